This is an optimization exercise on Yosys and OpenROAD, whose aim is small area, a short achievable clock period and few clock cycles per item, not a production implementation. At most, simulation tests tie the RTL to the original design; equivalence was not proved. Order is by start time. A run may have started before the one above it ended, and the first run may already hold edits. Some runs may be left out. An edit can pass the tests and still lose a function that they never use. Function not checked in runs 9, 10, 27 and 28: the RTL went through the layout flow alone.

File: design/flow/run.sh
#!/bin/bash
# synth_recipe.tcl (not shown) runs the flow's synth.tcl, then flattens the netlist and writes it again
# the make line also repeats each setting of config.mk as NAME=value (left out here)
make -C /OpenROAD-flow-scripts/flow DESIGN_CONFIG=/design/flow/config.mk WORK_HOME=/design/flow/orfs CLKGATE_MAP_FILE= SYNTH_SCRIPT=/design/flow/synth_recipe.tcl finish
File: design/flow/config.mk
export PLATFORM = sky130hd
export DESIGN_NAME = aes_dp
export DESIGN_NICKNAME = aes_dp
export VERILOG_FILES = /design/flow/design.v
export SDC_FILE = /design/flow/constraint.sdc
export NUM_CORES = 8
export LEC_CHECK = 0
export CAP_MARGIN = 20
export CORE_MARGIN = 2
export CORE_UTILIZATION = 25
export PLACE_DENSITY = 0.35
export SLEW_MARGIN = 20
File: design/flow/constraint.sdc
create_clock -name core_clock -period 12.0 [get_ports {clk}]
set_input_delay 2.4000 -clock core_clock [delete_from_list [all_inputs] [get_ports {clk}]]
set_output_delay 2.4000 -clock core_clock [all_outputs]
set_load 0.01 [all_outputs]
File: design/flow/design.v
module aes_sbox (
  input  wire [7:0] a,
  output reg  [7:0] y
);
  always @(*) begin
    case (a)
      8'h00: y = 8'h63;
      8'h01: y = 8'h7c;
      8'h02: y = 8'h77;
      8'h03: y = 8'h7b;
      8'h04: y = 8'hf2;
      8'h05: y = 8'h6b;
      8'h06: y = 8'h6f;
      8'h07: y = 8'hc5;
      8'h08: y = 8'h30;
      8'h09: y = 8'h01;
      8'h0a: y = 8'h67;
      8'h0b: y = 8'h2b;
      8'h0c: y = 8'hfe;
      8'h0d: y = 8'hd7;
      8'h0e: y = 8'hab;
      8'h0f: y = 8'h76;
      8'h10: y = 8'hca;
      8'h11: y = 8'h82;
      8'h12: y = 8'hc9;
      8'h13: y = 8'h7d;
      8'h14: y = 8'hfa;
      8'h15: y = 8'h59;
      8'h16: y = 8'h47;
      8'h17: y = 8'hf0;
      8'h18: y = 8'had;
      8'h19: y = 8'hd4;
      8'h1a: y = 8'ha2;
      8'h1b: y = 8'haf;
      8'h1c: y = 8'h9c;
      8'h1d: y = 8'ha4;
      8'h1e: y = 8'h72;
      8'h1f: y = 8'hc0;
      8'h20: y = 8'hb7;
      8'h21: y = 8'hfd;
      8'h22: y = 8'h93;
      8'h23: y = 8'h26;
      8'h24: y = 8'h36;
      8'h25: y = 8'h3f;
      8'h26: y = 8'hf7;
      8'h27: y = 8'hcc;
      8'h28: y = 8'h34;
      8'h29: y = 8'ha5;
      8'h2a: y = 8'he5;
      8'h2b: y = 8'hf1;
      8'h2c: y = 8'h71;
      8'h2d: y = 8'hd8;
      8'h2e: y = 8'h31;
      8'h2f: y = 8'h15;
      8'h30: y = 8'h04;
      8'h31: y = 8'hc7;
      8'h32: y = 8'h23;
      8'h33: y = 8'hc3;
      8'h34: y = 8'h18;
      8'h35: y = 8'h96;
      8'h36: y = 8'h05;
      8'h37: y = 8'h9a;
      8'h38: y = 8'h07;
      8'h39: y = 8'h12;
      8'h3a: y = 8'h80;
      8'h3b: y = 8'he2;
      8'h3c: y = 8'heb;
      8'h3d: y = 8'h27;
      8'h3e: y = 8'hb2;
      8'h3f: y = 8'h75;
      8'h40: y = 8'h09;
      8'h41: y = 8'h83;
      8'h42: y = 8'h2c;
      8'h43: y = 8'h1a;
      8'h44: y = 8'h1b;
      8'h45: y = 8'h6e;
      8'h46: y = 8'h5a;
      8'h47: y = 8'ha0;
      8'h48: y = 8'h52;
      8'h49: y = 8'h3b;
      8'h4a: y = 8'hd6;
      8'h4b: y = 8'hb3;
      8'h4c: y = 8'h29;
      8'h4d: y = 8'he3;
      8'h4e: y = 8'h2f;
      8'h4f: y = 8'h84;
      8'h50: y = 8'h53;
      8'h51: y = 8'hd1;
      8'h52: y = 8'h00;
      8'h53: y = 8'hed;
      8'h54: y = 8'h20;
      8'h55: y = 8'hfc;
      8'h56: y = 8'hb1;
      8'h57: y = 8'h5b;
      8'h58: y = 8'h6a;
      8'h59: y = 8'hcb;
      8'h5a: y = 8'hbe;
      8'h5b: y = 8'h39;
      8'h5c: y = 8'h4a;
      8'h5d: y = 8'h4c;
      8'h5e: y = 8'h58;
      8'h5f: y = 8'hcf;
      8'h60: y = 8'hd0;
      8'h61: y = 8'hef;
      8'h62: y = 8'haa;
      8'h63: y = 8'hfb;
      8'h64: y = 8'h43;
      8'h65: y = 8'h4d;
      8'h66: y = 8'h33;
      8'h67: y = 8'h85;
      8'h68: y = 8'h45;
      8'h69: y = 8'hf9;
      8'h6a: y = 8'h02;
      8'h6b: y = 8'h7f;
      8'h6c: y = 8'h50;
      8'h6d: y = 8'h3c;
      8'h6e: y = 8'h9f;
      8'h6f: y = 8'ha8;
      8'h70: y = 8'h51;
      8'h71: y = 8'ha3;
      8'h72: y = 8'h40;
      8'h73: y = 8'h8f;
      8'h74: y = 8'h92;
      8'h75: y = 8'h9d;
      8'h76: y = 8'h38;
      8'h77: y = 8'hf5;
      8'h78: y = 8'hbc;
      8'h79: y = 8'hb6;
      8'h7a: y = 8'hda;
      8'h7b: y = 8'h21;
      8'h7c: y = 8'h10;
      8'h7d: y = 8'hff;
      8'h7e: y = 8'hf3;
      8'h7f: y = 8'hd2;
      8'h80: y = 8'hcd;
      8'h81: y = 8'h0c;
      8'h82: y = 8'h13;
      8'h83: y = 8'hec;
      8'h84: y = 8'h5f;
      8'h85: y = 8'h97;
      8'h86: y = 8'h44;
      8'h87: y = 8'h17;
      8'h88: y = 8'hc4;
      8'h89: y = 8'ha7;
      8'h8a: y = 8'h7e;
      8'h8b: y = 8'h3d;
      8'h8c: y = 8'h64;
      8'h8d: y = 8'h5d;
      8'h8e: y = 8'h19;
      8'h8f: y = 8'h73;
      8'h90: y = 8'h60;
      8'h91: y = 8'h81;
      8'h92: y = 8'h4f;
      8'h93: y = 8'hdc;
      8'h94: y = 8'h22;
      8'h95: y = 8'h2a;
      8'h96: y = 8'h90;
      8'h97: y = 8'h88;
      8'h98: y = 8'h46;
      8'h99: y = 8'hee;
      8'h9a: y = 8'hb8;
      8'h9b: y = 8'h14;
      8'h9c: y = 8'hde;
      8'h9d: y = 8'h5e;
      8'h9e: y = 8'h0b;
      8'h9f: y = 8'hdb;
      8'ha0: y = 8'he0;
      8'ha1: y = 8'h32;
      8'ha2: y = 8'h3a;
      8'ha3: y = 8'h0a;
      8'ha4: y = 8'h49;
      8'ha5: y = 8'h06;
      8'ha6: y = 8'h24;
      8'ha7: y = 8'h5c;
      8'ha8: y = 8'hc2;
      8'ha9: y = 8'hd3;
      8'haa: y = 8'hac;
      8'hab: y = 8'h62;
      8'hac: y = 8'h91;
      8'had: y = 8'h95;
      8'hae: y = 8'he4;
      8'haf: y = 8'h79;
      8'hb0: y = 8'he7;
      8'hb1: y = 8'hc8;
      8'hb2: y = 8'h37;
      8'hb3: y = 8'h6d;
      8'hb4: y = 8'h8d;
      8'hb5: y = 8'hd5;
      8'hb6: y = 8'h4e;
      8'hb7: y = 8'ha9;
      8'hb8: y = 8'h6c;
      8'hb9: y = 8'h56;
      8'hba: y = 8'hf4;
      8'hbb: y = 8'hea;
      8'hbc: y = 8'h65;
      8'hbd: y = 8'h7a;
      8'hbe: y = 8'hae;
      8'hbf: y = 8'h08;
      8'hc0: y = 8'hba;
      8'hc1: y = 8'h78;
      8'hc2: y = 8'h25;
      8'hc3: y = 8'h2e;
      8'hc4: y = 8'h1c;
      8'hc5: y = 8'ha6;
      8'hc6: y = 8'hb4;
      8'hc7: y = 8'hc6;
      8'hc8: y = 8'he8;
      8'hc9: y = 8'hdd;
      8'hca: y = 8'h74;
      8'hcb: y = 8'h1f;
      8'hcc: y = 8'h4b;
      8'hcd: y = 8'hbd;
      8'hce: y = 8'h8b;
      8'hcf: y = 8'h8a;
      8'hd0: y = 8'h70;
      8'hd1: y = 8'h3e;
      8'hd2: y = 8'hb5;
      8'hd3: y = 8'h66;
      8'hd4: y = 8'h48;
      8'hd5: y = 8'h03;
      8'hd6: y = 8'hf6;
      8'hd7: y = 8'h0e;
      8'hd8: y = 8'h61;
      8'hd9: y = 8'h35;
      8'hda: y = 8'h57;
      8'hdb: y = 8'hb9;
      8'hdc: y = 8'h86;
      8'hdd: y = 8'hc1;
      8'hde: y = 8'h1d;
      8'hdf: y = 8'h9e;
      8'he0: y = 8'he1;
      8'he1: y = 8'hf8;
      8'he2: y = 8'h98;
      8'he3: y = 8'h11;
      8'he4: y = 8'h69;
      8'he5: y = 8'hd9;
      8'he6: y = 8'h8e;
      8'he7: y = 8'h94;
      8'he8: y = 8'h9b;
      8'he9: y = 8'h1e;
      8'hea: y = 8'h87;
      8'heb: y = 8'he9;
      8'hec: y = 8'hce;
      8'hed: y = 8'h55;
      8'hee: y = 8'h28;
      8'hef: y = 8'hdf;
      8'hf0: y = 8'h8c;
      8'hf1: y = 8'ha1;
      8'hf2: y = 8'h89;
      8'hf3: y = 8'h0d;
      8'hf4: y = 8'hbf;
      8'hf5: y = 8'he6;
      8'hf6: y = 8'h42;
      8'hf7: y = 8'h68;
      8'hf8: y = 8'h41;
      8'hf9: y = 8'h99;
      8'hfa: y = 8'h2d;
      8'hfb: y = 8'h0f;
      8'hfc: y = 8'hb0;
      8'hfd: y = 8'h54;
      8'hfe: y = 8'hbb;
      8'hff: y = 8'h16;
      default: y = 8'h00;
    endcase
  end
endmodule
module aes_inv_sbox (
  input  wire [7:0] a,
  output reg  [7:0] y
);
  always @(*) begin
    case (a)
      8'h00: y = 8'h52;
      8'h01: y = 8'h09;
      8'h02: y = 8'h6a;
      8'h03: y = 8'hd5;
      8'h04: y = 8'h30;
      8'h05: y = 8'h36;
      8'h06: y = 8'ha5;
      8'h07: y = 8'h38;
      8'h08: y = 8'hbf;
      8'h09: y = 8'h40;
      8'h0a: y = 8'ha3;
      8'h0b: y = 8'h9e;
      8'h0c: y = 8'h81;
      8'h0d: y = 8'hf3;
      8'h0e: y = 8'hd7;
      8'h0f: y = 8'hfb;
      8'h10: y = 8'h7c;
      8'h11: y = 8'he3;
      8'h12: y = 8'h39;
      8'h13: y = 8'h82;
      8'h14: y = 8'h9b;
      8'h15: y = 8'h2f;
      8'h16: y = 8'hff;
      8'h17: y = 8'h87;
      8'h18: y = 8'h34;
      8'h19: y = 8'h8e;
      8'h1a: y = 8'h43;
      8'h1b: y = 8'h44;
      8'h1c: y = 8'hc4;
      8'h1d: y = 8'hde;
      8'h1e: y = 8'he9;
      8'h1f: y = 8'hcb;
      8'h20: y = 8'h54;
      8'h21: y = 8'h7b;
      8'h22: y = 8'h94;
      8'h23: y = 8'h32;
      8'h24: y = 8'ha6;
      8'h25: y = 8'hc2;
      8'h26: y = 8'h23;
      8'h27: y = 8'h3d;
      8'h28: y = 8'hee;
      8'h29: y = 8'h4c;
      8'h2a: y = 8'h95;
      8'h2b: y = 8'h0b;
      8'h2c: y = 8'h42;
      8'h2d: y = 8'hfa;
      8'h2e: y = 8'hc3;
      8'h2f: y = 8'h4e;
      8'h30: y = 8'h08;
      8'h31: y = 8'h2e;
      8'h32: y = 8'ha1;
      8'h33: y = 8'h66;
      8'h34: y = 8'h28;
      8'h35: y = 8'hd9;
      8'h36: y = 8'h24;
      8'h37: y = 8'hb2;
      8'h38: y = 8'h76;
      8'h39: y = 8'h5b;
      8'h3a: y = 8'ha2;
      8'h3b: y = 8'h49;
      8'h3c: y = 8'h6d;
      8'h3d: y = 8'h8b;
      8'h3e: y = 8'hd1;
      8'h3f: y = 8'h25;
      8'h40: y = 8'h72;
      8'h41: y = 8'hf8;
      8'h42: y = 8'hf6;
      8'h43: y = 8'h64;
      8'h44: y = 8'h86;
      8'h45: y = 8'h68;
      8'h46: y = 8'h98;
      8'h47: y = 8'h16;
      8'h48: y = 8'hd4;
      8'h49: y = 8'ha4;
      8'h4a: y = 8'h5c;
      8'h4b: y = 8'hcc;
      8'h4c: y = 8'h5d;
      8'h4d: y = 8'h65;
      8'h4e: y = 8'hb6;
      8'h4f: y = 8'h92;
      8'h50: y = 8'h6c;
      8'h51: y = 8'h70;
      8'h52: y = 8'h48;
      8'h53: y = 8'h50;
      8'h54: y = 8'hfd;
      8'h55: y = 8'hed;
      8'h56: y = 8'hb9;
      8'h57: y = 8'hda;
      8'h58: y = 8'h5e;
      8'h59: y = 8'h15;
      8'h5a: y = 8'h46;
      8'h5b: y = 8'h57;
      8'h5c: y = 8'ha7;
      8'h5d: y = 8'h8d;
      8'h5e: y = 8'h9d;
      8'h5f: y = 8'h84;
      8'h60: y = 8'h90;
      8'h61: y = 8'hd8;
      8'h62: y = 8'hab;
      8'h63: y = 8'h00;
      8'h64: y = 8'h8c;
      8'h65: y = 8'hbc;
      8'h66: y = 8'hd3;
      8'h67: y = 8'h0a;
      8'h68: y = 8'hf7;
      8'h69: y = 8'he4;
      8'h6a: y = 8'h58;
      8'h6b: y = 8'h05;
      8'h6c: y = 8'hb8;
      8'h6d: y = 8'hb3;
      8'h6e: y = 8'h45;
      8'h6f: y = 8'h06;
      8'h70: y = 8'hd0;
      8'h71: y = 8'h2c;
      8'h72: y = 8'h1e;
      8'h73: y = 8'h8f;
      8'h74: y = 8'hca;
      8'h75: y = 8'h3f;
      8'h76: y = 8'h0f;
      8'h77: y = 8'h02;
      8'h78: y = 8'hc1;
      8'h79: y = 8'haf;
      8'h7a: y = 8'hbd;
      8'h7b: y = 8'h03;
      8'h7c: y = 8'h01;
      8'h7d: y = 8'h13;
      8'h7e: y = 8'h8a;
      8'h7f: y = 8'h6b;
      8'h80: y = 8'h3a;
      8'h81: y = 8'h91;
      8'h82: y = 8'h11;
      8'h83: y = 8'h41;
      8'h84: y = 8'h4f;
      8'h85: y = 8'h67;
      8'h86: y = 8'hdc;
      8'h87: y = 8'hea;
      8'h88: y = 8'h97;
      8'h89: y = 8'hf2;
      8'h8a: y = 8'hcf;
      8'h8b: y = 8'hce;
      8'h8c: y = 8'hf0;
      8'h8d: y = 8'hb4;
      8'h8e: y = 8'he6;
      8'h8f: y = 8'h73;
      8'h90: y = 8'h96;
      8'h91: y = 8'hac;
      8'h92: y = 8'h74;
      8'h93: y = 8'h22;
      8'h94: y = 8'he7;
      8'h95: y = 8'had;
      8'h96: y = 8'h35;
      8'h97: y = 8'h85;
      8'h98: y = 8'he2;
      8'h99: y = 8'hf9;
      8'h9a: y = 8'h37;
      8'h9b: y = 8'he8;
      8'h9c: y = 8'h1c;
      8'h9d: y = 8'h75;
      8'h9e: y = 8'hdf;
      8'h9f: y = 8'h6e;
      8'ha0: y = 8'h47;
      8'ha1: y = 8'hf1;
      8'ha2: y = 8'h1a;
      8'ha3: y = 8'h71;
      8'ha4: y = 8'h1d;
      8'ha5: y = 8'h29;
      8'ha6: y = 8'hc5;
      8'ha7: y = 8'h89;
      8'ha8: y = 8'h6f;
      8'ha9: y = 8'hb7;
      8'haa: y = 8'h62;
      8'hab: y = 8'h0e;
      8'hac: y = 8'haa;
      8'had: y = 8'h18;
      8'hae: y = 8'hbe;
      8'haf: y = 8'h1b;
      8'hb0: y = 8'hfc;
      8'hb1: y = 8'h56;
      8'hb2: y = 8'h3e;
      8'hb3: y = 8'h4b;
      8'hb4: y = 8'hc6;
      8'hb5: y = 8'hd2;
      8'hb6: y = 8'h79;
      8'hb7: y = 8'h20;
      8'hb8: y = 8'h9a;
      8'hb9: y = 8'hdb;
      8'hba: y = 8'hc0;
      8'hbb: y = 8'hfe;
      8'hbc: y = 8'h78;
      8'hbd: y = 8'hcd;
      8'hbe: y = 8'h5a;
      8'hbf: y = 8'hf4;
      8'hc0: y = 8'h1f;
      8'hc1: y = 8'hdd;
      8'hc2: y = 8'ha8;
      8'hc3: y = 8'h33;
      8'hc4: y = 8'h88;
      8'hc5: y = 8'h07;
      8'hc6: y = 8'hc7;
      8'hc7: y = 8'h31;
      8'hc8: y = 8'hb1;
      8'hc9: y = 8'h12;
      8'hca: y = 8'h10;
      8'hcb: y = 8'h59;
      8'hcc: y = 8'h27;
      8'hcd: y = 8'h80;
      8'hce: y = 8'hec;
      8'hcf: y = 8'h5f;
      8'hd0: y = 8'h60;
      8'hd1: y = 8'h51;
      8'hd2: y = 8'h7f;
      8'hd3: y = 8'ha9;
      8'hd4: y = 8'h19;
      8'hd5: y = 8'hb5;
      8'hd6: y = 8'h4a;
      8'hd7: y = 8'h0d;
      8'hd8: y = 8'h2d;
      8'hd9: y = 8'he5;
      8'hda: y = 8'h7a;
      8'hdb: y = 8'h9f;
      8'hdc: y = 8'h93;
      8'hdd: y = 8'hc9;
      8'hde: y = 8'h9c;
      8'hdf: y = 8'hef;
      8'he0: y = 8'ha0;
      8'he1: y = 8'he0;
      8'he2: y = 8'h3b;
      8'he3: y = 8'h4d;
      8'he4: y = 8'hae;
      8'he5: y = 8'h2a;
      8'he6: y = 8'hf5;
      8'he7: y = 8'hb0;
      8'he8: y = 8'hc8;
      8'he9: y = 8'heb;
      8'hea: y = 8'hbb;
      8'heb: y = 8'h3c;
      8'hec: y = 8'h83;
      8'hed: y = 8'h53;
      8'hee: y = 8'h99;
      8'hef: y = 8'h61;
      8'hf0: y = 8'h17;
      8'hf1: y = 8'h2b;
      8'hf2: y = 8'h04;
      8'hf3: y = 8'h7e;
      8'hf4: y = 8'hba;
      8'hf5: y = 8'h77;
      8'hf6: y = 8'hd6;
      8'hf7: y = 8'h26;
      8'hf8: y = 8'he1;
      8'hf9: y = 8'h69;
      8'hfa: y = 8'h14;
      8'hfb: y = 8'h63;
      8'hfc: y = 8'h55;
      8'hfd: y = 8'h21;
      8'hfe: y = 8'h0c;
      8'hff: y = 8'h7d;
      default: y = 8'h00;
    endcase
  end
endmodule
module aes_dp (
  input  wire         clk,
  input  wire         rst,         
  input  wire         in_valid,
  output wire         in_ready,
  input  wire [1:0]   in_op,       
  input  wire         in_key256,   
  input  wire [255:0] in_key,
  input  wire [127:0] in_data,
  output reg          out_valid,
  output wire [127:0] out_data
);
  localparam OP_ENC = 2'd0;
  localparam OP_DEC = 2'd1;
  localparam OP_KEY = 2'd2;
  localparam S_IDLE  = 2'd0;
  localparam S_KEYX  = 2'd1;
  localparam S_ROUND = 2'd2;
  function automatic [7:0] xt(input [7:0] b);
    xt = {b[6:0], 1'b0} ^ (b[7] ? 8'h1b : 8'h00);
  endfunction
  function automatic [31:0] mix_col(input [31:0] c);
    reg [7:0] a0, a1, a2, a3;
    begin
      a0 = c[31:24]; a1 = c[23:16]; a2 = c[15:8]; a3 = c[7:0];
      mix_col[31:24] = xt(a0) ^ xt(a1) ^ a1 ^ a2 ^ a3;
      mix_col[23:16] = a0 ^ xt(a1) ^ xt(a2) ^ a2 ^ a3;
      mix_col[15:8]  = a0 ^ a1 ^ xt(a2) ^ xt(a3) ^ a3;
      mix_col[7:0]   = xt(a0) ^ a0 ^ a1 ^ a2 ^ xt(a3);
    end
  endfunction
  function automatic [31:0] inv_mix_col(input [31:0] c);
    reg [7:0] a [0:3];
    reg [7:0] x2 [0:3];
    reg [7:0] x4 [0:3];
    reg [7:0] x8 [0:3];
    reg [7:0] m9 [0:3];
    reg [7:0] mb [0:3];
    reg [7:0] md [0:3];
    reg [7:0] me [0:3];
    integer i;
    begin
      a[0] = c[31:24]; a[1] = c[23:16]; a[2] = c[15:8]; a[3] = c[7:0];
      for (i = 0; i < 4; i = i + 1) begin
        x2[i] = xt(a[i]);
        x4[i] = xt(x2[i]);
        x8[i] = xt(x4[i]);
        m9[i] = x8[i] ^ a[i];
        mb[i] = x8[i] ^ x2[i] ^ a[i];
        md[i] = x8[i] ^ x4[i] ^ a[i];
        me[i] = x8[i] ^ x4[i] ^ x2[i];
      end
      inv_mix_col[31:24] = me[0] ^ mb[1] ^ md[2] ^ m9[3];
      inv_mix_col[23:16] = m9[0] ^ me[1] ^ mb[2] ^ md[3];
      inv_mix_col[15:8]  = md[0] ^ m9[1] ^ me[2] ^ mb[3];
      inv_mix_col[7:0]   = mb[0] ^ md[1] ^ m9[2] ^ me[3];
    end
  endfunction
  function automatic [127:0] shift_rows(input [127:0] s);
    integer r, c;
    begin
      for (c = 0; c < 4; c = c + 1)
        for (r = 0; r < 4; r = r + 1)
          shift_rows[127 - 8*(r + 4*c) -: 8] = s[127 - 8*(r + 4*((c + r) % 4)) -: 8];
    end
  endfunction
  function automatic [127:0] inv_shift_rows(input [127:0] s);
    integer r, c;
    begin
      for (c = 0; c < 4; c = c + 1)
        for (r = 0; r < 4; r = r + 1)
          inv_shift_rows[127 - 8*(r + 4*((c + r) % 4)) -: 8] = s[127 - 8*(r + 4*c) -: 8];
    end
  endfunction
  reg [1:0]   state;
  reg         aes256;        
  reg         decrypt;       
  reg [3:0]   rnd;           
  reg [3:0]   kidx;          
  reg [7:0]   rcon;
  reg [127:0] st;            
  reg [127:0] rk [0:14];     
  reg [127:0] kprev2;        
  reg [127:0] kprev1;        
  wire [3:0] nr = aes256 ? 4'd14 : 4'd10;
  assign in_ready = (state == S_IDLE);
  assign out_data = st;
  wire        kx_rot = !aes256 || !kidx[0];
  wire [31:0] kx_last = kprev1[31:0];
  wire [31:0] kx_sub_in = kx_rot ? {kx_last[23:0], kx_last[31:24]} : kx_last;
  wire [31:0] kx_sub;
  genvar g;
  generate
    for (g = 0; g < 4; g = g + 1) begin : g_ksbox
      aes_sbox u_sbox (.a(kx_sub_in[8*g +: 8]), .y(kx_sub[8*g +: 8]));
    end
  endgenerate
  wire [31:0]  kx_t    = kx_sub ^ (kx_rot ? {rcon, 24'h0} : 32'h0);
  wire [127:0] kx_base = aes256 ? kprev2 : kprev1;
  wire [31:0]  kx_w0   = kx_base[127:96] ^ kx_t;
  wire [31:0]  kx_w1   = kx_base[95:64]  ^ kx_w0;
  wire [31:0]  kx_w2   = kx_base[63:32]  ^ kx_w1;
  wire [31:0]  kx_w3   = kx_base[31:0]   ^ kx_w2;
  wire [127:0] kx_next = {kx_w0, kx_w1, kx_w2, kx_w3};
  wire [127:0] round_key = rk[rnd];
  wire [127:0] enc_sb;
  wire [127:0] dec_sb;
  wire [127:0] dec_sr = inv_shift_rows(st);
  generate
    for (g = 0; g < 16; g = g + 1) begin : g_sbox
      aes_sbox     u_sbox  (.a(st[8*g +: 8]),     .y(enc_sb[8*g +: 8]));
      aes_inv_sbox u_isbox (.a(dec_sr[8*g +: 8]), .y(dec_sb[8*g +: 8]));
    end
  endgenerate
  wire [127:0] enc_sr = shift_rows(enc_sb);
  wire [127:0] enc_mc = {mix_col(enc_sr[127:96]), mix_col(enc_sr[95:64]),
                         mix_col(enc_sr[63:32]),  mix_col(enc_sr[31:0])};
  wire         last_round = decrypt ? (rnd == 4'd0) : (rnd == nr);
  wire [127:0] enc_out = (last_round ? enc_sr : enc_mc) ^ round_key;
  wire [127:0] dec_ak  = dec_sb ^ round_key;
  wire [127:0] dec_imc = {inv_mix_col(dec_ak[127:96]), inv_mix_col(dec_ak[95:64]),
                          inv_mix_col(dec_ak[63:32]),  inv_mix_col(dec_ak[31:0])};
  wire [127:0] dec_out = last_round ? dec_ak : dec_imc;
  wire [127:0] white_key = (in_op == OP_DEC) ? rk[nr] : rk[0];
  integer i;
  always @(posedge clk) begin
    if (rst) begin
      state     <= S_IDLE;
      out_valid <= 1'b0;
    end else begin
      out_valid <= 1'b0;
      case (state)
        S_IDLE: begin
          if (in_valid) begin
            case (in_op)
              OP_KEY: begin
                state  <= S_KEYX;
                aes256 <= in_key256;
                rk[0]  <= in_key[255:128];
                kprev1 <= in_key[255:128];
                if (in_key256) begin
                  rk[1]  <= in_key[127:0];
                  kprev2 <= in_key[255:128];
                  kprev1 <= in_key[127:0];
                  kidx   <= 4'd2;
                end else begin
                  kidx   <= 4'd1;
                end
                rcon   <= 8'h01;
              end
              OP_ENC, OP_DEC: begin
                state   <= S_ROUND;
                decrypt <= (in_op == OP_DEC);
                st      <= in_data ^ white_key;
                rnd     <= (in_op == OP_DEC) ? nr - 4'd1 : 4'd1;
              end
              default: ;
            endcase
          end
        end
        S_KEYX: begin
          for (i = 0; i < 15; i = i + 1)
            if (kidx == i) rk[i] <= kx_next;
          kprev2 <= kprev1;
          kprev1 <= kx_next;
          kidx   <= kidx + 4'd1;
          if (kx_rot) rcon <= xt(rcon);
          if (kidx == nr) state <= S_IDLE;
        end
        S_ROUND: begin
          st <= decrypt ? dec_out : enc_out;
          if (last_round) begin
            state     <= S_IDLE;
            out_valid <= 1'b1;
          end else begin
            rnd <= decrypt ? rnd - 4'd1 : rnd + 4'd1;
          end
        end
        default: state <= S_IDLE;
      endcase
    end
  end
endmodule
==> results by group, run 1 <==
Run status
  • Status: finished clean

Synthesis
  • Yosys Warn Count: 36
  • Synth async-reset ratio: 0
  • Sequential cell area fraction in the yosys report: 0.328
  • Synthesized area per cell: around 8.3 um^2
  • Number of synthesized flops with an enable pin: 2322
  • Yosys reg bits: 2581
  • Dominant synthesized flop cell: edfxtp_1
  • Area of the mapped netlist: 0.228 mm^2
  • Cell count after synthesis: between 20000 and 30000
  • Netlist cell types: 139

Detailed routing
  • Initial drt markers: 45900
  • DR WL met3: 206000 um
  • Routed Antenna Nets: 0
  • Via density: 6.60
  • WL met1: 747000 um
  • DR pass1 iterations: 9
  • Highest Signal Layer: met5
  • Routed Wire Length: ~1900000 um
  • Vias: 263000
  • Remaining DRCs: 0
  • DR WL met2: roughly 770000 um
  • WL per Instance: 46.7 um

CTS
  • Clk root buf: clkbuf_16
  • H-tree depth: 5
  • Maximum clock path buffer count: 4
  • Post_cts resized: 0
  • Num CTS Buffers: 342
  • Clk sinks: 2581
  • Worst-path clk slew: around 60 ps
  • Post-CTS Setup Bufs: 0
  • Later-pin clock latency in the skew report: between 1000 and 1500 ps
  • Hold_buf cts: 0
  • TritonCTS clock tree: built

Timing
  • Final Critical Period: 10730 ps
  • Final setup margin: 1270 ps
  • Slew Limit Fails: 0
  • Period Utilization, post-route: 0.894
  • Max Clock Skew: around 220 ps
  • Final hold violations: 0
  • RSZ-0062 raised after global routing: false
  • Highest clock rate: 93.2 MHz
  • Measured slew at the worst slew-check pin: 1280 ps
  • Setup violation total in the final timing report: 0
  • Slew headroom: 0.137

Run
  • Max-cap violations: 0

Worst setup path
  • Reg2reg start: rnd[3]
  • Slowest stage delay, CP: 1080 ps
  • CP required: around 13000 ps
  • Worst-path cell chain: nand2b_4 -> buf_4 -> buf_4 -> o22ai_1 -> a2111oi_0 -> a31oi_2 -> xnor2_2 -> xnor2_1 -> xnor2_1 -> xnor2_1 -> xnor2_2 -> o211a_1 -> nor2_1 -> buf_4 -> inv_1 -> buf_4 -> ha_1 -> nor2_1 -> nor3_1 -> a31oi_1 -> o21ai_0 -> a221oi_1 -> nor4_1
  • Buf+Inv Stages, Crit Path: 5
  • Critical Path End Type: flip-flop
  • CP startpoint: rnd[3]
  • Crit Path Max Fanout: 31
  • Worst Setup Start Kind: flip-flop
  • R2R cell count: 23
  • Critical path type: flip-flop to flip-flop
  • WP data arrival: 11560 ps
  • Largest delay share family, worst path: compound AO/OA/AOI/OAI gates
  • Most used cell, CP: buf_4
  • R2R Setup Slk: 1270 ps
  • Crit. path cell count: 23
  • Cell at the slowest stage of the critical path: edfxtp_1
  • FF-to-FF End: g_sbox[4].u_sbox.y[4]

Worst hold path
  • Hold Startpoint: kprev1[56]
  • Worst Hold End: kprev2[56]
  • Hold crit path type: flip-flop to flip-flop
  • Hold Path Stages: 2

GRT
  • Global route total overflow: 0
  • Global-route wire length before repair: 2430000 um
  • Vias in the first global route: 242000
  • Largest net degree at the start of global routing: 153
  • Antenna violations before repair: ~180
  • GRT Overall Usage: 0.382

Placed design
  • DP HPWL: about 1400000 um
  • Number of I/O port buffers: roughly 520
  • Post-Place Worst Slack: 1790 ps
  • GPL Wtd Cong: 1.08

Final layout
  • Share of cells above drive strength 1: 0.113
  • Nets: 28100
  • Area delta synth->final: 16.1%
  • FF+latch area: between 0.07 and 0.08 mm^2
  • Most frequent cells in the layout: nand2_1 (3340), edfxtp_1 (2322), nor2_1 (2316)
  • Leading cell type in the layout, fill and taps excluded: nand2_1
  • Fillers: 98300
  • Multi-input gate area: 0.143 mm^2

Floorplan
  • Core area: between 0.9 and 1 mm^2
  • Initial Utilization: 0.250
  • # IOs: 520
  • Die area: 0.921 mm^2
  • Die span in y: 959 um
  • Die X-Extent: 959 um
  • Cell Rows: 351
state kept, by name (all words and copies together), names as in the netlist:
signal            count
decrypt               1
st                  128
kprev1              128
g_sbox.u_isbox.y    128
kprev2              128
rnd                   4
out_valid             1
rcon                  8
kidx                  4
state                 2
aes256                1
rk                 1920
g_sbox.u_sbox.y     128
cell type report:
class | count | share of cell area
Antenna cell | 97 | 0.000916
Clock buffer | 430 | 0.0343
Clock inverter | 197 | 0.00774
Inverter | 190 | 0.00279
Multi-Input combinational cell | 21900 | 0.541
Sequential cell | 2581 | 0.283
Tap cell | 12200 | 0.0575
Timing Repair Buffer | 2225 | 0.0730
Yosys cell counts (all sizes together) (259+ instances only):
cell    instances  share of area
nor2         2381          0.040
xnor2        1105          0.047
xor2          340          0.014
o21ai        2318          0.051
a211oi        528          0.018
a221oi        361          0.014
nand2        3364          0.055
a311oi        445          0.017
clkbuf       1340          0.022
edfxtp       2322           0.31
o211ai        546          0.018
mux2i         703          0.031
a31oi         717          0.020
buf          1397          0.032
dfxtp         259          0.023
a22oi         367          0.012
ha            413          0.023
o221ai        291          0.011
a21oi        2302          0.051
nor3          881          0.020
o311ai        304          0.012
nand3         982          0.022
o22ai         427          0.012
metal layers:
metal,vias up,global-route usage
met5,-,0
li1,105000,-
met2,19900,0.560
met3,4057,0.106
met1,134000,0.504
met4,44,0.219
worst max path at each step:
stage | slack [ps] | endpoint
detailed placement | 1790 | g_sbox[4].u_sbox.y[4]
global placement | 1580 | g_sbox[3].u_sbox.y[0]
floorplan | -110 | rk[10][0]
global route | 1420 | g_sbox[4].u_sbox.y[4]
CTS | 1730 | g_sbox[4].u_sbox.y[4]
finish | 1270 | g_sbox[4].u_sbox.y[4]
worst min-delay path, stage by stage, from the launching register on:
cell and delay [ps]:
edfxtp_1 340, nand2_1 50, nand2_1 60
logic make-up after synthesis:
logic type,after synthesis,share of synthesized area
DFF,2581,0.328
xor gates and xnor gates,1700,0.0858
and+or+nand+nor,8636,0.166
AOI/OAI and AO/OA,10400,0.305
buffers and inverters,2927,0.0574
muxes,782,0.0354
adders and majority gates,413,0.0226
per-stage QoR:
stage	hold WS (ps)	util	area (um^2)	std cells	TNS, ps
floorplan	509	-	228000	27400	-43760
global placement	481	0.278	253000	39100	0
detailed placement	494	0.278	253000	39100	0
CTS	479	0.290	264000	39700	0
global route	514	0.290	265000	39700	0
finish	492	0.291	265000	39800	0
Testbench counts, summed over its fixed seeds: cycles 25,037, blocks 1,732.
Power of run 1 is not shown: the default activity estimate is doubtful for this run.
==> run 2, diff against run 1 <==
==> design/flow/design.v (replaced) <==
module aes_gf_inv (input wire [7:0] t, output wire [7:0] u);
  function automatic [1:0] m4(input [1:0] a, input [1:0] b);
    reg h; begin h = a[1]&b[1]; m4 = {((a[1]&b[0])^(a[0]&b[1]))^h, (a[0]&b[0])^h}; end
  endfunction
  function automatic [1:0] m4c(input [1:0] a, input [1:0] c);   
    m4c = m4(a, c);
  endfunction
  function automatic [3:0] m16(input [3:0] a, input [3:0] b);
    reg [1:0] h, m, l; begin
      h = m4(a[3:2], b[3:2]); m = m4(a[3:2], b[1:0]) ^ m4(a[1:0], b[3:2]); l = m4(a[1:0], b[1:0]);
      m16 = {m ^ h, l ^ m4c(h, 2'd3)};
    end
  endfunction
  function automatic [3:0] inv16(input [3:0] a);
    case (a)
      4'd0: inv16 = 4'd0;
      4'd1: inv16 = 4'd1;
      4'd2: inv16 = 4'd3;
      4'd3: inv16 = 4'd2;
      4'd4: inv16 = 4'd10;
      4'd5: inv16 = 4'd8;
      4'd6: inv16 = 4'd14;
      4'd7: inv16 = 4'd13;
      4'd8: inv16 = 4'd5;
      4'd9: inv16 = 4'd11;
      4'd10: inv16 = 4'd4;
      4'd11: inv16 = 4'd9;
      4'd12: inv16 = 4'd15;
      4'd13: inv16 = 4'd7;
      4'd14: inv16 = 4'd6;
      4'd15: inv16 = 4'd12;
    endcase
  endfunction
  function automatic [3:0] sqlam(input [3:0] a);
    case (a)
      4'd0: sqlam = 4'd0;
      4'd1: sqlam = 4'd8;
      4'd2: sqlam = 4'd4;
      4'd3: sqlam = 4'd12;
      4'd4: sqlam = 4'd13;
      4'd5: sqlam = 4'd5;
      4'd6: sqlam = 4'd9;
      4'd7: sqlam = 4'd1;
      4'd8: sqlam = 4'd11;
      4'd9: sqlam = 4'd3;
      4'd10: sqlam = 4'd15;
      4'd11: sqlam = 4'd7;
      4'd12: sqlam = 4'd6;
      4'd13: sqlam = 4'd14;
      4'd14: sqlam = 4'd2;
      4'd15: sqlam = 4'd10;
    endcase
  endfunction
  function automatic [3:0] sq(input [3:0] a);
    case (a)
      4'd0: sq = 4'd0;
      4'd1: sq = 4'd1;
      4'd2: sq = 4'd3;
      4'd3: sq = 4'd2;
      4'd4: sq = 4'd7;
      4'd5: sq = 4'd6;
      4'd6: sq = 4'd4;
      4'd7: sq = 4'd5;
      4'd8: sq = 4'd14;
      4'd9: sq = 4'd15;
      4'd10: sq = 4'd13;
      4'd11: sq = 4'd12;
      4'd12: sq = 4'd9;
      4'd13: sq = 4'd8;
      4'd14: sq = 4'd10;
      4'd15: sq = 4'd11;
    endcase
  endfunction
  wire [3:0] a1 = t[7:4], a0 = t[3:0];
  wire [3:0] d = sqlam(a1) ^ m16(a1, a0) ^ sq(a0);
  wire [3:0] di = inv16(d);
  assign u = {m16(a1, di), m16(a0 ^ a1, di)};
endmodule
module aes_sbox (input wire [7:0] a, output wire [7:0] y);
  wire [7:0] t, u;
  assign t[0] = a[0] ^ a[2] ^ a[5];
  assign t[1] = a[2] ^ a[4] ^ a[5] ^ a[6];
  assign t[2] = a[2] ^ a[3] ^ a[4] ^ a[5];
  assign t[3] = a[1] ^ a[2] ^ a[4];
  assign t[4] = a[1] ^ a[2] ^ a[3];
  assign t[5] = a[1] ^ a[4] ^ a[6] ^ a[7];
  assign t[6] = a[1] ^ a[2] ^ a[3] ^ a[4] ^ a[6] ^ a[7];
  assign t[7] = a[5] ^ a[7];
  aes_gf_inv c (.t(t), .u(u));
  assign y[0] = ~(u[0] ^ u[1] ^ u[7]);
  assign y[1] = ~(u[0] ^ u[3] ^ u[4] ^ u[6]);
  assign y[2] = u[0] ^ u[2] ^ u[6];
  assign y[3] = u[0] ^ u[1] ^ u[6];
  assign y[4] = u[0] ^ u[1] ^ u[2] ^ u[5] ^ u[7];
  assign y[5] = ~(u[2] ^ u[4] ^ u[5] ^ u[6]);
  assign y[6] = ~(u[4] ^ u[5] ^ u[7]);
  assign y[7] = u[2] ^ u[3] ^ u[5];
endmodule
module aes_sbox_ed (input wire [7:0] a, input wire dec, output wire [7:0] y);
  wire [7:0] t, u, te, td, ye, yd;
  assign te[0] = a[0] ^ a[2] ^ a[5];
  assign te[1] = a[2] ^ a[4] ^ a[5] ^ a[6];
  assign te[2] = a[2] ^ a[3] ^ a[4] ^ a[5];
  assign te[3] = a[1] ^ a[2] ^ a[4];
  assign te[4] = a[1] ^ a[2] ^ a[3];
  assign te[5] = a[1] ^ a[4] ^ a[6] ^ a[7];
  assign te[6] = a[1] ^ a[2] ^ a[3] ^ a[4] ^ a[6] ^ a[7];
  assign te[7] = a[5] ^ a[7];
  assign td[0] = a[1] ^ a[5] ^ a[7];
  assign td[1] = ~(a[0] ^ a[2] ^ a[5] ^ a[6]);
  assign td[2] = ~(a[0] ^ a[3] ^ a[5] ^ a[6]);
  assign td[3] = ~(a[0] ^ a[4] ^ a[7]);
  assign td[4] = ~(a[1] ^ a[2] ^ a[3] ^ a[4] ^ a[5] ^ a[6] ^ a[7]);
  assign td[5] = a[3] ^ a[4] ^ a[5] ^ a[6];
  assign td[6] = ~(a[0] ^ a[1] ^ a[2] ^ a[3] ^ a[6] ^ a[7]);
  assign td[7] = a[1] ^ a[2] ^ a[6] ^ a[7];
  assign t = dec ? td : te;
  aes_gf_inv c (.t(t), .u(u));
  assign ye[0] = ~(u[0] ^ u[1] ^ u[7]);
  assign ye[1] = ~(u[0] ^ u[3] ^ u[4] ^ u[6]);
  assign ye[2] = u[0] ^ u[2] ^ u[6];
  assign ye[3] = u[0] ^ u[1] ^ u[6];
  assign ye[4] = u[0] ^ u[1] ^ u[2] ^ u[5] ^ u[7];
  assign ye[5] = ~(u[2] ^ u[4] ^ u[5] ^ u[6]);
  assign ye[6] = ~(u[4] ^ u[5] ^ u[7]);
  assign ye[7] = u[2] ^ u[3] ^ u[5];
  assign yd[0] = u[0] ^ u[2] ^ u[3] ^ u[4];
  assign yd[1] = u[4] ^ u[5] ^ u[6];
  assign yd[2] = u[1] ^ u[4] ^ u[6] ^ u[7];
  assign yd[3] = u[1] ^ u[4] ^ u[5] ^ u[7];
  assign yd[4] = u[1] ^ u[3] ^ u[5] ^ u[7];
  assign yd[5] = u[1] ^ u[2] ^ u[3] ^ u[6] ^ u[7];
  assign yd[6] = u[2] ^ u[4] ^ u[5] ^ u[7];
  assign yd[7] = u[1] ^ u[2] ^ u[3] ^ u[6];
  assign y = dec ? yd : ye;
endmodule
module aes_dp (
  input  wire         clk,
  input  wire         rst,         
  input  wire         in_valid,
  output wire         in_ready,
  input  wire [1:0]   in_op,       
  input  wire         in_key256,   
  input  wire [255:0] in_key,
  input  wire [127:0] in_data,
  output reg          out_valid,
  output wire [127:0] out_data
);
  function automatic [7:0] xt(input [7:0] b);
    xt = {b[6:0], 1'b0} ^ (b[7] ? 8'h1b : 8'h00);
  endfunction
  function automatic [31:0] mix_col(input [31:0] c);
    reg [7:0] a0, a1, a2, a3;
    begin
      a0 = c[31:24]; a1 = c[23:16]; a2 = c[15:8]; a3 = c[7:0];
      mix_col[31:24] = xt(a0 ^ a1) ^ a1 ^ a2 ^ a3;
      mix_col[23:16] = xt(a1 ^ a2) ^ a2 ^ a3 ^ a0;
      mix_col[15:8]  = xt(a2 ^ a3) ^ a3 ^ a0 ^ a1;
      mix_col[7:0]   = xt(a3 ^ a0) ^ a0 ^ a1 ^ a2;
    end
  endfunction
  function automatic [31:0] pre_col(input [31:0] c);
    reg [7:0] a0, a1, a2, a3, u, v;
    begin
      a0 = c[31:24]; a1 = c[23:16]; a2 = c[15:8]; a3 = c[7:0];
      u = xt(xt(a0 ^ a2));
      v = xt(xt(a1 ^ a3));
      pre_col = {a0 ^ u, a1 ^ v, a2 ^ u, a3 ^ v};
    end
  endfunction
  function automatic [127:0] shift_rows(input [127:0] s);
    integer r, c;
    begin
      for (c = 0; c < 4; c = c + 1)
        for (r = 0; r < 4; r = r + 1)
          shift_rows[127 - 8*(r + 4*c) -: 8] = s[127 - 8*(r + 4*((c + r) % 4)) -: 8];
    end
  endfunction
  function automatic [127:0] inv_shift_rows(input [127:0] s);
    integer r, c;
    begin
      for (c = 0; c < 4; c = c + 1)
        for (r = 0; r < 4; r = r + 1)
          inv_shift_rows[127 - 8*(r + 4*((c + r) % 4)) -: 8] = s[127 - 8*(r + 4*c) -: 8];
    end
  endfunction
  function automatic [7:0] rcon_of(input [3:0] n);
    case (n)
      4'd1:  rcon_of = 8'h01;
      4'd2:  rcon_of = 8'h02;
      4'd3:  rcon_of = 8'h04;
      4'd4:  rcon_of = 8'h08;
      4'd5:  rcon_of = 8'h10;
      4'd6:  rcon_of = 8'h20;
      4'd7:  rcon_of = 8'h40;
      4'd8:  rcon_of = 8'h80;
      4'd9:  rcon_of = 8'h1b;
      4'd10: rcon_of = 8'h36;
      default: rcon_of = 8'h00;
    endcase
  endfunction
  reg [127:0] ra, rb, rout;
  reg [255:0] ks, kw;
  reg         grp;           
  reg [4:0]   gcnt;          
  reg         gdec;          
  reg         g256;          
  reg         s1;            
  reg         pk, pk_dec, pk_ra;    
  reg         kraw;          
  reg         kdir;          
  reg         k256;
  reg         kw_cur;        
  reg [3:0]   khp;           
  reg         kfwd;          
  reg         kw256;
  reg         a_act, a_byp, a_dec, a_selks, a_usekw, a_last;
  reg         b_byp, b_dec, b_fin;
  reg         rdy;
  assign in_ready = rdy;
  assign out_data = rout;
  wire [127:0] key_a = ({128{a_selks}} & ks[255:128]) | ({128{a_usekw}} & kw[255:128]);
  wire [127:0] sa = ra ^ key_a;
  wire [127:0] sb_out;
  genvar g;
  generate
    for (g = 0; g < 16; g = g + 1) begin : g_sbox
      aes_sbox_ed u_sbox (.a(sa[8*g +: 8]), .dec(a_dec), .y(sb_out[8*g +: 8]));
    end
  endgenerate
  wire [127:0] z  = b_dec ? inv_shift_rows(rb) : shift_rows(rb);
  wire [127:0] q  = z ^ kw[127:0];
  wire [127:0] pq = {pre_col(q[127:96]), pre_col(q[95:64]), pre_col(q[63:32]), pre_col(q[31:0])};
  wire [127:0] v  = b_dec ? pq : z;
  wire [127:0] m  = {mix_col(v[127:96]), mix_col(v[95:64]), mix_col(v[63:32]), mix_col(v[31:0])};
  localparam OP_NONE = 3'd0, OP_LOAD = 3'd1, OP_FWD = 3'd2, OP_BWD = 3'd3, OP_SWAP = 3'd4;
  reg  [2:0] kop;            
  reg        kcommit;        
  reg        kc_dir;         
  wire [3:0] nr_w   = kw256 ? 4'd14 : 4'd10;
  wire [4:0] kh_s   = {1'b0, khp} - 5'd1;
  wire [4:0] t_fwd  = kh_s + 5'd2;
  wire [4:0] t_bwd  = kw256 ? kh_s : kh_s - 5'd1;
  wire [4:0] t_idx  = (kop == OP_BWD) ? t_bwd : t_fwd;
  wire       k_rot  = !kw256 || !t_idx[0];
  wire [7:0] k_rcon = !kw256 ? rcon_of(t_idx[3:0]) : (t_idx[0] ? 8'h00 : rcon_of({1'b0, t_idx[3:1]}));
  wire [127:0] kA = kw[255:128];
  wire [127:0] kB = kw[127:0];
  wire [31:0]  k_tin  = (!kw256 && kop == OP_BWD) ? (kB[31:0] ^ kB[63:32]) : kB[31:0];
  wire [31:0]  k_rin  = k_rot ? {k_tin[23:0], k_tin[31:24]} : k_tin;
  wire [31:0]  k_sub;
  generate
    for (g = 0; g < 4; g = g + 1) begin : g_ksbox
      aes_sbox u_sbox (.a(k_rin[8*g +: 8]), .y(k_sub[8*g +: 8]));
    end
  endgenerate
  wire [31:0]  k_t    = k_sub ^ {k_rcon, 24'h0};
  wire         k_pass = (kop == OP_SWAP);
  wire         k_isf  = (kop == OP_FWD);
  wire [127:0] k_base = (kw256 || k_pass) ? kA : kB;
  wire [31:0]  b0 = k_base[127:96], b1 = k_base[95:64], b2 = k_base[63:32], b3 = k_base[31:0];
  wire [31:0]  x0 = b0;
  wire [31:0]  x1 = k_pass ? b1 : k_isf ? (b0 ^ b1)           : (b1 ^ b0);
  wire [31:0]  x2 = k_pass ? b2 : k_isf ? (b0 ^ b1 ^ b2)      : (b2 ^ b1);
  wire [31:0]  x3 = k_pass ? b3 : k_isf ? (b0 ^ b1 ^ b2 ^ b3) : (b3 ^ b2);
  wire [31:0]  t0 = k_pass ? 32'h0 : k_t;
  wire [31:0]  tf = k_isf  ? k_t   : 32'h0;
  wire [127:0] k_n = {x0 ^ t0, x1 ^ tf, x2 ^ tf, x3 ^ tf};
  wire       acc     = in_valid & rdy;
  wire       acc_key = acc & (in_op == 2'd2);
  wire       acc_blk = acc & ~in_op[1];
  wire       acc_dec = in_op[0];
  wire [4:0] last    = g256 ? 5'd28 : 5'd20;
  wire       kw_free  = !grp || (gcnt == last);
  wire       need_cv  = kw_free && (kraw || (pk && (kdir != pk_dec)));
  wire       cv_dec   = pk ? pk_dec : 1'b0;
  wire [3:0] nr_k     = k256 ? 4'd14 : 4'd10;
  always @(*) begin
    kop = OP_NONE;
    kcommit = 1'b0;
    kc_dir = cv_dec;
    if (grp && gcnt == 5'd0) begin
      kop = OP_LOAD;
    end else if (grp && gcnt != last) begin
      if (!gdec && gcnt[0] && gcnt <= last - 5'd3) kop = OP_FWD;
      if (gdec && !gcnt[0] && gcnt <= last - 5'd2) kop = OP_BWD;
    end else if (need_cv) begin
      if (!kw_cur) begin
        kop = OP_LOAD;
      end else if (!cv_dec) begin
        if (kfwd) begin
          if (khp == 4'd0) begin kop = OP_FWD; kcommit = 1'b1; end
          else kop = OP_SWAP;
        end else begin
          if (khp == 4'd2) begin kop = OP_SWAP; kcommit = 1'b1; end
          else if (khp > 4'd2) kop = OP_BWD;
          else kop = OP_SWAP;
        end
      end else begin
        if (kfwd) begin
          if (khp == nr_w) begin kop = OP_SWAP; kcommit = 1'b1; end
          else kop = OP_FWD;
        end else begin
          kop = OP_SWAP;
        end
      end
    end
  end
  reg        grp_n, gdec_n, g256_n, s1_n;
  reg [4:0]  gcnt_n;
  reg        pk_n, pk_dec_n, pk_ra_n;
  reg        kraw_n, kdir_n, k256_n;
  reg        kw_cur_n, kfwd_n, kw256_n;
  reg [3:0]  khp_n;
  reg        a_act_n, a_byp_n, a_dec_n, a_selks_n, a_usekw_n, a_last_n;
  reg        rdy_n;
  reg        grp_c, s1_c, g_mid_n, x_start, x_join, p_start, start_n, start_dec;
  reg [4:0]  gcnt_c, last_n;
  always @(*) begin
    kraw_n = kraw; kdir_n = kdir; k256_n = k256;
    if (acc_key) begin
      kraw_n = !in_key256;
      kdir_n = 1'b0;
      k256_n = in_key256;
    end else if (kcommit) begin
      kraw_n = 1'b0;
      kdir_n = kc_dir;
    end
    kw_cur_n = kw_cur; khp_n = khp; kfwd_n = kfwd; kw256_n = kw256;
    case (kop)
      OP_LOAD: begin
        kw_cur_n = 1'b1;
        kw256_n  = k256;
        khp_n    = (!kraw && kdir) ? nr_k + 4'd1 : 4'd1;
        kfwd_n   = !kraw && !kdir;
      end
      OP_FWD:  khp_n = khp + 4'd1;
      OP_BWD:  khp_n = khp - 4'd1;
      OP_SWAP: begin
        khp_n  = kfwd ? khp + 4'd1 : khp - 4'd1;
        kfwd_n = !kfwd;
      end
      default: ;
    endcase
    if (acc_key) kw_cur_n = 1'b0;
    grp_c   = grp && (gcnt != last);
    gcnt_c  = gcnt + 5'd1;
    s1_c    = (gcnt == 5'd0) ? (acc_blk && (acc_dec == gdec)) : s1;
    g_mid_n = grp_c && (gcnt_c != last);
    x_join  = acc_blk && grp && (gcnt == 5'd0) && (acc_dec == gdec);
    x_start = acc_blk && !g_mid_n && !kraw_n && (kdir_n == acc_dec);
    p_start = pk && !pk_ra && !g_mid_n && !kraw_n && (kdir_n == pk_dec);
    start_n = x_start || p_start;
    start_dec = acc_blk ? acc_dec : pk_dec;
    pk_n = pk; pk_dec_n = pk_dec; pk_ra_n = !pk_ra;
    if (acc_blk && !x_join && !x_start) begin
      pk_n = 1'b1; pk_dec_n = acc_dec; pk_ra_n = 1'b1;
    end else if (p_start) begin
      pk_n = 1'b0;
    end
    if (start_n) begin
      grp_n = 1'b1; gcnt_n = 5'd0; gdec_n = start_dec; g256_n = k256_n; s1_n = 1'b0;
    end else begin
      grp_n = grp_c; gcnt_n = gcnt_c; gdec_n = gdec; g256_n = g256; s1_n = s1_c;
    end
    a_act_n = 1'b0; a_byp_n = pk_n && pk_ra_n; a_dec_n = gdec;
    a_selks_n = 1'b0; a_usekw_n = 1'b0; a_last_n = 1'b0;
    if (start_n) begin
      a_act_n = 1'b1; a_dec_n = start_dec; a_selks_n = 1'b1;
    end else if (g_mid_n) begin
      if (!gcnt_c[0]) begin
        a_act_n = 1'b1; a_usekw_n = !gdec; a_last_n = (gcnt_c == last - 5'd2);
      end else if (s1_c) begin
        a_act_n = 1'b1; a_usekw_n = !gdec || (gcnt_c == 5'd1); a_last_n = (gcnt_c == last - 5'd1);
      end
    end
    last_n = g256_n ? 5'd28 : 5'd20;
    rdy_n  = !pk_n && (!grp_n || (gcnt_n == last_n - 5'd1) || (gcnt_n == last_n) ||
                       (!gcnt_n[0] && !s1_n));
  end
  always @(posedge clk) begin
    rb   <= a_byp ? ra : sb_out;
    ra   <= rdy ? in_data : (b_byp ? rb : m);
    rout <= q;
    if (kop != OP_NONE) kw <= (kop == OP_LOAD) ? ks : {kB, k_n};
    if (acc_key)      ks <= in_key;
    else if (kcommit) ks <= {kB, k_n};
    if (rst) begin
      grp <= 1'b0; gcnt <= 5'd0; gdec <= 1'b0; g256 <= 1'b0; s1 <= 1'b0;
      pk <= 1'b0; pk_dec <= 1'b0; pk_ra <= 1'b0;
      kraw <= 1'b0; kdir <= 1'b0; k256 <= 1'b0;
      kw_cur <= 1'b0; khp <= 4'd0; kfwd <= 1'b0; kw256 <= 1'b0;
      a_act <= 1'b0; a_byp <= 1'b0; a_dec <= 1'b0; a_selks <= 1'b0; a_usekw <= 1'b0; a_last <= 1'b0;
      b_byp <= 1'b0; b_dec <= 1'b0; b_fin <= 1'b0;
      rdy <= 1'b1;
      out_valid <= 1'b0;
    end else begin
      grp <= grp_n; gcnt <= gcnt_n; gdec <= gdec_n; g256 <= g256_n; s1 <= s1_n;
      pk <= pk_n; pk_dec <= pk_dec_n; pk_ra <= pk_ra_n;
      kraw <= kraw_n; kdir <= kdir_n; k256 <= k256_n;
      kw_cur <= kw_cur_n; khp <= khp_n; kfwd <= kfwd_n; kw256 <= kw256_n;
      a_act <= a_act_n; a_byp <= a_byp_n; a_dec <= a_dec_n;
      a_selks <= a_selks_n; a_usekw <= a_usekw_n; a_last <= a_last_n;
      b_byp <= a_byp; b_dec <= a_dec; b_fin <= a_act && a_last;
      rdy <= rdy_n;
      out_valid <= b_fin;
    end
  end
endmodule
==> run 2 against run 1 <==
Against the previous run: clock-buffer cell count fell by 251; sequential share of layout area shrank 5.0 points; global-route usage down 13 points; register-to-register slack worse by 200 ps; worst hold slack got worse by 33 ps; die area down 62%; critical path depth up 9; synthesized cell count decreased by 61%.
==> results by group, run 2 <==
Timing
  • Slew Limit Fails: 0 (unchanged)
  • RSZ-0062 raised after global routing: false
  • Setup violation total in the final timing report: 0 (unchanged)
  • Slew headroom: 0.135 (-0.00177)
  • Period Utilization, post-route: 0.911 (+0.0165)
  • Setup TNS: 0 ps (unchanged)
  • Highest clock rate: 91.5 MHz (-1.8%)
  • Final Critical Period: 10930 ps (+198 ps)
  • Max Clock Skew: 51.2 ps (-167 ps)
  • Final hold violations: 0 (unchanged)
  • Measured slew at the worst slew-check pin: 1290 ps (+3.29 ps)

Worst setup path
  • CP required: 12550 ps (-280 ps)
  • FF-to-FF End: kw[52]
  • Worst Setup Start Kind: flip-flop
  • Critical path type: flip-flop to flip-flop
  • R2R Setup Slk: 1070 ps (-200 ps)
  • Buf+Inv Stages, Crit Path: 3 (-2)
  • R2R cell count: 32 (+39%)
  • WP data arrival: 11480 ps (-80 ps)
  • Cell at the slowest stage of the critical path: xnor2_1
  • Critical Path End Type: flip-flop
  • Slowest stage delay, CP: 1000 ps (-80 ps)
  • Crit Path Max Fanout: 58 (+87%)
  • Reg2reg start: khp[0]
  • Largest delay share family, worst path: XOR/XNOR gates

Synthesis
  • Area of the mapped netlist: 0.0869 mm^2 (-62%)
  • Largest cells by area after synthesis: xnor2_1 (20%), edfxtp_1 (18%), dfxtp_1 (9.6%), xor2_1 (8.7%), nand2_1 (8.2%)
  • Yosys reg bits: 928 (-64%)
  • Most numerous cell in the Yosys netlist: xnor2_1
  • Yosys top cell by area: xnor2_1
  • Sequential cell area fraction in the yosys report: 0.273 (-0.0553)
  • Synth top cells by count: xnor2_1 (1964), nand2_1 (1886), xor2_1 (862)
  • Synthesized area per cell: 8.18 um^2 (-1.6%)
  • Post-synth top area share: 0.198 (-0.107)
  • Synth async-reset ratio: 0 (unchanged)
  • Dominant synthesized flop cell: edfxtp_1
  • Yosys Warn Count: 2 (-94%)
  • Number of synthesized flops with an enable pin: 512 (-78%)
  • Netlist cell types: 113 (-19%)
  • Cell count after synthesis: 10600 (-61%)

Worst hold path
  • Hold Path Stages: 2 (unchanged)
  • Hold crit path type: flip-flop to flip-flop
  • Worst Hold End: b_fin
  • Hold Startpoint: a_last

Final layout
  • Fillers: 36900 (-62%)
  • FF+latch area: 0.0237 mm^2 (-68%)
  • Leading cell type in the layout, fill and taps excluded: xnor2_1
  • Multi-input gate area: 0.0601 mm^2 (-58%)
  • Area delta synth->final: 17.3%
  • Top Registers: ks x256, kw x256
  • Most frequent cells in the layout: xnor2_1 (1961), nand2_1 (1881), xor2_1 (862)
  • Share of cells above drive strength 1: 0.0651 (-0.0478)
  • Nets: 11500 (-59%)

Floorplan
  • Die span in y: 593 um (-38%)
  • Core area: 0.346 mm^2 (-62%)
  • # IOs: 520 (unchanged)
  • Die area: 0.352 mm^2 (-62%)
  • Initial Utilization: 0.251 (+0.000758)
  • Die X-Extent: 593 um (-38%)
  • Cell Rows: 216 (-38%)

CTS
  • Hold_buf cts: 0 (unchanged)
  • TritonCTS clock tree: built
  • Post_cts resized: 0 (unchanged)
  • Maximum clock path buffer count: 4 (unchanged)
  • Clk root buf: clkbuf_16
  • Clk sinks: 928 (-64%)
  • Post-CTS Setup Bufs: 0 (unchanged)
  • H-tree depth: 4 (-1)
  • Num CTS Buffers: 136 (-60%)
  • Later-pin clock latency in the skew report: 850 ps (-320 ps)
  • Worst-path clk slew: 50 ps (about the same)

Placed design
  • GPL Wtd Cong: 0.912 (-15%)
  • Number of I/O port buffers: 519 (unchanged)
  • DP HPWL: 376000 um (-73%)

GRT
  • Global-route wire length before repair: 631000 um (-74%)
  • Antenna violations before repair: 53 (-70%)
  • GRT Overall Usage: 0.254 (-0.128)
  • Vias in the first global route: 75400 (-69%)
  • Global route total overflow: 0 (unchanged)
  • Largest net degree at the start of global routing: 170 (+11%)

Detailed routing
  • Remaining DRCs: 0 (unchanged)
  • Via density: 5.04 (-24%)
  • Routed Wire Length: 465000 um (-75%)
  • Routed Antenna Nets: 0 (unchanged)
  • Initial drt markers: 8133 (-82%)
  • WL per Instance: 29.8 um (-36%)
  • Vias: 78700 (-70%)
  • DR pass1 iterations: 6 (-3)

Run status
  • Status: finished clean

Run
  • Max-cap violations: 0 (unchanged)
[run 2: cell count changes in the layout (fill, tap and decap cells not counted), sizes merged, moves of 869 or more]
| cell | delta |
|---|---|
| nand2 | -1477 |
| xnor2 | +869 |
| o21ai | -1563 |
| buf | -1435 |
| nor2 | -1691 |
| a21oi | -1691 |
| edfxtp | -1810 |
[run 2: worst max path at each step]
stage | from | to | slack [ps] | depth (start not counted)
after floorplan | in_op[0] | ks[0] | 2150 | 6
after global placement | khp[0] | kw[52] | 1410 | 32
after detailed placement | khp[0] | kw[52] | 1350 | 32
after CTS | khp[0] | kw[52] | 1280 | 32
after global routing | gcnt[0] | kw[84] | 490 | 32
final | khp[0] | kw[52] | 1070 | 32
[run 2: tightest hold or removal path, cell delays in order (launching register included)]
cell	delay, ps
dfxtp_1	300
nand2_1	70
nor2_1	50
[run 2: per-layer routing]
metal  vias to the layer above  global-route usage  share of wire
met5                         -                   0        0.00011
met4                         8               0.100          0.046
met3                       440              0.0320          0.057
met2                      2726               0.397           0.44
met1                     39000               0.354           0.46
li1                      36600                   -              -
[run 2: logic make-up (layout without fill, tap and decap cells)]
group	count (synthesis)	after routing	synth area share
and+or+nand+nor	3217	3217	0.157
xor gates and xnor gates	2926	2926	0.310
AOI/OAI and AO/OA	2121	2121	0.147
DFF	928	928	0.273
buffers and inverters	823	1235	0.0370
muxes	457	457	0.0563
adders and majority gates	140	140	0.0201
other	0	15	0
[run 2: through the flow]
stage	instances	worst slack, ps	instance area (um^2)	hold slack (ps)	util
floorplan	10600	2150	86900	395	-
global placement	15400	1410	97600	455	0.282
detailed placement	15400	1350	97600	452	0.282
CTS	15600	1280	102000	466	0.294
global route	15600	487	102000	476	0.295
finish	15600	1070	102000	459	0.295
[run 2: cell type report]
type,instances,area share
Antenna cell,15,0.000368
Clock buffer,179,0.0368
Clock inverter,55,0.00468
Inverter,213,0.00792
Multi-Input combinational cell,8861,0.589
Sequential cell,928,0.233
Tap cell,4578,0.0562
Timing Repair Buffer,788,0.0719
Testbench counts for the RTL of run 2, summed over its fixed seeds: cycles 23,495, blocks 1,732.
Power of run 2 is left out: the tool's default activity adds up to more than one toggle a clock period on the data nets, which glitch-free logic cannot reach.
==> run 3, diff against run 2 <==
==> design/flow/design.v (replaced) <==
module aes_sb_mid (input wire [7:0] t, output wire [11:0] r);
  function automatic [1:0] m4(input [1:0] a, input [1:0] b);
    reg h; begin h = a[1] & b[1]; m4 = {((a[1] & b[0]) ^ (a[0] & b[1])) ^ h, (a[0] & b[0]) ^ h}; end
  endfunction
  function automatic [3:0] m16(input [3:0] a, input [3:0] b);
    reg [1:0] h, m, l; begin
      h = m4(a[3:2], b[3:2]); m = m4(a[3:2], b[1:0]) ^ m4(a[1:0], b[3:2]); l = m4(a[1:0], b[1:0]);
      m16 = {m ^ h, l ^ m4(h, 2'd3)};
    end
  endfunction
  function automatic [3:0] inv16(input [3:0] a);
    case (a)
      4'd0: inv16 = 4'd0;
      4'd1: inv16 = 4'd1;
      4'd2: inv16 = 4'd3;
      4'd3: inv16 = 4'd2;
      4'd4: inv16 = 4'd10;
      4'd5: inv16 = 4'd8;
      4'd6: inv16 = 4'd14;
      4'd7: inv16 = 4'd13;
      4'd8: inv16 = 4'd5;
      4'd9: inv16 = 4'd11;
      4'd10: inv16 = 4'd4;
      4'd11: inv16 = 4'd9;
      4'd12: inv16 = 4'd15;
      4'd13: inv16 = 4'd7;
      4'd14: inv16 = 4'd6;
      4'd15: inv16 = 4'd12;
    endcase
  endfunction
  function automatic [3:0] sqlam(input [3:0] a);
    case (a)
      4'd0: sqlam = 4'd0;
      4'd1: sqlam = 4'd8;
      4'd2: sqlam = 4'd4;
      4'd3: sqlam = 4'd12;
      4'd4: sqlam = 4'd13;
      4'd5: sqlam = 4'd5;
      4'd6: sqlam = 4'd9;
      4'd7: sqlam = 4'd1;
      4'd8: sqlam = 4'd11;
      4'd9: sqlam = 4'd3;
      4'd10: sqlam = 4'd15;
      4'd11: sqlam = 4'd7;
      4'd12: sqlam = 4'd6;
      4'd13: sqlam = 4'd14;
      4'd14: sqlam = 4'd2;
      4'd15: sqlam = 4'd10;
    endcase
  endfunction
  function automatic [3:0] sq(input [3:0] a);
    case (a)
      4'd0: sq = 4'd0;
      4'd1: sq = 4'd1;
      4'd2: sq = 4'd3;
      4'd3: sq = 4'd2;
      4'd4: sq = 4'd7;
      4'd5: sq = 4'd6;
      4'd6: sq = 4'd4;
      4'd7: sq = 4'd5;
      4'd8: sq = 4'd14;
      4'd9: sq = 4'd15;
      4'd10: sq = 4'd13;
      4'd11: sq = 4'd12;
      4'd12: sq = 4'd9;
      4'd13: sq = 4'd8;
      4'd14: sq = 4'd10;
      4'd15: sq = 4'd11;
    endcase
  endfunction
  wire [3:0] a1 = t[7:4], a0 = t[3:0];
  wire [3:0] d = sqlam(a1) ^ m16(a1, a0) ^ sq(a0);
  assign r = {a1, a0, inv16(d)};
endmodule
module aes_sb_mul (input wire [11:0] r, output wire [7:0] u);
  function automatic [1:0] m4(input [1:0] a, input [1:0] b);
    reg h; begin h = a[1] & b[1]; m4 = {((a[1] & b[0]) ^ (a[0] & b[1])) ^ h, (a[0] & b[0]) ^ h}; end
  endfunction
  function automatic [3:0] m16(input [3:0] a, input [3:0] b);
    reg [1:0] h, m, l; begin
      h = m4(a[3:2], b[3:2]); m = m4(a[3:2], b[1:0]) ^ m4(a[1:0], b[3:2]); l = m4(a[1:0], b[1:0]);
      m16 = {m ^ h, l ^ m4(h, 2'd3)};
    end
  endfunction
  assign u = {m16(r[11:8], r[3:0]), m16(r[11:8] ^ r[7:4], r[3:0])};
endmodule
module aes_sb_in (input wire [7:0] x, output wire [7:0] te, output wire [7:0] td);
  assign te[0] = x[0] ^ x[2] ^ x[5];
  assign te[1] = x[2] ^ x[4] ^ x[5] ^ x[6];
  assign te[2] = x[2] ^ x[3] ^ x[4] ^ x[5];
  assign te[3] = x[1] ^ x[2] ^ x[4];
  assign te[4] = x[1] ^ x[2] ^ x[3];
  assign te[5] = x[1] ^ x[4] ^ x[6] ^ x[7];
  assign te[6] = x[1] ^ x[2] ^ x[3] ^ x[4] ^ x[6] ^ x[7];
  assign te[7] = x[5] ^ x[7];
  assign td[0] = x[1] ^ x[5] ^ x[7];
  assign td[1] = ~(x[0] ^ x[2] ^ x[5] ^ x[6]);
  assign td[2] = ~(x[0] ^ x[3] ^ x[5] ^ x[6]);
  assign td[3] = ~(x[0] ^ x[4] ^ x[7]);
  assign td[4] = ~(x[1] ^ x[2] ^ x[3] ^ x[4] ^ x[5] ^ x[6] ^ x[7]);
  assign td[5] = x[3] ^ x[4] ^ x[5] ^ x[6];
  assign td[6] = ~(x[0] ^ x[1] ^ x[2] ^ x[3] ^ x[6] ^ x[7]);
  assign td[7] = x[1] ^ x[2] ^ x[6] ^ x[7];
endmodule
module aes_sb_ine (input wire [7:0] x, output wire [7:0] te);
  assign te[0] = x[0] ^ x[2] ^ x[5];
  assign te[1] = x[2] ^ x[4] ^ x[5] ^ x[6];
  assign te[2] = x[2] ^ x[3] ^ x[4] ^ x[5];
  assign te[3] = x[1] ^ x[2] ^ x[4];
  assign te[4] = x[1] ^ x[2] ^ x[3];
  assign te[5] = x[1] ^ x[4] ^ x[6] ^ x[7];
  assign te[6] = x[1] ^ x[2] ^ x[3] ^ x[4] ^ x[6] ^ x[7];
  assign te[7] = x[5] ^ x[7];
endmodule
module aes_sb_out (input wire [11:0] r, output wire [7:0] ye, output wire [7:0] yd);
  wire [7:0] u;
  aes_sb_mul u_mul (.r(r), .u(u));
  assign ye[0] = ~(u[0] ^ u[1] ^ u[7]);
  assign ye[1] = ~(u[0] ^ u[3] ^ u[4] ^ u[6]);
  assign ye[2] = u[0] ^ u[2] ^ u[6];
  assign ye[3] = u[0] ^ u[1] ^ u[6];
  assign ye[4] = u[0] ^ u[1] ^ u[2] ^ u[5] ^ u[7];
  assign ye[5] = ~(u[2] ^ u[4] ^ u[5] ^ u[6]);
  assign ye[6] = ~(u[4] ^ u[5] ^ u[7]);
  assign ye[7] = u[2] ^ u[3] ^ u[5];
  assign yd[0] = u[0] ^ u[2] ^ u[3] ^ u[4];
  assign yd[1] = u[4] ^ u[5] ^ u[6];
  assign yd[2] = u[1] ^ u[4] ^ u[6] ^ u[7];
  assign yd[3] = u[1] ^ u[4] ^ u[5] ^ u[7];
  assign yd[4] = u[1] ^ u[3] ^ u[5] ^ u[7];
  assign yd[5] = u[1] ^ u[2] ^ u[3] ^ u[6] ^ u[7];
  assign yd[6] = u[2] ^ u[4] ^ u[5] ^ u[7];
  assign yd[7] = u[1] ^ u[2] ^ u[3] ^ u[6];
endmodule
module aes_sb_oute (input wire [11:0] r, output wire [7:0] ye);
  wire [7:0] u;
  aes_sb_mul u_mul (.r(r), .u(u));
  assign ye[0] = ~(u[0] ^ u[1] ^ u[7]);
  assign ye[1] = ~(u[0] ^ u[3] ^ u[4] ^ u[6]);
  assign ye[2] = u[0] ^ u[2] ^ u[6];
  assign ye[3] = u[0] ^ u[1] ^ u[6];
  assign ye[4] = u[0] ^ u[1] ^ u[2] ^ u[5] ^ u[7];
  assign ye[5] = ~(u[2] ^ u[4] ^ u[5] ^ u[6]);
  assign ye[6] = ~(u[4] ^ u[5] ^ u[7]);
  assign ye[7] = u[2] ^ u[3] ^ u[5];
endmodule
module aes_dp (
  input  wire         clk,
  input  wire         rst,         
  input  wire         in_valid,
  output wire         in_ready,
  input  wire [1:0]   in_op,       
  input  wire         in_key256,   
  input  wire [255:0] in_key,
  input  wire [127:0] in_data,
  output reg          out_valid,
  output wire [127:0] out_data
);
  function automatic [7:0] xt(input [7:0] b);
    xt = {b[6:0], 1'b0} ^ (b[7] ? 8'h1b : 8'h00);
  endfunction
  function automatic [31:0] mix_col(input [31:0] c);
    reg [7:0] a0, a1, a2, a3;
    begin
      a0 = c[31:24]; a1 = c[23:16]; a2 = c[15:8]; a3 = c[7:0];
      mix_col[31:24] = xt(a0 ^ a1) ^ a1 ^ a2 ^ a3;
      mix_col[23:16] = xt(a1 ^ a2) ^ a2 ^ a3 ^ a0;
      mix_col[15:8]  = xt(a2 ^ a3) ^ a3 ^ a0 ^ a1;
      mix_col[7:0]   = xt(a3 ^ a0) ^ a0 ^ a1 ^ a2;
    end
  endfunction
  function automatic [31:0] pre_col(input [31:0] c);
    reg [7:0] a0, a1, a2, a3, u, v;
    begin
      a0 = c[31:24]; a1 = c[23:16]; a2 = c[15:8]; a3 = c[7:0];
      u = xt(xt(a0 ^ a2));
      v = xt(xt(a1 ^ a3));
      pre_col = {a0 ^ u, a1 ^ v, a2 ^ u, a3 ^ v};
    end
  endfunction
  function automatic [7:0] rcon_of(input [3:0] n);
    case (n)
      4'd1:  rcon_of = 8'h01;
      4'd2:  rcon_of = 8'h02;
      4'd3:  rcon_of = 8'h04;
      4'd4:  rcon_of = 8'h08;
      4'd5:  rcon_of = 8'h10;
      4'd6:  rcon_of = 8'h20;
      4'd7:  rcon_of = 8'h40;
      4'd8:  rcon_of = 8'h80;
      4'd9:  rcon_of = 8'h1b;
      4'd10: rcon_of = 8'h36;
      default: rcon_of = 8'h00;
    endcase
  endfunction
  function integer sr_src(input integer p);
    sr_src = (p % 4) + 4 * (((p / 4) + (p % 4)) % 4);
  endfunction
  function integer isr_src(input integer p);
    isr_src = (p % 4) + 4 * (((p / 4) - (p % 4) + 4) % 4);
  endfunction
  reg [127:0] ra, rout;
  reg [191:0] rb;            
  reg [255:0] ks, kw;
  reg [47:0]  kmid;          
  reg         grp;           
  reg [4:0]   gcnt;          
  reg         gdec;          
  reg         g256;          
  reg         s1;            
  reg         pk, pk_dec, pk_ra;    
  reg         kraw;          
  reg         kdir;          
  reg         k256;
  reg         kw_cur;        
  reg [3:0]   khp;           
  reg         kfwd;          
  reg         kw256;
  reg         kx_load, kx_swap, kx_cmt;
  reg         k1_go, k1_ks, k1_fwd, k1_cmt, k1_cdir;
  reg         k2_go, k2_fwd, k2_cmt, k2_cdir;
  reg [7:0]   k2_rcon;
  reg         a_act, a_byp, a_dec, a_selks, a_usekw, a_last;
  reg         b_byp, b_dec, b_fin;
  reg         rdy;
  assign in_ready = rdy;
  assign out_data = rout;
  genvar g;
  wire [127:0] key_a = ({128{a_selks}} & ks[255:128]) | ({128{a_usekw}} & kw[255:128]);
  wire [127:0] xa = ra ^ key_a;
  wire [127:0] te, td;
  wire [191:0] rb_d;
  generate
    for (g = 0; g < 16; g = g + 1) begin : g_sa
      aes_sb_in u_in (.x(xa[127-8*g -: 8]), .te(te[127-8*g -: 8]), .td(td[127-8*g -: 8]));
    end
    for (g = 0; g < 16; g = g + 1) begin : g_sm
      wire [7:0]  t = a_dec ? td[127-8*isr_src(g) -: 8] : te[127-8*sr_src(g) -: 8];
      wire [11:0] r;
      aes_sb_mid u_mid (.t(t), .r(r));
      assign rb_d[191-12*g -: 12] = a_byp ? {ra[127-8*g -: 8], 4'h0} : r;
    end
  endgenerate
  wire [127:0] ye, yd, rb_byp;
  generate
    for (g = 0; g < 16; g = g + 1) begin : g_sb
      aes_sb_out u_out (.r(rb[191-12*g -: 12]), .ye(ye[127-8*g -: 8]), .yd(yd[127-8*g -: 8]));
      assign rb_byp[127-8*g -: 8] = rb[191-12*g -: 8];
    end
  endgenerate
  wire [127:0] kb = kw[127:0];
  wire [127:0] qd = yd ^ kb;
  wire [127:0] y  = b_dec ? yd : ye;
  wire [127:0] pq = {pre_col(qd[127:96]), pre_col(qd[95:64]), pre_col(qd[63:32]), pre_col(qd[31:0])};
  wire [127:0] v  = b_dec ? pq : ye;
  wire [127:0] m  = {mix_col(v[127:96]), mix_col(v[95:64]), mix_col(v[63:32]), mix_col(v[31:0])};
  function automatic [7:0] rcon_for(input [3:0] khp_i, input fwd, input aes256);
    reg [4:0] kh, t;
    begin
      kh = {1'b0, khp_i} - 5'd1;
      t  = fwd ? kh + 5'd2 : (aes256 ? kh : kh - 5'd1);
      rcon_for = !aes256 ? rcon_of(t[3:0]) : (t[0] ? 8'h00 : rcon_of({1'b0, t[3:1]}));
    end
  endfunction
  wire         k1_rot  = k1_ks || !kw256 || khp[0];
  wire         k1_tinx = !k1_fwd && !kw256;
  wire [127:0] k1_b    = k1_ks ? ks[127:0] : kw[127:0];
  wire [31:0]  k_tin   = k1_tinx ? (k1_b[31:0] ^ k1_b[63:32]) : k1_b[31:0];
  wire [31:0]  k_rin   = k1_rot ? {k_tin[23:0], k_tin[31:24]} : k_tin;
  wire [7:0]   k1_rcon = k1_ks ? rcon_for(4'd1, 1'b1, k256) : rcon_for(khp, k1_fwd, kw256);
  wire [47:0]  kmid_d;
  generate
    for (g = 0; g < 4; g = g + 1) begin : g_k1
      wire [7:0] kt;
      aes_sb_ine u_in (.x(k_rin[8*g +: 8]), .te(kt));
      aes_sb_mid u_mid (.t(kt), .r(kmid_d[12*g +: 12]));
    end
  endgenerate
  wire [31:0] k_sub;
  generate
    for (g = 0; g < 4; g = g + 1) begin : g_k2
      aes_sb_oute u_out (.r(kmid[12*g +: 12]), .ye(k_sub[8*g +: 8]));
    end
  endgenerate
  wire [31:0]  k_t    = k_sub ^ {k2_rcon, 24'h0};
  wire [127:0] kA = kw[255:128];
  wire [127:0] kB = kw[127:0];
  wire [127:0] k_base = kw256 ? kA : kB;
  wire [31:0]  b0 = k_base[127:96], b1 = k_base[95:64], b2 = k_base[63:32], b3 = k_base[31:0];
  wire [127:0] k_n = k2_fwd ? {b0 ^ k_t, b0 ^ b1 ^ k_t, b0 ^ b1 ^ b2 ^ k_t, b0 ^ b1 ^ b2 ^ b3 ^ k_t}
                            : {b0 ^ k_t, b1 ^ b0, b2 ^ b1, b3 ^ b2};
  wire         sw_cmt = kx_swap && kx_cmt && kw_cur;
  wire         k2c    = k2_go && k2_cmt && kw_cur;
  wire       acc     = in_valid & rdy;
  wire       acc_key = acc & (in_op == 2'd2);
  wire       acc_blk = acc & ~in_op[1];
  wire       acc_dec = in_op[0];
  wire [4:0] last    = g256 ? 5'd28 : 5'd20;
  wire [3:0] nr_k    = k256 ? 4'd14 : 4'd10;
  wire       kraw_s = kraw && !sw_cmt && !k2c;
  wire       kdir_s = sw_cmt ? kfwd : (k2c ? k2_cdir : kdir);
  reg        kw_cur_s, kfwd_s, kw256_s;
  reg  [3:0] khp_s;
  always @(*) begin
    kw_cur_s = kw_cur; khp_s = khp; kfwd_s = kfwd; kw256_s = kw256;
    if (kx_load) begin
      kw_cur_s = 1'b1;
      kw256_s  = k256;
      khp_s    = (!kraw && kdir) ? nr_k + 4'd1 : 4'd1;
      kfwd_s   = !kraw && !kdir;
    end else if (kx_swap) begin
      khp_s  = kfwd ? khp + 4'd1 : khp - 4'd1;
      kfwd_s = !kfwd;
    end else if (k2_go) begin
      khp_s  = k2_fwd ? khp + 4'd1 : khp - 4'd1;
    end
  end
  wire [3:0] nrw_s = kw256_s ? 4'd14 : 4'd10;
  reg        grp_n, gdec_n, g256_n, s1_n;
  reg [4:0]  gcnt_n, gcnt_c, last_n;
  reg        pk_n, pk_dec_n, pk_ra_n;
  reg        kx_load_n, kx_swap_n, kx_cmt_n;
  reg        k1_go_n, k1_ks_n, k1_fwd_n, k1_cmt_n;
  reg        cv_go, cv_load, cv_swap, cv_swcmt, cv_k1, cv_fwd, cv_k1cmt;
  reg        a_act_n, a_byp_n, a_dec_n, a_selks_n, a_usekw_n, a_last_n;
  reg        rdy_n;
  reg        grp_c, s1_c, g_mid_n, x_join, x_start, p_start, start_n, start_dec;
  always @(*) begin
    cv_load = 1'b0; cv_swap = 1'b0; cv_swcmt = 1'b0; cv_k1 = 1'b0; cv_fwd = 1'b1; cv_k1cmt = 1'b0;
    cv_go = !k1_go && (kraw_s || (pk && (kdir_s != pk_dec)));
    if (!kw_cur_s) begin
      cv_load = 1'b1;
    end else if (!(pk && pk_dec)) begin
      if (kfwd_s) begin
        if (khp_s == 4'd0) begin cv_k1 = 1'b1; cv_k1cmt = 1'b1; end
        else cv_swap = 1'b1;
      end else if (khp_s > 4'd2) begin
        cv_k1 = 1'b1; cv_fwd = 1'b0;
      end else begin
        cv_swap = 1'b1; cv_swcmt = (khp_s == 4'd2);
      end
    end else begin
      if (kfwd_s) begin
        if (khp_s == nrw_s) begin cv_swap = 1'b1; cv_swcmt = 1'b1; end
        else cv_k1 = 1'b1;
      end else begin
        cv_swap = 1'b1;
      end
    end
  end
  always @(*) begin
    grp_c   = grp && (gcnt != last);
    gcnt_c  = gcnt + 5'd1;
    s1_c    = (gcnt == 5'd0) ? (acc_blk && (acc_dec == gdec)) : s1;
    g_mid_n = grp_c && (gcnt_c != last);
    x_join  = acc_blk && grp && (gcnt == 5'd0) && (acc_dec == gdec);
    x_start = acc_blk && !g_mid_n && !kraw_s && (kdir_s == acc_dec);
    p_start = pk && !pk_ra && !g_mid_n && !kraw_s && (kdir_s == pk_dec);
    start_n = x_start || p_start;
    start_dec = acc_blk ? acc_dec : pk_dec;
    pk_n = pk; pk_dec_n = pk_dec; pk_ra_n = !pk_ra;
    if (acc_blk && !x_join && !x_start) begin
      pk_n = 1'b1; pk_dec_n = acc_dec; pk_ra_n = 1'b1;
    end else if (p_start) begin
      pk_n = 1'b0;
    end
    if (start_n) begin
      grp_n = 1'b1; gcnt_n = 5'd0; gdec_n = start_dec; g256_n = k256; s1_n = 1'b0;
    end else begin
      grp_n = grp_c; gcnt_n = gcnt_c; gdec_n = gdec; g256_n = g256; s1_n = s1_c;
    end
    a_act_n = 1'b0; a_byp_n = pk_n && pk_ra_n; a_dec_n = gdec;
    a_selks_n = 1'b0; a_usekw_n = 1'b0; a_last_n = 1'b0;
    if (start_n) begin
      a_act_n = 1'b1; a_dec_n = start_dec; a_selks_n = 1'b1;
    end else if (g_mid_n) begin
      if (!gcnt_c[0]) begin
        a_act_n = 1'b1; a_usekw_n = !gdec; a_last_n = (gcnt_c == last - 5'd2);
      end else if (s1_c) begin
        a_act_n = 1'b1; a_usekw_n = !gdec || (gcnt_c == 5'd1); a_last_n = (gcnt_c == last - 5'd1);
      end
    end
    kx_load_n = 1'b0; kx_swap_n = 1'b0; kx_cmt_n = 1'b0;
    k1_go_n = 1'b0; k1_ks_n = 1'b0; k1_fwd_n = 1'b1; k1_cmt_n = 1'b0;
    if (start_n) begin
      kx_load_n = 1'b1;
      k1_go_n = !start_dec; k1_ks_n = 1'b1;
    end else if (g_mid_n) begin
      if (!gdec && !gcnt_c[0] && gcnt_c <= last - 5'd4) k1_go_n = 1'b1;
      if (gdec && gcnt_c[0] && gcnt_c <= last - 5'd3) begin k1_go_n = 1'b1; k1_fwd_n = 1'b0; end
    end else if (cv_go) begin
      kx_load_n = cv_load; kx_swap_n = cv_swap; kx_cmt_n = cv_swcmt;
      k1_go_n = cv_k1; k1_fwd_n = cv_fwd; k1_cmt_n = cv_k1cmt;
    end
    last_n = g256_n ? 5'd28 : 5'd20;
    rdy_n  = !pk_n && (!grp_n || (gcnt_n == last_n - 5'd1) || (gcnt_n == last_n) ||
                       (!gcnt_n[0] && !s1_n));
  end
  always @(posedge clk) begin
    rb   <= rb_d;
    ra   <= rdy ? in_data : (b_byp ? rb_byp : m);
    rout <= y ^ kb;
    kmid <= kmid_d;
    if (kx_load)      kw <= ks;
    else if (kx_swap) kw <= {kB, kA};
    else if (k2_go)   kw <= {kB, k_n};
    if (acc_key)     ks <= in_key;
    else if (sw_cmt) ks <= {kB, kA};
    else if (k2c)    ks <= {kB, k_n};
    k2_rcon <= k1_rcon;
    k2_fwd  <= k1_fwd;
    if (rst) begin
      grp <= 1'b0; gcnt <= 5'd0; gdec <= 1'b0; g256 <= 1'b0; s1 <= 1'b0;
      pk <= 1'b0; pk_dec <= 1'b0; pk_ra <= 1'b0;
      kraw <= 1'b0; kdir <= 1'b0; k256 <= 1'b0;
      kw_cur <= 1'b0; khp <= 4'd0; kfwd <= 1'b0; kw256 <= 1'b0;
      kx_load <= 1'b0; kx_swap <= 1'b0; kx_cmt <= 1'b0;
      k1_go <= 1'b0; k1_ks <= 1'b0; k1_fwd <= 1'b0; k1_cmt <= 1'b0; k1_cdir <= 1'b0;
      k2_go <= 1'b0; k2_cmt <= 1'b0; k2_cdir <= 1'b0;
      a_act <= 1'b0; a_byp <= 1'b0; a_dec <= 1'b0; a_selks <= 1'b0; a_usekw <= 1'b0; a_last <= 1'b0;
      b_byp <= 1'b0; b_dec <= 1'b0; b_fin <= 1'b0;
      rdy <= 1'b1;
      out_valid <= 1'b0;
    end else begin
      grp <= grp_n; gcnt <= gcnt_n; gdec <= gdec_n; g256 <= g256_n; s1 <= s1_n;
      pk <= pk_n; pk_dec <= pk_dec_n; pk_ra <= pk_ra_n;
      if (acc_key) begin
        kraw <= !in_key256; kdir <= 1'b0; k256 <= in_key256;
      end else begin
        kraw <= kraw_s; kdir <= kdir_s;
      end
      kw_cur <= kw_cur_s && !acc_key; khp <= khp_s; kfwd <= kfwd_s; kw256 <= kw256_s;
      kx_load <= kx_load_n; kx_swap <= kx_swap_n; kx_cmt <= kx_cmt_n;
      k1_go <= k1_go_n; k1_ks <= k1_ks_n; k1_fwd <= k1_fwd_n; k1_cmt <= k1_cmt_n;
      k1_cdir <= pk && pk_dec;
      k2_go <= k1_go; k2_cmt <= k1_cmt; k2_cdir <= k1_cdir;
      a_act <= a_act_n; a_byp <= a_byp_n; a_dec <= a_dec_n;
      a_selks <= a_selks_n; a_usekw <= a_usekw_n; a_last <= a_last_n;
      b_byp <= a_byp; b_dec <= a_dec; b_fin <= a_act && a_last;
      rdy <= rdy_n;
      out_valid <= b_fin;
    end
  end
endmodule
==> run 3 against run 2 <==
Against the previous run: wire length rose by 3.6%; non-clock buffer count fell by 48; cell count rose by 1.9%; clock skew fell by 0.52 ps; core utilization fell by 0.12 points; sequential share of layout area rose by 1.1 points.
==> results by group, run 3 <==
GRT
  • Antenna violations before repair: 34 (-36%)
  • GRT Overall Usage: 0.249 (-0.00562)
  • Vias in the first global route: 76100 (+0.84%)
  • Largest net degree at the start of global routing: 162 (-4.7%)
  • Global-route wire length before repair: 648000 um (+2.7%)
  • Global route total overflow: 0 (unchanged)

Timing
  • Final hold violations: 0 (unchanged)
  • Final Critical Period: 6480 ps (-4450 ps)
  • Measured slew at the worst slew-check pin: 1440 ps (+156 ps)
  • RSZ-0062 raised after global routing: false
  • Slew headroom: 0.0376 (-0.0978)
  • Setup TNS: 0 ps (unchanged)
  • Max Clock Skew: 50.7 ps (-0.523 ps)
  • Setup violation total in the final timing report: 0 (unchanged)
  • Period Utilization, post-route: 0.540 (-0.371)
  • Slew Limit Fails: 0 (unchanged)
  • Hold Worst Slack: 429 ps (-29.3 ps)
  • Highest clock rate: 154 MHz (+69%)

Detailed routing
  • Via density: 4.89 (-3.0%)
  • DR pass1 iterations: 6 (unchanged)
  • Vias: 77800 (-1.1%)
  • WL per Instance: 30.3 um (+1.7%)
  • Routed Wire Length: 482000 um (+3.6%)
  • Initial drt markers: 7373 (-9.3%)
  • Remaining DRCs: 0 (unchanged)
  • Routed Antenna Nets: 0 (unchanged)

Synthesis
  • Dominant synthesized flop cell: dfxtp_1
  • Sequential cell area fraction in the yosys report: 0.284 (+0.0115)
  • Synth top cells by count: xnor2_1 (2100), nand2_1 (1638), xor2_1 (943)
  • Area of the mapped netlist: 0.0926 mm^2 (+6.6%)
  • Synthesized area per cell: 8.74 um^2 (+6.8%)
  • Synth async-reset ratio: 0 (unchanged)
  • Yosys top cell by area: xnor2_1
  • Most numerous cell in the Yosys netlist: xnor2_1
  • Yosys reg bits: 1059 (+14%)
  • Largest cells by area after synthesis: xnor2_1 (20%), edfxtp_1 (17%), dfxtp_1 (12%), xor2_1 (8.9%), nand2_1 (6.6%)
  • Cell count after synthesis: 10600 (-0.25%)
  • Number of synthesized flops with an enable pin: 512 (unchanged)
  • Netlist cell types: 91 (-19%)
  • Post-synth top area share: 0.199 (+0.000669)
  • Yosys Warn Count: 3 (+1)

Final layout
  • Area delta synth->final: 16.9%
  • Most frequent cells in the layout: xnor2_1 (2098), nand2_1 (1637), xor2_1 (942)
  • Leading cell type in the layout, fill and taps excluded: xnor2_1
  • Nets: 11300 (-1.5%)
  • Top Registers: ks x256, kw x256, rb x192
  • Share of cells above drive strength 1: 0.0840 (+0.0189)

Worst setup path
  • Reg2reg start: k1_ks
  • Crit path to: rb[120]
  • Crit Path Max Fanout: 135 (+130%)
  • R2R cell count: 17 (-47%)
  • Worst Setup Start Kind: flip-flop
  • FF-to-FF End: rb[120]
  • R2R Setup Slk: 5520 ps (+4450 ps)
  • CP startpoint: k1_ks
  • Critical Path End Type: flip-flop
  • WP data arrival: 7180 ps (-4300 ps)
  • CP required: 12710 ps (+160 ps)
  • Critical path type: flip-flop to flip-flop

Floorplan
  • # IOs: 520 (unchanged)
  • Cell Rows: 223 (+3.2%)
  • Die X-Extent: 612 um (+3.2%)
  • Core area: 0.369 mm^2 (+6.6%)
  • Die area: 0.375 mm^2 (+6.5%)
  • Die span in y: 612 um (+3.2%)
  • Initial Utilization: 0.251 (about the same)

Placed design
  • GPL Wtd Cong: 0.922 (+1.2%)
  • Number of I/O port buffers: 519 (unchanged)
  • DP HPWL: 390000 um (+3.7%)

Worst hold path
  • Hold Path Stages: 2 (unchanged)
  • Hold crit path type: flip-flop to flip-flop

CTS
  • Worst-path clk slew: 60 ps (about the same)
  • Maximum clock path buffer count: 4 (unchanged)
  • Clk root buf: clkbuf_16
  • Hold_buf cts: 0 (unchanged)
  • Post-CTS Setup Bufs: 0 (unchanged)
  • Post_cts resized: 0 (unchanged)
  • Clk sinks: 1059 (+14%)
  • TritonCTS clock tree: built
  • Num CTS Buffers: 150 (+10%)
  • H-tree depth: 4 (unchanged)
  • Later-pin clock latency in the skew report: 870 ps (+20 ps)

Run status
  • Status: finished clean

Run
  • Max-cap violations: 0 (unchanged)
run 3: per-stage QoR:
step / worst slack, ps / std cells / utilization / instance area (um^2)
floorplan: 2740 / 10600 / - / 92600
global placement: 5810 / 15600 / 0.280 / 103000
detailed placement: 5650 / 15600 / 0.280 / 103000
CTS: 5650 / 15900 / 0.293 / 108000
global route: 5320 / 15900 / 0.293 / 108000
finish: 5520 / 15900 / 0.293 / 108000
run 3: worst max-delay path, cell delays in order (launching register included):
cell and delay [ps]:
dfxtp_4 620, buf_12 620, buf_4 600, a22oi_1 390, xnor2_1 660, xnor2_1 260
xor2_1 320, xor2_1 110, a21oi_1 710, nand2_1 90, mux2_2 290, o22ai_1 180
xnor2_1 320, ha_1 240, nand2b_1 90, o31a_1 140, nor2_1 40, a2111oi_0 440
run 3: area by class of cell:
cell class / count / area [um^2]
Inverter: 151 / 577
Sequential cell: 1059 / 26400
Tap cell: 4950 / 6190
Clock inverter: 52 / 519
Clock buffer: 213 / 4370
Fill cell: 39400 / 261000
Timing Repair Buffer: 740 / 6970
Antenna cell: 14 / 35.0
Multi-Input combinational cell: 8736 / 63200
run 3: cells by family (layout without fill, tap and decap cells):
logic type	count (synthesis)	count (layout)	synth area share
mux	723	723	0.0839
other cells	0	14	0
simple gates	2837	2837	0.128
compound gates	1824	1824	0.117
flops	1059	1059	0.284
buf+inv	790	1156	0.0335
xor+xnor	3293	3293	0.345
fa+ha+maj	59	59	0.00795
run 3: how the worst min path moves through the flow:
stage,end,startpoint
6_report,b_fin,a_last
3_5_place_dp,b_fin,a_last
3_3_place_gp,b_fin,a_last
2_1_floorplan,b_fin,a_last
5_1_grt,b_fin,a_last
4_1_cts,b_fin,a_last
run 3: routing by layer:
metal | track usage | share of wire
met1 | 0.344 | 0.46
met2 | 0.407 | 0.46
met3 | 0.0220 | 0.043
met4 | 0.0787 | 0.035
met5 | 0 | 0.000056
Testbench counts for the RTL of run 3, summed over its fixed seeds: cycles 24,681, blocks 1,732.
Power of run 3 is left out for the same reason.
==> run 4, diff against run 3 <==
--- a/design/flow/design.v
+++ b/design/flow/design.v
@@ -200,6 +200,7 @@
     isr_src = (p % 4) + 4 * (((p / 4) - (p % 4) + 4) % 4);
   endfunction
-  reg [127:0] ra, rout;
+  reg [127:0] ra, rout;      
   reg [191:0] rb;            
+  reg [127:0] ka;            
   reg [255:0] ks, kw;
   reg [47:0]  kmid;          
@@ -221,5 +222,5 @@
   reg         k2_go, k2_fwd, k2_cmt, k2_cdir;
   reg [7:0]   k2_rcon;
-  reg         a_act, a_byp, a_dec, a_selks, a_usekw, a_last;
+  reg         a_act, a_byp, a_dec, a_first, a_last;
   reg         b_byp, b_dec, b_fin;
   reg         rdy;
@@ -227,6 +228,6 @@
   assign out_data = rout;
   genvar g;
-  wire [127:0] key_a = ({128{a_selks}} & ks[255:128]) | ({128{a_usekw}} & kw[255:128]);
-  wire [127:0] xa = ra ^ key_a;
+  wire [127:0] mc = {mix_col(ra[127:96]), mix_col(ra[95:64]), mix_col(ra[63:32]), mix_col(ra[31:0])};
+  wire [127:0] xa = (a_first ? ra : mc) ^ ka;
   wire [127:0] te, td;
   wire [191:0] rb_d;
@@ -254,5 +255,4 @@
   wire [127:0] pq = {pre_col(qd[127:96]), pre_col(qd[95:64]), pre_col(qd[63:32]), pre_col(qd[31:0])};
   wire [127:0] v  = b_dec ? pq : ye;
-  wire [127:0] m  = {mix_col(v[127:96]), mix_col(v[95:64]), mix_col(v[63:32]), mix_col(v[31:0])};
   function automatic [7:0] rcon_for(input [3:0] khp_i, input fwd, input aes256);
     reg [4:0] kh, t;
@@ -323,5 +323,5 @@
   reg        k1_go_n, k1_ks_n, k1_fwd_n, k1_cmt_n;
   reg        cv_go, cv_load, cv_swap, cv_swcmt, cv_k1, cv_fwd, cv_k1cmt;
-  reg        a_act_n, a_byp_n, a_dec_n, a_selks_n, a_usekw_n, a_last_n;
+  reg        a_act_n, a_byp_n, a_dec_n, a_last_n;
   reg        rdy_n;
   reg        grp_c, s1_c, g_mid_n, x_join, x_start, p_start, start_n, start_dec;
@@ -370,13 +370,12 @@
       grp_n = grp_c; gcnt_n = gcnt_c; gdec_n = gdec; g256_n = g256; s1_n = s1_c;
     end
-    a_act_n = 1'b0; a_byp_n = pk_n && pk_ra_n; a_dec_n = gdec;
-    a_selks_n = 1'b0; a_usekw_n = 1'b0; a_last_n = 1'b0;
+    a_act_n = 1'b0; a_byp_n = pk_n && pk_ra_n; a_dec_n = gdec; a_last_n = 1'b0;
     if (start_n) begin
-      a_act_n = 1'b1; a_dec_n = start_dec; a_selks_n = 1'b1;
+      a_act_n = 1'b1; a_dec_n = start_dec;
     end else if (g_mid_n) begin
       if (!gcnt_c[0]) begin
-        a_act_n = 1'b1; a_usekw_n = !gdec; a_last_n = (gcnt_c == last - 5'd2);
+        a_act_n = 1'b1; a_last_n = (gcnt_c == last - 5'd2);
       end else if (s1_c) begin
-        a_act_n = 1'b1; a_usekw_n = !gdec || (gcnt_c == 5'd1); a_last_n = (gcnt_c == last - 5'd1);
+        a_act_n = 1'b1; a_last_n = (gcnt_c == last - 5'd1);
       end
     end
@@ -397,7 +396,12 @@
                        (!gcnt_n[0] && !s1_n));
   end
+  wire [127:0] ks_h_s = (sw_cmt || k2c) ? kB : ks[255:128];
+  wire [127:0] kw_h_s = kx_load ? ks[255:128] : ((kx_swap || k2_go) ? kB : kA);
+  wire         ka_ks  = !g_mid_n;
+  wire         ka_0   = gdec && (gcnt_c != 5'd1);
   always @(posedge clk) begin
     rb   <= rb_d;
-    ra   <= rdy ? in_data : (b_byp ? rb_byp : m);
+    ra   <= rdy ? in_data : (b_byp ? rb_byp : v);
+    ka   <= ka_ks ? ks_h_s : (ka_0 ? 128'h0 : kw_h_s);
     rout <= y ^ kb;
     kmid <= kmid_d;
@@ -418,5 +422,5 @@
       k1_go <= 1'b0; k1_ks <= 1'b0; k1_fwd <= 1'b0; k1_cmt <= 1'b0; k1_cdir <= 1'b0;
       k2_go <= 1'b0; k2_cmt <= 1'b0; k2_cdir <= 1'b0;
-      a_act <= 1'b0; a_byp <= 1'b0; a_dec <= 1'b0; a_selks <= 1'b0; a_usekw <= 1'b0; a_last <= 1'b0;
+      a_act <= 1'b0; a_byp <= 1'b0; a_dec <= 1'b0; a_first <= 1'b0; a_last <= 1'b0;
       b_byp <= 1'b0; b_dec <= 1'b0; b_fin <= 1'b0;
       rdy <= 1'b1;
@@ -436,5 +440,5 @@
       k2_go <= k1_go; k2_cmt <= k1_cmt; k2_cdir <= k1_cdir;
       a_act <= a_act_n; a_byp <= a_byp_n; a_dec <= a_dec_n;
-      a_selks <= a_selks_n; a_usekw <= a_usekw_n; a_last <= a_last_n;
+      a_first <= !g_mid_n || (gcnt_c == 5'd1); a_last <= a_last_n;
       b_byp <= a_byp; b_dec <= a_dec; b_fin <= a_act && a_last;
       rdy <= rdy_n;
--- a/design/flow/config.mk
+++ b/design/flow/config.mk
@@ -8,5 +8,5 @@
 export CAP_MARGIN = 20
 export CORE_MARGIN = 2
-export CORE_UTILIZATION = 25
-export PLACE_DENSITY = 0.35
+export CORE_UTILIZATION = 50
+export PLACE_DENSITY = 0.6
 export SLEW_MARGIN = 20
==> run 4 against run 3 <==
Against the previous run: setup slack improved by 430 ps; sequential share of layout area grew 1.3 points; core utilization grew 27 points; wire length down 12%; critical path type unchanged; clock skew decreased by 16 ps; first-iteration DRC count increased by 52%; register-to-register slack gained 430 ps.
==> results by group, run 4 <==
Worst setup path
  • Slowest stage delay, CP: 740 ps (+30 ps)
  • Worst Setup Start Kind: flip-flop
  • CP required: 12710 ps (about the same)
  • Worst-path cell chain: buf_4 -> clkinv_1 -> buf_4 -> nor3_1 -> buf_4 -> o21ai_0 -> o21ai_1 -> xnor2_1 -> xnor2_1 -> xor2_1 -> inv_1 -> a21boi_0 -> xor2_1 -> xor2_1 -> mux4_2
  • Buf+Inv Stages, Crit Path: 5 (+3)
  • Critical Path End Type: flip-flop
  • Cell at the slowest stage of the critical path: buf_4
  • Crit Path Max Fanout: 59 (-56%)
  • WP data arrival: 6760 ps (-420 ps)
  • Critical path type: flip-flop to flip-flop
  • Largest delay share family, worst path: buffers and inverters

Floorplan
  • Cell Rows: 164 (-26%)
  • # IOs: 520 (unchanged)
  • Die area: 0.205 mm^2 (-45%)
  • Core area: 0.200 mm^2 (-46%)
  • Die X-Extent: 453 um (-26%)
  • Initial Utilization: 0.504 (+0.253)
  • Die span in y: 453 um (-26%)

Synthesis
  • Synthesized area per cell: 8.76 um^2 (+0.20%)
  • Dominant synthesized flop cell: dfxtp_1
  • Yosys top cell by area: edfxtp_1
  • Synth async-reset ratio: 0 (unchanged)
  • Yosys Warn Count: 3 (unchanged)
  • Cell count after synthesis: 11500 (+8.6%)
  • Area of the mapped netlist: 0.101 mm^2 (+8.8%)
  • Yosys reg bits: 1187 (+12%)
  • Number of synthesized flops with an enable pin: 512 (unchanged)
  • Sequential cell area fraction in the yosys report: 0.287 (+0.00234)
  • Netlist cell types: 102 (+12%)
  • Post-synth top area share: 0.153 (-0.0461)
  • Largest cells by area after synthesis: edfxtp_1 (15%), xnor2_1 (14%), dfxtp_1 (13%), xor2_1 (9.1%), nand2_1 (6.7%)
  • Synth top cells by count: nand2_1 (1805), xnor2_1 (1591), xor2_1 (1043)
  • Most numerous cell in the Yosys netlist: nand2_1

Placed design
  • DP HPWL: 327000 um (-16%)
  • Number of I/O port buffers: 519 (unchanged)
  • DP Area: 0.108 mm^2 (+4.2%)
  • GPL Wtd Cong: 1.02 (+10%)

Detailed routing
  • Routed Antenna Nets: 0 (unchanged)
  • Remaining DRCs: 0 (unchanged)
  • Initial drt markers: 11200 (+52%)
  • DR pass1 iterations: 6 (unchanged)
  • WL per Instance: 29.6 um (-2.3%)
  • Via density: 6.06 (+24%)
  • Routed Wire Length: 423000 um (-12%)
  • Vias: 86700 (+11%)

Final layout
  • Leading cell type in the layout, fill and taps excluded: nand2_1
  • Final Instance Area: 0.113 mm^2 (+4.1%)
  • Share of cells above drive strength 1: 0.0802 (-0.00380)
  • Area delta synth->final: 11.9%
  • Most frequent cells in the layout: nand2_1 (1803), xnor2_1 (1584), xor2_1 (1043)
  • Nets: 12000 (+6.0%)
  • Final Util: 0.563 (+0.270)
  • Top Registers: ks x256, kw x256, rb x192

CTS
  • H-tree depth: 4 (unchanged)
  • Post-CTS Setup Bufs: 0 (unchanged)
  • Post_cts resized: 0 (unchanged)
  • Num CTS Buffers: 146 (-2.7%)
  • Hold_buf cts: 0 (unchanged)
  • TritonCTS clock tree: built
  • Clk root buf: clkbuf_16
  • Worst-path clk slew: 50 ps (about the same)
  • Clk sinks: 1187 (+12%)
  • Later-pin clock latency in the skew report: 840 ps (-30 ps)
  • Maximum clock path buffer count: 3 (-1)

GRT
  • Global route total overflow: 0 (unchanged)
  • Vias in the first global route: 80500 (+5.9%)
  • Largest net degree at the start of global routing: 186 (+15%)
  • Global-route wire length before repair: 591000 um (-8.8%)
  • Antenna violations before repair: 36 (+5.9%)
  • GRT Overall Usage: 0.399 (+0.150)

Timing
  • Setup TNS: 0 ps (unchanged)
  • RSZ-0062 raised after global routing: false
  • Final Critical Period: 6050 ps (-428 ps)
  • Period Utilization, post-route: 0.504 (-0.0357)
  • Slew headroom: 0.0999 (+0.0623)
  • Setup violation total in the final timing report: 0 (unchanged)
  • Final hold violations: 0 (unchanged)
  • Measured slew at the worst slew-check pin: 1320 ps (-120 ps)
  • Slew Limit Fails: 0 (unchanged)
  • Highest clock rate: 165 MHz (+7.1%)
  • Max Clock Skew: 34.5 ps (-16.2 ps)

Worst hold path
  • Hold crit path type: flip-flop to flip-flop

Run status
  • Status: finished clean

Run
  • Max-cap violations: 0 (unchanged)
==> run 4: cell count changes after synthesis, sizes merged, moves of 31 or more <==
cell    previous run  this run
nor2b            105        74
nand2           1638      1806
mux2i            423       684
dfxtp            547       675
a21oi            617       826
o21ai            617       841
xor2             969      1092
xnor3            138       214
buf              200       246
a22oi            198        99
xnor2           2146      1674
clkbuf           439       592
nor2             729       688
o22ai             40       157
==> run 4: through the flow <==
stage	std cells	hold slack, ps	setup WS (ps)
5_1_grt	14300	449	5520
6_report	14300	420	5950
3_5_place_dp	14000	412	5940
2_1_floorplan	11500	384	2740
4_1_cts	14300	420	5910
3_3_place_gp	14000	400	6020
==> run 4: cell type report <==
class / instances / area, um^2
antenna: 14 / 35.0
fill: 18200 / 87400
timing repair buffer: 717 / 6820
sequential: 1187 / 28900
tap: 2656 / 3320
clock buffer: 200 / 4190
multi-input combinational: 9338 / 68100
inverter: 135 / 517
clock inverter: 68 / 798
==> run 4: cells by family (layout without fill, tap and decap cells) <==
| logic type | after synthesis | count (layout) | share of synthesized area |
|---|---|---|---|
| XOR/XNOR | 3046 | 3046 | 0.315 |
| flip-flops | 1187 | 1187 | 0.287 |
| other | 0 | 14 | 0 |
| multiplexers | 950 | 950 | 0.0993 |
| adder cells (fa/ha/maj) | 49 | 49 | 0.00599 |
| AO/OA/AOI/OAI | 2315 | 2315 | 0.131 |
| buffers and inverters | 973 | 1120 | 0.0386 |
| AND/OR/NAND/NOR | 2978 | 2978 | 0.123 |
==> run 4: worst paths after layout <==
path / startpoint / depth (start not counted) / slack [ps] / end
hold reg to reg: a_last / 2 / 420 / b_fin
hold / removal: a_last / 2 / 420 / b_fin
setup / recovery: kw256 / 15 / 5950 / kmid[0]
setup reg to reg: kw256 / 15 / 5950 / kmid[0]
==> run 4: worst reg2reg max path, delay by kind of cell (launching register included) <==
| kind | cells | cell delay (ps) |
|---|---|---|
| compound gates | 3 | 730 |
| xor+xnor | 5 | 1850 |
| buf+inv | 5 | 1920 |
| flops | 1 | 690 |
| mux | 1 | 570 |
| simple gates | 1 | 170 |
==> run 4: per-layer routing <==
layer | vias up | track usage | part of all wire
met5 | - | 0 | 0.00021
met4 | 14 | 0.231 | 0.068
met3 | 775 | 0.0691 | 0.097
met2 | 4554 | 0.594 | 0.43
met1 | 42500 | 0.543 | 0.41
li1 | 38900 | - | -
Testbench counts for the RTL of run 4, summed over its fixed seeds: cycles 24,681, blocks 1,732.
Power of run 4 is left out for the same reason.
==> run 5, diff against run 4 <==
==> design/flow/flow/run.sh (new file) <==
#!/bin/bash
# The standard layout (standard.sh: standard synthesis, floorplan,
# placement, CTS, routing) with repair_timing asked to keep a larger setup
# margin, so that it sizes and buffers the longest paths further.
set -euo pipefail
bash standard.sh SETUP_SLACK_MARGIN=7.5 finish > standard.log 2>&1
==> design/flow/standard.sh (new file) <==
#!/bin/bash
# synth_recipe.tcl (not shown) runs the flow's synth.tcl, then flattens the netlist and writes it again
# the make line also repeats each setting of config.mk as NAME=value (left out here)
make -C /OpenROAD-flow-scripts/flow DESIGN_CONFIG=/design/flow/config.mk WORK_HOME=/design/flow/orfs CLKGATE_MAP_FILE= SYNTH_SCRIPT=/design/flow/synth_recipe.tcl "${@:-finish}"
removed: design/flow/run.sh
==> run 5 against run 4 <==
Against the previous run: still clean; setup slack better by 1500 ps; via count is 1.1% higher; register-to-register slack improved by 1500 ps; die area stayed put; clock-buffer cell count is 4 lower; synthesized area unchanged; first-iteration DRC count shrank 1.5%; clock skew is 22 ps higher; sequential share of layout area down 1.2 points; fmax rose by 33%; synthesized cell count did not move; critical endpoint is now kmid[12]; largest cell class unchanged.
==> results by group, run 5 <==
Placed design
  • DP Area: 0.108 mm^2 (about the same)
  • Inst Count DP: 14000 (-0.064%)
  • GPL Wtd Cong: 0.988 (-2.8%)
  • Number of I/O port buffers: 519 (unchanged)
  • DP HPWL: 323000 um (-1.2%)

Synthesis
  • Yosys top cell by area: edfxtp_1
  • Sequential cell area fraction in the yosys report: 0.287 (unchanged)
  • Synthesized area per cell: 8.76 um^2 (unchanged)
  • Dominant synthesized flop cell: dfxtp_1
  • Area of the mapped netlist: 0.101 mm^2 (unchanged)
  • Synth async-reset ratio: 0 (unchanged)
  • Number of synthesized flops with an enable pin: 512 (unchanged)
  • Cell count after synthesis: 11500 (unchanged)
  • Yosys Warn Count: 3 (unchanged)
  • Synth top cells by count: nand2_1 (1805), xnor2_1 (1591), xor2_1 (1043)
  • Yosys reg bits: 1187 (unchanged)
  • Most numerous cell in the Yosys netlist: nand2_1
  • Largest cells by area after synthesis: edfxtp_1 (15%), xnor2_1 (14%), dfxtp_1 (13%), xor2_1 (9.1%), nand2_1 (6.7%)
  • Post-synth top area share: 0.153 (unchanged)
  • Netlist cell types: 102 (unchanged)

Floorplan
  • Cell Rows: 164 (unchanged)
  • Initial Utilization: 0.504 (unchanged)
  • # IOs: 520 (unchanged)
  • Core area: 0.200 mm^2 (unchanged)
  • Die area: 0.205 mm^2 (unchanged)
  • Die X-Extent: 453 um (unchanged)
  • Die span in y: 453 um (unchanged)

Final layout
  • Leading cell type in the layout, fill and taps excluded: nand2_1
  • Final Non-Filler Cells: 14500 (+1.5%)
  • Nets: 12200 (+1.8%)
  • Area delta synth->final: 18.3%
  • Final Instance Area: 0.119 mm^2 (+5.8%)
  • Top Registers: ks x256, kw x256, rb x192
  • Share of cells above drive strength 1: 0.148 (+0.0677)
  • Most frequent cells in the layout: nand2_1 (1803), xnor2_1 (1401), xor2_1 (888)

CTS
  • H-tree depth: 4 (unchanged)
  • Clk root buf: clkbuf_16
  • Clk sinks: 1187 (unchanged)
  • Maximum clock path buffer count: 3 (unchanged)
  • Worst-path clk slew: 60 ps (about the same)
  • Num CTS Buffers: 146 (unchanged)
  • Later-pin clock latency in the skew report: 870 ps (+30 ps)
  • TritonCTS clock tree: built

Timing
  • RSZ-0062 raised after global routing: true
  • Measured slew at the worst slew-check pin: 1230 ps (-92.4 ps)
  • Setup TNS: 0 ps (unchanged)
  • Final hold violations: 0 (unchanged)
  • Slew Limit Fails: 0 (unchanged)
  • Setup violation total in the final timing report: 0 (unchanged)
  • Slew headroom: 0.172 (+0.0717)
  • Period Utilization, post-route: 0.380 (-0.124)
  • Max Clock Skew: 56.9 ps (+22.4 ps)
  • Highest clock rate: 219 MHz (+33%)
  • Final Critical Period: 4560 ps (-1490 ps)

Detailed routing
  • WL per Instance: 29.6 um (+0.14%)
  • Initial drt markers: 11000 (-1.5%)
  • Via density: 6.03 (-0.44%)
  • Vias: 87700 (+1.1%)
  • Routed Antenna Nets: 0 (unchanged)
  • Routed Wire Length: 431000 um (+1.7%)
  • Remaining DRCs: 0 (unchanged)
  • DR pass1 iterations: 6 (unchanged)

Worst hold path
  • Worst Hold End: b_fin
  • Hold crit path type: flip-flop to flip-flop
  • Hold Path Stages: 2 (unchanged)
  • Hold Startpoint: a_act

GRT
  • Global route total overflow: 0 (unchanged)
  • GRT Overall Usage: 0.402 (+0.00334)
  • Antenna violations before repair: 34 (-5.6%)
  • Global-route wire length before repair: 595000 um (+0.61%)
  • Vias in the first global route: 81200 (+0.86%)
  • Largest net degree at the start of global routing: 183 (-1.6%)

Worst setup path
  • Worst Setup Start Kind: flip-flop
  • Critical path type: flip-flop to flip-flop
  • CP required: 12710 ps (about the same)
  • FF-to-FF End: kmid[12]
  • R2R Setup Slk: 7440 ps (+1490 ps)
  • R2R cell count: 15 (unchanged)
  • Critical Path End Type: flip-flop
  • WP data arrival: 5280 ps (-1480 ps)
  • Reg2reg start: k1_fwd
  • Crit Path Max Fanout: 43 (-27%)

Run status
  • Status: finished clean

Run
  • Max-cap violations: 0 (unchanged)
[run 5: changes by cell type in the layout (fill, tap and decap cells not counted), moves of 61 or more]
cell / before / now
xor2_2: 48 / 168
xor2_1: 1043 / 888
dfxtp_1: 663 / 519
dfxtp_2: 2 / 126
xnor2_1: 1584 / 1401
buf_4: 185 / 368
xnor2_2: 79 / 225
mux2i_1: 663 / 602
[run 5: metal layers]
layer	routed length [um]	vias up	GRT usage
met5	87	-	0
met4	31200	14	0.242
met3	40500	970	0.0761
met2	190000	4538	0.616
met1	169000	42800	0.526
li1	-	39300	-
[run 5: critical path: stages (launching register included)]
cell	delay, ps
dfxtp_1	330
buf_6	380
nor3b_1	120
xnor2_1	160
mux2i_1	530
mux2i_1	300
xnor2_2	400
xor2_2	410
nor2_1	110
xor2_1	180
xnor2_1	200
xnor2_1	130
xnor2_2	260
inv_1	90
ha_1	320
mux4_2	460
[run 5: worst max path at each step]
stage             start        to  depth (start not counted)  slack [ps]
3_3_place_gp   in_op[0]   ks[243]                          5        5840
2_1_floorplan  in_op[0]     ks[0]                          4        7520
5_1_grt           k1_ks  kmid[12]                         16        7260
4_1_cts           kw256  kmid[12]                         16        7250
6_report         k1_fwd  kmid[12]                         15        7440
3_5_place_dp   in_op[0]   ks[119]                          5        5810
[run 5: final cells by class]
| cell class | count | area, um^2 |
|---|---|---|
| antenna | 11 | 27.5 |
| clock buffer | 196 | 4040 |
| clock inverter | 75 | 856 |
| fill | 17300 | 80900 |
| inverter | 135 | 519 |
| multi-input combinational | 9342 | 72400 |
| sequential | 1187 | 29200 |
| tap | 2656 | 3320 |
| timing repair buffer | 934 | 8870 |
[run 5: kinds of logic (layout without fill, tap and decap cells)]
group / Yosys count / after routing / synth area share
flip-flops: 1187 / 1187 / 0.287
multiplexers: 950 / 950 / 0.0993
buffers and inverters: 973 / 1340 / 0.0386
other: 0 / 11 / 0
AND/OR/NAND/NOR: 2978 / 2981 / 0.123
adder cells (fa/ha/maj): 49 / 49 / 0.00599
XOR/XNOR: 3046 / 3047 / 0.315
AO/OA/AOI/OAI: 2315 / 2315 / 0.131
[run 5: what timing repair did]
action	4_1_cts	5_1_grt
cloned	5	6
hold buffers	0	0
setup buffers	89	131
resized for setup	426	398
setup endpoints to repair	237	238
pin swaps	40	79
[run 5: through the flow]
| stage | setup WS [ps] | hold WS, ps | util |
|---|---|---|---|
| 5_1_grt | 7260 | 473 | 0.596 |
| 4_1_cts | 7250 | 420 | 0.579 |
| 6_report | 7440 | 418 | 0.596 |
| 3_5_place_dp | 5810 | 410 | 0.538 |
| 3_3_place_gp | 5840 | 402 | 0.538 |
| 2_1_floorplan | 7520 | 384 | - |
Power of run 5 is left out for the same reason.
==> run 6, diff against run 5 <==
--- a/design/flow/flow/run.sh
+++ b/design/flow/flow/run.sh
@@ -4,3 +4,3 @@
 # margin, so that it sizes and buffers the longest paths further.
 set -euo pipefail
-bash standard.sh SETUP_SLACK_MARGIN=7.5 finish > standard.log 2>&1
+bash standard.sh SETUP_SLACK_MARGIN=8.0 finish > standard.log 2>&1
==> run 6 against run 5 <==
Against the previous run: still clean; global-route usage up 1.3 points; design area grew 11%; via count rose by 5.4%; synthesized cell count stayed put; clock skew increased by 2.3 ps; non-clock buffer count grew 694; critical path type unchanged; critical endpoint is now rb[72].
==> results by group, run 6 <==
Run status
  • Status: finished clean

CTS
  • Later-pin clock latency in the skew report: 860 ps (about the same)
  • Maximum clock path buffer count: 3 (unchanged)
  • TritonCTS clock tree: built
  • Clk root buf: clkbuf_16
  • H-tree depth: 4 (unchanged)
  • Hold_buf cts: 0 (unchanged)
  • Worst-path clk slew: 60 ps (about the same)
  • Num CTS Buffers: 146 (unchanged)
  • Clk sinks: 1187 (unchanged)

Timing
  • Slew Limit Fails: 0 (unchanged)
  • Highest clock rate: 237 MHz (+8.3%)
  • Max Clock Skew: 59.2 ps (+2.33 ps)
  • Final Critical Period: 4210 ps (-351 ps)
  • Setup violation total in the final timing report: 0 (unchanged)
  • Measured slew at the worst slew-check pin: 1300 ps (+66.1 ps)
  • RSZ-0062 raised after global routing: true
  • Slew headroom: 0.110 (-0.0615)
  • Period Utilization, post-route: 0.351 (-0.0292)
  • Setup TNS: 0 ps (unchanged)
  • Final hold violations: 0 (unchanged)

Floorplan
  • Die area: 0.205 mm^2 (unchanged)
  • # IOs: 520 (unchanged)
  • Die span in y: 453 um (unchanged)
  • Die X-Extent: 453 um (unchanged)
  • Initial Utilization: 0.504 (unchanged)
  • Core area: 0.200 mm^2 (unchanged)
  • Cell Rows: 164 (unchanged)

Worst setup path
  • Crit path to: rb[72]
  • R2R cell count: 18 (+3)
  • Worst Setup Start Kind: flip-flop
  • FF-to-FF End: rb[72]
  • CP startpoint: ra[91]
  • Slowest stage delay, CP: 450 ps (-80 ps)
  • Crit Path Max Fanout: 6 (-86%)
  • Critical Path End Type: flip-flop
  • R2R Setup Slk: 7790 ps (+350 ps)
  • WP data arrival: 4950 ps (-330 ps)
  • Worst-path cell chain: buf_4 -> xnor2_2 -> xnor3_1 -> mux2i_2 -> xor2_2 -> buf_4 -> buf_4 -> xnor2_2 -> xnor2_1 -> nand2_1 -> o21ai_2 -> mux2i_2 -> xnor2_2 -> ha_1 -> inv_1 -> or2_2 -> a21o_1 -> a21oi_2
  • Critical path type: flip-flop to flip-flop
  • Buf+Inv Stages, Crit Path: 4 (+2)
  • CP required: 12740 ps (+30 ps)
  • Reg2reg start: ra[91]
  • Crit. path cell count: 18 (+3)
  • Cell at the slowest stage of the critical path: xnor2_1
  • Largest delay share family, worst path: XOR/XNOR gates

Final layout
  • Area delta synth->final: 31.7%
  • Most frequent cells in the layout: nand2_1 (1777), xnor2_1 (1194), buf_4 (963)
  • Leading cell type in the layout, fill and taps excluded: nand2_1
  • Share of cells above drive strength 1: 0.267 (+0.119)
  • Fillers: 16000 (-7.6%)
  • Top Registers: ks x256, kw x256, rb x192
  • Nets: 12900 (+5.7%)

Synthesis
  • Post-synth top area share: 0.153 (unchanged)
  • Netlist cell types: 102 (unchanged)
  • Cell count after synthesis: 11500 (unchanged)
  • Area of the mapped netlist: 0.101 mm^2 (unchanged)
  • Yosys reg bits: 1187 (unchanged)
  • Synth async-reset ratio: 0 (unchanged)
  • Yosys Warn Count: 3 (unchanged)
  • Yosys top cell by area: edfxtp_1
  • Synth top cells by count: nand2_1 (1805), xnor2_1 (1591), xor2_1 (1043)
  • Dominant synthesized flop cell: dfxtp_1
  • Synthesized area per cell: 8.76 um^2 (unchanged)
  • Largest cells by area after synthesis: edfxtp_1 (15%), xnor2_1 (14%), dfxtp_1 (13%), xor2_1 (9.1%), nand2_1 (6.7%)
  • Most numerous cell in the Yosys netlist: nand2_1
  • Number of synthesized flops with an enable pin: 512 (unchanged)
  • Sequential cell area fraction in the yosys report: 0.287 (unchanged)

Detailed routing
  • Routed Antenna Nets: 0 (unchanged)
  • Initial drt markers: 11500 (+4.8%)
  • Routed Wire Length: 453000 um (+5.1%)
  • Via density: 6.06 (+0.46%)
  • WL per Instance: 29.7 um (+0.25%)
  • Remaining DRCs: 0 (unchanged)
  • Vias: 92400 (+5.4%)
  • DR pass1 iterations: 8 (+2)

GRT
  • GRT Overall Usage: 0.415 (+0.0132)
  • Antenna violations before repair: 33 (-2.9%)
  • Vias in the first global route: 85700 (+5.5%)
  • Largest net degree at the start of global routing: 177 (-3.3%)
  • Global route total overflow: 0 (unchanged)
  • Global-route wire length before repair: 617000 um (+3.7%)

Run
  • Max-cap violations: 0 (unchanged)

Worst hold path
  • Hold crit path type: flip-flop to flip-flop
  • Hold Path Stages: 2 (unchanged)

Placed design
  • GPL Wtd Cong: 0.982 (-0.62%)
  • DP HPWL: 322000 um (-0.55%)
  • Number of I/O port buffers: 519 (unchanged)
## run 6: cell counts after synthesis
No cell type changed its count.
## run 6: cell type report
type | count | area (um^2) | share of cell area
Multi-Input combinational cell | 9347 | 79300 | 0.598
Sequential cell | 1187 | 29600 | 0.223
Timing Repair Buffer | 1628 | 14800 | 0.112
Clock buffer | 203 | 4270 | 0.0322
Tap cell | 2656 | 3320 | 0.0251
Clock inverter | 65 | 805 | 0.00607
Inverter | 135 | 519 | 0.00391
Antenna cell | 23 | 57.6 | 0.000434
## run 6: worst min-delay path by stage
stage,to,start
floorplan,k2_fwd,k1_fwd
global placement,b_fin,a_last
detailed placement,b_fin,a_last
CTS,b_fin,a_last
global route,out_valid,b_fin
finish,b_fin,a_last
## run 6: cell families (layout without fill, tap and decap cells)
kind of cell | count (synthesis) | after routing | synth area share
compound gates | 2315 | 2316 | 0.131
xor+xnor | 3046 | 3050 | 0.315
fa+ha+maj | 49 | 49 | 0.00599
buf+inv | 973 | 2031 | 0.0386
flops | 1187 | 1187 | 0.287
mux | 950 | 952 | 0.0993
other cells | 0 | 23 | 0
simple gates | 2978 | 2980 | 0.123
## run 6: worst reg2reg max path: stages (launching register included)
cell     delay (ps)
dfxtp_4         370
buf_4           180
xnor2_2         210
xnor3_1         350
mux2i_2         240
xor2_2          110
buf_4           160
buf_4           140
xnor2_2         170
xnor2_1         450
nand2_1         220
o21ai_2         270
mux2i_2         320
xnor2_2         160
ha_1            180
inv_1            30
or2_2           290
a21o_1          180
a21oi_2         100
## run 6: layer usage
layer,global-route usage,routed length (um),part of all wire,vias to the layer above
li1,-,-,-,40700
met1,0.535,172000,0.38,45400
met5,0,70,0.00015,-
met2,0.630,198000,0.44,5181
met3,0.0899,46200,0.10,1178
met4,0.267,36800,0.081,10
## run 6: stage by stage
stage               utilization  setup WS, ps  hold WS [ps]  cell area (um^2)  cells
floorplan                     -          7620           384            101000  11500
global placement          0.538          6160           400            108000  14000
detailed placement        0.538          6070           399            108000  14000
CTS                       0.622          7760           407            124000  14800
global route              0.663          7620           470            133000  15200
finish                    0.663          7790           409            133000  15200
## run 6: what timing repair did
item / in CTS / in global routing
pin swaps: 317 / 407
gates cloned: 18 / 11
resized for setup: 1433 / 908
endpoints found under the setup margin: 837 / 462
setup buffers: 527 / 372
Power of run 6 is left out for the same reason.
==> run 7, diff against run 6 <==
==> design/flow/design.v: back to that of run 3 <==
==> run 7 against run 6 <==
Against the previous run: via count is 3.1% lower; register-to-register slack worse by 520 ps; synthesized area shrank 8.1%; setup slack got worse by 520 ps; clock-buffer cell count down 28; synthesized cell count is 7.9% lower; fmax fell by 11%; clock skew shrank 25 ps; first-iteration DRC count rose by 5.9%; cell count fell by 4.1%; non-clock buffer count is 326 higher; highest routed layer unchanged.
==> results by group, run 7 <==
Run status
  • Status: finished clean

Synthesis
  • Synthesized area per cell: 8.74 um^2 (-0.20%)
  • Number of synthesized flops with an enable pin: 512 (unchanged)
  • Area of the mapped netlist: 0.0926 mm^2 (-8.1%)
  • Yosys top cell by area: xnor2_1
  • Largest cells by area after synthesis: xnor2_1 (20%), edfxtp_1 (17%), dfxtp_1 (12%), xor2_1 (8.9%), nand2_1 (6.6%)
  • Post-synth top area share: 0.199 (+0.0461)
  • Dominant synthesized flop cell: dfxtp_1
  • Yosys reg bits: 1059 (-11%)
  • Cell count after synthesis: 10600 (-7.9%)
  • Synth async-reset ratio: 0 (unchanged)
  • Most numerous cell in the Yosys netlist: xnor2_1
  • Yosys Warn Count: 3 (unchanged)
  • Sequential cell area fraction in the yosys report: 0.284 (-0.00234)
  • Synth top cells by count: xnor2_1 (2100), nand2_1 (1638), xor2_1 (943)
  • Netlist cell types: 91 (-11%)

Timing
  • Period Utilization, post-route: 0.394 (+0.0429)
  • Final Critical Period: 4730 ps (+515 ps)
  • Measured slew at the worst slew-check pin: 1350 ps (+54.1 ps)
  • Slew headroom: 0.0989 (-0.0113)
  • Setup TNS: 0 ps (unchanged)
  • Setup violation total in the final timing report: 0 (unchanged)
  • Slew Limit Fails: 0 (unchanged)
  • Max Clock Skew: 34.1 ps (-25.1 ps)
  • Final hold violations: 0 (unchanged)
  • Highest clock rate: 212 MHz (-11%)
  • RSZ-0062 raised after global routing: true

Run
  • Max-cap violations: 0 (unchanged)

Floorplan
  • Cell Rows: 157 (-4.3%)
  • Die span in y: 434 um (-4.1%)
  • # IOs: 520 (unchanged)
  • Core area: 0.183 mm^2 (-8.3%)
  • Die X-Extent: 434 um (-4.1%)
  • Die area: 0.189 mm^2 (-8.0%)
  • Initial Utilization: 0.504 (+0.000953)

Final layout
  • Share of cells above drive strength 1: 0.351 (+0.0831)
  • Nets: 12500 (-3.1%)
  • Most frequent cells in the layout: nand2_1 (1600), xnor2_1 (1223), buf_4 (1173)
  • Top Registers: ks x256, kw x256, rb x192
  • Leading cell type in the layout, fill and taps excluded: nand2_1
  • Area delta synth->final: 44.2%
  • Fillers: 13000 (-19%)
  • Final Instance Area: 0.133 mm^2 (+0.62%)

Worst setup path
  • Critical Path End Type: flip-flop
  • Worst Setup Start Kind: flip-flop
  • CP required: 12740 ps (about the same)
  • WP data arrival: 5470 ps (+520 ps)
  • Crit Path Max Fanout: 4 (-2)
  • Critical path type: flip-flop to flip-flop

Placed design
  • DP Area: 0.101 mm^2 (-6.2%)
  • DP HPWL: 313000 um (-2.8%)
  • Number of I/O port buffers: 519 (unchanged)
  • GPL Wtd Cong: 1.05 (+7.0%)

GRT
  • Vias in the first global route: 81900 (-4.5%)
  • GRT Overall Usage: 0.441 (+0.0253)
  • Global-route wire length before repair: 592000 um (-4.0%)
  • Largest net degree at the start of global routing: 166 (-6.2%)
  • Antenna violations before repair: 30 (-9.1%)
  • Global route total overflow: 0 (unchanged)

CTS
  • Maximum clock path buffer count: 3 (unchanged)
  • H-tree depth: 4 (unchanged)
  • Worst-path clk slew: 60 ps (about the same)
  • Clk sinks: 1059 (-11%)
  • TritonCTS clock tree: built
  • Later-pin clock latency in the skew report: 840 ps (-20 ps)
  • Num CTS Buffers: 132 (-9.6%)
  • Clk root buf: clkbuf_16

Detailed routing
  • Remaining DRCs: 0 (unchanged)
  • Vias: 89500 (-3.1%)
  • Via density: 6.12 (+0.98%)
  • Initial drt markers: 12200 (+5.9%)
  • DR pass1 iterations: 9 (+1)
  • Routed Antenna Nets: 0 (unchanged)
  • Routed Wire Length: 449000 um (-0.76%)
  • WL per Instance: 30.7 um (+3.5%)

Worst hold path
  • Hold crit path type: flip-flop to flip-flop
-- run 7: cell count changes after synthesis, sizes merged, moves of 76 or more --
cell,change
a21oi,-209
a22oi,+99
clkbuf,-153
dfxtp,-128
mux2i,-261
nand2,-168
o21ai,-224
o22ai,-117
xnor2,+472
xnor3,-76
xor2,-123
-- run 7: path summary, 6_finish.rpt --
path,slack (ps),to,cells past startpoint,from
max,7270,ra[98],18,rb[187]
max reg2reg,7270,ra[98],18,rb[187]
min reg2reg,410,b_fin,2,a_last
min,410,b_fin,2,a_last
-- run 7: layout make-up --
class | count | area (um^2) | area share
diodes | 14 | 35.0 | 0.000262
clock buffers | 175 | 3780 | 0.0283
clock inverters | 65 | 732 | 0.00548
inverters | 151 | 591 | 0.00442
multi-input cells | 8740 | 80300 | 0.601
flip-flops and latches | 1059 | 27000 | 0.202
well taps | 2464 | 3080 | 0.0231
repair buffers | 1954 | 18000 | 0.135
-- run 7: routing by layer --
layer	global-route usage	wire length, um	vias up
li1	-	-	38300
met1	0.577	165000	44000
met2	0.654	193000	5845
met3	0.102	53600	1352
met4	0.281	37700	8
met5	0	52	-
-- run 7: timing repair --
item | 4_1_cts | 5_1_grt
setup buffers | 745 | 490
cloned | 19 | 12
setup endpoints to repair | 885 | 380
pin swaps | 651 | 649
gates resized for setup | 2183 | 910
hold buffers | 0 | 0
-- run 7: kinds of logic (layout without fill, tap and decap cells) --
kind of cell	count (synthesis)	in the layout	share of synthesized area
multiplexers	723	723	0.0839
buffers and inverters	790	2345	0.0335
other	0	14	0
AO/OA/AOI/OAI	1824	1825	0.117
adder cells (fa/ha/maj)	59	59	0.00795
XOR/XNOR	3293	3293	0.345
flip-flops	1059	1059	0.284
AND/OR/NAND/NOR	2837	2840	0.128
-- run 7: per-stage QoR --
step	setup WS (ps)	utilization	instances	hold WS [ps]
finish	7270	0.727	14600	410
global route	7230	0.727	14600	429
CTS	7400	0.674	14100	417
floorplan	7650	-	10600	395
global placement	6000	0.550	13100	403
detailed placement	5910	0.550	13100	409
-- run 7: critical path: stages (launching register included) --
cell	delay, ps
dfxtp_4	370
xor2_4	200
buf_6	130
mux2i_2	160
o221ai_2	150
xnor2_2	250
xnor3_2	560
xnor2_4	220
xnor3_2	580
xnor2_4	200
buf_4	150
buf_6	110
xor2_2	170
a21oi_4	300
xnor2_1	190
xnor2_1	130
xnor2_2	350
mux2i_1	220
o21ai_1	190
Testbench counts for the RTL of run 7, summed over its fixed seeds: cycles 24,681, blocks 1,732.
Power of run 7 is left out for the same reason.
==> run 8, diff against run 7 <==
==> design/flow/design.v: back to that of run 4 <==
--- a/design/flow/flow/run.sh
+++ b/design/flow/flow/run.sh
@@ -4,3 +4,3 @@
 # margin, so that it sizes and buffers the longest paths further.
 set -euo pipefail
-bash standard.sh SETUP_SLACK_MARGIN=8.0 finish > standard.log 2>&1
+bash standard.sh SETUP_SLACK_MARGIN=7.0 finish > standard.log 2>&1
==> run 8 against run 7 <==
Against the previous run: still clean on timing, DRC and antenna; design area is 14% lower; clock-buffer cell count up 32; global-route usage fell by 4.7 points; via count shrank 3.3%; die area grew 8.8%; synthesized area up 8.8%; wire length down 6.7%; sequential share of layout area increased by 5.0 points; core utilization is 15 points lower; largest cell class unchanged.
==> results by group, run 8 <==
Timing
  • Slew Limit Fails: 0 (unchanged)
  • Final Critical Period: 4970 ps (+241 ps)
  • Setup TNS: 0 ps (unchanged)
  • Period Utilization, post-route: 0.414 (+0.0201)
  • Slew headroom: 0.178 (+0.0787)
  • RSZ-0062 raised after global routing: true
  • Hold Worst Slack: 412 ps (+1.35 ps)
  • Setup violation total in the final timing report: 0 (unchanged)
  • Final hold violations: 0 (unchanged)
  • Max Clock Skew: 44.2 ps (+10.1 ps)
  • Highest clock rate: 201 MHz (-4.8%)
  • Measured slew at the worst slew-check pin: 1230 ps (-122 ps)

Synthesis
  • Largest family of logic cells by synthesized area: XOR/XNOR gates
  • Cell count after synthesis: 11500 (+8.6%)
  • Yosys top cell by area: edfxtp_1
  • Simple-gate portion of the synthesized area: 0.123 (-0.00487)
  • Yosys reg bits: 1187 (+12%)
  • Post-synthesis xor/xnor area fraction: 0.315 (-0.0300)
  • Number of synthesized flops with an enable pin: 512 (unchanged)
  • Multiplexer area fraction after synthesis: 0.0993 (+0.0155)
  • Netlist cell types: 102 (+12%)
  • Largest cells by area after synthesis: edfxtp_1 (15%), xnor2_1 (14%), dfxtp_1 (13%), xor2_1 (9.1%), nand2_1 (6.7%)
  • Sequential cell area fraction in the yosys report: 0.287 (+0.00234)
  • Post-synthesis compound-gate area fraction: 0.131 (+0.0139)
  • Synth async-reset ratio: 0 (unchanged)
  • Yosys Warn Count: 3 (unchanged)
  • Area of the mapped netlist: 0.101 mm^2 (+8.8%)
  • Synthesized area per cell: 8.76 um^2 (+0.20%)
  • Most numerous cell in the Yosys netlist: nand2_1
  • Dominant synthesized flop cell: dfxtp_1
  • Synth top cells by count: nand2_1 (1805), xnor2_1 (1591), xor2_1 (1043)
  • Post-synth top area share: 0.153 (-0.0461)
  • Post-synthesis adder-cell area fraction: 0.00599 (-0.00196)

Worst setup path
  • Crit. path cell count: 15 (-3)
  • Slowest stage delay, CP: 590 ps (about the same)
  • Worst-path cell chain: buf_12 -> buf_16 -> nor3b_1 -> xnor2_1 -> mux2i_2 -> mux2i_1 -> xor2_1 -> xnor2_2 -> inv_1 -> mux2_2 -> a21oi_1 -> xor2_1 -> inv_1 -> ha_1 -> mux4_2
  • R2R cell count: 15 (-3)
  • Crit Path Max Fanout: 46 (+42)
  • Cell at the slowest stage of the critical path: dfxtp_4
  • Largest delay share family, worst path: multiplexers
  • WP data arrival: 5680 ps (+210 ps)
  • CP required: 12710 ps (-30 ps)
  • Critical Path End Type: flip-flop
  • Buf+Inv Stages, Crit Path: 4 (+1)
  • Critical path type: flip-flop to flip-flop
  • Worst Setup Start Kind: flip-flop

GRT
  • Global route total overflow: 0 (unchanged)
  • Antenna violations before repair: 25 (-17%)
  • Global-route wire length before repair: 585000 um (-1.3%)
  • GRT Overall Usage: 0.394 (-0.0471)
  • Largest net degree at the start of global routing: 180 (+8.4%)
  • Vias in the first global route: 80600 (-1.5%)

Final layout
  • Most frequent cells in the layout: nand2_1 (1803), xnor2_1 (1511), xor2_1 (994)
  • Share of cells above drive strength 1: 0.0984 (-0.252)
  • Area delta synth->final: 13.8%
  • Nets: 12000 (-3.9%)
  • Top Registers: ks x256, kw x256, rb x192
  • Final Util: 0.573 (-0.154)
  • Leading cell type in the layout, fill and taps excluded: nand2_1

CTS
  • H-tree depth: 4 (unchanged)
  • Num CTS Buffers: 149 (+13%)
  • Clk sinks: 1187 (+12%)
  • Later-pin clock latency in the skew report: 840 ps (about the same)
  • Clk root buf: clkbuf_16
  • TritonCTS clock tree: built
  • Maximum clock path buffer count: 3 (unchanged)
  • Worst-path clk slew: 60 ps (about the same)
  • Hold_buf cts: 0 (unchanged)

Detailed routing
  • DR pass1 iterations: 7 (-2)
  • Vias: 86500 (-3.3%)
  • Via density: 6.03 (-1.5%)
  • WL per Instance: 29.2 um (-4.9%)
  • Initial drt markers: 10700 (-12%)
  • Remaining DRCs: 0 (unchanged)
  • Routed Wire Length: 419000 um (-6.7%)
  • Routed Antenna Nets: 0 (unchanged)

Floorplan
  • Die X-Extent: 453 um (+4.3%)
  • # IOs: 520 (unchanged)
  • Die area: 0.205 mm^2 (+8.8%)
  • Die span in y: 453 um (+4.3%)
  • Initial Utilization: 0.504 (-0.000953)
  • Cell Rows: 164 (+4.5%)
  • Core area: 0.200 mm^2 (+9.0%)

Placed design
  • DP HPWL: 320000 um (+2.5%)
  • Number of I/O port buffers: 519 (unchanged)
  • GPL Wtd Cong: 1.00 (-4.8%)

Run status
  • Status: finished clean

Run
  • Max-cap violations: 0 (unchanged)

Worst hold path
  • Hold crit path type: flip-flop to flip-flop
  • Hold Path Stages: 2 (unchanged)
-- run 8: logic make-up (layout without fill, tap and decap cells) --
family	count (synthesis)	count (layout)
muxes	950	950
other	0	7
and+or+nand+nor	2978	2978
AOI/OAI and AO/OA	2315	2315
xor gates and xnor gates	3046	3046
adders and majority gates	49	49
DFF	1187	1187
buffers and inverters	973	1161
-- run 8: worst paths after layout --
kind	slack (ps)	start	to
setup / recovery	7030	kw256	kmid[36]
hold / removal	410	a_last	b_fin
setup reg to reg	7030	kw256	kmid[36]
hold reg to reg	410	a_last	b_fin
-- run 8: routing by layer --
metal | vias up | share of wire | global-route usage
met5 | - | 0.00037 | 0
met4 | 16 | 0.067 | 0.223
met3 | 816 | 0.093 | 0.0722
met2 | 4297 | 0.43 | 0.596
met1 | 42400 | 0.41 | 0.527
li1 | 39000 | - | -
-- run 8: final cells by class --
| cell class | instances | area, um^2 |
|---|---|---|
| diodes | 7 | 17.5 |
| clock buffers | 207 | 4410 |
| clock inverters | 69 | 821 |
| fillers | 17800 | 85400 |
| inverters | 135 | 517 |
| multi-input cells | 9338 | 69400 |
| flip-flops and latches | 1187 | 28900 |
| well taps | 2656 | 3320 |
| repair buffers | 750 | 7210 |
-- run 8: per-stage QoR --
stage               setup slack, ps  std cells  cell area (um^2)
finish                         7030      14300            115000
global route                   6850      14300            115000
CTS                            7010      14300            113000
detailed placement             5460      14000            108000
global placement               5480      14000            108000
floorplan                      7150      11500            101000
-- run 8: what timing repair did --
item / in CTS / in global routing
pin swaps: 2 / 10
resized for setup: 69 / 162
endpoints found under the setup margin: 136 / 211
gates cloned: 2 / 0
setup buffers: 7 / 23
-- run 8: worst register-to-register path, stage by stage, from the launching register on --
cell	delay (ps)
dfxtp_4	590
buf_12	330
buf_16	410
nor3b_1	180
xnor2_1	170
mux2i_2	400
mux2i_1	260
xor2_1	220
xnor2_2	390
inv_1	170
mux2_2	300
a21oi_1	170
xor2_1	300
inv_1	130
ha_1	350
mux4_2	460
Testbench counts for the RTL of run 8, summed over its fixed seeds: cycles 24,681, blocks 1,732.
Power of run 8 is left out for the same reason.
==> run 9, diff against run 8 <==
--- a/design/flow/design.v
+++ b/design/flow/design.v
@@ -211,4 +211,5 @@
   reg         s1;            
   reg         pk, pk_dec, pk_ra;    
+  reg         pk_ev;         
   reg         kraw;          
   reg         kdir;          
@@ -222,6 +223,7 @@
   reg         k2_go, k2_fwd, k2_cmt, k2_cdir;
   reg [7:0]   k2_rcon;
-  reg         a_act, a_byp, a_dec, a_first, a_last;
-  reg         b_byp, b_dec, b_fin;
+  reg         a_act, a_park, a_dec, a_first, a_last;
+  reg         k1_rot, k1_tinx;
+  reg         b_dec, b_fin;
   reg         rdy;
   assign in_ready = rdy;
@@ -237,15 +239,13 @@
     end
     for (g = 0; g < 16; g = g + 1) begin : g_sm
-      wire [7:0]  t = a_dec ? td[127-8*isr_src(g) -: 8] : te[127-8*sr_src(g) -: 8];
-      wire [11:0] r;
-      aes_sb_mid u_mid (.t(t), .r(r));
-      assign rb_d[191-12*g -: 12] = a_byp ? {ra[127-8*g -: 8], 4'h0} : r;
+      wire [7:0]  t_d = (a_park && (g % 4 != 0)) ? td[127-8*g -: 8] : td[127-8*isr_src(g) -: 8];
+      wire [7:0]  t   = a_dec ? t_d : te[127-8*sr_src(g) -: 8];
+      aes_sb_mid u_mid (.t(t), .r(rb_d[191-12*g -: 12]));
     end
   endgenerate
-  wire [127:0] ye, yd, rb_byp;
+  wire [127:0] ye, yd;
   generate
     for (g = 0; g < 16; g = g + 1) begin : g_sb
       aes_sb_out u_out (.r(rb[191-12*g -: 12]), .ye(ye[127-8*g -: 8]), .yd(yd[127-8*g -: 8]));
-      assign rb_byp[127-8*g -: 8] = rb[191-12*g -: 8];
     end
   endgenerate
@@ -263,6 +263,4 @@
     end
   endfunction
-  wire         k1_rot  = k1_ks || !kw256 || khp[0];
-  wire         k1_tinx = !k1_fwd && !kw256;
   wire [127:0] k1_b    = k1_ks ? ks[127:0] : kw[127:0];
   wire [31:0]  k_tin   = k1_tinx ? (k1_b[31:0] ^ k1_b[63:32]) : k1_b[31:0];
@@ -319,9 +317,9 @@
   reg        grp_n, gdec_n, g256_n, s1_n;
   reg [4:0]  gcnt_n, gcnt_c, last_n;
-  reg        pk_n, pk_dec_n, pk_ra_n;
+  reg        pk_n, pk_dec_n, pk_ra_n, pk_ev_n;
   reg        kx_load_n, kx_swap_n, kx_cmt_n;
   reg        k1_go_n, k1_ks_n, k1_fwd_n, k1_cmt_n;
   reg        cv_go, cv_load, cv_swap, cv_swcmt, cv_k1, cv_fwd, cv_k1cmt;
-  reg        a_act_n, a_byp_n, a_dec_n, a_last_n;
+  reg        a_act_n, a_park_n, a_dec_n, a_last_n;
   reg        rdy_n;
   reg        grp_c, s1_c, g_mid_n, x_join, x_start, p_start, start_n, start_dec;
@@ -356,10 +354,10 @@
     x_join  = acc_blk && grp && (gcnt == 5'd0) && (acc_dec == gdec);
     x_start = acc_blk && !g_mid_n && !kraw_s && (kdir_s == acc_dec);
-    p_start = pk && !pk_ra && !g_mid_n && !kraw_s && (kdir_s == pk_dec);
+    p_start = pk && !pk_ra && !pk_ev && !g_mid_n && !kraw_s && (kdir_s == pk_dec);
     start_n = x_start || p_start;
     start_dec = acc_blk ? acc_dec : pk_dec;
-    pk_n = pk; pk_dec_n = pk_dec; pk_ra_n = !pk_ra;
+    pk_n = pk; pk_dec_n = pk_dec; pk_ra_n = !pk_ra; pk_ev_n = pk_ra ? pk_ev : !pk_ev;
     if (acc_blk && !x_join && !x_start) begin
-      pk_n = 1'b1; pk_dec_n = acc_dec; pk_ra_n = 1'b1;
+      pk_n = 1'b1; pk_dec_n = acc_dec; pk_ra_n = 1'b1; pk_ev_n = 1'b1;
     end else if (p_start) begin
       pk_n = 1'b0;
@@ -370,5 +368,5 @@
       grp_n = grp_c; gcnt_n = gcnt_c; gdec_n = gdec; g256_n = g256; s1_n = s1_c;
     end
-    a_act_n = 1'b0; a_byp_n = pk_n && pk_ra_n; a_dec_n = gdec; a_last_n = 1'b0;
+    a_act_n = 1'b0; a_park_n = pk_n && pk_ra_n; a_dec_n = gdec || a_park_n; a_last_n = 1'b0;
     if (start_n) begin
       a_act_n = 1'b1; a_dec_n = start_dec;
@@ -402,6 +400,6 @@
   always @(posedge clk) begin
     rb   <= rb_d;
-    ra   <= rdy ? in_data : (b_byp ? rb_byp : v);
-    ka   <= ka_ks ? ks_h_s : (ka_0 ? 128'h0 : kw_h_s);
+    ra   <= rdy ? in_data : v;
+    ka   <= a_park_n ? 128'h0 : (ka_ks ? ks_h_s : (ka_0 ? 128'h0 : kw_h_s));
     rout <= y ^ kb;
     kmid <= kmid_d;
@@ -416,5 +414,5 @@
     if (rst) begin
       grp <= 1'b0; gcnt <= 5'd0; gdec <= 1'b0; g256 <= 1'b0; s1 <= 1'b0;
-      pk <= 1'b0; pk_dec <= 1'b0; pk_ra <= 1'b0;
+      pk <= 1'b0; pk_dec <= 1'b0; pk_ra <= 1'b0; pk_ev <= 1'b0;
       kraw <= 1'b0; kdir <= 1'b0; k256 <= 1'b0;
       kw_cur <= 1'b0; khp <= 4'd0; kfwd <= 1'b0; kw256 <= 1'b0;
@@ -422,11 +420,12 @@
       k1_go <= 1'b0; k1_ks <= 1'b0; k1_fwd <= 1'b0; k1_cmt <= 1'b0; k1_cdir <= 1'b0;
       k2_go <= 1'b0; k2_cmt <= 1'b0; k2_cdir <= 1'b0;
-      a_act <= 1'b0; a_byp <= 1'b0; a_dec <= 1'b0; a_first <= 1'b0; a_last <= 1'b0;
-      b_byp <= 1'b0; b_dec <= 1'b0; b_fin <= 1'b0;
+      a_act <= 1'b0; a_park <= 1'b0; a_dec <= 1'b0; a_first <= 1'b0; a_last <= 1'b0;
+      k1_rot <= 1'b0; k1_tinx <= 1'b0;
+      b_dec <= 1'b0; b_fin <= 1'b0;
       rdy <= 1'b1;
       out_valid <= 1'b0;
     end else begin
       grp <= grp_n; gcnt <= gcnt_n; gdec <= gdec_n; g256 <= g256_n; s1 <= s1_n;
-      pk <= pk_n; pk_dec <= pk_dec_n; pk_ra <= pk_ra_n;
+      pk <= pk_n; pk_dec <= pk_dec_n; pk_ra <= pk_ra_n; pk_ev <= pk_ev_n;
       if (acc_key) begin
         kraw <= !in_key256; kdir <= 1'b0; k256 <= in_key256;
@@ -439,7 +438,9 @@
       k1_cdir <= pk && pk_dec;
       k2_go <= k1_go; k2_cmt <= k1_cmt; k2_cdir <= k1_cdir;
-      a_act <= a_act_n; a_byp <= a_byp_n; a_dec <= a_dec_n;
-      a_first <= !g_mid_n || (gcnt_c == 5'd1); a_last <= a_last_n;
-      b_byp <= a_byp; b_dec <= a_dec; b_fin <= a_act && a_last;
+      a_act <= a_act_n; a_park <= a_park_n; a_dec <= a_dec_n;
+      a_first <= !g_mid_n || (gcnt_c == 5'd1) || a_park_n; a_last <= a_last_n;
+      k1_rot  <= k1_ks_n || !kw256_s || khp_s[0];
+      k1_tinx <= !k1_fwd_n && !kw256_s;
+      b_dec <= a_dec && !a_park; b_fin <= a_act && a_last;
       rdy <= rdy_n;
       out_valid <= b_fin;
--- a/design/flow/flow/run.sh
+++ b/design/flow/flow/run.sh
@@ -4,3 +4,3 @@
 # margin, so that it sizes and buffers the longest paths further.
 set -euo pipefail
-bash standard.sh SETUP_SLACK_MARGIN=7.0 finish > standard.log 2>&1
+bash standard.sh SETUP_SLACK_MARGIN=7.5 finish > standard.log 2>&1
--- a/design/flow/config.mk
+++ b/design/flow/config.mk
@@ -8,5 +8,5 @@
 export CAP_MARGIN = 20
 export CORE_MARGIN = 2
-export CORE_UTILIZATION = 50
-export PLACE_DENSITY = 0.6
+export CORE_UTILIZATION = 65
+export PLACE_DENSITY = 0.72
 export SLEW_MARGIN = 20
==> run 9 against run 8 <==
Against the previous run: register-to-register slack improved by 310 ps; synthesized cell count decreased by 0.56%; worst hold slack improved by 5.5 ps; global-route usage increased by 9.0 points; clock-buffer cell count decreased by 20; first-iteration DRC count increased by 32%; die area decreased by 25%.
==> results by group, run 9 <==
Synthesis
  • Post-synth top area share: 0.160 (+0.00761)
  • Synth top cells by count: xnor2_1 (1793), nand2_1 (1641), xor2_1 (910)
  • Dominant synthesized flop cell: dfxtp_1
  • Netlist cell types: 101 (-0.98%)
  • Largest cells by area after synthesis: xnor2_1 (16%), edfxtp_1 (16%), dfxtp_1 (14%), xor2_1 (8.1%), nand2_1 (6.3%)
  • Yosys Warn Count: 3 (unchanged)
  • Yosys top cell by area: xnor2_1
  • Post-synthesis compound-gate area fraction: 0.142 (+0.0112)
  • Most numerous cell in the Yosys netlist: xnor2_1
  • Cell count after synthesis: 11400 (-0.56%)
  • Simple-gate portion of the synthesized area: 0.127 (+0.00397)
  • Largest family of logic cells by synthesized area: XOR/XNOR gates
  • Synth async-reset ratio: 0 (unchanged)
  • Sequential cell area fraction in the yosys report: 0.295 (+0.00860)
  • Number of synthesized flops with an enable pin: 512 (unchanged)
  • Area of the mapped netlist: 0.0980 mm^2 (-2.7%)
  • Post-synthesis xor/xnor area fraction: 0.308 (-0.00668)
  • Multiplexer area fraction after synthesis: 0.0789 (-0.0204)
  • Yosys reg bits: 1190 (+0.25%)
  • Synthesized area per cell: 8.57 um^2 (-2.2%)
  • Post-synthesis adder-cell area fraction: 0.00597 (-0.0000120)

Run
  • Max-cap violations: 0 (unchanged)

Timing
  • Final setup margin: 7340 ps (+310 ps)
  • Final hold violations: 0 (unchanged)
  • Period Utilization, post-route: 0.388 (-0.0258)
  • Slew headroom: 0.110 (-0.0680)
  • Setup violation total in the final timing report: 0 (unchanged)
  • RSZ-0062 raised after global routing: true
  • Max Clock Skew: 37.0 ps (-7.24 ps)
  • Final Critical Period: 4660 ps (-310 ps)
  • Slew Limit Fails: 0 (unchanged)
  • Highest clock rate: 215 MHz (+6.6%)
  • Measured slew at the worst slew-check pin: 1340 ps (+106 ps)
  • Setup TNS: 0 ps (unchanged)

CTS
  • Clk root buf: clkbuf_16
  • Worst-path clk slew: 60 ps (about the same)
  • Maximum clock path buffer count: 3 (unchanged)
  • Clk sinks: 1190 (+0.25%)
  • Num CTS Buffers: 140 (-6.0%)
  • Later-pin clock latency in the skew report: 820 ps (-20 ps)
  • TritonCTS clock tree: built
  • H-tree depth: 4 (unchanged)

Worst setup path
  • Crit Path Max Fanout: 5 (-89%)
  • Worst-path cell chain: xnor3_1 -> xor2_1 -> o21ai_1 -> xnor2_2 -> xor3_1 -> xnor2_1 -> mux2i_1 -> a21o_2 -> or4_1 -> nand3_1 -> xnor2_2 -> inv_1 -> ha_1 -> and2_1 -> mux2i_1 -> o211ai_1
  • Critical Path End Type: flip-flop
  • Worst Setup Start Kind: flip-flop
  • Buf+Inv Stages, Crit Path: 1 (-3)
  • WP data arrival: 5320 ps (-360 ps)
  • Cell at the slowest stage of the critical path: xor3_1
  • Largest delay share family, worst path: XOR/XNOR gates
  • Slowest stage delay, CP: 520 ps (-70 ps)
  • Critical path type: flip-flop to flip-flop
  • CP required: 12660 ps (-50 ps)

GRT
  • GRT Overall Usage: 0.484 (+0.0901)
  • Global route total overflow: 0 (unchanged)
  • Global-route wire length before repair: 549000 um (-6.1%)
  • Largest net degree at the start of global routing: 252 (+40%)
  • Vias in the first global route: 84100 (+4.4%)
  • Antenna violations before repair: 33 (+32%)

Final layout
  • Most frequent cells in the layout: nand2_1 (1636), xnor2_1 (1537), o21ai_0 (845)
  • Leading cell type in the layout, fill and taps excluded: nand2_1
  • Share of cells above drive strength 1: 0.156 (+0.0578)
  • Area delta synth->final: 20.7%
  • Nets: 12300 (+2.7%)
  • Top Registers: ks x256, kw x256, rb x192

Detailed routing
  • Initial drt markers: 14200 (+32%)
  • Vias: 91100 (+5.2%)
  • Routed Antenna Nets: 0 (unchanged)
  • Routed Wire Length: 396000 um (-5.6%)
  • WL per Instance: 28.2 um (-3.4%)
  • DR pass1 iterations: 9 (+2)
  • Remaining DRCs: 0 (unchanged)
  • Via density: 6.50 (+7.7%)

Run status
  • Status: finished clean

Floorplan
  • Initial Utilization: 0.654 (+0.151)
  • Die area: 0.154 mm^2 (-25%)
  • Die X-Extent: 392 um (-13%)
  • # IOs: 520 (unchanged)
  • Cell Rows: 142 (-13%)
  • Die span in y: 392 um (-13%)
  • Core area: 0.150 mm^2 (-25%)

Placed design
  • Number of I/O port buffers: 519 (unchanged)
  • DP HPWL: 283000 um (-12%)
  • GPL Wtd Cong: 1.06 (+5.7%)
  • Post-Place Worst Slack: 5890 ps (+438 ps)

Worst hold path
  • Hold crit path type: flip-flop to flip-flop
==> run 9: routing by layer <==
layer  global-route usage  up-vias  routed length, um
li1                     -    39400                  -
met1                0.590    43100             133000
met2                0.697     6856             164000
met3                0.182     1709              60500
met4                0.351       30              37100
met5              0.00223        -                224
==> run 9: final timing paths <==
check,depth (start not counted),startpoint,slack [ps],to
worst max-delay path,16,ra[110],7340,rb[168]
worst min-delay path,2,a_last,420,b_fin
worst max register to register,16,ra[110],7340,rb[168]
worst min register to register,2,a_last,420,b_fin
==> run 9: per-stage QoR <==
step / util / instance area (um^2) / instances / hold slack, ps
final: 0.790 / 118000 / 14000 / 417
after global routing: 0.789 / 118000 / 14000 / 457
after CTS: 0.756 / 113000 / 13800 / 419
after detailed placement: 0.695 / 104000 / 13400 / 410
after global placement: 0.695 / 104000 / 13400 / 409
after floorplan: - / 98000 / 11400 / 395
==> run 9: kinds of logic after synthesis <==
kind of cell    after synthesis
flops                      1190
fa+ha+maj                    47
mux                         740
buf+inv                    1055
simple gates               2992
xor+xnor                   3002
compound gates             2408
==> run 9: area by class of cell <==
type	instances	area [um^2]
sequential	1190	29200
antenna	11	27.5
fill	9968	31500
clock inverter	59	693
clock buffer	187	3880
multi-input combinational	9191	71000
tap	2016	2520
timing repair buffer	1047	9710
inverter	316	1220
==> run 9: timing repair <==
| item | 4_1_cts | 5_1_grt |
|---|---|---|
| pin swaps | 82 | 138 |
| endpoints found under the setup margin | 445 | 316 |
| cloned | 4 | 4 |
| hold buffers | 0 | 0 |
| setup buffers | 163 | 216 |
| resized for setup | 511 | 555 |
==> run 9: worst reg2reg max path: stages (launching register included) <==
cell      delay (ps)
dfxtp_2          440
xnor3_1          460
xor2_1           170
o21ai_1          350
xnor2_2          220
xor3_1           520
xnor2_1          340
mux2i_1          170
a21o_2           290
or4_1            500
nand3_1          150
xnor2_2          180
inv_1            130
ha_1             220
and2_1           140
mux2i_1          140
o211ai_1         110
Power of run 9 is left out for the same reason.
==> run 10, diff against run 9 <==
--- a/design/flow/config.mk
+++ b/design/flow/config.mk
@@ -8,5 +8,5 @@
 export CAP_MARGIN = 20
 export CORE_MARGIN = 2
-export CORE_UTILIZATION = 65
-export PLACE_DENSITY = 0.72
+export CORE_UTILIZATION = 50
+export PLACE_DENSITY = 0.6
 export SLEW_MARGIN = 20
==> run 10 against run 9 <==
Against the previous run: still clean; die area grew 30%; synthesized area stayed put; worst hold slack improved by 9.5 ps; clock-buffer cell count rose by 18; critical endpoint is now rb[60]; largest cell class unchanged.
==> results by group, run 10 <==
Synthesis
  • Cell count after synthesis: 11400 (unchanged)
  • Simple-gate portion of the synthesized area: 0.127 (unchanged)
  • Yosys Warn Count: 3 (unchanged)
  • Most numerous cell in the Yosys netlist: xnor2_1
  • Synth async-reset ratio: 0 (unchanged)
  • Sequential cell area fraction in the yosys report: 0.295 (unchanged)
  • Post-synth top area share: 0.160 (unchanged)
  • Largest cells by area after synthesis: xnor2_1 (16%), edfxtp_1 (16%), dfxtp_1 (14%), xor2_1 (8.1%), nand2_1 (6.3%)
  • Area of the mapped netlist: 0.0980 mm^2 (unchanged)
  • Largest family of logic cells by synthesized area: XOR/XNOR gates
  • Yosys top cell by area: xnor2_1
  • Post-synthesis adder-cell area fraction: 0.00597 (unchanged)
  • Yosys reg bits: 1190 (unchanged)
  • Post-synthesis compound-gate area fraction: 0.142 (unchanged)
  • Multiplexer area fraction after synthesis: 0.0789 (unchanged)
  • Synthesized area per cell: 8.57 um^2 (unchanged)
  • Dominant synthesized flop cell: dfxtp_1
  • Synth top cells by count: xnor2_1 (1793), nand2_1 (1641), xor2_1 (910)
  • Netlist cell types: 101 (unchanged)
  • Number of synthesized flops with an enable pin: 512 (unchanged)
  • Post-synthesis xor/xnor area fraction: 0.308 (unchanged)

Timing
  • Slew Limit Fails: 0 (unchanged)
  • Max Clock Skew: 39.5 ps (+2.59 ps)
  • Period Utilization, post-route: 0.388 (-0.000472)
  • Measured slew at the worst slew-check pin: 1190 ps (-142 ps)
  • Final Critical Period: 4650 ps (-5.66 ps)
  • Highest clock rate: 215 MHz (+0.12%)
  • Hold Worst Slack: 427 ps (+9.55 ps)
  • Setup TNS: 0 ps (unchanged)
  • RSZ-0062 raised after global routing: true
  • Slew headroom: 0.182 (+0.0721)
  • Final hold violations: 0 (unchanged)
  • Setup violation total in the final timing report: 0 (unchanged)

CTS
  • Clk root buf: clkbuf_16
  • Num CTS Buffers: 149 (+6.4%)
  • Maximum clock path buffer count: 3 (unchanged)
  • Clk sinks: 1190 (unchanged)
  • H-tree depth: 4 (unchanged)
  • Hold_buf cts: 0 (unchanged)
  • Later-pin clock latency in the skew report: 840 ps (+20 ps)
  • TritonCTS clock tree: built
  • Worst-path clk slew: 60 ps (about the same)

Detailed routing
  • Routed Wire Length: 422000 um (+6.7%)
  • Remaining DRCs: 0 (unchanged)
  • WL per Instance: 28.8 um (+1.9%)
  • Initial drt markers: 10600 (-25%)
  • DR pass1 iterations: 9 (unchanged)
  • Vias: 88000 (-3.4%)
  • Routed Antenna Nets: 0 (unchanged)
  • Via density: 6.00 (-7.7%)

Final layout
  • Most frequent cells in the layout: nand2_1 (1637), xnor2_1 (1536), o21ai_0 (854)
  • Share of cells above drive strength 1: 0.156 (-0.000226)
  • Leading cell type in the layout, fill and taps excluded: nand2_1
  • Top Registers: ks x256, kw x256, rb x192
  • Final Instance Area: 0.119 mm^2 (+0.94%)
  • Area delta synth->final: 21.8%
  • Nets: 12300 (+0.20%)

Worst setup path
  • Buf+Inv Stages, Crit Path: 3 (+2)
  • R2R cell count: 16 (unchanged)
  • Worst Setup Start Kind: flip-flop
  • Slowest stage delay, CP: 640 ps (+120 ps)
  • Crit. path cell count: 16 (unchanged)
  • Worst-path cell chain: xnor3_1 -> xnor3_1 -> mux2i_2 -> xnor2_2 -> buf_6 -> xor2_4 -> buf_6 -> xnor3_2 -> nor2_2 -> or4_4 -> and4b_1 -> a211oi_2 -> xor2_1 -> buf_4 -> and3_4 -> or4_1
  • Critical Path End Type: flip-flop
  • Largest delay share family, worst path: simple AND/OR/NAND/NOR gates
  • WP data arrival: 5350 ps (+30 ps)
  • Critical path type: flip-flop to flip-flop
  • Cell at the slowest stage of the critical path: or4_4
  • Crit Path Max Fanout: 7 (+2)
  • CP required: 12700 ps (+40 ps)

GRT
  • Global route total overflow: 0 (unchanged)
  • Largest net degree at the start of global routing: 229 (-9.1%)
  • Global-route wire length before repair: 585000 um (+6.6%)
  • Vias in the first global route: 81200 (-3.5%)
  • GRT Overall Usage: 0.407 (-0.0765)
  • Antenna violations before repair: 29 (-12%)

Placed design
  • Number of I/O port buffers: 519 (unchanged)
  • GPL Wtd Cong: 1.03 (-2.8%)
  • DP Area: 0.105 mm^2 (+0.78%)
  • DP HPWL: 316000 um (+12%)

Floorplan
  • Initial Utilization: 0.503 (-0.151)
  • Cell Rows: 162 (+14%)
  • Die X-Extent: 447 um (+14%)
  • # IOs: 520 (unchanged)
  • Die span in y: 447 um (+14%)
  • Die area: 0.200 mm^2 (+30%)
  • Core area: 0.195 mm^2 (+30%)

Run status
  • Status: finished clean

Worst hold path
  • Hold Path Stages: 2 (unchanged)
  • Hold crit path type: flip-flop to flip-flop

Run
  • Max-cap violations: 0 (unchanged)
## run 10: tightest hold or removal path, stage by stage, from the launching register on
cell	delay, ps
dfxtp_1	300
nand2_1	50
nor2_1	40
## run 10: final timing paths
| check | endpoint | slack [ps] | from |
|---|---|---|---|
| worst max-delay path | rb[60] | 7350 | ra[121] |
| worst min-delay path | b_fin | 430 | a_last |
| worst max register to register | rb[60] | 7350 | ra[121] |
| worst min register to register | b_fin | 430 | a_last |
## run 10: what timing repair did
item,CTS,global route
gates cloned,6,2
pin swaps,106,139
gates resized for setup,552,449
setup buffers,192,204
setup endpoints to repair,488,321
## run 10: final cells by class
type,count,area [um^2]
fill,16800,75400
multi-input combinational,9196,70600
sequential,1190,29200
timing repair buffer,1058,9940
clock buffer,205,4270
tap,2624,3280
inverter,316,1210
clock inverter,68,771
antenna,13,32.5
## run 10: cells by family (layout without fill, tap and decap cells)
logic type,Yosys count,count (layout)
AOI/OAI and AO/OA,2408,2408
buffers and inverters,1055,1647
muxes,740,740
and+or+nand+nor,2992,2998
adders and majority gates,47,47
xor gates and xnor gates,3002,3003
DFF,1190,1190
other,0,13
## run 10: per-stage QoR
step	worst slack, ps	utilization	std cells
floorplan	7520	-	11400
global placement	5490	0.538	14000
detailed placement	5440	0.539	14000
CTS	7360	0.591	14500
global route	7200	0.613	14700
finish	7350	0.613	14700
## run 10: layer usage
layer | global-route usage | vias up | wire [um]
met1 | 0.529 | 42700 | 162000
met3 | 0.0957 | 987 | 45700
met2 | 0.605 | 4731 | 181000
met4 | 0.266 | 18 | 33100
li1 | - | 39500 | -
met5 | 0 | - | 114
Power of run 10 is left out for the same reason.
==> run 11, diff against run 10 <==
--- a/design/flow/design.v
+++ b/design/flow/design.v
@@ -212,17 +212,20 @@
   reg         pk, pk_dec, pk_ra;    
   reg         pk_ev;         
-  reg         kraw;          
-  reg         kdir;          
+  reg         pr, pr_dec;    
+  reg         to_rout;       
+  reg [3:0]   khs;
+  reg         ksf;
   reg         k256;
-  reg         kw_cur;        
-  reg [3:0]   khp;           
-  reg         kfwd;          
+  reg [3:0]   gkh;
   reg         kw256;
-  reg         kx_load, kx_swap, kx_cmt;
-  reg         k1_go, k1_ks, k1_fwd, k1_cmt, k1_cdir;
-  reg         k2_go, k2_fwd, k2_cmt, k2_cdir;
+  reg         kdir_ld;       
+  reg         kx_load, ks_swap;
+  reg         k1_go, k1_ks, k1_fwd, k1_cv;
+  reg [9:0]   k1_p;          
+  reg         k2_go, k2_fwd, k2_cv;
   reg [7:0]   k2_rcon;
   reg         a_act, a_park, a_dec, a_first, a_last;
-  reg         k1_rot, k1_tinx;
+  wire        k1_rot  = k1_p[9];
+  wire        k1_tinx = k1_p[8];
   reg         b_dec, b_fin;
   reg         rdy;
@@ -255,10 +258,11 @@
   wire [127:0] pq = {pre_col(qd[127:96]), pre_col(qd[95:64]), pre_col(qd[63:32]), pre_col(qd[31:0])};
   wire [127:0] v  = b_dec ? pq : ye;
-  function automatic [7:0] rcon_for(input [3:0] khp_i, input fwd, input aes256);
+  function automatic [9:0] kparm(input [3:0] khp_i, input fwd, input aes256);
     reg [4:0] kh, t;
     begin
       kh = {1'b0, khp_i} - 5'd1;
       t  = fwd ? kh + 5'd2 : (aes256 ? kh : kh - 5'd1);
-      rcon_for = !aes256 ? rcon_of(t[3:0]) : (t[0] ? 8'h00 : rcon_of({1'b0, t[3:1]}));
+      kparm = {!aes256 || !t[0], !fwd && !aes256,
+               !aes256 ? rcon_of(t[3:0]) : (t[0] ? 8'h00 : rcon_of({1'b0, t[3:1]}))};
     end
   endfunction
@@ -266,5 +270,4 @@
   wire [31:0]  k_tin   = k1_tinx ? (k1_b[31:0] ^ k1_b[63:32]) : k1_b[31:0];
   wire [31:0]  k_rin   = k1_rot ? {k_tin[23:0], k_tin[31:24]} : k_tin;
-  wire [7:0]   k1_rcon = k1_ks ? rcon_for(4'd1, 1'b1, k256) : rcon_for(khp, k1_fwd, kw256);
   wire [47:0]  kmid_d;
   generate
@@ -284,10 +287,10 @@
   wire [127:0] kA = kw[255:128];
   wire [127:0] kB = kw[127:0];
-  wire [127:0] k_base = kw256 ? kA : kB;
+  wire [127:0] k_base = k2_cv ? (k256 ? ks[255:128] : ks[127:0]) : (kw256 ? kA : kB);
   wire [31:0]  b0 = k_base[127:96], b1 = k_base[95:64], b2 = k_base[63:32], b3 = k_base[31:0];
   wire [127:0] k_n = k2_fwd ? {b0 ^ k_t, b0 ^ b1 ^ k_t, b0 ^ b1 ^ b2 ^ k_t, b0 ^ b1 ^ b2 ^ b3 ^ k_t}
                             : {b0 ^ k_t, b1 ^ b0, b2 ^ b1, b3 ^ b2};
-  wire         sw_cmt = kx_swap && kx_cmt && kw_cur;
-  wire         k2c    = k2_go && k2_cmt && kw_cur;
+  wire         k2_ks  = k2_go && k2_cv;     
+  wire         k2_kw  = k2_go && !k2_cv;    
   wire       acc     = in_valid & rdy;
   wire       acc_key = acc & (in_op == 2'd2);
@@ -296,49 +299,39 @@
   wire [4:0] last    = g256 ? 5'd28 : 5'd20;
   wire [3:0] nr_k    = k256 ? 4'd14 : 4'd10;
-  wire       kraw_s = kraw && !sw_cmt && !k2c;
-  wire       kdir_s = sw_cmt ? kfwd : (k2c ? k2_cdir : kdir);
-  reg        kw_cur_s, kfwd_s, kw256_s;
-  reg  [3:0] khp_s;
-  always @(*) begin
-    kw_cur_s = kw_cur; khp_s = khp; kfwd_s = kfwd; kw256_s = kw256;
-    if (kx_load) begin
-      kw_cur_s = 1'b1;
-      kw256_s  = k256;
-      khp_s    = (!kraw && kdir) ? nr_k + 4'd1 : 4'd1;
-      kfwd_s   = !kraw && !kdir;
-    end else if (kx_swap) begin
-      khp_s  = kfwd ? khp + 4'd1 : khp - 4'd1;
-      kfwd_s = !kfwd;
-    end else if (k2_go) begin
-      khp_s  = k2_fwd ? khp + 4'd1 : khp - 4'd1;
-    end
-  end
-  wire [3:0] nrw_s = kw256_s ? 4'd14 : 4'd10;
+  wire [3:0] khs_s = ks_swap ? (ksf ? khs + 4'd1 : khs - 4'd1)
+                   : (k2_ks ? (k2_fwd ? khs + 4'd1 : khs - 4'd1) : khs);
+  wire       ksf_s = ks_swap ? !ksf : ksf;
+  wire       ks_enc_s = ksf_s && (khs_s == 4'd1);
+  wire       ks_dec_s = !ksf_s && (khs_s == nr_k + 4'd1);
+  wire       ks_ok_e = ks_enc_s && !k1_cv;
+  wire       ks_ok_d = ks_dec_s && !k1_cv;
+  wire [3:0] gkh_s = kx_load ? (kdir_ld ? nr_k + 4'd1 : 4'd1)
+                   : (k2_kw ? (k2_fwd ? gkh + 4'd1 : gkh - 4'd1) : gkh);
   reg        grp_n, gdec_n, g256_n, s1_n;
   reg [4:0]  gcnt_n, gcnt_c, last_n;
-  reg        pk_n, pk_dec_n, pk_ra_n, pk_ev_n;
-  reg        kx_load_n, kx_swap_n, kx_cmt_n;
-  reg        k1_go_n, k1_ks_n, k1_fwd_n, k1_cmt_n;
-  reg        cv_go, cv_load, cv_swap, cv_swcmt, cv_k1, cv_fwd, cv_k1cmt;
+  reg        pk_n, pk_dec_n, pk_ra_n, pk_ev_n, pr_n, pr_dec_n, xin, xin_dec, xfer;
+  reg        kx_load_n, ks_swap_n;
+  reg        k1_go_n, k1_ks_n, k1_fwd_n, k1_cv_n;
+  reg [9:0]  k1_p_n;
+  reg        cv_want, cv_dec, cv_swap, cv_k1, cv_fwd, grp_k1;
   reg        a_act_n, a_park_n, a_dec_n, a_last_n;
   reg        rdy_n;
   reg        grp_c, s1_c, g_mid_n, x_join, x_start, p_start, start_n, start_dec;
   always @(*) begin
-    cv_load = 1'b0; cv_swap = 1'b0; cv_swcmt = 1'b0; cv_k1 = 1'b0; cv_fwd = 1'b1; cv_k1cmt = 1'b0;
-    cv_go = !k1_go && (kraw_s || (pk && (kdir_s != pk_dec)));
-    if (!kw_cur_s) begin
-      cv_load = 1'b1;
-    end else if (!(pk && pk_dec)) begin
-      if (kfwd_s) begin
-        if (khp_s == 4'd0) begin cv_k1 = 1'b1; cv_k1cmt = 1'b1; end
+    cv_swap = 1'b0; cv_k1 = 1'b0; cv_fwd = 1'b1;
+    cv_dec  = pk ? pk_dec : (pr && pr_dec);
+    cv_want = !k1_cv && ((pk || pr) ? !(cv_dec ? ks_dec_s : ks_enc_s) : (!ksf_s && (khs_s == 4'd1)));
+    if (!cv_dec) begin
+      if (ksf_s) begin
+        if (khs_s == 4'd0) cv_k1 = 1'b1;
         else cv_swap = 1'b1;
-      end else if (khp_s > 4'd2) begin
+      end else if (khs_s > 4'd2) begin
         cv_k1 = 1'b1; cv_fwd = 1'b0;
       end else begin
-        cv_swap = 1'b1; cv_swcmt = (khp_s == 4'd2);
+        cv_swap = 1'b1;
       end
     end else begin
-      if (kfwd_s) begin
-        if (khp_s == nrw_s) begin cv_swap = 1'b1; cv_swcmt = 1'b1; end
+      if (ksf_s) begin
+        if (khs_s == nr_k) cv_swap = 1'b1;
         else cv_k1 = 1'b1;
       end else begin
@@ -352,15 +345,20 @@
     s1_c    = (gcnt == 5'd0) ? (acc_blk && (acc_dec == gdec)) : s1;
     g_mid_n = grp_c && (gcnt_c != last);
-    x_join  = acc_blk && grp && (gcnt == 5'd0) && (acc_dec == gdec);
-    x_start = acc_blk && !g_mid_n && !kraw_s && (kdir_s == acc_dec);
-    p_start = pk && !pk_ra && !pk_ev && !g_mid_n && !kraw_s && (kdir_s == pk_dec);
+    xfer    = pr && grp && (gcnt == last - 5'd1);
+    xin     = (acc_blk && !to_rout) || xfer;
+    xin_dec = xfer ? pr_dec : acc_dec;
+    x_join  = acc_blk && !to_rout && grp && (gcnt == 5'd0) && (acc_dec == gdec);
+    x_start = xin && !g_mid_n && (xin_dec ? ks_ok_d : ks_ok_e);
+    p_start = pk && !pk_ra && !pk_ev && !g_mid_n && (pk_dec ? ks_ok_d : ks_ok_e);
     start_n = x_start || p_start;
-    start_dec = acc_blk ? acc_dec : pk_dec;
+    start_dec = xin ? xin_dec : pk_dec;
     pk_n = pk; pk_dec_n = pk_dec; pk_ra_n = !pk_ra; pk_ev_n = pk_ra ? pk_ev : !pk_ev;
-    if (acc_blk && !x_join && !x_start) begin
-      pk_n = 1'b1; pk_dec_n = acc_dec; pk_ra_n = 1'b1; pk_ev_n = 1'b1;
+    if (xin && !x_join && !x_start) begin
+      pk_n = 1'b1; pk_dec_n = xin_dec; pk_ra_n = 1'b1; pk_ev_n = 1'b1;
     end else if (p_start) begin
       pk_n = 1'b0;
     end
+    pr_n = (pr && !xfer) || (acc_blk && to_rout);
+    pr_dec_n = pr ? pr_dec : acc_dec;
     if (start_n) begin
       grp_n = 1'b1; gcnt_n = 5'd0; gdec_n = start_dec; g256_n = k256; s1_n = 1'b0;
@@ -378,48 +376,51 @@
       end
     end
-    kx_load_n = 1'b0; kx_swap_n = 1'b0; kx_cmt_n = 1'b0;
-    k1_go_n = 1'b0; k1_ks_n = 1'b0; k1_fwd_n = 1'b1; k1_cmt_n = 1'b0;
+    grp_k1 = g_mid_n && (gdec ? (gcnt_c[0] && gcnt_c <= last - 5'd3)
+                            : (!gcnt_c[0] && gcnt_c <= last - 5'd4));
+    kx_load_n = start_n;
+    ks_swap_n = 1'b0;
+    k1_go_n = 1'b0; k1_ks_n = 1'b0; k1_fwd_n = 1'b1; k1_cv_n = 1'b0;
+    k1_p_n  = kparm(gkh_s, !gdec, g256);
     if (start_n) begin
-      kx_load_n = 1'b1;
       k1_go_n = !start_dec; k1_ks_n = 1'b1;
-    end else if (g_mid_n) begin
-      if (!gdec && !gcnt_c[0] && gcnt_c <= last - 5'd4) k1_go_n = 1'b1;
-      if (gdec && gcnt_c[0] && gcnt_c <= last - 5'd3) begin k1_go_n = 1'b1; k1_fwd_n = 1'b0; end
-    end else if (cv_go) begin
-      kx_load_n = cv_load; kx_swap_n = cv_swap; kx_cmt_n = cv_swcmt;
-      k1_go_n = cv_k1; k1_fwd_n = cv_fwd; k1_cmt_n = cv_k1cmt;
+      k1_p_n  = {1'b1, 1'b0, k256 ? 8'h01 : 8'h02};
+    end else if (grp_k1) begin
+      k1_go_n = 1'b1; k1_fwd_n = !gdec;
+    end else if (cv_want && !acc_key) begin
+      ks_swap_n = cv_swap;
+      k1_go_n = cv_k1; k1_ks_n = 1'b1; k1_fwd_n = cv_fwd; k1_cv_n = cv_k1;
+      k1_p_n  = kparm(khs_s, cv_fwd, k256);
     end
     last_n = g256_n ? 5'd28 : 5'd20;
-    rdy_n  = !pk_n && (!grp_n || (gcnt_n == last_n - 5'd1) || (gcnt_n == last_n) ||
-                       (!gcnt_n[0] && !s1_n));
+    rdy_n  = !pk_n && !pr_n;
   end
-  wire [127:0] ks_h_s = (sw_cmt || k2c) ? kB : ks[255:128];
-  wire [127:0] kw_h_s = kx_load ? ks[255:128] : ((kx_swap || k2_go) ? kB : kA);
+  wire [127:0] ks_h_s = (ks_swap || k2_ks) ? ks[127:0] : ks[255:128];
+  wire [127:0] kw_h_s = kx_load ? ks[255:128] : (k2_kw ? kB : kA);
   wire         ka_ks  = !g_mid_n;
   wire         ka_0   = gdec && (gcnt_c != 5'd1);
   always @(posedge clk) begin
     rb   <= rb_d;
-    ra   <= rdy ? in_data : v;
+    ra   <= (rdy && !to_rout) ? in_data : (xfer ? rout : v);
     ka   <= a_park_n ? 128'h0 : (ka_ks ? ks_h_s : (ka_0 ? 128'h0 : kw_h_s));
-    rout <= y ^ kb;
+    if (rdy && to_rout)  rout <= in_data;
+    else if (!pr || xfer) rout <= y ^ kb;
     kmid <= kmid_d;
-    if (kx_load)      kw <= ks;
-    else if (kx_swap) kw <= {kB, kA};
-    else if (k2_go)   kw <= {kB, k_n};
-    if (acc_key)     ks <= in_key;
-    else if (sw_cmt) ks <= {kB, kA};
-    else if (k2c)    ks <= {kB, k_n};
-    k2_rcon <= k1_rcon;
+    if (kx_load)    kw <= ks;
+    else if (k2_kw) kw <= {kB, k_n};
+    if (acc_key)      ks <= in_key;
+    else if (ks_swap) ks <= {ks[127:0], ks[255:128]};
+    else if (k2_ks)   ks <= {ks[127:0], k_n};
+    k2_rcon <= k1_p[7:0];
     k2_fwd  <= k1_fwd;
     if (rst) begin
       grp <= 1'b0; gcnt <= 5'd0; gdec <= 1'b0; g256 <= 1'b0; s1 <= 1'b0;
       pk <= 1'b0; pk_dec <= 1'b0; pk_ra <= 1'b0; pk_ev <= 1'b0;
-      kraw <= 1'b0; kdir <= 1'b0; k256 <= 1'b0;
-      kw_cur <= 1'b0; khp <= 4'd0; kfwd <= 1'b0; kw256 <= 1'b0;
-      kx_load <= 1'b0; kx_swap <= 1'b0; kx_cmt <= 1'b0;
-      k1_go <= 1'b0; k1_ks <= 1'b0; k1_fwd <= 1'b0; k1_cmt <= 1'b0; k1_cdir <= 1'b0;
-      k2_go <= 1'b0; k2_cmt <= 1'b0; k2_cdir <= 1'b0;
+      pr <= 1'b0; pr_dec <= 1'b0; to_rout <= 1'b0;
+      khs <= 4'd1; ksf <= 1'b1; k256 <= 1'b0; kdir_ld <= 1'b0;
+      gkh <= 4'd0; kw256 <= 1'b0;
+      kx_load <= 1'b0; ks_swap <= 1'b0;
+      k1_go <= 1'b0; k1_ks <= 1'b0; k1_fwd <= 1'b0; k1_cv <= 1'b0; k1_p <= 10'd0;
+      k2_go <= 1'b0; k2_cv <= 1'b0;
       a_act <= 1'b0; a_park <= 1'b0; a_dec <= 1'b0; a_first <= 1'b0; a_last <= 1'b0;
-      k1_rot <= 1'b0; k1_tinx <= 1'b0;
       b_dec <= 1'b0; b_fin <= 1'b0;
       rdy <= 1'b1;
@@ -428,18 +429,20 @@
       grp <= grp_n; gcnt <= gcnt_n; gdec <= gdec_n; g256 <= g256_n; s1 <= s1_n;
       pk <= pk_n; pk_dec <= pk_dec_n; pk_ra <= pk_ra_n; pk_ev <= pk_ev_n;
+      pr <= pr_n; pr_dec <= pr_dec_n;
+      to_rout <= grp_n && (gcnt_n != 5'd0) && (gcnt_n < last_n - 5'd1);
       if (acc_key) begin
-        kraw <= !in_key256; kdir <= 1'b0; k256 <= in_key256;
+        khs <= 4'd1; ksf <= in_key256; k256 <= in_key256;
       end else begin
-        kraw <= kraw_s; kdir <= kdir_s;
+        khs <= khs_s; ksf <= ksf_s;
       end
-      kw_cur <= kw_cur_s && !acc_key; khp <= khp_s; kfwd <= kfwd_s; kw256 <= kw256_s;
-      kx_load <= kx_load_n; kx_swap <= kx_swap_n; kx_cmt <= kx_cmt_n;
-      k1_go <= k1_go_n; k1_ks <= k1_ks_n; k1_fwd <= k1_fwd_n; k1_cmt <= k1_cmt_n;
-      k1_cdir <= pk && pk_dec;
-      k2_go <= k1_go; k2_cmt <= k1_cmt; k2_cdir <= k1_cdir;
+      kdir_ld <= start_dec;
+      gkh <= gkh_s;
+      if (kx_load) kw256 <= k256;
+      kx_load <= kx_load_n; ks_swap <= ks_swap_n;
+      k1_go <= k1_go_n; k1_ks <= k1_ks_n; k1_fwd <= k1_fwd_n; k1_cv <= k1_cv_n && !acc_key;
+      k1_p <= k1_p_n;
+      k2_go <= k1_go && !(k1_cv && acc_key); k2_cv <= k1_cv;
       a_act <= a_act_n; a_park <= a_park_n; a_dec <= a_dec_n;
       a_first <= !g_mid_n || (gcnt_c == 5'd1) || a_park_n; a_last <= a_last_n;
-      k1_rot  <= k1_ks_n || !kw256_s || khp_s[0];
-      k1_tinx <= !k1_fwd_n && !kw256_s;
       b_dec <= a_dec && !a_park; b_fin <= a_act && a_last;
       rdy <= rdy_n;
==> design/flow/flow/run.sh (replaced) <==
#!/bin/bash
# The standard layout (standard.sh: standard synthesis, floorplan,
# placement, CTS, routing) with two changes to how it is made:
# - repair_timing is asked to keep a larger setup margin, so that it sizes
#   and buffers the longest paths further;
# - the buffer that every input and output port gets is a buf_2 rather than
#   the cell buffer_ports picks by default (a delay buffer).
set -euo pipefail
bash standard.sh SETUP_SLACK_MARGIN=7.5 "BUFFER_PORTS_ARGS=-buffer_cell sky130_fd_sc_hd__buf_2" finish > standard.log 2>&1
==> run 11 against run 10 <==
Against the previous run: the layout now fails its checks (max-slew violations); core utilization shrank 1.6 points; global-route usage grew 0.45 points; synthesized cell count rose by 8.8%; first-iteration DRC count rose by 33%; setup slack improved by 130 ps; die area increased by 4.1%; highest routed layer unchanged; non-clock buffer count down 27; wire length rose by 7.4%; clock skew rose by 16 ps.
==> results by group, run 11 <==
Timing
  • RSZ-0062 raised after global routing: true
  • Setup TNS: 0 ps (unchanged)
  • Final hold violations: 0 (unchanged)
  • Hold Worst Slack: 325 ps (-102 ps)
  • Highest clock rate: 221 MHz (+3.0%)
  • Max Clock Skew: 56.0 ps (+16.4 ps)
  • Final Critical Period: 4520 ps (-134 ps)
  • Slew headroom: -0.0577 (-0.239)
  • Slew Limit Fails: 103 (+103)
  • Final setup margin: 7480 ps (+134 ps)
  • Setup violation total in the final timing report: 0 (unchanged)
  • Measured slew at the worst slew-check pin: 1590 ps (+393 ps)
  • Period Utilization, post-route: 0.377 (-0.0112)

CTS
  • Worst-path clk slew: 60 ps (about the same)
  • TritonCTS clock tree: built
  • Clk root buf: clkbuf_16
  • H-tree depth: 4 (unchanged)
  • Maximum clock path buffer count: 3 (unchanged)
  • Later-pin clock latency in the skew report: 850 ps (about the same)
  • Num CTS Buffers: 149 (unchanged)
  • Clk sinks: 1200 (+0.84%)

Detailed routing
  • Remaining DRCs: 0 (unchanged)
  • Initial drt markers: 14100 (+33%)
  • Routed Wire Length: 453000 um (+7.4%)
  • Vias: 96000 (+9.2%)
  • Via density: 6.13 (+2.2%)
  • WL per Instance: 28.9 um (+0.60%)
  • Routed Antenna Nets: 0 (unchanged)
  • DR pass1 iterations: 7 (-2)

Worst setup path
  • WP data arrival: 5040 ps (-310 ps)
  • Critical Path End Type: flip-flop
  • Crit Path Max Fanout: 94 (+87)
  • R2R cell count: 11 (-5)
  • Worst Setup Start Kind: flip-flop
  • Critical path type: flip-flop to flip-flop
  • CP required: 12520 ps (-180 ps)

Synthesis
  • Synth top cells by count: nand2_1 (1991), xnor2_1 (1828), a21oi_1 (1243)
  • Most numerous cell in the Yosys netlist: nand2_1
  • Simple-gate portion of the synthesized area: 0.147 (+0.0196)
  • Yosys Warn Count: 3 (unchanged)
  • Netlist cell types: 108 (+6.9%)
  • Area of the mapped netlist: 0.102 mm^2 (+4.1%)
  • Post-synthesis adder-cell area fraction: 0.00767 (+0.00170)
  • Largest cells by area after synthesis: edfxtp_1 (19%), xnor2_1 (16%), dfxtp_1 (11%), xor2_1 (7.7%), nand2_1 (7.3%)
  • Cell count after synthesis: 12400 (+8.8%)
  • Dominant synthesized flop cell: edfxtp_1
  • Post-synthesis xor/xnor area fraction: 0.293 (-0.0151)
  • Synthesized area per cell: 8.21 um^2 (-4.2%)
  • Largest family of logic cells by synthesized area: XOR/XNOR gates
  • Sequential cell area fraction in the yosys report: 0.298 (+0.00278)
  • Post-synth top area share: 0.188 (+0.0281)
  • Number of synthesized flops with an enable pin: 640 (+25%)
  • Yosys top cell by area: edfxtp_1
  • Yosys reg bits: 1200 (+0.84%)
  • Multiplexer area fraction after synthesis: 0.0530 (-0.0259)
  • Post-synthesis compound-gate area fraction: 0.160 (+0.0181)
  • Synth async-reset ratio: 0 (unchanged)

Run
  • Max-cap violations: 0 (unchanged)

Final layout
  • FF+latch area: 0.0307 mm^2 (+4.9%)
  • Fillers: 18000 (+7.1%)
  • Top Registers: ks x256, kw x256, rb x192
  • Nets: 13300 (+7.8%)
  • Most frequent cells in the layout: nand2_1 (1987), xnor2_1 (1565), a21oi_1 (1210)
  • Multi-input gate area: 0.0734 mm^2 (+3.9%)
  • Share of cells above drive strength 1: 0.181 (+0.0252)
  • Final Util: 0.597 (-0.0160)
  • Area delta synth->final: 18.4%
  • Leading cell type in the layout, fill and taps excluded: nand2_1

GRT
  • Antenna violations before repair: 55 (+90%)
  • Largest net degree at the start of global routing: 208 (-9.2%)
  • Global route total overflow: 0 (unchanged)
  • GRT Overall Usage: 0.412 (+0.00454)
  • Global-route wire length before repair: 624000 um (+6.6%)
  • Vias in the first global route: 86900 (+7.0%)

Floorplan
  • Initial Utilization: 0.504 (+0.000810)
  • # IOs: 520 (unchanged)
  • Core area: 0.203 mm^2 (+4.0%)
  • Die area: 0.208 mm^2 (+4.1%)
  • Die X-Extent: 456 um (+2.0%)
  • Die span in y: 456 um (+2.0%)
  • Cell Rows: 165 (+1.9%)

Placed design
  • DP HPWL: 337000 um (+6.6%)
  • Post-Place Worst Slack: 6200 ps (+763 ps)
  • Number of I/O port buffers: 519 (unchanged)
  • GPL Wtd Cong: 1.07 (+4.0%)

Run status
  • Status: failed layout checks
  • Failed Checks: max-slew violations

Worst hold path
  • Hold Path Stages: 0 (-2)
  • Hold crit path type: flip-flop to flip-flop
run 11: changes by cell type in the layout (fill, tap and decap cells not counted), moves of 81 or more:
cell	change
buf_2	+519
clkdlybuf4s50_1	-516
a21oi_1	+407
nor2_1	+357
nand2_1	+350
mux2i_1	-171
edfxtp_1	+128
dfxtp_1	-101
a211oi_1	+81
run 11: cell type report:
cell class | count | area share
Antenna cell | 17 | 0.000352
Clock buffer | 215 | 0.0357
Clock inverter | 61 | 0.00540
Inverter | 307 | 0.00967
Multi-Input combinational cell | 10200 | 0.607
Sequential cell | 1200 | 0.254
Tap cell | 2672 | 0.0277
Timing Repair Buffer | 1031 | 0.0602
run 11: repair_timing:
action,CTS,global route
gates cloned,6,5
setup buffers,126,246
pin swaps,66,129
gates resized for setup,534,479
hold buffers,0,0
endpoints found under the setup margin,403,364
run 11: logic make-up (layout without fill, tap and decap cells):
group	after synthesis	after routing
DFF	1200	1200
buffers and inverters	1073	1614
adders and majority gates	62	62
AOI/OAI and AO/OA	2884	2884
and+or+nand+nor	3694	3696
xor gates and xnor gates	3009	3009
muxes	513	513
other	0	17
run 11: per-stage QoR:
stage,std cells,area (um^2)
after CTS,15400,116000
final,15700,121000
after global routing,15700,121000
after global placement,15000,106000
after floorplan,12400,102000
after detailed placement,15000,106000
run 11: worst max-delay path, stage by stage, from the launching register on:
cell and delay, ps:
dfxtp_4 700, buf_16 440, buf_8 460, mux2i_1 230
a21oi_1 130, xnor2_1 330, xor2_1 220, nand2_1 350
o21ai_2 350, xor2_1 190, mux2i_2 450, a21oi_1 130
run 11: path summary, 6_finish.rpt:
path                            startpoint         end  slack, ps
worst min register to register     k1_p[3]  k2_rcon[3]        330
worst max register to register        k256      ks[55]       7480
worst max-delay path                  k256      ks[55]       7480
worst min-delay path               k1_p[3]  k2_rcon[3]        330
run 11: metal layers:
layer | GRT usage | share of wire
met1 | 0.549 | 0.39
met2 | 0.614 | 0.42
met3 | 0.105 | 0.12
met4 | 0.214 | 0.068
met5 | 0 | 0.00052
Testbench counts for the RTL of run 11, summed over its fixed seeds: cycles 22,591, blocks 1,732.
Power of run 11 is left out for the same reason.
==> run 12, diff against run 11 <==
==> design/flow/flow/run.sh (replaced) <==
#!/bin/bash
# The standard layout (standard.sh: standard synthesis, floorplan,
# placement, CTS, routing) with repair_timing asked to keep a larger setup
# margin, so that it sizes and buffers the longest paths further.
set -euo pipefail
bash standard.sh SETUP_SLACK_MARGIN=7.5 finish > standard.log 2>&1
==> run 12 against run 11 <==
Against the previous run: the run now finishes clean; worst hold slack got worse by 2.3 ps; sequential share of layout area fell by 0.41 points; setup slack improved by 20 ps; clock-buffer cell count fell by 13; core utilization rose by 0.94 points; global-route usage fell by 0.45 points; fmax rose by 0.44%; critical path depth rose by 5; clock skew fell by 13 ps; via count fell by 0.32%.
==> results by group, run 12 <==
Run status
  • Status: finished clean

Synthesis
  • Netlist cell types: 108 (unchanged)
  • Number of synthesized flops with an enable pin: 640 (unchanged)
  • Synth top cells by count: nand2_1 (1991), xnor2_1 (1828), a21oi_1 (1243)
  • Synthesized area per cell: 8.21 um^2 (unchanged)
  • Yosys reg bits: 1200 (unchanged)
  • Cell count after synthesis: 12400 (unchanged)
  • Sequential cell area fraction in the yosys report: 0.298 (unchanged)
  • Synth async-reset ratio: 0 (unchanged)
  • Post-synth top area share: 0.188 (unchanged)
  • Area of the mapped netlist: 0.102 mm^2 (unchanged)
  • Yosys Warn Count: 3 (unchanged)
  • Most numerous cell in the Yosys netlist: nand2_1
  • Largest cells by area after synthesis: edfxtp_1 (19%), xnor2_1 (16%), dfxtp_1 (11%), xor2_1 (7.7%), nand2_1 (7.3%)
  • Yosys top cell by area: edfxtp_1
  • Dominant synthesized flop cell: edfxtp_1

Timing
  • Setup TNS: 0 ps (unchanged)
  • Highest clock rate: 222 MHz (+0.44%)
  • Measured slew at the worst slew-check pin: 1210 ps (-378 ps)
  • Max Clock Skew: 42.6 ps (-13.3 ps)
  • Setup violation total in the final timing report: 0 (unchanged)
  • Final hold violations: 0 (unchanged)
  • RSZ-0062 raised after global routing: true
  • Slew Limit Fails: 0 (-100%)
  • Final Critical Period: 4500 ps (-19.7 ps)
  • Period Utilization, post-route: 0.375 (-0.00164)
  • Slew headroom: 0.194 (+0.252)

Floorplan
  • Core area: 0.203 mm^2 (unchanged)
  • Die X-Extent: 456 um (unchanged)
  • Cell Rows: 165 (unchanged)
  • Die area: 0.208 mm^2 (unchanged)
  • Die span in y: 456 um (unchanged)
  • # IOs: 520 (unchanged)
  • Initial Utilization: 0.504 (unchanged)

GRT
  • Largest net degree at the start of global routing: 243 (+17%)
  • Antenna violations before repair: 30 (-45%)
  • Vias in the first global route: 87100 (+0.29%)
  • GRT Overall Usage: 0.407 (-0.00445)
  • Global-route wire length before repair: 619000 um (-0.81%)
  • Global route total overflow: 0 (unchanged)

Worst setup path
  • CP required: 12770 ps (+250 ps)
  • Largest delay share family, worst path: XOR/XNOR gates
  • WP data arrival: 5270 ps (+230 ps)
  • Slowest stage delay, CP: 460 ps (-240 ps)
  • Critical path type: flip-flop to flip-flop
  • CP startpoint: ra[31]
  • Worst Setup Start Kind: flip-flop
  • Crit Path Max Fanout: 7 (-93%)
  • Critical Path End Type: flip-flop
  • Cell at the slowest stage of the critical path: mux4_2
  • Buf+Inv Stages, Crit Path: 3 (+1)
  • Reg2reg start: ra[31]
  • Worst-path cell chain: xnor2_4 -> buf_4 -> xor2_1 -> mux2i_1 -> xnor2_2 -> buf_4 -> xnor2_1 -> o21ai_0 -> xor2_2 -> or3_1 -> o21ai_0 -> a22o_1 -> xor2_2 -> ha_1 -> mux4_2 -> inv_1

Final layout
  • Area delta synth->final: 20.3%
  • Top Registers: ks x256, kw x256, rb x192
  • Nets: 13300 (-0.32%)
  • Fillers: 17600 (-2.1%)
  • Share of cells above drive strength 1: 0.135 (-0.0462)
  • Final Non-Filler Cells: 15600 (-0.36%)
  • Final Util: 0.606 (+0.00939)
  • Most frequent cells in the layout: nand2_1 (1989), xnor2_1 (1573), a21oi_1 (1213)
  • Leading cell type in the layout, fill and taps excluded: nand2_1

Placed design
  • DP HPWL: 334000 um (-0.90%)
  • GPL Wtd Cong: 1.08 (+1.4%)
  • Inst Count DP: 15000 (-0.10%)
  • Number of I/O port buffers: 519 (unchanged)

Detailed routing
  • DR WL met2: 188000 um (-2.4%)
  • DR pass1 iterations: 9 (+2)
  • Remaining DRCs: 0 (unchanged)
  • Via density: 6.13 (about the same)
  • WL per Instance: 28.7 um (-0.79%)
  • DR WL met3: 55600 um (+1.2%)
  • Vias: 95700 (-0.32%)
  • WL met1: 172000 um (-1.7%)
  • Initial drt markers: 14000 (-0.44%)
  • Routed Wire Length: 448000 um (-1.2%)
  • Highest Signal Layer: met5
  • Routed Antenna Nets: 0 (unchanged)

Worst hold path
  • Hold Startpoint: k1_fwd
  • Hold crit path type: flip-flop to flip-flop

CTS
  • Clk root buf: clkbuf_16
  • TritonCTS clock tree: built
  • Later-pin clock latency in the skew report: 840 ps (about the same)
  • Num CTS Buffers: 145 (-2.7%)
  • Maximum clock path buffer count: 3 (unchanged)
  • H-tree depth: 4 (unchanged)
  • Worst-path clk slew: 60 ps (about the same)
  • Clk sinks: 1200 (unchanged)

Run
  • Max-cap violations: 0 (unchanged)
==> run 12: cell counts after synthesis <==
No cell type changed its count.
==> run 12: path summary, 6_finish.rpt <==
kind / endpoint / slack [ps] / cells past startpoint
worst max-delay path: rb[36] / 7500 / 16
worst min-delay path: k2_fwd / 320 / 0
worst max register to register: rb[36] / 7500 / 16
worst min register to register: k2_fwd / 320 / 0
==> run 12: timing repair <==
item | CTS | global route
hold buffers | 0 | 0
endpoints found under the hold margin | 0 | 0
setup endpoints to repair | 487 | 344
gates resized for setup | 487 | 476
cloned | 6 | 5
pin swaps | 64 | 127
setup buffers | 157 | 191
==> run 12: cells by family (layout without fill, tap and decap cells) <==
| logic type | Yosys count | after routing | synth area share |
|---|---|---|---|
| buf+inv | 1073 | 1559 | 0.0406 |
| compound gates | 2884 | 2885 | 0.160 |
| other cells | 0 | 12 | 0 |
| mux | 513 | 513 | 0.0530 |
| fa+ha+maj | 62 | 62 | 0.00767 |
| simple gates | 3694 | 3698 | 0.147 |
| flops | 1200 | 1200 | 0.298 |
| xor+xnor | 3009 | 3009 | 0.293 |
==> run 12: through the flow <==
stage	setup slack [ps]	area, um^2	hold WS [ps]
3_5_place_dp	5360	109000	312
3_3_place_gp	5450	109000	312
5_1_grt	7310	123000	338
4_1_cts	7320	118000	325
6_report	7500	123000	323
2_1_floorplan	7500	102000	310
==> run 12: metal layers <==
metal,track usage,up-vias
li1,-,42500
met1,0.543,46200
met2,0.594,5872
met3,0.104,1056
met4,0.241,18
met5,0,-
==> run 12: cell type report <==
| cell class | count | area, um^2 | area share |
|---|---|---|---|
| multi-input cells | 10200 | 73200 | 0.597 |
| flip-flops and latches | 1200 | 30600 | 0.250 |
| repair buffers | 989 | 9520 | 0.0776 |
| clock buffers | 202 | 4200 | 0.0342 |
| well taps | 2672 | 3340 | 0.0272 |
| inverters | 307 | 1170 | 0.00954 |
| clock inverters | 61 | 636 | 0.00518 |
| diodes | 12 | 30.0 | 0.000245 |
Power of run 12 is left out for the same reason.
==> run 13, diff against run 12 <==
==> design/flow/flow/run.sh (replaced) <==
#!/bin/bash
# The standard layout (standard.sh: standard synthesis, floorplan,
# placement, CTS, routing) with two changes to how it is made:
# - repair_timing is asked to keep a larger setup margin, so that it sizes
#   and buffers the longest paths further;
# - the buffer that every input and output port gets is a buf_2 rather than
#   the cell buffer_ports picks by default (a delay buffer).
set -euo pipefail
bash standard.sh SETUP_SLACK_MARGIN=7.5 "BUFFER_PORTS_ARGS=-buffer_cell sky130_fd_sc_hd__buf_2" finish > standard.log 2>&1
--- a/design/flow/config.mk
+++ b/design/flow/config.mk
@@ -10,3 +10,4 @@
 export CORE_UTILIZATION = 50
 export PLACE_DENSITY = 0.6
-export SLEW_MARGIN = 20
+export SLEW_MARGIN = 40
+export TNS_END_PERCENT = 0
==> run 13 against run 12 <==
Against the previous run: clock skew up 25 ps; non-clock buffer count shrank 69; setup slack worse by 150 ps; first-iteration DRC count shrank 4.4%; core utilization fell by 1.8 points; synthesized area is the same; die area stayed put; global-route usage grew 0.40 points; sequential cell count unchanged; worst hold slack gained 3.8 ps; register-to-register slack worse by 150 ps.
==> results by group, run 13 <==
Timing
  • Highest clock rate: 215 MHz (-3.2%)
  • Slew headroom: 0.328 (+0.134)
  • Slew Limit Fails: 0 (unchanged)
  • Final hold violations: 0 (unchanged)
  • Setup TNS: 0 ps (unchanged)
  • Measured slew at the worst slew-check pin: 1010 ps (-200 ps)
  • Period Utilization, post-route: 0.387 (+0.0122)
  • Max Clock Skew: 67.6 ps (+25.0 ps)
  • Final setup margin: 7350 ps (-147 ps)
  • RSZ-0062 raised after global routing: true
  • Setup violation total in the final timing report: 0 (unchanged)
  • Hold Worst Slack: 327 ps (+3.79 ps)
  • Final Critical Period: 4650 ps (+147 ps)

Worst setup path
  • FF-to-FF End: ra[11]
  • WP data arrival: 5250 ps (-20 ps)
  • Crit. path cell count: 12 (-4)
  • Crit Path Max Fanout: 15 (+8)
  • Worst-path cell chain: nor2_1 -> mux2_2 -> a22oi_1 -> xor2_2 -> xor2_1 -> xnor2_1 -> xnor2_1 -> xnor2_1 -> xnor2_1 -> a21oi_1 -> mux2i_1 -> o21ai_0
  • Most used cell, CP: xnor2_1
  • Cell at the slowest stage of the critical path: o21ai_0
  • Critical path type: flip-flop to flip-flop
  • R2R cell count: 12 (-4)
  • CP required: 12610 ps (-160 ps)
  • Slowest stage delay, CP: 720 ps (+260 ps)
  • Critical Path End Type: flip-flop
  • Crit path to: ra[11]
  • Buf+Inv Stages, Crit Path: 0 (-3)
  • R2R Setup Slk: 7350 ps (-150 ps)
  • Largest delay share family, worst path: XOR/XNOR gates
  • Worst Setup Start Kind: flip-flop
  • CP startpoint: rb[12]
  • Reg2reg start: rb[12]

Synthesis
  • Number of synthesized flops with an enable pin: 640 (unchanged)
  • Yosys Warn Count: 3 (unchanged)
  • Post-synth top area share: 0.188 (unchanged)
  • Synth top cells by count: nand2_1 (1991), xnor2_1 (1828), a21oi_1 (1243)
  • Netlist cell types: 108 (unchanged)
  • Largest cells by area after synthesis: edfxtp_1 (19%), xnor2_1 (16%), dfxtp_1 (11%), xor2_1 (7.7%), nand2_1 (7.3%)
  • Dominant synthesized flop cell: edfxtp_1
  • Synth async-reset ratio: 0 (unchanged)
  • Yosys reg bits: 1200 (unchanged)
  • Cell count after synthesis: 12400 (unchanged)
  • Most numerous cell in the Yosys netlist: nand2_1
  • Yosys top cell by area: edfxtp_1
  • Sequential cell area fraction in the yosys report: 0.298 (unchanged)
  • Synthesized area per cell: 8.21 um^2 (unchanged)
  • Area of the mapped netlist: 0.102 mm^2 (unchanged)

CTS
  • TritonCTS clock tree: built
  • H-tree depth: 4 (unchanged)
  • Worst-path clk slew: 60 ps (about the same)
  • Num CTS Buffers: 150 (+3.4%)
  • Maximum clock path buffer count: 3 (unchanged)
  • Later-pin clock latency in the skew report: 860 ps (+20 ps)
  • Clk sinks: 1200 (unchanged)
  • Hold_buf cts: 0 (unchanged)
  • Clk root buf: clkbuf_16

Detailed routing
  • Initial drt markers: 13400 (-4.4%)
  • Routed Antenna Nets: 0 (unchanged)
  • Via density: 6.13 (about the same)
  • Routed Wire Length: 451000 um (+0.58%)
  • WL per Instance: 28.9 um (+0.81%)
  • DR pass1 iterations: 7 (-2)
  • Vias: 95400 (-0.32%)
  • Remaining DRCs: 0 (unchanged)

Final layout
  • Final Non-Filler Cells: 15600 (-0.23%)
  • Multi-input gate area: 0.0725 mm^2 (-1.0%)
  • Most frequent cells in the layout: nand2_1 (1989), xnor2_1 (1604), a21oi_1 (1199)
  • Area delta synth->final: 16.7%
  • Leading cell type in the layout, fill and taps excluded: nand2_1
  • Fillers: 18100 (+2.7%)
  • Top Registers: ks x256, kw x256, rb x192
  • Share of cells above drive strength 1: 0.164 (+0.0291)
  • Nets: 13200 (-0.51%)
  • FF+latch area: 0.0305 mm^2 (-0.27%)

GRT
  • Largest net degree at the start of global routing: 143 (-41%)
  • Vias in the first global route: 86600 (-0.65%)
  • Antenna violations before repair: 59 (+97%)
  • Global-route wire length before repair: 622000 um (+0.54%)
  • Global route total overflow: 0 (unchanged)
  • GRT Overall Usage: 0.411 (+0.00398)

Floorplan
  • Die span in y: 456 um (unchanged)
  • Cell Rows: 165 (unchanged)
  • Core area: 0.203 mm^2 (unchanged)
  • Die X-Extent: 456 um (unchanged)
  • # IOs: 520 (unchanged)
  • Die area: 0.208 mm^2 (unchanged)
  • Initial Utilization: 0.504 (unchanged)

Placed design
  • Post-Place Worst Slack: 5810 ps (+452 ps)
  • Inst Count DP: 15000 (+0.17%)
  • DP HPWL: 342000 um (+2.6%)
  • Number of I/O port buffers: 519 (unchanged)
  • GPL Wtd Cong: 1.09 (+0.89%)

Run status
  • Status: finished clean

Worst hold path
  • Hold crit path type: flip-flop to flip-flop

Run
  • Max-cap violations: 0 (unchanged)
## run 13: cell type report
cell class	instances	area share
Inverter	307	0.00970
Timing Repair Buffer	920	0.0543
Clock inverter	73	0.00596
Clock buffer	204	0.0365
Antenna cell	35	0.000735
Tap cell	2672	0.0281
Sequential cell	1200	0.256
Multi-Input combinational cell	10200	0.608
## run 13: cell families after synthesis
kind of cell / count (synthesis) / synth area share
AO/OA/AOI/OAI: 2884 / 0.160
XOR/XNOR: 3009 / 0.293
adder cells (fa/ha/maj): 62 / 0.00767
buffers and inverters: 1073 / 0.0406
flip-flops: 1200 / 0.298
multiplexers: 513 / 0.0530
AND/OR/NAND/NOR: 3694 / 0.147
## run 13: metrics by stage
| step | util | instance area, um^2 |
|---|---|---|
| floorplan | - | 102000 |
| global placement | 0.525 | 106000 |
| detailed placement | 0.528 | 107000 |
| CTS | 0.568 | 115000 |
| global route | 0.588 | 119000 |
| finish | 0.588 | 119000 |
## run 13: worst min path at each step
stage                      end    start  slack, ps  depth (start not counted)
floorplan               k2_fwd   k1_fwd        310                          0
global placement    k2_rcon[3]  k1_p[3]        310                          0
detailed placement  k2_rcon[0]  k1_p[0]        310                          0
CTS                 k2_rcon[5]  k1_p[5]        330                          0
global route        k2_rcon[0]  k1_p[0]        330                          0
finish              k2_rcon[5]  k1_p[5]        330                          0
## run 13: repair_timing
item / CTS / global route
gates resized for setup: 366 / 371
setup buffers: 78 / 167
cloned: 6 / 4
pin swaps: 39 / 89
setup endpoints to repair: 355 / 307
## run 13: layer usage
| layer | up-vias | wire, um | track usage |
|---|---|---|---|
| li1 | 42500 | - | - |
| met5 | - | 229 | 0 |
| met2 | 5652 | 190000 | 0.605 |
| met4 | 34 | 33200 | 0.242 |
| met3 | 1147 | 55900 | 0.113 |
| met1 | 46100 | 172000 | 0.539 |
Power of run 13 is left out for the same reason.
==> run 14, diff against run 13 <==
--- a/design/flow/config.mk
+++ b/design/flow/config.mk
@@ -11,3 +11,2 @@
 export PLACE_DENSITY = 0.6
 export SLEW_MARGIN = 40
-export TNS_END_PERCENT = 0
==> run 14 against run 13 <==
Against the previous run: sequential cell count stayed put; critical endpoint is now ks[55]; first-iteration DRC count rose by 5.5%; setup slack better by 140 ps; critical path type unchanged; non-clock buffer count rose by 98; highest routed layer unchanged.
==> results by group, run 14 <==
Run status
  • Status: finished clean

Timing
  • Setup TNS: 0 ps (unchanged)
  • RSZ-0062 raised after global routing: true
  • Highest clock rate: 222 MHz (+3.1%)
  • Slew headroom: 0.318 (-0.00951)
  • Final hold violations: 0 (unchanged)
  • Measured slew at the worst slew-check pin: 1020 ps (+14.3 ps)
  • Period Utilization, post-route: 0.376 (-0.0116)
  • Slew Limit Fails: 0 (unchanged)
  • Final Critical Period: 4510 ps (-139 ps)
  • Setup violation total in the final timing report: 0 (unchanged)
  • Max Clock Skew: 51.0 ps (-16.6 ps)

Detailed routing
  • Routed Wire Length: 450000 um (-0.16%)
  • DR pass1 iterations: 7 (unchanged)
  • Via density: 6.09 (-0.50%)
  • Vias: 95400 (+0.0073%)
  • Initial drt markers: 14100 (+5.5%)
  • WL per Instance: 28.8 um (-0.66%)
  • Routed Antenna Nets: 0 (unchanged)
  • Remaining DRCs: 0 (unchanged)

Synthesis
  • Synth async-reset ratio: 0 (unchanged)
  • Most numerous cell in the Yosys netlist: nand2_1
  • Number of synthesized flops with an enable pin: 640 (unchanged)
  • Netlist cell types: 108 (unchanged)
  • Yosys Warn Count: 3 (unchanged)
  • Yosys top cell by area: edfxtp_1
  • Area of the mapped netlist: 0.102 mm^2 (unchanged)
  • Dominant synthesized flop cell: edfxtp_1
  • Cell count after synthesis: 12400 (unchanged)
  • Post-synth top area share: 0.188 (unchanged)
  • Synth top cells by count: nand2_1 (1991), xnor2_1 (1828), a21oi_1 (1243)
  • Synthesized area per cell: 8.21 um^2 (unchanged)
  • Yosys reg bits: 1200 (unchanged)
  • Largest cells by area after synthesis: edfxtp_1 (19%), xnor2_1 (16%), dfxtp_1 (11%), xor2_1 (7.7%), nand2_1 (7.3%)
  • Sequential cell area fraction in the yosys report: 0.298 (unchanged)

CTS
  • Hold_buf cts: 0 (unchanged)
  • Clk sinks: 1200 (unchanged)
  • H-tree depth: 4 (unchanged)
  • TritonCTS clock tree: built
  • Clk root buf: clkbuf_16
  • Num CTS Buffers: 148 (-1.3%)
  • Maximum clock path buffer count: 3 (unchanged)
  • Worst-path clk slew: 60 ps (about the same)
  • Later-pin clock latency in the skew report: 840 ps (-20 ps)

Placed design
  • DP Area: 0.107 mm^2 (about the same)
  • Number of I/O port buffers: 519 (unchanged)
  • GPL Wtd Cong: 1.07 (-2.2%)
  • DP HPWL: 338000 um (-1.3%)

Final layout
  • Most frequent cells in the layout: nand2_1 (1987), xnor2_1 (1566), a21oi_1 (1190)
  • Area delta synth->final: 18.4%
  • Leading cell type in the layout, fill and taps excluded: nand2_1
  • Final Instance Area: 0.121 mm^2 (+1.4%)
  • Top Registers: ks x256, kw x256, rb x192
  • Nets: 13300 (+0.74%)
  • Share of cells above drive strength 1: 0.181 (+0.0172)

Worst setup path
  • CP startpoint: k256
  • Critical path type: flip-flop to flip-flop
  • R2R cell count: 11 (-1)
  • Reg2reg start: k256
  • CP required: 12560 ps (-50 ps)
  • WP data arrival: 5070 ps (-180 ps)
  • Worst-path cell chain: buf_16 -> buf_6 -> mux2i_1 -> a21oi_1 -> xnor2_1 -> xor2_1 -> nand2_1 -> o21ai_2 -> xor2_1 -> mux2i_2 -> a21oi_1
  • Slowest stage delay, CP: 690 ps (-30 ps)
  • R2R Setup Slk: 7490 ps (+140 ps)
  • FF-to-FF End: ks[55]
  • Crit Path Max Fanout: 94 (+79)
  • Worst Setup Start Kind: flip-flop
  • Cell at the slowest stage of the critical path: dfxtp_4
  • Critical Path End Type: flip-flop

Floorplan
  • Die X-Extent: 456 um (unchanged)
  • # IOs: 520 (unchanged)
  • Die span in y: 456 um (unchanged)
  • Cell Rows: 165 (unchanged)
  • Core area: 0.203 mm^2 (unchanged)
  • Die area: 0.208 mm^2 (unchanged)
  • Initial Utilization: 0.504 (unchanged)

Worst hold path
  • Hold crit path type: flip-flop to flip-flop
  • Worst Hold End: k2_rcon[3]
  • Hold Path Stages: 0 (unchanged)
  • Hold Startpoint: k1_p[3]

GRT
  • Global-route wire length before repair: 623000 um (+0.15%)
  • Global route total overflow: 0 (unchanged)
  • Largest net degree at the start of global routing: 208 (+45%)
  • Antenna violations before repair: 58 (-1.7%)
  • Vias in the first global route: 86800 (+0.28%)
  • GRT Overall Usage: 0.412 (+0.000659)

Run
  • Max-cap violations: 0 (unchanged)
[run 14: how the worst max path moves through the flow]
stage	endpoint	slack, ps
after floorplan	ks[0]	7500
after global placement	ks[179]	6330
after detailed placement	rb[171]	6390
after CTS	rb[108]	7390
after global routing	rb[180]	7400
final	ks[55]	7490
[run 14: cell families after synthesis]
| kind of cell | count (synthesis) | synth area share |
|---|---|---|
| and+or+nand+nor | 3694 | 0.147 |
| xor gates and xnor gates | 3009 | 0.293 |
| AOI/OAI and AO/OA | 2884 | 0.160 |
| DFF | 1200 | 0.298 |
| buffers and inverters | 1073 | 0.0406 |
| muxes | 513 | 0.0530 |
| adders and majority gates | 62 | 0.00767 |
[run 14: through the flow]
stage	util	setup slack, ps	hold slack [ps]	instances
after global routing	0.596	7400	333	15600
after global placement	0.525	6330	313	15000
final	0.596	7490	326	15700
after floorplan	-	7500	310	12400
after CTS	0.574	7390	326	15400
after detailed placement	0.528	6390	312	15000
[run 14: what timing repair did]
| item | 4_1_cts | 5_1_grt |
|---|---|---|
| setup buffers | 137 | 212 |
| pin swaps | 69 | 128 |
| endpoints found under the setup margin | 380 | 326 |
| cloned | 8 | 4 |
| resized for setup | 485 | 442 |
[run 14: worst max-delay path, delay by kind of cell (launching register included)]
family          cells  cell delay [ps]
compound gates      3              620
buf+inv             2              960
flops               1              690
mux                 2              670
simple gates        1              360
xor+xnor            3              700
[run 14: area by class of cell]
class	instances	area [um^2]
diodes	16	40.0
clock buffers	207	4330
clock inverters	68	619
fillers	17900	81700
inverters	307	1170
multi-input cells	10200	73400
flip-flops and latches	1200	30600
well taps	2672	3340
repair buffers	1018	7280
[run 14: routing by layer]
metal / track usage / up-vias / share of wire
met4: 0.234 / 36 / 0.070
met2: 0.605 / 5649 / 0.42
met1: 0.551 / 46000 / 0.39
li1: - / 42600 / -
met3: 0.102 / 1025 / 0.12
met5: 0 / - / 0.00054
Power of run 14 is left out for the same reason.
==> run 15, diff against run 14 <==
--- a/design/flow/config.mk
+++ b/design/flow/config.mk
@@ -9,4 +9,5 @@
 export CORE_MARGIN = 2
 export CORE_UTILIZATION = 50
+export GPL_TIMING_DRIVEN = 1
 export PLACE_DENSITY = 0.6
 export SLEW_MARGIN = 40
==> run 15 against run 14 <==
Against the previous run: synthesized cell count stayed put; sequential share of layout area unchanged; synthesized area unchanged; via count did not move; design area stayed put; critical path depth is the same; cell count unchanged; largest cell class unchanged; die area is the same; still clean; critical path type unchanged.
==> results by group, run 15 <==
Timing
  • Slew headroom: 0.318 (unchanged)
  • RSZ-0062 raised after global routing: true
  • Max Clock Skew: 51.0 ps (unchanged)
  • Setup TNS: 0 ps (unchanged)
  • Final hold violations: 0 (unchanged)
  • Setup violation total in the final timing report: 0 (unchanged)
  • Hold Worst Slack: 326 ps (unchanged)
  • Highest clock rate: 222 MHz (unchanged)
  • Final setup margin: 7490 ps (unchanged)
  • Period Utilization, post-route: 0.376 (unchanged)
  • Slew Limit Fails: 0 (unchanged)
  • Final Critical Period: 4510 ps (unchanged)
  • Measured slew at the worst slew-check pin: 1020 ps (unchanged)

Floorplan
  • Cell Rows: 165 (unchanged)
  • # IOs: 520 (unchanged)
  • Die span in y: 456 um (unchanged)
  • Core area: 0.203 mm^2 (unchanged)
  • Die area: 0.208 mm^2 (unchanged)
  • Die X-Extent: 456 um (unchanged)
  • Initial Utilization: 0.504 (unchanged)

GRT
  • Global route total overflow: 0 (unchanged)
  • Vias in the first global route: 86800 (unchanged)
  • GRT Overall Usage: 0.412 (unchanged)
  • Largest net degree at the start of global routing: 208 (unchanged)
  • Global-route wire length before repair: 623000 um (unchanged)
  • Antenna violations before repair: 58 (unchanged)

Final layout
  • Area delta synth->final: 18.4% (unchanged)
  • Final Util: 0.596 (unchanged)
  • Share of cells above drive strength 1: 0.181 (unchanged)
  • Most frequent cells in the layout: nand2_1 (1987), xnor2_1 (1566), a21oi_1 (1190)
  • Leading cell type in the layout, fill and taps excluded: nand2_1
  • Nets: 13300 (unchanged)
  • Top Registers: ks x256, kw x256, rb x192

CTS
  • Hold_buf cts: 0 (unchanged)
  • Num CTS Buffers: 148 (unchanged)
  • Clk root buf: clkbuf_16
  • Clk sinks: 1200 (unchanged)
  • H-tree depth: 4 (unchanged)
  • Later-pin clock latency in the skew report: 840 ps (about the same)
  • Worst-path clk slew: 60 ps (about the same)
  • TritonCTS clock tree: built
  • Maximum clock path buffer count: 3 (unchanged)

Synthesis
  • Yosys top cell by area: edfxtp_1
  • Sequential cell area fraction in the yosys report: 0.298 (unchanged)
  • Number of synthesized flops with an enable pin: 640 (unchanged)
  • Yosys reg bits: 1200 (unchanged)
  • Yosys Warn Count: 3 (unchanged)
  • Most numerous cell in the Yosys netlist: nand2_1
  • Area of the mapped netlist: 0.102 mm^2 (unchanged)
  • Post-synth top area share: 0.188 (unchanged)
  • Dominant synthesized flop cell: edfxtp_1
  • Cell count after synthesis: 12400 (unchanged)
  • Synth async-reset ratio: 0 (unchanged)
  • Synthesized area per cell: 8.21 um^2 (unchanged)
  • Largest cells by area after synthesis: edfxtp_1 (19%), xnor2_1 (16%), dfxtp_1 (11%), xor2_1 (7.7%), nand2_1 (7.3%)
  • Netlist cell types: 108 (unchanged)
  • Synth top cells by count: nand2_1 (1991), xnor2_1 (1828), a21oi_1 (1243)

Detailed routing
  • Remaining DRCs: 0 (unchanged)
  • WL per Instance: 28.8 um (unchanged)
  • Initial drt markers: 14100 (unchanged)
  • Routed Antenna Nets: 0 (unchanged)
  • Routed Wire Length: 450000 um (unchanged)
  • Vias: 95400 (unchanged)
  • Via density: 6.09 (unchanged)
  • DR pass1 iterations: 7 (unchanged)

Worst setup path
  • R2R cell count: 11 (unchanged)
  • Critical Path End Type: flip-flop
  • Crit Path Max Fanout: 94 (unchanged)
  • CP required: 12560 ps (about the same)
  • WP data arrival: 5070 ps (about the same)
  • Worst Setup Start Kind: flip-flop
  • Critical path type: flip-flop to flip-flop

Worst hold path
  • Hold crit path type: flip-flop to flip-flop
  • Hold Path Stages: 0 (unchanged)

Placed design
  • Post-Place Worst Slack: 6390 ps (unchanged)
  • GPL Wtd Cong: 1.07 (unchanged)
  • DP HPWL: 338000 um (unchanged)
  • Number of I/O port buffers: 519 (unchanged)

Run status
  • Status: finished clean

Run
  • Max-cap violations: 0 (unchanged)
run 15: cell type report:
class | count | area (um^2)
clock buffer | 207 | 4330
fill | 17900 | 81700
clock inverter | 68 | 619
sequential | 1200 | 30600
tap | 2672 | 3340
antenna | 16 | 40.0
timing repair buffer | 1018 | 7280
inverter | 307 | 1170
multi-input combinational | 10200 | 73400
run 15: worst max-delay path, cell delays in order (launching register included):
cell,delay [ps]
dfxtp_4,690
buf_16,430
buf_6,530
mux2i_1,240
a21oi_1,130
xnor2_1,320
xor2_1,190
nand2_1,360
o21ai_2,360
xor2_1,190
mux2i_2,430
a21oi_1,130
run 15: through the flow:
| stage | std cells | area, um^2 |
|---|---|---|
| 2_1_floorplan | 12400 | 102000 |
| 3_3_place_gp | 15000 | 106000 |
| 3_5_place_dp | 15000 | 107000 |
| 4_1_cts | 15400 | 116000 |
| 6_report | 15700 | 121000 |
| 5_1_grt | 15600 | 121000 |
run 15: path summary, 6_finish.rpt:
| check | slack, ps | start | to |
|---|---|---|---|
| min reg2reg | 330 | k1_p[3] | k2_rcon[3] |
| max | 7490 | k256 | ks[55] |
| max reg2reg | 7490 | k256 | ks[55] |
| min | 330 | k1_p[3] | k2_rcon[3] |
run 15: what timing repair did:
action,in CTS,in global routing
resized for setup,485,442
setup buffers,137,212
endpoints found under the setup margin,380,326
cloned,8,4
pin swaps,69,128
run 15: cells by family after synthesis:
group | Yosys count | synth area share
mux | 513 | 0.0530
buf+inv | 1073 | 0.0406
compound gates | 2884 | 0.160
flops | 1200 | 0.298
simple gates | 3694 | 0.147
fa+ha+maj | 62 | 0.00767
xor+xnor | 3009 | 0.293
run 15: metal layers:
layer,vias to the layer above,global-route usage,wire (um)
met2,5649,0.605,189000
met5,-,0,241
li1,42600,-,-
met3,1025,0.102,55000
met4,36,0.234,31600
met1,46000,0.551,174000
Power of run 15 is left out for the same reason.
==> run 16, diff against run 15 <==
==> design/flow/flow/run.sh (replaced) <==
#!/bin/bash
# The standard layout (standard.sh: standard synthesis, floorplan,
# placement, CTS, routing) with two changes to how it is made:
# - repair_timing is asked to keep a larger setup margin, so that it sizes
#   and buffers the longest paths further;
# - the buffer that every input and output port gets is a buf_1 rather than
#   the cell buffer_ports picks by default (a delay buffer).
set -euo pipefail
bash standard.sh SETUP_SLACK_MARGIN=7.5 "BUFFER_PORTS_ARGS=-buffer_cell sky130_fd_sc_hd__buf_1" finish > standard.log 2>&1
--- a/design/flow/config.mk
+++ b/design/flow/config.mk
@@ -9,5 +9,4 @@
 export CORE_MARGIN = 2
 export CORE_UTILIZATION = 50
-export GPL_TIMING_DRIVEN = 1
 export PLACE_DENSITY = 0.6
 export SLEW_MARGIN = 40
==> run 16 against run 15 <==
Against the previous run: core utilization down 0.38 points; clock skew decreased by 23 ps; design area down 0.64%; global-route usage increased by 0.23 points; synthesized area unchanged; critical endpoint is now rb[147].
==> results by group, run 16 <==
Worst setup path
  • Critical path type: flip-flop to flip-flop
  • Buf+Inv Stages, Crit Path: 2 (unchanged)
  • Most used cell, CP: xnor2_1
  • Crit. path cell count: 16 (+5)
  • Slowest stage delay, CP: 510 ps (-180 ps)
  • CP required: 12710 ps (+150 ps)
  • Cell at the slowest stage of the critical path: xnor3_1
  • WP data arrival: 5300 ps (+230 ps)
  • Worst Setup Start Kind: flip-flop
  • Largest delay share family, worst path: XOR/XNOR gates
  • Crit Path Max Fanout: 10 (-89%)
  • R2R cell count: 16 (+5)
  • Worst-path cell chain: xnor3_1 -> xnor2_1 -> o21ai_0 -> xor2_2 -> buf_4 -> xor2_4 -> xor2_1 -> nor2_1 -> a31oi_2 -> nand2b_1 -> a32oi_1 -> xnor2_1 -> inv_1 -> ha_1 -> a21oi_1 -> a31o_2
  • Critical Path End Type: flip-flop

Floorplan
  • Cell Rows: 165 (unchanged)
  • Initial Utilization: 0.504 (unchanged)
  • Core area: 0.203 mm^2 (unchanged)
  • Die area: 0.208 mm^2 (unchanged)
  • Die span in y: 456 um (unchanged)
  • Die X-Extent: 456 um (unchanged)
  • # IOs: 520 (unchanged)

Timing
  • Setup violation total in the final timing report: 0 (unchanged)
  • Setup TNS: 0 ps (unchanged)
  • Measured slew at the worst slew-check pin: 1020 ps (-2.85 ps)
  • Highest clock rate: 218 MHz (-1.7%)
  • Final hold violations: 0 (unchanged)
  • Slew headroom: 0.320 (+0.00190)
  • RSZ-0062 raised after global routing: true
  • Final setup margin: 7420 ps (-76.9 ps)
  • Max Clock Skew: 28.4 ps (-22.6 ps)
  • Final Critical Period: 4580 ps (+76.9 ps)
  • Slew Limit Fails: 0 (unchanged)
  • Period Utilization, post-route: 0.382 (+0.00641)

CTS
  • Maximum clock path buffer count: 3 (unchanged)
  • Hold_buf cts: 0 (unchanged)
  • TritonCTS clock tree: built
  • Worst-path clk slew: 60 ps (about the same)
  • Clk sinks: 1200 (unchanged)
  • Clk root buf: clkbuf_16
  • Later-pin clock latency in the skew report: 840 ps (about the same)
  • Num CTS Buffers: 148 (unchanged)
  • H-tree depth: 4 (unchanged)

Synthesis
  • Most numerous cell in the Yosys netlist: nand2_1
  • Synth top cells by count: nand2_1 (1991), xnor2_1 (1828), a21oi_1 (1243)
  • Dominant synthesized flop cell: edfxtp_1
  • Synth async-reset ratio: 0 (unchanged)
  • Yosys top cell by area: edfxtp_1
  • Cell count after synthesis: 12400 (unchanged)
  • Sequential cell area fraction in the yosys report: 0.298 (unchanged)
  • Synthesized area per cell: 8.21 um^2 (unchanged)
  • Post-synth top area share: 0.188 (unchanged)
  • Yosys reg bits: 1200 (unchanged)
  • Yosys Warn Count: 3 (unchanged)
  • Area of the mapped netlist: 0.102 mm^2 (unchanged)
  • Netlist cell types: 108 (unchanged)
  • Largest cells by area after synthesis: edfxtp_1 (19%), xnor2_1 (16%), dfxtp_1 (11%), xor2_1 (7.7%), nand2_1 (7.3%)
  • Number of synthesized flops with an enable pin: 640 (unchanged)

Run
  • Max-cap violations: 0 (unchanged)

Detailed routing
  • DR pass1 iterations: 7 (unchanged)
  • Via density: 6.08 (-0.28%)
  • Routed Wire Length: 451000 um (+0.20%)
  • WL per Instance: 28.8 um (+0.30%)
  • Vias: 95000 (-0.39%)
  • Remaining DRCs: 0 (unchanged)
  • Initial drt markers: 13000 (-8.3%)
  • Routed Antenna Nets: 0 (unchanged)

Final layout
  • Most frequent cells in the layout: nand2_1 (1988), xnor2_1 (1551), a21oi_1 (1192)
  • Top Registers: ks x256, kw x256, rb x192
  • Nets: 13300 (-0.17%)
  • Share of cells above drive strength 1: 0.141 (-0.0401)
  • Area delta synth->final: 17.6%
  • Fillers: 18000 (+0.60%)
  • Leading cell type in the layout, fill and taps excluded: nand2_1

GRT
  • Antenna violations before repair: 50 (-14%)
  • GRT Overall Usage: 0.414 (+0.00229)
  • Largest net degree at the start of global routing: 183 (-12%)
  • Global-route wire length before repair: 627000 um (+0.54%)
  • Vias in the first global route: 86800 (+0.0023%)
  • Global route total overflow: 0 (unchanged)

Placed design
  • GPL Wtd Cong: 1.07 (about the same)
  • Post-Place Worst Slack: 6100 ps (-295 ps)
  • Number of I/O port buffers: 519 (unchanged)
  • DP HPWL: 343000 um (+1.4%)

Run status
  • Status: finished clean

Worst hold path
  • Hold crit path type: flip-flop to flip-flop
  • Hold Path Stages: 0 (unchanged)
==> run 16: per-layer routing <==
layer  share of wire  track usage  vias up
li1                -            -    42600
met1            0.39        0.551    45800
met2            0.42        0.607     5595
met3            0.12        0.106     1011
met4           0.069        0.239       28
met5         0.00064      0.00321        -
==> run 16: cell type report <==
class / count / area (um^2) / area share
Clock buffer: 202 / 4350 / 0.0362
Antenna cell: 23 / 57.6 / 0.000479
Multi-Input combinational cell: 10200 / 73400 / 0.611
Clock inverter: 72 / 831 / 0.00692
Tap cell: 2672 / 3340 / 0.0279
Inverter: 307 / 1160 / 0.00969
Sequential cell: 1200 / 30700 / 0.255
Timing Repair Buffer: 995 / 6250 / 0.0521
==> run 16: logic make-up (layout without fill, tap and decap cells) <==
| family | after synthesis | count (layout) | synth area share |
|---|---|---|---|
| xor gates and xnor gates | 3009 | 3010 | 0.293 |
| muxes | 513 | 513 | 0.0530 |
| buffers and inverters | 1073 | 1576 | 0.0406 |
| adders and majority gates | 62 | 62 | 0.00767 |
| DFF | 1200 | 1200 | 0.298 |
| AOI/OAI and AO/OA | 2884 | 2885 | 0.160 |
| other | 0 | 23 | 0 |
| and+or+nand+nor | 3694 | 3695 | 0.147 |
==> run 16: worst paths after layout <==
kind         startpoint      end  slack (ps)
max              ra[29]  rb[147]        7420
min reg2reg      k1_fwd   k2_fwd         330
max reg2reg      ra[29]  rb[147]        7420
min              k1_fwd   k2_fwd         330
==> run 16: stage by stage <==
| step | area, um^2 | utilization | std cells | hold WS (ps) |
|---|---|---|---|---|
| finish | 120000 | 0.593 | 15600 | 330 |
| CTS | 116000 | 0.571 | 15400 | 332 |
| floorplan | 102000 | - | 12400 | 310 |
| global route | 120000 | 0.593 | 15600 | 342 |
| global placement | 106000 | 0.522 | 15000 | 310 |
| detailed placement | 106000 | 0.525 | 15000 | 320 |
==> run 16: repair_timing <==
action / in CTS / in global routing
resized for setup: 492 / 457
pin swaps: 77 / 110
endpoints found under the setup margin: 322 / 238
setup buffers: 145 / 181
gates cloned: 3 / 2
Power of run 16 is left out for the same reason.
==> run 17, diff against run 16 <==
--- a/design/flow/flow/run.sh
+++ b/design/flow/flow/run.sh
@@ -7,3 +7,3 @@
 #   the cell buffer_ports picks by default (a delay buffer).
 set -euo pipefail
-bash standard.sh SETUP_SLACK_MARGIN=7.5 "BUFFER_PORTS_ARGS=-buffer_cell sky130_fd_sc_hd__buf_1" finish > standard.log 2>&1
+bash standard.sh SETUP_SLACK_MARGIN=7.7 "BUFFER_PORTS_ARGS=-buffer_cell sky130_fd_sc_hd__buf_1" finish > standard.log 2>&1
==> run 17 against run 16 <==
Against the previous run: setup slack better by 97 ps; worst hold slack worse by 11 ps; highest routed layer unchanged; wire length is 3.0% higher; global-route usage is 0.68 points higher; cell count is 1.6% higher; sequential share of layout area is 0.80 points lower; non-clock buffer count is 259 higher.
==> results by group, run 17 <==
GRT
  • M3 GR Usage: 0.113 (+0.00639)
  • Most Used Layer, Global Route: met2
  • Global-route wire length before repair: 637000 um (+1.6%)
  • Global route total overflow: 0 (unchanged)
  • M2 GR Usage: 0.608 (+0.00152)
  • Met1 Use GR: 0.564 (+0.0127)
  • GRT Overall Usage: 0.421 (+0.00679)
  • Largest net degree at the start of global routing: 246 (+34%)
  • Antenna violations before repair: 39 (-22%)
  • Vias in the first global route: 88400 (+1.9%)

Worst hold path
  • Worst Hold End: k2_rcon[6]
  • Hold crit path type: flip-flop to flip-flop
  • Hold Startpoint: k1_p[6]
  • Hold Path Stages: 0 (unchanged)

CTS
  • Maximum clock path buffer count: 3 (unchanged)
  • Clk sinks: 1200 (unchanged)
  • Worst-path clk slew: 60 ps (about the same)
  • Clk root buf: clkbuf_16
  • TritonCTS clock tree: built
  • Num CTS Buffers: 150 (+1.4%)
  • H-tree depth: 4 (unchanged)
  • Later-pin clock latency in the skew report: 860 ps (+20 ps)

Detailed routing
  • DR pass1 iterations: 6 (-1)
  • Routed Wire Length: 464000 um (+3.0%)
  • Remaining DRCs: 0 (unchanged)
  • WL per Instance: 29.2 um (+1.3%)
  • Initial drt markers: 14100 (+8.5%)
  • Routed Antenna Nets: 0 (unchanged)
  • Via density: 6.13 (+0.79%)
  • Vias: 97400 (+2.4%)

Timing
  • Final Critical Period: 4490 ps (-96.8 ps)
  • Setup TNS: 0 ps (unchanged)
  • Highest clock rate: 223 MHz (+2.2%)
  • Slew headroom: 0.336 (+0.0157)
  • RSZ-0062 raised after global routing: true
  • Setup violation total in the final timing report: 0 (unchanged)
  • Period Utilization, post-route: 0.374 (-0.00807)
  • Slew Limit Fails: 0 (unchanged)
  • Max Clock Skew: 57.7 ps (+29.3 ps)
  • Final hold violations: 0 (unchanged)
  • Measured slew at the worst slew-check pin: 996 ps (-23.6 ps)

Worst setup path
  • Largest delay share family, worst path: XOR/XNOR gates
  • R2R cell count: 17 (+1)
  • Most used cell, CP: o21ai_0
  • R2R Setup Slk: 7510 ps (+100 ps)
  • Crit. path cell count: 17 (+1)
  • WP data arrival: 5210 ps (-90 ps)
  • Worst-path cell chain: xor2_2 -> xnor3_1 -> mux2i_2 -> xnor2_2 -> buf_6 -> xor2_4 -> xor2_1 -> mux2_2 -> mux2_2 -> inv_2 -> and3_1 -> o21ai_0 -> o21ai_0 -> xnor2_2 -> o21ai_0 -> o211a_1 -> a211oi_1
  • FF-to-FF End: rb[0]
  • Buf+Inv Stages, Crit Path: 2 (unchanged)
  • Critical path type: flip-flop to flip-flop
  • CP required: 12720 ps (about the same)
  • Slowest stage delay, CP: 450 ps (-60 ps)
  • Worst Setup Start Kind: flip-flop
  • Critical Path End Type: flip-flop
  • Reg2reg start: ra[124]
  • Crit Path Max Fanout: 8 (-2)
  • Cell at the slowest stage of the critical path: xor2_1

Floorplan
  • Die X-Extent: 456 um (unchanged)
  • Die area: 0.208 mm^2 (unchanged)
  • Die span in y: 456 um (unchanged)
  • Initial Utilization: 0.504 (unchanged)
  • Core area: 0.203 mm^2 (unchanged)
  • # IOs: 520 (unchanged)
  • Cell Rows: 165 (unchanged)

Synthesis
  • Post-synth top area share: 0.188 (unchanged)
  • Largest family of logic cells by synthesized area: XOR/XNOR gates
  • Dominant synthesized flop cell: edfxtp_1
  • Netlist cell types: 108 (unchanged)
  • Synth async-reset ratio: 0 (unchanged)
  • Yosys reg bits: 1200 (unchanged)
  • Synthesized area per cell: 8.21 um^2 (unchanged)
  • Multiplexer area fraction after synthesis: 0.0530 (unchanged)
  • Number of synthesized flops with an enable pin: 640 (unchanged)
  • Most numerous cell in the Yosys netlist: nand2_1
  • Post-synthesis xor/xnor area fraction: 0.293 (unchanged)
  • Simple-gate portion of the synthesized area: 0.147 (unchanged)
  • Yosys Warn Count: 3 (unchanged)
  • Post-synthesis adder-cell area fraction: 0.00767 (unchanged)
  • Post-synthesis compound-gate area fraction: 0.160 (unchanged)
  • Largest cells by area after synthesis: edfxtp_1 (19%), xnor2_1 (16%), dfxtp_1 (11%), xor2_1 (7.7%), nand2_1 (7.3%)
  • Area of the mapped netlist: 0.102 mm^2 (unchanged)
  • Yosys top cell by area: edfxtp_1
  • Sequential cell area fraction in the yosys report: 0.298 (unchanged)
  • Synth top cells by count: nand2_1 (1991), xnor2_1 (1828), a21oi_1 (1243)
  • Cell count after synthesis: 12400 (unchanged)

Run
  • Max-cap violations: 0 (unchanged)

Final layout
  • Most frequent cells in the layout: nand2_1 (1988), xnor2_1 (1490), a21oi_1 (1189)
  • Top Registers: ks x256, kw x256, rb x192
  • Fillers: 17500 (-3.1%)
  • Share of cells above drive strength 1: 0.184 (+0.0426)
  • Leading cell type in the layout, fill and taps excluded: nand2_1
  • Nets: 13500 (+2.0%)
  • Area delta synth->final: 22.2%

Run status
  • Status: finished clean

Placed design
  • DP HPWL: 343000 um (+0.15%)
  • GPL Wtd Cong: 1.07 (-0.24%)
  • Number of I/O port buffers: 519 (unchanged)
run 17: metrics by stage:
step / utilization / instances / worst slack [ps] / hold slack [ps] / area, um^2
2_1_floorplan: - / 12400 / 7600 / 310 / 102000
3_3_place_gp: 0.522 / 15000 / 6280 / 311 / 106000
3_5_place_dp: 0.525 / 15000 / 6580 / 312 / 106000
4_1_cts: 0.582 / 15500 / 7420 / 320 / 118000
5_1_grt: 0.616 / 15900 / 7450 / 315 / 125000
6_report: 0.616 / 15900 / 7510 / 319 / 125000
run 17: cells by family after synthesis:
group | count (synthesis)
xor gates and xnor gates | 3009
AOI/OAI and AO/OA | 2884
muxes | 513
DFF | 1200
buffers and inverters | 1073
adders and majority gates | 62
and+or+nand+nor | 3694
run 17: layout make-up:
| cell class | count | area (um^2) | share of cell area |
|---|---|---|---|
| repair buffers | 1254 | 8550 | 0.0685 |
| clock buffers | 206 | 4340 | 0.0348 |
| multi-input cells | 10200 | 75600 | 0.606 |
| diodes | 16 | 40.0 | 0.000321 |
| well taps | 2672 | 3340 | 0.0268 |
| clock inverters | 74 | 812 | 0.00651 |
| flip-flops and latches | 1200 | 30900 | 0.247 |
| inverters | 307 | 1190 | 0.00951 |
run 17: worst register-to-register path: stages (launching register included):
cell      delay (ps)
dfxtp_4          440
xor2_2           240
xnor3_1          380
mux2i_2          280
xnor2_2          170
buf_6            180
xor2_4           200
xor2_1           450
mux2_2           250
mux2_2           270
inv_2             90
and3_1           150
o21ai_0          160
o21ai_0          170
xnor2_2          360
o21ai_0          220
o211a_1          190
a211oi_1         180
run 17: worst max-delay path by stage:
stage	from	to	slack (ps)
global route	ra[91]	rb[75]	7450
finish	ra[124]	rb[0]	7510
CTS	ra[10]	rb[48]	7420
global placement	a_first	rb[108]	6280
detailed placement	a_first	rb[171]	6580
floorplan	in_op[0]	ks[0]	7600
run 17: layer usage:
metal | part of all wire | wire (um)
met1 | 0.38 | 178000
met2 | 0.42 | 194000
met3 | 0.13 | 58500
met4 | 0.073 | 34000
met5 | 0.00027 | 127
run 17: timing repair:
item / CTS / global route
setup buffers: 251 / 341
cloned: 3 / 2
resized for setup: 719 / 735
setup endpoints to repair: 344 / 290
pin swaps: 111 / 248
hold buffers: 0 / 0
Power of run 17 is left out for the same reason.
==> run 18, diff against run 17 <==
--- a/design/flow/design.v
+++ b/design/flow/design.v
@@ -202,5 +202,4 @@
   reg [127:0] ra, rout;      
   reg [191:0] rb;            
-  reg [127:0] ka;            
   reg [255:0] ks, kw;
   reg [47:0]  kmid;          
@@ -225,5 +224,5 @@
   reg         k2_go, k2_fwd, k2_cv;
   reg [7:0]   k2_rcon;
-  reg         a_act, a_park, a_dec, a_first, a_last;
+  reg         a_act, a_park, a_dec, a_first, a_last, a_kks, a_kkw;
   wire        k1_rot  = k1_p[9];
   wire        k1_tinx = k1_p[8];
@@ -234,4 +233,5 @@
   genvar g;
   wire [127:0] mc = {mix_col(ra[127:96]), mix_col(ra[95:64]), mix_col(ra[63:32]), mix_col(ra[31:0])};
+  wire [127:0] ka = ({128{a_kks}} & ks[255:128]) | ({128{a_kkw}} & kw[255:128]);
   wire [127:0] xa = (a_first ? ra : mc) ^ ka;
   wire [127:0] te, td;
@@ -395,6 +395,4 @@
     rdy_n  = !pk_n && !pr_n;
   end
-  wire [127:0] ks_h_s = (ks_swap || k2_ks) ? ks[127:0] : ks[255:128];
-  wire [127:0] kw_h_s = kx_load ? ks[255:128] : (k2_kw ? kB : kA);
   wire         ka_ks  = !g_mid_n;
   wire         ka_0   = gdec && (gcnt_c != 5'd1);
@@ -402,5 +400,4 @@
     rb   <= rb_d;
     ra   <= (rdy && !to_rout) ? in_data : (xfer ? rout : v);
-    ka   <= a_park_n ? 128'h0 : (ka_ks ? ks_h_s : (ka_0 ? 128'h0 : kw_h_s));
     if (rdy && to_rout)  rout <= in_data;
     else if (!pr || xfer) rout <= y ^ kb;
@@ -423,4 +420,5 @@
       k2_go <= 1'b0; k2_cv <= 1'b0;
       a_act <= 1'b0; a_park <= 1'b0; a_dec <= 1'b0; a_first <= 1'b0; a_last <= 1'b0;
+      a_kks <= 1'b0; a_kkw <= 1'b0;
       b_dec <= 1'b0; b_fin <= 1'b0;
       rdy <= 1'b1;
@@ -445,4 +443,6 @@
       a_act <= a_act_n; a_park <= a_park_n; a_dec <= a_dec_n;
       a_first <= !g_mid_n || (gcnt_c == 5'd1) || a_park_n; a_last <= a_last_n;
+      a_kks <= !a_park_n && ka_ks;
+      a_kkw <= !a_park_n && !ka_ks && !ka_0;
       b_dec <= a_dec && !a_park; b_fin <= a_act && a_last;
       rdy <= rdy_n;
--- a/design/flow/flow/run.sh
+++ b/design/flow/flow/run.sh
@@ -7,3 +7,3 @@
 #   the cell buffer_ports picks by default (a delay buffer).
 set -euo pipefail
-bash standard.sh SETUP_SLACK_MARGIN=7.7 "BUFFER_PORTS_ARGS=-buffer_cell sky130_fd_sc_hd__buf_1" finish > standard.log 2>&1
+bash standard.sh SETUP_SLACK_MARGIN=7.5 "BUFFER_PORTS_ARGS=-buffer_cell sky130_fd_sc_hd__buf_1" finish > standard.log 2>&1
==> run 18 against run 17 <==
Against the previous run: worst hold slack improved by 8.3 ps; design area decreased by 6.9%; synthesized area decreased by 6.0%; non-clock buffer count fell by 108; clock skew shrank 22 ps; core utilization is 0.58 points lower; global-route usage fell by 3.0 points; setup slack worse by 110 ps; cell count down 10%; sequential cell count is 126 lower; wire length decreased by 13%; first-iteration DRC count fell by 19%; critical path type unchanged; critical endpoint is now rb[75].
==> results by group, run 18 <==
Synthesis
  • Number of synthesized flops with an enable pin: 640 (unchanged)
  • Yosys reg bits: 1074 (-11%)
  • Sequential cell area fraction in the yosys report: 0.291 (-0.00725)
  • Simple-gate portion of the synthesized area: 0.134 (-0.0133)
  • Post-synthesis xor/xnor area fraction: 0.312 (+0.0184)
  • Largest family of logic cells by synthesized area: XOR/XNOR gates
  • Yosys Warn Count: 3 (unchanged)
  • Synth top cells by count: xnor2_1 (1723), nand2_1 (1653), xor2_1 (996)
  • Synth async-reset ratio: 0 (unchanged)
  • Synthesized area per cell: 8.67 um^2 (+5.6%)
  • Post-synth top area share: 0.200 (+0.0120)
  • Yosys top cell by area: edfxtp_1
  • Most numerous cell in the Yosys netlist: xnor2_1
  • Netlist cell types: 109 (+0.93%)
  • Largest cells by area after synthesis: edfxtp_1 (20%), xnor2_1 (16%), xor2_1 (9.1%), dfxtp_1 (9.1%), nand2_1 (6.5%)
  • Dominant synthesized flop cell: edfxtp_1
  • Area of the mapped netlist: 0.0959 mm^2 (-6.0%)
  • Cell count after synthesis: 11100 (-11%)
  • Multiplexer area fraction after synthesis: 0.0740 (+0.0210)
  • Post-synthesis compound-gate area fraction: 0.146 (-0.0142)
  • Post-synthesis adder-cell area fraction: 0.00816 (+0.000490)

Timing
  • Highest clock rate: 218 MHz (-2.4%)
  • Measured slew at the worst slew-check pin: 1100 ps (+106 ps)
  • Final Critical Period: 4600 ps (+110 ps)
  • Max Clock Skew: 35.5 ps (-22.1 ps)
  • Setup violation total in the final timing report: 0 (unchanged)
  • RSZ-0062 raised after global routing: true
  • Slew Limit Fails: 0 (unchanged)
  • Final hold violations: 0 (unchanged)
  • Setup TNS: 0 ps (unchanged)
  • Slew headroom: 0.265 (-0.0708)
  • Period Utilization, post-route: 0.383 (+0.00921)

Placed design
  • GPL Wtd Cong: 1.05 (-1.7%)
  • Number of I/O port buffers: 519 (unchanged)
  • Inst Count DP: 13600 (-9.5%)
  • DP HPWL: 299000 um (-13%)

Detailed routing
  • WL per Instance: 28.2 um (-3.6%)
  • Remaining DRCs: 0 (unchanged)
  • Initial drt markers: 11500 (-19%)
  • Via density: 6.08 (-0.71%)
  • Routed Antenna Nets: 0 (unchanged)
  • DR pass1 iterations: 6 (unchanged)
  • Vias: 87000 (-11%)
  • Routed Wire Length: 403000 um (-13%)

Worst setup path
  • Buf+Inv Stages, Crit Path: 3 (+1)
  • Worst Setup Start Kind: flip-flop
  • Critical path type: flip-flop to flip-flop
  • Worst-path cell chain: buf_16 -> a22oi_1 -> xnor2_4 -> xor2_2 -> xnor2_1 -> xnor2_2 -> o211ai_1 -> and2_4 -> buf_4 -> nor2_1 -> or3_4 -> xnor2_4 -> inv_2 -> ha_4 -> nand2_2 -> a22o_1
  • Slowest stage delay, CP: 770 ps (+320 ps)
  • WP data arrival: 5310 ps (+100 ps)
  • FF-to-FF End: rb[75]
  • Most used cell, CP: xnor2_4
  • Largest delay share family, worst path: compound AO/OA/AOI/OAI gates
  • Crit Path Max Fanout: 18 (+10)
  • R2R Setup Slk: 7400 ps (-110 ps)
  • Reg2reg start: a_kks
  • Critical Path End Type: flip-flop
  • R2R cell count: 16 (-1)
  • CP required: 12710 ps (about the same)
  • Cell at the slowest stage of the critical path: a22oi_1

Final layout
  • Leading cell type in the layout, fill and taps excluded: nand2_1
  • Final Non-Filler Cells: 14300 (-10%)
  • Nets: 12100 (-10%)
  • Most frequent cells in the layout: nand2_1 (1645), xnor2_1 (1435), nor2_1 (810)
  • Area delta synth->final: 21.1%
  • Top Registers: ks x256, kw x256, rb x192
  • Fillers: 16300 (-6.6%)
  • Share of cells above drive strength 1: 0.193 (+0.00967)

GRT
  • GRT Overall Usage: 0.391 (-0.0304)
  • Antenna violations before repair: 36 (-7.7%)
  • Largest net degree at the start of global routing: 187 (-24%)
  • Global-route wire length before repair: 561000 um (-12%)
  • Vias in the first global route: 79900 (-9.6%)
  • Global route total overflow: 0 (unchanged)

Floorplan
  • Core area: 0.190 mm^2 (-6.0%)
  • Die X-Extent: 442 um (-3.0%)
  • Initial Utilization: 0.504 (about the same)
  • Die span in y: 442 um (-3.0%)
  • Cell Rows: 160 (-3.0%)
  • # IOs: 520 (unchanged)
  • Die area: 0.195 mm^2 (-6.0%)

CTS
  • Clk root buf: clkbuf_16
  • Later-pin clock latency in the skew report: 840 ps (-20 ps)
  • Clk sinks: 1074 (-11%)
  • Maximum clock path buffer count: 3 (unchanged)
  • Worst-path clk slew: 60 ps (about the same)
  • H-tree depth: 4 (unchanged)
  • Num CTS Buffers: 138 (-8.0%)
  • TritonCTS clock tree: built

Worst hold path
  • Worst Hold End: k2_rcon[3]
  • Hold crit path type: flip-flop to flip-flop
  • Hold Path Stages: 0 (unchanged)
  • Hold Startpoint: k1_p[3]

Run
  • Max-cap violations: 0 (unchanged)

Run status
  • Status: finished clean
run 18: cell types whose count changed after synthesis, sizes merged, moves of 34 or more:
| cell | before | now |
|---|---|---|
| a221oi | 7 | 41 |
| xor2 | 926 | 1017 |
| xnor2 | 1871 | 1752 |
| nor2 | 1177 | 826 |
| nand2 | 1991 | 1653 |
| a22oi | 97 | 242 |
| nor2b | 46 | 179 |
| o21ai | 999 | 777 |
| a21oi | 1252 | 798 |
| dfxtp | 560 | 434 |
| clkbuf | 607 | 520 |
| mux2 | 134 | 298 |
| inv | 303 | 168 |
run 18: cell families (layout without fill, tap and decap cells):
group           count (synthesis)  after routing
simple gates                 3071           3072
xor+xnor                     2998           2998
compound gates               2345           2346
flops                        1074           1074
buf+inv                       854           1570
mux                           662            662
fa+ha+maj                      62             62
other cells                     0             11
run 18: worst max-delay path by stage:
stage,start,to,depth (start not counted)
after floorplan,ra[0],rb[0],18
after global placement,in_op[0],ks[152],5
after detailed placement,k1_p[8],kmid[12],17
after CTS,ra[56],rb[96],16
after global routing,ra[28],rb[0],14
final,a_kks,rb[75],16
run 18: layout make-up:
cell class | instances | area [um^2] | share of cell area
diodes | 11 | 27.5 | 0.000237
clock buffers | 190 | 3910 | 0.0336
clock inverters | 62 | 611 | 0.00526
inverters | 172 | 658 | 0.00567
multi-input cells | 9140 | 71800 | 0.618
flip-flops and latches | 1074 | 28200 | 0.243
well taps | 2511 | 3140 | 0.0270
repair buffers | 1146 | 7810 | 0.0672
run 18: timing repair:
action	CTS	global route
endpoints found under the setup margin	248	176
pin swaps	132	182
hold buffers	0	0
resized for setup	742	563
cloned	10	7
setup buffers	211	243
hold endpoints to repair	0	0
run 18: metal layers:
metal	share of wire	wire length (um)	vias up	global-route usage
met2	0.42	171000	4819	0.572
li1	-	-	38900	-
met1	0.39	156000	42400	0.518
met3	0.12	47100	901	0.100
met4	0.070	28300	32	0.231
met5	0.00062	250	-	0
run 18: stage by stage:
stage / setup WS [ps] / util / hold slack, ps / area [um^2]
after detailed placement: 5820 / 0.526 / 313 / 100000
after CTS: 7430 / 0.581 / 326 / 111000
final: 7400 / 0.610 / 327 / 116000
after floorplan: 7510 / - / 310 / 96000
after global placement: 5870 / 0.523 / 312 / 99500
after global routing: 7270 / 0.610 / 328 / 116000
Testbench counts for the RTL of run 18, summed over its fixed seeds: cycles 22,591, blocks 1,732.
Power of run 18 is left out for the same reason.
==> run 19, diff against run 18 <==
--- a/design/flow/config.mk
+++ b/design/flow/config.mk
@@ -9,4 +9,6 @@
 export CORE_MARGIN = 2
 export CORE_UTILIZATION = 50
+export CTS_CLUSTER_DIAMETER = 80
+export CTS_CLUSTER_SIZE = 30
 export PLACE_DENSITY = 0.6
 export SLEW_MARGIN = 40
==> run 19 against run 18 <==
Against the previous run: synthesized cell count unchanged; fmax shrank 1.6%; clock skew up 29 ps; worst hold slack improved by 0.84 ps; die area unchanged; critical endpoint is now rb[96]; largest cell class unchanged.
==> results by group, run 19 <==
Run status
  • Status: finished clean

Worst setup path
  • Worst Setup Start Kind: flip-flop
  • Buf+Inv Stages, Crit Path: 2 (-1)
  • Worst-path cell chain: xnor3_4 -> xnor2_4 -> o21ai_4 -> xnor2_2 -> xnor3_2 -> xnor2_4 -> a222oi_1 -> buf_4 -> inv_2 -> nor3_2 -> a21oi_2 -> o22ai_2 -> xnor2_2 -> ha_2 -> a211o_1 -> a22o_1
  • CP required: 12660 ps (-50 ps)
  • Critical path type: flip-flop to flip-flop
  • Slowest stage delay, CP: 630 ps (-140 ps)
  • Cell at the slowest stage of the critical path: a222oi_1
  • R2R Setup Slk: 7330 ps (-80 ps)
  • Critical Path End Type: flip-flop
  • Crit Path Max Fanout: 7 (-11)
  • Largest delay share family, worst path: XOR/XNOR gates
  • WP data arrival: 5340 ps (+30 ps)

Synthesis
  • Number of synthesized flops with an enable pin: 640 (unchanged)
  • Post-synthesis compound-gate area fraction: 0.146 (unchanged)
  • Simple-gate portion of the synthesized area: 0.134 (unchanged)
  • Synth async-reset ratio: 0 (unchanged)
  • Largest family of logic cells by synthesized area: XOR/XNOR gates
  • Post-synth top area share: 0.200 (unchanged)
  • Post-synthesis xor/xnor area fraction: 0.312 (unchanged)
  • Cell count after synthesis: 11100 (unchanged)
  • Synthesized area per cell: 8.67 um^2 (unchanged)
  • Yosys Warn Count: 3 (unchanged)
  • Area of the mapped netlist: 0.0959 mm^2 (unchanged)
  • Netlist cell types: 109 (unchanged)
  • Sequential cell area fraction in the yosys report: 0.291 (unchanged)
  • Synth top cells by count: xnor2_1 (1723), nand2_1 (1653), xor2_1 (996)
  • Multiplexer area fraction after synthesis: 0.0740 (unchanged)
  • Post-synthesis adder-cell area fraction: 0.00816 (unchanged)
  • Largest cells by area after synthesis: edfxtp_1 (20%), xnor2_1 (16%), xor2_1 (9.1%), dfxtp_1 (9.1%), nand2_1 (6.5%)
  • Most numerous cell in the Yosys netlist: xnor2_1
  • Yosys top cell by area: edfxtp_1
  • Yosys reg bits: 1074 (unchanged)
  • Dominant synthesized flop cell: edfxtp_1

Detailed routing
  • WL per Instance: 28.2 um (about the same)
  • Vias: 86800 (-0.25%)
  • Routed Antenna Nets: 0 (unchanged)
  • Via density: 6.10 (+0.24%)
  • Highest Signal Layer: met5
  • Remaining DRCs: 0 (unchanged)
  • DR WL met2: 170000 um (-0.40%)
  • Initial drt markers: 11300 (-1.8%)
  • Routed Wire Length: 401000 um (-0.49%)
  • WL met1: 156000 um (-0.19%)
  • DR pass1 iterations: 7 (+1)
  • DR WL met3: 46600 um (-1.0%)

CTS
  • Clk sinks: 1074 (unchanged)
  • Hold_buf cts: 0 (unchanged)
  • Num CTS Buffers: 92 (-33%)
  • Worst-path clk slew: 110 ps (+50 ps)
  • H-tree depth: 3 (-1)
  • Clk root buf: clkbuf_16
  • Maximum clock path buffer count: 3 (unchanged)
  • TritonCTS clock tree: built
  • Later-pin clock latency in the skew report: 820 ps (-20 ps)

Final layout
  • Top Registers: ks x256, kw x256, rb x192
  • Share of cells above drive strength 1: 0.191 (-0.00252)
  • Nets: 12100 (-0.35%)
  • Leading cell type in the layout, fill and taps excluded: nand2_1
  • Area delta synth->final: 19.9%
  • Most frequent cells in the layout: nand2_1 (1649), xnor2_1 (1436), nor2_1 (807)

Timing
  • Setup TNS: 0 ps (unchanged)
  • RSZ-0062 raised after global routing: true
  • Slew headroom: 0.368 (+0.102)
  • Final Critical Period: 4670 ps (+76.8 ps)
  • Setup violation total in the final timing report: 0 (unchanged)
  • Final hold violations: 0 (unchanged)
  • Highest clock rate: 214 MHz (-1.6%)
  • Slew Limit Fails: 0 (unchanged)
  • Measured slew at the worst slew-check pin: 948 ps (-154 ps)
  • Period Utilization, post-route: 0.389 (+0.00640)
  • Max Clock Skew: 64.9 ps (+29.4 ps)

Floorplan
  • Core area: 0.190 mm^2 (unchanged)
  • Initial Utilization: 0.504 (unchanged)
  • Cell Rows: 160 (unchanged)
  • # IOs: 520 (unchanged)
  • Die area: 0.195 mm^2 (unchanged)
  • Die X-Extent: 442 um (unchanged)
  • Die span in y: 442 um (unchanged)

GRT
  • Global-route wire length before repair: 560000 um (-0.34%)
  • Antenna violations before repair: 39 (+8.3%)
  • Global route total overflow: 0 (unchanged)
  • GRT Overall Usage: 0.388 (-0.00209)
  • Vias in the first global route: 79600 (-0.46%)
  • Largest net degree at the start of global routing: 187 (unchanged)

Worst hold path
  • Hold crit path type: flip-flop to flip-flop

Placed design
  • Number of I/O port buffers: 519 (unchanged)
  • GPL Wtd Cong: 1.05 (unchanged)
  • DP HPWL: 299000 um (unchanged)

Run
  • Max-cap violations: 0 (unchanged)
-- run 19: timing repair --
| action | in CTS | in global routing |
|---|---|---|
| gates cloned | 9 | 3 |
| hold endpoints to repair | 0 | 0 |
| endpoints found under the setup margin | 250 | 173 |
| pin swaps | 125 | 199 |
| setup buffers | 214 | 250 |
| resized for setup | 738 | 562 |
-- run 19: worst paths after layout --
kind                 from         end  cells past startpoint
hold reg to reg   k1_p[0]  k2_rcon[0]                      0
setup / recovery   ra[47]      rb[96]                     16
setup reg to reg   ra[47]      rb[96]                     16
hold / removal    k1_p[0]  k2_rcon[0]                      0
-- run 19: stage by stage --
step,util,cells,hold WS (ps),worst slack [ps],area (um^2)
after floorplan,-,11100,310,7510,96000
after global placement,0.523,13500,312,5870,99500
after detailed placement,0.526,13600,313,5820,100000
after CTS,0.576,14000,330,7370,110000
after global routing,0.604,14200,334,7240,115000
final,0.604,14200,328,7330,115000
-- run 19: routing by layer --
metal,up-vias,track usage
li1,38800,-
met1,42400,0.518
met2,4768,0.572
met3,840,0.0962
met4,32,0.222
met5,-,0.00293
-- run 19: final cells by class --
cell class,instances,area [um^2]
diodes,16,40.0
clock buffers,99,2390
clock inverters,75,1140
fillers,16400,75400
inverters,172,658
multi-input cells,9138,71600
flip-flops and latches,1074,28300
well taps,2511,3140
repair buffers,1151,7790
-- run 19: kinds of logic after synthesis --
logic type                 Yosys count
adders and majority gates           62
buffers and inverters              854
xor gates and xnor gates          2998
DFF                               1074
and+or+nand+nor                   3071
AOI/OAI and AO/OA                 2345
muxes                              662
Power of run 19 is left out for the same reason.
==> run 20, diff against run 19 <==
--- a/design/flow/config.mk
+++ b/design/flow/config.mk
@@ -9,6 +9,6 @@
 export CORE_MARGIN = 2
 export CORE_UTILIZATION = 50
-export CTS_CLUSTER_DIAMETER = 80
-export CTS_CLUSTER_SIZE = 30
+export CTS_CLUSTER_DIAMETER = 70
+export CTS_CLUSTER_SIZE = 35
 export PLACE_DENSITY = 0.6
 export SLEW_MARGIN = 40
==> run 20 against run 19 <==
Against the previous run: clock skew fell by 16 ps; sequential share of layout area about the same; fmax grew 1.4%; global-route usage down 0.074 points; wire length is 0.10% lower; clock-buffer cell count grew 22; die area stayed put; critical path depth is the same; register-to-register slack improved by 70 ps.
==> results by group, run 20 <==
Synthesis
  • Largest cells by area after synthesis: edfxtp_1 (20%), xnor2_1 (16%), xor2_1 (9.1%), dfxtp_1 (9.1%), nand2_1 (6.5%)
  • Cell count after synthesis: 11100 (unchanged)
  • Most numerous cell in the Yosys netlist: xnor2_1
  • Sequential cell area fraction in the yosys report: 0.291 (unchanged)
  • Dominant synthesized flop cell: edfxtp_1
  • Netlist cell types: 109 (unchanged)
  • Area of the mapped netlist: 0.0959 mm^2 (unchanged)
  • Yosys top cell by area: edfxtp_1
  • Synth async-reset ratio: 0 (unchanged)
  • Yosys Warn Count: 3 (unchanged)
  • Synth top cells by count: xnor2_1 (1723), nand2_1 (1653), xor2_1 (996)
  • Number of synthesized flops with an enable pin: 640 (unchanged)
  • Yosys reg bits: 1074 (unchanged)
  • Synthesized area per cell: 8.67 um^2 (unchanged)
  • Post-synth top area share: 0.200 (unchanged)

Run status
  • Status: finished clean

Timing
  • Slew Limit Fails: 0 (unchanged)
  • Max Clock Skew: 48.9 ps (-16.0 ps)
  • Final hold violations: 0 (unchanged)
  • Setup TNS: 0 ps (unchanged)
  • Period Utilization, post-route: 0.384 (-0.00549)
  • Measured slew at the worst slew-check pin: 963 ps (+14.8 ps)
  • Slew headroom: 0.358 (-0.00985)
  • RSZ-0062 raised after global routing: true
  • Highest clock rate: 217 MHz (+1.4%)
  • Hold Worst Slack: 327 ps (-1.28 ps)
  • Final Critical Period: 4610 ps (-65.9 ps)
  • Setup violation total in the final timing report: 0 (unchanged)

Final layout
  • Fillers: 16400 (-0.12%)
  • Nets: 12100 (+0.099%)
  • Area delta synth->final: 20.1%
  • Share of cells above drive strength 1: 0.190 (-0.000865)
  • Final Util: 0.605 (+0.000993)
  • Final Non-Filler Cells: 14300 (+0.17%)
  • Most frequent cells in the layout: nand2_1 (1647), xnor2_1 (1439), nor2_1 (815)
  • Leading cell type in the layout, fill and taps excluded: nand2_1
  • Top Registers: ks x256, kw x256, rb x192

CTS
  • Maximum clock path buffer count: 3 (unchanged)
  • H-tree depth: 3 (unchanged)
  • Later-pin clock latency in the skew report: 810 ps (about the same)
  • Clk sinks: 1074 (unchanged)
  • Clk root buf: clkbuf_16
  • Worst-path clk slew: 90 ps (-20 ps)
  • TritonCTS clock tree: built
  • Num CTS Buffers: 107 (+16%)

Detailed routing
  • WL per Instance: 28.1 um (-0.27%)
  • DR pass1 iterations: 6 (-1)
  • Remaining DRCs: 0 (unchanged)
  • Initial drt markers: 11300 (+0.72%)
  • Via density: 6.09 (-0.10%)
  • Routed Antenna Nets: 0 (unchanged)
  • Routed Wire Length: 401000 um (-0.10%)
  • Vias: 86900 (+0.067%)

Run
  • Max-cap violations: 0 (unchanged)

GRT
  • GRT Overall Usage: 0.388 (-0.000736)
  • Global route total overflow: 0 (unchanged)
  • Largest net degree at the start of global routing: 187 (unchanged)
  • Global-route wire length before repair: 559000 um (about the same)
  • Antenna violations before repair: 32 (-18%)
  • Vias in the first global route: 79600 (+0.045%)

Worst setup path
  • Worst Setup Start Kind: flip-flop
  • Critical path type: flip-flop to flip-flop
  • Critical Path End Type: flip-flop
  • WP data arrival: 5300 ps (-40 ps)
  • Crit Path Max Fanout: 8 (+1)
  • CP required: 12690 ps (+30 ps)

Placed design
  • GPL Wtd Cong: 1.05 (unchanged)
  • DP HPWL: 299000 um (unchanged)
  • Number of I/O port buffers: 519 (unchanged)
  • Inst Count DP: 13600 (unchanged)

Floorplan
  • Die area: 0.195 mm^2 (unchanged)
  • # IOs: 520 (unchanged)
  • Die span in y: 442 um (unchanged)
  • Die X-Extent: 442 um (unchanged)
  • Initial Utilization: 0.504 (unchanged)
  • Cell Rows: 160 (unchanged)
  • Core area: 0.190 mm^2 (unchanged)

Worst hold path
  • Hold crit path type: flip-flop to flip-flop
## run 20: changes by cell type in the layout (fill, tap and decap cells not counted), moves of 6 or more
cell / change
inv_16: -10
o21ai_1: -8
xor2_2: -12
mux2i_2: -8
clkinv_2: +6
nor2_1: +8
a22oi_2: -10
clkbuf_16: +17
xor2_1: +7
a22oi_1: +10
o21ai_0: +6
inv_6: +9
## run 20: cells by family after synthesis
family          synth area share
compound gates             0.146
xor+xnor                   0.312
fa+ha+maj                0.00816
buf+inv                   0.0354
flops                      0.291
mux                       0.0740
simple gates               0.134
## run 20: repair_timing
action                                  in CTS  in global routing
resized for setup                          718                558
cloned                                       7                  5
pin swaps                                  123                156
endpoints found under the setup margin     243                178
setup buffers                              205                251
hold buffers                                 0                  0
## run 20: critical path, stage by stage, from the launching register on
cell	delay [ps]
dfxtp_2	420
xnor3_1	430
xor2_1	240
mux2i_4	160
xnor2_1	560
xor2_2	200
xor2_1	250
a222oi_1	690
buf_4	290
nor2_1	100
a21oi_1	120
nand2_1	60
o21ai_0	110
o211ai_1	170
xnor2_2	220
a211o_1	270
a22o_1	200
## run 20: through the flow
| stage | worst slack (ps) | cell area [um^2] |
|---|---|---|
| floorplan | 7510 | 96000 |
| global placement | 5870 | 99500 |
| detailed placement | 5820 | 100000 |
| CTS | 7400 | 110000 |
| global route | 7300 | 115000 |
| finish | 7390 | 115000 |
## run 20: per-layer routing
metal  vias to the layer above  track usage  routed length, um
li1                      38800            -                  -
met1                     42500        0.517             156000
met2                      4740        0.569             169000
met3                       828       0.0961              47500
met4                        22        0.227              28200
met5                         -            0                168
## run 20: final timing paths
check        depth (start not counted)  startpoint  slack [ps]     end
min reg2reg                          0      k1_fwd         330  k2_fwd
max                                 16      ra[56]        7390  rb[96]
max reg2reg                         16      ra[56]        7390  rb[96]
min                                  0      k1_fwd         330  k2_fwd
## run 20: cell type report
type / count / area, um^2 / area share
diodes: 13 / 32.5 / 0.000282
clock buffers: 121 / 2850 / 0.0247
clock inverters: 83 / 1010 / 0.00878
inverters: 172 / 656 / 0.00569
multi-input cells: 9139 / 71600 / 0.621
flip-flops and latches: 1074 / 28300 / 0.245
well taps: 2511 / 3140 / 0.0273
repair buffers: 1147 / 7690 / 0.0667
Power of run 20 is left out for the same reason.
==> run 21, diff against run 20 <==
--- a/design/flow/flow/run.sh
+++ b/design/flow/flow/run.sh
@@ -7,3 +7,3 @@
 #   the cell buffer_ports picks by default (a delay buffer).
 set -euo pipefail
-bash standard.sh SETUP_SLACK_MARGIN=7.5 "BUFFER_PORTS_ARGS=-buffer_cell sky130_fd_sc_hd__buf_1" finish > standard.log 2>&1
+bash standard.sh SETUP_SLACK_MARGIN=7.4 "BUFFER_PORTS_ARGS=-buffer_cell sky130_fd_sc_hd__buf_1" finish > standard.log 2>&1
--- a/design/flow/config.mk
+++ b/design/flow/config.mk
@@ -9,6 +9,6 @@
 export CORE_MARGIN = 2
 export CORE_UTILIZATION = 50
-export CTS_CLUSTER_DIAMETER = 70
-export CTS_CLUSTER_SIZE = 35
+export CTS_CLUSTER_DIAMETER = 80
+export CTS_CLUSTER_SIZE = 30
 export PLACE_DENSITY = 0.6
 export SLEW_MARGIN = 40
==> run 21 against run 20 <==
Against the previous run: still clean; synthesized cell count unchanged; register-to-register slack worse by 80 ps; cell count down 1.0%; setup slack worse by 83 ps; critical path depth down 1; via count down 1.7%; core utilization down 1.3 points; sequential share of layout area up 0.43 points; synthesized area unchanged; fmax down 1.8%; highest routed layer unchanged.
==> results by group, run 21 <==
GRT
  • Most Used Layer, Global Route: met2
  • Vias in the first global route: 78800 (-1.0%)
  • Global-route wire length before repair: 554000 um (-1.0%)
  • Global route total overflow: 0 (unchanged)
  • Largest net degree at the start of global routing: 147 (-21%)
  • Antenna violations before repair: 23 (-28%)
  • GRT Overall Usage: 0.385 (-0.00284)
  • Met1 Use GR: 0.519 (+0.00131)
  • M3 GR Usage: 0.0849 (-0.0112)
  • M2 GR Usage: 0.573 (+0.00426)

Placed design
  • GPL Wtd Cong: 1.02 (-2.5%)
  • DP Area: 0.100 mm^2 (about the same)
  • Number of I/O port buffers: 519 (unchanged)
  • Post-Place Worst Slack: 5990 ps (+169 ps)
  • DP HPWL: 301000 um (+0.61%)

Synthesis
  • Yosys reg bits: 1074 (unchanged)
  • Synth top cells by count: xnor2_1 (1723), nand2_1 (1653), xor2_1 (996)
  • Yosys Warn Count: 3 (unchanged)
  • Number of synthesized flops with an enable pin: 640 (unchanged)
  • Netlist cell types: 109 (unchanged)
  • Most numerous cell in the Yosys netlist: xnor2_1
  • Synth async-reset ratio: 0 (unchanged)
  • Post-synth top area share: 0.200 (unchanged)
  • Dominant synthesized flop cell: edfxtp_1
  • Largest cells by area after synthesis: edfxtp_1 (20%), xnor2_1 (16%), xor2_1 (9.1%), dfxtp_1 (9.1%), nand2_1 (6.5%)
  • Synthesized area per cell: 8.67 um^2 (unchanged)
  • Area of the mapped netlist: 0.0959 mm^2 (unchanged)
  • Sequential cell area fraction in the yosys report: 0.291 (unchanged)
  • Cell count after synthesis: 11100 (unchanged)
  • Yosys top cell by area: edfxtp_1

Final layout
  • Share of cells above drive strength 1: 0.169 (-0.0214)
  • Nets: 12000 (-1.1%)
  • Most frequent cells in the layout: nand2_1 (1649), xnor2_1 (1468), nor2_1 (815)
  • Top Registers: ks x256, kw x256, rb x192
  • FF+latch area: 0.0281 mm^2 (-0.43%)
  • Leading cell type in the layout, fill and taps excluded: nand2_1
  • Area delta synth->final: 17.5%
  • Final Instance Area: 0.113 mm^2 (-2.1%)
  • Multi-input gate area: 0.0706 mm^2 (-1.4%)
  • Fillers: 16700 (+1.7%)

Detailed routing
  • Vias: 85300 (-1.7%)
  • Routed Antenna Nets: 0 (unchanged)
  • Remaining DRCs: 0 (unchanged)
  • Initial drt markers: 10700 (-5.7%)
  • DR pass1 iterations: 6 (unchanged)
  • Via density: 6.05 (-0.73%)
  • Routed Wire Length: 395000 um (-1.4%)
  • WL per Instance: 28.0 um (-0.36%)

Timing
  • Final Critical Period: 4690 ps (+82.9 ps)
  • Period Utilization, post-route: 0.391 (+0.00691)
  • Final hold violations: 0 (unchanged)
  • Slew headroom: 0.321 (-0.0372)
  • Measured slew at the worst slew-check pin: 1010 ps (+48.5 ps)
  • RSZ-0062 raised after global routing: true
  • Setup TNS: 0 ps (unchanged)
  • Max Clock Skew: 72.7 ps (+23.8 ps)
  • Setup violation total in the final timing report: 0 (unchanged)
  • Slew Limit Fails: 0 (unchanged)
  • Highest clock rate: 213 MHz (-1.8%)
  • Final setup margin: 7310 ps (-82.9 ps)

Floorplan
  • # IOs: 520 (unchanged)
  • Die span in y: 442 um (unchanged)
  • Die X-Extent: 442 um (unchanged)
  • Die area: 0.195 mm^2 (unchanged)
  • Core area: 0.190 mm^2 (unchanged)
  • Cell Rows: 160 (unchanged)
  • Initial Utilization: 0.504 (unchanged)

Worst setup path
  • Crit Path Max Fanout: 24 (+16)
  • Critical path type: flip-flop to flip-flop
  • Critical Path End Type: flip-flop
  • WP data arrival: 5350 ps (+50 ps)
  • Worst Setup Start Kind: flip-flop
  • CP required: 12660 ps (-30 ps)

CTS
  • Maximum clock path buffer count: 3 (unchanged)
  • H-tree depth: 3 (unchanged)
  • Later-pin clock latency in the skew report: 840 ps (+30 ps)
  • Clk sinks: 1074 (unchanged)
  • TritonCTS clock tree: built
  • Clk root buf: clkbuf_16
  • Worst-path clk slew: 110 ps (+20 ps)
  • Hold_buf cts: 0 (unchanged)
  • Num CTS Buffers: 95 (-11%)

Run status
  • Status: finished clean

Run
  • Max-cap violations: 0 (unchanged)

Worst hold path
  • Hold crit path type: flip-flop to flip-flop
[run 21: cells by family (layout without fill, tap and decap cells)]
group	count (synthesis)	in the layout	synth area share
compound gates	2345	2345	0.146
simple gates	3071	3072	0.134
mux	662	662	0.0740
other cells	0	13	0
fa+ha+maj	62	62	0.00816
xor+xnor	2998	2999	0.312
flops	1074	1074	0.291
buf+inv	854	1378	0.0354
[run 21: final timing paths]
| kind | to | cells after the start | from | slack, ps |
|---|---|---|---|---|
| setup reg to reg | rb[168] | 15 | a_kks | 7310 |
| setup / recovery | rb[168] | 15 | a_kks | 7310 |
| hold reg to reg | k2_rcon[5] | 0 | k1_p[5] | 340 |
| hold / removal | k2_rcon[5] | 0 | k1_p[5] | 340 |
[run 21: cell type report]
cell class,instances,share of cell area
Antenna cell,13,0.000289
Multi-Input combinational cell,9140,0.626
Inverter,172,0.00583
Clock buffer,101,0.0220
Tap cell,2511,0.0279
Sequential cell,1074,0.250
Timing Repair Buffer,1026,0.0571
Clock inverter,79,0.0116
[run 21: critical path, cell delays in order (launching register included)]
cell,delay (ps)
dfxtp_4,460
buf_12,170
buf_16,200
a22oi_2,580
xor2_2,140
buf_4,190
xnor2_2,340
xor2_1,180
mux2i_4,400
clkinvlp_4,300
nor3_1,220
a2111oi_0,90
o211a_1,140
o31ai_2,330
xor2_2,220
mux4_2,520
[run 21: metrics by stage]
step                hold slack (ps)   util  instances
floorplan                       310      -      11100
global placement                314  0.523      13600
CTS                             339  0.570      13900
finish                          337  0.592      14100
detailed placement              315  0.526      13600
global route                    352  0.592      14100
[run 21: per-layer routing]
metal  vias up  share of wire
met5         -        0.00011
met2      4548           0.43
met4         6          0.065
li1      38500              -
met3       793           0.11
met1     41500           0.40
[run 21: what timing repair did]
item / CTS / global route
setup buffers: 128 / 193
resized for setup: 591 / 442
cloned: 2 / 5
pin swaps: 73 / 99
endpoints found under the setup margin: 131 / 152
Power of run 21 is left out for the same reason.
==> run 22, diff against run 21 <==
--- a/design/flow/config.mk
+++ b/design/flow/config.mk
@@ -8,7 +8,7 @@
 export CAP_MARGIN = 20
 export CORE_MARGIN = 2
-export CORE_UTILIZATION = 50
+export CORE_UTILIZATION = 60
 export CTS_CLUSTER_DIAMETER = 80
 export CTS_CLUSTER_SIZE = 30
-export PLACE_DENSITY = 0.6
+export PLACE_DENSITY = 0.7
 export SLEW_MARGIN = 40
==> run 22 against run 21 <==
Against the previous run: wire length fell by 2.6%; design area down 1.2%; cell count down 3.1%; worst hold slack got worse by 1.1 ps; die area is 17% lower; sequential cell count stayed put; register-to-register slack worse by 200 ps; critical path type unchanged.
==> results by group, run 22 <==
Detailed routing
  • Remaining DRCs: 0 (unchanged)
  • Via density: 6.40 (+5.8%)
  • Routed Antenna Nets: 0 (unchanged)
  • Initial drt markers: 13100 (+23%)
  • Vias: 87500 (+2.5%)
  • WL per Instance: 28.1 um (+0.56%)
  • Routed Wire Length: 385000 um (-2.6%)
  • DR pass1 iterations: 9 (+3)

Synthesis
  • Post-synth top area share: 0.200 (unchanged)
  • Yosys top cell by area: edfxtp_1
  • Yosys Warn Count: 3 (unchanged)
  • Synth top cells by count: xnor2_1 (1723), nand2_1 (1653), xor2_1 (996)
  • Number of synthesized flops with an enable pin: 640 (unchanged)
  • Netlist cell types: 109 (unchanged)
  • Sequential cell area fraction in the yosys report: 0.291 (unchanged)
  • Dominant synthesized flop cell: edfxtp_1
  • Largest cells by area after synthesis: edfxtp_1 (20%), xnor2_1 (16%), xor2_1 (9.1%), dfxtp_1 (9.1%), nand2_1 (6.5%)
  • Yosys reg bits: 1074 (unchanged)
  • Synth async-reset ratio: 0 (unchanged)
  • Cell count after synthesis: 11100 (unchanged)
  • Area of the mapped netlist: 0.0959 mm^2 (unchanged)
  • Most numerous cell in the Yosys netlist: xnor2_1
  • Synthesized area per cell: 8.67 um^2 (unchanged)

Final layout
  • Final Instance Area: 0.111 mm^2 (-1.2%)
  • Area delta synth->final: 16.1%
  • Final Non-Filler Cells: 13700 (-3.1%)
  • Leading cell type in the layout, fill and taps excluded: nand2_1
  • Nets: 12000 (+0.17%)
  • Top Registers: ks x256, kw x256, rb x192
  • Fillers: 12400 (-26%)
  • Most frequent cells in the layout: nand2_1 (1647), xnor2_1 (1466), nor2_1 (814)
  • Share of cells above drive strength 1: 0.166 (-0.00263)

Timing
  • Max Clock Skew: 83.9 ps (+11.2 ps)
  • Setup violation total in the final timing report: 0 (unchanged)
  • Measured slew at the worst slew-check pin: 959 ps (-52.7 ps)
  • Final Critical Period: 4890 ps (+197 ps)
  • Highest clock rate: 205 MHz (-4.0%)
  • Final hold violations: 0 (unchanged)
  • Slew Limit Fails: 0 (unchanged)
  • RSZ-0062 raised after global routing: true
  • Setup TNS: 0 ps (unchanged)
  • Hold Worst Slack: 336 ps (-1.13 ps)
  • Slew headroom: 0.342 (+0.0217)
  • Period Utilization, post-route: 0.407 (+0.0164)

Floorplan
  • Cell Rows: 146 (-8.8%)
  • # IOs: 520 (unchanged)
  • Die area: 0.163 mm^2 (-17%)
  • Core area: 0.159 mm^2 (-17%)
  • Initial Utilization: 0.605 (+0.101)
  • Die span in y: 404 um (-8.6%)
  • Die X-Extent: 404 um (-8.6%)

GRT
  • GRT Overall Usage: 0.448 (+0.0629)
  • Antenna violations before repair: 19 (-17%)
  • Largest net degree at the start of global routing: 213 (+45%)
  • Vias in the first global route: 78900 (+0.11%)
  • Global route total overflow: 0 (unchanged)
  • Global-route wire length before repair: 537000 um (-2.9%)

Run
  • Max-cap violations: 0 (unchanged)

CTS
  • Clk sinks: 1074 (unchanged)
  • Num CTS Buffers: 79 (-17%)
  • Clk root buf: clkbuf_16
  • Worst-path clk slew: 100 ps (about the same)
  • Hold_buf cts: 0 (unchanged)
  • H-tree depth: 3 (unchanged)
  • Later-pin clock latency in the skew report: 780 ps (-60 ps)
  • Maximum clock path buffer count: 3 (unchanged)
  • TritonCTS clock tree: built

Worst setup path
  • Critical Path End Type: flip-flop
  • Critical path type: flip-flop to flip-flop
  • Worst Setup Start Kind: flip-flop
  • CP required: 12620 ps (-40 ps)
  • Crit Path Max Fanout: 8 (-67%)
  • WP data arrival: 5510 ps (+160 ps)

Placed design
  • DP Area: 0.0993 mm^2 (-0.83%)
  • DP HPWL: 288000 um (-4.3%)
  • GPL Wtd Cong: 1.08 (+5.1%)
  • Inst Count DP: 13100 (-3.5%)
  • Number of I/O port buffers: 519 (unchanged)

Worst hold path
  • Hold crit path type: flip-flop to flip-flop

Run status
  • Status: finished clean
## run 22: repair_timing
action                     in CTS  in global routing
gates cloned                    3                  2
gates resized for setup       522                457
setup endpoints to repair     148                258
pin swaps                      87                141
setup buffers                 161                224
## run 22: cell type report
cell class / instances / area [um^2] / area share
diodes: 8 / 20.0 / 0.000180
clock buffers: 87 / 2120 / 0.0191
clock inverters: 60 / 960 / 0.00861
inverters: 172 / 663 / 0.00595
multi-input cells: 9138 / 70100 / 0.629
flip-flops and latches: 1074 / 28100 / 0.253
well taps: 2072 / 2590 / 0.0233
repair buffers: 1064 / 6800 / 0.0610
## run 22: worst max-delay path, stage by stage, from the launching register on
cell      delay, ps
dfxtp_4         420
buf_4           190
xnor3_1         360
xnor2_2         320
o21ai_0         200
xor2_2          180
buf_4           190
xnor2_1         260
xor2_1          610
a22oi_1         240
o21ai_2         220
nand2_1         150
a21boi_0        140
o211ai_1        280
xor2_2          240
inv_1            80
ha_2            180
a211o_1         250
a22o_1          220
## run 22: path summary, 6_finish.rpt
kind	cells past startpoint	start	slack, ps	endpoint
worst max-delay path	18	ra[33]	7110	rb[96]
worst min-delay path	0	k1_fwd	340	k2_fwd
worst max register to register	18	ra[33]	7110	rb[96]
worst min register to register	0	k1_fwd	340	k2_fwd
## run 22: metal layers
metal | routed length (um) | share of wire | vias up | global-route usage
li1 | - | - | 38600 | -
met1 | 144000 | 0.37 | 41900 | 0.600
met2 | 157000 | 0.41 | 5969 | 0.629
met3 | 58000 | 0.15 | 1038 | 0.154
met4 | 26200 | 0.068 | 14 | 0.250
met5 | 103 | 0.00027 | - | 0
## run 22: stage by stage
stage          setup slack, ps   util
3_3_place_gp              6070  0.623
3_5_place_dp              6020  0.627
4_1_cts                   7210  0.674
2_1_floorplan             7490      -
6_report                  7110  0.703
5_1_grt                   6930  0.703
## run 22: logic make-up (layout without fill, tap and decap cells)
logic type / after synthesis / in the layout / synth area share
AND/OR/NAND/NOR: 3071 / 3071 / 0.134
XOR/XNOR: 2998 / 2998 / 0.312
AO/OA/AOI/OAI: 2345 / 2345 / 0.146
flip-flops: 1074 / 1074 / 0.291
buffers and inverters: 854 / 1383 / 0.0354
multiplexers: 662 / 662 / 0.0740
adder cells (fa/ha/maj): 62 / 62 / 0.00816
other: 0 / 8 / 0
Power of run 22 is left out for the same reason.
==> run 23, diff against run 22 <==
==> design/flow/flow/run.sh (replaced) <==
#!/bin/bash
# The standard layout (standard.sh: standard synthesis, floorplan,
# placement, CTS, routing) with three changes to how it is made:
# - the buffers synthesis inserted are removed before placement (the
#   resizer buffers the design itself);
# - repair_timing is asked to keep a larger setup margin, so that it sizes
#   and buffers the longest paths further;
# - the buffer that every input and output port gets is a buf_1 rather than
#   the cell buffer_ports picks by default (a delay buffer).
set -euo pipefail
bash standard.sh SETUP_SLACK_MARGIN=7.4 REMOVE_ABC_BUFFERS=1 "BUFFER_PORTS_ARGS=-buffer_cell sky130_fd_sc_hd__buf_1" finish > standard.log 2>&1
--- a/design/flow/config.mk
+++ b/design/flow/config.mk
@@ -8,7 +8,7 @@
 export CAP_MARGIN = 20
 export CORE_MARGIN = 2
-export CORE_UTILIZATION = 60
+export CORE_UTILIZATION = 55
 export CTS_CLUSTER_DIAMETER = 80
 export CTS_CLUSTER_SIZE = 30
-export PLACE_DENSITY = 0.7
+export PLACE_DENSITY = 0.65
 export SLEW_MARGIN = 40
==> run 23 against run 22 <==
Against the previous run: still clean; design area up 2.3%; worst hold slack better by 3.1 ps; register-to-register slack better by 120 ps; setup slack better by 120 ps.
==> results by group, run 23 <==
Run status
  • Status: finished clean

Timing
  • Max Clock Skew: 52.9 ps (-31.0 ps)
  • Slew Limit Fails: 0 (unchanged)
  • Final Critical Period: 4770 ps (-116 ps)
  • Measured slew at the worst slew-check pin: 957 ps (-2.05 ps)
  • Period Utilization, post-route: 0.398 (-0.00965)
  • Hold Worst Slack: 339 ps (+3.11 ps)
  • Highest clock rate: 210 MHz (+2.4%)
  • Slew headroom: 0.355 (+0.0129)
  • Setup violation total in the final timing report: 0 (unchanged)
  • RSZ-0062 raised after global routing: true
  • Final hold violations: 0 (unchanged)

Worst setup path
  • FF-to-FF End: rb[169]
  • Critical path type: flip-flop to flip-flop
  • CP required: 12720 ps (+100 ps)
  • Worst Setup Start Kind: flip-flop
  • Slowest stage delay, CP: 550 ps (-60 ps)
  • Most used cell, CP: o211ai_1
  • R2R Setup Slk: 7230 ps (+120 ps)
  • Reg2reg start: ra[104]
  • Worst-path cell chain: xnor3_1 -> xor2_2 -> mux2i_4 -> xnor2_4 -> xnor2_1 -> or3_1 -> o211ai_1 -> buf_4 -> o211ai_1 -> xnor2_1 -> a2111oi_1 -> o211a_1 -> o31ai_4 -> xor2_2 -> buf_4 -> or3_1 -> o211ai_1
  • Buf+Inv Stages, Crit Path: 2 (-1)
  • WP data arrival: 5490 ps (-20 ps)
  • Crit Path Max Fanout: 6 (-2)
  • Cell at the slowest stage of the critical path: xnor2_1
  • Critical Path End Type: flip-flop
  • R2R cell count: 17 (-1)
  • Largest delay share family, worst path: XOR/XNOR gates

Synthesis
  • Sequential cell area fraction in the yosys report: 0.291 (unchanged)
  • Cell count after synthesis: 11100 (unchanged)
  • Number of synthesized flops with an enable pin: 640 (unchanged)
  • Most numerous cell in the Yosys netlist: xnor2_1
  • Yosys Warn Count: 3 (unchanged)
  • Post-synth top area share: 0.200 (unchanged)
  • Dominant synthesized flop cell: edfxtp_1
  • Yosys reg bits: 1074 (unchanged)
  • Yosys top cell by area: edfxtp_1
  • Netlist cell types: 109 (unchanged)
  • Synthesized area per cell: 8.67 um^2 (unchanged)
  • Area of the mapped netlist: 0.0959 mm^2 (unchanged)
  • Synth top cells by count: xnor2_1 (1723), nand2_1 (1653), xor2_1 (996)
  • Largest cells by area after synthesis: edfxtp_1 (20%), xnor2_1 (16%), xor2_1 (9.1%), dfxtp_1 (9.1%), nand2_1 (6.5%)
  • Synth async-reset ratio: 0 (unchanged)

GRT
  • Vias in the first global route: 79400 (+0.73%)
  • Global route total overflow: 0 (unchanged)
  • GRT Overall Usage: 0.399 (-0.0489)
  • Global-route wire length before repair: 531000 um (-1.2%)
  • Largest net degree at the start of global routing: 173 (-19%)
  • Antenna violations before repair: 22 (+3)

Detailed routing
  • DR pass1 iterations: 9 (unchanged)
  • Via density: 6.16 (-3.6%)
  • Remaining DRCs: 0 (unchanged)
  • Routed Antenna Nets: 0 (unchanged)
  • Initial drt markers: 10700 (-18%)
  • Routed Wire Length: 378000 um (-1.9%)
  • WL per Instance: 27.0 um (-4.0%)
  • Vias: 86100 (-1.5%)

Floorplan
  • Cell Rows: 153 (+4.8%)
  • Die span in y: 422 um (+4.4%)
  • # IOs: 520 (unchanged)
  • Initial Utilization: 0.553 (-0.0525)
  • Core area: 0.174 mm^2 (+9.5%)
  • Die area: 0.178 mm^2 (+9.0%)
  • Die X-Extent: 422 um (+4.4%)

CTS
  • Clk root buf: clkbuf_16
  • TritonCTS clock tree: built
  • Worst-path clk slew: 110 ps (about the same)
  • Maximum clock path buffer count: 3 (unchanged)
  • Hold_buf cts: 0 (unchanged)
  • Clk sinks: 1074 (unchanged)
  • Num CTS Buffers: 95 (+20%)
  • H-tree depth: 3 (unchanged)
  • Later-pin clock latency in the skew report: 800 ps (+20 ps)

Worst hold path
  • Worst Hold End: k2_rcon[6]
  • Hold Startpoint: k1_p[6]
  • Hold crit path type: flip-flop to flip-flop
  • Hold Path Stages: 0 (unchanged)

Placed design
  • GPL Wtd Cong: 1.04 (-3.0%)
  • DP HPWL: 271000 um (-5.9%)
  • Inst Count DP: 13300 (+1.7%)
  • Number of I/O port buffers: 519 (unchanged)

Final layout
  • Area delta synth->final: 18.8%
  • Nets: 12000 (+0.23%)
  • Final Non-Filler Cells: 14000 (+2.2%)
  • Top Registers: ks x256, kw x256, rb x192
  • Leading cell type in the layout, fill and taps excluded: nand2_1
  • Share of cells above drive strength 1: 0.182 (+0.0164)
  • Fillers: 14400 (+16%)
  • Most frequent cells in the layout: nand2_1 (1648), xnor2_1 (1442), nor2_1 (813)

Run
  • Max-cap violations: 0 (unchanged)
==> run 23: cell types whose count changed in the layout (fill, tap and decap cells not counted), moves of 18 or more <==
cell,change
a22oi_1,+38
a22oi_2,-38
clkbuf_16,+19
dfxtp_1,-49
dfxtp_4,+34
o21ai_0,-48
o21ai_4,+22
xnor2_1,-24
xor2_1,-18
xor2_4,+29
==> run 23: per-layer routing <==
| metal | wire length (um) | share of wire | track usage | vias up |
|---|---|---|---|---|
| met1 | 140000 | 0.37 | 0.505 | 41500 |
| met4 | 32200 | 0.085 | 0.275 | 12 |
| met5 | 150 | 0.00040 | 0 | - |
| li1 | - | - | - | 38600 |
| met3 | 38000 | 0.10 | 0.0761 | 1134 |
| met2 | 167000 | 0.44 | 0.616 | 4830 |
==> run 23: cells by family after synthesis <==
logic type,synth area share
fa+ha+maj,0.00816
xor+xnor,0.312
simple gates,0.134
compound gates,0.146
mux,0.0740
buf+inv,0.0354
flops,0.291
==> run 23: layout make-up <==
type	count	area (um^2)	share of cell area
inverter	172	656	0.00575
antenna	9	22.5	0.000198
tap	2325	2910	0.0255
timing repair buffer	1075	7030	0.0617
clock buffer	103	2510	0.0220
sequential	1074	28300	0.248
clock inverter	76	1340	0.0117
multi-input combinational	9139	71300	0.625
==> run 23: how the worst max path moves through the flow <==
stage / cells past startpoint / startpoint / slack [ps] / end
floorplan: 3 / in_valid / -9460 / ks[0]
global placement: 17 / k1_ks / 5730 / kmid[24]
detailed placement: 14 / a_first / 5810 / rb[168]
CTS: 16 / ra[100] / 7290 / rb[169]
global route: 15 / ra[109] / 7080 / rb[168]
finish: 17 / ra[104] / 7230 / rb[169]
==> run 23: stage by stage <==
step | utilization | worst slack, ps | cell area, um^2 | TNS (ps)
6_report | 0.657 | 7230 | 114000 | 0
2_1_floorplan | - | -9460 | 93200 | -2838990
3_3_place_gp | 0.570 | 5730 | 99000 | 0
3_5_place_dp | 0.572 | 5810 | 99300 | 0
4_1_cts | 0.625 | 7290 | 109000 | 0
5_1_grt | 0.657 | 7080 | 114000 | 0
==> run 23: what timing repair did <==
item	in CTS	in global routing
setup endpoints to repair	251	216
setup buffers	149	275
pin swaps	96	180
resized for setup	720	562
cloned	5	7
==> run 23: worst reg2reg max path, stage by stage (launching register included) <==
cell,delay (ps)
dfxtp_2,440
xnor3_1,490
xor2_2,180
mux2i_4,360
xnor2_4,200
xnor2_1,550
or3_1,210
o211ai_1,80
buf_4,160
o211ai_1,360
xnor2_1,120
a2111oi_1,410
o211a_1,250
o31ai_4,100
xor2_2,170
buf_4,170
or3_1,350
o211ai_1,100
Power of run 23 is left out for the same reason.
==> run 24, diff against run 23 <==
==> design/flow/flow/run.sh (replaced) <==
#!/bin/bash
# The standard layout (standard.sh: standard synthesis, floorplan,
# placement, CTS, routing) with two changes to how it is made:
# - repair_timing is asked to keep a larger setup margin, so that it sizes
#   and buffers the longest paths further;
# - the buffer that every input and output port gets is a buf_1 rather than
#   the cell buffer_ports picks by default (a delay buffer).
set -euo pipefail
bash standard.sh SETUP_SLACK_MARGIN=7.4 "BUFFER_PORTS_ARGS=-buffer_cell sky130_fd_sc_hd__buf_1" finish > standard.log 2>&1
==> run 24 against run 23 <==
Against the previous run: clock-buffer cell count down 9; first-iteration DRC count up 13%; still clean on timing, DRC and antenna; cell count down 0.71%; synthesized cell count unchanged; critical endpoint is now rb[3].
==> results by group, run 24 <==
Final layout
  • Multi-input gate area: 0.0701 mm^2 (-1.7%)
  • Top Registers: ks x256, kw x256, rb x192
  • FF+latch area: 0.0281 mm^2 (-0.58%)
  • Area delta synth->final: 15.9%
  • Share of cells above drive strength 1: 0.161 (-0.0215)
  • Leading cell type in the layout, fill and taps excluded: nand2_1
  • Most frequent cells in the layout: nand2_1 (1650), xnor2_1 (1468), nor2_1 (816)
  • Fillers: 14600 (+1.7%)
  • Nets: 11900 (-0.74%)

Synthesis
  • Yosys top cell by area: edfxtp_1
  • Most numerous cell in the Yosys netlist: xnor2_1
  • Area of the mapped netlist: 0.0959 mm^2 (unchanged)
  • Synth async-reset ratio: 0 (unchanged)
  • Netlist cell types: 109 (unchanged)
  • Post-synth top area share: 0.200 (unchanged)
  • Sequential cell area fraction in the yosys report: 0.291 (unchanged)
  • Yosys Warn Count: 3 (unchanged)
  • Largest cells by area after synthesis: edfxtp_1 (20%), xnor2_1 (16%), xor2_1 (9.1%), dfxtp_1 (9.1%), nand2_1 (6.5%)
  • Number of synthesized flops with an enable pin: 640 (unchanged)
  • Yosys reg bits: 1074 (unchanged)
  • Cell count after synthesis: 11100 (unchanged)
  • Synthesized area per cell: 8.67 um^2 (unchanged)
  • Synth top cells by count: xnor2_1 (1723), nand2_1 (1653), xor2_1 (996)
  • Dominant synthesized flop cell: edfxtp_1

Timing
  • Setup violation total in the final timing report: 0 (unchanged)
  • Slew headroom: 0.355 (-0.000525)
  • Measured slew at the worst slew-check pin: 965 ps (+7.63 ps)
  • Period Utilization, post-route: 0.392 (-0.00568)
  • Max Clock Skew: 62.1 ps (+9.18 ps)
  • Final setup margin: 7300 ps (+68.2 ps)
  • Setup TNS: 0 ps (unchanged)
  • Slew Limit Fails: 0 (unchanged)
  • Final Critical Period: 4700 ps (-68.2 ps)
  • Highest clock rate: 213 MHz (+1.4%)
  • RSZ-0062 raised after global routing: true
  • Final hold violations: 0 (unchanged)

CTS
  • Clk sinks: 1074 (unchanged)
  • Num CTS Buffers: 87 (-8.4%)
  • Worst-path clk slew: 90 ps (-20 ps)
  • Clk root buf: clkbuf_16
  • H-tree depth: 3 (unchanged)
  • Later-pin clock latency in the skew report: 790 ps (about the same)
  • TritonCTS clock tree: built
  • Maximum clock path buffer count: 3 (unchanged)

Detailed routing
  • DR pass1 iterations: 9 (unchanged)
  • Routed Antenna Nets: 0 (unchanged)
  • Vias: 86000 (-0.18%)
  • Initial drt markers: 12100 (+13%)
  • Via density: 6.20 (+0.53%)
  • WL per Instance: 27.5 um (+1.8%)
  • Routed Wire Length: 381000 um (+1.0%)
  • Remaining DRCs: 0 (unchanged)

Worst setup path
  • WP data arrival: 5340 ps (-150 ps)
  • Crit Path Max Fanout: 26 (+20)
  • CP required: 12640 ps (-80 ps)
  • Critical path type: flip-flop to flip-flop
  • Critical Path End Type: flip-flop
  • Worst Setup Start Kind: flip-flop

Floorplan
  • Initial Utilization: 0.553 (unchanged)
  • Core area: 0.174 mm^2 (unchanged)
  • # IOs: 520 (unchanged)
  • Cell Rows: 153 (unchanged)
  • Die area: 0.178 mm^2 (unchanged)
  • Die span in y: 422 um (unchanged)
  • Die X-Extent: 422 um (unchanged)

Run
  • Max-cap violations: 0 (unchanged)

GRT
  • Global-route wire length before repair: 535000 um (+0.68%)
  • Vias in the first global route: 78600 (-1.1%)
  • Largest net degree at the start of global routing: 203 (+17%)
  • Antenna violations before repair: 20 (-9.1%)
  • Global route total overflow: 0 (unchanged)
  • GRT Overall Usage: 0.405 (+0.00664)

Placed design
  • Number of I/O port buffers: 519 (unchanged)
  • Post-Place Worst Slack: 5880 ps (+67.4 ps)
  • GPL Wtd Cong: 1.02 (-1.9%)
  • DP HPWL: 288000 um (+6.1%)

Worst hold path
  • Hold crit path type: flip-flop to flip-flop

Run status
  • Status: finished clean
==> run 24: worst paths after layout <==
path / from / to / slack [ps] / depth (start not counted)
setup reg to reg: a_kkw / rb[3] / 7300 / 15
hold reg to reg: k1_p[2] / k2_rcon[2] / 330 / 0
hold / removal: k1_p[2] / k2_rcon[2] / 330 / 0
setup / recovery: a_kkw / rb[3] / 7300 / 15
==> run 24: area by class of cell <==
class | count | share of cell area
antenna | 8 | 0.000180
tap | 2325 | 0.0262
timing repair buffer | 994 | 0.0554
multi-input combinational | 9139 | 0.630
sequential | 1074 | 0.253
clock inverter | 68 | 0.00884
inverter | 172 | 0.00591
clock buffer | 94 | 0.0206
==> run 24: worst max-delay path, cell delays in order, from the launching register on <==
cell and delay (ps):
dfxtp_4 570, buf_16 280, a22oi_1 280, xnor2_2 550, xor3_1 520, xnor2_1 190, mux2_2 270, mux2_2 390
nor2b_1 180, xnor2_1 210, o21ai_2 110, xnor2_2 250, inv_1 120, ha_1 290, o21ai_0 180, o31ai_1 90
==> run 24: timing repair <==
action                     4_1_cts  5_1_grt
gates cloned                     0        5
resized for setup              505      436
pin swaps                       64       91
setup endpoints to repair      190      159
hold buffers                     0        0
setup buffers                  119      186
==> run 24: logic make-up after synthesis <==
kind of cell,count (synthesis),share of synthesized area
AO/OA/AOI/OAI,2345,0.146
XOR/XNOR,2998,0.312
adder cells (fa/ha/maj),62,0.00816
buffers and inverters,854,0.0354
flip-flops,1074,0.291
multiplexers,662,0.0740
AND/OR/NAND/NOR,3071,0.134
==> run 24: layer usage <==
| metal | routed length [um] | global-route usage |
|---|---|---|
| met5 | 253 | 0 |
| met3 | 46000 | 0.0907 |
| met4 | 27300 | 0.245 |
| met2 | 162000 | 0.597 |
| met1 | 146000 | 0.543 |
==> run 24: metrics by stage <==
step / area, um^2 / hold slack [ps] / utilization / cells
6_report: 111000 / 333 / 0.641 / 13900
5_1_grt: 111000 / 337 / 0.640 / 13900
4_1_cts: 107000 / 333 / 0.617 / 13700
3_5_place_dp: 99900 / 312 / 0.575 / 13400
3_3_place_gp: 99300 / 314 / 0.572 / 13400
2_1_floorplan: 96000 / 310 / - / 11100
Power of run 24 is left out for the same reason.
==> run 25, diff against run 24 <==
--- a/design/flow/config.mk
+++ b/design/flow/config.mk
@@ -9,6 +9,4 @@
 export CORE_MARGIN = 2
 export CORE_UTILIZATION = 55
-export CTS_CLUSTER_DIAMETER = 80
-export CTS_CLUSTER_SIZE = 30
 export PLACE_DENSITY = 0.65
 export SLEW_MARGIN = 40
==> run 25 against run 24 <==
Against the previous run: worst hold slack worse by 11 ps; first-iteration DRC count is 4.9% lower; wire length is 0.74% higher; setup slack better by 14 ps; sequential cell count stayed put; via count is 0.67% higher; cell count is 0.78% higher; register-to-register slack hardly changed; clock-buffer cell count is 92 higher; synthesized cell count stayed put; design area is 1.5% higher; critical path type unchanged.
==> results by group, run 25 <==
Run status
  • Status: finished clean

CTS
  • Num CTS Buffers: 133 (+53%)
  • Hold_buf cts: 0 (unchanged)
  • Clk root buf: clkbuf_16
  • H-tree depth: 4 (+1)
  • Maximum clock path buffer count: 3 (unchanged)
  • Worst-path clk slew: 70 ps (-20 ps)
  • Later-pin clock latency in the skew report: 830 ps (+40 ps)
  • Clk sinks: 1074 (unchanged)
  • TritonCTS clock tree: built

Worst setup path
  • R2R cell count: 15 (unchanged)
  • CP required: 12700 ps (+60 ps)
  • Reg2reg start: ra[50]
  • Worst Setup Start Kind: flip-flop
  • Critical Path End Type: flip-flop
  • CP startpoint: ra[50]
  • Critical path type: flip-flop to flip-flop
  • WP data arrival: 5390 ps (+50 ps)
  • Crit Path Max Fanout: 9 (-65%)

Synthesis
  • Yosys Warn Count: 3 (unchanged)
  • Dominant synthesized flop cell: edfxtp_1
  • Post-synthesis xor/xnor area fraction: 0.312 (unchanged)
  • Largest cells by area after synthesis: edfxtp_1 (20%), xnor2_1 (16%), xor2_1 (9.1%), dfxtp_1 (9.1%), nand2_1 (6.5%)
  • Largest family of logic cells by synthesized area: XOR/XNOR gates
  • Simple-gate portion of the synthesized area: 0.134 (unchanged)
  • Synth async-reset ratio: 0 (unchanged)
  • Multiplexer area fraction after synthesis: 0.0740 (unchanged)
  • Yosys reg bits: 1074 (unchanged)
  • Netlist cell types: 109 (unchanged)
  • Area of the mapped netlist: 0.0959 mm^2 (unchanged)
  • Post-synthesis compound-gate area fraction: 0.146 (unchanged)
  • Yosys top cell by area: edfxtp_1
  • Synthesized area per cell: 8.67 um^2 (unchanged)
  • Number of synthesized flops with an enable pin: 640 (unchanged)
  • Post-synth top area share: 0.200 (unchanged)
  • Synth top cells by count: xnor2_1 (1723), nand2_1 (1653), xor2_1 (996)
  • Cell count after synthesis: 11100 (unchanged)
  • Post-synthesis adder-cell area fraction: 0.00816 (unchanged)
  • Most numerous cell in the Yosys netlist: xnor2_1
  • Sequential cell area fraction in the yosys report: 0.291 (unchanged)

Timing
  • Slew Limit Fails: 0 (unchanged)
  • Highest clock rate: 213 MHz (+0.30%)
  • Setup TNS: 0 ps (unchanged)
  • Measured slew at the worst slew-check pin: 1030 ps (+68.3 ps)
  • Period Utilization, post-route: 0.391 (-0.00117)
  • Final hold violations: 0 (unchanged)
  • Setup violation total in the final timing report: 0 (unchanged)
  • Final Critical Period: 4690 ps (-14.0 ps)
  • Slew headroom: 0.309 (-0.0457)
  • RSZ-0062 raised after global routing: true
  • Max Clock Skew: 49.1 ps (-13.0 ps)

Detailed routing
  • Remaining DRCs: 0 (unchanged)
  • WL per Instance: 27.5 um (about the same)
  • Initial drt markers: 11500 (-4.9%)
  • Vias: 86500 (+0.67%)
  • Routed Wire Length: 384000 um (+0.74%)
  • Via density: 6.19 (-0.10%)
  • DR pass1 iterations: 8 (-1)
  • Routed Antenna Nets: 0 (unchanged)

Floorplan
  • Die area: 0.178 mm^2 (unchanged)
  • Cell Rows: 153 (unchanged)
  • Initial Utilization: 0.553 (unchanged)
  • # IOs: 520 (unchanged)
  • Die span in y: 422 um (unchanged)
  • Die X-Extent: 422 um (unchanged)
  • Core area: 0.174 mm^2 (unchanged)

Run
  • Max-cap violations: 0 (unchanged)

Placed design
  • DP HPWL: 288000 um (unchanged)
  • GPL Wtd Cong: 1.02 (unchanged)
  • Number of I/O port buffers: 519 (unchanged)

Worst hold path
  • Hold Startpoint: k1_p[7]
  • Hold crit path type: flip-flop to flip-flop
  • Hold Path Stages: 0 (unchanged)

Final layout
  • Nets: 12000 (+0.60%)
  • Top Registers: ks x256, kw x256, rb x192
  • Area delta synth->final: 17.7%
  • Most frequent cells in the layout: nand2_1 (1650), xnor2_1 (1471), nor2_1 (815)
  • Leading cell type in the layout, fill and taps excluded: nand2_1
  • Share of cells above drive strength 1: 0.167 (+0.00599)

GRT
  • Global route total overflow: 0 (unchanged)
  • Vias in the first global route: 79100 (+0.75%)
  • GRT Overall Usage: 0.409 (+0.00312)
  • Antenna violations before repair: 20 (unchanged)
  • Global-route wire length before repair: 538000 um (+0.62%)
  • Largest net degree at the start of global routing: 203 (unchanged)
==> run 25: worst paths after layout <==
| kind | end | slack [ps] |
|---|---|---|
| min reg2reg | k2_rcon[7] | 320 |
| min | k2_rcon[7] | 320 |
| max reg2reg | rb[75] | 7310 |
| max | rb[75] | 7310 |
==> run 25: logic make-up after synthesis <==
group | after synthesis
simple gates | 3071
xor+xnor | 2998
compound gates | 2345
flops | 1074
buf+inv | 854
mux | 662
fa+ha+maj | 62
==> run 25: worst max-delay path, stage by stage (launching register included) <==
cell,delay (ps)
dfxtp_1,510
xnor3_1,490
xnor3_1,240
mux2i_4,290
xnor2_4,220
xor3_1,550
xnor2_1,200
a221oi_2,550
buf_2,310
xor2_1,190
xnor2_1,100
xnor2_1,290
inv_1,130
ha_1,290
nand2_1,40
a22o_1,180
==> run 25: area by class of cell <==
cell class	instances	area [um^2]
Multi-Input combinational cell	9139	70200
Fill cell	14400	60700
Sequential cell	1074	28100
Timing Repair Buffer	1019	6520
Clock buffer	186	3910
Tap cell	2325	2910
Inverter	172	657
Clock inverter	58	571
Antenna cell	9	22.5
==> run 25: through the flow <==
| step | hold slack, ps | util | instances | instance area [um^2] | setup WS [ps] |
|---|---|---|---|---|---|
| global route | 329 | 0.650 | 14000 | 113000 | 7210 |
| global placement | 314 | 0.572 | 13400 | 99300 | 6010 |
| detailed placement | 312 | 0.575 | 13400 | 99900 | 5880 |
| CTS | 323 | 0.624 | 13700 | 108000 | 7240 |
| floorplan | 310 | - | 11100 | 96000 | 7490 |
| finish | 322 | 0.650 | 14000 | 113000 | 7310 |
==> run 25: routing by layer <==
| metal | wire length [um] | GRT usage | vias up |
|---|---|---|---|
| met5 | 56 | 0 | - |
| met4 | 27000 | 0.244 | 8 |
| met3 | 47100 | 0.100 | 891 |
| met2 | 164000 | 0.603 | 5058 |
| met1 | 146000 | 0.542 | 41900 |
| li1 | - | - | 38600 |
==> run 25: repair_timing <==
item / 4_1_cts / 5_1_grt
setup endpoints to repair: 188 / 122
setup buffers: 114 / 217
gates cloned: 1 / 5
resized for setup: 500 / 469
pin swaps: 57 / 115
Power of run 25 is left out for the same reason.
==> run 26, diff against run 25 <==
--- a/design/flow/flow/run.sh
+++ b/design/flow/flow/run.sh
@@ -7,3 +7,3 @@
 #   the cell buffer_ports picks by default (a delay buffer).
 set -euo pipefail
-bash standard.sh SETUP_SLACK_MARGIN=7.4 "BUFFER_PORTS_ARGS=-buffer_cell sky130_fd_sc_hd__buf_1" finish > standard.log 2>&1
+bash standard.sh SETUP_SLACK_MARGIN=7.3 "BUFFER_PORTS_ARGS=-buffer_cell sky130_fd_sc_hd__buf_1" finish > standard.log 2>&1
--- a/design/flow/config.mk
+++ b/design/flow/config.mk
@@ -9,4 +9,6 @@
 export CORE_MARGIN = 2
 export CORE_UTILIZATION = 55
+export CTS_CLUSTER_DIAMETER = 80
+export CTS_CLUSTER_SIZE = 30
 export PLACE_DENSITY = 0.65
 export SLEW_MARGIN = 40
==> run 26 against run 25 <==
Against the previous run: still clean on timing, DRC and antenna; critical path depth unchanged; worst hold slack better by 10 ps; fmax down 2.5%; setup slack worse by 120 ps; cell count down 1.1%; critical path type unchanged; highest routed layer unchanged.
==> results by group, run 26 <==
Run status
  • Status: finished clean

Floorplan
  • Die area: 0.178 mm^2 (unchanged)
  • # IOs: 520 (unchanged)
  • Core area: 0.174 mm^2 (unchanged)
  • Initial Utilization: 0.553 (unchanged)
  • Die X-Extent: 422 um (unchanged)
  • Cell Rows: 153 (unchanged)
  • Die span in y: 422 um (unchanged)

Worst setup path
  • CP required: 12700 ps (about the same)
  • Worst Setup Start Kind: flip-flop
  • WP data arrival: 5510 ps (+120 ps)
  • Crit Path Max Fanout: 28 (+19)
  • Critical Path End Type: flip-flop
  • Critical path type: flip-flop to flip-flop

Final layout
  • Fillers: 15000 (+4.6%)
  • Area delta synth->final: 15.2%
  • Top Registers: ks x256, kw x256, rb x192
  • Final Instance Area: 0.111 mm^2 (-2.1%)
  • Nets: 11900 (-0.96%)
  • Most frequent cells in the layout: nand2_1 (1649), xnor2_1 (1508), xor2_1 (832)
  • Leading cell type in the layout, fill and taps excluded: nand2_1
  • Multi-input gate area: 0.0694 mm^2 (-1.2%)
  • Final Util: 0.636 (-0.0139)
  • Share of cells above drive strength 1: 0.149 (-0.0176)
  • FF+latch area: 0.0281 mm^2 (-0.10%)

CTS
  • H-tree depth: 3 (-1)
  • Clk sinks: 1074 (unchanged)
  • Worst-path clk slew: 110 ps (+40 ps)
  • Num CTS Buffers: 83 (-38%)
  • TritonCTS clock tree: built
  • Later-pin clock latency in the skew report: 820 ps (about the same)
  • Clk root buf: clkbuf_16
  • Maximum clock path buffer count: 3 (unchanged)

Detailed routing
  • Remaining DRCs: 0 (unchanged)
  • Initial drt markers: 12100 (+4.8%)
  • Routed Antenna Nets: 0 (unchanged)
  • Routed Wire Length: 392000 um (+2.1%)
  • Vias: 85800 (-0.84%)
  • DR pass1 iterations: 8 (unchanged)
  • WL per Instance: 28.4 um (+3.2%)
  • Via density: 6.20 (+0.21%)

GRT
  • Vias in the first global route: 78700 (-0.62%)
  • Largest net degree at the start of global routing: 203 (unchanged)
  • Antenna violations before repair: 31 (+55%)
  • GRT Overall Usage: 0.418 (+0.00936)
  • Global route total overflow: 0 (unchanged)
  • Global-route wire length before repair: 548000 um (+1.8%)

Timing
  • Max Clock Skew: 83.8 ps (+34.6 ps)
  • Measured slew at the worst slew-check pin: 1030 ps (+1.30 ps)
  • Highest clock rate: 208 MHz (-2.5%)
  • Slew Limit Fails: 0 (unchanged)
  • Setup violation total in the final timing report: 0 (unchanged)
  • Setup TNS: 0 ps (unchanged)
  • RSZ-0062 raised after global routing: true
  • Slew headroom: 0.311 (+0.00147)
  • Final hold violations: 0 (unchanged)
  • Period Utilization, post-route: 0.401 (+0.00993)
  • Hold Worst Slack: 332 ps (+10.3 ps)
  • Final Critical Period: 4810 ps (+119 ps)

Synthesis
  • Cell count after synthesis: 11100 (unchanged)
  • Dominant synthesized flop cell: edfxtp_1
  • Netlist cell types: 109 (unchanged)
  • Number of synthesized flops with an enable pin: 640 (unchanged)
  • Sequential cell area fraction in the yosys report: 0.291 (unchanged)
  • Yosys top cell by area: edfxtp_1
  • Synthesized area per cell: 8.67 um^2 (unchanged)
  • Area of the mapped netlist: 0.0959 mm^2 (unchanged)
  • Synth top cells by count: xnor2_1 (1723), nand2_1 (1653), xor2_1 (996)
  • Most numerous cell in the Yosys netlist: xnor2_1
  • Synth async-reset ratio: 0 (unchanged)
  • Yosys reg bits: 1074 (unchanged)
  • Largest cells by area after synthesis: edfxtp_1 (20%), xnor2_1 (16%), xor2_1 (9.1%), dfxtp_1 (9.1%), nand2_1 (6.5%)
  • Post-synth top area share: 0.200 (unchanged)
  • Yosys Warn Count: 3 (unchanged)

Placed design
  • GPL Wtd Cong: 1.02 (-0.36%)
  • DP HPWL: 293000 um (+2.0%)
  • Number of I/O port buffers: 519 (unchanged)
  • DP Area: 0.100 mm^2 (about the same)

Run
  • Max-cap violations: 0 (unchanged)

Worst hold path
  • Hold crit path type: flip-flop to flip-flop
[run 26: final timing paths]
path / startpoint / endpoint / slack [ps] / depth (start not counted)
worst min-delay path: k1_p[3] / k2_rcon[3] / 330 / 0
worst max register to register: k1_ks / kmid[0] / 7190 / 15
worst max-delay path: k1_ks / kmid[0] / 7190 / 15
worst min register to register: k1_p[3] / k2_rcon[3] / 330 / 0
[run 26: area by class of cell]
cell class	count	share of cell area
Multi-Input combinational cell	9138	0.628
Sequential cell	1074	0.254
Timing Repair Buffer	955	0.0558
Tap cell	2325	0.0263
Clock buffer	87	0.0189
Clock inverter	69	0.0105
Inverter	172	0.00590
Antenna cell	15	0.000340
[run 26: cell families after synthesis]
| kind of cell | count (synthesis) | share of synthesized area |
|---|---|---|
| mux | 662 | 0.0740 |
| simple gates | 3071 | 0.134 |
| flops | 1074 | 0.291 |
| xor+xnor | 2998 | 0.312 |
| fa+ha+maj | 62 | 0.00816 |
| buf+inv | 854 | 0.0354 |
| compound gates | 2345 | 0.146 |
[run 26: metal layers]
| layer | GRT usage | wire length [um] | vias to the layer above |
|---|---|---|---|
| li1 | - | - | 38400 |
| met1 | 0.560 | 151000 | 41600 |
| met2 | 0.615 | 166000 | 5010 |
| met3 | 0.102 | 47000 | 833 |
| met4 | 0.241 | 28100 | 12 |
| met5 | 0 | 92 | - |
[run 26: per-stage QoR]
stage | worst slack [ps] | instances
after floorplan | 7360 | 11100
after global placement | 5890 | 13400
after detailed placement | 5910 | 13400
after global routing | 7080 | 13800
final | 7190 | 13800
after CTS | 7190 | 13700
[run 26: critical path: stages (launching register included)]
cell and delay [ps]:
dfxtp_4 430, buf_16 220, and2_2 240, buf_8 240, a221oi_1 110, a21oi_1 500
mux2i_1 450, xnor2_2 440, buf_4 200, mux2i_1 80, xor2_1 170, a22oi_1 480
xnor2_2 240, inv_1 90, ha_1 330, mux4_2 460
[run 26: what timing repair did]
item,4_1_cts,5_1_grt
setup endpoints to repair,175,145
pin swaps,57,72
hold buffers,0,0
resized for setup,410,397
setup buffers,100,144
gates cloned,8,8
Power of run 26 is left out for the same reason.
==> run 27, diff against run 26 <==
--- a/design/flow/design.v
+++ b/design/flow/design.v
@@ -224,4 +224,5 @@
   reg         k2_go, k2_fwd, k2_cv;
   reg [7:0]   k2_rcon;
+  reg         k2_rot;
   reg         a_act, a_park, a_dec, a_first, a_last, a_kks, a_kkw;
   wire        k1_rot  = k1_p[9];
@@ -269,10 +270,9 @@
   wire [127:0] k1_b    = k1_ks ? ks[127:0] : kw[127:0];
   wire [31:0]  k_tin   = k1_tinx ? (k1_b[31:0] ^ k1_b[63:32]) : k1_b[31:0];
-  wire [31:0]  k_rin   = k1_rot ? {k_tin[23:0], k_tin[31:24]} : k_tin;
   wire [47:0]  kmid_d;
   generate
     for (g = 0; g < 4; g = g + 1) begin : g_k1
       wire [7:0] kt;
-      aes_sb_ine u_in (.x(k_rin[8*g +: 8]), .te(kt));
+      aes_sb_ine u_in (.x(k_tin[8*g +: 8]), .te(kt));
       aes_sb_mid u_mid (.t(kt), .r(kmid_d[12*g +: 12]));
     end
@@ -284,5 +284,5 @@
     end
   endgenerate
-  wire [31:0]  k_t    = k_sub ^ {k2_rcon, 24'h0};
+  wire [31:0]  k_t    = (k2_rot ? {k_sub[23:0], k_sub[31:24]} : k_sub) ^ {k2_rcon, 24'h0};
   wire [127:0] kA = kw[255:128];
   wire [127:0] kB = kw[127:0];
@@ -409,4 +409,5 @@
     else if (k2_ks)   ks <= {ks[127:0], k_n};
     k2_rcon <= k1_p[7:0];
+    k2_rot  <= k1_rot;
     k2_fwd  <= k1_fwd;
     if (rst) begin
--- a/design/flow/flow/run.sh
+++ b/design/flow/flow/run.sh
@@ -7,3 +7,3 @@
 #   the cell buffer_ports picks by default (a delay buffer).
 set -euo pipefail
-bash standard.sh SETUP_SLACK_MARGIN=7.3 "BUFFER_PORTS_ARGS=-buffer_cell sky130_fd_sc_hd__buf_1" finish > standard.log 2>&1
+bash standard.sh SETUP_SLACK_MARGIN=7.4 "BUFFER_PORTS_ARGS=-buffer_cell sky130_fd_sc_hd__buf_1" finish > standard.log 2>&1
==> run 27 against run 26 <==
Against the previous run: setup slack gained 170 ps; cell count grew 0.18%; largest cell class unchanged; fmax grew 3.6%; design area grew 2.0%; first-iteration DRC count shrank 6.5%; die area grew 1.8%; clock-buffer cell count grew 6.
==> results by group, run 27 <==
GRT
  • Antenna violations before repair: 27 (-13%)
  • Largest net degree at the start of global routing: 183 (-9.9%)
  • Global-route wire length before repair: 549000 um (+0.19%)
  • Global route total overflow: 0 (unchanged)
  • Vias in the first global route: 78300 (-0.43%)
  • GRT Overall Usage: 0.416 (-0.00205)

Floorplan
  • Initial Utilization: 0.554 (+0.00132)
  • Die span in y: 425 um (+0.88%)
  • Core area: 0.176 mm^2 (+1.5%)
  • Die area: 0.181 mm^2 (+1.8%)
  • Die X-Extent: 425 um (+0.88%)
  • # IOs: 520 (unchanged)
  • Cell Rows: 154 (+0.65%)

Final layout
  • Leading cell type in the layout, fill and taps excluded: nand2_1
  • Top Registers: ks x256, kw x256, rb x192
  • Share of cells above drive strength 1: 0.152 (+0.00249)
  • Area delta synth->final: 15.4%
  • Most frequent cells in the layout: nand2_1 (1661), xnor2_1 (1414), a21oi_1 (803)
  • Fillers: 14900 (-1.0%)
  • Nets: 11900 (+0.076%)

Placed design
  • GPL Wtd Cong: 1.03 (+1.3%)
  • Number of I/O port buffers: 519 (unchanged)
  • DP HPWL: 295000 um (+0.62%)

Synthesis
  • Sequential cell area fraction in the yosys report: 0.286 (-0.00489)
  • Dominant synthesized flop cell: edfxtp_1
  • Yosys top cell by area: edfxtp_1
  • Area of the mapped netlist: 0.0976 mm^2 (+1.8%)
  • Synth async-reset ratio: 0 (unchanged)
  • Largest cells by area after synthesis: edfxtp_1 (20%), xnor2_1 (15%), dfxtp_1 (8.9%), xor2_1 (8.4%), nand2_1 (6.4%)
  • Cell count after synthesis: 11100 (-0.018%)
  • Synthesized area per cell: 8.83 um^2 (+1.8%)
  • Yosys reg bits: 1075 (+0.093%)
  • Most numerous cell in the Yosys netlist: nand2_1
  • Synth top cells by count: nand2_1 (1664), xnor2_1 (1626), xor2_1 (938)
  • Netlist cell types: 115 (+5.5%)
  • Yosys Warn Count: 3 (unchanged)
  • Number of synthesized flops with an enable pin: 640 (unchanged)
  • Post-synth top area share: 0.197 (-0.00351)

CTS
  • Clk root buf: clkbuf_16
  • TritonCTS clock tree: built
  • Maximum clock path buffer count: 3 (unchanged)
  • Worst-path clk slew: 90 ps (-20 ps)
  • Hold_buf cts: 0 (unchanged)
  • H-tree depth: 3 (unchanged)
  • Later-pin clock latency in the skew report: 790 ps (-30 ps)
  • Num CTS Buffers: 89 (+7.2%)
  • Clk sinks: 1075 (+0.093%)

Timing
  • RSZ-0062 raised after global routing: true
  • Measured slew at the worst slew-check pin: 1020 ps (-17.5 ps)
  • Max Clock Skew: 61.7 ps (-22.1 ps)
  • Slew headroom: 0.318 (+0.00756)
  • Setup TNS: 0 ps (unchanged)
  • Highest clock rate: 215 MHz (+3.6%)
  • Slew Limit Fails: 0 (unchanged)
  • Final Critical Period: 4640 ps (-166 ps)
  • Final hold violations: 0 (unchanged)
  • Period Utilization, post-route: 0.387 (-0.0139)
  • Setup violation total in the final timing report: 0 (unchanged)

Run
  • Max-cap violations: 0 (unchanged)

Detailed routing
  • DR WL met3: 46300 um (-1.5%)
  • WL met1: 154000 um (+2.3%)
  • Initial drt markers: 11300 (-6.5%)
  • Routed Antenna Nets: 0 (unchanged)
  • Via density: 6.25 (+0.70%)
  • Vias: 86600 (+0.88%)
  • DR pass1 iterations: 8 (unchanged)
  • Highest Signal Layer: met5
  • Remaining DRCs: 0 (unchanged)
  • DR WL met2: 165000 um (-0.85%)
  • WL per Instance: 28.5 um (+0.48%)
  • Routed Wire Length: 395000 um (+0.66%)

Run status
  • Status: finished clean

Worst setup path
  • R2R Setup Slk: 7360 ps (+170 ps)
  • Crit Path Max Fanout: 12 (-57%)
  • WP data arrival: 5280 ps (-230 ps)
  • Worst Setup Start Kind: flip-flop
  • Critical Path End Type: flip-flop
  • FF-to-FF End: rb[147]
  • Reg2reg start: a_kks
  • Critical path type: flip-flop to flip-flop
  • CP startpoint: a_kks
  • R2R cell count: 17 (+2)
  • Crit path to: rb[147]
  • CP required: 12640 ps (-60 ps)

Worst hold path
  • Hold crit path type: flip-flop to flip-flop
## run 27: changes by cell type in the layout (fill, tap and decap cells not counted), moves of 34 or more
cell and change:
xnor2_1 -94, nor2_1 -79, o21ai_0 -74, xnor3_1 +53, xor2_1 -52, a21oi_1 +49, a211oi_1 +43, o211ai_1 +40
a221oi_1 -34
## run 27: per-layer routing
layer | GRT usage | up-vias
met3 | 0.0917 | 824
met4 | 0.257 | 6
met1 | 0.566 | 42200
li1 | - | 38600
met2 | 0.600 | 4922
met5 | 0 | -
## run 27: logic make-up (layout without fill, tap and decap cells)
kind of cell,after synthesis,in the layout,share of synthesized area
and+or+nand+nor,3086,3088,0.135
buffers and inverters,845,1283,0.0338
DFF,1075,1075,0.286
muxes,661,661,0.0727
AOI/OAI and AO/OA,2377,2377,0.148
xor gates and xnor gates,2956,2956,0.317
other,0,16,0
adders and majority gates,64,64,0.00826
## run 27: how the worst min path moves through the flow
stage | from | end | slack (ps) | cells past startpoint
floorplan | k1_fwd | k2_fwd | 310 | 0
global placement | k1_p[4] | k2_rcon[4] | 310 | 0
detailed placement | k1_p[6] | k2_rcon[6] | 310 | 0
CTS | k1_fwd | k2_fwd | 330 | 0
global route | k1_fwd | k2_fwd | 330 | 0
finish | k1_p[9] | k2_rot | 330 | 0
## run 27: metrics by stage
| step | cells | hold slack (ps) | cell area (um^2) | utilization | setup slack [ps] |
|---|---|---|---|---|---|
| floorplan | 11100 | 310 | 97700 | - | 7480 |
| global placement | 13400 | 312 | 101000 | 0.574 | 5880 |
| detailed placement | 13400 | 312 | 102000 | 0.577 | 6100 |
| CTS | 13700 | 331 | 109000 | 0.618 | 7290 |
| global route | 13900 | 333 | 113000 | 0.639 | 7270 |
| finish | 13900 | 329 | 113000 | 0.639 | 7360 |
## run 27: critical path: stages, from the launching register on
cell and delay (ps):
dfxtp_4 410, buf_4 250, buf_6 210, a22oi_1 680
xnor2_2 330, xor2_2 380, xnor2_1 170, xnor2_2 200
a31oi_4 320, inv_2 100, nor3_1 250, a21oi_1 80
o22ai_1 300, xnor2_2 190, inv_1 110, ha_1 290
nand2_1 50, a22o_1 180
## run 27: repair_timing
action                     in CTS  in global routing
gates resized for setup       445                402
hold endpoints to repair        0                  0
pin swaps                      57                 82
gates cloned                    7                  5
setup endpoints to repair     205                152
setup buffers                 112                155
## run 27: cell type report
type                    count  area [um^2]  area share
multi-input cells        9146        71400       0.634
flip-flops and latches   1075        28200       0.250
repair buffers            946         6240      0.0554
well taps                2340         2930      0.0260
clock buffers              93         2290      0.0204
clock inverters            70          945     0.00838
inverters                 174          664     0.00589
diodes                     16         40.0    0.000355
Power of run 27 is left out for the same reason.
==> run 28, diff against run 27 <==
--- a/design/flow/config.mk
+++ b/design/flow/config.mk
@@ -11,4 +11,4 @@
 export CTS_CLUSTER_DIAMETER = 80
 export CTS_CLUSTER_SIZE = 30
-export PLACE_DENSITY = 0.65
+export PLACE_DENSITY = 0.6
 export SLEW_MARGIN = 40
==> run 28 against run 27 <==
Against the previous run: still clean on timing, DRC and antenna; core utilization down 0.52 points; clock-buffer cell count rose by 4; clock skew grew 12 ps; synthesized area stayed put; setup slack worse by 4.7 ps; critical path depth is 4 lower; register-to-register slack about the same; wire length fell by 0.78%; global-route usage decreased by 0.27 points; synthesized cell count did not move; sequential cell count unchanged; critical path type unchanged; critical endpoint is now rb[168]; largest cell class unchanged; highest routed layer unchanged.
==> results by group, run 28 <==
CTS
  • Maximum clock path buffer count: 3 (unchanged)
  • Later-pin clock latency in the skew report: 810 ps (+20 ps)
  • Clk sinks: 1075 (unchanged)
  • Hold_buf cts: 0 (unchanged)
  • Worst-path clk slew: 100 ps (about the same)
  • H-tree depth: 3 (unchanged)
  • Clk root buf: clkbuf_16
  • TritonCTS clock tree: built
  • Num CTS Buffers: 89 (unchanged)

Detailed routing
  • Routed Antenna Nets: 0 (unchanged)
  • Initial drt markers: 11800 (+4.6%)
  • WL per Instance: 28.4 um (-0.44%)
  • DR pass1 iterations: 6 (-2)
  • Vias: 86000 (-0.70%)
  • Routed Wire Length: 392000 um (-0.78%)
  • Remaining DRCs: 0 (unchanged)
  • Via density: 6.22 (-0.36%)

Final layout
  • Leading cell type in the layout, fill and taps excluded: nand2_1
  • Share of cells above drive strength 1: 0.143 (-0.00899)
  • Final Util: 0.634 (-0.00521)
  • Top Registers: ks x256, kw x256, rb x192
  • Area delta synth->final: 14.5%
  • Most frequent cells in the layout: nand2_1 (1660), xnor2_1 (1430), a21oi_1 (800)
  • Nets: 11800 (-0.36%)

Floorplan
  • Die area: 0.181 mm^2 (unchanged)
  • Die span in y: 425 um (unchanged)
  • # IOs: 520 (unchanged)
  • Core area: 0.176 mm^2 (unchanged)
  • Cell Rows: 154 (unchanged)
  • Initial Utilization: 0.554 (unchanged)
  • Die X-Extent: 425 um (unchanged)

Synthesis
  • Synth top cells by count: nand2_1 (1664), xnor2_1 (1626), xor2_1 (938)
  • Netlist cell types: 115 (unchanged)
  • Dominant synthesized flop cell: edfxtp_1
  • Cell count after synthesis: 11100 (unchanged)
  • Synthesized area per cell: 8.83 um^2 (unchanged)
  • Synth async-reset ratio: 0 (unchanged)
  • Post-synth top area share: 0.197 (unchanged)
  • Yosys top cell by area: edfxtp_1
  • Sequential cell area fraction in the yosys report: 0.286 (unchanged)
  • Number of synthesized flops with an enable pin: 640 (unchanged)
  • Largest cells by area after synthesis: edfxtp_1 (20%), xnor2_1 (15%), dfxtp_1 (8.9%), xor2_1 (8.4%), nand2_1 (6.4%)
  • Yosys reg bits: 1075 (unchanged)
  • Area of the mapped netlist: 0.0976 mm^2 (unchanged)
  • Most numerous cell in the Yosys netlist: nand2_1
  • Yosys Warn Count: 3 (unchanged)

Worst setup path
  • CP required: 12660 ps (+20 ps)
  • Crit Path Max Fanout: 23 (+11)
  • Critical Path End Type: flip-flop
  • Worst Setup Start Kind: flip-flop
  • WP data arrival: 5310 ps (+30 ps)
  • Critical path type: flip-flop to flip-flop

Timing
  • Measured slew at the worst slew-check pin: 986 ps (-30.8 ps)
  • Setup TNS: 0 ps (unchanged)
  • Final hold violations: 0 (unchanged)
  • Hold Worst Slack: 319 ps (-10.1 ps)
  • Max Clock Skew: 73.3 ps (+11.6 ps)
  • Slew Limit Fails: 0 (unchanged)
  • Final Critical Period: 4650 ps (+4.70 ps)
  • RSZ-0062 raised after global routing: true
  • Highest clock rate: 215 MHz (-0.10%)
  • Slew headroom: 0.338 (+0.0199)
  • Setup violation total in the final timing report: 0 (unchanged)
  • Period Utilization, post-route: 0.387 (+0.000392)

Run
  • Max-cap violations: 0 (unchanged)

GRT
  • GRT Overall Usage: 0.413 (-0.00267)
  • Global route total overflow: 0 (unchanged)
  • Largest net degree at the start of global routing: 191 (+4.4%)
  • Antenna violations before repair: 29 (+7.4%)
  • Vias in the first global route: 77900 (-0.48%)
  • Global-route wire length before repair: 546000 um (-0.56%)

Placed design
  • DP HPWL: 297000 um (+0.73%)
  • Number of I/O port buffers: 519 (unchanged)
  • GPL Wtd Cong: 1.04 (+0.47%)

Worst hold path
  • Hold crit path type: flip-flop to flip-flop

Run status
  • Status: finished clean
run 28: layer usage:
layer	GRT usage	vias up	wire, um
met5	0	-	105
met4	0.240	10	27800
met3	0.0812	829	45500
met2	0.604	4826	166000
met1	0.568	41800	153000
li1	-	38500	-
run 28: path summary, 6_finish.rpt:
check / from / to / slack [ps] / cells after the start
max: a_kks / rb[168] / 7350 / 13
min: k1_fwd / k2_fwd / 320 / 0
max reg2reg: a_kks / rb[168] / 7350 / 13
min reg2reg: k1_fwd / k2_fwd / 320 / 0
run 28: per-stage QoR:
step                      std cells  worst slack (ps)  cell area [um^2]
after floorplan               11100              7480             97700
after global placement        13400              6000            101000
after detailed placement      13400              6060            102000
after CTS                     13600              7260            108000
after global routing          13800              7270            112000
final                         13800              7350            112000
run 28: cell type report:
type	instances	area, um^2
inverter	174	661
clock inverter	70	982
clock buffer	97	2300
multi-input combinational	9145	71100
sequential	1075	28100
fill	15100	64500
tap	2340	2930
antenna	8	20.0
timing repair buffer	904	5710
run 28: timing repair:
action | in CTS | in global routing
gates cloned | 6 | 6
setup buffers | 57 | 166
endpoints found under the setup margin | 142 | 246
gates resized for setup | 365 | 402
pin swaps | 36 | 90
run 28: critical path, cell delays in order (launching register included):
cell	delay, ps
dfxtp_4	420
bufbuf_16	340
a22oi_2	710
xor2_4	350
xor2_2	320
nor3_1	80
or4_1	620
o21a_1	250
o221ai_1	240
o211ai_1	220
or3_1	460
and4_1	220
o21ai_1	160
nand3b_1	90
run 28: kinds of logic (layout without fill, tap and decap cells):
kind of cell | count (synthesis) | in the layout | share of synthesized area
and+or+nand+nor | 3086 | 3087 | 0.135
xor gates and xnor gates | 2956 | 2956 | 0.317
AOI/OAI and AO/OA | 2377 | 2377 | 0.148
DFF | 1075 | 1075 | 0.286
buffers and inverters | 845 | 1245 | 0.0338
muxes | 661 | 661 | 0.0727
adders and majority gates | 64 | 64 | 0.00826
other | 0 | 8 | 0
Power of run 28 is left out for the same reason.
==> run 29, diff against run 28 <==
--- a/design/flow/design.v
+++ b/design/flow/design.v
@@ -224,5 +224,4 @@
   reg         k2_go, k2_fwd, k2_cv;
   reg [7:0]   k2_rcon;
-  reg         k2_rot;
   reg         a_act, a_park, a_dec, a_first, a_last, a_kks, a_kkw;
   wire        k1_rot  = k1_p[9];
@@ -270,9 +269,10 @@
   wire [127:0] k1_b    = k1_ks ? ks[127:0] : kw[127:0];
   wire [31:0]  k_tin   = k1_tinx ? (k1_b[31:0] ^ k1_b[63:32]) : k1_b[31:0];
+  wire [31:0]  k_rin   = k1_rot ? {k_tin[23:0], k_tin[31:24]} : k_tin;
   wire [47:0]  kmid_d;
   generate
     for (g = 0; g < 4; g = g + 1) begin : g_k1
       wire [7:0] kt;
-      aes_sb_ine u_in (.x(k_tin[8*g +: 8]), .te(kt));
+      aes_sb_ine u_in (.x(k_rin[8*g +: 8]), .te(kt));
       aes_sb_mid u_mid (.t(kt), .r(kmid_d[12*g +: 12]));
     end
@@ -284,5 +284,5 @@
     end
   endgenerate
-  wire [31:0]  k_t    = (k2_rot ? {k_sub[23:0], k_sub[31:24]} : k_sub) ^ {k2_rcon, 24'h0};
+  wire [31:0]  k_t    = k_sub ^ {k2_rcon, 24'h0};
   wire [127:0] kA = kw[255:128];
   wire [127:0] kB = kw[127:0];
@@ -409,5 +409,4 @@
     else if (k2_ks)   ks <= {ks[127:0], k_n};
     k2_rcon <= k1_p[7:0];
-    k2_rot  <= k1_rot;
     k2_fwd  <= k1_fwd;
     if (rst) begin
==> run 29 against run 28 <==
Against the previous run: first-iteration DRC count decreased by 2.6%; synthesized area fell by 1.8%; via count is 0.38% higher; design area increased by 0.24%; largest cell class unchanged.
==> results by group, run 29 <==
Timing
  • Setup violation total in the final timing report: 0 (unchanged)
  • Final hold violations: 0 (unchanged)
  • Final Critical Period: 4620 ps (-29.5 ps)
  • Measured slew at the worst slew-check pin: 968 ps (-17.7 ps)
  • Hold Worst Slack: 317 ps (-1.49 ps)
  • Max Clock Skew: 48.6 ps (-24.7 ps)
  • RSZ-0062 raised after global routing: true
  • Slew Limit Fails: 0 (unchanged)
  • Period Utilization, post-route: 0.385 (-0.00246)
  • Slew headroom: 0.352 (+0.0143)
  • Setup TNS: 0 ps (unchanged)
  • Highest clock rate: 217 MHz (+0.64%)

Synthesis
  • Yosys Warn Count: 3 (unchanged)
  • Number of synthesized flops with an enable pin: 640 (unchanged)
  • Synth top cells by count: xnor2_1 (1723), nand2_1 (1653), xor2_1 (996)
  • Yosys top cell by area: edfxtp_1
  • Synth async-reset ratio: 0 (unchanged)
  • Largest cells by area after synthesis: edfxtp_1 (20%), xnor2_1 (16%), xor2_1 (9.1%), dfxtp_1 (9.1%), nand2_1 (6.5%)
  • Netlist cell types: 109 (-5.2%)
  • Cell count after synthesis: 11100 (+0.018%)
  • Dominant synthesized flop cell: edfxtp_1
  • Sequential cell area fraction in the yosys report: 0.291 (+0.00489)
  • Synthesized area per cell: 8.67 um^2 (-1.8%)
  • Post-synth top area share: 0.200 (+0.00351)
  • Area of the mapped netlist: 0.0959 mm^2 (-1.8%)
  • Most numerous cell in the Yosys netlist: xnor2_1
  • Yosys reg bits: 1074 (-0.093%)

Floorplan
  • Initial Utilization: 0.553 (-0.00132)
  • Die area: 0.178 mm^2 (-1.7%)
  • Die X-Extent: 422 um (-0.87%)
  • Core area: 0.174 mm^2 (-1.5%)
  • Cell Rows: 153 (-0.65%)
  • # IOs: 520 (unchanged)
  • Die span in y: 422 um (-0.87%)

GRT
  • Met1 Use GR: 0.560 (-0.00810)
  • M2 GR Usage: 0.614 (+0.0105)
  • Vias in the first global route: 78600 (+0.80%)
  • Antenna violations before repair: 28 (-3.4%)
  • Most Used Layer, Global Route: met2
  • Global route total overflow: 0 (unchanged)
  • M3 GR Usage: 0.107 (+0.0261)
  • GRT Overall Usage: 0.418 (+0.00428)
  • Largest net degree at the start of global routing: 198 (+3.7%)
  • Global-route wire length before repair: 547000 um (+0.30%)

Worst setup path
  • Most used cell, CP: xnor2_1
  • R2R Setup Slk: 7380 ps (+30 ps)
  • WP data arrival: 5100 ps (-210 ps)
  • Cell at the slowest stage of the critical path: buf_4
  • Critical path type: flip-flop to flip-flop
  • Slowest stage delay, CP: 760 ps (+50 ps)
  • Critical Path End Type: flip-flop
  • Worst-path cell chain: buf_4 -> mux2_2 -> a21oi_1 -> xnor2_1 -> xnor2_1 -> nand2_1 -> o21ai_0 -> xnor2_1 -> nor2_1 -> a21oi_1 -> o21ai_0
  • Worst Setup Start Kind: flip-flop
  • CP required: 12490 ps (-170 ps)
  • Crit Path Max Fanout: 41 (+78%)

Placed design
  • GPL Wtd Cong: 1.03 (-0.27%)
  • DP HPWL: 296000 um (-0.53%)
  • DP Area: 0.0999 mm^2 (-1.7%)
  • Number of I/O port buffers: 519 (unchanged)

CTS
  • Maximum clock path buffer count: 3 (unchanged)
  • Hold_buf cts: 0 (unchanged)
  • Num CTS Buffers: 84 (-5.6%)
  • Later-pin clock latency in the skew report: 790 ps (-20 ps)
  • H-tree depth: 3 (unchanged)
  • Clk sinks: 1074 (-0.093%)
  • TritonCTS clock tree: built
  • Clk root buf: clkbuf_16
  • Worst-path clk slew: 100 ps (about the same)

Final layout
  • Share of cells above drive strength 1: 0.169 (+0.0263)
  • FF+latch area: 0.0282 mm^2 (+0.17%)
  • Area delta synth->final: 16.8%
  • Top Registers: ks x256, kw x256, rb x192
  • Leading cell type in the layout, fill and taps excluded: nand2_1
  • Final Instance Area: 0.112 mm^2 (+0.24%)
  • Nets: 12000 (+1.1%)
  • Fillers: 14600 (-2.8%)
  • Multi-input gate area: 0.0705 mm^2 (-0.78%)
  • Final Util: 0.645 (+0.0113)
  • Most frequent cells in the layout: nand2_1 (1650), xnor2_1 (1462), nor2_1 (813)

Run status
  • Status: finished clean

Detailed routing
  • Remaining DRCs: 0 (unchanged)
  • Via density: 6.19 (-0.46%)
  • Initial drt markers: 11500 (-2.6%)
  • WL per Instance: 28.2 um (-0.62%)
  • Vias: 86300 (+0.38%)
  • Routed Wire Length: 393000 um (+0.22%)
  • Routed Antenna Nets: 0 (unchanged)
  • DR pass1 iterations: 8 (+2)

Run
  • Max-cap violations: 0 (unchanged)

Worst hold path
  • Hold crit path type: flip-flop to flip-flop
[run 29: final cells by class]
cell class | count | area share
multi-input combinational | 9139 | 0.629
sequential | 1074 | 0.251
timing repair buffer | 1049 | 0.0583
tap | 2325 | 0.0260
clock buffer | 89 | 0.0192
clock inverter | 69 | 0.00968
inverter | 172 | 0.00583
antenna | 13 | 0.000290
[run 29: cell families after synthesis]
logic type	count (synthesis)	share of synthesized area
AOI/OAI and AO/OA	2345	0.146
xor gates and xnor gates	2998	0.312
adders and majority gates	62	0.00816
buffers and inverters	854	0.0354
DFF	1074	0.291
muxes	662	0.0740
and+or+nand+nor	3071	0.134
[run 29: timing repair]
action                     4_1_cts  5_1_grt
gates cloned                     4        4
setup endpoints to repair      266      276
pin swaps                       54      136
setup buffers                   99      235
gates resized for setup        519      513
[run 29: critical path, delay by kind of cell, from the launching register on]
kind / cells / cell delay [ps]
xor gates and xnor gates: 3 / 720
AOI/OAI and AO/OA: 4 / 1240
DFF: 1 / 710
buffers and inverters: 1 / 760
muxes: 1 / 410
and+or+nand+nor: 2 / 370
[run 29: worst paths after layout]
| check | end | cells after the start | from |
|---|---|---|---|
| worst min register to register | k2_rcon[7] | 0 | k1_p[7] |
| worst max register to register | ks[43] | 11 | k256 |
| worst max-delay path | ks[43] | 11 | k256 |
| worst min-delay path | k2_rcon[7] | 0 | k1_p[7] |
[run 29: layer usage]
layer  share of wire  vias to the layer above  wire length (um)
met5         0.00067                        -               265
met2            0.42                     5097            166000
li1                -                    38500                 -
met1            0.39                    41800            151000
met3            0.12                      891             48400
met4           0.068                       18             26600
[run 29: through the flow]
stage                     instances  setup slack (ps)
final                         13900              7380
after global routing          13900              7190
after global placement        13400              6150
after floorplan               11100              7490
after detailed placement      13400              6130
after CTS                     13700              7280
Testbench counts for the RTL of run 29, summed over its fixed seeds: cycles 22,591, blocks 1,732.
Power of run 29 is left out for the same reason.

[port drivers added, routing unchanged]
Ports are ideal in the flow. The routed layouts listed here were re-timed in OpenROAD. Step 1: set_driving_cell puts a clkbuf_16 on clk and a buf_2 on each other input, an assumption about the parent block. Step 2, shift: input delay + t, output delay - t, t = (earliest + latest rising clock arrival at the registers) / 2. This alone moves slack from input paths to output paths. Slacks: no drivers / after step 1 / after step 2; pairs: no drivers / after step 1.
run	shift t [ns]	slack for setup (ns)	worst setup path at the end	clock arrival spread, ns	slew at the worst register clock pin (ns)
run 1	1.215	1.270 / 1.270 / 1.270	register to register	0.219 / 0.220	0.08 / 0.08
run 2	0.934	1.073 / 1.073 / 1.073	register to register	0.054 / 0.055	0.07 / 0.07
run 3	0.957	5.522 / 5.522 / 5.522	register to register	0.056 / 0.056	0.07 / 0.07
run 4	0.919	5.950 / 5.950 / 5.948	input to register	0.035 / 0.036	0.07 / 0.07
run 5	0.946	7.437 / 7.437 / 6.725	input to register	0.058 / 0.057	0.07 / 0.07
run 6	0.928	7.788 / 7.788 / 7.205	input to register	0.059 / 0.059	0.08 / 0.08
run 7	0.917	7.273 / 7.273 / 7.134	input to register	0.035 / 0.035	0.07 / 0.07
run 8	0.923	7.032 / 7.032 / 6.229	input to register	0.050 / 0.050	0.08 / 0.08
run 9	0.887	7.342 / 7.342 / 6.666	input to register	0.043 / 0.043	0.07 / 0.07
run 10	0.920	7.348 / 7.348 / 6.732	input to register	0.043 / 0.043	0.07 / 0.07
run 11	0.917	7.482 / 7.482 / 6.770	input to register	0.057 / 0.058	0.07 / 0.07
run 12	0.917	7.502 / 7.409 / 6.721	input to register	0.042 / 0.042	0.07 / 0.07
run 13	0.932	7.355 / 7.355 / 6.924	input to register	0.072 / 0.072	0.07 / 0.07
run 14	0.919	7.493 / 7.493 / 6.739	input to register	0.060 / 0.061	0.07 / 0.07
run 15	0.919	7.493 / 7.493 / 6.739	input to register	0.060 / 0.061	0.07 / 0.07
run 16	0.926	7.416 / 7.416 / 6.893	input to register	0.033 / 0.033	0.07 / 0.07
run 17	0.929	7.513 / 7.513 / 6.879	input to register	0.064 / 0.064	0.07 / 0.07
run 18	0.919	7.403 / 7.403 / 6.807	input to register	0.036 / 0.036	0.07 / 0.07
run 19	0.883	7.326 / 7.326 / 6.791	input to register	0.065 / 0.065	0.11 / 0.11
run 20	0.887	7.392 / 7.392 / 6.767	input to register	0.056 / 0.056	0.09 / 0.09
run 21	0.904	7.309 / 7.309 / 6.838	input to register	0.074 / 0.073	0.11 / 0.11
run 22	0.836	7.113 / 7.113 / 6.967	input to register	0.090 / 0.090	0.12 / 0.12
run 23	0.875	7.228 / 7.228 / 6.662	input to register	0.061 / 0.061	0.12 / 0.12
run 24	0.853	7.297 / 7.297 / 6.825	input to register	0.065 / 0.065	0.11 / 0.11
run 25	0.907	7.311 / 7.311 / 6.705	input to register	0.050 / 0.049	0.07 / 0.07
run 26	0.876	7.191 / 7.191 / 6.670	input to register	0.086 / 0.086	0.11 / 0.11
run 27	0.855	7.358 / 7.358 / 6.777	input to register	0.063 / 0.062	0.11 / 0.11
run 28	0.861	7.353 / 7.353 / 6.679	input to register	0.074 / 0.073	0.11 / 0.11
run 29	0.865	7.383 / 7.383 / 6.926	input to register	0.049 / 0.049	0.12 / 0.12
The setup slack of run 8, which loses most, moves by 0.000 ns with the drivers and by -0.803 ns with both steps.
